This is an optimization exercise on Yosys and OpenROAD, whose aim is small area, a short achievable clock period and few clock cycles per item, not a production implementation. RTL that was checked went through simulation tests only; none was proved equivalent to the original. The runs stand in the order in which they began. Some may have run side by side, so a run need not build on the results above it, and the first need not be the original design. Some runs may be left out. An edit can pass the tests and still lose a function that they never use. For run 1, only the layout was checked, not whether the RTL still works.

$ cat config.mk
export PLATFORM = sky130hd
export DESIGN_NAME = comb_stage
export DESIGN_NICKNAME = comb_stage
export VERILOG_FILES = /design/flow/design.v
export SDC_FILE = /design/flow/constraint.sdc
export NUM_CORES = 4
export LEC_CHECK = 0
export CAP_MARGIN = 20
export CORE_MARGIN = 2
export CORE_UTILIZATION = 40
export PLACE_DENSITY = 0.6
export SLEW_MARGIN = 20
$ cat constraint.sdc
create_clock -name core_clock -period 45.0 [get_ports {clk}]
set_input_delay 9.0000 -clock core_clock [delete_from_list [all_inputs] [get_ports {clk}]]
set_output_delay 9.0000 -clock core_clock [all_outputs]
set_load 0.01 [all_outputs]
$ cat design.v
module fp_mul (
    input  wire [31:0] a,
    input  wire [31:0] b,
    output reg  [31:0] y
);
    wire        sa = a[31];
    wire        sb = b[31];
    wire [7:0]  ea = a[30:23];
    wire [7:0]  eb = b[30:23];
    wire [22:0] fa = a[22:0];
    wire [22:0] fb = b[22:0];
    wire a_zero = (ea == 8'd0);
    wire b_zero = (eb == 8'd0);
    wire a_inf  = (ea == 8'hFF) && (fa == 23'd0);
    wire b_inf  = (eb == 8'hFF) && (fb == 23'd0);
    wire a_nan  = (ea == 8'hFF) && (fa != 23'd0);
    wire b_nan  = (eb == 8'hFF) && (fb != 23'd0);
    wire sy = sa ^ sb;
    wire [47:0] prod = {1'b1, fa} * {1'b1, fb};
    reg  [23:0] mant;
    reg         guard;
    reg         sticky;
    reg  signed [9:0] exp_n;    
    reg  [24:0] mant_r;         
    reg  signed [9:0] exp_r;
    always @(*) begin
        if (prod[47]) begin
            mant   = prod[47:24];
            guard  = prod[23];
            sticky = |prod[22:0];
            exp_n  = $signed({2'b00, ea}) + $signed({2'b00, eb}) - 10'sd126;
        end else begin
            mant   = prod[46:23];
            guard  = prod[22];
            sticky = |prod[21:0];
            exp_n  = $signed({2'b00, ea}) + $signed({2'b00, eb}) - 10'sd127;
        end
        mant_r = {1'b0, mant} + {24'd0, guard & (sticky | mant[0])};
        if (mant_r[24]) begin
            exp_r = exp_n + 10'sd1;
        end else begin
            exp_r = exp_n;
        end
        if (a_nan || b_nan || (a_inf && b_zero) || (a_zero && b_inf)) begin
            y = 32'h7FC00000;
        end else if (a_inf || b_inf) begin
            y = {sy, 8'hFF, 23'd0};
        end else if (a_zero || b_zero) begin
            y = {sy, 31'd0};
        end else if (exp_n < 10'sd1) begin
            y = {sy, 31'd0};
        end else if (exp_r > 10'sd254) begin
            y = {sy, 8'hFF, 23'd0};
        end else if (mant_r[24]) begin
            y = {sy, exp_r[7:0], mant_r[23:1]};
        end else begin
            y = {sy, exp_r[7:0], mant_r[22:0]};
        end
    end
endmodule
module fp_add (
    input  wire [31:0] a,
    input  wire [31:0] b,
    output reg  [31:0] y
);
    wire        sa = a[31];
    wire        sb = b[31];
    wire [7:0]  ea = a[30:23];
    wire [7:0]  eb = b[30:23];
    wire [22:0] fa = a[22:0];
    wire [22:0] fb = b[22:0];
    wire a_zero = (ea == 8'd0);
    wire b_zero = (eb == 8'd0);
    wire a_inf  = (ea == 8'hFF) && (fa == 23'd0);
    wire b_inf  = (eb == 8'hFF) && (fb == 23'd0);
    wire a_nan  = (ea == 8'hFF) && (fa != 23'd0);
    wire b_nan  = (eb == 8'hFF) && (fb != 23'd0);
    wire        swap = {eb, fb} > {ea, fa};
    wire        sp   = swap ? sb : sa;
    wire        sq   = swap ? sa : sb;
    wire [7:0]  ep   = swap ? eb : ea;
    wire [7:0]  eq   = swap ? ea : eb;
    wire [23:0] mp   = swap ? {1'b1, fb} : {1'b1, fa};
    wire [23:0] mq   = swap ? {1'b1, fa} : {1'b1, fb};
    wire [7:0]  diff = ep - eq;
    wire        subtract = sp ^ sq;
    reg  [26:0] q_al;
    reg  [50:0] q_wide;
    reg  [27:0] sum;
    reg  [26:0] norm;
    reg  [4:0]  lz;
    reg  signed [9:0] exp_n;
    reg  [24:0] mant_r;
    reg  signed [9:0] exp_r;
    reg         guard;
    reg         sticky;
    integer     i;
    always @(*) begin
        q_wide = {mq, 27'd0} >> diff;
        if (diff > 8'd26) begin
            q_al = 27'd1;
        end else begin
            q_al = {q_wide[50:25], |q_wide[24:0]};
        end
        if (subtract) begin
            sum = {1'b0, mp, 3'b000} - {1'b0, q_al};
        end else begin
            sum = {1'b0, mp, 3'b000} + {1'b0, q_al};
        end
        lz = 5'd0;
        for (i = 0; i <= 26; i = i + 1) begin
            if (sum[i]) begin
                lz = 5'd26 - i[4:0];
            end
        end
        if (sum[27]) begin
            norm  = {sum[27:2], sum[1] | sum[0]};
            exp_n = $signed({2'b00, ep}) + 10'sd1;
        end else begin
            norm  = sum[26:0] << lz;
            exp_n = $signed({2'b00, ep}) - $signed({5'd0, lz});
        end
        guard  = norm[2];
        sticky = norm[1] | norm[0];
        mant_r = {1'b0, norm[26:3]} + {24'd0, guard & (sticky | norm[3])};
        if (mant_r[24]) begin
            exp_r = exp_n + 10'sd1;
        end else begin
            exp_r = exp_n;
        end
        if (a_nan || b_nan || (a_inf && b_inf && (sa != sb))) begin
            y = 32'h7FC00000;
        end else if (a_inf) begin
            y = {sa, 8'hFF, 23'd0};
        end else if (b_inf) begin
            y = {sb, 8'hFF, 23'd0};
        end else if (a_zero && b_zero) begin
            y = {sa & sb, 31'd0};
        end else if (b_zero) begin
            y = a;
        end else if (a_zero) begin
            y = b;
        end else if (sum == 28'd0) begin
            y = 32'd0;
        end else if (exp_n < 10'sd1) begin
            y = {sp, 31'd0};
        end else if (exp_r > 10'sd254) begin
            y = {sp, 8'hFF, 23'd0};
        end else if (mant_r[24]) begin
            y = {sp, exp_r[7:0], mant_r[23:1]};
        end else begin
            y = {sp, exp_r[7:0], mant_r[22:0]};
        end
    end
endmodule
module comb_stage (
    input  wire        clk,
    input  wire        rst,         
    input  wire        in_valid,
    output wire        in_ready,
    input  wire [31:0] a,           
    input  wire [31:0] b,           
    input  wire [31:0] c,           
    input  wire [31:0] u,           
    input  wire        u_ok,        
    input  wire [31:0] v,           
    input  wire        v_ok,        
    output reg         out_valid,
    output reg  [31:0] x,           
    output reg         x_ok,        
    output reg         num          
);
    reg        s1_valid;
    reg [31:0] s1_a, s1_b, s1_c, s1_u, s1_v;
    reg        s1_u_ok, s1_v_ok;
    assign in_ready = 1'b1;
    always @(posedge clk) begin
        if (rst) begin
            s1_valid <= 1'b0;
        end else begin
            s1_valid <= in_valid;
        end
        if (in_valid) begin
            s1_a    <= a;
            s1_b    <= b;
            s1_c    <= c;
            s1_u    <= u;
            s1_v    <= v;
            s1_u_ok <= u_ok;
            s1_v_ok <= v_ok;
        end
    end
    wire [31:0] au, bv, sum_ab, result;
    fp_mul mul_au (.a(s1_a), .b(s1_u), .y(au));
    fp_mul mul_bv (.a(s1_b), .b(s1_v), .y(bv));
    fp_add add_ab (.a(au), .b(bv), .y(sum_ab));
    fp_add add_c  (.a(sum_ab), .b(s1_c), .y(result));
    wire a_zero   = (s1_a[30:23] == 8'd0);
    wire b_zero   = (s1_b[30:23] == 8'd0);
    wire ops_ok   = (s1_u_ok || a_zero) && (s1_v_ok || b_zero);
    wire finite   = (result[30:23] != 8'hFF);
    always @(posedge clk) begin
        if (rst) begin
            out_valid <= 1'b0;
            x         <= 32'd0;
            x_ok      <= 1'b0;
            num       <= 1'b0;
        end else begin
            out_valid <= s1_valid;
            if (s1_valid) begin
                x_ok <= ops_ok && finite;
                num  <= ops_ok && !finite;
                x    <= (ops_ok && finite) ? result : 32'd0;
            end
        end
    end
endmodule
$ cat run.sh
#!/bin/bash
# synth_recipe.tcl (not shown) runs the flow's synth.tcl, then flattens the netlist and writes it again
# the make line also repeats each setting of config.mk as NAME=value (left out here)
make -C /OpenROAD-flow-scripts/flow DESIGN_CONFIG=/design/flow/config.mk WORK_HOME=/design/flow/orfs CLKGATE_MAP_FILE= SYNTH_SCRIPT=/design/flow/synth_recipe.tcl finish
==> reports/results.ini, run 1 <==
[cells_and_area]
drive_gt1_share_pct=6.454
seqCellArea_um2=5585
final_area_um2=83370
multi_input_area_um2=64100
synthToLayoutAreaGrowth_pct=8.336
final_nets=11620
fillers=19400

[setup_path]
start_kind=register
critPathCaptureType=register
cp.arrival_ns=42.76
required_ns=45.47
worstSetupPathType=reg -> reg
slowest_delay_ns=0.92
critPathMaxFanout=27
crit_path_top_delay_cell=o311ai_1
path_common_cell=nor2_1

[die]
core_area_um2=190600
rows=160
die_x_um=442.6
initial_core_util_pct=40.38
dieHeight_um=442.6
ios=201
dieArea_um2=195900

[grt]
grt_overflow=0
track_usage_pct=31.02
antenna_found_initial=10
grt_pass1_wl_um=470000
grt_max_degree=67
grt_pass1_vias=75440

[synth]
synth_ff_type=edfxtp_1
synth_seq_cells=198
synth_top_area_cell=fa_1
syn_area_um2=76950
synth.most_common_cell=inv_1
synth-edff-count=162
yosys-top-cells-area=fa_1, ha_1, inv_1, edfxtp_1, nand2_1
synthArstFlopShare_pct=0
seq_area_frac_synth_pct=7.258
yosysWarnings=3
synth_top_area_share_pct=25.23
ys_top_cells_by_count=inv_1, nand2_1, fa_1, nor2_1, and2_1
synth_area_per_cell_um2=7.749
synthCells=9930
synth.distinct_cells=146

[drt]
route.vias.total=76710
dr.first_iter.drc_count=9038
drcViolationCount=0
viasPerCell=6.155
routedWlPerCell_um=24.99
postRouteAntennaNets=0
routed_wl_um=311400
drt_pre_antenna_iters=8

[sta]
clock.fmax_mhz=23.65
period_share_pct=93.98
period_minus_slack_ns=42.29
finClkSkew_ns=0.03366
finalMaxSlewViolations=0
slew_headroom_pct=19.56
hold_viol_final=0
setup_violations=0
max_slew.worst_pin.slew_ns=1.194

[placed_design]
portBuffers=199
gp_congestion=1.023
dp_hpwl_um=245000
dpl_cell_area_um2=81900

[run]
max_cap_violations=0

[clock_tree]
cts_buffers=17
htree_levels=4
clockBufferDepth=2
clk_pin_slew_ns=0.12
tritoncts=done
clk_latency_ns=0.61
cts_root_buffer=clkbuf_16
cts.sinks=198

[run_status]
outcome=timing/DRC/antenna clean

[worst_hold_path]
hold_path.class=reg -> reg

logic make-up (layout without fill, tap and decap cells):
group	count (synthesis)	after routing	synth area share, %
AO/OA/AOI/OAI	2260	2261	20.34
XOR/XNOR	250	250	2.875
adder cells (fa/ha/maj)	1518	1518	34.15
buffers and inverters	1927	1943	9.753
flip-flops	198	198	7.258
multiplexers	167	167	2.484
other	1	4	0.004873
AND/OR/NAND/NOR	3609	3610	23.14
flip-flops by register name, summed over array words and instances (netlist names), 32 cells and up:
name  cells
s1_a     32
s1_u     32
s1_b     32
s1_c     32
x        32
s1_v     32
final cells by class:
type                            instances  area share (%)
Timing Repair Buffer                  526           5.645
Antenna cell                            3        0.009005
Multi-Input combinational cell       7807           76.89
Inverter                             1385           6.278
Tap cell                             2511           3.769
Clock buffer                           17          0.5103
Clock inverter                         15          0.2011
Sequential cell                       198           6.700
repair_timing:
item	4_1_cts	5_1_grt
setup buffers	0	69
gates resized for setup	0	29
setup endpoints to repair	0	34
hold endpoints to repair	0	0
hold buffers	0	0
metal layers:
| metal | share of wire (%) | vias to the layer above | GRT usage (%) |
|---|---|---|---|
| li1 | - | 33850 | - |
| met1 | 42 | 38080 | 42.59 |
| met2 | 44 | 4093 | 48.70 |
| met3 | 9.4 | 680 | 5.494 |
| met4 | 4.2 | 6 | 11.31 |
| met5 | 0.014 | - | 0 |
cell usage in the layout, fill, tap and decap left out, types with 102 or more instances in the layout:
cell,count
ha_1,547
nand3_1,251
and2_1,567
a21o_1,102
nand4_1,132
nand2_1,1226
inv_1,1362
nor3_1,189
o21ai_0,408
edfxtp_1,162
o211ai_1,115
buf_4,300
nor2_1,654
clkdlybuf4s50_1,198
fa_1,970
a211oi_1,103
mux2i_1,106
xnor2_1,158
a21oi_1,508
worst paths after layout:
path	from	to	slack, ns	depth (start not counted)
max	s1_a[18]	x[26]	2.71	188
min	x[18]	x[18]	0.49	1
max reg2reg	s1_a[18]	x[26]	2.71	188
min reg2reg	x[18]	x[18]	0.49	1
critical path: cells and delay by family, from the launching register on:
kind / cells / cell delay [ns]
adder cells (fa/ha/maj): 17 / 7.09
multiplexers: 4 / 0.89
flip-flops: 1 / 0.69
AO/OA/AOI/OAI: 83 / 18.62
buffers and inverters: 15 / 2.44
AND/OR/NAND/NOR: 69 / 12.35
per-stage QoR:
step	util [%]	cells	hold WS, ns	setup slack (ns)	setup TNS (ns)
global placement	42.93	12350	0.4530	2.163	0
global route	43.74	12460	0.5224	-0.02163	-0.02163
floorplan	-	9930	0.4545	6.984	0
finish	43.74	12460	0.4883	2.709	0
CTS	43.28	12380	0.4897	1.385	0
detailed placement	42.97	12350	0.4616	1.544	0
Power of run 1 is not shown: default switching activity piles up to over one toggle a cycle in this logic, so the estimate is an artifact.
==> run 2, diff against run 1 <==
==> design.v (replaced) <==
module fp_mul (
    input  wire [31:0] a,
    input  wire [31:0] b,
    output wire [31:0] y,
    output wire        nf
);
    wire [7:0] ea = a[30:23];
    wire [7:0] eb = b[30:23];
    wire       sy = a[31] ^ b[31];
    wire nf_in   = (&ea) | (&eb);
    wire zero_in = ~(|ea) | ~(|eb);
    wire [47:0] prod = {1'b1, a[22:0]} * {1'b1, b[22:0]};
    wire        hi   = prod[47];
    wire [23:0] mant   = hi ? prod[47:24] : prod[46:23];
    wire        guard  = hi ? prod[23] : prod[22];
    wire        sticky = hi ? (|prod[22:0]) : (|prod[21:0]);
    wire [24:0] mant_r = {1'b0, mant} + {24'd0, guard & (sticky | mant[0])};
    wire signed [9:0] exp_n = $signed({2'b00, ea}) + $signed({2'b00, eb})
                              - 10'sd127 + $signed({9'd0, hi});
    wire signed [9:0] exp_r = exp_n + $signed({9'd0, mant_r[24]});
    wire tiny = (exp_n < 10'sd1);
    wire ovf  = (exp_r > 10'sd254);
    assign nf = nf_in | ovf;
    assign y  = (zero_in | tiny) ? {sy, 31'd0} : {sy, exp_r[7:0], mant_r[22:0]};
endmodule
module fp_add (
    input  wire [31:0] a,
    input  wire [31:0] b,
    output wire [31:0] y,
    output wire        ovf
);
    wire [7:0] ea = a[30:23];
    wire [7:0] eb = b[30:23];
    wire       ha = |ea;
    wire       hb = |eb;
    wire        swap = {eb, b[22:0]} > {ea, a[22:0]};
    wire        sp   = swap ? b[31] : a[31];
    wire [7:0]  ep   = swap ? eb : ea;
    wire [7:0]  diff = swap ? (eb - ea) : (ea - eb);
    wire [23:0] mp   = swap ? {hb, b[22:0] & {23{hb}}} : {ha, a[22:0] & {23{ha}}};
    wire [23:0] mq   = swap ? {ha, a[22:0] & {23{ha}}} : {hb, b[22:0] & {23{hb}}};
    wire        subtract = a[31] ^ b[31];
    wire [50:0] q_wide = {mq, 27'd0} >> diff[4:0];
    wire        far    = (diff > 8'd26);
    wire [26:0] q_al   = far ? {26'd0, mq[23]}
                             : {q_wide[50:25], |q_wide[24:0]};
    wire [27:0] sum = subtract ? ({1'b0, mp, 3'b000} - {1'b0, q_al})
                               : ({1'b0, mp, 3'b000} + {1'b0, q_al});
    reg  [4:0] lz;
    integer    i;
    always @(*) begin
        lz = 5'd0;
        for (i = 0; i <= 26; i = i + 1)
            if (sum[i]) lz = 5'd26 - i[4:0];
    end
    wire [26:0] norm  = sum[27] ? {sum[27:2], sum[1] | sum[0]} : (sum[26:0] << lz);
    wire signed [9:0] exp_n = sum[27] ? $signed({2'b00, ep}) + 10'sd1
                                      : $signed({2'b00, ep}) - $signed({5'd0, lz});
    wire [24:0] mant_r = {1'b0, norm[26:3]} + {24'd0, norm[2] & (norm[1] | norm[0] | norm[3])};
    wire signed [9:0] exp_r = exp_n + $signed({9'd0, mant_r[24]});
    wire zero = (sum == 28'd0);
    wire tiny = (exp_n < 10'sd1);
    assign ovf = ~zero & (exp_r > 10'sd254);
    assign y = zero ? {a[31] & b[31], 31'd0}
             : tiny ? {sp, 31'd0}
             : {sp, exp_r[7:0], mant_r[22:0]};
endmodule
module comb_stage (
    input  wire        clk,
    input  wire        rst,         
    input  wire        in_valid,
    output wire        in_ready,
    input  wire [31:0] a,           
    input  wire [31:0] b,           
    input  wire [31:0] c,           
    input  wire [31:0] u,           
    input  wire        u_ok,        
    input  wire [31:0] v,           
    input  wire        v_ok,        
    output reg         out_valid,
    output reg  [31:0] x,           
    output reg         x_ok,        
    output reg         num          
);
    assign in_ready = 1'b1;
    reg        s0_valid;
    reg [31:0] s0_a, s0_b, s0_c, s0_u, s0_v;
    reg        s0_u_ok, s0_v_ok;
    always @(posedge clk) begin
        s0_valid <= in_valid & ~rst;
        s0_a     <= a;
        s0_b     <= b;
        s0_c     <= c;
        s0_u     <= u;
        s0_v     <= v;
        s0_u_ok  <= u_ok;
        s0_v_ok  <= v_ok;
    end
    wire [31:0] au, bv;
    wire        au_nf, bv_nf;
    fp_mul mul_au (.a(s0_a), .b(s0_u), .y(au), .nf(au_nf));
    fp_mul mul_bv (.a(s0_b), .b(s0_v), .y(bv), .nf(bv_nf));
    wire ops_ok = (s0_u_ok | ~(|s0_a[30:23])) & (s0_v_ok | ~(|s0_b[30:23]));
    wire c_nf   = &s0_c[30:23];
    reg        s1_valid;
    reg [31:0] s1_au, s1_bv, s1_c;
    reg        s1_nf, s1_ok;
    always @(posedge clk) begin
        s1_valid <= s0_valid & ~rst;
        s1_au    <= au;
        s1_bv    <= bv;
        s1_c     <= s0_c;
        s1_nf    <= au_nf | bv_nf | c_nf;
        s1_ok    <= ops_ok;
    end
    wire [31:0] sum_ab;
    wire        ab_ovf;
    fp_add add_ab (.a(s1_au), .b(s1_bv), .y(sum_ab), .ovf(ab_ovf));
    reg        s2_valid;
    reg [31:0] s2_ab, s2_c;
    reg        s2_nf, s2_ok;
    always @(posedge clk) begin
        s2_valid <= s1_valid & ~rst;
        s2_ab    <= sum_ab;
        s2_c     <= s1_c;
        s2_nf    <= s1_nf | ab_ovf;
        s2_ok    <= s1_ok;
    end
    wire [31:0] result;
    wire        r_ovf;
    fp_add add_c (.a(s2_ab), .b(s2_c), .y(result), .ovf(r_ovf));
    wire finite = ~(s2_nf | r_ovf);
    always @(posedge clk) begin
        out_valid <= s2_valid & ~rst;
        x_ok      <= s2_ok & finite;
        num       <= s2_ok & ~finite;
        x         <= (s2_ok & finite) ? result : 32'd0;
    end
endmodule
==> run 2 against run 1 <==
Net effect: cell area decreased by 8.4%; final cell count down 12%; fmax rose to 2.7 times the previous value; highest routed layer unchanged; hold slack got worse by 0.16 ns; first-iteration DRC count shrank 49%; die area shrank 8.3%; sequential share of layout area up 2.8 points; via count fell by 21%; still clean on timing, DRC and antenna.
==> reports/results.ini, run 2 <==
[synth]
ys_top_cells_by_count=inv_1, nand2_1, fa_1, ha_1, and2_1  ; was inv_1, nand2_1, fa_1, nor2_1, and2_1
seq_area_frac_synth_pct=10.33  ; was 7.258%
synth_top_area_cell=fa_1  ; unchanged
synth_ff_type=dfxtp_1  ; was edfxtp_1
synth.distinct_cells=130  ; was 146
synth_top_area_share_pct=27.64  ; was 25.23%
synth.most_common_cell=inv_1  ; unchanged
syn_area_um2=70530  ; was 76950 um2
synth-edff-count=0  ; was 162
synth_seq_cells=364  ; was 198
yosys-top-cells-area=fa_1, dfxtp_1, ha_1, inv_1, nand2_1  ; was fa_1, ha_1, inv_1, edfxtp_1, nand2_1
synthCells=8580  ; was 9930
yosysWarnings=2  ; was 3
synthArstFlopShare_pct=0  ; unchanged
synth_area_per_cell_um2=8.221  ; was 7.749 um2

[worst_hold_path]
holdPathEnd=s2_c[28]  ; was x[18]
whs_path_depth=0  ; was 1
hold_path.class=reg -> reg  ; unchanged
min_from=s1_c[28]  ; was x[18]

[die]
dieHeight_um=423.9  ; was 442.6 um
initial_core_util_pct=40.14  ; was 40.38%
dieArea_um2=179700  ; was 195900 um2
core_area_um2=175700  ; was 190600 um2
ios=201  ; unchanged
die_x_um=423.9  ; was 442.6 um
rows=154  ; was 160

[sta]
setup_ws_ns=29.42  ; was 2.709 ns
tns_ns=0  ; unchanged
rsz0062_at_grt=no
setup_violations=0  ; unchanged
max_slew.worst_pin.slew_ns=1.131  ; was 1.194 ns
finClkSkew_ns=0.05037  ; was 0.03366 ns
period_minus_slack_ns=15.58  ; was 42.29 ns
period_share_pct=34.61  ; was 93.98%
finalMaxSlewViolations=0  ; unchanged
hold_viol_final=0  ; unchanged
clock.fmax_mhz=64.20  ; was 23.65 MHz
slew_headroom_pct=23.40  ; was 19.56%

[drt]
dr.first_iter.drc_count=4626  ; was 9038
viasPerCell=5.570  ; was 6.155
route.vias.total=60850  ; was 76710
routed_wl_um=223900  ; was 311400 um
routedWlPerCell_um=20.50  ; was 24.99 um
postRouteAntennaNets=0  ; unchanged
drcViolationCount=0  ; unchanged
drt_pre_antenna_iters=6  ; was 8

[setup_path]
worstSetupPathType=reg -> reg  ; unchanged
start_kind=register  ; unchanged
slowest_delay_ns=0.74  ; was 0.92 ns
r2r_cells=55  ; was 188
required_ns=45.60  ; was 45.47 ns
critPathCaptureType=register  ; unchanged
reg2reg_from=s2_c[28]  ; was s1_a[18]
crit_path_top_delay_cell=or3_1  ; was o311ai_1
r2r_setup_slack_ns=29.42  ; was 2.71 ns
r2r-end=x[0]  ; was x[26]
cp.arrival_ns=16.18  ; was 42.76 ns
critPathMaxFanout=40  ; was 27

[cells_and_area]
final_area_um2=76380  ; was 83370 um2
mostFrequentLayoutCells=inv_1, nand2_1, fa_1  ; unchanged
stdcell_count=10930  ; was 12460
final_nets=10260  ; was 11620
final_common_cell=inv_1  ; unchanged
synthToLayoutAreaGrowth_pct=8.288  ; was 8.336%
drive_gt1_share_pct=4.985  ; was 6.454%
num_antenna_cells=0  ; was 3

[placed_design]
dp_hpwl_um=175200  ; was 245000 um
gp_congestion=0.9379  ; was 1.023
dp_cells=10840  ; was 12350
pre_cts_ws_ns=29.63  ; was 1.544 ns
dpl_cell_area_um2=74720  ; was 81900 um2
portBuffers=199  ; unchanged

[clock_tree]
ctsHoldBuffers=0  ; unchanged
tritoncts=done  ; unchanged
clk_pin_slew_ns=0.05  ; was 0.12 ns
cts.sinks=364  ; was 198
cts_resized=0  ; unchanged
htree_levels=2  ; was 4
cts_root_buffer=clkbuf_16  ; unchanged
clk_latency_ns=0.71  ; was 0.61 ns
cts_buffers=49  ; was 17
clockBufferDepth=3  ; was 2
postCtsSetupBuffers=0  ; unchanged

[grt]
track_usage_pct=24.96  ; was 31.02%
grt_max_degree=77  ; was 67
grt_pass1_wl_um=356700  ; was 470000 um
grt_pass1_vias=62590  ; was 75440
antenna_found_initial=2  ; was 10
grt_overflow=0  ; unchanged

[run]
max_cap_violations=0  ; unchanged

[run_status]
outcome=timing/DRC/antenna clean  ; unchanged

[run 2: area by class of cell]
class	instances	area, um2
flip-flops and latches	364	7289
multi-input cells	6459	56440
clock inverters	26	285.3
fillers	17590	99350
well taps	2340	2928
clock buffers	64	1375
inverters	1330	4997
repair buffers	342	3065
[run 2: worst max-delay path, delay by kind of cell (launching register included)]
kind                     cells  cell delay, ns
AND/OR/NAND/NOR             14            4.29
buffers and inverters        7            1.84
flip-flops                   1            0.38
AO/OA/AOI/OAI               25            5.96
adder cells (fa/ha/maj)      5            1.41
multiplexers                 3            1.16
XOR/XNOR                     1            0.41
[run 2: metal layers]
layer | track usage [%] | vias up | share of wire, %
li1 | - | 28110 | -
met1 | 33.41 | 30370 | 44
met2 | 41.47 | 1987 | 47
met3 | 3.176 | 376 | 6.1
met4 | 8.505 | 4 | 3.5
met5 | 0 | - | 0.012
[run 2: worst max path at each step]
stage | from | end | slack [ns] | depth (start not counted)
5_1_grt | s2_c[28] | x[0] | 28.34 | 55
2_1_floorplan | s2_c[27] | x[20] | 32.81 | 62
3_3_place_gp | s2_c[28] | x[0] | 29.88 | 55
3_5_place_dp | s2_c[28] | x[0] | 29.63 | 55
6_report | s2_c[28] | x[0] | 29.42 | 55
4_1_cts | s2_c[28] | x[0] | 29.59 | 55
[run 2: kinds of logic (layout without fill, tap and decap cells)]
family / after synthesis / in the layout / synth area share, %
buffers and inverters: 1757 / 1762 / 9.726
AO/OA/AOI/OAI: 1431 / 1431 / 14.02
adder cells (fa/ha/maj): 1544 / 1544 / 37.76
multiplexers: 290 / 290 / 4.688
XOR/XNOR: 263 / 263 / 3.287
other: 1 / 1 / 0.005317
flip-flops: 364 / 364 / 10.33
AND/OR/NAND/NOR: 2930 / 2930 / 20.19
[run 2: metrics by stage]
stage	utilization, %	hold slack, ns
finish	43.46	0.3257
global route	43.46	0.3275
CTS	43.46	0.3248
detailed placement	42.52	0.3121
global placement	42.52	0.3121
floorplan	-	0.3096
Testbench counts for the RTL of run 2, summed over its fixed seeds: cycles 16,032, items 16,000.
Power of run 2 is left out for the same reason.
==> run 3, diff against run 2 <==
==> design.v (replaced) <==
module fp_mul_core (
    input  wire [31:0] a,
    input  wire [31:0] b,
    output wire [25:0] pt,      
    output wire        pst,     
    output wire [9:0]  esm,     
    output wire        sy,      
    output wire        zero,    
    output wire        nf       
);
    wire [7:0] ea = a[30:23];
    wire [7:0] eb = b[30:23];
    wire [47:0] prod;
    mul24 m (.x(a[22:0]), .y(b[22:0]), .p(prod));
    assign pt   = prod[47:22];
    assign pst  = |prod[21:0];
    assign esm  = {2'b00, ea} + {2'b00, eb} - 10'd127;
    assign sy   = a[31] ^ b[31];
    assign zero = ~(|ea) | ~(|eb);
    assign nf   = (&ea) | (&eb);
endmodule
module fp_mul_round (
    input  wire [25:0] pt,
    input  wire        pst,
    input  wire [9:0]  esm,
    input  wire        sy,
    input  wire        zero,
    output wire [31:0] y,
    output wire        ovf
);
    wire        hi  = pt[25];
    wire        r_h = pt[1] & (pt[0] | pst | pt[2]);
    wire        r_l = pt[0] & (pst | pt[1]);
    wire [23:0] m_h, m_l;
    wire        c_h, c_l;
    pfx_inc #(.W(24)) inc_h (.a(pt[25:2]), .ci(r_h), .s(m_h), .co(c_h));
    pfx_inc #(.W(24)) inc_l (.a(pt[24:1]), .ci(r_l), .s(m_l), .co(c_l));
    wire [23:0] mant_r = hi ? m_h : m_l;
    wire        carry  = hi ? c_h : c_l;
    wire signed [9:0] e0 = $signed(esm);
    wire signed [9:0] e1 = $signed(esm) + 10'sd1;
    wire signed [9:0] e2 = $signed(esm) + 10'sd2;
    wire [7:0] exp_r = (hi & carry) ? e2[7:0] : (hi | carry) ? e1[7:0] : e0[7:0];
    wire tiny = hi ? (e1 < 10'sd1) : (e0 < 10'sd1);     
    wire ovf_r = (hi & carry) ? (e2 > 10'sd254) : (hi | carry) ? (e1 > 10'sd254) : (e0 > 10'sd254);
    assign ovf = ~zero & ovf_r;
    assign y   = (zero | tiny) ? {sy, 31'd0} : {sy, exp_r, mant_r[22:0]};
endmodule
module mul24 (
    input  wire [22:0] x,
    input  wire [22:0] y,
    output wire [47:0] p
);
    wire [528:0] pp;
    genvar gi, gj;
    generate for (gi = 0; gi < 23; gi = gi + 1) begin : g_pp
        for (gj = 0; gj < 23; gj = gj + 1) begin : g_ppj
            assign pp[gi*23+gj] = x[gi] & y[gj];
        end
    end endgenerate
    wire t1, t2, t3, t4, t5, t6, t7, t8, t9, t10, t11, t12, t13, t14, t15, t16, t17, t18, t19, t20, t21, t22, t23, t24, t25, t26, t27, t28, t29, t30, t31, t32, t33, t34, t35, t36, t37, t38, t39, t40, t41, t42, t43, t44, t45, t46, t47, t48, t49, t50, t51, t52, t53, t54, t55, t56, t57, t58, t59, t60, t61, t62, t63, t64, t65, t66, t67, t68, t69, t70, t71, t72, t73, t74, t75, t76, t77, t78, t79, t80, t81, t82, t83, t84, t85, t86, t87, t88, t89, t90, t91, t92, t93, t94, t95, t96, t97, t98, t99, t100, t101, t102, t103, t104, t105, t106, t107, t108, t109, t110, t111, t112, t113, t114, t115, t116, t117, t118, t119, t120, t121, t122, t123, t124, t125, t126, t127, t128, t129, t130, t131, t132, t133, t134, t135, t136, t137, t138, t139, t140, t141, t142, t143, t144, t145, t146, t147, t148, t149, t150, t151, t152, t153, t154, t155, t156, t157, t158, t159, t160, t161, t162, t163, t164, t165, t166, t167, t168, t169, t170, t171, t172, t173, t174, t175, t176, t177, t178, t179, t180, t181, t182, t183, t184, t185, t186, t187, t188, t189, t190, t191, t192, t193, t194, t195, t196, t197, t198, t199, t200, t201, t202, t203, t204, t205, t206, t207, t208, t209, t210, t211, t212, t213, t214, t215, t216, t217, t218, t219, t220, t221, t222, t223, t224, t225, t226, t227, t228, t229, t230, t231, t232, t233, t234, t235, t236, t237, t238, t239, t240, t241, t242, t243, t244, t245, t246, t247, t248, t249, t250, t251, t252, t253, t254, t255, t256, t257, t258, t259, t260, t261, t262, t263, t264, t265, t266, t267, t268, t269, t270, t271, t272, t273, t274, t275, t276, t277, t278, t279, t280, t281, t282, t283, t284, t285, t286, t287, t288, t289, t290, t291, t292, t293, t294, t295, t296, t297, t298, t299, t300, t301, t302, t303, t304, t305, t306, t307, t308, t309, t310, t311, t312, t313, t314, t315, t316, t317, t318, t319, t320, t321, t322, t323, t324, t325, t326, t327, t328, t329, t330, t331, t332, t333, t334, t335, t336, t337, t338, t339, t340, t341, t342, t343, t344, t345, t346, t347, t348, t349, t350, t351, t352, t353, t354, t355, t356, t357, t358, t359, t360, t361, t362, t363, t364, t365, t366, t367, t368, t369, t370, t371, t372, t373, t374, t375, t376, t377, t378, t379, t380, t381, t382, t383, t384, t385, t386, t387, t388, t389, t390, t391, t392, t393, t394, t395, t396, t397, t398, t399, t400, t401, t402, t403, t404, t405, t406, t407, t408, t409, t410, t411, t412, t413, t414, t415, t416, t417, t418, t419, t420, t421, t422, t423, t424, t425, t426, t427, t428, t429, t430, t431, t432, t433, t434, t435, t436, t437, t438, t439, t440, t441, t442, t443, t444, t445, t446, t447, t448, t449, t450, t451, t452, t453, t454, t455, t456, t457, t458, t459, t460, t461, t462, t463, t464, t465, t466, t467, t468, t469, t470, t471, t472, t473, t474, t475, t476, t477, t478, t479, t480, t481, t482, t483, t484, t485, t486, t487, t488, t489, t490, t491, t492, t493, t494, t495, t496, t497, t498, t499, t500, t501, t502, t503, t504, t505, t506, t507, t508, t509, t510, t511, t512, t513, t514, t515, t516, t517, t518, t519, t520, t521, t522, t523, t524, t525, t526, t527, t528, t529, t530, t531, t532, t533, t534, t535, t536, t537, t538, t539, t540, t541, t542, t543, t544, t545, t546, t547, t548, t549, t550, t551, t552, t553, t554, t555, t556, t557, t558, t559, t560, t561, t562, t563, t564, t565, t566, t567, t568, t569, t570, t571, t572, t573, t574, t575, t576, t577, t578, t579, t580, t581, t582, t583, t584, t585, t586, t587, t588, t589, t590, t591, t592, t593, t594, t595, t596, t597, t598, t599, t600, t601, t602, t603, t604, t605, t606, t607, t608, t609, t610, t611, t612, t613, t614, t615, t616, t617, t618, t619, t620, t621, t622, t623, t624, t625, t626, t627, t628, t629, t630, t631, t632, t633, t634, t635, t636, t637, t638, t639, t640, t641, t642, t643, t644, t645, t646, t647, t648, t649, t650, t651, t652, t653, t654, t655, t656, t657, t658, t659, t660, t661, t662, t663, t664, t665, t666, t667, t668, t669, t670, t671, t672, t673, t674, t675, t676, t677, t678, t679, t680, t681, t682, t683, t684, t685, t686, t687, t688, t689, t690, t691, t692, t693, t694, t695, t696, t697, t698, t699, t700, t701, t702, t703, t704, t705, t706, t707, t708, t709, t710, t711, t712, t713, t714, t715, t716, t717, t718, t719, t720, t721, t722, t723, t724, t725, t726, t727, t728, t729, t730, t731, t732, t733, t734, t735, t736, t737, t738, t739, t740, t741, t742, t743, t744, t745, t746, t747, t748, t749, t750, t751, t752, t753, t754, t755, t756, t757, t758, t759, t760, t761, t762, t763, t764, t765, t766, t767, t768, t769, t770, t771, t772, t773, t774, t775, t776, t777, t778, t779, t780, t781, t782, t783, t784, t785, t786, t787, t788, t789, t790, t791, t792, t793, t794, t795, t796, t797, t798, t799, t800, t801, t802, t803, t804, t805, t806, t807, t808, t809, t810, t811, t812, t813, t814, t815, t816, t817, t818, t819, t820, t821, t822, t823, t824, t825, t826, t827, t828, t829, t830, t831, t832, t833, t834, t835, t836, t837, t838, t839, t840, t841, t842, t843, t844, t845, t846, t847, t848, t849, t850, t851, t852, t853, t854, t855, t856, t857, t858, t859, t860, t861, t862, t863, t864, t865, t866, t867, t868, t869, t870, t871, t872, t873, t874, t875, t876, t877, t878, t879, t880, t881, t882, t883, t884, t885, t886, t887, t888, t889, t890, t891, t892, t893, t894, t895, t896, t897, t898, t899, t900, t901, t902, t903, t904, t905, t906, t907, t908, t909, t910, t911, t912, t913, t914, t915, t916, t917, t918, t919, t920, t921, t922, t923, t924, t925, t926, t927, t928, t929, t930, t931, t932, t933, t934, t935, t936, t937, t938, t939, t940, t941, t942, t943, t944, t945, t946, t947, t948, t949, t950, t951, t952, t953, t954, t955, t956, t957, t958, t959, t960, t961, t962, t963, t964, t965, t966, t967, t968, t969, t970, t971, t972, t973, t974, t975, t976, t977, t978, t979, t980, t981, t982, t983, t984, t985, t986, t987, t988, t989, t990, t991, t992, t993, t994, t995, t996, t997, t998, t999, t1000, t1001, t1002, t1003, t1004, t1005, t1006, t1007, t1008, t1009, t1010, t1011, t1012;
    ha ut1 (.a(pp[19]), .b(pp[41]), .s(t1), .co(t2));
    fa ut3 (.a(pp[20]), .b(pp[42]), .c(pp[64]), .s(t3), .co(t4));
    ha ut5 (.a(pp[86]), .b(pp[108]), .s(t5), .co(t6));
    fa ut7 (.a(pp[21]), .b(pp[43]), .c(pp[65]), .s(t7), .co(t8));
    fa ut9 (.a(pp[87]), .b(pp[109]), .c(pp[131]), .s(t9), .co(t10));
    ha ut11 (.a(pp[153]), .b(pp[175]), .s(t11), .co(t12));
    fa ut13 (.a(pp[22]), .b(pp[44]), .c(pp[66]), .s(t13), .co(t14));
    fa ut15 (.a(pp[88]), .b(pp[110]), .c(pp[132]), .s(t15), .co(t16));
    fa ut17 (.a(pp[154]), .b(pp[176]), .c(pp[198]), .s(t17), .co(t18));
    ha ut19 (.a(pp[220]), .b(pp[242]), .s(t19), .co(t20));
    fa ut21 (.a(pp[45]), .b(pp[67]), .c(pp[89]), .s(t21), .co(t22));
    fa ut23 (.a(pp[111]), .b(pp[133]), .c(pp[155]), .s(t23), .co(t24));
    fa ut25 (.a(pp[177]), .b(pp[199]), .c(pp[221]), .s(t25), .co(t26));
    fa ut27 (.a(pp[243]), .b(pp[265]), .c(pp[287]), .s(t27), .co(t28));
    ha ut29 (.a(pp[309]), .b(pp[331]), .s(t29), .co(t30));
    fa ut31 (.a(pp[68]), .b(pp[90]), .c(pp[112]), .s(t31), .co(t32));
    fa ut33 (.a(pp[134]), .b(pp[156]), .c(pp[178]), .s(t33), .co(t34));
    fa ut35 (.a(pp[200]), .b(pp[222]), .c(pp[244]), .s(t35), .co(t36));
    fa ut37 (.a(pp[266]), .b(pp[288]), .c(pp[310]), .s(t37), .co(t38));
    ha ut39 (.a(pp[332]), .b(pp[354]), .s(t39), .co(t40));
    fa ut41 (.a(pp[91]), .b(pp[113]), .c(pp[135]), .s(t41), .co(t42));
    fa ut43 (.a(pp[157]), .b(pp[179]), .c(pp[201]), .s(t43), .co(t44));
    fa ut45 (.a(pp[223]), .b(pp[245]), .c(pp[267]), .s(t45), .co(t46));
    fa ut47 (.a(pp[289]), .b(pp[311]), .c(pp[333]), .s(t47), .co(t48));
    fa ut49 (.a(pp[114]), .b(pp[136]), .c(pp[158]), .s(t49), .co(t50));
    fa ut51 (.a(pp[180]), .b(pp[202]), .c(pp[224]), .s(t51), .co(t52));
    fa ut53 (.a(pp[246]), .b(pp[268]), .c(pp[290]), .s(t53), .co(t54));
    fa ut55 (.a(pp[137]), .b(pp[159]), .c(pp[181]), .s(t55), .co(t56));
    fa ut57 (.a(pp[203]), .b(pp[225]), .c(pp[247]), .s(t57), .co(t58));
    fa ut59 (.a(pp[160]), .b(pp[182]), .c(pp[204]), .s(t59), .co(t60));
    ha ut61 (.a(pp[13]), .b(pp[35]), .s(t61), .co(t62));
    fa ut63 (.a(pp[14]), .b(pp[36]), .c(pp[58]), .s(t63), .co(t64));
    ha ut65 (.a(pp[80]), .b(pp[102]), .s(t65), .co(t66));
    fa ut67 (.a(pp[15]), .b(pp[37]), .c(pp[59]), .s(t67), .co(t68));
    fa ut69 (.a(pp[81]), .b(pp[103]), .c(pp[125]), .s(t69), .co(t70));
    ha ut71 (.a(pp[147]), .b(pp[169]), .s(t71), .co(t72));
    fa ut73 (.a(pp[16]), .b(pp[38]), .c(pp[60]), .s(t73), .co(t74));
    fa ut75 (.a(pp[82]), .b(pp[104]), .c(pp[126]), .s(t75), .co(t76));
    fa ut77 (.a(pp[148]), .b(pp[170]), .c(pp[192]), .s(t77), .co(t78));
    ha ut79 (.a(pp[214]), .b(pp[236]), .s(t79), .co(t80));
    fa ut81 (.a(pp[17]), .b(pp[39]), .c(pp[61]), .s(t81), .co(t82));
    fa ut83 (.a(pp[83]), .b(pp[105]), .c(pp[127]), .s(t83), .co(t84));
    fa ut85 (.a(pp[149]), .b(pp[171]), .c(pp[193]), .s(t85), .co(t86));
    fa ut87 (.a(pp[215]), .b(pp[237]), .c(pp[259]), .s(t87), .co(t88));
    ha ut89 (.a(pp[281]), .b(pp[303]), .s(t89), .co(t90));
    fa ut91 (.a(pp[18]), .b(pp[40]), .c(pp[62]), .s(t91), .co(t92));
    fa ut93 (.a(pp[84]), .b(pp[106]), .c(pp[128]), .s(t93), .co(t94));
    fa ut95 (.a(pp[150]), .b(pp[172]), .c(pp[194]), .s(t95), .co(t96));
    fa ut97 (.a(pp[216]), .b(pp[238]), .c(pp[260]), .s(t97), .co(t98));
    fa ut99 (.a(pp[282]), .b(pp[304]), .c(pp[326]), .s(t99), .co(t100));
    ha ut101 (.a(pp[348]), .b(pp[370]), .s(t101), .co(t102));
    fa ut103 (.a(t1), .b(pp[63]), .c(pp[85]), .s(t103), .co(t104));
    fa ut105 (.a(pp[107]), .b(pp[129]), .c(pp[151]), .s(t105), .co(t106));
    fa ut107 (.a(pp[173]), .b(pp[195]), .c(pp[217]), .s(t107), .co(t108));
    fa ut109 (.a(pp[239]), .b(pp[261]), .c(pp[283]), .s(t109), .co(t110));
    fa ut111 (.a(pp[305]), .b(pp[327]), .c(pp[349]), .s(t111), .co(t112));
    fa ut113 (.a(pp[371]), .b(pp[393]), .c(pp[415]), .s(t113), .co(t114));
    fa ut115 (.a(t2), .b(t3), .c(t5), .s(t115), .co(t116));
    fa ut117 (.a(pp[130]), .b(pp[152]), .c(pp[174]), .s(t117), .co(t118));
    fa ut119 (.a(pp[196]), .b(pp[218]), .c(pp[240]), .s(t119), .co(t120));
    fa ut121 (.a(pp[262]), .b(pp[284]), .c(pp[306]), .s(t121), .co(t122));
    fa ut123 (.a(pp[328]), .b(pp[350]), .c(pp[372]), .s(t123), .co(t124));
    fa ut125 (.a(pp[394]), .b(pp[416]), .c(pp[438]), .s(t125), .co(t126));
    fa ut127 (.a(t4), .b(t6), .c(t7), .s(t127), .co(t128));
    fa ut129 (.a(t9), .b(t11), .c(pp[197]), .s(t129), .co(t130));
    fa ut131 (.a(pp[219]), .b(pp[241]), .c(pp[263]), .s(t131), .co(t132));
    fa ut133 (.a(pp[285]), .b(pp[307]), .c(pp[329]), .s(t133), .co(t134));
    fa ut135 (.a(pp[351]), .b(pp[373]), .c(pp[395]), .s(t135), .co(t136));
    fa ut137 (.a(pp[417]), .b(pp[439]), .c(pp[461]), .s(t137), .co(t138));
    fa ut139 (.a(t8), .b(t10), .c(t12), .s(t139), .co(t140));
    fa ut141 (.a(t13), .b(t15), .c(t17), .s(t141), .co(t142));
    fa ut143 (.a(t19), .b(pp[264]), .c(pp[286]), .s(t143), .co(t144));
    fa ut145 (.a(pp[308]), .b(pp[330]), .c(pp[352]), .s(t145), .co(t146));
    fa ut147 (.a(pp[374]), .b(pp[396]), .c(pp[418]), .s(t147), .co(t148));
    fa ut149 (.a(pp[440]), .b(pp[462]), .c(pp[484]), .s(t149), .co(t150));
    fa ut151 (.a(t14), .b(t16), .c(t18), .s(t151), .co(t152));
    fa ut153 (.a(t20), .b(t21), .c(t23), .s(t153), .co(t154));
    fa ut155 (.a(t25), .b(t27), .c(t29), .s(t155), .co(t156));
    fa ut157 (.a(pp[353]), .b(pp[375]), .c(pp[397]), .s(t157), .co(t158));
    fa ut159 (.a(pp[419]), .b(pp[441]), .c(pp[463]), .s(t159), .co(t160));
    fa ut161 (.a(pp[485]), .b(pp[507]), .c(x[0]), .s(t161), .co(t162));
    fa ut163 (.a(t22), .b(t24), .c(t26), .s(t163), .co(t164));
    fa ut165 (.a(t28), .b(t30), .c(t31), .s(t165), .co(t166));
    fa ut167 (.a(t33), .b(t35), .c(t37), .s(t167), .co(t168));
    fa ut169 (.a(t39), .b(pp[376]), .c(pp[398]), .s(t169), .co(t170));
    fa ut171 (.a(pp[420]), .b(pp[442]), .c(pp[464]), .s(t171), .co(t172));
    fa ut173 (.a(pp[486]), .b(pp[508]), .c(x[1]), .s(t173), .co(t174));
    fa ut175 (.a(t32), .b(t34), .c(t36), .s(t175), .co(t176));
    fa ut177 (.a(t38), .b(t40), .c(t41), .s(t177), .co(t178));
    fa ut179 (.a(t43), .b(t45), .c(t47), .s(t179), .co(t180));
    fa ut181 (.a(pp[355]), .b(pp[377]), .c(pp[399]), .s(t181), .co(t182));
    fa ut183 (.a(pp[421]), .b(pp[443]), .c(pp[465]), .s(t183), .co(t184));
    fa ut185 (.a(pp[487]), .b(pp[509]), .c(x[2]), .s(t185), .co(t186));
    fa ut187 (.a(t42), .b(t44), .c(t46), .s(t187), .co(t188));
    fa ut189 (.a(t48), .b(t49), .c(t51), .s(t189), .co(t190));
    fa ut191 (.a(t53), .b(pp[312]), .c(pp[334]), .s(t191), .co(t192));
    fa ut193 (.a(pp[356]), .b(pp[378]), .c(pp[400]), .s(t193), .co(t194));
    fa ut195 (.a(pp[422]), .b(pp[444]), .c(pp[466]), .s(t195), .co(t196));
    fa ut197 (.a(pp[488]), .b(pp[510]), .c(x[3]), .s(t197), .co(t198));
    fa ut199 (.a(t50), .b(t52), .c(t54), .s(t199), .co(t200));
    fa ut201 (.a(t55), .b(t57), .c(pp[269]), .s(t201), .co(t202));
    fa ut203 (.a(pp[291]), .b(pp[313]), .c(pp[335]), .s(t203), .co(t204));
    fa ut205 (.a(pp[357]), .b(pp[379]), .c(pp[401]), .s(t205), .co(t206));
    fa ut207 (.a(pp[423]), .b(pp[445]), .c(pp[467]), .s(t207), .co(t208));
    fa ut209 (.a(pp[489]), .b(pp[511]), .c(x[4]), .s(t209), .co(t210));
    fa ut211 (.a(t56), .b(t58), .c(t59), .s(t211), .co(t212));
    fa ut213 (.a(pp[226]), .b(pp[248]), .c(pp[270]), .s(t213), .co(t214));
    fa ut215 (.a(pp[292]), .b(pp[314]), .c(pp[336]), .s(t215), .co(t216));
    fa ut217 (.a(pp[358]), .b(pp[380]), .c(pp[402]), .s(t217), .co(t218));
    fa ut219 (.a(pp[424]), .b(pp[446]), .c(pp[468]), .s(t219), .co(t220));
    fa ut221 (.a(pp[490]), .b(pp[512]), .c(x[5]), .s(t221), .co(t222));
    fa ut223 (.a(t60), .b(pp[183]), .c(pp[205]), .s(t223), .co(t224));
    fa ut225 (.a(pp[227]), .b(pp[249]), .c(pp[271]), .s(t225), .co(t226));
    fa ut227 (.a(pp[293]), .b(pp[315]), .c(pp[337]), .s(t227), .co(t228));
    fa ut229 (.a(pp[359]), .b(pp[381]), .c(pp[403]), .s(t229), .co(t230));
    fa ut231 (.a(pp[425]), .b(pp[447]), .c(pp[469]), .s(t231), .co(t232));
    fa ut233 (.a(pp[491]), .b(pp[513]), .c(x[6]), .s(t233), .co(t234));
    fa ut235 (.a(pp[206]), .b(pp[228]), .c(pp[250]), .s(t235), .co(t236));
    fa ut237 (.a(pp[272]), .b(pp[294]), .c(pp[316]), .s(t237), .co(t238));
    fa ut239 (.a(pp[338]), .b(pp[360]), .c(pp[382]), .s(t239), .co(t240));
    fa ut241 (.a(pp[404]), .b(pp[426]), .c(pp[448]), .s(t241), .co(t242));
    fa ut243 (.a(pp[470]), .b(pp[492]), .c(pp[514]), .s(t243), .co(t244));
    fa ut245 (.a(pp[229]), .b(pp[251]), .c(pp[273]), .s(t245), .co(t246));
    fa ut247 (.a(pp[295]), .b(pp[317]), .c(pp[339]), .s(t247), .co(t248));
    fa ut249 (.a(pp[361]), .b(pp[383]), .c(pp[405]), .s(t249), .co(t250));
    fa ut251 (.a(pp[427]), .b(pp[449]), .c(pp[471]), .s(t251), .co(t252));
    fa ut253 (.a(pp[252]), .b(pp[274]), .c(pp[296]), .s(t253), .co(t254));
    fa ut255 (.a(pp[318]), .b(pp[340]), .c(pp[362]), .s(t255), .co(t256));
    fa ut257 (.a(pp[384]), .b(pp[406]), .c(pp[428]), .s(t257), .co(t258));
    fa ut259 (.a(pp[275]), .b(pp[297]), .c(pp[319]), .s(t259), .co(t260));
    fa ut261 (.a(pp[341]), .b(pp[363]), .c(pp[385]), .s(t261), .co(t262));
    fa ut263 (.a(pp[298]), .b(pp[320]), .c(pp[342]), .s(t263), .co(t264));
    ha ut265 (.a(pp[9]), .b(pp[31]), .s(t265), .co(t266));
    fa ut267 (.a(pp[10]), .b(pp[32]), .c(pp[54]), .s(t267), .co(t268));
    ha ut269 (.a(pp[76]), .b(pp[98]), .s(t269), .co(t270));
    fa ut271 (.a(pp[11]), .b(pp[33]), .c(pp[55]), .s(t271), .co(t272));
    fa ut273 (.a(pp[77]), .b(pp[99]), .c(pp[121]), .s(t273), .co(t274));
    ha ut275 (.a(pp[143]), .b(pp[165]), .s(t275), .co(t276));
    fa ut277 (.a(pp[12]), .b(pp[34]), .c(pp[56]), .s(t277), .co(t278));
    fa ut279 (.a(pp[78]), .b(pp[100]), .c(pp[122]), .s(t279), .co(t280));
    fa ut281 (.a(pp[144]), .b(pp[166]), .c(pp[188]), .s(t281), .co(t282));
    ha ut283 (.a(pp[210]), .b(pp[232]), .s(t283), .co(t284));
    fa ut285 (.a(t61), .b(pp[57]), .c(pp[79]), .s(t285), .co(t286));
    fa ut287 (.a(pp[101]), .b(pp[123]), .c(pp[145]), .s(t287), .co(t288));
    fa ut289 (.a(pp[167]), .b(pp[189]), .c(pp[211]), .s(t289), .co(t290));
    fa ut291 (.a(pp[233]), .b(pp[255]), .c(pp[277]), .s(t291), .co(t292));
    fa ut293 (.a(t62), .b(t63), .c(t65), .s(t293), .co(t294));
    fa ut295 (.a(pp[124]), .b(pp[146]), .c(pp[168]), .s(t295), .co(t296));
    fa ut297 (.a(pp[190]), .b(pp[212]), .c(pp[234]), .s(t297), .co(t298));
    fa ut299 (.a(pp[256]), .b(pp[278]), .c(pp[300]), .s(t299), .co(t300));
    fa ut301 (.a(t64), .b(t66), .c(t67), .s(t301), .co(t302));
    fa ut303 (.a(t69), .b(t71), .c(pp[191]), .s(t303), .co(t304));
    fa ut305 (.a(pp[213]), .b(pp[235]), .c(pp[257]), .s(t305), .co(t306));
    fa ut307 (.a(pp[279]), .b(pp[301]), .c(pp[323]), .s(t307), .co(t308));
    fa ut309 (.a(t68), .b(t70), .c(t72), .s(t309), .co(t310));
    fa ut311 (.a(t73), .b(t75), .c(t77), .s(t311), .co(t312));
    fa ut313 (.a(t79), .b(pp[258]), .c(pp[280]), .s(t313), .co(t314));
    fa ut315 (.a(pp[302]), .b(pp[324]), .c(pp[346]), .s(t315), .co(t316));
    fa ut317 (.a(t74), .b(t76), .c(t78), .s(t317), .co(t318));
    fa ut319 (.a(t80), .b(t81), .c(t83), .s(t319), .co(t320));
    fa ut321 (.a(t85), .b(t87), .c(t89), .s(t321), .co(t322));
    fa ut323 (.a(pp[325]), .b(pp[347]), .c(pp[369]), .s(t323), .co(t324));
    fa ut325 (.a(t82), .b(t84), .c(t86), .s(t325), .co(t326));
    fa ut327 (.a(t88), .b(t90), .c(t91), .s(t327), .co(t328));
    fa ut329 (.a(t93), .b(t95), .c(t97), .s(t329), .co(t330));
    fa ut331 (.a(t99), .b(t101), .c(pp[392]), .s(t331), .co(t332));
    fa ut333 (.a(t92), .b(t94), .c(t96), .s(t333), .co(t334));
    fa ut335 (.a(t98), .b(t100), .c(t102), .s(t335), .co(t336));
    fa ut337 (.a(t103), .b(t105), .c(t107), .s(t337), .co(t338));
    fa ut339 (.a(t109), .b(t111), .c(t113), .s(t339), .co(t340));
    fa ut341 (.a(t104), .b(t106), .c(t108), .s(t341), .co(t342));
    fa ut343 (.a(t110), .b(t112), .c(t114), .s(t343), .co(t344));
    fa ut345 (.a(t115), .b(t117), .c(t119), .s(t345), .co(t346));
    fa ut347 (.a(t121), .b(t123), .c(t125), .s(t347), .co(t348));
    fa ut349 (.a(t116), .b(t118), .c(t120), .s(t349), .co(t350));
    fa ut351 (.a(t122), .b(t124), .c(t126), .s(t351), .co(t352));
    fa ut353 (.a(t127), .b(t129), .c(t131), .s(t353), .co(t354));
    fa ut355 (.a(t133), .b(t135), .c(t137), .s(t355), .co(t356));
    fa ut357 (.a(t128), .b(t130), .c(t132), .s(t357), .co(t358));
    fa ut359 (.a(t134), .b(t136), .c(t138), .s(t359), .co(t360));
    fa ut361 (.a(t139), .b(t141), .c(t143), .s(t361), .co(t362));
    fa ut363 (.a(t145), .b(t147), .c(t149), .s(t363), .co(t364));
    fa ut365 (.a(t140), .b(t142), .c(t144), .s(t365), .co(t366));
    fa ut367 (.a(t146), .b(t148), .c(t150), .s(t367), .co(t368));
    fa ut369 (.a(t151), .b(t153), .c(t155), .s(t369), .co(t370));
    fa ut371 (.a(t157), .b(t159), .c(t161), .s(t371), .co(t372));
    fa ut373 (.a(t152), .b(t154), .c(t156), .s(t373), .co(t374));
    fa ut375 (.a(t158), .b(t160), .c(t162), .s(t375), .co(t376));
    fa ut377 (.a(t163), .b(t165), .c(t167), .s(t377), .co(t378));
    fa ut379 (.a(t169), .b(t171), .c(t173), .s(t379), .co(t380));
    fa ut381 (.a(t164), .b(t166), .c(t168), .s(t381), .co(t382));
    fa ut383 (.a(t170), .b(t172), .c(t174), .s(t383), .co(t384));
    fa ut385 (.a(t175), .b(t177), .c(t179), .s(t385), .co(t386));
    fa ut387 (.a(t181), .b(t183), .c(t185), .s(t387), .co(t388));
    fa ut389 (.a(t176), .b(t178), .c(t180), .s(t389), .co(t390));
    fa ut391 (.a(t182), .b(t184), .c(t186), .s(t391), .co(t392));
    fa ut393 (.a(t187), .b(t189), .c(t191), .s(t393), .co(t394));
    fa ut395 (.a(t193), .b(t195), .c(t197), .s(t395), .co(t396));
    fa ut397 (.a(t188), .b(t190), .c(t192), .s(t397), .co(t398));
    fa ut399 (.a(t194), .b(t196), .c(t198), .s(t399), .co(t400));
    fa ut401 (.a(t199), .b(t201), .c(t203), .s(t401), .co(t402));
    fa ut403 (.a(t205), .b(t207), .c(t209), .s(t403), .co(t404));
    fa ut405 (.a(t200), .b(t202), .c(t204), .s(t405), .co(t406));
    fa ut407 (.a(t206), .b(t208), .c(t210), .s(t407), .co(t408));
    fa ut409 (.a(t211), .b(t213), .c(t215), .s(t409), .co(t410));
    fa ut411 (.a(t217), .b(t219), .c(t221), .s(t411), .co(t412));
    fa ut413 (.a(t212), .b(t214), .c(t216), .s(t413), .co(t414));
    fa ut415 (.a(t218), .b(t220), .c(t222), .s(t415), .co(t416));
    fa ut417 (.a(t223), .b(t225), .c(t227), .s(t417), .co(t418));
    fa ut419 (.a(t229), .b(t231), .c(t233), .s(t419), .co(t420));
    fa ut421 (.a(t224), .b(t226), .c(t228), .s(t421), .co(t422));
    fa ut423 (.a(t230), .b(t232), .c(t234), .s(t423), .co(t424));
    fa ut425 (.a(t235), .b(t237), .c(t239), .s(t425), .co(t426));
    fa ut427 (.a(t241), .b(t243), .c(x[7]), .s(t427), .co(t428));
    fa ut429 (.a(t236), .b(t238), .c(t240), .s(t429), .co(t430));
    fa ut431 (.a(t242), .b(t244), .c(t245), .s(t431), .co(t432));
    fa ut433 (.a(t247), .b(t249), .c(t251), .s(t433), .co(t434));
    fa ut435 (.a(pp[493]), .b(pp[515]), .c(x[8]), .s(t435), .co(t436));
    fa ut437 (.a(t246), .b(t248), .c(t250), .s(t437), .co(t438));
    fa ut439 (.a(t252), .b(t253), .c(t255), .s(t439), .co(t440));
    fa ut441 (.a(t257), .b(pp[450]), .c(pp[472]), .s(t441), .co(t442));
    fa ut443 (.a(pp[494]), .b(pp[516]), .c(x[9]), .s(t443), .co(t444));
    fa ut445 (.a(t254), .b(t256), .c(t258), .s(t445), .co(t446));
    fa ut447 (.a(t259), .b(t261), .c(pp[407]), .s(t447), .co(t448));
    fa ut449 (.a(pp[429]), .b(pp[451]), .c(pp[473]), .s(t449), .co(t450));
    fa ut451 (.a(pp[495]), .b(pp[517]), .c(x[10]), .s(t451), .co(t452));
    fa ut453 (.a(t260), .b(t262), .c(t263), .s(t453), .co(t454));
    fa ut455 (.a(pp[364]), .b(pp[386]), .c(pp[408]), .s(t455), .co(t456));
    fa ut457 (.a(pp[430]), .b(pp[452]), .c(pp[474]), .s(t457), .co(t458));
    fa ut459 (.a(pp[496]), .b(pp[518]), .c(x[11]), .s(t459), .co(t460));
    fa ut461 (.a(t264), .b(pp[321]), .c(pp[343]), .s(t461), .co(t462));
    fa ut463 (.a(pp[365]), .b(pp[387]), .c(pp[409]), .s(t463), .co(t464));
    fa ut465 (.a(pp[431]), .b(pp[453]), .c(pp[475]), .s(t465), .co(t466));
    fa ut467 (.a(pp[497]), .b(pp[519]), .c(x[12]), .s(t467), .co(t468));
    fa ut469 (.a(pp[344]), .b(pp[366]), .c(pp[388]), .s(t469), .co(t470));
    fa ut471 (.a(pp[410]), .b(pp[432]), .c(pp[454]), .s(t471), .co(t472));
    fa ut473 (.a(pp[476]), .b(pp[498]), .c(pp[520]), .s(t473), .co(t474));
    fa ut475 (.a(pp[367]), .b(pp[389]), .c(pp[411]), .s(t475), .co(t476));
    fa ut477 (.a(pp[433]), .b(pp[455]), .c(pp[477]), .s(t477), .co(t478));
    fa ut479 (.a(pp[390]), .b(pp[412]), .c(pp[434]), .s(t479), .co(t480));
    ha ut481 (.a(pp[6]), .b(pp[28]), .s(t481), .co(t482));
    fa ut483 (.a(pp[7]), .b(pp[29]), .c(pp[51]), .s(t483), .co(t484));
    ha ut485 (.a(pp[73]), .b(pp[95]), .s(t485), .co(t486));
    fa ut487 (.a(pp[8]), .b(pp[30]), .c(pp[52]), .s(t487), .co(t488));
    fa ut489 (.a(pp[74]), .b(pp[96]), .c(pp[118]), .s(t489), .co(t490));
    ha ut491 (.a(pp[140]), .b(pp[162]), .s(t491), .co(t492));
    fa ut493 (.a(t265), .b(pp[53]), .c(pp[75]), .s(t493), .co(t494));
    fa ut495 (.a(pp[97]), .b(pp[119]), .c(pp[141]), .s(t495), .co(t496));
    fa ut497 (.a(pp[163]), .b(pp[185]), .c(pp[207]), .s(t497), .co(t498));
    fa ut499 (.a(t266), .b(t267), .c(t269), .s(t499), .co(t500));
    fa ut501 (.a(pp[120]), .b(pp[142]), .c(pp[164]), .s(t501), .co(t502));
    fa ut503 (.a(pp[186]), .b(pp[208]), .c(pp[230]), .s(t503), .co(t504));
    fa ut505 (.a(t268), .b(t270), .c(t271), .s(t505), .co(t506));
    fa ut507 (.a(t273), .b(t275), .c(pp[187]), .s(t507), .co(t508));
    fa ut509 (.a(pp[209]), .b(pp[231]), .c(pp[253]), .s(t509), .co(t510));
    fa ut511 (.a(t272), .b(t274), .c(t276), .s(t511), .co(t512));
    fa ut513 (.a(t277), .b(t279), .c(t281), .s(t513), .co(t514));
    fa ut515 (.a(t283), .b(pp[254]), .c(pp[276]), .s(t515), .co(t516));
    fa ut517 (.a(t278), .b(t280), .c(t282), .s(t517), .co(t518));
    fa ut519 (.a(t284), .b(t285), .c(t287), .s(t519), .co(t520));
    fa ut521 (.a(t289), .b(t291), .c(pp[299]), .s(t521), .co(t522));
    fa ut523 (.a(t286), .b(t288), .c(t290), .s(t523), .co(t524));
    fa ut525 (.a(t292), .b(t293), .c(t295), .s(t525), .co(t526));
    fa ut527 (.a(t297), .b(t299), .c(pp[322]), .s(t527), .co(t528));
    fa ut529 (.a(t294), .b(t296), .c(t298), .s(t529), .co(t530));
    fa ut531 (.a(t300), .b(t301), .c(t303), .s(t531), .co(t532));
    fa ut533 (.a(t305), .b(t307), .c(pp[345]), .s(t533), .co(t534));
    fa ut535 (.a(t302), .b(t304), .c(t306), .s(t535), .co(t536));
    fa ut537 (.a(t308), .b(t309), .c(t311), .s(t537), .co(t538));
    fa ut539 (.a(t313), .b(t315), .c(pp[368]), .s(t539), .co(t540));
    fa ut541 (.a(t310), .b(t312), .c(t314), .s(t541), .co(t542));
    fa ut543 (.a(t316), .b(t317), .c(t319), .s(t543), .co(t544));
    fa ut545 (.a(t321), .b(t323), .c(pp[391]), .s(t545), .co(t546));
    fa ut547 (.a(t318), .b(t320), .c(t322), .s(t547), .co(t548));
    fa ut549 (.a(t324), .b(t325), .c(t327), .s(t549), .co(t550));
    fa ut551 (.a(t329), .b(t331), .c(pp[414]), .s(t551), .co(t552));
    fa ut553 (.a(t326), .b(t328), .c(t330), .s(t553), .co(t554));
    fa ut555 (.a(t332), .b(t333), .c(t335), .s(t555), .co(t556));
    fa ut557 (.a(t337), .b(t339), .c(pp[437]), .s(t557), .co(t558));
    fa ut559 (.a(t334), .b(t336), .c(t338), .s(t559), .co(t560));
    fa ut561 (.a(t340), .b(t341), .c(t343), .s(t561), .co(t562));
    fa ut563 (.a(t345), .b(t347), .c(pp[460]), .s(t563), .co(t564));
    fa ut565 (.a(t342), .b(t344), .c(t346), .s(t565), .co(t566));
    fa ut567 (.a(t348), .b(t349), .c(t351), .s(t567), .co(t568));
    fa ut569 (.a(t353), .b(t355), .c(pp[483]), .s(t569), .co(t570));
    fa ut571 (.a(t350), .b(t352), .c(t354), .s(t571), .co(t572));
    fa ut573 (.a(t356), .b(t357), .c(t359), .s(t573), .co(t574));
    fa ut575 (.a(t361), .b(t363), .c(pp[506]), .s(t575), .co(t576));
    fa ut577 (.a(t358), .b(t360), .c(t362), .s(t577), .co(t578));
    fa ut579 (.a(t364), .b(t365), .c(t367), .s(t579), .co(t580));
    fa ut581 (.a(t369), .b(t371), .c(y[0]), .s(t581), .co(t582));
    fa ut583 (.a(t366), .b(t368), .c(t370), .s(t583), .co(t584));
    fa ut585 (.a(t372), .b(t373), .c(t375), .s(t585), .co(t586));
    fa ut587 (.a(t377), .b(t379), .c(y[1]), .s(t587), .co(t588));
    fa ut589 (.a(t374), .b(t376), .c(t378), .s(t589), .co(t590));
    fa ut591 (.a(t380), .b(t381), .c(t383), .s(t591), .co(t592));
    fa ut593 (.a(t385), .b(t387), .c(y[2]), .s(t593), .co(t594));
    fa ut595 (.a(t382), .b(t384), .c(t386), .s(t595), .co(t596));
    fa ut597 (.a(t388), .b(t389), .c(t391), .s(t597), .co(t598));
    fa ut599 (.a(t393), .b(t395), .c(y[3]), .s(t599), .co(t600));
    fa ut601 (.a(t390), .b(t392), .c(t394), .s(t601), .co(t602));
    fa ut603 (.a(t396), .b(t397), .c(t399), .s(t603), .co(t604));
    fa ut605 (.a(t401), .b(t403), .c(y[4]), .s(t605), .co(t606));
    fa ut607 (.a(t398), .b(t400), .c(t402), .s(t607), .co(t608));
    fa ut609 (.a(t404), .b(t405), .c(t407), .s(t609), .co(t610));
    fa ut611 (.a(t409), .b(t411), .c(y[5]), .s(t611), .co(t612));
    fa ut613 (.a(t406), .b(t408), .c(t410), .s(t613), .co(t614));
    fa ut615 (.a(t412), .b(t413), .c(t415), .s(t615), .co(t616));
    fa ut617 (.a(t417), .b(t419), .c(y[6]), .s(t617), .co(t618));
    fa ut619 (.a(t414), .b(t416), .c(t418), .s(t619), .co(t620));
    fa ut621 (.a(t420), .b(t421), .c(t423), .s(t621), .co(t622));
    fa ut623 (.a(t425), .b(t427), .c(y[7]), .s(t623), .co(t624));
    fa ut625 (.a(t422), .b(t424), .c(t426), .s(t625), .co(t626));
    fa ut627 (.a(t428), .b(t429), .c(t431), .s(t627), .co(t628));
    fa ut629 (.a(t433), .b(t435), .c(y[8]), .s(t629), .co(t630));
    fa ut631 (.a(t430), .b(t432), .c(t434), .s(t631), .co(t632));
    fa ut633 (.a(t436), .b(t437), .c(t439), .s(t633), .co(t634));
    fa ut635 (.a(t441), .b(t443), .c(y[9]), .s(t635), .co(t636));
    fa ut637 (.a(t438), .b(t440), .c(t442), .s(t637), .co(t638));
    fa ut639 (.a(t444), .b(t445), .c(t447), .s(t639), .co(t640));
    fa ut641 (.a(t449), .b(t451), .c(y[10]), .s(t641), .co(t642));
    fa ut643 (.a(t446), .b(t448), .c(t450), .s(t643), .co(t644));
    fa ut645 (.a(t452), .b(t453), .c(t455), .s(t645), .co(t646));
    fa ut647 (.a(t457), .b(t459), .c(y[11]), .s(t647), .co(t648));
    fa ut649 (.a(t454), .b(t456), .c(t458), .s(t649), .co(t650));
    fa ut651 (.a(t460), .b(t461), .c(t463), .s(t651), .co(t652));
    fa ut653 (.a(t465), .b(t467), .c(y[12]), .s(t653), .co(t654));
    fa ut655 (.a(t462), .b(t464), .c(t466), .s(t655), .co(t656));
    fa ut657 (.a(t468), .b(t469), .c(t471), .s(t657), .co(t658));
    fa ut659 (.a(t473), .b(x[13]), .c(y[13]), .s(t659), .co(t660));
    fa ut661 (.a(t470), .b(t472), .c(t474), .s(t661), .co(t662));
    fa ut663 (.a(t475), .b(t477), .c(pp[499]), .s(t663), .co(t664));
    fa ut665 (.a(pp[521]), .b(x[14]), .c(y[14]), .s(t665), .co(t666));
    fa ut667 (.a(t476), .b(t478), .c(t479), .s(t667), .co(t668));
    fa ut669 (.a(pp[456]), .b(pp[478]), .c(pp[500]), .s(t669), .co(t670));
    fa ut671 (.a(pp[522]), .b(x[15]), .c(y[15]), .s(t671), .co(t672));
    fa ut673 (.a(t480), .b(pp[413]), .c(pp[435]), .s(t673), .co(t674));
    fa ut675 (.a(pp[457]), .b(pp[479]), .c(pp[501]), .s(t675), .co(t676));
    fa ut677 (.a(pp[523]), .b(x[16]), .c(y[16]), .s(t677), .co(t678));
    fa ut679 (.a(pp[436]), .b(pp[458]), .c(pp[480]), .s(t679), .co(t680));
    fa ut681 (.a(pp[502]), .b(pp[524]), .c(x[17]), .s(t681), .co(t682));
    fa ut683 (.a(pp[459]), .b(pp[481]), .c(pp[503]), .s(t683), .co(t684));
    ha ut685 (.a(pp[4]), .b(pp[26]), .s(t685), .co(t686));
    fa ut687 (.a(pp[5]), .b(pp[27]), .c(pp[49]), .s(t687), .co(t688));
    ha ut689 (.a(pp[71]), .b(pp[93]), .s(t689), .co(t690));
    fa ut691 (.a(t481), .b(pp[50]), .c(pp[72]), .s(t691), .co(t692));
    fa ut693 (.a(pp[94]), .b(pp[116]), .c(pp[138]), .s(t693), .co(t694));
    fa ut695 (.a(t482), .b(t483), .c(t485), .s(t695), .co(t696));
    fa ut697 (.a(pp[117]), .b(pp[139]), .c(pp[161]), .s(t697), .co(t698));
    fa ut699 (.a(t484), .b(t486), .c(t487), .s(t699), .co(t700));
    fa ut701 (.a(t489), .b(t491), .c(pp[184]), .s(t701), .co(t702));
    fa ut703 (.a(t488), .b(t490), .c(t492), .s(t703), .co(t704));
    fa ut705 (.a(t493), .b(t495), .c(t497), .s(t705), .co(t706));
    fa ut707 (.a(t494), .b(t496), .c(t498), .s(t707), .co(t708));
    fa ut709 (.a(t499), .b(t501), .c(t503), .s(t709), .co(t710));
    fa ut711 (.a(t500), .b(t502), .c(t504), .s(t711), .co(t712));
    fa ut713 (.a(t505), .b(t507), .c(t509), .s(t713), .co(t714));
    fa ut715 (.a(t506), .b(t508), .c(t510), .s(t715), .co(t716));
    fa ut717 (.a(t511), .b(t513), .c(t515), .s(t717), .co(t718));
    fa ut719 (.a(t512), .b(t514), .c(t516), .s(t719), .co(t720));
    fa ut721 (.a(t517), .b(t519), .c(t521), .s(t721), .co(t722));
    fa ut723 (.a(t518), .b(t520), .c(t522), .s(t723), .co(t724));
    fa ut725 (.a(t523), .b(t525), .c(t527), .s(t725), .co(t726));
    fa ut727 (.a(t524), .b(t526), .c(t528), .s(t727), .co(t728));
    fa ut729 (.a(t529), .b(t531), .c(t533), .s(t729), .co(t730));
    fa ut731 (.a(t530), .b(t532), .c(t534), .s(t731), .co(t732));
    fa ut733 (.a(t535), .b(t537), .c(t539), .s(t733), .co(t734));
    fa ut735 (.a(t536), .b(t538), .c(t540), .s(t735), .co(t736));
    fa ut737 (.a(t541), .b(t543), .c(t545), .s(t737), .co(t738));
    fa ut739 (.a(t542), .b(t544), .c(t546), .s(t739), .co(t740));
    fa ut741 (.a(t547), .b(t549), .c(t551), .s(t741), .co(t742));
    fa ut743 (.a(t548), .b(t550), .c(t552), .s(t743), .co(t744));
    fa ut745 (.a(t553), .b(t555), .c(t557), .s(t745), .co(t746));
    fa ut747 (.a(t554), .b(t556), .c(t558), .s(t747), .co(t748));
    fa ut749 (.a(t559), .b(t561), .c(t563), .s(t749), .co(t750));
    fa ut751 (.a(t560), .b(t562), .c(t564), .s(t751), .co(t752));
    fa ut753 (.a(t565), .b(t567), .c(t569), .s(t753), .co(t754));
    fa ut755 (.a(t566), .b(t568), .c(t570), .s(t755), .co(t756));
    fa ut757 (.a(t571), .b(t573), .c(t575), .s(t757), .co(t758));
    fa ut759 (.a(t572), .b(t574), .c(t576), .s(t759), .co(t760));
    fa ut761 (.a(t577), .b(t579), .c(t581), .s(t761), .co(t762));
    fa ut763 (.a(t578), .b(t580), .c(t582), .s(t763), .co(t764));
    fa ut765 (.a(t583), .b(t585), .c(t587), .s(t765), .co(t766));
    fa ut767 (.a(t584), .b(t586), .c(t588), .s(t767), .co(t768));
    fa ut769 (.a(t589), .b(t591), .c(t593), .s(t769), .co(t770));
    fa ut771 (.a(t590), .b(t592), .c(t594), .s(t771), .co(t772));
    fa ut773 (.a(t595), .b(t597), .c(t599), .s(t773), .co(t774));
    fa ut775 (.a(t596), .b(t598), .c(t600), .s(t775), .co(t776));
    fa ut777 (.a(t601), .b(t603), .c(t605), .s(t777), .co(t778));
    fa ut779 (.a(t602), .b(t604), .c(t606), .s(t779), .co(t780));
    fa ut781 (.a(t607), .b(t609), .c(t611), .s(t781), .co(t782));
    fa ut783 (.a(t608), .b(t610), .c(t612), .s(t783), .co(t784));
    fa ut785 (.a(t613), .b(t615), .c(t617), .s(t785), .co(t786));
    fa ut787 (.a(t614), .b(t616), .c(t618), .s(t787), .co(t788));
    fa ut789 (.a(t619), .b(t621), .c(t623), .s(t789), .co(t790));
    fa ut791 (.a(t620), .b(t622), .c(t624), .s(t791), .co(t792));
    fa ut793 (.a(t625), .b(t627), .c(t629), .s(t793), .co(t794));
    fa ut795 (.a(t626), .b(t628), .c(t630), .s(t795), .co(t796));
    fa ut797 (.a(t631), .b(t633), .c(t635), .s(t797), .co(t798));
    fa ut799 (.a(t632), .b(t634), .c(t636), .s(t799), .co(t800));
    fa ut801 (.a(t637), .b(t639), .c(t641), .s(t801), .co(t802));
    fa ut803 (.a(t638), .b(t640), .c(t642), .s(t803), .co(t804));
    fa ut805 (.a(t643), .b(t645), .c(t647), .s(t805), .co(t806));
    fa ut807 (.a(t644), .b(t646), .c(t648), .s(t807), .co(t808));
    fa ut809 (.a(t649), .b(t651), .c(t653), .s(t809), .co(t810));
    fa ut811 (.a(t650), .b(t652), .c(t654), .s(t811), .co(t812));
    fa ut813 (.a(t655), .b(t657), .c(t659), .s(t813), .co(t814));
    fa ut815 (.a(t656), .b(t658), .c(t660), .s(t815), .co(t816));
    fa ut817 (.a(t661), .b(t663), .c(t665), .s(t817), .co(t818));
    fa ut819 (.a(t662), .b(t664), .c(t666), .s(t819), .co(t820));
    fa ut821 (.a(t667), .b(t669), .c(t671), .s(t821), .co(t822));
    fa ut823 (.a(t668), .b(t670), .c(t672), .s(t823), .co(t824));
    fa ut825 (.a(t673), .b(t675), .c(t677), .s(t825), .co(t826));
    fa ut827 (.a(t674), .b(t676), .c(t678), .s(t827), .co(t828));
    fa ut829 (.a(t679), .b(t681), .c(y[17]), .s(t829), .co(t830));
    fa ut831 (.a(t680), .b(t682), .c(t683), .s(t831), .co(t832));
    fa ut833 (.a(pp[525]), .b(x[18]), .c(y[18]), .s(t833), .co(t834));
    fa ut835 (.a(t684), .b(pp[482]), .c(pp[504]), .s(t835), .co(t836));
    fa ut837 (.a(pp[526]), .b(x[19]), .c(y[19]), .s(t837), .co(t838));
    fa ut839 (.a(pp[505]), .b(pp[527]), .c(x[20]), .s(t839), .co(t840));
    ha ut841 (.a(pp[3]), .b(pp[25]), .s(t841), .co(t842));
    fa ut843 (.a(t685), .b(pp[48]), .c(pp[70]), .s(t843), .co(t844));
    fa ut845 (.a(t686), .b(t687), .c(t689), .s(t845), .co(t846));
    fa ut847 (.a(t688), .b(t690), .c(t691), .s(t847), .co(t848));
    fa ut849 (.a(t692), .b(t694), .c(t695), .s(t849), .co(t850));
    fa ut851 (.a(t696), .b(t698), .c(t699), .s(t851), .co(t852));
    fa ut853 (.a(t700), .b(t702), .c(t703), .s(t853), .co(t854));
    fa ut855 (.a(t704), .b(t706), .c(t707), .s(t855), .co(t856));
    fa ut857 (.a(t708), .b(t710), .c(t711), .s(t857), .co(t858));
    fa ut859 (.a(t712), .b(t714), .c(t715), .s(t859), .co(t860));
    fa ut861 (.a(t716), .b(t718), .c(t719), .s(t861), .co(t862));
    fa ut863 (.a(t720), .b(t722), .c(t723), .s(t863), .co(t864));
    fa ut865 (.a(t724), .b(t726), .c(t727), .s(t865), .co(t866));
    fa ut867 (.a(t728), .b(t730), .c(t731), .s(t867), .co(t868));
    fa ut869 (.a(t732), .b(t734), .c(t735), .s(t869), .co(t870));
    fa ut871 (.a(t736), .b(t738), .c(t739), .s(t871), .co(t872));
    fa ut873 (.a(t740), .b(t742), .c(t743), .s(t873), .co(t874));
    fa ut875 (.a(t744), .b(t746), .c(t747), .s(t875), .co(t876));
    fa ut877 (.a(t748), .b(t750), .c(t751), .s(t877), .co(t878));
    fa ut879 (.a(t752), .b(t754), .c(t755), .s(t879), .co(t880));
    fa ut881 (.a(t756), .b(t758), .c(t759), .s(t881), .co(t882));
    fa ut883 (.a(t760), .b(t762), .c(t763), .s(t883), .co(t884));
    fa ut885 (.a(t764), .b(t766), .c(t767), .s(t885), .co(t886));
    fa ut887 (.a(t768), .b(t770), .c(t771), .s(t887), .co(t888));
    fa ut889 (.a(t772), .b(t774), .c(t775), .s(t889), .co(t890));
    fa ut891 (.a(t776), .b(t778), .c(t779), .s(t891), .co(t892));
    fa ut893 (.a(t780), .b(t782), .c(t783), .s(t893), .co(t894));
    fa ut895 (.a(t784), .b(t786), .c(t787), .s(t895), .co(t896));
    fa ut897 (.a(t788), .b(t790), .c(t791), .s(t897), .co(t898));
    fa ut899 (.a(t792), .b(t794), .c(t795), .s(t899), .co(t900));
    fa ut901 (.a(t796), .b(t798), .c(t799), .s(t901), .co(t902));
    fa ut903 (.a(t800), .b(t802), .c(t803), .s(t903), .co(t904));
    fa ut905 (.a(t804), .b(t806), .c(t807), .s(t905), .co(t906));
    fa ut907 (.a(t808), .b(t810), .c(t811), .s(t907), .co(t908));
    fa ut909 (.a(t812), .b(t814), .c(t815), .s(t909), .co(t910));
    fa ut911 (.a(t816), .b(t818), .c(t819), .s(t911), .co(t912));
    fa ut913 (.a(t820), .b(t822), .c(t823), .s(t913), .co(t914));
    fa ut915 (.a(t824), .b(t826), .c(t827), .s(t915), .co(t916));
    fa ut917 (.a(t828), .b(t830), .c(t831), .s(t917), .co(t918));
    fa ut919 (.a(t832), .b(t834), .c(t835), .s(t919), .co(t920));
    fa ut921 (.a(t836), .b(t838), .c(t839), .s(t921), .co(t922));
    fa ut923 (.a(t840), .b(pp[528]), .c(x[21]), .s(t923), .co(t924));
    ha ut925 (.a(pp[2]), .b(pp[24]), .s(t925), .co(t926));
    fa ut927 (.a(t841), .b(pp[47]), .c(pp[69]), .s(t927), .co(t928));
    fa ut929 (.a(t842), .b(t843), .c(pp[92]), .s(t929), .co(t930));
    fa ut931 (.a(t844), .b(t845), .c(pp[115]), .s(t931), .co(t932));
    fa ut933 (.a(t846), .b(t847), .c(t693), .s(t933), .co(t934));
    fa ut935 (.a(t848), .b(t849), .c(t697), .s(t935), .co(t936));
    fa ut937 (.a(t850), .b(t851), .c(t701), .s(t937), .co(t938));
    fa ut939 (.a(t852), .b(t853), .c(t705), .s(t939), .co(t940));
    fa ut941 (.a(t854), .b(t855), .c(t709), .s(t941), .co(t942));
    fa ut943 (.a(t856), .b(t857), .c(t713), .s(t943), .co(t944));
    fa ut945 (.a(t858), .b(t859), .c(t717), .s(t945), .co(t946));
    fa ut947 (.a(t860), .b(t861), .c(t721), .s(t947), .co(t948));
    fa ut949 (.a(t862), .b(t863), .c(t725), .s(t949), .co(t950));
    fa ut951 (.a(t864), .b(t865), .c(t729), .s(t951), .co(t952));
    fa ut953 (.a(t866), .b(t867), .c(t733), .s(t953), .co(t954));
    fa ut955 (.a(t868), .b(t869), .c(t737), .s(t955), .co(t956));
    fa ut957 (.a(t870), .b(t871), .c(t741), .s(t957), .co(t958));
    fa ut959 (.a(t872), .b(t873), .c(t745), .s(t959), .co(t960));
    fa ut961 (.a(t874), .b(t875), .c(t749), .s(t961), .co(t962));
    fa ut963 (.a(t876), .b(t877), .c(t753), .s(t963), .co(t964));
    fa ut965 (.a(t878), .b(t879), .c(t757), .s(t965), .co(t966));
    fa ut967 (.a(t880), .b(t881), .c(t761), .s(t967), .co(t968));
    fa ut969 (.a(t882), .b(t883), .c(t765), .s(t969), .co(t970));
    fa ut971 (.a(t884), .b(t885), .c(t769), .s(t971), .co(t972));
    fa ut973 (.a(t886), .b(t887), .c(t773), .s(t973), .co(t974));
    fa ut975 (.a(t888), .b(t889), .c(t777), .s(t975), .co(t976));
    fa ut977 (.a(t890), .b(t891), .c(t781), .s(t977), .co(t978));
    fa ut979 (.a(t892), .b(t893), .c(t785), .s(t979), .co(t980));
    fa ut981 (.a(t894), .b(t895), .c(t789), .s(t981), .co(t982));
    fa ut983 (.a(t896), .b(t897), .c(t793), .s(t983), .co(t984));
    fa ut985 (.a(t898), .b(t899), .c(t797), .s(t985), .co(t986));
    fa ut987 (.a(t900), .b(t901), .c(t801), .s(t987), .co(t988));
    fa ut989 (.a(t902), .b(t903), .c(t805), .s(t989), .co(t990));
    fa ut991 (.a(t904), .b(t905), .c(t809), .s(t991), .co(t992));
    fa ut993 (.a(t906), .b(t907), .c(t813), .s(t993), .co(t994));
    fa ut995 (.a(t908), .b(t909), .c(t817), .s(t995), .co(t996));
    fa ut997 (.a(t910), .b(t911), .c(t821), .s(t997), .co(t998));
    fa ut999 (.a(t912), .b(t913), .c(t825), .s(t999), .co(t1000));
    fa ut1001 (.a(t914), .b(t915), .c(t829), .s(t1001), .co(t1002));
    fa ut1003 (.a(t916), .b(t917), .c(t833), .s(t1003), .co(t1004));
    fa ut1005 (.a(t918), .b(t919), .c(t837), .s(t1005), .co(t1006));
    fa ut1007 (.a(t920), .b(t921), .c(y[20]), .s(t1007), .co(t1008));
    fa ut1009 (.a(t922), .b(t923), .c(y[21]), .s(t1009), .co(t1010));
    fa ut1011 (.a(t924), .b(x[22]), .c(y[22]), .s(t1011), .co(t1012));
    wire [47:0] ra = {1'b0, t1012, t1010, t1008, t1006, t1004, t1002, t1000, t998, t996, t994, t992, t990, t988, t986, t984, t982, t980, t978, t976, t974, t972, t970, t968, t966, t964, t962, t960, t958, t956, t954, t952, t950, t948, t946, t944, t942, t940, t938, t936, t934, t932, t930, t928, t926, t925, pp[1], pp[0]};
    wire [47:0] rb = {1'b0, 1'b1, t1011, t1009, t1007, t1005, t1003, t1001, t999, t997, t995, t993, t991, t989, t987, t985, t983, t981, t979, t977, t975, t973, t971, t969, t967, t965, t963, t961, t959, t957, t955, t953, t951, t949, t947, t945, t943, t941, t939, t937, t935, t933, t931, t929, t927, pp[46], pp[23], 1'b0};
    wire [47:0] g0 = ra & rb;
    wire [47:0] p0 = ra ^ rb;
    wire gg1 = g0[1] | (p0[1] & g0[0]);
    wire pg1 = p0[1] & p0[0];
    wire gg2 = g0[3] | (p0[3] & g0[2]);
    wire pg2 = p0[3] & p0[2];
    wire gg3 = g0[5] | (p0[5] & g0[4]);
    wire pg3 = p0[5] & p0[4];
    wire gg4 = g0[7] | (p0[7] & g0[6]);
    wire pg4 = p0[7] & p0[6];
    wire gg5 = g0[9] | (p0[9] & g0[8]);
    wire pg5 = p0[9] & p0[8];
    wire gg6 = g0[11] | (p0[11] & g0[10]);
    wire pg6 = p0[11] & p0[10];
    wire gg7 = g0[13] | (p0[13] & g0[12]);
    wire pg7 = p0[13] & p0[12];
    wire gg8 = g0[15] | (p0[15] & g0[14]);
    wire pg8 = p0[15] & p0[14];
    wire gg9 = g0[17] | (p0[17] & g0[16]);
    wire pg9 = p0[17] & p0[16];
    wire gg10 = g0[19] | (p0[19] & g0[18]);
    wire pg10 = p0[19] & p0[18];
    wire gg11 = g0[21] | (p0[21] & g0[20]);
    wire pg11 = p0[21] & p0[20];
    wire gg12 = g0[23] | (p0[23] & g0[22]);
    wire pg12 = p0[23] & p0[22];
    wire gg13 = g0[25] | (p0[25] & g0[24]);
    wire pg13 = p0[25] & p0[24];
    wire gg14 = g0[27] | (p0[27] & g0[26]);
    wire pg14 = p0[27] & p0[26];
    wire gg15 = g0[29] | (p0[29] & g0[28]);
    wire pg15 = p0[29] & p0[28];
    wire gg16 = g0[31] | (p0[31] & g0[30]);
    wire pg16 = p0[31] & p0[30];
    wire gg17 = g0[33] | (p0[33] & g0[32]);
    wire pg17 = p0[33] & p0[32];
    wire gg18 = g0[35] | (p0[35] & g0[34]);
    wire pg18 = p0[35] & p0[34];
    wire gg19 = g0[37] | (p0[37] & g0[36]);
    wire pg19 = p0[37] & p0[36];
    wire gg20 = g0[39] | (p0[39] & g0[38]);
    wire pg20 = p0[39] & p0[38];
    wire gg21 = g0[41] | (p0[41] & g0[40]);
    wire pg21 = p0[41] & p0[40];
    wire gg22 = g0[43] | (p0[43] & g0[42]);
    wire pg22 = p0[43] & p0[42];
    wire gg23 = g0[45] | (p0[45] & g0[44]);
    wire pg23 = p0[45] & p0[44];
    wire gg24 = g0[47] | (p0[47] & g0[46]);
    wire pg24 = p0[47] & p0[46];
    wire gg25 = g0[2] | (p0[2] & gg1);
    wire pg25 = p0[2] & pg1;
    wire gg26 = gg2 | (pg2 & gg1);
    wire pg26 = pg2 & pg1;
    wire gg27 = g0[6] | (p0[6] & gg3);
    wire pg27 = p0[6] & pg3;
    wire gg28 = gg4 | (pg4 & gg3);
    wire pg28 = pg4 & pg3;
    wire gg29 = g0[10] | (p0[10] & gg5);
    wire pg29 = p0[10] & pg5;
    wire gg30 = gg6 | (pg6 & gg5);
    wire pg30 = pg6 & pg5;
    wire gg31 = g0[14] | (p0[14] & gg7);
    wire pg31 = p0[14] & pg7;
    wire gg32 = gg8 | (pg8 & gg7);
    wire pg32 = pg8 & pg7;
    wire gg33 = g0[18] | (p0[18] & gg9);
    wire pg33 = p0[18] & pg9;
    wire gg34 = gg10 | (pg10 & gg9);
    wire pg34 = pg10 & pg9;
    wire gg35 = g0[22] | (p0[22] & gg11);
    wire pg35 = p0[22] & pg11;
    wire gg36 = gg12 | (pg12 & gg11);
    wire pg36 = pg12 & pg11;
    wire gg37 = g0[26] | (p0[26] & gg13);
    wire pg37 = p0[26] & pg13;
    wire gg38 = gg14 | (pg14 & gg13);
    wire pg38 = pg14 & pg13;
    wire gg39 = g0[30] | (p0[30] & gg15);
    wire pg39 = p0[30] & pg15;
    wire gg40 = gg16 | (pg16 & gg15);
    wire pg40 = pg16 & pg15;
    wire gg41 = g0[34] | (p0[34] & gg17);
    wire pg41 = p0[34] & pg17;
    wire gg42 = gg18 | (pg18 & gg17);
    wire pg42 = pg18 & pg17;
    wire gg43 = g0[38] | (p0[38] & gg19);
    wire pg43 = p0[38] & pg19;
    wire gg44 = gg20 | (pg20 & gg19);
    wire pg44 = pg20 & pg19;
    wire gg45 = g0[42] | (p0[42] & gg21);
    wire pg45 = p0[42] & pg21;
    wire gg46 = gg22 | (pg22 & gg21);
    wire pg46 = pg22 & pg21;
    wire gg47 = g0[46] | (p0[46] & gg23);
    wire pg47 = p0[46] & pg23;
    wire gg48 = gg24 | (pg24 & gg23);
    wire pg48 = pg24 & pg23;
    wire gg49 = g0[4] | (p0[4] & gg26);
    wire pg49 = p0[4] & pg26;
    wire gg50 = gg3 | (pg3 & gg26);
    wire pg50 = pg3 & pg26;
    wire gg51 = gg27 | (pg27 & gg26);
    wire pg51 = pg27 & pg26;
    wire gg52 = gg28 | (pg28 & gg26);
    wire pg52 = pg28 & pg26;
    wire gg53 = g0[12] | (p0[12] & gg30);
    wire pg53 = p0[12] & pg30;
    wire gg54 = gg7 | (pg7 & gg30);
    wire pg54 = pg7 & pg30;
    wire gg55 = gg31 | (pg31 & gg30);
    wire pg55 = pg31 & pg30;
    wire gg56 = gg32 | (pg32 & gg30);
    wire pg56 = pg32 & pg30;
    wire gg57 = g0[20] | (p0[20] & gg34);
    wire pg57 = p0[20] & pg34;
    wire gg58 = gg11 | (pg11 & gg34);
    wire pg58 = pg11 & pg34;
    wire gg59 = gg35 | (pg35 & gg34);
    wire pg59 = pg35 & pg34;
    wire gg60 = gg36 | (pg36 & gg34);
    wire pg60 = pg36 & pg34;
    wire gg61 = g0[28] | (p0[28] & gg38);
    wire pg61 = p0[28] & pg38;
    wire gg62 = gg15 | (pg15 & gg38);
    wire pg62 = pg15 & pg38;
    wire gg63 = gg39 | (pg39 & gg38);
    wire pg63 = pg39 & pg38;
    wire gg64 = gg40 | (pg40 & gg38);
    wire pg64 = pg40 & pg38;
    wire gg65 = g0[36] | (p0[36] & gg42);
    wire pg65 = p0[36] & pg42;
    wire gg66 = gg19 | (pg19 & gg42);
    wire pg66 = pg19 & pg42;
    wire gg67 = gg43 | (pg43 & gg42);
    wire pg67 = pg43 & pg42;
    wire gg68 = gg44 | (pg44 & gg42);
    wire pg68 = pg44 & pg42;
    wire gg69 = g0[44] | (p0[44] & gg46);
    wire pg69 = p0[44] & pg46;
    wire gg70 = gg23 | (pg23 & gg46);
    wire pg70 = pg23 & pg46;
    wire gg71 = gg47 | (pg47 & gg46);
    wire pg71 = pg47 & pg46;
    wire gg72 = gg48 | (pg48 & gg46);
    wire pg72 = pg48 & pg46;
    wire gg73 = g0[8] | (p0[8] & gg52);
    wire pg73 = p0[8] & pg52;
    wire gg74 = gg5 | (pg5 & gg52);
    wire pg74 = pg5 & pg52;
    wire gg75 = gg29 | (pg29 & gg52);
    wire pg75 = pg29 & pg52;
    wire gg76 = gg30 | (pg30 & gg52);
    wire pg76 = pg30 & pg52;
    wire gg77 = gg53 | (pg53 & gg52);
    wire pg77 = pg53 & pg52;
    wire gg78 = gg54 | (pg54 & gg52);
    wire pg78 = pg54 & pg52;
    wire gg79 = gg55 | (pg55 & gg52);
    wire pg79 = pg55 & pg52;
    wire gg80 = gg56 | (pg56 & gg52);
    wire pg80 = pg56 & pg52;
    wire gg81 = g0[24] | (p0[24] & gg60);
    wire pg81 = p0[24] & pg60;
    wire gg82 = gg13 | (pg13 & gg60);
    wire pg82 = pg13 & pg60;
    wire gg83 = gg37 | (pg37 & gg60);
    wire pg83 = pg37 & pg60;
    wire gg84 = gg38 | (pg38 & gg60);
    wire pg84 = pg38 & pg60;
    wire gg85 = gg61 | (pg61 & gg60);
    wire pg85 = pg61 & pg60;
    wire gg86 = gg62 | (pg62 & gg60);
    wire pg86 = pg62 & pg60;
    wire gg87 = gg63 | (pg63 & gg60);
    wire pg87 = pg63 & pg60;
    wire gg88 = gg64 | (pg64 & gg60);
    wire pg88 = pg64 & pg60;
    wire gg89 = g0[40] | (p0[40] & gg68);
    wire pg89 = p0[40] & pg68;
    wire gg90 = gg21 | (pg21 & gg68);
    wire pg90 = pg21 & pg68;
    wire gg91 = gg45 | (pg45 & gg68);
    wire pg91 = pg45 & pg68;
    wire gg92 = gg46 | (pg46 & gg68);
    wire pg92 = pg46 & pg68;
    wire gg93 = gg69 | (pg69 & gg68);
    wire pg93 = pg69 & pg68;
    wire gg94 = gg70 | (pg70 & gg68);
    wire pg94 = pg70 & pg68;
    wire gg95 = gg71 | (pg71 & gg68);
    wire pg95 = pg71 & pg68;
    wire gg96 = gg72 | (pg72 & gg68);
    wire pg96 = pg72 & pg68;
    wire gg97 = g0[16] | (p0[16] & gg80);
    wire pg97 = p0[16] & pg80;
    wire gg98 = gg9 | (pg9 & gg80);
    wire pg98 = pg9 & pg80;
    wire gg99 = gg33 | (pg33 & gg80);
    wire pg99 = pg33 & pg80;
    wire gg100 = gg34 | (pg34 & gg80);
    wire pg100 = pg34 & pg80;
    wire gg101 = gg57 | (pg57 & gg80);
    wire pg101 = pg57 & pg80;
    wire gg102 = gg58 | (pg58 & gg80);
    wire pg102 = pg58 & pg80;
    wire gg103 = gg59 | (pg59 & gg80);
    wire pg103 = pg59 & pg80;
    wire gg104 = gg60 | (pg60 & gg80);
    wire pg104 = pg60 & pg80;
    wire gg105 = gg81 | (pg81 & gg80);
    wire pg105 = pg81 & pg80;
    wire gg106 = gg82 | (pg82 & gg80);
    wire pg106 = pg82 & pg80;
    wire gg107 = gg83 | (pg83 & gg80);
    wire pg107 = pg83 & pg80;
    wire gg108 = gg84 | (pg84 & gg80);
    wire pg108 = pg84 & pg80;
    wire gg109 = gg85 | (pg85 & gg80);
    wire pg109 = pg85 & pg80;
    wire gg110 = gg86 | (pg86 & gg80);
    wire pg110 = pg86 & pg80;
    wire gg111 = gg87 | (pg87 & gg80);
    wire pg111 = pg87 & pg80;
    wire gg112 = gg88 | (pg88 & gg80);
    wire pg112 = pg88 & pg80;
    wire gg113 = g0[32] | (p0[32] & gg112);
    wire pg113 = p0[32] & pg112;
    wire gg114 = gg17 | (pg17 & gg112);
    wire pg114 = pg17 & pg112;
    wire gg115 = gg41 | (pg41 & gg112);
    wire pg115 = pg41 & pg112;
    wire gg116 = gg42 | (pg42 & gg112);
    wire pg116 = pg42 & pg112;
    wire gg117 = gg65 | (pg65 & gg112);
    wire pg117 = pg65 & pg112;
    wire gg118 = gg66 | (pg66 & gg112);
    wire pg118 = pg66 & pg112;
    wire gg119 = gg67 | (pg67 & gg112);
    wire pg119 = pg67 & pg112;
    wire gg120 = gg68 | (pg68 & gg112);
    wire pg120 = pg68 & pg112;
    wire gg121 = gg89 | (pg89 & gg112);
    wire pg121 = pg89 & pg112;
    wire gg122 = gg90 | (pg90 & gg112);
    wire pg122 = pg90 & pg112;
    wire gg123 = gg91 | (pg91 & gg112);
    wire pg123 = pg91 & pg112;
    wire gg124 = gg92 | (pg92 & gg112);
    wire pg124 = pg92 & pg112;
    wire gg125 = gg93 | (pg93 & gg112);
    wire pg125 = pg93 & pg112;
    wire gg126 = gg94 | (pg94 & gg112);
    wire pg126 = pg94 & pg112;
    wire gg127 = gg95 | (pg95 & gg112);
    wire pg127 = pg95 & pg112;
    wire gg128 = gg96 | (pg96 & gg112);
    wire pg128 = pg96 & pg112;
    assign p[0] = p0[0];
    assign p[1] = p0[1] ^ g0[0];
    assign p[2] = p0[2] ^ gg1;
    assign p[3] = p0[3] ^ gg25;
    assign p[4] = p0[4] ^ gg26;
    assign p[5] = p0[5] ^ gg49;
    assign p[6] = p0[6] ^ gg50;
    assign p[7] = p0[7] ^ gg51;
    assign p[8] = p0[8] ^ gg52;
    assign p[9] = p0[9] ^ gg73;
    assign p[10] = p0[10] ^ gg74;
    assign p[11] = p0[11] ^ gg75;
    assign p[12] = p0[12] ^ gg76;
    assign p[13] = p0[13] ^ gg77;
    assign p[14] = p0[14] ^ gg78;
    assign p[15] = p0[15] ^ gg79;
    assign p[16] = p0[16] ^ gg80;
    assign p[17] = p0[17] ^ gg97;
    assign p[18] = p0[18] ^ gg98;
    assign p[19] = p0[19] ^ gg99;
    assign p[20] = p0[20] ^ gg100;
    assign p[21] = p0[21] ^ gg101;
    assign p[22] = p0[22] ^ gg102;
    assign p[23] = p0[23] ^ gg103;
    assign p[24] = p0[24] ^ gg104;
    assign p[25] = p0[25] ^ gg105;
    assign p[26] = p0[26] ^ gg106;
    assign p[27] = p0[27] ^ gg107;
    assign p[28] = p0[28] ^ gg108;
    assign p[29] = p0[29] ^ gg109;
    assign p[30] = p0[30] ^ gg110;
    assign p[31] = p0[31] ^ gg111;
    assign p[32] = p0[32] ^ gg112;
    assign p[33] = p0[33] ^ gg113;
    assign p[34] = p0[34] ^ gg114;
    assign p[35] = p0[35] ^ gg115;
    assign p[36] = p0[36] ^ gg116;
    assign p[37] = p0[37] ^ gg117;
    assign p[38] = p0[38] ^ gg118;
    assign p[39] = p0[39] ^ gg119;
    assign p[40] = p0[40] ^ gg120;
    assign p[41] = p0[41] ^ gg121;
    assign p[42] = p0[42] ^ gg122;
    assign p[43] = p0[43] ^ gg123;
    assign p[44] = p0[44] ^ gg124;
    assign p[45] = p0[45] ^ gg125;
    assign p[46] = p0[46] ^ gg126;
    assign p[47] = p0[47] ^ gg127;
endmodule
module fa (input wire a, input wire b, input wire c, output wire s, output wire co);
    assign s  = a ^ b ^ c;
    assign co = (a & b) | (c & (a ^ b));
endmodule
module ha (input wire a, input wire b, output wire s, output wire co);
    assign s  = a ^ b;
    assign co = a & b;
endmodule
module fp_add_align (
    input  wire [31:0] a,
    input  wire [31:0] b,
    output wire [27:0] sum,     
    output wire [7:0]  ep,      
    output wire        sp,      
    output wire        sz       
);
    wire [7:0] ea = a[30:23];
    wire [7:0] eb = b[30:23];
    wire       ha = |ea;
    wire       hb = |eb;
    wire [23:0] ma = {ha, a[22:0] & {23{ha}}};
    wire [23:0] mb = {hb, b[22:0] & {23{hb}}};
    wire [7:0] d_ab, d_ba;
    wire       e_ge, e_le, f_ge;
    pfx_add #(.W(8))  sub_ab (.a(ea), .b(~eb), .ci(1'b1), .s(d_ab), .co(e_ge));
    pfx_add #(.W(8))  sub_ba (.a(eb), .b(~ea), .ci(1'b1), .s(d_ba), .co(e_le));
    pfx_carry #(.W(23)) cmp_f (.a(a[22:0]), .b(~b[22:0]), .ci(1'b1), .co(f_ge));
    wire        swap = ~e_ge | (e_le & ~f_ge);
    wire [7:0]  diff = e_ge ? d_ab : d_ba;
    wire [23:0] mp   = swap ? mb : ma;
    wire [23:0] mq   = swap ? ma : mb;
    assign ep = swap ? eb : ea;
    assign sp = swap ? b[31] : a[31];
    assign sz = a[31] & b[31];
    wire [25:0] qx   = {mq, 2'b00};
    wire [25:0] q_sh = qx >> diff;
    wire        q_st = |(qx & ~({26{1'b1}} << diff));
    wire [26:0] q_al = {q_sh, q_st};
    wire subtract = a[31] ^ b[31];
    wire co_unused;
    pfx_add #(.W(28)) add (.a({1'b0, mp, 3'b000}), .b({1'b0, q_al} ^ {28{subtract}}),
                           .ci(subtract), .s(sum), .co(co_unused));
endmodule
module fp_add_norm (
    input  wire [27:0] sum,
    input  wire [7:0]  ep,
    input  wire        sp,
    input  wire        sz,
    output wire [31:0] y,
    output wire        ovf
);
    reg  [4:0] lz;
    integer    i;
    always @(*) begin
        lz = 5'd0;
        for (i = 0; i <= 26; i = i + 1)
            if (sum[i]) lz = 5'd26 - i[4:0];
    end
    wire [26:0] norm  = sum[27] ? {sum[27:2], sum[1] | sum[0]} : (sum[26:0] << lz);
    wire signed [9:0] exp_n = sum[27] ? $signed({2'b00, ep}) + 10'sd1
                                      : $signed({2'b00, ep}) - $signed({5'd0, lz});
    wire        rnd = norm[2] & (norm[1] | norm[0] | norm[3]);
    wire [23:0] mant_r;
    wire        mcarry;
    pfx_inc #(.W(24)) inc (.a(norm[26:3]), .ci(rnd), .s(mant_r), .co(mcarry));
    wire signed [9:0] exp_r = exp_n + $signed({9'd0, mcarry});
    wire zero = (sum == 28'd0);
    wire tiny = (exp_n < 10'sd1);
    assign ovf = ~zero & (exp_r > 10'sd254);
    assign y = zero ? {sz, 31'd0}
             : tiny ? {sp, 31'd0}
             : {sp, exp_r[7:0], mant_r[22:0]};
endmodule
module pfx_add #(parameter W = 8) (
    input  wire [W-1:0] a,
    input  wire [W-1:0] b,
    input  wire         ci,
    output wire [W-1:0] s,
    output wire         co
);
    wire [W-1:0] g0 = (a & b) | ({{(W-1){1'b0}}, ci} & (a ^ b));
    wire [W-1:0] p0 = a ^ b;
    wire [W-1:0] gc;
    pfx_tree #(.W(W)) t (.g(g0), .p(p0), .gc(gc));
    assign s  = p0 ^ {gc[W-2:0], ci};
    assign co = gc[W-1];
endmodule
module pfx_carry #(parameter W = 8) (
    input  wire [W-1:0] a,
    input  wire [W-1:0] b,
    input  wire         ci,
    output wire         co
);
    wire [W-1:0] g0 = (a & b) | ({{(W-1){1'b0}}, ci} & (a ^ b));
    wire [W-1:0] p0 = a ^ b;
    wire [W-1:0] gc;
    pfx_tree #(.W(W)) t (.g(g0), .p(p0), .gc(gc));
    assign co = gc[W-1];
endmodule
module pfx_inc #(parameter W = 8) (
    input  wire [W-1:0] a,
    input  wire         ci,
    output wire [W-1:0] s,
    output wire         co
);
    wire [W-1:0] g0 = {{(W-1){1'b0}}, ci & a[0]};
    wire [W-1:0] gc;
    pfx_tree #(.W(W)) t (.g(g0), .p(a), .gc(gc));
    assign s  = a ^ {gc[W-2:0], ci};
    assign co = gc[W-1];
endmodule
module pfx_tree #(parameter W = 8) (
    input  wire [W-1:0] g,
    input  wire [W-1:0] p,
    output wire [W-1:0] gc
);
    localparam L = (W <= 2) ? 1 : (W <= 4) ? 2 : (W <= 8) ? 3 : (W <= 16) ? 4 : (W <= 32) ? 5 : 6;
    wire [W-1:0] gl [0:L];
    wire [W-1:0] pl [0:L];
    assign gl[0] = g;
    assign pl[0] = p;
    genvar lv, i;
    generate
        for (lv = 0; lv < L; lv = lv + 1) begin : g_lv
            for (i = 0; i < W; i = i + 1) begin : g_i
                if ((i >> lv) % 2 == 1) begin : g_node
                    assign gl[lv+1][i] = gl[lv][i] | (pl[lv][i] & gl[lv][((i >> lv) << lv) - 1]);
                    assign pl[lv+1][i] = pl[lv][i] & pl[lv][((i >> lv) << lv) - 1];
                end else begin : g_pass
                    assign gl[lv+1][i] = gl[lv][i];
                    assign pl[lv+1][i] = pl[lv][i];
                end
            end
        end
    endgenerate
    assign gc = gl[L];
endmodule
module comb_stage (
    input  wire        clk,
    input  wire        rst,         
    input  wire        in_valid,
    output wire        in_ready,
    input  wire [31:0] a,           
    input  wire [31:0] b,           
    input  wire [31:0] c,           
    input  wire [31:0] u,           
    input  wire        u_ok,        
    input  wire [31:0] v,           
    input  wire        v_ok,        
    output reg         out_valid,
    output reg  [31:0] x,           
    output reg         x_ok,        
    output reg         num          
);
    assign in_ready = 1'b1;
    reg        s0_valid;
    reg [31:0] s0_a, s0_b, s0_c, s0_u, s0_v;
    reg        s0_u_ok, s0_v_ok;
    always @(posedge clk) begin
        s0_valid <= in_valid & ~rst;
        s0_a     <= a;
        s0_b     <= b;
        s0_c     <= c;
        s0_u     <= u;
        s0_v     <= v;
        s0_u_ok  <= u_ok;
        s0_v_ok  <= v_ok;
    end
    wire [25:0] au_pt, bv_pt;
    wire [9:0]  au_es, bv_es;
    wire        au_pst, au_sy, au_zero, au_nf;
    wire        bv_pst, bv_sy, bv_zero, bv_nf;
    fp_mul_core mul_au (.a(s0_a), .b(s0_u), .pt(au_pt), .pst(au_pst), .esm(au_es),
                        .sy(au_sy), .zero(au_zero), .nf(au_nf));
    fp_mul_core mul_bv (.a(s0_b), .b(s0_v), .pt(bv_pt), .pst(bv_pst), .esm(bv_es),
                        .sy(bv_sy), .zero(bv_zero), .nf(bv_nf));
    wire ops_ok = (s0_u_ok | ~(|s0_a[30:23])) & (s0_v_ok | ~(|s0_b[30:23]));
    reg        s1_valid;
    reg [25:0] s1_au_pt, s1_bv_pt;
    reg [9:0]  s1_au_es, s1_bv_es;
    reg        s1_au_pst, s1_au_sy, s1_au_zero;
    reg        s1_bv_pst, s1_bv_sy, s1_bv_zero;
    reg [31:0] s1_c;
    reg        s1_nf, s1_ok;
    always @(posedge clk) begin
        s1_valid   <= s0_valid & ~rst;
        s1_au_pt   <= au_pt;
        s1_au_pst  <= au_pst;
        s1_au_es   <= au_es;
        s1_au_sy   <= au_sy;
        s1_au_zero <= au_zero;
        s1_bv_pt   <= bv_pt;
        s1_bv_pst  <= bv_pst;
        s1_bv_es   <= bv_es;
        s1_bv_sy   <= bv_sy;
        s1_bv_zero <= bv_zero;
        s1_c       <= s0_c;
        s1_nf      <= au_nf | bv_nf | (&s0_c[30:23]);
        s1_ok      <= ops_ok;
    end
    wire [31:0] au, bv;
    wire        au_ovf, bv_ovf;
    fp_mul_round rnd_au (.pt(s1_au_pt), .pst(s1_au_pst), .esm(s1_au_es), .sy(s1_au_sy),
                         .zero(s1_au_zero), .y(au), .ovf(au_ovf));
    fp_mul_round rnd_bv (.pt(s1_bv_pt), .pst(s1_bv_pst), .esm(s1_bv_es), .sy(s1_bv_sy),
                         .zero(s1_bv_zero), .y(bv), .ovf(bv_ovf));
    wire [27:0] ab_sum;
    wire [7:0]  ab_ep;
    wire        ab_sp, ab_sz;
    fp_add_align al_ab (.a(au), .b(bv), .sum(ab_sum), .ep(ab_ep), .sp(ab_sp), .sz(ab_sz));
    reg        s2_valid;
    reg [27:0] s2_sum;
    reg [7:0]  s2_ep;
    reg        s2_sp, s2_sz;
    reg [31:0] s2_c;
    reg        s2_nf, s2_ok;
    always @(posedge clk) begin
        s2_valid <= s1_valid & ~rst;
        s2_sum   <= ab_sum;
        s2_ep    <= ab_ep;
        s2_sp    <= ab_sp;
        s2_sz    <= ab_sz;
        s2_c     <= s1_c;
        s2_nf    <= s1_nf | au_ovf | bv_ovf;
        s2_ok    <= s1_ok;
    end
    wire [31:0] ab;
    wire        ab_ovf;
    fp_add_norm nm_ab (.sum(s2_sum), .ep(s2_ep), .sp(s2_sp), .sz(s2_sz), .y(ab), .ovf(ab_ovf));
    reg        s3_valid;
    reg [31:0] s3_ab, s3_c;
    reg        s3_nf, s3_ok;
    always @(posedge clk) begin
        s3_valid <= s2_valid & ~rst;
        s3_ab    <= ab;
        s3_c     <= s2_c;
        s3_nf    <= s2_nf | ab_ovf;
        s3_ok    <= s2_ok;
    end
    wire [27:0] r_sum;
    wire [7:0]  r_ep;
    wire        r_sp, r_sz;
    fp_add_align al_c (.a(s3_ab), .b(s3_c), .sum(r_sum), .ep(r_ep), .sp(r_sp), .sz(r_sz));
    reg        s4_valid;
    reg [27:0] s4_sum;
    reg [7:0]  s4_ep;
    reg        s4_sp, s4_sz;
    reg        s4_nf, s4_ok;
    always @(posedge clk) begin
        s4_valid <= s3_valid & ~rst;
        s4_sum   <= r_sum;
        s4_ep    <= r_ep;
        s4_sp    <= r_sp;
        s4_sz    <= r_sz;
        s4_nf    <= s3_nf;
        s4_ok    <= s3_ok;
    end
    wire [31:0] result;
    wire        r_ovf;
    fp_add_norm nm_c (.sum(s4_sum), .ep(s4_ep), .sp(s4_sp), .sz(s4_sz), .y(result), .ovf(r_ovf));
    wire finite = ~(s4_nf | r_ovf);
    always @(posedge clk) begin
        out_valid <= s4_valid & ~rst;
        x_ok      <= s4_ok & finite;
        num       <= s4_ok & ~finite;
        x         <= (s4_ok & finite) ? result : 32'd0;
    end
endmodule
--- a/config.mk
+++ b/config.mk
@@ -11,2 +11,3 @@
 export PLACE_DENSITY = 0.6
 export SLEW_MARGIN = 20
+export SYNTH_HIERARCHICAL = 1
==> run 3 against run 2 <==
Net effect: synthesized cell count shrank 23%; still clean on timing, DRC and antenna; register-to-register slack better by 6.0 ns; first-iteration DRC count fell by 28%; clock skew up 0.0047 ns; non-clock buffer count shrank 26; fmax is 47% higher; die area down 8.0%; setup slack improved by 5.0 ns; sequential cell count rose by 128; critical path depth down 54; sequential share of layout area up 4.2 points; routed wire length down 15%.
==> reports/results.ini, run 3 <==
[drt]
routedWlPerCell_um=20.99  ; was 20.50 um
viasPerCell=5.544  ; was 5.570
drt_pre_antenna_iters=6  ; unchanged
top_layer=met5  ; unchanged
wl_met2_um=92950  ; was 104900 um
route.vias.total=50580  ; was 60850
dr.first_iter.drc_count=3312  ; was 4626
postRouteAntennaNets=0  ; unchanged
routed_wl_um=191500  ; was 223900 um
wl_met3_um=11050  ; was 13550 um
drcViolationCount=0  ; unchanged
wl_met1_um=79950  ; was 97650 um

[die]
dieHeight_um=406.7  ; was 423.9 um
rows=147  ; was 154
ios=201  ; unchanged
core_area_um2=160800  ; was 175700 um2
dieArea_um2=165400  ; was 179700 um2
initial_core_util_pct=40.34  ; was 40.14%
die_x_um=406.7  ; was 423.9 um

[cells_and_area]
mostFrequentLayoutCells=and2_1, fa_1, dfxtp_1  ; was inv_1, nand2_1, fa_1
synthToLayoutAreaGrowth_pct=10.93  ; was 8.288%
final_common_cell=and2_1  ; was inv_1
final_nets=8396  ; was 10260
drive_gt1_share_pct=7.111  ; was 4.985%

[setup_path]
cp.arrival_ns=1.57  ; was 16.18 ns
slowest_delay_ns=0.53  ; was 0.74 ns
reg2reg_from=s1_bv_pt[1]  ; was s2_c[28]
crit_path_top_delay_cell=clkdlybuf4s50_1  ; was or3_1
worstSetupPathType=reg -> out  ; was reg -> reg
path_buf_inv=1  ; was 7
critPathTopFamily=buffers and inverters  ; was compound AO/OA/AOI/OAI gates
start_kind=register  ; unchanged
critPathMaxFanout=1  ; was 40
required_ns=36.00  ; was 45.60 ns
crit_chain=clkdlybuf4s50_1
critPathLaunch=x[11]  ; was s2_c[28]
critPathCaptureType=output pin  ; was register

[placed_design]
portBuffers=199  ; unchanged
gp_congestion=0.9317  ; was 0.9379
dp_hpwl_um=140900  ; was 175200 um

[clock_tree]
cts.sinks=492  ; was 364
cts_buffers=59  ; was 49
ctsHoldBuffers=0  ; unchanged
clockBufferDepth=3  ; unchanged
cts_root_buffer=clkbuf_16  ; unchanged
clk_latency_ns=0.73  ; was 0.71 ns
cts_resized=0  ; unchanged
tritoncts=done  ; unchanged
clk_pin_slew_ns=0.07  ; was 0.05 ns
postCtsSetupBuffers=0  ; unchanged
htree_levels=2  ; unchanged

[worst_hold_path]
hold_path.class=reg -> reg  ; unchanged
min_from=s1_c[22]  ; was s1_c[28]

[sta]
hold_viol_final=0  ; unchanged
tns_ns=0  ; unchanged
max_slew.worst_pin.slew_ns=1.146  ; was 1.131 ns
clock.fmax_mhz=94.65  ; was 64.20 MHz
finClkSkew_ns=0.05508  ; was 0.05037 ns
period_share_pct=23.48  ; was 34.61%
setup_violations=0  ; unchanged
finalMaxSlewViolations=0  ; unchanged
period_minus_slack_ns=10.57  ; was 15.58 ns
rsz0062_at_grt=no  ; unchanged
slew_headroom_pct=23.51  ; was 23.40%

[grt]
antenna_found_initial=5  ; was 2
grt_overflow=0  ; unchanged
track_usage_pct=23.42  ; was 24.96%
grt_pass1_vias=53440  ; was 62590
grt_pass1_wl_um=304100  ; was 356700 um
grt_max_degree=48  ; was 77

[synth]
syn_area_um2=64850  ; was 70530 um2
synth_area_per_cell_um2=9.829  ; was 8.221 um2
synthCells=6598  ; was 8580
yosysWarnings=12  ; was 2

[run_status]
outcome=timing/DRC/antenna clean  ; unchanged

[run]
max_cap_violations=0  ; unchanged

## run 3: cell count changes in the layout (fill, tap and decap cells not counted), moves of 74 or more
cell / delta
inv_1: -1114
and2_1: +620
nand2_1: -770
conb_1: +320
dfxtp_1: +123
xnor2_1: -74
nand3_1: -108
ha_1: -237
o21ai_0: -79
xor2_1: +208
a21oi_1: -81
nor2_1: -284
## run 3: layout make-up
type | count | area (um2)
Clock inverter | 35 | 445.4
Tap cell | 2160 | 2703
Fill cell | 15480 | 88810
Clock buffer | 72 | 1615
Multi-Input combinational cell | 5828 | 53620
Sequential cell | 492 | 9858
Timing Repair Buffer | 316 | 2870
Antenna cell | 2 | 5.005
Inverter | 218 | 823.3
## run 3: worst paths after layout
kind | to | slack (ns) | cells past startpoint
max | x[11] | 34.43 | 1
min | s2_c[22] | 0.32 | 0
min reg2reg | s2_c[22] | 0.32 | 0
max reg2reg | s2_sum[23] | 35.41 | 32
## run 3: metrics by stage
stage / utilization (%) / cells / instance area, um2 / worst slack [ns] / hold slack [ns]
after floorplan: - / 6908 / 66020 / 35.67 / 0.3096
after global placement: 43.46 / 9014 / 69860 / 35.17 / 0.3109
after detailed placement: 43.46 / 9014 / 69860 / 35.16 / 0.3121
after CTS: 44.74 / 9121 / 71920 / 34.35 / 0.3173
after global routing: 44.75 / 9121 / 71930 / 34.36 / 0.3304
final: 44.75 / 9123 / 71940 / 34.43 / 0.3205
## run 3: routing by layer
metal  GRT usage (%)  vias to the layer above
li1                -                    23060
met1           29.94                    25420
met2           40.15                     1688
met3           3.043                      407
met4           8.986                        2
met5               0                        -
Testbench counts for the RTL of run 3, summed over its fixed seeds: cycles 16,048, items 16,000.
Power of run 3 is left out for the same reason.
==> run 4, diff against run 3 <==
--- a/design.v
+++ b/design.v
@@ -2,6 +2,7 @@
     input  wire [31:0] a,
     input  wire [31:0] b,
-    output wire [25:0] pt,      
-    output wire        pst,     
+    output wire [22:0] mf,      
+    output wire        hi,      
+    output wire        rc,      
     output wire [9:0]  esm,     
     output wire        sy,      
@@ -13,6 +14,11 @@
     wire [47:0] prod;
     mul24 m (.x(a[22:0]), .y(b[22:0]), .p(prod));
-    assign pt   = prod[47:22];
-    assign pst  = |prod[21:0];
+    assign hi = prod[47];
+    wire [23:0] mant   = hi ? prod[47:24] : prod[46:23];
+    wire        guard  = hi ? prod[23] : prod[22];
+    wire        sticky = hi ? (|prod[22:0]) : (|prod[21:0]);
+    wire [23:0] mant_r;
+    pfx_inc #(.W(24)) inc (.a(mant), .ci(guard & (sticky | mant[0])), .s(mant_r), .co(rc));
+    assign mf = mant_r[22:0];
     assign esm  = {2'b00, ea} + {2'b00, eb} - 10'd127;
     assign sy   = a[31] ^ b[31];
@@ -20,7 +26,8 @@
     assign nf   = (&ea) | (&eb);
 endmodule
-module fp_mul_round (
-    input  wire [25:0] pt,
-    input  wire        pst,
+module fp_mul_pack (
+    input  wire [22:0] mf,
+    input  wire        hi,
+    input  wire        rc,
     input  wire [9:0]  esm,
     input  wire        sy,
@@ -29,21 +36,12 @@
     output wire        ovf
 );
-    wire        hi  = pt[25];
-    wire        r_h = pt[1] & (pt[0] | pst | pt[2]);
-    wire        r_l = pt[0] & (pst | pt[1]);
-    wire [23:0] m_h, m_l;
-    wire        c_h, c_l;
-    pfx_inc #(.W(24)) inc_h (.a(pt[25:2]), .ci(r_h), .s(m_h), .co(c_h));
-    pfx_inc #(.W(24)) inc_l (.a(pt[24:1]), .ci(r_l), .s(m_l), .co(c_l));
-    wire [23:0] mant_r = hi ? m_h : m_l;
-    wire        carry  = hi ? c_h : c_l;
     wire signed [9:0] e0 = $signed(esm);
     wire signed [9:0] e1 = $signed(esm) + 10'sd1;
     wire signed [9:0] e2 = $signed(esm) + 10'sd2;
-    wire [7:0] exp_r = (hi & carry) ? e2[7:0] : (hi | carry) ? e1[7:0] : e0[7:0];
+    wire [7:0] exp_r = (hi & rc) ? e2[7:0] : (hi | rc) ? e1[7:0] : e0[7:0];
     wire tiny = hi ? (e1 < 10'sd1) : (e0 < 10'sd1);     
-    wire ovf_r = (hi & carry) ? (e2 > 10'sd254) : (hi | carry) ? (e1 > 10'sd254) : (e0 > 10'sd254);
+    wire ovf_r = (hi & rc) ? (e2 > 10'sd254) : (hi | rc) ? (e1 > 10'sd254) : (e0 > 10'sd254);
     assign ovf = ~zero & ovf_r;
-    assign y   = (zero | tiny) ? {sy, 31'd0} : {sy, exp_r, mant_r[22:0]};
+    assign y   = (zero | tiny) ? {sy, 31'd0} : {sy, exp_r, mf};
 endmodule
 module mul24 (
@@ -52,178 +50,180 @@
     output wire [47:0] p
 );
-    wire [528:0] pp;
+    wire [528:0] ppn;
+    wire [22:0] xn = ~x;
+    wire [22:0] yn = ~y;
     genvar gi, gj;
     generate for (gi = 0; gi < 23; gi = gi + 1) begin : g_pp
         for (gj = 0; gj < 23; gj = gj + 1) begin : g_ppj
-            assign pp[gi*23+gj] = x[gi] & y[gj];
+            assign ppn[gi*23+gj] = ~(x[gi] & y[gj]);
         end
     end endgenerate
     wire t1, t2, t3, t4, t5, t6, t7, t8, t9, t10, t11, t12, t13, t14, t15, t16, t17, t18, t19, t20, t21, t22, t23, t24, t25, t26, t27, t28, t29, t30, t31, t32, t33, t34, t35, t36, t37, t38, t39, t40, t41, t42, t43, t44, t45, t46, t47, t48, t49, t50, t51, t52, t53, t54, t55, t56, t57, t58, t59, t60, t61, t62, t63, t64, t65, t66, t67, t68, t69, t70, t71, t72, t73, t74, t75, t76, t77, t78, t79, t80, t81, t82, t83, t84, t85, t86, t87, t88, t89, t90, t91, t92, t93, t94, t95, t96, t97, t98, t99, t100, t101, t102, t103, t104, t105, t106, t107, t108, t109, t110, t111, t112, t113, t114, t115, t116, t117, t118, t119, t120, t121, t122, t123, t124, t125, t126, t127, t128, t129, t130, t131, t132, t133, t134, t135, t136, t137, t138, t139, t140, t141, t142, t143, t144, t145, t146, t147, t148, t149, t150, t151, t152, t153, t154, t155, t156, t157, t158, t159, t160, t161, t162, t163, t164, t165, t166, t167, t168, t169, t170, t171, t172, t173, t174, t175, t176, t177, t178, t179, t180, t181, t182, t183, t184, t185, t186, t187, t188, t189, t190, t191, t192, t193, t194, t195, t196, t197, t198, t199, t200, t201, t202, t203, t204, t205, t206, t207, t208, t209, t210, t211, t212, t213, t214, t215, t216, t217, t218, t219, t220, t221, t222, t223, t224, t225, t226, t227, t228, t229, t230, t231, t232, t233, t234, t235, t236, t237, t238, t239, t240, t241, t242, t243, t244, t245, t246, t247, t248, t249, t250, t251, t252, t253, t254, t255, t256, t257, t258, t259, t260, t261, t262, t263, t264, t265, t266, t267, t268, t269, t270, t271, t272, t273, t274, t275, t276, t277, t278, t279, t280, t281, t282, t283, t284, t285, t286, t287, t288, t289, t290, t291, t292, t293, t294, t295, t296, t297, t298, t299, t300, t301, t302, t303, t304, t305, t306, t307, t308, t309, t310, t311, t312, t313, t314, t315, t316, t317, t318, t319, t320, t321, t322, t323, t324, t325, t326, t327, t328, t329, t330, t331, t332, t333, t334, t335, t336, t337, t338, t339, t340, t341, t342, t343, t344, t345, t346, t347, t348, t349, t350, t351, t352, t353, t354, t355, t356, t357, t358, t359, t360, t361, t362, t363, t364, t365, t366, t367, t368, t369, t370, t371, t372, t373, t374, t375, t376, t377, t378, t379, t380, t381, t382, t383, t384, t385, t386, t387, t388, t389, t390, t391, t392, t393, t394, t395, t396, t397, t398, t399, t400, t401, t402, t403, t404, t405, t406, t407, t408, t409, t410, t411, t412, t413, t414, t415, t416, t417, t418, t419, t420, t421, t422, t423, t424, t425, t426, t427, t428, t429, t430, t431, t432, t433, t434, t435, t436, t437, t438, t439, t440, t441, t442, t443, t444, t445, t446, t447, t448, t449, t450, t451, t452, t453, t454, t455, t456, t457, t458, t459, t460, t461, t462, t463, t464, t465, t466, t467, t468, t469, t470, t471, t472, t473, t474, t475, t476, t477, t478, t479, t480, t481, t482, t483, t484, t485, t486, t487, t488, t489, t490, t491, t492, t493, t494, t495, t496, t497, t498, t499, t500, t501, t502, t503, t504, t505, t506, t507, t508, t509, t510, t511, t512, t513, t514, t515, t516, t517, t518, t519, t520, t521, t522, t523, t524, t525, t526, t527, t528, t529, t530, t531, t532, t533, t534, t535, t536, t537, t538, t539, t540, t541, t542, t543, t544, t545, t546, t547, t548, t549, t550, t551, t552, t553, t554, t555, t556, t557, t558, t559, t560, t561, t562, t563, t564, t565, t566, t567, t568, t569, t570, t571, t572, t573, t574, t575, t576, t577, t578, t579, t580, t581, t582, t583, t584, t585, t586, t587, t588, t589, t590, t591, t592, t593, t594, t595, t596, t597, t598, t599, t600, t601, t602, t603, t604, t605, t606, t607, t608, t609, t610, t611, t612, t613, t614, t615, t616, t617, t618, t619, t620, t621, t622, t623, t624, t625, t626, t627, t628, t629, t630, t631, t632, t633, t634, t635, t636, t637, t638, t639, t640, t641, t642, t643, t644, t645, t646, t647, t648, t649, t650, t651, t652, t653, t654, t655, t656, t657, t658, t659, t660, t661, t662, t663, t664, t665, t666, t667, t668, t669, t670, t671, t672, t673, t674, t675, t676, t677, t678, t679, t680, t681, t682, t683, t684, t685, t686, t687, t688, t689, t690, t691, t692, t693, t694, t695, t696, t697, t698, t699, t700, t701, t702, t703, t704, t705, t706, t707, t708, t709, t710, t711, t712, t713, t714, t715, t716, t717, t718, t719, t720, t721, t722, t723, t724, t725, t726, t727, t728, t729, t730, t731, t732, t733, t734, t735, t736, t737, t738, t739, t740, t741, t742, t743, t744, t745, t746, t747, t748, t749, t750, t751, t752, t753, t754, t755, t756, t757, t758, t759, t760, t761, t762, t763, t764, t765, t766, t767, t768, t769, t770, t771, t772, t773, t774, t775, t776, t777, t778, t779, t780, t781, t782, t783, t784, t785, t786, t787, t788, t789, t790, t791, t792, t793, t794, t795, t796, t797, t798, t799, t800, t801, t802, t803, t804, t805, t806, t807, t808, t809, t810, t811, t812, t813, t814, t815, t816, t817, t818, t819, t820, t821, t822, t823, t824, t825, t826, t827, t828, t829, t830, t831, t832, t833, t834, t835, t836, t837, t838, t839, t840, t841, t842, t843, t844, t845, t846, t847, t848, t849, t850, t851, t852, t853, t854, t855, t856, t857, t858, t859, t860, t861, t862, t863, t864, t865, t866, t867, t868, t869, t870, t871, t872, t873, t874, t875, t876, t877, t878, t879, t880, t881, t882, t883, t884, t885, t886, t887, t888, t889, t890, t891, t892, t893, t894, t895, t896, t897, t898, t899, t900, t901, t902, t903, t904, t905, t906, t907, t908, t909, t910, t911, t912, t913, t914, t915, t916, t917, t918, t919, t920, t921, t922, t923, t924, t925, t926, t927, t928, t929, t930, t931, t932, t933, t934, t935, t936, t937, t938, t939, t940, t941, t942, t943, t944, t945, t946, t947, t948, t949, t950, t951, t952, t953, t954, t955, t956, t957, t958, t959, t960, t961, t962, t963, t964, t965, t966, t967, t968, t969, t970, t971, t972, t973, t974, t975, t976, t977, t978, t979, t980, t981, t982, t983, t984, t985, t986, t987, t988, t989, t990, t991, t992, t993, t994, t995, t996, t997, t998, t999, t1000, t1001, t1002, t1003, t1004, t1005, t1006, t1007, t1008, t1009, t1010, t1011, t1012;
-    ha ut1 (.a(pp[19]), .b(pp[41]), .s(t1), .co(t2));
-    fa ut3 (.a(pp[20]), .b(pp[42]), .c(pp[64]), .s(t3), .co(t4));
-    ha ut5 (.a(pp[86]), .b(pp[108]), .s(t5), .co(t6));
-    fa ut7 (.a(pp[21]), .b(pp[43]), .c(pp[65]), .s(t7), .co(t8));
-    fa ut9 (.a(pp[87]), .b(pp[109]), .c(pp[131]), .s(t9), .co(t10));
-    ha ut11 (.a(pp[153]), .b(pp[175]), .s(t11), .co(t12));
-    fa ut13 (.a(pp[22]), .b(pp[44]), .c(pp[66]), .s(t13), .co(t14));
-    fa ut15 (.a(pp[88]), .b(pp[110]), .c(pp[132]), .s(t15), .co(t16));
-    fa ut17 (.a(pp[154]), .b(pp[176]), .c(pp[198]), .s(t17), .co(t18));
-    ha ut19 (.a(pp[220]), .b(pp[242]), .s(t19), .co(t20));
-    fa ut21 (.a(pp[45]), .b(pp[67]), .c(pp[89]), .s(t21), .co(t22));
-    fa ut23 (.a(pp[111]), .b(pp[133]), .c(pp[155]), .s(t23), .co(t24));
-    fa ut25 (.a(pp[177]), .b(pp[199]), .c(pp[221]), .s(t25), .co(t26));
-    fa ut27 (.a(pp[243]), .b(pp[265]), .c(pp[287]), .s(t27), .co(t28));
-    ha ut29 (.a(pp[309]), .b(pp[331]), .s(t29), .co(t30));
-    fa ut31 (.a(pp[68]), .b(pp[90]), .c(pp[112]), .s(t31), .co(t32));
-    fa ut33 (.a(pp[134]), .b(pp[156]), .c(pp[178]), .s(t33), .co(t34));
-    fa ut35 (.a(pp[200]), .b(pp[222]), .c(pp[244]), .s(t35), .co(t36));
-    fa ut37 (.a(pp[266]), .b(pp[288]), .c(pp[310]), .s(t37), .co(t38));
-    ha ut39 (.a(pp[332]), .b(pp[354]), .s(t39), .co(t40));
-    fa ut41 (.a(pp[91]), .b(pp[113]), .c(pp[135]), .s(t41), .co(t42));
-    fa ut43 (.a(pp[157]), .b(pp[179]), .c(pp[201]), .s(t43), .co(t44));
-    fa ut45 (.a(pp[223]), .b(pp[245]), .c(pp[267]), .s(t45), .co(t46));
-    fa ut47 (.a(pp[289]), .b(pp[311]), .c(pp[333]), .s(t47), .co(t48));
-    fa ut49 (.a(pp[114]), .b(pp[136]), .c(pp[158]), .s(t49), .co(t50));
-    fa ut51 (.a(pp[180]), .b(pp[202]), .c(pp[224]), .s(t51), .co(t52));
-    fa ut53 (.a(pp[246]), .b(pp[268]), .c(pp[290]), .s(t53), .co(t54));
-    fa ut55 (.a(pp[137]), .b(pp[159]), .c(pp[181]), .s(t55), .co(t56));
-    fa ut57 (.a(pp[203]), .b(pp[225]), .c(pp[247]), .s(t57), .co(t58));
-    fa ut59 (.a(pp[160]), .b(pp[182]), .c(pp[204]), .s(t59), .co(t60));
-    ha ut61 (.a(pp[13]), .b(pp[35]), .s(t61), .co(t62));
-    fa ut63 (.a(pp[14]), .b(pp[36]), .c(pp[58]), .s(t63), .co(t64));
-    ha ut65 (.a(pp[80]), .b(pp[102]), .s(t65), .co(t66));
-    fa ut67 (.a(pp[15]), .b(pp[37]), .c(pp[59]), .s(t67), .co(t68));
-    fa ut69 (.a(pp[81]), .b(pp[103]), .c(pp[125]), .s(t69), .co(t70));
-    ha ut71 (.a(pp[147]), .b(pp[169]), .s(t71), .co(t72));
-    fa ut73 (.a(pp[16]), .b(pp[38]), .c(pp[60]), .s(t73), .co(t74));
-    fa ut75 (.a(pp[82]), .b(pp[104]), .c(pp[126]), .s(t75), .co(t76));
-    fa ut77 (.a(pp[148]), .b(pp[170]), .c(pp[192]), .s(t77), .co(t78));
-    ha ut79 (.a(pp[214]), .b(pp[236]), .s(t79), .co(t80));
-    fa ut81 (.a(pp[17]), .b(pp[39]), .c(pp[61]), .s(t81), .co(t82));
-    fa ut83 (.a(pp[83]), .b(pp[105]), .c(pp[127]), .s(t83), .co(t84));
-    fa ut85 (.a(pp[149]), .b(pp[171]), .c(pp[193]), .s(t85), .co(t86));
-    fa ut87 (.a(pp[215]), .b(pp[237]), .c(pp[259]), .s(t87), .co(t88));
-    ha ut89 (.a(pp[281]), .b(pp[303]), .s(t89), .co(t90));
-    fa ut91 (.a(pp[18]), .b(pp[40]), .c(pp[62]), .s(t91), .co(t92));
-    fa ut93 (.a(pp[84]), .b(pp[106]), .c(pp[128]), .s(t93), .co(t94));
-    fa ut95 (.a(pp[150]), .b(pp[172]), .c(pp[194]), .s(t95), .co(t96));
-    fa ut97 (.a(pp[216]), .b(pp[238]), .c(pp[260]), .s(t97), .co(t98));
-    fa ut99 (.a(pp[282]), .b(pp[304]), .c(pp[326]), .s(t99), .co(t100));
-    ha ut101 (.a(pp[348]), .b(pp[370]), .s(t101), .co(t102));
-    fa ut103 (.a(t1), .b(pp[63]), .c(pp[85]), .s(t103), .co(t104));
-    fa ut105 (.a(pp[107]), .b(pp[129]), .c(pp[151]), .s(t105), .co(t106));
-    fa ut107 (.a(pp[173]), .b(pp[195]), .c(pp[217]), .s(t107), .co(t108));
-    fa ut109 (.a(pp[239]), .b(pp[261]), .c(pp[283]), .s(t109), .co(t110));
-    fa ut111 (.a(pp[305]), .b(pp[327]), .c(pp[349]), .s(t111), .co(t112));
-    fa ut113 (.a(pp[371]), .b(pp[393]), .c(pp[415]), .s(t113), .co(t114));
+    fa ut1 (.a(ppn[19]), .b(ppn[41]), .c(1'b1), .s(t1), .co(t2));
+    fa ut3 (.a(ppn[20]), .b(ppn[42]), .c(ppn[64]), .s(t3), .co(t4));
+    fa ut5 (.a(ppn[86]), .b(ppn[108]), .c(1'b1), .s(t5), .co(t6));
+    fa ut7 (.a(ppn[21]), .b(ppn[43]), .c(ppn[65]), .s(t7), .co(t8));
+    fa ut9 (.a(ppn[87]), .b(ppn[109]), .c(ppn[131]), .s(t9), .co(t10));
+    fa ut11 (.a(ppn[153]), .b(ppn[175]), .c(1'b1), .s(t11), .co(t12));
+    fa ut13 (.a(ppn[22]), .b(ppn[44]), .c(ppn[66]), .s(t13), .co(t14));
+    fa ut15 (.a(ppn[88]), .b(ppn[110]), .c(ppn[132]), .s(t15), .co(t16));
+    fa ut17 (.a(ppn[154]), .b(ppn[176]), .c(ppn[198]), .s(t17), .co(t18));
+    fa ut19 (.a(ppn[220]), .b(ppn[242]), .c(1'b1), .s(t19), .co(t20));
+    fa ut21 (.a(ppn[45]), .b(ppn[67]), .c(ppn[89]), .s(t21), .co(t22));
+    fa ut23 (.a(ppn[111]), .b(ppn[133]), .c(ppn[155]), .s(t23), .co(t24));
+    fa ut25 (.a(ppn[177]), .b(ppn[199]), .c(ppn[221]), .s(t25), .co(t26));
+    fa ut27 (.a(ppn[243]), .b(ppn[265]), .c(ppn[287]), .s(t27), .co(t28));
+    fa ut29 (.a(ppn[309]), .b(ppn[331]), .c(1'b1), .s(t29), .co(t30));
+    fa ut31 (.a(ppn[68]), .b(ppn[90]), .c(ppn[112]), .s(t31), .co(t32));
+    fa ut33 (.a(ppn[134]), .b(ppn[156]), .c(ppn[178]), .s(t33), .co(t34));
+    fa ut35 (.a(ppn[200]), .b(ppn[222]), .c(ppn[244]), .s(t35), .co(t36));
+    fa ut37 (.a(ppn[266]), .b(ppn[288]), .c(ppn[310]), .s(t37), .co(t38));
+    fa ut39 (.a(ppn[332]), .b(ppn[354]), .c(1'b1), .s(t39), .co(t40));
+    fa ut41 (.a(ppn[91]), .b(ppn[113]), .c(ppn[135]), .s(t41), .co(t42));
+    fa ut43 (.a(ppn[157]), .b(ppn[179]), .c(ppn[201]), .s(t43), .co(t44));
+    fa ut45 (.a(ppn[223]), .b(ppn[245]), .c(ppn[267]), .s(t45), .co(t46));
+    fa ut47 (.a(ppn[289]), .b(ppn[311]), .c(ppn[333]), .s(t47), .co(t48));
+    fa ut49 (.a(ppn[114]), .b(ppn[136]), .c(ppn[158]), .s(t49), .co(t50));
+    fa ut51 (.a(ppn[180]), .b(ppn[202]), .c(ppn[224]), .s(t51), .co(t52));
+    fa ut53 (.a(ppn[246]), .b(ppn[268]), .c(ppn[290]), .s(t53), .co(t54));
+    fa ut55 (.a(ppn[137]), .b(ppn[159]), .c(ppn[181]), .s(t55), .co(t56));
+    fa ut57 (.a(ppn[203]), .b(ppn[225]), .c(ppn[247]), .s(t57), .co(t58));
+    fa ut59 (.a(ppn[160]), .b(ppn[182]), .c(ppn[204]), .s(t59), .co(t60));
+    fa ut61 (.a(ppn[13]), .b(ppn[35]), .c(1'b1), .s(t61), .co(t62));
+    fa ut63 (.a(ppn[14]), .b(ppn[36]), .c(ppn[58]), .s(t63), .co(t64));
+    fa ut65 (.a(ppn[80]), .b(ppn[102]), .c(1'b1), .s(t65), .co(t66));
+    fa ut67 (.a(ppn[15]), .b(ppn[37]), .c(ppn[59]), .s(t67), .co(t68));
+    fa ut69 (.a(ppn[81]), .b(ppn[103]), .c(ppn[125]), .s(t69), .co(t70));
+    fa ut71 (.a(ppn[147]), .b(ppn[169]), .c(1'b1), .s(t71), .co(t72));
+    fa ut73 (.a(ppn[16]), .b(ppn[38]), .c(ppn[60]), .s(t73), .co(t74));
+    fa ut75 (.a(ppn[82]), .b(ppn[104]), .c(ppn[126]), .s(t75), .co(t76));
+    fa ut77 (.a(ppn[148]), .b(ppn[170]), .c(ppn[192]), .s(t77), .co(t78));
+    fa ut79 (.a(ppn[214]), .b(ppn[236]), .c(1'b1), .s(t79), .co(t80));
+    fa ut81 (.a(ppn[17]), .b(ppn[39]), .c(ppn[61]), .s(t81), .co(t82));
+    fa ut83 (.a(ppn[83]), .b(ppn[105]), .c(ppn[127]), .s(t83), .co(t84));
+    fa ut85 (.a(ppn[149]), .b(ppn[171]), .c(ppn[193]), .s(t85), .co(t86));
+    fa ut87 (.a(ppn[215]), .b(ppn[237]), .c(ppn[259]), .s(t87), .co(t88));
+    fa ut89 (.a(ppn[281]), .b(ppn[303]), .c(1'b1), .s(t89), .co(t90));
+    fa ut91 (.a(ppn[18]), .b(ppn[40]), .c(ppn[62]), .s(t91), .co(t92));
+    fa ut93 (.a(ppn[84]), .b(ppn[106]), .c(ppn[128]), .s(t93), .co(t94));
+    fa ut95 (.a(ppn[150]), .b(ppn[172]), .c(ppn[194]), .s(t95), .co(t96));
+    fa ut97 (.a(ppn[216]), .b(ppn[238]), .c(ppn[260]), .s(t97), .co(t98));
+    fa ut99 (.a(ppn[282]), .b(ppn[304]), .c(ppn[326]), .s(t99), .co(t100));
+    fa ut101 (.a(ppn[348]), .b(ppn[370]), .c(1'b1), .s(t101), .co(t102));
+    fa ut103 (.a(t1), .b(ppn[63]), .c(ppn[85]), .s(t103), .co(t104));
+    fa ut105 (.a(ppn[107]), .b(ppn[129]), .c(ppn[151]), .s(t105), .co(t106));
+    fa ut107 (.a(ppn[173]), .b(ppn[195]), .c(ppn[217]), .s(t107), .co(t108));
+    fa ut109 (.a(ppn[239]), .b(ppn[261]), .c(ppn[283]), .s(t109), .co(t110));
+    fa ut111 (.a(ppn[305]), .b(ppn[327]), .c(ppn[349]), .s(t111), .co(t112));
+    fa ut113 (.a(ppn[371]), .b(ppn[393]), .c(ppn[415]), .s(t113), .co(t114));
     fa ut115 (.a(t2), .b(t3), .c(t5), .s(t115), .co(t116));
-    fa ut117 (.a(pp[130]), .b(pp[152]), .c(pp[174]), .s(t117), .co(t118));
-    fa ut119 (.a(pp[196]), .b(pp[218]), .c(pp[240]), .s(t119), .co(t120));
-    fa ut121 (.a(pp[262]), .b(pp[284]), .c(pp[306]), .s(t121), .co(t122));
-    fa ut123 (.a(pp[328]), .b(pp[350]), .c(pp[372]), .s(t123), .co(t124));
-    fa ut125 (.a(pp[394]), .b(pp[416]), .c(pp[438]), .s(t125), .co(t126));
+    fa ut117 (.a(ppn[130]), .b(ppn[152]), .c(ppn[174]), .s(t117), .co(t118));
+    fa ut119 (.a(ppn[196]), .b(ppn[218]), .c(ppn[240]), .s(t119), .co(t120));
+    fa ut121 (.a(ppn[262]), .b(ppn[284]), .c(ppn[306]), .s(t121), .co(t122));
+    fa ut123 (.a(ppn[328]), .b(ppn[350]), .c(ppn[372]), .s(t123), .co(t124));
+    fa ut125 (.a(ppn[394]), .b(ppn[416]), .c(ppn[438]), .s(t125), .co(t126));
     fa ut127 (.a(t4), .b(t6), .c(t7), .s(t127), .co(t128));
-    fa ut129 (.a(t9), .b(t11), .c(pp[197]), .s(t129), .co(t130));
-    fa ut131 (.a(pp[219]), .b(pp[241]), .c(pp[263]), .s(t131), .co(t132));
-    fa ut133 (.a(pp[285]), .b(pp[307]), .c(pp[329]), .s(t133), .co(t134));
-    fa ut135 (.a(pp[351]), .b(pp[373]), .c(pp[395]), .s(t135), .co(t136));
-    fa ut137 (.a(pp[417]), .b(pp[439]), .c(pp[461]), .s(t137), .co(t138));
+    fa ut129 (.a(t9), .b(t11), .c(ppn[197]), .s(t129), .co(t130));
+    fa ut131 (.a(ppn[219]), .b(ppn[241]), .c(ppn[263]), .s(t131), .co(t132));
+    fa ut133 (.a(ppn[285]), .b(ppn[307]), .c(ppn[329]), .s(t133), .co(t134));
+    fa ut135 (.a(ppn[351]), .b(ppn[373]), .c(ppn[395]), .s(t135), .co(t136));
+    fa ut137 (.a(ppn[417]), .b(ppn[439]), .c(ppn[461]), .s(t137), .co(t138));
     fa ut139 (.a(t8), .b(t10), .c(t12), .s(t139), .co(t140));
     fa ut141 (.a(t13), .b(t15), .c(t17), .s(t141), .co(t142));
-    fa ut143 (.a(t19), .b(pp[264]), .c(pp[286]), .s(t143), .co(t144));
-    fa ut145 (.a(pp[308]), .b(pp[330]), .c(pp[352]), .s(t145), .co(t146));
-    fa ut147 (.a(pp[374]), .b(pp[396]), .c(pp[418]), .s(t147), .co(t148));
-    fa ut149 (.a(pp[440]), .b(pp[462]), .c(pp[484]), .s(t149), .co(t150));
+    fa ut143 (.a(t19), .b(ppn[264]), .c(ppn[286]), .s(t143), .co(t144));
+    fa ut145 (.a(ppn[308]), .b(ppn[330]), .c(ppn[352]), .s(t145), .co(t146));
+    fa ut147 (.a(ppn[374]), .b(ppn[396]), .c(ppn[418]), .s(t147), .co(t148));
+    fa ut149 (.a(ppn[440]), .b(ppn[462]), .c(ppn[484]), .s(t149), .co(t150));
     fa ut151 (.a(t14), .b(t16), .c(t18), .s(t151), .co(t152));
     fa ut153 (.a(t20), .b(t21), .c(t23), .s(t153), .co(t154));
     fa ut155 (.a(t25), .b(t27), .c(t29), .s(t155), .co(t156));
-    fa ut157 (.a(pp[353]), .b(pp[375]), .c(pp[397]), .s(t157), .co(t158));
-    fa ut159 (.a(pp[419]), .b(pp[441]), .c(pp[463]), .s(t159), .co(t160));
-    fa ut161 (.a(pp[485]), .b(pp[507]), .c(x[0]), .s(t161), .co(t162));
+    fa ut157 (.a(ppn[353]), .b(ppn[375]), .c(ppn[397]), .s(t157), .co(t158));
+    fa ut159 (.a(ppn[419]), .b(ppn[441]), .c(ppn[463]), .s(t159), .co(t160));
+    fa ut161 (.a(ppn[485]), .b(ppn[507]), .c(xn[0]), .s(t161), .co(t162));
     fa ut163 (.a(t22), .b(t24), .c(t26), .s(t163), .co(t164));
     fa ut165 (.a(t28), .b(t30), .c(t31), .s(t165), .co(t166));
     fa ut167 (.a(t33), .b(t35), .c(t37), .s(t167), .co(t168));
-    fa ut169 (.a(t39), .b(pp[376]), .c(pp[398]), .s(t169), .co(t170));
-    fa ut171 (.a(pp[420]), .b(pp[442]), .c(pp[464]), .s(t171), .co(t172));
-    fa ut173 (.a(pp[486]), .b(pp[508]), .c(x[1]), .s(t173), .co(t174));
+    fa ut169 (.a(t39), .b(ppn[376]), .c(ppn[398]), .s(t169), .co(t170));
+    fa ut171 (.a(ppn[420]), .b(ppn[442]), .c(ppn[464]), .s(t171), .co(t172));
+    fa ut173 (.a(ppn[486]), .b(ppn[508]), .c(xn[1]), .s(t173), .co(t174));
     fa ut175 (.a(t32), .b(t34), .c(t36), .s(t175), .co(t176));
     fa ut177 (.a(t38), .b(t40), .c(t41), .s(t177), .co(t178));
     fa ut179 (.a(t43), .b(t45), .c(t47), .s(t179), .co(t180));
-    fa ut181 (.a(pp[355]), .b(pp[377]), .c(pp[399]), .s(t181), .co(t182));
-    fa ut183 (.a(pp[421]), .b(pp[443]), .c(pp[465]), .s(t183), .co(t184));
-    fa ut185 (.a(pp[487]), .b(pp[509]), .c(x[2]), .s(t185), .co(t186));
+    fa ut181 (.a(ppn[355]), .b(ppn[377]), .c(ppn[399]), .s(t181), .co(t182));
+    fa ut183 (.a(ppn[421]), .b(ppn[443]), .c(ppn[465]), .s(t183), .co(t184));
+    fa ut185 (.a(ppn[487]), .b(ppn[509]), .c(xn[2]), .s(t185), .co(t186));
     fa ut187 (.a(t42), .b(t44), .c(t46), .s(t187), .co(t188));
     fa ut189 (.a(t48), .b(t49), .c(t51), .s(t189), .co(t190));
-    fa ut191 (.a(t53), .b(pp[312]), .c(pp[334]), .s(t191), .co(t192));
-    fa ut193 (.a(pp[356]), .b(pp[378]), .c(pp[400]), .s(t193), .co(t194));
-    fa ut195 (.a(pp[422]), .b(pp[444]), .c(pp[466]), .s(t195), .co(t196));
-    fa ut197 (.a(pp[488]), .b(pp[510]), .c(x[3]), .s(t197), .co(t198));
+    fa ut191 (.a(t53), .b(ppn[312]), .c(ppn[334]), .s(t191), .co(t192));
+    fa ut193 (.a(ppn[356]), .b(ppn[378]), .c(ppn[400]), .s(t193), .co(t194));
+    fa ut195 (.a(ppn[422]), .b(ppn[444]), .c(ppn[466]), .s(t195), .co(t196));
+    fa ut197 (.a(ppn[488]), .b(ppn[510]), .c(xn[3]), .s(t197), .co(t198));
     fa ut199 (.a(t50), .b(t52), .c(t54), .s(t199), .co(t200));
-    fa ut201 (.a(t55), .b(t57), .c(pp[269]), .s(t201), .co(t202));
-    fa ut203 (.a(pp[291]), .b(pp[313]), .c(pp[335]), .s(t203), .co(t204));
-    fa ut205 (.a(pp[357]), .b(pp[379]), .c(pp[401]), .s(t205), .co(t206));
-    fa ut207 (.a(pp[423]), .b(pp[445]), .c(pp[467]), .s(t207), .co(t208));
-    fa ut209 (.a(pp[489]), .b(pp[511]), .c(x[4]), .s(t209), .co(t210));
+    fa ut201 (.a(t55), .b(t57), .c(ppn[269]), .s(t201), .co(t202));
+    fa ut203 (.a(ppn[291]), .b(ppn[313]), .c(ppn[335]), .s(t203), .co(t204));
+    fa ut205 (.a(ppn[357]), .b(ppn[379]), .c(ppn[401]), .s(t205), .co(t206));
+    fa ut207 (.a(ppn[423]), .b(ppn[445]), .c(ppn[467]), .s(t207), .co(t208));
+    fa ut209 (.a(ppn[489]), .b(ppn[511]), .c(xn[4]), .s(t209), .co(t210));
     fa ut211 (.a(t56), .b(t58), .c(t59), .s(t211), .co(t212));
-    fa ut213 (.a(pp[226]), .b(pp[248]), .c(pp[270]), .s(t213), .co(t214));
-    fa ut215 (.a(pp[292]), .b(pp[314]), .c(pp[336]), .s(t215), .co(t216));
-    fa ut217 (.a(pp[358]), .b(pp[380]), .c(pp[402]), .s(t217), .co(t218));
-    fa ut219 (.a(pp[424]), .b(pp[446]), .c(pp[468]), .s(t219), .co(t220));
-    fa ut221 (.a(pp[490]), .b(pp[512]), .c(x[5]), .s(t221), .co(t222));
-    fa ut223 (.a(t60), .b(pp[183]), .c(pp[205]), .s(t223), .co(t224));
-    fa ut225 (.a(pp[227]), .b(pp[249]), .c(pp[271]), .s(t225), .co(t226));
-    fa ut227 (.a(pp[293]), .b(pp[315]), .c(pp[337]), .s(t227), .co(t228));
-    fa ut229 (.a(pp[359]), .b(pp[381]), .c(pp[403]), .s(t229), .co(t230));
-    fa ut231 (.a(pp[425]), .b(pp[447]), .c(pp[469]), .s(t231), .co(t232));
-    fa ut233 (.a(pp[491]), .b(pp[513]), .c(x[6]), .s(t233), .co(t234));
-    fa ut235 (.a(pp[206]), .b(pp[228]), .c(pp[250]), .s(t235), .co(t236));
-    fa ut237 (.a(pp[272]), .b(pp[294]), .c(pp[316]), .s(t237), .co(t238));
-    fa ut239 (.a(pp[338]), .b(pp[360]), .c(pp[382]), .s(t239), .co(t240));
-    fa ut241 (.a(pp[404]), .b(pp[426]), .c(pp[448]), .s(t241), .co(t242));
-    fa ut243 (.a(pp[470]), .b(pp[492]), .c(pp[514]), .s(t243), .co(t244));
-    fa ut245 (.a(pp[229]), .b(pp[251]), .c(pp[273]), .s(t245), .co(t246));
-    fa ut247 (.a(pp[295]), .b(pp[317]), .c(pp[339]), .s(t247), .co(t248));
-    fa ut249 (.a(pp[361]), .b(pp[383]), .c(pp[405]), .s(t249), .co(t250));
-    fa ut251 (.a(pp[427]), .b(pp[449]), .c(pp[471]), .s(t251), .co(t252));
-    fa ut253 (.a(pp[252]), .b(pp[274]), .c(pp[296]), .s(t253), .co(t254));
-    fa ut255 (.a(pp[318]), .b(pp[340]), .c(pp[362]), .s(t255), .co(t256));
-    fa ut257 (.a(pp[384]), .b(pp[406]), .c(pp[428]), .s(t257), .co(t258));
-    fa ut259 (.a(pp[275]), .b(pp[297]), .c(pp[319]), .s(t259), .co(t260));
-    fa ut261 (.a(pp[341]), .b(pp[363]), .c(pp[385]), .s(t261), .co(t262));
-    fa ut263 (.a(pp[298]), .b(pp[320]), .c(pp[342]), .s(t263), .co(t264));
-    ha ut265 (.a(pp[9]), .b(pp[31]), .s(t265), .co(t266));
-    fa ut267 (.a(pp[10]), .b(pp[32]), .c(pp[54]), .s(t267), .co(t268));
-    ha ut269 (.a(pp[76]), .b(pp[98]), .s(t269), .co(t270));
-    fa ut271 (.a(pp[11]), .b(pp[33]), .c(pp[55]), .s(t271), .co(t272));
-    fa ut273 (.a(pp[77]), .b(pp[99]), .c(pp[121]), .s(t273), .co(t274));
-    ha ut275 (.a(pp[143]), .b(pp[165]), .s(t275), .co(t276));
-    fa ut277 (.a(pp[12]), .b(pp[34]), .c(pp[56]), .s(t277), .co(t278));
-    fa ut279 (.a(pp[78]), .b(pp[100]), .c(pp[122]), .s(t279), .co(t280));
-    fa ut281 (.a(pp[144]), .b(pp[166]), .c(pp[188]), .s(t281), .co(t282));
-    ha ut283 (.a(pp[210]), .b(pp[232]), .s(t283), .co(t284));
-    fa ut285 (.a(t61), .b(pp[57]), .c(pp[79]), .s(t285), .co(t286));
-    fa ut287 (.a(pp[101]), .b(pp[123]), .c(pp[145]), .s(t287), .co(t288));
-    fa ut289 (.a(pp[167]), .b(pp[189]), .c(pp[211]), .s(t289), .co(t290));
-    fa ut291 (.a(pp[233]), .b(pp[255]), .c(pp[277]), .s(t291), .co(t292));
+    fa ut213 (.a(ppn[226]), .b(ppn[248]), .c(ppn[270]), .s(t213), .co(t214));
+    fa ut215 (.a(ppn[292]), .b(ppn[314]), .c(ppn[336]), .s(t215), .co(t216));
+    fa ut217 (.a(ppn[358]), .b(ppn[380]), .c(ppn[402]), .s(t217), .co(t218));
+    fa ut219 (.a(ppn[424]), .b(ppn[446]), .c(ppn[468]), .s(t219), .co(t220));
+    fa ut221 (.a(ppn[490]), .b(ppn[512]), .c(xn[5]), .s(t221), .co(t222));
+    fa ut223 (.a(t60), .b(ppn[183]), .c(ppn[205]), .s(t223), .co(t224));
+    fa ut225 (.a(ppn[227]), .b(ppn[249]), .c(ppn[271]), .s(t225), .co(t226));
+    fa ut227 (.a(ppn[293]), .b(ppn[315]), .c(ppn[337]), .s(t227), .co(t228));
+    fa ut229 (.a(ppn[359]), .b(ppn[381]), .c(ppn[403]), .s(t229), .co(t230));
+    fa ut231 (.a(ppn[425]), .b(ppn[447]), .c(ppn[469]), .s(t231), .co(t232));
+    fa ut233 (.a(ppn[491]), .b(ppn[513]), .c(xn[6]), .s(t233), .co(t234));
+    fa ut235 (.a(ppn[206]), .b(ppn[228]), .c(ppn[250]), .s(t235), .co(t236));
+    fa ut237 (.a(ppn[272]), .b(ppn[294]), .c(ppn[316]), .s(t237), .co(t238));
+    fa ut239 (.a(ppn[338]), .b(ppn[360]), .c(ppn[382]), .s(t239), .co(t240));
+    fa ut241 (.a(ppn[404]), .b(ppn[426]), .c(ppn[448]), .s(t241), .co(t242));
+    fa ut243 (.a(ppn[470]), .b(ppn[492]), .c(ppn[514]), .s(t243), .co(t244));
+    fa ut245 (.a(ppn[229]), .b(ppn[251]), .c(ppn[273]), .s(t245), .co(t246));
+    fa ut247 (.a(ppn[295]), .b(ppn[317]), .c(ppn[339]), .s(t247), .co(t248));
+    fa ut249 (.a(ppn[361]), .b(ppn[383]), .c(ppn[405]), .s(t249), .co(t250));
+    fa ut251 (.a(ppn[427]), .b(ppn[449]), .c(ppn[471]), .s(t251), .co(t252));
+    fa ut253 (.a(ppn[252]), .b(ppn[274]), .c(ppn[296]), .s(t253), .co(t254));
+    fa ut255 (.a(ppn[318]), .b(ppn[340]), .c(ppn[362]), .s(t255), .co(t256));
+    fa ut257 (.a(ppn[384]), .b(ppn[406]), .c(ppn[428]), .s(t257), .co(t258));
+    fa ut259 (.a(ppn[275]), .b(ppn[297]), .c(ppn[319]), .s(t259), .co(t260));
+    fa ut261 (.a(ppn[341]), .b(ppn[363]), .c(ppn[385]), .s(t261), .co(t262));
+    fa ut263 (.a(ppn[298]), .b(ppn[320]), .c(ppn[342]), .s(t263), .co(t264));
+    fa ut265 (.a(ppn[9]), .b(ppn[31]), .c(1'b1), .s(t265), .co(t266));
+    fa ut267 (.a(ppn[10]), .b(ppn[32]), .c(ppn[54]), .s(t267), .co(t268));
+    fa ut269 (.a(ppn[76]), .b(ppn[98]), .c(1'b1), .s(t269), .co(t270));
+    fa ut271 (.a(ppn[11]), .b(ppn[33]), .c(ppn[55]), .s(t271), .co(t272));
+    fa ut273 (.a(ppn[77]), .b(ppn[99]), .c(ppn[121]), .s(t273), .co(t274));
+    fa ut275 (.a(ppn[143]), .b(ppn[165]), .c(1'b1), .s(t275), .co(t276));
+    fa ut277 (.a(ppn[12]), .b(ppn[34]), .c(ppn[56]), .s(t277), .co(t278));
+    fa ut279 (.a(ppn[78]), .b(ppn[100]), .c(ppn[122]), .s(t279), .co(t280));
+    fa ut281 (.a(ppn[144]), .b(ppn[166]), .c(ppn[188]), .s(t281), .co(t282));
+    fa ut283 (.a(ppn[210]), .b(ppn[232]), .c(1'b1), .s(t283), .co(t284));
+    fa ut285 (.a(t61), .b(ppn[57]), .c(ppn[79]), .s(t285), .co(t286));
+    fa ut287 (.a(ppn[101]), .b(ppn[123]), .c(ppn[145]), .s(t287), .co(t288));
+    fa ut289 (.a(ppn[167]), .b(ppn[189]), .c(ppn[211]), .s(t289), .co(t290));
+    fa ut291 (.a(ppn[233]), .b(ppn[255]), .c(ppn[277]), .s(t291), .co(t292));
     fa ut293 (.a(t62), .b(t63), .c(t65), .s(t293), .co(t294));
-    fa ut295 (.a(pp[124]), .b(pp[146]), .c(pp[168]), .s(t295), .co(t296));
-    fa ut297 (.a(pp[190]), .b(pp[212]), .c(pp[234]), .s(t297), .co(t298));
-    fa ut299 (.a(pp[256]), .b(pp[278]), .c(pp[300]), .s(t299), .co(t300));
+    fa ut295 (.a(ppn[124]), .b(ppn[146]), .c(ppn[168]), .s(t295), .co(t296));
+    fa ut297 (.a(ppn[190]), .b(ppn[212]), .c(ppn[234]), .s(t297), .co(t298));
+    fa ut299 (.a(ppn[256]), .b(ppn[278]), .c(ppn[300]), .s(t299), .co(t300));
     fa ut301 (.a(t64), .b(t66), .c(t67), .s(t301), .co(t302));
-    fa ut303 (.a(t69), .b(t71), .c(pp[191]), .s(t303), .co(t304));
-    fa ut305 (.a(pp[213]), .b(pp[235]), .c(pp[257]), .s(t305), .co(t306));
-    fa ut307 (.a(pp[279]), .b(pp[301]), .c(pp[323]), .s(t307), .co(t308));
+    fa ut303 (.a(t69), .b(t71), .c(ppn[191]), .s(t303), .co(t304));
+    fa ut305 (.a(ppn[213]), .b(ppn[235]), .c(ppn[257]), .s(t305), .co(t306));
+    fa ut307 (.a(ppn[279]), .b(ppn[301]), .c(ppn[323]), .s(t307), .co(t308));
     fa ut309 (.a(t68), .b(t70), .c(t72), .s(t309), .co(t310));
     fa ut311 (.a(t73), .b(t75), .c(t77), .s(t311), .co(t312));
-    fa ut313 (.a(t79), .b(pp[258]), .c(pp[280]), .s(t313), .co(t314));
-    fa ut315 (.a(pp[302]), .b(pp[324]), .c(pp[346]), .s(t315), .co(t316));
+    fa ut313 (.a(t79), .b(ppn[258]), .c(ppn[280]), .s(t313), .co(t314));
+    fa ut315 (.a(ppn[302]), .b(ppn[324]), .c(ppn[346]), .s(t315), .co(t316));
     fa ut317 (.a(t74), .b(t76), .c(t78), .s(t317), .co(t318));
     fa ut319 (.a(t80), .b(t81), .c(t83), .s(t319), .co(t320));
     fa ut321 (.a(t85), .b(t87), .c(t89), .s(t321), .co(t322));
-    fa ut323 (.a(pp[325]), .b(pp[347]), .c(pp[369]), .s(t323), .co(t324));
+    fa ut323 (.a(ppn[325]), .b(ppn[347]), .c(ppn[369]), .s(t323), .co(t324));
     fa ut325 (.a(t82), .b(t84), .c(t86), .s(t325), .co(t326));
     fa ut327 (.a(t88), .b(t90), .c(t91), .s(t327), .co(t328));
     fa ut329 (.a(t93), .b(t95), .c(t97), .s(t329), .co(t330));
-    fa ut331 (.a(t99), .b(t101), .c(pp[392]), .s(t331), .co(t332));
+    fa ut331 (.a(t99), .b(t101), .c(ppn[392]), .s(t331), .co(t332));
     fa ut333 (.a(t92), .b(t94), .c(t96), .s(t333), .co(t334));
     fa ut335 (.a(t98), .b(t100), .c(t102), .s(t335), .co(t336));
@@ -273,142 +273,142 @@
     fa ut423 (.a(t230), .b(t232), .c(t234), .s(t423), .co(t424));
     fa ut425 (.a(t235), .b(t237), .c(t239), .s(t425), .co(t426));
-    fa ut427 (.a(t241), .b(t243), .c(x[7]), .s(t427), .co(t428));
+    fa ut427 (.a(t241), .b(t243), .c(xn[7]), .s(t427), .co(t428));
     fa ut429 (.a(t236), .b(t238), .c(t240), .s(t429), .co(t430));
     fa ut431 (.a(t242), .b(t244), .c(t245), .s(t431), .co(t432));
     fa ut433 (.a(t247), .b(t249), .c(t251), .s(t433), .co(t434));
-    fa ut435 (.a(pp[493]), .b(pp[515]), .c(x[8]), .s(t435), .co(t436));
+    fa ut435 (.a(ppn[493]), .b(ppn[515]), .c(xn[8]), .s(t435), .co(t436));
     fa ut437 (.a(t246), .b(t248), .c(t250), .s(t437), .co(t438));
     fa ut439 (.a(t252), .b(t253), .c(t255), .s(t439), .co(t440));
-    fa ut441 (.a(t257), .b(pp[450]), .c(pp[472]), .s(t441), .co(t442));
-    fa ut443 (.a(pp[494]), .b(pp[516]), .c(x[9]), .s(t443), .co(t444));
+    fa ut441 (.a(t257), .b(ppn[450]), .c(ppn[472]), .s(t441), .co(t442));
+    fa ut443 (.a(ppn[494]), .b(ppn[516]), .c(xn[9]), .s(t443), .co(t444));
     fa ut445 (.a(t254), .b(t256), .c(t258), .s(t445), .co(t446));
-    fa ut447 (.a(t259), .b(t261), .c(pp[407]), .s(t447), .co(t448));
-    fa ut449 (.a(pp[429]), .b(pp[451]), .c(pp[473]), .s(t449), .co(t450));
-    fa ut451 (.a(pp[495]), .b(pp[517]), .c(x[10]), .s(t451), .co(t452));
+    fa ut447 (.a(t259), .b(t261), .c(ppn[407]), .s(t447), .co(t448));
+    fa ut449 (.a(ppn[429]), .b(ppn[451]), .c(ppn[473]), .s(t449), .co(t450));
+    fa ut451 (.a(ppn[495]), .b(ppn[517]), .c(xn[10]), .s(t451), .co(t452));
     fa ut453 (.a(t260), .b(t262), .c(t263), .s(t453), .co(t454));
-    fa ut455 (.a(pp[364]), .b(pp[386]), .c(pp[408]), .s(t455), .co(t456));
-    fa ut457 (.a(pp[430]), .b(pp[452]), .c(pp[474]), .s(t457), .co(t458));
-    fa ut459 (.a(pp[496]), .b(pp[518]), .c(x[11]), .s(t459), .co(t460));
-    fa ut461 (.a(t264), .b(pp[321]), .c(pp[343]), .s(t461), .co(t462));
-    fa ut463 (.a(pp[365]), .b(pp[387]), .c(pp[409]), .s(t463), .co(t464));
-    fa ut465 (.a(pp[431]), .b(pp[453]), .c(pp[475]), .s(t465), .co(t466));
-    fa ut467 (.a(pp[497]), .b(pp[519]), .c(x[12]), .s(t467), .co(t468));
-    fa ut469 (.a(pp[344]), .b(pp[366]), .c(pp[388]), .s(t469), .co(t470));
-    fa ut471 (.a(pp[410]), .b(pp[432]), .c(pp[454]), .s(t471), .co(t472));
-    fa ut473 (.a(pp[476]), .b(pp[498]), .c(pp[520]), .s(t473), .co(t474));
-    fa ut475 (.a(pp[367]), .b(pp[389]), .c(pp[411]), .s(t475), .co(t476));
-    fa ut477 (.a(pp[433]), .b(pp[455]), .c(pp[477]), .s(t477), .co(t478));
-    fa ut479 (.a(pp[390]), .b(pp[412]), .c(pp[434]), .s(t479), .co(t480));
-    ha ut481 (.a(pp[6]), .b(pp[28]), .s(t481), .co(t482));
-    fa ut483 (.a(pp[7]), .b(pp[29]), .c(pp[51]), .s(t483), .co(t484));
-    ha ut485 (.a(pp[73]), .b(pp[95]), .s(t485), .co(t486));
-    fa ut487 (.a(pp[8]), .b(pp[30]), .c(pp[52]), .s(t487), .co(t488));
-    fa ut489 (.a(pp[74]), .b(pp[96]), .c(pp[118]), .s(t489), .co(t490));
-    ha ut491 (.a(pp[140]), .b(pp[162]), .s(t491), .co(t492));
-    fa ut493 (.a(t265), .b(pp[53]), .c(pp[75]), .s(t493), .co(t494));
-    fa ut495 (.a(pp[97]), .b(pp[119]), .c(pp[141]), .s(t495), .co(t496));
-    fa ut497 (.a(pp[163]), .b(pp[185]), .c(pp[207]), .s(t497), .co(t498));
+    fa ut455 (.a(ppn[364]), .b(ppn[386]), .c(ppn[408]), .s(t455), .co(t456));
+    fa ut457 (.a(ppn[430]), .b(ppn[452]), .c(ppn[474]), .s(t457), .co(t458));
+    fa ut459 (.a(ppn[496]), .b(ppn[518]), .c(xn[11]), .s(t459), .co(t460));
+    fa ut461 (.a(t264), .b(ppn[321]), .c(ppn[343]), .s(t461), .co(t462));
+    fa ut463 (.a(ppn[365]), .b(ppn[387]), .c(ppn[409]), .s(t463), .co(t464));
+    fa ut465 (.a(ppn[431]), .b(ppn[453]), .c(ppn[475]), .s(t465), .co(t466));
+    fa ut467 (.a(ppn[497]), .b(ppn[519]), .c(xn[12]), .s(t467), .co(t468));
+    fa ut469 (.a(ppn[344]), .b(ppn[366]), .c(ppn[388]), .s(t469), .co(t470));
+    fa ut471 (.a(ppn[410]), .b(ppn[432]), .c(ppn[454]), .s(t471), .co(t472));
+    fa ut473 (.a(ppn[476]), .b(ppn[498]), .c(ppn[520]), .s(t473), .co(t474));
+    fa ut475 (.a(ppn[367]), .b(ppn[389]), .c(ppn[411]), .s(t475), .co(t476));
+    fa ut477 (.a(ppn[433]), .b(ppn[455]), .c(ppn[477]), .s(t477), .co(t478));
+    fa ut479 (.a(ppn[390]), .b(ppn[412]), .c(ppn[434]), .s(t479), .co(t480));
+    fa ut481 (.a(ppn[6]), .b(ppn[28]), .c(1'b1), .s(t481), .co(t482));
+    fa ut483 (.a(ppn[7]), .b(ppn[29]), .c(ppn[51]), .s(t483), .co(t484));
+    fa ut485 (.a(ppn[73]), .b(ppn[95]), .c(1'b1), .s(t485), .co(t486));
+    fa ut487 (.a(ppn[8]), .b(ppn[30]), .c(ppn[52]), .s(t487), .co(t488));
+    fa ut489 (.a(ppn[74]), .b(ppn[96]), .c(ppn[118]), .s(t489), .co(t490));
+    fa ut491 (.a(ppn[140]), .b(ppn[162]), .c(1'b1), .s(t491), .co(t492));
+    fa ut493 (.a(t265), .b(ppn[53]), .c(ppn[75]), .s(t493), .co(t494));
+    fa ut495 (.a(ppn[97]), .b(ppn[119]), .c(ppn[141]), .s(t495), .co(t496));
+    fa ut497 (.a(ppn[163]), .b(ppn[185]), .c(ppn[207]), .s(t497), .co(t498));
     fa ut499 (.a(t266), .b(t267), .c(t269), .s(t499), .co(t500));
-    fa ut501 (.a(pp[120]), .b(pp[142]), .c(pp[164]), .s(t501), .co(t502));
-    fa ut503 (.a(pp[186]), .b(pp[208]), .c(pp[230]), .s(t503), .co(t504));
+    fa ut501 (.a(ppn[120]), .b(ppn[142]), .c(ppn[164]), .s(t501), .co(t502));
+    fa ut503 (.a(ppn[186]), .b(ppn[208]), .c(ppn[230]), .s(t503), .co(t504));
     fa ut505 (.a(t268), .b(t270), .c(t271), .s(t505), .co(t506));
-    fa ut507 (.a(t273), .b(t275), .c(pp[187]), .s(t507), .co(t508));
-    fa ut509 (.a(pp[209]), .b(pp[231]), .c(pp[253]), .s(t509), .co(t510));
+    fa ut507 (.a(t273), .b(t275), .c(ppn[187]), .s(t507), .co(t508));
+    fa ut509 (.a(ppn[209]), .b(ppn[231]), .c(ppn[253]), .s(t509), .co(t510));
     fa ut511 (.a(t272), .b(t274), .c(t276), .s(t511), .co(t512));
     fa ut513 (.a(t277), .b(t279), .c(t281), .s(t513), .co(t514));
-    fa ut515 (.a(t283), .b(pp[254]), .c(pp[276]), .s(t515), .co(t516));
+    fa ut515 (.a(t283), .b(ppn[254]), .c(ppn[276]), .s(t515), .co(t516));
     fa ut517 (.a(t278), .b(t280), .c(t282), .s(t517), .co(t518));
     fa ut519 (.a(t284), .b(t285), .c(t287), .s(t519), .co(t520));
-    fa ut521 (.a(t289), .b(t291), .c(pp[299]), .s(t521), .co(t522));
+    fa ut521 (.a(t289), .b(t291), .c(ppn[299]), .s(t521), .co(t522));
     fa ut523 (.a(t286), .b(t288), .c(t290), .s(t523), .co(t524));
     fa ut525 (.a(t292), .b(t293), .c(t295), .s(t525), .co(t526));
-    fa ut527 (.a(t297), .b(t299), .c(pp[322]), .s(t527), .co(t528));
+    fa ut527 (.a(t297), .b(t299), .c(ppn[322]), .s(t527), .co(t528));
     fa ut529 (.a(t294), .b(t296), .c(t298), .s(t529), .co(t530));
     fa ut531 (.a(t300), .b(t301), .c(t303), .s(t531), .co(t532));
-    fa ut533 (.a(t305), .b(t307), .c(pp[345]), .s(t533), .co(t534));
+    fa ut533 (.a(t305), .b(t307), .c(ppn[345]), .s(t533), .co(t534));
     fa ut535 (.a(t302), .b(t304), .c(t306), .s(t535), .co(t536));
     fa ut537 (.a(t308), .b(t309), .c(t311), .s(t537), .co(t538));
-    fa ut539 (.a(t313), .b(t315), .c(pp[368]), .s(t539), .co(t540));
+    fa ut539 (.a(t313), .b(t315), .c(ppn[368]), .s(t539), .co(t540));
     fa ut541 (.a(t310), .b(t312), .c(t314), .s(t541), .co(t542));
     fa ut543 (.a(t316), .b(t317), .c(t319), .s(t543), .co(t544));
-    fa ut545 (.a(t321), .b(t323), .c(pp[391]), .s(t545), .co(t546));
+    fa ut545 (.a(t321), .b(t323), .c(ppn[391]), .s(t545), .co(t546));
     fa ut547 (.a(t318), .b(t320), .c(t322), .s(t547), .co(t548));
     fa ut549 (.a(t324), .b(t325), .c(t327), .s(t549), .co(t550));
-    fa ut551 (.a(t329), .b(t331), .c(pp[414]), .s(t551), .co(t552));
+    fa ut551 (.a(t329), .b(t331), .c(ppn[414]), .s(t551), .co(t552));
     fa ut553 (.a(t326), .b(t328), .c(t330), .s(t553), .co(t554));
     fa ut555 (.a(t332), .b(t333), .c(t335), .s(t555), .co(t556));
-    fa ut557 (.a(t337), .b(t339), .c(pp[437]), .s(t557), .co(t558));
+    fa ut557 (.a(t337), .b(t339), .c(ppn[437]), .s(t557), .co(t558));
     fa ut559 (.a(t334), .b(t336), .c(t338), .s(t559), .co(t560));
     fa ut561 (.a(t340), .b(t341), .c(t343), .s(t561), .co(t562));
-    fa ut563 (.a(t345), .b(t347), .c(pp[460]), .s(t563), .co(t564));
+    fa ut563 (.a(t345), .b(t347), .c(ppn[460]), .s(t563), .co(t564));
     fa ut565 (.a(t342), .b(t344), .c(t346), .s(t565), .co(t566));
     fa ut567 (.a(t348), .b(t349), .c(t351), .s(t567), .co(t568));
-    fa ut569 (.a(t353), .b(t355), .c(pp[483]), .s(t569), .co(t570));
+    fa ut569 (.a(t353), .b(t355), .c(ppn[483]), .s(t569), .co(t570));
     fa ut571 (.a(t350), .b(t352), .c(t354), .s(t571), .co(t572));
     fa ut573 (.a(t356), .b(t357), .c(t359), .s(t573), .co(t574));
-    fa ut575 (.a(t361), .b(t363), .c(pp[506]), .s(t575), .co(t576));
+    fa ut575 (.a(t361), .b(t363), .c(ppn[506]), .s(t575), .co(t576));
     fa ut577 (.a(t358), .b(t360), .c(t362), .s(t577), .co(t578));
     fa ut579 (.a(t364), .b(t365), .c(t367), .s(t579), .co(t580));
-    fa ut581 (.a(t369), .b(t371), .c(y[0]), .s(t581), .co(t582));
+    fa ut581 (.a(t369), .b(t371), .c(yn[0]), .s(t581), .co(t582));
     fa ut583 (.a(t366), .b(t368), .c(t370), .s(t583), .co(t584));
     fa ut585 (.a(t372), .b(t373), .c(t375), .s(t585), .co(t586));
-    fa ut587 (.a(t377), .b(t379), .c(y[1]), .s(t587), .co(t588));
+    fa ut587 (.a(t377), .b(t379), .c(yn[1]), .s(t587), .co(t588));
     fa ut589 (.a(t374), .b(t376), .c(t378), .s(t589), .co(t590));
     fa ut591 (.a(t380), .b(t381), .c(t383), .s(t591), .co(t592));
-    fa ut593 (.a(t385), .b(t387), .c(y[2]), .s(t593), .co(t594));
+    fa ut593 (.a(t385), .b(t387), .c(yn[2]), .s(t593), .co(t594));
     fa ut595 (.a(t382), .b(t384), .c(t386), .s(t595), .co(t596));
     fa ut597 (.a(t388), .b(t389), .c(t391), .s(t597), .co(t598));
-    fa ut599 (.a(t393), .b(t395), .c(y[3]), .s(t599), .co(t600));
+    fa ut599 (.a(t393), .b(t395), .c(yn[3]), .s(t599), .co(t600));
     fa ut601 (.a(t390), .b(t392), .c(t394), .s(t601), .co(t602));
     fa ut603 (.a(t396), .b(t397), .c(t399), .s(t603), .co(t604));
-    fa ut605 (.a(t401), .b(t403), .c(y[4]), .s(t605), .co(t606));
+    fa ut605 (.a(t401), .b(t403), .c(yn[4]), .s(t605), .co(t606));
     fa ut607 (.a(t398), .b(t400), .c(t402), .s(t607), .co(t608));
     fa ut609 (.a(t404), .b(t405), .c(t407), .s(t609), .co(t610));
-    fa ut611 (.a(t409), .b(t411), .c(y[5]), .s(t611), .co(t612));
+    fa ut611 (.a(t409), .b(t411), .c(yn[5]), .s(t611), .co(t612));
     fa ut613 (.a(t406), .b(t408), .c(t410), .s(t613), .co(t614));
     fa ut615 (.a(t412), .b(t413), .c(t415), .s(t615), .co(t616));
-    fa ut617 (.a(t417), .b(t419), .c(y[6]), .s(t617), .co(t618));
+    fa ut617 (.a(t417), .b(t419), .c(yn[6]), .s(t617), .co(t618));
     fa ut619 (.a(t414), .b(t416), .c(t418), .s(t619), .co(t620));
     fa ut621 (.a(t420), .b(t421), .c(t423), .s(t621), .co(t622));
-    fa ut623 (.a(t425), .b(t427), .c(y[7]), .s(t623), .co(t624));
+    fa ut623 (.a(t425), .b(t427), .c(yn[7]), .s(t623), .co(t624));
     fa ut625 (.a(t422), .b(t424), .c(t426), .s(t625), .co(t626));
     fa ut627 (.a(t428), .b(t429), .c(t431), .s(t627), .co(t628));
-    fa ut629 (.a(t433), .b(t435), .c(y[8]), .s(t629), .co(t630));
+    fa ut629 (.a(t433), .b(t435), .c(yn[8]), .s(t629), .co(t630));
     fa ut631 (.a(t430), .b(t432), .c(t434), .s(t631), .co(t632));
     fa ut633 (.a(t436), .b(t437), .c(t439), .s(t633), .co(t634));
-    fa ut635 (.a(t441), .b(t443), .c(y[9]), .s(t635), .co(t636));
+    fa ut635 (.a(t441), .b(t443), .c(yn[9]), .s(t635), .co(t636));
     fa ut637 (.a(t438), .b(t440), .c(t442), .s(t637), .co(t638));
     fa ut639 (.a(t444), .b(t445), .c(t447), .s(t639), .co(t640));
-    fa ut641 (.a(t449), .b(t451), .c(y[10]), .s(t641), .co(t642));
+    fa ut641 (.a(t449), .b(t451), .c(yn[10]), .s(t641), .co(t642));
     fa ut643 (.a(t446), .b(t448), .c(t450), .s(t643), .co(t644));
     fa ut645 (.a(t452), .b(t453), .c(t455), .s(t645), .co(t646));
-    fa ut647 (.a(t457), .b(t459), .c(y[11]), .s(t647), .co(t648));
+    fa ut647 (.a(t457), .b(t459), .c(yn[11]), .s(t647), .co(t648));
     fa ut649 (.a(t454), .b(t456), .c(t458), .s(t649), .co(t650));
     fa ut651 (.a(t460), .b(t461), .c(t463), .s(t651), .co(t652));
-    fa ut653 (.a(t465), .b(t467), .c(y[12]), .s(t653), .co(t654));
+    fa ut653 (.a(t465), .b(t467), .c(yn[12]), .s(t653), .co(t654));
     fa ut655 (.a(t462), .b(t464), .c(t466), .s(t655), .co(t656));
     fa ut657 (.a(t468), .b(t469), .c(t471), .s(t657), .co(t658));
-    fa ut659 (.a(t473), .b(x[13]), .c(y[13]), .s(t659), .co(t660));
+    fa ut659 (.a(t473), .b(xn[13]), .c(yn[13]), .s(t659), .co(t660));
     fa ut661 (.a(t470), .b(t472), .c(t474), .s(t661), .co(t662));
-    fa ut663 (.a(t475), .b(t477), .c(pp[499]), .s(t663), .co(t664));
-    fa ut665 (.a(pp[521]), .b(x[14]), .c(y[14]), .s(t665), .co(t666));
+    fa ut663 (.a(t475), .b(t477), .c(ppn[499]), .s(t663), .co(t664));
+    fa ut665 (.a(ppn[521]), .b(xn[14]), .c(yn[14]), .s(t665), .co(t666));
     fa ut667 (.a(t476), .b(t478), .c(t479), .s(t667), .co(t668));
-    fa ut669 (.a(pp[456]), .b(pp[478]), .c(pp[500]), .s(t669), .co(t670));
-    fa ut671 (.a(pp[522]), .b(x[15]), .c(y[15]), .s(t671), .co(t672));
-    fa ut673 (.a(t480), .b(pp[413]), .c(pp[435]), .s(t673), .co(t674));
-    fa ut675 (.a(pp[457]), .b(pp[479]), .c(pp[501]), .s(t675), .co(t676));
-    fa ut677 (.a(pp[523]), .b(x[16]), .c(y[16]), .s(t677), .co(t678));
-    fa ut679 (.a(pp[436]), .b(pp[458]), .c(pp[480]), .s(t679), .co(t680));
-    fa ut681 (.a(pp[502]), .b(pp[524]), .c(x[17]), .s(t681), .co(t682));
-    fa ut683 (.a(pp[459]), .b(pp[481]), .c(pp[503]), .s(t683), .co(t684));
-    ha ut685 (.a(pp[4]), .b(pp[26]), .s(t685), .co(t686));
-    fa ut687 (.a(pp[5]), .b(pp[27]), .c(pp[49]), .s(t687), .co(t688));
-    ha ut689 (.a(pp[71]), .b(pp[93]), .s(t689), .co(t690));
-    fa ut691 (.a(t481), .b(pp[50]), .c(pp[72]), .s(t691), .co(t692));
-    fa ut693 (.a(pp[94]), .b(pp[116]), .c(pp[138]), .s(t693), .co(t694));
+    fa ut669 (.a(ppn[456]), .b(ppn[478]), .c(ppn[500]), .s(t669), .co(t670));
+    fa ut671 (.a(ppn[522]), .b(xn[15]), .c(yn[15]), .s(t671), .co(t672));
+    fa ut673 (.a(t480), .b(ppn[413]), .c(ppn[435]), .s(t673), .co(t674));
+    fa ut675 (.a(ppn[457]), .b(ppn[479]), .c(ppn[501]), .s(t675), .co(t676));
+    fa ut677 (.a(ppn[523]), .b(xn[16]), .c(yn[16]), .s(t677), .co(t678));
+    fa ut679 (.a(ppn[436]), .b(ppn[458]), .c(ppn[480]), .s(t679), .co(t680));
+    fa ut681 (.a(ppn[502]), .b(ppn[524]), .c(xn[17]), .s(t681), .co(t682));
+    fa ut683 (.a(ppn[459]), .b(ppn[481]), .c(ppn[503]), .s(t683), .co(t684));
+    fa ut685 (.a(ppn[4]), .b(ppn[26]), .c(1'b1), .s(t685), .co(t686));
+    fa ut687 (.a(ppn[5]), .b(ppn[27]), .c(ppn[49]), .s(t687), .co(t688));
+    fa ut689 (.a(ppn[71]), .b(ppn[93]), .c(1'b1), .s(t689), .co(t690));
+    fa ut691 (.a(t481), .b(ppn[50]), .c(ppn[72]), .s(t691), .co(t692));
+    fa ut693 (.a(ppn[94]), .b(ppn[116]), .c(ppn[138]), .s(t693), .co(t694));
     fa ut695 (.a(t482), .b(t483), .c(t485), .s(t695), .co(t696));
-    fa ut697 (.a(pp[117]), .b(pp[139]), .c(pp[161]), .s(t697), .co(t698));
+    fa ut697 (.a(ppn[117]), .b(ppn[139]), .c(ppn[161]), .s(t697), .co(t698));
     fa ut699 (.a(t484), .b(t486), .c(t487), .s(t699), .co(t700));
-    fa ut701 (.a(t489), .b(t491), .c(pp[184]), .s(t701), .co(t702));
+    fa ut701 (.a(t489), .b(t491), .c(ppn[184]), .s(t701), .co(t702));
     fa ut703 (.a(t488), .b(t490), .c(t492), .s(t703), .co(t704));
     fa ut705 (.a(t493), .b(t495), .c(t497), .s(t705), .co(t706));
@@ -474,12 +474,12 @@
     fa ut825 (.a(t673), .b(t675), .c(t677), .s(t825), .co(t826));
     fa ut827 (.a(t674), .b(t676), .c(t678), .s(t827), .co(t828));
-    fa ut829 (.a(t679), .b(t681), .c(y[17]), .s(t829), .co(t830));
+    fa ut829 (.a(t679), .b(t681), .c(yn[17]), .s(t829), .co(t830));
     fa ut831 (.a(t680), .b(t682), .c(t683), .s(t831), .co(t832));
-    fa ut833 (.a(pp[525]), .b(x[18]), .c(y[18]), .s(t833), .co(t834));
-    fa ut835 (.a(t684), .b(pp[482]), .c(pp[504]), .s(t835), .co(t836));
-    fa ut837 (.a(pp[526]), .b(x[19]), .c(y[19]), .s(t837), .co(t838));
-    fa ut839 (.a(pp[505]), .b(pp[527]), .c(x[20]), .s(t839), .co(t840));
-    ha ut841 (.a(pp[3]), .b(pp[25]), .s(t841), .co(t842));
-    fa ut843 (.a(t685), .b(pp[48]), .c(pp[70]), .s(t843), .co(t844));
+    fa ut833 (.a(ppn[525]), .b(xn[18]), .c(yn[18]), .s(t833), .co(t834));
+    fa ut835 (.a(t684), .b(ppn[482]), .c(ppn[504]), .s(t835), .co(t836));
+    fa ut837 (.a(ppn[526]), .b(xn[19]), .c(yn[19]), .s(t837), .co(t838));
+    fa ut839 (.a(ppn[505]), .b(ppn[527]), .c(xn[20]), .s(t839), .co(t840));
+    fa ut841 (.a(ppn[3]), .b(ppn[25]), .c(1'b1), .s(t841), .co(t842));
+    fa ut843 (.a(t685), .b(ppn[48]), .c(ppn[70]), .s(t843), .co(t844));
     fa ut845 (.a(t686), .b(t687), .c(t689), .s(t845), .co(t846));
     fa ut847 (.a(t688), .b(t690), .c(t691), .s(t847), .co(t848));
@@ -521,9 +521,9 @@
     fa ut919 (.a(t832), .b(t834), .c(t835), .s(t919), .co(t920));
     fa ut921 (.a(t836), .b(t838), .c(t839), .s(t921), .co(t922));
-    fa ut923 (.a(t840), .b(pp[528]), .c(x[21]), .s(t923), .co(t924));
-    ha ut925 (.a(pp[2]), .b(pp[24]), .s(t925), .co(t926));
-    fa ut927 (.a(t841), .b(pp[47]), .c(pp[69]), .s(t927), .co(t928));
-    fa ut929 (.a(t842), .b(t843), .c(pp[92]), .s(t929), .co(t930));
-    fa ut931 (.a(t844), .b(t845), .c(pp[115]), .s(t931), .co(t932));
+    fa ut923 (.a(t840), .b(ppn[528]), .c(xn[21]), .s(t923), .co(t924));
+    fa ut925 (.a(ppn[2]), .b(ppn[24]), .c(1'b1), .s(t925), .co(t926));
+    fa ut927 (.a(t841), .b(ppn[47]), .c(ppn[69]), .s(t927), .co(t928));
+    fa ut929 (.a(t842), .b(t843), .c(ppn[92]), .s(t929), .co(t930));
+    fa ut931 (.a(t844), .b(t845), .c(ppn[115]), .s(t931), .co(t932));
     fa ut933 (.a(t846), .b(t847), .c(t693), .s(t933), .co(t934));
     fa ut935 (.a(t848), .b(t849), .c(t697), .s(t935), .co(t936));
@@ -563,10 +563,10 @@
     fa ut1003 (.a(t916), .b(t917), .c(t833), .s(t1003), .co(t1004));
     fa ut1005 (.a(t918), .b(t919), .c(t837), .s(t1005), .co(t1006));
-    fa ut1007 (.a(t920), .b(t921), .c(y[20]), .s(t1007), .co(t1008));
-    fa ut1009 (.a(t922), .b(t923), .c(y[21]), .s(t1009), .co(t1010));
-    fa ut1011 (.a(t924), .b(x[22]), .c(y[22]), .s(t1011), .co(t1012));
-    wire [47:0] ra = {1'b0, t1012, t1010, t1008, t1006, t1004, t1002, t1000, t998, t996, t994, t992, t990, t988, t986, t984, t982, t980, t978, t976, t974, t972, t970, t968, t966, t964, t962, t960, t958, t956, t954, t952, t950, t948, t946, t944, t942, t940, t938, t936, t934, t932, t930, t928, t926, t925, pp[1], pp[0]};
-    wire [47:0] rb = {1'b0, 1'b1, t1011, t1009, t1007, t1005, t1003, t1001, t999, t997, t995, t993, t991, t989, t987, t985, t983, t981, t979, t977, t975, t973, t971, t969, t967, t965, t963, t961, t959, t957, t955, t953, t951, t949, t947, t945, t943, t941, t939, t937, t935, t933, t931, t929, t927, pp[46], pp[23], 1'b0};
-    wire [47:0] g0 = ra & rb;
+    fa ut1007 (.a(t920), .b(t921), .c(yn[20]), .s(t1007), .co(t1008));
+    fa ut1009 (.a(t922), .b(t923), .c(yn[21]), .s(t1009), .co(t1010));
+    fa ut1011 (.a(t924), .b(xn[22]), .c(yn[22]), .s(t1011), .co(t1012));
+    wire [47:0] ra = {1'b1, t1012, t1010, t1008, t1006, t1004, t1002, t1000, t998, t996, t994, t992, t990, t988, t986, t984, t982, t980, t978, t976, t974, t972, t970, t968, t966, t964, t962, t960, t958, t956, t954, t952, t950, t948, t946, t944, t942, t940, t938, t936, t934, t932, t930, t928, t926, t925, ppn[1], ppn[0]};
+    wire [47:0] rb = {1'b1, 1'b0, t1011, t1009, t1007, t1005, t1003, t1001, t999, t997, t995, t993, t991, t989, t987, t985, t983, t981, t979, t977, t975, t973, t971, t969, t967, t965, t963, t961, t959, t957, t955, t953, t951, t949, t947, t945, t943, t941, t939, t937, t935, t933, t931, t929, t927, ppn[46], ppn[23], 1'b1};
+    wire [47:0] g0 = (ra & rb) | {47'd0, ra[0] | rb[0]};
     wire [47:0] p0 = ra ^ rb;
     wire gg1 = g0[1] | (p0[1] & g0[0]);
@@ -827,51 +827,51 @@
     wire pg128 = pg96 & pg112;
     assign p[0] = p0[0];
-    assign p[1] = p0[1] ^ g0[0];
-    assign p[2] = p0[2] ^ gg1;
-    assign p[3] = p0[3] ^ gg25;
-    assign p[4] = p0[4] ^ gg26;
-    assign p[5] = p0[5] ^ gg49;
-    assign p[6] = p0[6] ^ gg50;
-    assign p[7] = p0[7] ^ gg51;
-    assign p[8] = p0[8] ^ gg52;
-    assign p[9] = p0[9] ^ gg73;
-    assign p[10] = p0[10] ^ gg74;
-    assign p[11] = p0[11] ^ gg75;
-    assign p[12] = p0[12] ^ gg76;
-    assign p[13] = p0[13] ^ gg77;
-    assign p[14] = p0[14] ^ gg78;
-    assign p[15] = p0[15] ^ gg79;
-    assign p[16] = p0[16] ^ gg80;
-    assign p[17] = p0[17] ^ gg97;
-    assign p[18] = p0[18] ^ gg98;
-    assign p[19] = p0[19] ^ gg99;
-    assign p[20] = p0[20] ^ gg100;
-    assign p[21] = p0[21] ^ gg101;
-    assign p[22] = p0[22] ^ gg102;
-    assign p[23] = p0[23] ^ gg103;
-    assign p[24] = p0[24] ^ gg104;
-    assign p[25] = p0[25] ^ gg105;
-    assign p[26] = p0[26] ^ gg106;
-    assign p[27] = p0[27] ^ gg107;
-    assign p[28] = p0[28] ^ gg108;
-    assign p[29] = p0[29] ^ gg109;
-    assign p[30] = p0[30] ^ gg110;
-    assign p[31] = p0[31] ^ gg111;
-    assign p[32] = p0[32] ^ gg112;
-    assign p[33] = p0[33] ^ gg113;
-    assign p[34] = p0[34] ^ gg114;
-    assign p[35] = p0[35] ^ gg115;
-    assign p[36] = p0[36] ^ gg116;
-    assign p[37] = p0[37] ^ gg117;
-    assign p[38] = p0[38] ^ gg118;
-    assign p[39] = p0[39] ^ gg119;
-    assign p[40] = p0[40] ^ gg120;
-    assign p[41] = p0[41] ^ gg121;
-    assign p[42] = p0[42] ^ gg122;
-    assign p[43] = p0[43] ^ gg123;
-    assign p[44] = p0[44] ^ gg124;
-    assign p[45] = p0[45] ^ gg125;
-    assign p[46] = p0[46] ^ gg126;
-    assign p[47] = p0[47] ^ gg127;
+    assign p[1] = ~(p0[1] ^ g0[0]);
+    assign p[2] = ~(p0[2] ^ gg1);
+    assign p[3] = ~(p0[3] ^ gg25);
+    assign p[4] = ~(p0[4] ^ gg26);
+    assign p[5] = ~(p0[5] ^ gg49);
+    assign p[6] = ~(p0[6] ^ gg50);
+    assign p[7] = ~(p0[7] ^ gg51);
+    assign p[8] = ~(p0[8] ^ gg52);
+    assign p[9] = ~(p0[9] ^ gg73);
+    assign p[10] = ~(p0[10] ^ gg74);
+    assign p[11] = ~(p0[11] ^ gg75);
+    assign p[12] = ~(p0[12] ^ gg76);
+    assign p[13] = ~(p0[13] ^ gg77);
+    assign p[14] = ~(p0[14] ^ gg78);
+    assign p[15] = ~(p0[15] ^ gg79);
+    assign p[16] = ~(p0[16] ^ gg80);
+    assign p[17] = ~(p0[17] ^ gg97);
+    assign p[18] = ~(p0[18] ^ gg98);
+    assign p[19] = ~(p0[19] ^ gg99);
+    assign p[20] = ~(p0[20] ^ gg100);
+    assign p[21] = ~(p0[21] ^ gg101);
+    assign p[22] = ~(p0[22] ^ gg102);
+    assign p[23] = ~(p0[23] ^ gg103);
+    assign p[24] = ~(p0[24] ^ gg104);
+    assign p[25] = ~(p0[25] ^ gg105);
+    assign p[26] = ~(p0[26] ^ gg106);
+    assign p[27] = ~(p0[27] ^ gg107);
+    assign p[28] = ~(p0[28] ^ gg108);
+    assign p[29] = ~(p0[29] ^ gg109);
+    assign p[30] = ~(p0[30] ^ gg110);
+    assign p[31] = ~(p0[31] ^ gg111);
+    assign p[32] = ~(p0[32] ^ gg112);
+    assign p[33] = ~(p0[33] ^ gg113);
+    assign p[34] = ~(p0[34] ^ gg114);
+    assign p[35] = ~(p0[35] ^ gg115);
+    assign p[36] = ~(p0[36] ^ gg116);
+    assign p[37] = ~(p0[37] ^ gg117);
+    assign p[38] = ~(p0[38] ^ gg118);
+    assign p[39] = ~(p0[39] ^ gg119);
+    assign p[40] = ~(p0[40] ^ gg120);
+    assign p[41] = ~(p0[41] ^ gg121);
+    assign p[42] = ~(p0[42] ^ gg122);
+    assign p[43] = ~(p0[43] ^ gg123);
+    assign p[44] = ~(p0[44] ^ gg124);
+    assign p[45] = ~(p0[45] ^ gg125);
+    assign p[46] = ~(p0[46] ^ gg126);
+    assign p[47] = ~(p0[47] ^ gg127);
 endmodule
 module fa (input wire a, input wire b, input wire c, output wire s, output wire co);
@@ -879,8 +879,4 @@
     assign co = (a & b) | (c & (a ^ b));
 endmodule
-module ha (input wire a, input wire b, output wire s, output wire co);
-    assign s  = a ^ b;
-    assign co = a & b;
-endmodule
 module fp_add_align (
     input  wire [31:0] a,
@@ -1043,29 +1039,31 @@
         s0_v_ok  <= v_ok;
     end
-    wire [25:0] au_pt, bv_pt;
+    wire [22:0] au_mf, bv_mf;
     wire [9:0]  au_es, bv_es;
-    wire        au_pst, au_sy, au_zero, au_nf;
-    wire        bv_pst, bv_sy, bv_zero, bv_nf;
-    fp_mul_core mul_au (.a(s0_a), .b(s0_u), .pt(au_pt), .pst(au_pst), .esm(au_es),
+    wire        au_hi, au_rc, au_sy, au_zero, au_nf;
+    wire        bv_hi, bv_rc, bv_sy, bv_zero, bv_nf;
+    fp_mul_core mul_au (.a(s0_a), .b(s0_u), .mf(au_mf), .hi(au_hi), .rc(au_rc), .esm(au_es),
                         .sy(au_sy), .zero(au_zero), .nf(au_nf));
-    fp_mul_core mul_bv (.a(s0_b), .b(s0_v), .pt(bv_pt), .pst(bv_pst), .esm(bv_es),
+    fp_mul_core mul_bv (.a(s0_b), .b(s0_v), .mf(bv_mf), .hi(bv_hi), .rc(bv_rc), .esm(bv_es),
                         .sy(bv_sy), .zero(bv_zero), .nf(bv_nf));
     wire ops_ok = (s0_u_ok | ~(|s0_a[30:23])) & (s0_v_ok | ~(|s0_b[30:23]));
     reg        s1_valid;
-    reg [25:0] s1_au_pt, s1_bv_pt;
+    reg [22:0] s1_au_mf, s1_bv_mf;
     reg [9:0]  s1_au_es, s1_bv_es;
-    reg        s1_au_pst, s1_au_sy, s1_au_zero;
-    reg        s1_bv_pst, s1_bv_sy, s1_bv_zero;
+    reg        s1_au_hi, s1_au_rc, s1_au_sy, s1_au_zero;
+    reg        s1_bv_hi, s1_bv_rc, s1_bv_sy, s1_bv_zero;
     reg [31:0] s1_c;
     reg        s1_nf, s1_ok;
     always @(posedge clk) begin
         s1_valid   <= s0_valid & ~rst;
-        s1_au_pt   <= au_pt;
-        s1_au_pst  <= au_pst;
+        s1_au_mf   <= au_mf;
+        s1_au_hi   <= au_hi;
+        s1_au_rc   <= au_rc;
         s1_au_es   <= au_es;
         s1_au_sy   <= au_sy;
         s1_au_zero <= au_zero;
-        s1_bv_pt   <= bv_pt;
-        s1_bv_pst  <= bv_pst;
+        s1_bv_mf   <= bv_mf;
+        s1_bv_hi   <= bv_hi;
+        s1_bv_rc   <= bv_rc;
         s1_bv_es   <= bv_es;
         s1_bv_sy   <= bv_sy;
@@ -1077,8 +1075,8 @@
     wire [31:0] au, bv;
     wire        au_ovf, bv_ovf;
-    fp_mul_round rnd_au (.pt(s1_au_pt), .pst(s1_au_pst), .esm(s1_au_es), .sy(s1_au_sy),
-                         .zero(s1_au_zero), .y(au), .ovf(au_ovf));
-    fp_mul_round rnd_bv (.pt(s1_bv_pt), .pst(s1_bv_pst), .esm(s1_bv_es), .sy(s1_bv_sy),
-                         .zero(s1_bv_zero), .y(bv), .ovf(bv_ovf));
+    fp_mul_pack pk_au (.mf(s1_au_mf), .hi(s1_au_hi), .rc(s1_au_rc), .esm(s1_au_es), .sy(s1_au_sy),
+                       .zero(s1_au_zero), .y(au), .ovf(au_ovf));
+    fp_mul_pack pk_bv (.mf(s1_bv_mf), .hi(s1_bv_hi), .rc(s1_bv_rc), .esm(s1_bv_es), .sy(s1_bv_sy),
+                       .zero(s1_bv_zero), .y(bv), .ovf(bv_ovf));
     wire [27:0] ab_sum;
     wire [7:0]  ab_ep;
==> run 4 against run 3 <==
Net effect: global-route usage is 0.15 points lower; fmax grew 0.21%; critical path depth stayed put; synthesized cell count fell by 0.79%; via count decreased by 1.7%; critical endpoint is now x[3]; setup slack improved by 0.023 ns; non-clock buffer count rose by 17; still clean on timing, DRC and antenna; area after synthesis is 4.6% lower; hold slack better by 0.0016 ns; cell area down 4.5%; routed wire length down 5.2%.
==> reports/results.ini, run 4 <==
[clock_tree]
clk_latency_ns=0.72  ; was 0.73 ns
cts_root_buffer=clkbuf_16  ; unchanged
clk_pin_slew_ns=0.06  ; was 0.07 ns
ctsHoldBuffers=0  ; unchanged
clockBufferDepth=3  ; unchanged
htree_levels=2  ; unchanged
cts_buffers=59  ; unchanged
cts.sinks=488  ; was 492
postCtsSetupBuffers=0  ; unchanged
cts_resized=0  ; unchanged
tritoncts=done  ; unchanged

[die]
initial_core_util_pct=40.21  ; was 40.34%
ios=201  ; unchanged
dieHeight_um=397.3  ; was 406.7 um
rows=144  ; was 147
die_x_um=397.3  ; was 406.7 um
dieArea_um2=157800  ; was 165400 um2
core_area_um2=153900  ; was 160800 um2

[drt]
viasPerCell=5.575  ; was 5.544
dr.first_iter.drc_count=3470  ; was 3312
route.vias.total=49730  ; was 50580
postRouteAntennaNets=0  ; unchanged
routedWlPerCell_um=20.34  ; was 20.99 um
routed_wl_um=181500  ; was 191500 um
drt_pre_antenna_iters=6  ; unchanged
drcViolationCount=0  ; unchanged

[grt]
grt_overflow=0  ; unchanged
track_usage_pct=23.26  ; was 23.42%
grt_pass1_wl_um=293400  ; was 304100 um
grt_pass1_vias=53300  ; was 53440
antenna_found_initial=1  ; was 5
grt_max_degree=45  ; was 48

[synth]
synthCells=6546  ; was 6598
syn_area_um2=61870  ; was 64850 um2
yosysWarnings=12  ; unchanged
synth_area_per_cell_um2=9.452  ; was 9.829 um2

[sta]
finClkSkew_ns=0.04651  ; was 0.05508 ns
clock.fmax_mhz=94.85  ; was 94.65 MHz
period_share_pct=23.43  ; was 23.48%
hold_viol_final=0  ; unchanged
tns_ns=0  ; unchanged
slew_headroom_pct=27.05  ; was 23.51%
period_minus_slack_ns=10.54  ; was 10.57 ns
max_slew.worst_pin.slew_ns=1.093  ; was 1.146 ns
finalMaxSlewViolations=0  ; unchanged
setup_violations=0  ; unchanged
rsz0062_at_grt=no  ; unchanged

[cells_and_area]
final_common_cell=nand2_1  ; was and2_1
mostFrequentLayoutCells=nand2_1, fa_1, dfxtp_1  ; was and2_1, fa_1, dfxtp_1
drive_gt1_share_pct=7.460  ; was 7.111%
final_area_um2=68730  ; was 71940 um2
num_antenna_cells=0  ; was 2
synthToLayoutAreaGrowth_pct=11.09  ; was 10.93%
fillers=14890  ; was 15480
final_nets=8307  ; was 8396

[setup_path]
crit_chain=clkdlybuf4s50_1  ; unchanged
worstSetupPathType=reg -> out  ; unchanged
path_buf_inv=1  ; unchanged
start_kind=register  ; unchanged
cp.arrival_ns=1.54  ; was 1.57 ns
critPathMaxFanout=1  ; unchanged
critPathTopFamily=buffers and inverters  ; unchanged
critPathCaptureType=output pin  ; unchanged
slowest_delay_ns=0.52  ; was 0.53 ns
required_ns=36.00  ; about the same
crit_path_top_delay_cell=clkdlybuf4s50_1  ; unchanged

[placed_design]
gp_congestion=0.9438  ; was 0.9317
portBuffers=199  ; unchanged
dp_hpwl_um=134200  ; was 140900 um
dpl_cell_area_um2=66630  ; was 69860 um2

[run_status]
outcome=timing/DRC/antenna clean  ; unchanged

[worst_hold_path]
hold_path.class=reg -> reg  ; unchanged

[run]
max_cap_violations=0  ; unchanged

-- run 4: per-layer routing --
metal,track usage (%),part of all wire (%),vias up
met1,29.29,41,25010
li1,-,-,22540
met2,40.61,49,1768
met5,0,0,-
met4,7.657,3.4,0
met3,3.616,6.4,418
-- run 4: final cells by class --
class                           count  area [um2]  area share, %
Sequential cell                   488        9769          14.21
Clock inverter                     40       500.5         0.7281
Inverter                          298        1129          1.642
Timing Repair Buffer              333        2998          4.362
Clock buffer                       70        1608          2.339
Multi-Input combinational cell   5648       50170          72.99
Tap cell                         2044        2557          3.721
-- run 4: through the flow --
step | hold slack [ns] | cells | worst slack [ns] | utilization, %
3_3_place_gp | 0.3136 | 8811 | 35.18 | 43.30
4_1_cts | 0.3227 | 8921 | 34.39 | 44.67
6_report | 0.3221 | 8921 | 34.46 | 44.67
5_1_grt | 0.3269 | 8921 | 34.37 | 44.67
3_5_place_dp | 0.3121 | 8811 | 35.17 | 43.30
2_1_floorplan | 0.3096 | 6800 | 35.67 | -
-- run 4: path summary, 6_finish.rpt --
| check | from | endpoint | slack, ns | depth (start not counted) |
|---|---|---|---|---|
| worst max-delay path | x[3] | x[3] | 34.46 | 1 |
| worst min-delay path | s1_c[6] | s2_c[6] | 0.32 | 0 |
| worst max register to register | s0_a[9] | s1_au_mf[22] | 35.42 | 31 |
| worst min register to register | s1_c[6] | s2_c[6] | 0.32 | 0 |
Testbench counts for the RTL of run 4, summed over its fixed seeds: cycles 16,048, items 16,000.
Power of run 4 is left out for the same reason.
==> run 5, diff against run 4 <==
--- a/design.v
+++ b/design.v
@@ -976,9 +976,29 @@
     output wire         co
 );
-    wire [W-1:0] g0 = {{(W-1){1'b0}}, ci & a[0]};
-    wire [W-1:0] gc;
-    pfx_tree #(.W(W)) t (.g(g0), .p(a), .gc(gc));
-    assign s  = a ^ {gc[W-2:0], ci};
-    assign co = gc[W-1];
+    wire [W-1:0] pa;
+    pfx_and #(.W(W)) t (.a(a), .pa(pa));
+    assign s  = a ^ ({pa[W-2:0], 1'b1} & {W{ci}});
+    assign co = ci & pa[W-1];
+endmodule
+module pfx_and #(parameter W = 8) (
+    input  wire [W-1:0] a,
+    output wire [W-1:0] pa
+);
+    localparam L = (W <= 2) ? 1 : (W <= 4) ? 2 : (W <= 8) ? 3 : (W <= 16) ? 4 : (W <= 32) ? 5 : 6;
+    wire [W-1:0] pl [0:L];
+    assign pl[0] = a;
+    genvar lv, i;
+    generate
+        for (lv = 0; lv < L; lv = lv + 1) begin : g_lv
+            for (i = 0; i < W; i = i + 1) begin : g_i
+                if ((i >> lv) % 2 == 1) begin : g_node
+                    assign pl[lv+1][i] = pl[lv][i] & pl[lv][((i >> lv) << lv) - 1];
+                end else begin : g_pass
+                    assign pl[lv+1][i] = pl[lv][i];
+                end
+            end
+        end
+    endgenerate
+    assign pa = pl[L];
 endmodule
 module pfx_tree #(parameter W = 8) (
==> flow/run.sh (new file) <==
#!/bin/bash
# Layout: the standard flow (standard.sh) unchanged, except that the port
# buffers the flow inserts on every input and output are sky130_fd_sc_hd__buf_2
# cells rather than the resizer's default choice. make's output goes to
# standard.log; ORFS keeps each step's own log under orfs/logs/.
set -euo pipefail
export BUFFER_PORTS_ARGS="-buffer_cell sky130_fd_sc_hd__buf_2"
bash standard.sh > standard.log 2>&1
==> standard.sh (new file) <==
#!/bin/bash
# synth_recipe.tcl (not shown) runs the flow's synth.tcl, then flattens the netlist and writes it again
# the make line also repeats each setting of config.mk as NAME=value (left out here)
make -C /OpenROAD-flow-scripts/flow DESIGN_CONFIG=/design/flow/config.mk WORK_HOME=/design/flow/orfs CLKGATE_MAP_FILE= SYNTH_SCRIPT=/design/flow/synth_recipe.tcl "${@:-finish}"
removed: run.sh
==> run 5 against run 4 <==
Net effect: sequential cell count is the same; setup slack improved by 0.40 ns; area after synthesis increased by 0.42%; critical endpoint is now out_valid.
==> reports/results.ini, run 5 <==
[die]
core_area_um2=154200  ; was 153900 um2
initial_core_util_pct=40.28  ; was 40.21%
dieHeight_um=398.1  ; was 397.3 um
dieArea_um2=158500  ; was 157800 um2
ios=201  ; unchanged
rows=144  ; unchanged
die_x_um=398.1  ; was 397.3 um

[drt]
postRouteAntennaNets=0  ; unchanged
top_layer=met4  ; unchanged
routedWlPerCell_um=20.91  ; was 20.34 um
drt_pre_antenna_iters=6  ; unchanged
wl_met1_um=74270  ; was 73990 um
drcViolationCount=0  ; unchanged
wl_met3_um=11970  ; was 11620 um
routed_wl_um=182800  ; was 181500 um
wl_met2_um=89040  ; was 89620 um
dr.first_iter.drc_count=3502  ; was 3470
viasPerCell=5.674  ; was 5.575
route.vias.total=49610  ; was 49730

[setup_path]
critPathCaptureType=output pin  ; unchanged
reg2reg_from=s1_bv_es[2]  ; was s0_a[9]
r2r_setup_slack_ns=36.21  ; was 35.42 ns
crit_chain=buf_2  ; was clkdlybuf4s50_1
worstSetupPathType=reg -> out  ; unchanged
required_ns=36.00  ; about the same
crit_path_top_delay_cell=dfxtp_1  ; was clkdlybuf4s50_1
r2r_cells=28  ; was 31
start_kind=register  ; unchanged
path_buf_inv=1  ; unchanged
cp.arrival_ns=1.15  ; was 1.54 ns
critPathTopFamily=flip-flops  ; was buffers and inverters
slowest_delay_ns=0.31  ; was 0.52 ns
r2r-end=s2_sum[23]  ; was s1_au_mf[22]
critPathMaxFanout=1  ; unchanged

[clock_tree]
cts_buffers=59  ; unchanged
cts.sinks=488  ; unchanged
cts_resized=0  ; unchanged
tritoncts=done  ; unchanged
clockBufferDepth=3  ; unchanged
htree_levels=2  ; unchanged
ctsHoldBuffers=0  ; unchanged
clk_latency_ns=0.72  ; about the same
clk_pin_slew_ns=0.06  ; about the same
postCtsSetupBuffers=0  ; unchanged
cts_root_buffer=clkbuf_16  ; unchanged

[grt]
grt_max_degree=45  ; unchanged
antenna_found_initial=0  ; was 1
grt_pass1_wl_um=294300  ; was 293400 um
track_usage_pct=23.31  ; was 23.26%
grt_overflow=0  ; unchanged
grt_pass1_vias=53100  ; was 53300

[worst_hold_path]
min_from=s1_c[1]  ; was s1_c[6]
holdPathEnd=s2_c[1]  ; was s2_c[6]
hold_path.class=reg -> reg  ; unchanged
whs_path_depth=0  ; unchanged

[cells_and_area]
final_nets=8125  ; was 8307
final_common_cell=nand2_1  ; unchanged
stdcell_count=8744  ; was 8921
num_antenna_cells=0  ; unchanged
mostFrequentLayoutCells=nand2_1, fa_1, dfxtp_1  ; unchanged
synthToLayoutAreaGrowth_pct=7.681  ; was 11.09%
final_area_um2=66900  ; was 68730 um2
drive_gt1_share_pct=11.33  ; was 7.460%

[placed_design]
portBuffers=199  ; unchanged
gp_congestion=0.9412  ; was 0.9438
dpl_cell_area_um2=64860  ; was 66630 um2
dp_cells=8633  ; was 8811
dp_hpwl_um=134600  ; was 134200 um
pre_cts_ws_ns=35.58  ; was 35.17 ns

[sta]
slew_headroom_pct=22.96  ; was 27.05%
tns_ns=0  ; unchanged
period_share_pct=22.55  ; was 23.43%
setup_ws_ns=34.85  ; was 34.46 ns
rsz0062_at_grt=no  ; unchanged
finClkSkew_ns=0.02872  ; was 0.04651 ns
clock.fmax_mhz=98.55  ; was 94.85 MHz
setup_violations=0  ; unchanged
max_slew.worst_pin.slew_ns=1.154  ; was 1.093 ns
period_minus_slack_ns=10.15  ; was 10.54 ns
hold_viol_final=0  ; unchanged
finalMaxSlewViolations=0  ; unchanged

[synth]
synthCells=6598  ; was 6546
yosysWarnings=12  ; unchanged
synth_area_per_cell_um2=9.416  ; was 9.452 um2
syn_area_um2=62130  ; was 61870 um2

[run_status]
outcome=timing/DRC/antenna clean  ; unchanged

[run]
max_cap_violations=0  ; unchanged

==> run 5: cell types whose count changed in the layout (fill, tap and decap cells not counted), sizes merged, moves of 20 or more <==
cell / before / now
a21oi: 258 / 222
nand2: 1358 / 1446
and2: 158 / 178
xnor2: 108 / 196
buf: 134 / 327
o21ai: 221 / 191
nand4: 40 / 60
clkdlybuf4s50: 199 / 0
xor2: 250 / 156
conb: 265 / 61
a21o: 142 / 98
==> run 5: final cells by class <==
| type | count | area (um2) |
|---|---|---|
| Clock inverter | 40 | 437.9 |
| Timing Repair Buffer | 327 | 1957 |
| Tap cell | 2044 | 2557 |
| Fill cell | 15070 | 87330 |
| Inverter | 306 | 1159 |
| Multi-Input combinational cell | 5468 | 49430 |
| Sequential cell | 488 | 9772 |
| Clock buffer | 71 | 1592 |
==> run 5: per-layer routing <==
metal	track usage (%)	vias up
met4	8.969	0
met3	3.616	464
met1	29.46	24880
li1	-	22360
met5	0	-
met2	39.95	1903
==> run 5: how the worst max path moves through the flow <==
| stage | start | cells past startpoint | slack (ns) | endpoint |
|---|---|---|---|---|
| after floorplan | num | 0 | 35.67 | num |
| after global placement | x[28] | 1 | 35.59 | x[28] |
| after detailed placement | x[28] | 1 | 35.58 | x[28] |
| after CTS | out_valid | 1 | 34.77 | out_valid |
| after global routing | x[28] | 1 | 34.76 | x[28] |
| final | out_valid | 1 | 34.85 | out_valid |
==> run 5: stage by stage <==
stage                     utilization [%]  hold WS [ns]
after CTS                           43.37        0.3231
final                               43.38        0.3208
after global placement              42.05        0.3135
after floorplan                         -        0.3096
after global routing                43.38        0.3233
after detailed placement            42.05        0.3121
==> run 5: worst register-to-register path, delay by kind of cell (launching register included) <==
kind | cells | cell delay [ns]
multiplexers | 1 | 0.62
XOR/XNOR | 2 | 0.30
flip-flops | 1 | 0.50
AND/OR/NAND/NOR | 9 | 3.03
buffers and inverters | 2 | 0.40
adder cells (fa/ha/maj) | 3 | 1.16
AO/OA/AOI/OAI | 11 | 2.66
Testbench counts for the RTL of run 5, summed over its fixed seeds: cycles 16,048, items 16,000.
Power of run 5 is left out for the same reason.
==> run 6, diff against run 5 <==
==> design.v (replaced) <==
module fp_mul_core (
    input  wire [31:0] a,
    input  wire [31:0] b,
    output wire [22:0] mf,      
    output wire        hi,      
    output wire        rc,      
    output wire [9:0]  esm,     
    output wire        sy,      
    output wire        zero,    
    output wire        nf       
);
    wire [7:0] ea = a[30:23];
    wire [7:0] eb = b[30:23];
    wire [47:0] prod;
    mul24 m (.x(a[22:0]), .y(b[22:0]), .p(prod));
    assign hi = prod[47];
    wire [23:0] mant   = hi ? prod[47:24] : prod[46:23];
    wire        guard  = hi ? prod[23] : prod[22];
    wire        sticky = hi ? (|prod[22:0]) : (|prod[21:0]);
    wire [23:0] mant_r;
    pfx_inc #(.W(24)) inc (.a(mant), .ci(guard & (sticky | mant[0])), .s(mant_r), .co(rc));
    assign mf = mant_r[22:0];
    assign esm  = {2'b00, ea} + {2'b00, eb} - 10'd127;
    assign sy   = a[31] ^ b[31];
    assign zero = ~(|ea) | ~(|eb);
    assign nf   = (&ea) | (&eb);
endmodule
module fp_mul_pack (
    input  wire [22:0] mf,
    input  wire        hi,
    input  wire        rc,
    input  wire [9:0]  esm,
    input  wire        sy,
    input  wire        zero,
    output wire [31:0] y,
    output wire        ovf
);
    wire signed [9:0] e0 = $signed(esm);
    wire signed [9:0] e1 = $signed(esm) + 10'sd1;
    wire signed [9:0] e2 = $signed(esm) + 10'sd2;
    wire [7:0] exp_r = (hi & rc) ? e2[7:0] : (hi | rc) ? e1[7:0] : e0[7:0];
    wire tiny = hi ? (e1 < 10'sd1) : (e0 < 10'sd1);     
    wire ovf_r = (hi & rc) ? (e2 > 10'sd254) : (hi | rc) ? (e1 > 10'sd254) : (e0 > 10'sd254);
    assign ovf = ~zero & ovf_r;
    assign y   = (zero | tiny) ? {sy, 31'd0} : {sy, exp_r, mf};
endmodule
module mul24 (
    input  wire [22:0] x,
    input  wire [22:0] y,
    output wire [47:0] p
);
    wire [23:0] xm = {1'b1, x};
    wire [25:0] ym = {2'b01, y, 1'b0};    
    wire [11:0] neg, nneg;
    wire [24:0] pp0;
    wire [24:0] pp1;
    wire [24:0] pp2;
    wire [24:0] pp3;
    wire [24:0] pp4;
    wire [24:0] pp5;
    wire [24:0] pp6;
    wire [24:0] pp7;
    wire [24:0] pp8;
    wire [24:0] pp9;
    wire [24:0] pp10;
    wire [24:0] pp11;
    genvar gk;
    booth_row r0 (.b(ym[2:0]), .xm(xm), .pp(pp0), .neg(neg[0]));
    booth_row r1 (.b(ym[4:2]), .xm(xm), .pp(pp1), .neg(neg[1]));
    booth_row r2 (.b(ym[6:4]), .xm(xm), .pp(pp2), .neg(neg[2]));
    booth_row r3 (.b(ym[8:6]), .xm(xm), .pp(pp3), .neg(neg[3]));
    booth_row r4 (.b(ym[10:8]), .xm(xm), .pp(pp4), .neg(neg[4]));
    booth_row r5 (.b(ym[12:10]), .xm(xm), .pp(pp5), .neg(neg[5]));
    booth_row r6 (.b(ym[14:12]), .xm(xm), .pp(pp6), .neg(neg[6]));
    booth_row r7 (.b(ym[16:14]), .xm(xm), .pp(pp7), .neg(neg[7]));
    booth_row r8 (.b(ym[18:16]), .xm(xm), .pp(pp8), .neg(neg[8]));
    booth_row r9 (.b(ym[20:18]), .xm(xm), .pp(pp9), .neg(neg[9]));
    booth_row r10 (.b(ym[22:20]), .xm(xm), .pp(pp10), .neg(neg[10]));
    booth_row r11 (.b(ym[24:22]), .xm(xm), .pp(pp11), .neg(neg[11]));
    assign nneg = ~neg;
    wire t1, t2, t3, t4, t5, t6, t7, t8, t9, t10, t11, t12, t13, t14, t15, t16, t17, t18, t19, t20, t21, t22, t23, t24, t25, t26, t27, t28, t29, t30, t31, t32, t33, t34, t35, t36, t37, t38, t39, t40, t41, t42, t43, t44, t45, t46, t47, t48, t49, t50, t51, t52, t53, t54, t55, t56, t57, t58, t59, t60, t61, t62, t63, t64, t65, t66, t67, t68, t69, t70, t71, t72, t73, t74, t75, t76, t77, t78, t79, t80, t81, t82, t83, t84, t85, t86, t87, t88, t89, t90, t91, t92, t93, t94, t95, t96, t97, t98, t99, t100, t101, t102, t103, t104, t105, t106, t107, t108, t109, t110, t111, t112, t113, t114, t115, t116, t117, t118, t119, t120, t121, t122, t123, t124, t125, t126, t127, t128, t129, t130, t131, t132, t133, t134, t135, t136, t137, t138, t139, t140, t141, t142, t143, t144, t145, t146, t147, t148, t149, t150, t151, t152, t153, t154, t155, t156, t157, t158, t159, t160, t161, t162, t163, t164, t165, t166, t167, t168, t169, t170, t171, t172, t173, t174, t175, t176, t177, t178, t179, t180, t181, t182, t183, t184, t185, t186, t187, t188, t189, t190, t191, t192, t193, t194, t195, t196, t197, t198, t199, t200, t201, t202, t203, t204, t205, t206, t207, t208, t209, t210, t211, t212, t213, t214, t215, t216, t217, t218, t219, t220, t221, t222, t223, t224, t225, t226, t227, t228, t229, t230, t231, t232, t233, t234, t235, t236, t237, t238, t239, t240, t241, t242, t243, t244, t245, t246, t247, t248, t249, t250, t251, t252, t253, t254, t255, t256, t257, t258, t259, t260, t261, t262, t263, t264, t265, t266, t267, t268, t269, t270, t271, t272, t273, t274, t275, t276, t277, t278, t279, t280, t281, t282, t283, t284, t285, t286, t287, t288, t289, t290, t291, t292, t293, t294, t295, t296, t297, t298, t299, t300, t301, t302, t303, t304, t305, t306, t307, t308, t309, t310, t311, t312, t313, t314, t315, t316, t317, t318, t319, t320, t321, t322, t323, t324, t325, t326, t327, t328, t329, t330, t331, t332, t333, t334, t335, t336, t337, t338, t339, t340, t341, t342, t343, t344, t345, t346, t347, t348, t349, t350, t351, t352, t353, t354, t355, t356, t357, t358, t359, t360, t361, t362, t363, t364, t365, t366, t367, t368, t369, t370, t371, t372, t373, t374, t375, t376, t377, t378, t379, t380, t381, t382, t383, t384, t385, t386, t387, t388, t389, t390, t391, t392, t393, t394, t395, t396, t397, t398, t399, t400, t401, t402, t403, t404, t405, t406, t407, t408, t409, t410, t411, t412, t413, t414, t415, t416, t417, t418, t419, t420, t421, t422, t423, t424, t425, t426, t427, t428, t429, t430, t431, t432, t433, t434, t435, t436, t437, t438, t439, t440, t441, t442, t443, t444, t445, t446, t447, t448, t449, t450, t451, t452, t453, t454, t455, t456, t457, t458, t459, t460, t461, t462, t463, t464, t465, t466, t467, t468, t469, t470, t471, t472, t473, t474, t475, t476, t477, t478, t479, t480, t481, t482, t483, t484, t485, t486, t487, t488, t489, t490, t491, t492, t493, t494, t495, t496, t497, t498, t499, t500, t501, t502, t503, t504, t505, t506, t507, t508, t509, t510, t511, t512, t513, t514, t515, t516, t517, t518, t519, t520, t521, t522, t523, t524, t525, t526, t527, t528, t529, t530, t531, t532, t533, t534, t535, t536, t537, t538, t539, t540, t541, t542, t543, t544, t545, t546, t547, t548, t549, t550, t551, t552, t553, t554, t555, t556, t557, t558, t559, t560, t561, t562, t563, t564, t565, t566, t567, t568, t569, t570, t571, t572, t573, t574, t575, t576, t577, t578, t579, t580, t581, t582, t583, t584, t585, t586, t587, t588, t589, t590, t591, t592, t593, t594, t595, t596, t597, t598;
    assign t1 = ~nneg[0];
    assign t2 = nneg[0];
    assign t3 = ~pp1[24];
    assign t4 = pp1[24];
    assign t5 = ~pp2[24];
    assign t6 = pp2[24];
    assign t7 = ~pp3[24];
    assign t8 = pp3[24];
    assign t9 = ~pp4[24];
    assign t10 = pp4[24];
    assign t11 = ~pp5[24];
    assign t12 = pp5[24];
    assign t13 = ~pp6[24];
    assign t14 = pp6[24];
    assign t15 = ~pp7[24];
    assign t16 = pp7[24];
    assign t17 = ~pp8[24];
    assign t18 = pp8[24];
    assign t19 = ~pp9[24];
    assign t20 = pp9[24];
    assign t21 = ~pp10[24];
    assign t22 = pp10[24];
    assign t23 = ~pp11[24];
    assign t24 = pp11[24];
    assign t25 = ~nneg[11];
    assign t26 = nneg[11];
    ha ut27 (.a(pp0[16]), .b(pp1[14]), .s(t27), .co(t28));
    ha ut29 (.a(pp0[17]), .b(pp1[15]), .s(t29), .co(t30));
    fa ut31 (.a(pp0[18]), .b(pp1[16]), .c(pp2[14]), .s(t31), .co(t32));
    ha ut33 (.a(pp3[12]), .b(pp4[10]), .s(t33), .co(t34));
    fa ut35 (.a(pp0[19]), .b(pp1[17]), .c(pp2[15]), .s(t35), .co(t36));
    ha ut37 (.a(pp3[13]), .b(pp4[11]), .s(t37), .co(t38));
    fa ut39 (.a(pp0[20]), .b(pp1[18]), .c(pp2[16]), .s(t39), .co(t40));
    fa ut41 (.a(pp3[14]), .b(pp4[12]), .c(pp5[10]), .s(t41), .co(t42));
    ha ut43 (.a(pp6[8]), .b(pp7[6]), .s(t43), .co(t44));
    fa ut45 (.a(pp0[21]), .b(pp1[19]), .c(pp2[17]), .s(t45), .co(t46));
    fa ut47 (.a(pp3[15]), .b(pp4[13]), .c(pp5[11]), .s(t47), .co(t48));
    ha ut49 (.a(pp6[9]), .b(pp7[7]), .s(t49), .co(t50));
    fa ut51 (.a(pp0[22]), .b(pp1[20]), .c(pp2[18]), .s(t51), .co(t52));
    fa ut53 (.a(pp3[16]), .b(pp4[14]), .c(pp5[12]), .s(t53), .co(t54));
    fa ut55 (.a(pp6[10]), .b(pp7[8]), .c(pp8[6]), .s(t55), .co(t56));
    ha ut57 (.a(pp9[4]), .b(pp10[2]), .s(t57), .co(t58));
    fa ut59 (.a(pp0[23]), .b(pp1[21]), .c(pp2[19]), .s(t59), .co(t60));
    fa ut61 (.a(pp3[17]), .b(pp4[15]), .c(pp5[13]), .s(t61), .co(t62));
    fa ut63 (.a(pp6[11]), .b(pp7[9]), .c(pp8[7]), .s(t63), .co(t64));
    ha ut65 (.a(pp9[5]), .b(pp10[3]), .s(t65), .co(t66));
    fa ut67 (.a(pp0[24]), .b(pp1[22]), .c(pp2[20]), .s(t67), .co(t68));
    fa ut69 (.a(pp3[18]), .b(pp4[16]), .c(pp5[14]), .s(t69), .co(t70));
    fa ut71 (.a(pp6[12]), .b(pp7[10]), .c(pp8[8]), .s(t71), .co(t72));
    fa ut73 (.a(pp9[6]), .b(pp10[4]), .c(pp11[2]), .s(t73), .co(t74));
    fa ut75 (.a(pp1[23]), .b(pp2[21]), .c(pp3[19]), .s(t75), .co(t76));
    fa ut77 (.a(pp4[17]), .b(pp5[15]), .c(pp6[13]), .s(t77), .co(t78));
    fa ut79 (.a(pp7[11]), .b(pp8[9]), .c(pp9[7]), .s(t79), .co(t80));
    fa ut81 (.a(pp10[5]), .b(pp11[3]), .c(x[1]), .s(t81), .co(t82));
    fa ut83 (.a(pp2[22]), .b(pp3[20]), .c(pp4[18]), .s(t83), .co(t84));
    fa ut85 (.a(pp5[16]), .b(pp6[14]), .c(pp7[12]), .s(t85), .co(t86));
    fa ut87 (.a(pp8[10]), .b(pp9[8]), .c(pp10[6]), .s(t87), .co(t88));
    fa ut89 (.a(pp11[4]), .b(x[2]), .c(t2), .s(t89), .co(t90));
    fa ut91 (.a(nneg[1]), .b(pp2[23]), .c(pp3[21]), .s(t91), .co(t92));
    fa ut93 (.a(pp4[19]), .b(pp5[17]), .c(pp6[15]), .s(t93), .co(t94));
    fa ut95 (.a(pp7[13]), .b(pp8[11]), .c(pp9[9]), .s(t95), .co(t96));
    fa ut97 (.a(pp10[7]), .b(pp11[5]), .c(x[3]), .s(t97), .co(t98));
    fa ut99 (.a(pp3[22]), .b(pp4[20]), .c(pp5[18]), .s(t99), .co(t100));
    fa ut101 (.a(pp6[16]), .b(pp7[14]), .c(pp8[12]), .s(t101), .co(t102));
    fa ut103 (.a(pp9[10]), .b(pp10[8]), .c(pp11[6]), .s(t103), .co(t104));
    fa ut105 (.a(nneg[2]), .b(pp3[23]), .c(pp4[21]), .s(t105), .co(t106));
    fa ut107 (.a(pp5[19]), .b(pp6[17]), .c(pp7[15]), .s(t107), .co(t108));
    fa ut109 (.a(pp8[13]), .b(pp9[11]), .c(pp10[9]), .s(t109), .co(t110));
    fa ut111 (.a(pp4[22]), .b(pp5[20]), .c(pp6[18]), .s(t111), .co(t112));
    fa ut113 (.a(pp7[16]), .b(pp8[14]), .c(pp9[12]), .s(t113), .co(t114));
    fa ut115 (.a(nneg[3]), .b(pp4[23]), .c(pp5[21]), .s(t115), .co(t116));
    fa ut117 (.a(pp6[19]), .b(pp7[17]), .c(pp8[15]), .s(t117), .co(t118));
    fa ut119 (.a(pp5[22]), .b(pp6[20]), .c(pp7[18]), .s(t119), .co(t120));
    fa ut121 (.a(nneg[4]), .b(pp5[23]), .c(pp6[21]), .s(t121), .co(t122));
    ha ut123 (.a(pp0[10]), .b(pp1[8]), .s(t123), .co(t124));
    ha ut125 (.a(pp0[11]), .b(pp1[9]), .s(t125), .co(t126));
    fa ut127 (.a(pp0[12]), .b(pp1[10]), .c(pp2[8]), .s(t127), .co(t128));
    ha ut129 (.a(pp3[6]), .b(pp4[4]), .s(t129), .co(t130));
    fa ut131 (.a(pp0[13]), .b(pp1[11]), .c(pp2[9]), .s(t131), .co(t132));
    ha ut133 (.a(pp3[7]), .b(pp4[5]), .s(t133), .co(t134));
    fa ut135 (.a(pp0[14]), .b(pp1[12]), .c(pp2[10]), .s(t135), .co(t136));
    fa ut137 (.a(pp3[8]), .b(pp4[6]), .c(pp5[4]), .s(t137), .co(t138));
    ha ut139 (.a(pp6[2]), .b(pp7[0]), .s(t139), .co(t140));
    fa ut141 (.a(pp0[15]), .b(pp1[13]), .c(pp2[11]), .s(t141), .co(t142));
    fa ut143 (.a(pp3[9]), .b(pp4[7]), .c(pp5[5]), .s(t143), .co(t144));
    ha ut145 (.a(pp6[3]), .b(pp7[1]), .s(t145), .co(t146));
    fa ut147 (.a(t27), .b(pp2[12]), .c(pp3[10]), .s(t147), .co(t148));
    fa ut149 (.a(pp4[8]), .b(pp5[6]), .c(pp6[4]), .s(t149), .co(t150));
    fa ut151 (.a(pp7[2]), .b(pp8[0]), .c(neg[8]), .s(t151), .co(t152));
    fa ut153 (.a(t28), .b(t29), .c(pp2[13]), .s(t153), .co(t154));
    fa ut155 (.a(pp3[11]), .b(pp4[9]), .c(pp5[7]), .s(t155), .co(t156));
    fa ut157 (.a(pp6[5]), .b(pp7[3]), .c(pp8[1]), .s(t157), .co(t158));
    fa ut159 (.a(t30), .b(t31), .c(t33), .s(t159), .co(t160));
    fa ut161 (.a(pp5[8]), .b(pp6[6]), .c(pp7[4]), .s(t161), .co(t162));
    fa ut163 (.a(pp8[2]), .b(pp9[0]), .c(neg[9]), .s(t163), .co(t164));
    fa ut165 (.a(t32), .b(t34), .c(t35), .s(t165), .co(t166));
    fa ut167 (.a(t37), .b(pp5[9]), .c(pp6[7]), .s(t167), .co(t168));
    fa ut169 (.a(pp7[5]), .b(pp8[3]), .c(pp9[1]), .s(t169), .co(t170));
    fa ut171 (.a(t36), .b(t38), .c(t39), .s(t171), .co(t172));
    fa ut173 (.a(t41), .b(t43), .c(pp8[4]), .s(t173), .co(t174));
    fa ut175 (.a(pp9[2]), .b(pp10[0]), .c(neg[10]), .s(t175), .co(t176));
    fa ut177 (.a(t40), .b(t42), .c(t44), .s(t177), .co(t178));
    fa ut179 (.a(t45), .b(t47), .c(t49), .s(t179), .co(t180));
    fa ut181 (.a(pp8[5]), .b(pp9[3]), .c(pp10[1]), .s(t181), .co(t182));
    fa ut183 (.a(t46), .b(t48), .c(t50), .s(t183), .co(t184));
    fa ut185 (.a(t51), .b(t53), .c(t55), .s(t185), .co(t186));
    fa ut187 (.a(t57), .b(pp11[0]), .c(neg[11]), .s(t187), .co(t188));
    fa ut189 (.a(t52), .b(t54), .c(t56), .s(t189), .co(t190));
    fa ut191 (.a(t58), .b(t59), .c(t61), .s(t191), .co(t192));
    fa ut193 (.a(t63), .b(t65), .c(pp11[1]), .s(t193), .co(t194));
    fa ut195 (.a(t60), .b(t62), .c(t64), .s(t195), .co(t196));
    fa ut197 (.a(t66), .b(t67), .c(t69), .s(t197), .co(t198));
    fa ut199 (.a(t71), .b(t73), .c(x[0]), .s(t199), .co(t200));
    fa ut201 (.a(t68), .b(t70), .c(t72), .s(t201), .co(t202));
    fa ut203 (.a(t74), .b(t75), .c(t77), .s(t203), .co(t204));
    fa ut205 (.a(t79), .b(t81), .c(t1), .s(t205), .co(t206));
    fa ut207 (.a(t76), .b(t78), .c(t80), .s(t207), .co(t208));
    fa ut209 (.a(t82), .b(t83), .c(t85), .s(t209), .co(t210));
    fa ut211 (.a(t87), .b(t89), .c(t3), .s(t211), .co(t212));
    fa ut213 (.a(t84), .b(t86), .c(t88), .s(t213), .co(t214));
    fa ut215 (.a(t90), .b(t91), .c(t93), .s(t215), .co(t216));
    fa ut217 (.a(t95), .b(t97), .c(t4), .s(t217), .co(t218));
    fa ut219 (.a(t92), .b(t94), .c(t96), .s(t219), .co(t220));
    fa ut221 (.a(t98), .b(t99), .c(t101), .s(t221), .co(t222));
    fa ut223 (.a(t103), .b(x[4]), .c(t5), .s(t223), .co(t224));
    fa ut225 (.a(t100), .b(t102), .c(t104), .s(t225), .co(t226));
    fa ut227 (.a(t105), .b(t107), .c(t109), .s(t227), .co(t228));
    fa ut229 (.a(pp11[7]), .b(x[5]), .c(t6), .s(t229), .co(t230));
    fa ut231 (.a(t106), .b(t108), .c(t110), .s(t231), .co(t232));
    fa ut233 (.a(t111), .b(t113), .c(pp10[10]), .s(t233), .co(t234));
    fa ut235 (.a(pp11[8]), .b(x[6]), .c(t7), .s(t235), .co(t236));
    fa ut237 (.a(t112), .b(t114), .c(t115), .s(t237), .co(t238));
    fa ut239 (.a(t117), .b(pp9[13]), .c(pp10[11]), .s(t239), .co(t240));
    fa ut241 (.a(pp11[9]), .b(x[7]), .c(t8), .s(t241), .co(t242));
    fa ut243 (.a(t116), .b(t118), .c(t119), .s(t243), .co(t244));
    fa ut245 (.a(pp8[16]), .b(pp9[14]), .c(pp10[12]), .s(t245), .co(t246));
    fa ut247 (.a(pp11[10]), .b(x[8]), .c(t9), .s(t247), .co(t248));
    fa ut249 (.a(t120), .b(t121), .c(pp7[19]), .s(t249), .co(t250));
    fa ut251 (.a(pp8[17]), .b(pp9[15]), .c(pp10[13]), .s(t251), .co(t252));
    fa ut253 (.a(pp11[11]), .b(x[9]), .c(t10), .s(t253), .co(t254));
    fa ut255 (.a(t122), .b(pp6[22]), .c(pp7[20]), .s(t255), .co(t256));
    fa ut257 (.a(pp8[18]), .b(pp9[16]), .c(pp10[14]), .s(t257), .co(t258));
    fa ut259 (.a(pp11[12]), .b(x[10]), .c(t11), .s(t259), .co(t260));
    fa ut261 (.a(nneg[5]), .b(pp6[23]), .c(pp7[21]), .s(t261), .co(t262));
    fa ut263 (.a(pp8[19]), .b(pp9[17]), .c(pp10[15]), .s(t263), .co(t264));
    fa ut265 (.a(pp11[13]), .b(x[11]), .c(t12), .s(t265), .co(t266));
    fa ut267 (.a(pp7[22]), .b(pp8[20]), .c(pp9[18]), .s(t267), .co(t268));
    fa ut269 (.a(pp10[16]), .b(pp11[14]), .c(x[12]), .s(t269), .co(t270));
    fa ut271 (.a(nneg[6]), .b(pp7[23]), .c(pp8[21]), .s(t271), .co(t272));
    fa ut273 (.a(pp9[19]), .b(pp10[17]), .c(pp11[15]), .s(t273), .co(t274));
    fa ut275 (.a(pp8[22]), .b(pp9[20]), .c(pp10[18]), .s(t275), .co(t276));
    fa ut277 (.a(nneg[7]), .b(pp8[23]), .c(pp9[21]), .s(t277), .co(t278));
    ha ut279 (.a(pp0[6]), .b(pp1[4]), .s(t279), .co(t280));
    ha ut281 (.a(pp0[7]), .b(pp1[5]), .s(t281), .co(t282));
    fa ut283 (.a(pp0[8]), .b(pp1[6]), .c(pp2[4]), .s(t283), .co(t284));
    ha ut285 (.a(pp3[2]), .b(pp4[0]), .s(t285), .co(t286));
    fa ut287 (.a(pp0[9]), .b(pp1[7]), .c(pp2[5]), .s(t287), .co(t288));
    ha ut289 (.a(pp3[3]), .b(pp4[1]), .s(t289), .co(t290));
    fa ut291 (.a(t123), .b(pp2[6]), .c(pp3[4]), .s(t291), .co(t292));
    fa ut293 (.a(pp4[2]), .b(pp5[0]), .c(neg[5]), .s(t293), .co(t294));
    fa ut295 (.a(t124), .b(t125), .c(pp2[7]), .s(t295), .co(t296));
    fa ut297 (.a(pp3[5]), .b(pp4[3]), .c(pp5[1]), .s(t297), .co(t298));
    fa ut299 (.a(t126), .b(t127), .c(t129), .s(t299), .co(t300));
    fa ut301 (.a(pp5[2]), .b(pp6[0]), .c(neg[6]), .s(t301), .co(t302));
    fa ut303 (.a(t128), .b(t130), .c(t131), .s(t303), .co(t304));
    fa ut305 (.a(t133), .b(pp5[3]), .c(pp6[1]), .s(t305), .co(t306));
    fa ut307 (.a(t132), .b(t134), .c(t135), .s(t307), .co(t308));
    fa ut309 (.a(t137), .b(t139), .c(neg[7]), .s(t309), .co(t310));
    fa ut311 (.a(t136), .b(t138), .c(t140), .s(t311), .co(t312));
    fa ut313 (.a(t141), .b(t143), .c(t145), .s(t313), .co(t314));
    fa ut315 (.a(t142), .b(t144), .c(t146), .s(t315), .co(t316));
    fa ut317 (.a(t147), .b(t149), .c(t151), .s(t317), .co(t318));
    fa ut319 (.a(t148), .b(t150), .c(t152), .s(t319), .co(t320));
    fa ut321 (.a(t153), .b(t155), .c(t157), .s(t321), .co(t322));
    fa ut323 (.a(t154), .b(t156), .c(t158), .s(t323), .co(t324));
    fa ut325 (.a(t159), .b(t161), .c(t163), .s(t325), .co(t326));
    fa ut327 (.a(t160), .b(t162), .c(t164), .s(t327), .co(t328));
    fa ut329 (.a(t165), .b(t167), .c(t169), .s(t329), .co(t330));
    fa ut331 (.a(t166), .b(t168), .c(t170), .s(t331), .co(t332));
    fa ut333 (.a(t171), .b(t173), .c(t175), .s(t333), .co(t334));
    fa ut335 (.a(t172), .b(t174), .c(t176), .s(t335), .co(t336));
    fa ut337 (.a(t177), .b(t179), .c(t181), .s(t337), .co(t338));
    fa ut339 (.a(t178), .b(t180), .c(t182), .s(t339), .co(t340));
    fa ut341 (.a(t183), .b(t185), .c(t187), .s(t341), .co(t342));
    fa ut343 (.a(t184), .b(t186), .c(t188), .s(t343), .co(t344));
    fa ut345 (.a(t189), .b(t191), .c(t193), .s(t345), .co(t346));
    fa ut347 (.a(t190), .b(t192), .c(t194), .s(t347), .co(t348));
    fa ut349 (.a(t195), .b(t197), .c(t199), .s(t349), .co(t350));
    fa ut351 (.a(t196), .b(t198), .c(t200), .s(t351), .co(t352));
    fa ut353 (.a(t201), .b(t203), .c(t205), .s(t353), .co(t354));
    fa ut355 (.a(t202), .b(t204), .c(t206), .s(t355), .co(t356));
    fa ut357 (.a(t207), .b(t209), .c(t211), .s(t357), .co(t358));
    fa ut359 (.a(t208), .b(t210), .c(t212), .s(t359), .co(t360));
    fa ut361 (.a(t213), .b(t215), .c(t217), .s(t361), .co(t362));
    fa ut363 (.a(t214), .b(t216), .c(t218), .s(t363), .co(t364));
    fa ut365 (.a(t219), .b(t221), .c(t223), .s(t365), .co(t366));
    fa ut367 (.a(t220), .b(t222), .c(t224), .s(t367), .co(t368));
    fa ut369 (.a(t225), .b(t227), .c(t229), .s(t369), .co(t370));
    fa ut371 (.a(t226), .b(t228), .c(t230), .s(t371), .co(t372));
    fa ut373 (.a(t231), .b(t233), .c(t235), .s(t373), .co(t374));
    fa ut375 (.a(t232), .b(t234), .c(t236), .s(t375), .co(t376));
    fa ut377 (.a(t237), .b(t239), .c(t241), .s(t377), .co(t378));
    fa ut379 (.a(t238), .b(t240), .c(t242), .s(t379), .co(t380));
    fa ut381 (.a(t243), .b(t245), .c(t247), .s(t381), .co(t382));
    fa ut383 (.a(t244), .b(t246), .c(t248), .s(t383), .co(t384));
    fa ut385 (.a(t249), .b(t251), .c(t253), .s(t385), .co(t386));
    fa ut387 (.a(t250), .b(t252), .c(t254), .s(t387), .co(t388));
    fa ut389 (.a(t255), .b(t257), .c(t259), .s(t389), .co(t390));
    fa ut391 (.a(t256), .b(t258), .c(t260), .s(t391), .co(t392));
    fa ut393 (.a(t261), .b(t263), .c(t265), .s(t393), .co(t394));
    fa ut395 (.a(t262), .b(t264), .c(t266), .s(t395), .co(t396));
    fa ut397 (.a(t267), .b(t269), .c(t13), .s(t397), .co(t398));
    fa ut399 (.a(t268), .b(t270), .c(t271), .s(t399), .co(t400));
    fa ut401 (.a(t273), .b(x[13]), .c(t14), .s(t401), .co(t402));
    fa ut403 (.a(t272), .b(t274), .c(t275), .s(t403), .co(t404));
    fa ut405 (.a(pp11[16]), .b(x[14]), .c(t15), .s(t405), .co(t406));
    fa ut407 (.a(t276), .b(t277), .c(pp10[19]), .s(t407), .co(t408));
    fa ut409 (.a(pp11[17]), .b(x[15]), .c(t16), .s(t409), .co(t410));
    fa ut411 (.a(t278), .b(pp9[22]), .c(pp10[20]), .s(t411), .co(t412));
    fa ut413 (.a(pp11[18]), .b(x[16]), .c(t17), .s(t413), .co(t414));
    fa ut415 (.a(nneg[8]), .b(pp9[23]), .c(pp10[21]), .s(t415), .co(t416));
    fa ut417 (.a(pp11[19]), .b(x[17]), .c(t18), .s(t417), .co(t418));
    fa ut419 (.a(pp10[22]), .b(pp11[20]), .c(x[18]), .s(t419), .co(t420));
    fa ut421 (.a(nneg[9]), .b(pp10[23]), .c(pp11[21]), .s(t421), .co(t422));
    ha ut423 (.a(pp0[4]), .b(pp1[2]), .s(t423), .co(t424));
    ha ut425 (.a(pp0[5]), .b(pp1[3]), .s(t425), .co(t426));
    fa ut427 (.a(t279), .b(pp2[2]), .c(pp3[0]), .s(t427), .co(t428));
    fa ut429 (.a(t280), .b(t281), .c(pp2[3]), .s(t429), .co(t430));
    fa ut431 (.a(t282), .b(t283), .c(t285), .s(t431), .co(t432));
    fa ut433 (.a(t284), .b(t286), .c(t287), .s(t433), .co(t434));
    fa ut435 (.a(t288), .b(t290), .c(t291), .s(t435), .co(t436));
    fa ut437 (.a(t292), .b(t294), .c(t295), .s(t437), .co(t438));
    fa ut439 (.a(t296), .b(t298), .c(t299), .s(t439), .co(t440));
    fa ut441 (.a(t300), .b(t302), .c(t303), .s(t441), .co(t442));
    fa ut443 (.a(t304), .b(t306), .c(t307), .s(t443), .co(t444));
    fa ut445 (.a(t308), .b(t310), .c(t311), .s(t445), .co(t446));
    fa ut447 (.a(t312), .b(t314), .c(t315), .s(t447), .co(t448));
    fa ut449 (.a(t316), .b(t318), .c(t319), .s(t449), .co(t450));
    fa ut451 (.a(t320), .b(t322), .c(t323), .s(t451), .co(t452));
    fa ut453 (.a(t324), .b(t326), .c(t327), .s(t453), .co(t454));
    fa ut455 (.a(t328), .b(t330), .c(t331), .s(t455), .co(t456));
    fa ut457 (.a(t332), .b(t334), .c(t335), .s(t457), .co(t458));
    fa ut459 (.a(t336), .b(t338), .c(t339), .s(t459), .co(t460));
    fa ut461 (.a(t340), .b(t342), .c(t343), .s(t461), .co(t462));
    fa ut463 (.a(t344), .b(t346), .c(t347), .s(t463), .co(t464));
    fa ut465 (.a(t348), .b(t350), .c(t351), .s(t465), .co(t466));
    fa ut467 (.a(t352), .b(t354), .c(t355), .s(t467), .co(t468));
    fa ut469 (.a(t356), .b(t358), .c(t359), .s(t469), .co(t470));
    fa ut471 (.a(t360), .b(t362), .c(t363), .s(t471), .co(t472));
    fa ut473 (.a(t364), .b(t366), .c(t367), .s(t473), .co(t474));
    fa ut475 (.a(t368), .b(t370), .c(t371), .s(t475), .co(t476));
    fa ut477 (.a(t372), .b(t374), .c(t375), .s(t477), .co(t478));
    fa ut479 (.a(t376), .b(t378), .c(t379), .s(t479), .co(t480));
    fa ut481 (.a(t380), .b(t382), .c(t383), .s(t481), .co(t482));
    fa ut483 (.a(t384), .b(t386), .c(t387), .s(t483), .co(t484));
    fa ut485 (.a(t388), .b(t390), .c(t391), .s(t485), .co(t486));
    fa ut487 (.a(t392), .b(t394), .c(t395), .s(t487), .co(t488));
    fa ut489 (.a(t396), .b(t398), .c(t399), .s(t489), .co(t490));
    fa ut491 (.a(t400), .b(t402), .c(t403), .s(t491), .co(t492));
    fa ut493 (.a(t404), .b(t406), .c(t407), .s(t493), .co(t494));
    fa ut495 (.a(t408), .b(t410), .c(t411), .s(t495), .co(t496));
    fa ut497 (.a(t412), .b(t414), .c(t415), .s(t497), .co(t498));
    fa ut499 (.a(t416), .b(t418), .c(t419), .s(t499), .co(t500));
    fa ut501 (.a(t420), .b(t421), .c(x[19]), .s(t501), .co(t502));
    fa ut503 (.a(t422), .b(pp11[22]), .c(x[20]), .s(t503), .co(t504));
    fa ut505 (.a(nneg[10]), .b(pp11[23]), .c(x[21]), .s(t505), .co(t506));
    ha ut507 (.a(pp0[2]), .b(pp1[0]), .s(t507), .co(t508));
    ha ut509 (.a(pp0[3]), .b(pp1[1]), .s(t509), .co(t510));
    fa ut511 (.a(t423), .b(pp2[0]), .c(neg[2]), .s(t511), .co(t512));
    fa ut513 (.a(t424), .b(t425), .c(pp2[1]), .s(t513), .co(t514));
    fa ut515 (.a(t426), .b(t427), .c(neg[3]), .s(t515), .co(t516));
    fa ut517 (.a(t428), .b(t429), .c(pp3[1]), .s(t517), .co(t518));
    fa ut519 (.a(t430), .b(t431), .c(neg[4]), .s(t519), .co(t520));
    fa ut521 (.a(t432), .b(t433), .c(t289), .s(t521), .co(t522));
    fa ut523 (.a(t434), .b(t435), .c(t293), .s(t523), .co(t524));
    fa ut525 (.a(t436), .b(t437), .c(t297), .s(t525), .co(t526));
    fa ut527 (.a(t438), .b(t439), .c(t301), .s(t527), .co(t528));
    fa ut529 (.a(t440), .b(t441), .c(t305), .s(t529), .co(t530));
    fa ut531 (.a(t442), .b(t443), .c(t309), .s(t531), .co(t532));
    fa ut533 (.a(t444), .b(t445), .c(t313), .s(t533), .co(t534));
    fa ut535 (.a(t446), .b(t447), .c(t317), .s(t535), .co(t536));
    fa ut537 (.a(t448), .b(t449), .c(t321), .s(t537), .co(t538));
    fa ut539 (.a(t450), .b(t451), .c(t325), .s(t539), .co(t540));
    fa ut541 (.a(t452), .b(t453), .c(t329), .s(t541), .co(t542));
    fa ut543 (.a(t454), .b(t455), .c(t333), .s(t543), .co(t544));
    fa ut545 (.a(t456), .b(t457), .c(t337), .s(t545), .co(t546));
    fa ut547 (.a(t458), .b(t459), .c(t341), .s(t547), .co(t548));
    fa ut549 (.a(t460), .b(t461), .c(t345), .s(t549), .co(t550));
    fa ut551 (.a(t462), .b(t463), .c(t349), .s(t551), .co(t552));
    fa ut553 (.a(t464), .b(t465), .c(t353), .s(t553), .co(t554));
    fa ut555 (.a(t466), .b(t467), .c(t357), .s(t555), .co(t556));
    fa ut557 (.a(t468), .b(t469), .c(t361), .s(t557), .co(t558));
    fa ut559 (.a(t470), .b(t471), .c(t365), .s(t559), .co(t560));
    fa ut561 (.a(t472), .b(t473), .c(t369), .s(t561), .co(t562));
    fa ut563 (.a(t474), .b(t475), .c(t373), .s(t563), .co(t564));
    fa ut565 (.a(t476), .b(t477), .c(t377), .s(t565), .co(t566));
    fa ut567 (.a(t478), .b(t479), .c(t381), .s(t567), .co(t568));
    fa ut569 (.a(t480), .b(t481), .c(t385), .s(t569), .co(t570));
    fa ut571 (.a(t482), .b(t483), .c(t389), .s(t571), .co(t572));
    fa ut573 (.a(t484), .b(t485), .c(t393), .s(t573), .co(t574));
    fa ut575 (.a(t486), .b(t487), .c(t397), .s(t575), .co(t576));
    fa ut577 (.a(t488), .b(t489), .c(t401), .s(t577), .co(t578));
    fa ut579 (.a(t490), .b(t491), .c(t405), .s(t579), .co(t580));
    fa ut581 (.a(t492), .b(t493), .c(t409), .s(t581), .co(t582));
    fa ut583 (.a(t494), .b(t495), .c(t413), .s(t583), .co(t584));
    fa ut585 (.a(t496), .b(t497), .c(t417), .s(t585), .co(t586));
    fa ut587 (.a(t498), .b(t499), .c(t19), .s(t587), .co(t588));
    fa ut589 (.a(t500), .b(t501), .c(t20), .s(t589), .co(t590));
    fa ut591 (.a(t502), .b(t503), .c(t21), .s(t591), .co(t592));
    fa ut593 (.a(t504), .b(t505), .c(t22), .s(t593), .co(t594));
    fa ut595 (.a(t506), .b(x[22]), .c(t23), .s(t595), .co(t596));
    ha ut597 (.a(t24), .b(t25), .s(t597), .co(t598));
    wire [47:0] ra = {t596, t594, t592, t590, t588, t586, t584, t582, t580, t578, t576, t574, t572, t570, t568, t566, t564, t562, t560, t558, t556, t554, t552, t550, t548, t546, t544, t542, t540, t538, t536, t534, t532, t530, t528, t526, t524, t522, t520, t518, t516, t514, t512, t510, t508, t507, pp0[1], pp0[0]};
    wire [47:0] rb = {t597, t595, t593, t591, t589, t587, t585, t583, t581, t579, t577, t575, t573, t571, t569, t567, t565, t563, t561, t559, t557, t555, t553, t551, t549, t547, t545, t543, t541, t539, t537, t535, t533, t531, t529, t527, t525, t523, t521, t519, t517, t515, t513, t511, t509, neg[1], 1'b0, neg[0]};
    wire [47:0] g0 = ra & rb;
    wire [47:0] p0 = ra ^ rb;
    wire gg1 = g0[1] | (p0[1] & g0[0]);
    wire pg1 = p0[1] & p0[0];
    wire gg2 = g0[3] | (p0[3] & g0[2]);
    wire pg2 = p0[3] & p0[2];
    wire gg3 = g0[5] | (p0[5] & g0[4]);
    wire pg3 = p0[5] & p0[4];
    wire gg4 = g0[7] | (p0[7] & g0[6]);
    wire pg4 = p0[7] & p0[6];
    wire gg5 = g0[9] | (p0[9] & g0[8]);
    wire pg5 = p0[9] & p0[8];
    wire gg6 = g0[11] | (p0[11] & g0[10]);
    wire pg6 = p0[11] & p0[10];
    wire gg7 = g0[13] | (p0[13] & g0[12]);
    wire pg7 = p0[13] & p0[12];
    wire gg8 = g0[15] | (p0[15] & g0[14]);
    wire pg8 = p0[15] & p0[14];
    wire gg9 = g0[17] | (p0[17] & g0[16]);
    wire pg9 = p0[17] & p0[16];
    wire gg10 = g0[19] | (p0[19] & g0[18]);
    wire pg10 = p0[19] & p0[18];
    wire gg11 = g0[21] | (p0[21] & g0[20]);
    wire pg11 = p0[21] & p0[20];
    wire gg12 = g0[23] | (p0[23] & g0[22]);
    wire pg12 = p0[23] & p0[22];
    wire gg13 = g0[25] | (p0[25] & g0[24]);
    wire pg13 = p0[25] & p0[24];
    wire gg14 = g0[27] | (p0[27] & g0[26]);
    wire pg14 = p0[27] & p0[26];
    wire gg15 = g0[29] | (p0[29] & g0[28]);
    wire pg15 = p0[29] & p0[28];
    wire gg16 = g0[31] | (p0[31] & g0[30]);
    wire pg16 = p0[31] & p0[30];
    wire gg17 = g0[33] | (p0[33] & g0[32]);
    wire pg17 = p0[33] & p0[32];
    wire gg18 = g0[35] | (p0[35] & g0[34]);
    wire pg18 = p0[35] & p0[34];
    wire gg19 = g0[37] | (p0[37] & g0[36]);
    wire pg19 = p0[37] & p0[36];
    wire gg20 = g0[39] | (p0[39] & g0[38]);
    wire pg20 = p0[39] & p0[38];
    wire gg21 = g0[41] | (p0[41] & g0[40]);
    wire pg21 = p0[41] & p0[40];
    wire gg22 = g0[43] | (p0[43] & g0[42]);
    wire pg22 = p0[43] & p0[42];
    wire gg23 = g0[45] | (p0[45] & g0[44]);
    wire pg23 = p0[45] & p0[44];
    wire gg24 = g0[47] | (p0[47] & g0[46]);
    wire pg24 = p0[47] & p0[46];
    wire gg25 = g0[2] | (p0[2] & gg1);
    wire pg25 = p0[2] & pg1;
    wire gg26 = gg2 | (pg2 & gg1);
    wire pg26 = pg2 & pg1;
    wire gg27 = g0[6] | (p0[6] & gg3);
    wire pg27 = p0[6] & pg3;
    wire gg28 = gg4 | (pg4 & gg3);
    wire pg28 = pg4 & pg3;
    wire gg29 = g0[10] | (p0[10] & gg5);
    wire pg29 = p0[10] & pg5;
    wire gg30 = gg6 | (pg6 & gg5);
    wire pg30 = pg6 & pg5;
    wire gg31 = g0[14] | (p0[14] & gg7);
    wire pg31 = p0[14] & pg7;
    wire gg32 = gg8 | (pg8 & gg7);
    wire pg32 = pg8 & pg7;
    wire gg33 = g0[18] | (p0[18] & gg9);
    wire pg33 = p0[18] & pg9;
    wire gg34 = gg10 | (pg10 & gg9);
    wire pg34 = pg10 & pg9;
    wire gg35 = g0[22] | (p0[22] & gg11);
    wire pg35 = p0[22] & pg11;
    wire gg36 = gg12 | (pg12 & gg11);
    wire pg36 = pg12 & pg11;
    wire gg37 = g0[26] | (p0[26] & gg13);
    wire pg37 = p0[26] & pg13;
    wire gg38 = gg14 | (pg14 & gg13);
    wire pg38 = pg14 & pg13;
    wire gg39 = g0[30] | (p0[30] & gg15);
    wire pg39 = p0[30] & pg15;
    wire gg40 = gg16 | (pg16 & gg15);
    wire pg40 = pg16 & pg15;
    wire gg41 = g0[34] | (p0[34] & gg17);
    wire pg41 = p0[34] & pg17;
    wire gg42 = gg18 | (pg18 & gg17);
    wire pg42 = pg18 & pg17;
    wire gg43 = g0[38] | (p0[38] & gg19);
    wire pg43 = p0[38] & pg19;
    wire gg44 = gg20 | (pg20 & gg19);
    wire pg44 = pg20 & pg19;
    wire gg45 = g0[42] | (p0[42] & gg21);
    wire pg45 = p0[42] & pg21;
    wire gg46 = gg22 | (pg22 & gg21);
    wire pg46 = pg22 & pg21;
    wire gg47 = g0[46] | (p0[46] & gg23);
    wire pg47 = p0[46] & pg23;
    wire gg48 = gg24 | (pg24 & gg23);
    wire pg48 = pg24 & pg23;
    wire gg49 = g0[4] | (p0[4] & gg26);
    wire pg49 = p0[4] & pg26;
    wire gg50 = gg3 | (pg3 & gg26);
    wire pg50 = pg3 & pg26;
    wire gg51 = gg27 | (pg27 & gg26);
    wire pg51 = pg27 & pg26;
    wire gg52 = gg28 | (pg28 & gg26);
    wire pg52 = pg28 & pg26;
    wire gg53 = g0[12] | (p0[12] & gg30);
    wire pg53 = p0[12] & pg30;
    wire gg54 = gg7 | (pg7 & gg30);
    wire pg54 = pg7 & pg30;
    wire gg55 = gg31 | (pg31 & gg30);
    wire pg55 = pg31 & pg30;
    wire gg56 = gg32 | (pg32 & gg30);
    wire pg56 = pg32 & pg30;
    wire gg57 = g0[20] | (p0[20] & gg34);
    wire pg57 = p0[20] & pg34;
    wire gg58 = gg11 | (pg11 & gg34);
    wire pg58 = pg11 & pg34;
    wire gg59 = gg35 | (pg35 & gg34);
    wire pg59 = pg35 & pg34;
    wire gg60 = gg36 | (pg36 & gg34);
    wire pg60 = pg36 & pg34;
    wire gg61 = g0[28] | (p0[28] & gg38);
    wire pg61 = p0[28] & pg38;
    wire gg62 = gg15 | (pg15 & gg38);
    wire pg62 = pg15 & pg38;
    wire gg63 = gg39 | (pg39 & gg38);
    wire pg63 = pg39 & pg38;
    wire gg64 = gg40 | (pg40 & gg38);
    wire pg64 = pg40 & pg38;
    wire gg65 = g0[36] | (p0[36] & gg42);
    wire pg65 = p0[36] & pg42;
    wire gg66 = gg19 | (pg19 & gg42);
    wire pg66 = pg19 & pg42;
    wire gg67 = gg43 | (pg43 & gg42);
    wire pg67 = pg43 & pg42;
    wire gg68 = gg44 | (pg44 & gg42);
    wire pg68 = pg44 & pg42;
    wire gg69 = g0[44] | (p0[44] & gg46);
    wire pg69 = p0[44] & pg46;
    wire gg70 = gg23 | (pg23 & gg46);
    wire pg70 = pg23 & pg46;
    wire gg71 = gg47 | (pg47 & gg46);
    wire pg71 = pg47 & pg46;
    wire gg72 = gg48 | (pg48 & gg46);
    wire pg72 = pg48 & pg46;
    wire gg73 = g0[8] | (p0[8] & gg52);
    wire pg73 = p0[8] & pg52;
    wire gg74 = gg5 | (pg5 & gg52);
    wire pg74 = pg5 & pg52;
    wire gg75 = gg29 | (pg29 & gg52);
    wire pg75 = pg29 & pg52;
    wire gg76 = gg30 | (pg30 & gg52);
    wire pg76 = pg30 & pg52;
    wire gg77 = gg53 | (pg53 & gg52);
    wire pg77 = pg53 & pg52;
    wire gg78 = gg54 | (pg54 & gg52);
    wire pg78 = pg54 & pg52;
    wire gg79 = gg55 | (pg55 & gg52);
    wire pg79 = pg55 & pg52;
    wire gg80 = gg56 | (pg56 & gg52);
    wire pg80 = pg56 & pg52;
    wire gg81 = g0[24] | (p0[24] & gg60);
    wire pg81 = p0[24] & pg60;
    wire gg82 = gg13 | (pg13 & gg60);
    wire pg82 = pg13 & pg60;
    wire gg83 = gg37 | (pg37 & gg60);
    wire pg83 = pg37 & pg60;
    wire gg84 = gg38 | (pg38 & gg60);
    wire pg84 = pg38 & pg60;
    wire gg85 = gg61 | (pg61 & gg60);
    wire pg85 = pg61 & pg60;
    wire gg86 = gg62 | (pg62 & gg60);
    wire pg86 = pg62 & pg60;
    wire gg87 = gg63 | (pg63 & gg60);
    wire pg87 = pg63 & pg60;
    wire gg88 = gg64 | (pg64 & gg60);
    wire pg88 = pg64 & pg60;
    wire gg89 = g0[40] | (p0[40] & gg68);
    wire pg89 = p0[40] & pg68;
    wire gg90 = gg21 | (pg21 & gg68);
    wire pg90 = pg21 & pg68;
    wire gg91 = gg45 | (pg45 & gg68);
    wire pg91 = pg45 & pg68;
    wire gg92 = gg46 | (pg46 & gg68);
    wire pg92 = pg46 & pg68;
    wire gg93 = gg69 | (pg69 & gg68);
    wire pg93 = pg69 & pg68;
    wire gg94 = gg70 | (pg70 & gg68);
    wire pg94 = pg70 & pg68;
    wire gg95 = gg71 | (pg71 & gg68);
    wire pg95 = pg71 & pg68;
    wire gg96 = gg72 | (pg72 & gg68);
    wire pg96 = pg72 & pg68;
    wire gg97 = g0[16] | (p0[16] & gg80);
    wire pg97 = p0[16] & pg80;
    wire gg98 = gg9 | (pg9 & gg80);
    wire pg98 = pg9 & pg80;
    wire gg99 = gg33 | (pg33 & gg80);
    wire pg99 = pg33 & pg80;
    wire gg100 = gg34 | (pg34 & gg80);
    wire pg100 = pg34 & pg80;
    wire gg101 = gg57 | (pg57 & gg80);
    wire pg101 = pg57 & pg80;
    wire gg102 = gg58 | (pg58 & gg80);
    wire pg102 = pg58 & pg80;
    wire gg103 = gg59 | (pg59 & gg80);
    wire pg103 = pg59 & pg80;
    wire gg104 = gg60 | (pg60 & gg80);
    wire pg104 = pg60 & pg80;
    wire gg105 = gg81 | (pg81 & gg80);
    wire pg105 = pg81 & pg80;
    wire gg106 = gg82 | (pg82 & gg80);
    wire pg106 = pg82 & pg80;
    wire gg107 = gg83 | (pg83 & gg80);
    wire pg107 = pg83 & pg80;
    wire gg108 = gg84 | (pg84 & gg80);
    wire pg108 = pg84 & pg80;
    wire gg109 = gg85 | (pg85 & gg80);
    wire pg109 = pg85 & pg80;
    wire gg110 = gg86 | (pg86 & gg80);
    wire pg110 = pg86 & pg80;
    wire gg111 = gg87 | (pg87 & gg80);
    wire pg111 = pg87 & pg80;
    wire gg112 = gg88 | (pg88 & gg80);
    wire pg112 = pg88 & pg80;
    wire gg113 = g0[32] | (p0[32] & gg112);
    wire pg113 = p0[32] & pg112;
    wire gg114 = gg17 | (pg17 & gg112);
    wire pg114 = pg17 & pg112;
    wire gg115 = gg41 | (pg41 & gg112);
    wire pg115 = pg41 & pg112;
    wire gg116 = gg42 | (pg42 & gg112);
    wire pg116 = pg42 & pg112;
    wire gg117 = gg65 | (pg65 & gg112);
    wire pg117 = pg65 & pg112;
    wire gg118 = gg66 | (pg66 & gg112);
    wire pg118 = pg66 & pg112;
    wire gg119 = gg67 | (pg67 & gg112);
    wire pg119 = pg67 & pg112;
    wire gg120 = gg68 | (pg68 & gg112);
    wire pg120 = pg68 & pg112;
    wire gg121 = gg89 | (pg89 & gg112);
    wire pg121 = pg89 & pg112;
    wire gg122 = gg90 | (pg90 & gg112);
    wire pg122 = pg90 & pg112;
    wire gg123 = gg91 | (pg91 & gg112);
    wire pg123 = pg91 & pg112;
    wire gg124 = gg92 | (pg92 & gg112);
    wire pg124 = pg92 & pg112;
    wire gg125 = gg93 | (pg93 & gg112);
    wire pg125 = pg93 & pg112;
    wire gg126 = gg94 | (pg94 & gg112);
    wire pg126 = pg94 & pg112;
    wire gg127 = gg95 | (pg95 & gg112);
    wire pg127 = pg95 & pg112;
    wire gg128 = gg96 | (pg96 & gg112);
    wire pg128 = pg96 & pg112;
    assign p[0] = p0[0];
    assign p[1] = p0[1] ^ g0[0];
    assign p[2] = p0[2] ^ gg1;
    assign p[3] = p0[3] ^ gg25;
    assign p[4] = p0[4] ^ gg26;
    assign p[5] = p0[5] ^ gg49;
    assign p[6] = p0[6] ^ gg50;
    assign p[7] = p0[7] ^ gg51;
    assign p[8] = p0[8] ^ gg52;
    assign p[9] = p0[9] ^ gg73;
    assign p[10] = p0[10] ^ gg74;
    assign p[11] = p0[11] ^ gg75;
    assign p[12] = p0[12] ^ gg76;
    assign p[13] = p0[13] ^ gg77;
    assign p[14] = p0[14] ^ gg78;
    assign p[15] = p0[15] ^ gg79;
    assign p[16] = p0[16] ^ gg80;
    assign p[17] = p0[17] ^ gg97;
    assign p[18] = p0[18] ^ gg98;
    assign p[19] = p0[19] ^ gg99;
    assign p[20] = p0[20] ^ gg100;
    assign p[21] = p0[21] ^ gg101;
    assign p[22] = p0[22] ^ gg102;
    assign p[23] = p0[23] ^ gg103;
    assign p[24] = p0[24] ^ gg104;
    assign p[25] = p0[25] ^ gg105;
    assign p[26] = p0[26] ^ gg106;
    assign p[27] = p0[27] ^ gg107;
    assign p[28] = p0[28] ^ gg108;
    assign p[29] = p0[29] ^ gg109;
    assign p[30] = p0[30] ^ gg110;
    assign p[31] = p0[31] ^ gg111;
    assign p[32] = p0[32] ^ gg112;
    assign p[33] = p0[33] ^ gg113;
    assign p[34] = p0[34] ^ gg114;
    assign p[35] = p0[35] ^ gg115;
    assign p[36] = p0[36] ^ gg116;
    assign p[37] = p0[37] ^ gg117;
    assign p[38] = p0[38] ^ gg118;
    assign p[39] = p0[39] ^ gg119;
    assign p[40] = p0[40] ^ gg120;
    assign p[41] = p0[41] ^ gg121;
    assign p[42] = p0[42] ^ gg122;
    assign p[43] = p0[43] ^ gg123;
    assign p[44] = p0[44] ^ gg124;
    assign p[45] = p0[45] ^ gg125;
    assign p[46] = p0[46] ^ gg126;
    assign p[47] = p0[47] ^ gg127;
endmodule
module booth_row (
    input  wire [2:0]  b,
    input  wire [23:0] xm,
    output wire [24:0] pp,
    output wire        neg
);
    wire one = b[1] ^ b[0];
    wire two = (b[2] & ~b[1] & ~b[0]) | (~b[2] & b[1] & b[0]);
    assign neg = b[2] & ~(b[1] & b[0]);
    wire [25:0] xn;                  
    assign xn[0] = neg;
    assign xn[25] = neg;
    genvar k;
    generate for (k = 0; k < 24; k = k + 1) begin : g_x
        xor2 xq (.a(xm[k]), .b(neg), .y(xn[k+1]));
    end endgenerate
    genvar j;
    generate for (j = 0; j < 25; j = j + 1) begin : g_bit
        booth_sel s (.x1(xn[j+1]), .x2(xn[j]), .one(one), .two(two), .pp(pp[j]));
    end endgenerate
endmodule
module xor2 (input wire a, input wire b, output wire y);
    assign y = a ^ b;
endmodule
module booth_sel (input wire x1, input wire x2, input wire one, input wire two, output wire pp);
    assign pp = (x1 & one) | (x2 & two);
endmodule
module fa (input wire a, input wire b, input wire c, output wire s, output wire co);
    assign s  = a ^ b ^ c;
    assign co = (a & b) | (c & (a ^ b));
endmodule
module ha (input wire a, input wire b, output wire s, output wire co);
    assign s  = a ^ b;
    assign co = a & b;
endmodule
module fp_add_align (
    input  wire [31:0] a,
    input  wire [31:0] b,
    output wire [27:0] sum,     
    output wire [7:0]  ep,      
    output wire        sp,      
    output wire        sz       
);
    wire [7:0] ea = a[30:23];
    wire [7:0] eb = b[30:23];
    wire       ha = |ea;
    wire       hb = |eb;
    wire [23:0] ma = {ha, a[22:0] & {23{ha}}};
    wire [23:0] mb = {hb, b[22:0] & {23{hb}}};
    wire [7:0] d_ab, d_ba;
    wire       e_ge, e_le, f_ge;
    pfx_add #(.W(8))  sub_ab (.a(ea), .b(~eb), .ci(1'b1), .s(d_ab), .co(e_ge));
    pfx_add #(.W(8))  sub_ba (.a(eb), .b(~ea), .ci(1'b1), .s(d_ba), .co(e_le));
    pfx_carry #(.W(23)) cmp_f (.a(a[22:0]), .b(~b[22:0]), .ci(1'b1), .co(f_ge));
    wire        swap = ~e_ge | (e_le & ~f_ge);
    wire [7:0]  diff = e_ge ? d_ab : d_ba;
    wire [23:0] mp   = swap ? mb : ma;
    wire [23:0] mq   = swap ? ma : mb;
    assign ep = swap ? eb : ea;
    assign sp = swap ? b[31] : a[31];
    assign sz = a[31] & b[31];
    wire [25:0] qx   = {mq, 2'b00};
    wire [25:0] q_sh = qx >> diff;
    wire        q_st = |(qx & ~({26{1'b1}} << diff));
    wire [26:0] q_al = {q_sh, q_st};
    wire subtract = a[31] ^ b[31];
    wire co_unused;
    pfx_add #(.W(28)) add (.a({1'b0, mp, 3'b000}), .b({1'b0, q_al} ^ {28{subtract}}),
                           .ci(subtract), .s(sum), .co(co_unused));
endmodule
module fp_add_norm (
    input  wire [27:0] sum,
    input  wire [7:0]  ep,
    input  wire        sp,
    input  wire        sz,
    output wire [31:0] y,
    output wire        ovf
);
    reg  [4:0] lz;
    integer    i;
    always @(*) begin
        lz = 5'd0;
        for (i = 0; i <= 26; i = i + 1)
            if (sum[i]) lz = 5'd26 - i[4:0];
    end
    wire [26:0] norm  = sum[27] ? {sum[27:2], sum[1] | sum[0]} : (sum[26:0] << lz);
    wire signed [9:0] exp_n = sum[27] ? $signed({2'b00, ep}) + 10'sd1
                                      : $signed({2'b00, ep}) - $signed({5'd0, lz});
    wire        rnd = norm[2] & (norm[1] | norm[0] | norm[3]);
    wire [23:0] mant_r;
    wire        mcarry;
    pfx_inc #(.W(24)) inc (.a(norm[26:3]), .ci(rnd), .s(mant_r), .co(mcarry));
    wire signed [9:0] exp_r = exp_n + $signed({9'd0, mcarry});
    wire zero = (sum == 28'd0);
    wire tiny = (exp_n < 10'sd1);
    assign ovf = ~zero & (exp_r > 10'sd254);
    assign y = zero ? {sz, 31'd0}
             : tiny ? {sp, 31'd0}
             : {sp, exp_r[7:0], mant_r[22:0]};
endmodule
module pfx_add #(parameter W = 8) (
    input  wire [W-1:0] a,
    input  wire [W-1:0] b,
    input  wire         ci,
    output wire [W-1:0] s,
    output wire         co
);
    wire [W-1:0] g0 = (a & b) | ({{(W-1){1'b0}}, ci} & (a ^ b));
    wire [W-1:0] p0 = a ^ b;
    wire [W-1:0] gc;
    pfx_tree #(.W(W)) t (.g(g0), .p(p0), .gc(gc));
    assign s  = p0 ^ {gc[W-2:0], ci};
    assign co = gc[W-1];
endmodule
module pfx_carry #(parameter W = 8) (
    input  wire [W-1:0] a,
    input  wire [W-1:0] b,
    input  wire         ci,
    output wire         co
);
    wire [W-1:0] g0 = (a & b) | ({{(W-1){1'b0}}, ci} & (a ^ b));
    wire [W-1:0] p0 = a ^ b;
    wire [W-1:0] gc;
    pfx_tree #(.W(W)) t (.g(g0), .p(p0), .gc(gc));
    assign co = gc[W-1];
endmodule
module pfx_inc #(parameter W = 8) (
    input  wire [W-1:0] a,
    input  wire         ci,
    output wire [W-1:0] s,
    output wire         co
);
    wire [W-1:0] pa;
    pfx_and #(.W(W)) t (.a(a), .pa(pa));
    assign s  = a ^ ({pa[W-2:0], 1'b1} & {W{ci}});
    assign co = ci & pa[W-1];
endmodule
module pfx_and #(parameter W = 8) (
    input  wire [W-1:0] a,
    output wire [W-1:0] pa
);
    localparam L = (W <= 2) ? 1 : (W <= 4) ? 2 : (W <= 8) ? 3 : (W <= 16) ? 4 : (W <= 32) ? 5 : 6;
    wire [W-1:0] pl [0:L];
    assign pl[0] = a;
    genvar lv, i;
    generate
        for (lv = 0; lv < L; lv = lv + 1) begin : g_lv
            for (i = 0; i < W; i = i + 1) begin : g_i
                if ((i >> lv) % 2 == 1) begin : g_node
                    assign pl[lv+1][i] = pl[lv][i] & pl[lv][((i >> lv) << lv) - 1];
                end else begin : g_pass
                    assign pl[lv+1][i] = pl[lv][i];
                end
            end
        end
    endgenerate
    assign pa = pl[L];
endmodule
module pfx_tree #(parameter W = 8) (
    input  wire [W-1:0] g,
    input  wire [W-1:0] p,
    output wire [W-1:0] gc
);
    localparam L = (W <= 2) ? 1 : (W <= 4) ? 2 : (W <= 8) ? 3 : (W <= 16) ? 4 : (W <= 32) ? 5 : 6;
    wire [W-1:0] gl [0:L];
    wire [W-1:0] pl [0:L];
    assign gl[0] = g;
    assign pl[0] = p;
    genvar lv, i;
    generate
        for (lv = 0; lv < L; lv = lv + 1) begin : g_lv
            for (i = 0; i < W; i = i + 1) begin : g_i
                if ((i >> lv) % 2 == 1) begin : g_node
                    assign gl[lv+1][i] = gl[lv][i] | (pl[lv][i] & gl[lv][((i >> lv) << lv) - 1]);
                    assign pl[lv+1][i] = pl[lv][i] & pl[lv][((i >> lv) << lv) - 1];
                end else begin : g_pass
                    assign gl[lv+1][i] = gl[lv][i];
                    assign pl[lv+1][i] = pl[lv][i];
                end
            end
        end
    endgenerate
    assign gc = gl[L];
endmodule
module comb_stage (
    input  wire        clk,
    input  wire        rst,         
    input  wire        in_valid,
    output wire        in_ready,
    input  wire [31:0] a,           
    input  wire [31:0] b,           
    input  wire [31:0] c,           
    input  wire [31:0] u,           
    input  wire        u_ok,        
    input  wire [31:0] v,           
    input  wire        v_ok,        
    output reg         out_valid,
    output reg  [31:0] x,           
    output reg         x_ok,        
    output reg         num          
);
    assign in_ready = 1'b1;
    reg        s0_valid;
    reg [31:0] s0_a, s0_b, s0_c, s0_u, s0_v;
    reg        s0_u_ok, s0_v_ok;
    always @(posedge clk) begin
        s0_valid <= in_valid & ~rst;
        s0_a     <= a;
        s0_b     <= b;
        s0_c     <= c;
        s0_u     <= u;
        s0_v     <= v;
        s0_u_ok  <= u_ok;
        s0_v_ok  <= v_ok;
    end
    wire [22:0] au_mf, bv_mf;
    wire [9:0]  au_es, bv_es;
    wire        au_hi, au_rc, au_sy, au_zero, au_nf;
    wire        bv_hi, bv_rc, bv_sy, bv_zero, bv_nf;
    fp_mul_core mul_au (.a(s0_a), .b(s0_u), .mf(au_mf), .hi(au_hi), .rc(au_rc), .esm(au_es),
                        .sy(au_sy), .zero(au_zero), .nf(au_nf));
    fp_mul_core mul_bv (.a(s0_b), .b(s0_v), .mf(bv_mf), .hi(bv_hi), .rc(bv_rc), .esm(bv_es),
                        .sy(bv_sy), .zero(bv_zero), .nf(bv_nf));
    wire ops_ok = (s0_u_ok | ~(|s0_a[30:23])) & (s0_v_ok | ~(|s0_b[30:23]));
    reg        s1_valid;
    reg [22:0] s1_au_mf, s1_bv_mf;
    reg [9:0]  s1_au_es, s1_bv_es;
    reg        s1_au_hi, s1_au_rc, s1_au_sy, s1_au_zero;
    reg        s1_bv_hi, s1_bv_rc, s1_bv_sy, s1_bv_zero;
    reg [31:0] s1_c;
    reg        s1_nf, s1_ok;
    always @(posedge clk) begin
        s1_valid   <= s0_valid & ~rst;
        s1_au_mf   <= au_mf;
        s1_au_hi   <= au_hi;
        s1_au_rc   <= au_rc;
        s1_au_es   <= au_es;
        s1_au_sy   <= au_sy;
        s1_au_zero <= au_zero;
        s1_bv_mf   <= bv_mf;
        s1_bv_hi   <= bv_hi;
        s1_bv_rc   <= bv_rc;
        s1_bv_es   <= bv_es;
        s1_bv_sy   <= bv_sy;
        s1_bv_zero <= bv_zero;
        s1_c       <= s0_c;
        s1_nf      <= au_nf | bv_nf | (&s0_c[30:23]);
        s1_ok      <= ops_ok;
    end
    wire [31:0] au, bv;
    wire        au_ovf, bv_ovf;
    fp_mul_pack pk_au (.mf(s1_au_mf), .hi(s1_au_hi), .rc(s1_au_rc), .esm(s1_au_es), .sy(s1_au_sy),
                       .zero(s1_au_zero), .y(au), .ovf(au_ovf));
    fp_mul_pack pk_bv (.mf(s1_bv_mf), .hi(s1_bv_hi), .rc(s1_bv_rc), .esm(s1_bv_es), .sy(s1_bv_sy),
                       .zero(s1_bv_zero), .y(bv), .ovf(bv_ovf));
    wire [27:0] ab_sum;
    wire [7:0]  ab_ep;
    wire        ab_sp, ab_sz;
    fp_add_align al_ab (.a(au), .b(bv), .sum(ab_sum), .ep(ab_ep), .sp(ab_sp), .sz(ab_sz));
    reg        s2_valid;
    reg [27:0] s2_sum;
    reg [7:0]  s2_ep;
    reg        s2_sp, s2_sz;
    reg [31:0] s2_c;
    reg        s2_nf, s2_ok;
    always @(posedge clk) begin
        s2_valid <= s1_valid & ~rst;
        s2_sum   <= ab_sum;
        s2_ep    <= ab_ep;
        s2_sp    <= ab_sp;
        s2_sz    <= ab_sz;
        s2_c     <= s1_c;
        s2_nf    <= s1_nf | au_ovf | bv_ovf;
        s2_ok    <= s1_ok;
    end
    wire [31:0] ab;
    wire        ab_ovf;
    fp_add_norm nm_ab (.sum(s2_sum), .ep(s2_ep), .sp(s2_sp), .sz(s2_sz), .y(ab), .ovf(ab_ovf));
    reg        s3_valid;
    reg [31:0] s3_ab, s3_c;
    reg        s3_nf, s3_ok;
    always @(posedge clk) begin
        s3_valid <= s2_valid & ~rst;
        s3_ab    <= ab;
        s3_c     <= s2_c;
        s3_nf    <= s2_nf | ab_ovf;
        s3_ok    <= s2_ok;
    end
    wire [27:0] r_sum;
    wire [7:0]  r_ep;
    wire        r_sp, r_sz;
    fp_add_align al_c (.a(s3_ab), .b(s3_c), .sum(r_sum), .ep(r_ep), .sp(r_sp), .sz(r_sz));
    reg        s4_valid;
    reg [27:0] s4_sum;
    reg [7:0]  s4_ep;
    reg        s4_sp, s4_sz;
    reg        s4_nf, s4_ok;
    always @(posedge clk) begin
        s4_valid <= s3_valid & ~rst;
        s4_sum   <= r_sum;
        s4_ep    <= r_ep;
        s4_sp    <= r_sp;
        s4_sz    <= r_sz;
        s4_nf    <= s3_nf;
        s4_ok    <= s3_ok;
    end
    wire [31:0] result;
    wire        r_ovf;
    fp_add_norm nm_c (.sum(s4_sum), .ep(s4_ep), .sp(s4_sp), .sz(s4_sz), .y(result), .ovf(r_ovf));
    wire finite = ~(s4_nf | r_ovf);
    always @(posedge clk) begin
        out_valid <= s4_valid & ~rst;
        x_ok      <= s4_ok & finite;
        num       <= s4_ok & ~finite;
        x         <= (s4_ok & finite) ? result : 32'd0;
    end
endmodule
==> run 6 against run 5 <==
Net effect: utilization increased by 0.50 points; global-route usage down 0.71 points; via count is 2.3% lower; count of clock-buffer cells in the layout fell by 1; non-clock buffer count decreased by 28; sequential share of layout area increased by 0.49 points; register-to-register slack worse by 0.06 ns; sequential cell count did not move; setup slack better by 0.017 ns; critical path depth did not move; hold slack got worse by 0.0068 ns.
==> reports/results.ini, run 6 <==
[setup_path]
path_buf_inv=1  ; unchanged
critPathTopFamily=flip-flops  ; unchanged
r2r-end=s2_sum[23]  ; unchanged
critPathCaptureType=output pin  ; unchanged
required_ns=36.00  ; about the same
start_kind=register  ; unchanged
crit_path_top_delay_cell=dfxtp_1  ; unchanged
r2r_cells=28  ; unchanged
r2r_setup_slack_ns=36.15  ; was 36.21 ns
worstSetupPathType=reg -> out  ; unchanged
critPathMaxFanout=1  ; unchanged
slowest_delay_ns=0.31  ; about the same
reg2reg_from=s1_bv_es[2]  ; unchanged
crit_chain=buf_2  ; unchanged
cp.arrival_ns=1.13  ; was 1.15 ns

[clock_tree]
cts.sinks=488  ; unchanged
ctsHoldBuffers=0  ; unchanged
cts_resized=0  ; unchanged
cts_root_buffer=clkbuf_16  ; unchanged
clk_pin_slew_ns=0.06  ; about the same
tritoncts=done  ; unchanged
clockBufferDepth=3  ; unchanged
clk_latency_ns=0.70  ; was 0.72 ns
cts_buffers=58  ; was 59
postCtsSetupBuffers=0  ; unchanged
htree_levels=2  ; unchanged

[worst_hold_path]
holdPathEnd=s2_c[4]  ; was s2_c[1]
whs_path_depth=0  ; unchanged
min_from=s1_c[4]  ; was s1_c[1]
hold_path.class=reg -> reg  ; unchanged

[drt]
routedWlPerCell_um=20.98  ; was 20.91 um
routed_wl_um=173900  ; was 182800 um
viasPerCell=5.850  ; was 5.674
drcViolationCount=0  ; unchanged
drt_pre_antenna_iters=6  ; unchanged
route.vias.total=48500  ; was 49610
postRouteAntennaNets=0  ; unchanged
dr.first_iter.drc_count=3501  ; was 3502

[grt]
grt_pass1_vias=50110  ; was 53100
grt_max_degree=44  ; was 45
antenna_found_initial=2  ; was 0
track_usage_pct=22.59  ; was 23.31%
grt_pass1_wl_um=277800  ; was 294300 um
grt_overflow=0  ; unchanged

[die]
dieArea_um2=151400  ; was 158500 um2
core_area_um2=147500  ; was 154200 um2
die_x_um=389.1  ; was 398.1 um
initial_core_util_pct=40.22  ; was 40.28%
rows=141  ; was 144
ios=201  ; unchanged
dieHeight_um=389.1  ; was 398.1 um

[cells_and_area]
num_antenna_cells=0  ; unchanged
final_common_cell=xor2_1  ; was nand2_1
final_core_util_pct=43.88  ; was 43.38%
synthToLayoutAreaGrowth_pct=9.107  ; was 7.681%
stdcell_count=8290  ; was 8744
mostFrequentLayoutCells=xor2_1, a22o_1, fa_1  ; was nand2_1, fa_1, dfxtp_1
drive_gt1_share_pct=12.33  ; was 11.33%
final_nets=7374  ; was 8125

[synth]
syn_area_um2=59310  ; was 62130 um2
synth_area_per_cell_um2=9.723  ; was 9.416 um2
yosysWarnings=12  ; unchanged
synthCells=6100  ; was 6598

[placed_design]
dp_hpwl_um=135400  ; was 134600 um
dp_cells=8180  ; was 8633
gp_congestion=0.9512  ; was 0.9412
portBuffers=199  ; unchanged

[sta]
rsz0062_at_grt=no  ; unchanged
finalMaxSlewViolations=0  ; unchanged
slew_headroom_pct=18.73  ; was 22.96%
hold_viol_final=0  ; unchanged
period_minus_slack_ns=10.13  ; was 10.15 ns
holdWs_ns=0.3140  ; was 0.3208 ns
finClkSkew_ns=0.06591  ; was 0.02872 ns
tns_ns=0  ; unchanged
clock.fmax_mhz=98.71  ; was 98.55 MHz
period_share_pct=22.51  ; was 22.55%
setup_violations=0  ; unchanged
max_slew.worst_pin.slew_ns=1.217  ; was 1.154 ns

[run_status]
outcome=timing/DRC/antenna clean  ; unchanged

[run]
max_cap_violations=0  ; unchanged

run 6: cell type report:
cell class              count  area [um2]
well taps                1930        2415
inverters                 260       980.9
clock inverters            39       546.8
fillers                 14260       82770
repair buffers            299        1750
clock buffers              70        1577
multi-input cells        5204       47680
flip-flops and latches    488        9769
run 6: worst max-delay path by stage:
stage	from	end	slack [ns]	depth (start not counted)
finish	x[3]	x[3]	34.87	1
global route	x_ok	x_ok	34.78	1
CTS	x[27]	x[27]	34.80	1
detailed placement	x[27]	x[27]	35.58	1
global placement	out_valid	out_valid	35.60	1
floorplan	num	num	35.67	0
run 6: per-layer routing:
metal	track usage [%]	vias up	part of all wire, %
li1	-	22730	-
met1	28.49	23820	42
met2	39.47	1550	49
met3	2.995	400	5.5
met4	7.851	0	3.6
met5	0	-	0
run 6: per-stage QoR:
stage	instance area (um2)	setup slack [ns]
floorplan	59470	35.67
global route	64710	34.78
finish	64710	34.87
CTS	64680	34.80
global placement	62550	35.60
detailed placement	62560	35.58
run 6: worst register-to-register path, delay by kind of cell (launching register included):
family	cells	cell delay (ns)
AO/OA/AOI/OAI	11	2.71
adder cells (fa/ha/maj)	3	1.15
multiplexers	1	0.62
AND/OR/NAND/NOR	9	3.12
flip-flops	1	0.47
XOR/XNOR	2	0.31
buffers and inverters	2	0.41
Testbench counts for the RTL of run 6, summed over its fixed seeds: cycles 16,048, items 16,000.
Power of run 6 is left out for the same reason.
==> run 7, diff against run 6 <==
--- a/design.v
+++ b/design.v
@@ -43,5 +43,5 @@
     wire ovf_r = (hi & rc) ? (e2 > 10'sd254) : (hi | rc) ? (e1 > 10'sd254) : (e0 > 10'sd254);
     assign ovf = ~zero & ovf_r;
-    assign y   = (zero | tiny) ? {sy, 31'd0} : {sy, exp_r, mf};
+    assign y   = {sy, (zero | tiny) ? 8'd0 : exp_r, mf};
 endmodule
 module mul24 (
--- a/config.mk
+++ b/config.mk
@@ -8,6 +8,6 @@
 export CAP_MARGIN = 20
 export CORE_MARGIN = 2
-export CORE_UTILIZATION = 40
-export PLACE_DENSITY = 0.6
+export CORE_UTILIZATION = 70
+export PLACE_DENSITY = 0.8
 export SLEW_MARGIN = 20
 export SYNTH_HIERARCHICAL = 1
==> run 7 against run 6 <==
Net effect: hold slack gained 0.010 ns; global-route usage grew 17 points; sequential share of layout area rose by 0.44 points; clock skew down 0.028 ns; via count increased by 4.2%; critical path depth unchanged; count of clock-buffer cells in the layout fell by 11.
==> reports/results.ini, run 7 <==
[cells_and_area]
synthToLayoutAreaGrowth_pct=6.211  ; was 9.107%
final_nets=7273  ; was 7374
num_antenna_cells=0  ; unchanged
final_common_cell=xor2_1  ; unchanged
drive_gt1_share_pct=12.11  ; was 12.33%
fillers=6082  ; was 14260
mostFrequentLayoutCells=xor2_1, a22o_1, fa_1  ; unchanged
multi_input_area_um2=47170  ; was 47680 um2
stdcell_count=7386  ; was 8290
seqCellArea_um2=9772  ; was 9769 um2

[clock_tree]
cts_resized=0  ; unchanged
clockBufferDepth=3  ; unchanged
clk_pin_slew_ns=0.07  ; was 0.06 ns
ctsHoldBuffers=0  ; unchanged
clk_latency_ns=0.69  ; was 0.70 ns
cts_root_buffer=clkbuf_16  ; unchanged
cts.sinks=488  ; unchanged
postCtsSetupBuffers=0  ; unchanged
htree_levels=2  ; unchanged
cts_buffers=50  ; was 58
tritoncts=done  ; unchanged

[placed_design]
dp_hpwl_um=130300  ; was 135400 um
portBuffers=199  ; unchanged
gp_congestion=0.9875  ; was 0.9512
dp_cells=7292  ; was 8180

[sta]
hold_viol_final=0  ; unchanged
clock.fmax_mhz=98.85  ; was 98.71 MHz
rsz0062_at_grt=no  ; unchanged
max_slew.worst_pin.slew_ns=1.188  ; was 1.217 ns
period_share_pct=22.48  ; was 22.51%
slew_headroom_pct=20.68  ; was 18.73%
finClkSkew_ns=0.03821  ; was 0.06591 ns
setup_violations=0  ; unchanged
tns_ns=0  ; unchanged
period_minus_slack_ns=10.12  ; was 10.13 ns
finalMaxSlewViolations=0  ; unchanged

[die]
rows=106  ; was 141
die_x_um=294.8  ; was 389.1 um
dieArea_um2=86920  ; was 151400 um2
initial_core_util_pct=70.75  ; was 40.22%
dieHeight_um=294.8  ; was 389.1 um
core_area_um2=83690  ; was 147500 um2
ios=201  ; unchanged

[drt]
postRouteAntennaNets=0  ; unchanged
routed_wl_um=174800  ; was 173900 um
dr.first_iter.drc_count=4923  ; was 3501
viasPerCell=6.841  ; was 5.850
drt_pre_antenna_iters=6  ; unchanged
routedWlPerCell_um=23.67  ; was 20.98 um
route.vias.total=50530  ; was 48500
drcViolationCount=0  ; unchanged

[run_status]
outcome=timing/DRC/antenna clean  ; unchanged

[grt]
grt_pass1_vias=50910  ; was 50110
grt_pass1_wl_um=274600  ; was 277800 um
grt_overflow=0  ; unchanged
grt_max_degree=44  ; unchanged
track_usage_pct=39.81  ; was 22.59%
antenna_found_initial=0  ; was 2

[setup_path]
reg2reg_from=s1_bv_es[2]  ; unchanged
cp.arrival_ns=1.12  ; was 1.13 ns
crit_path_top_delay_cell=dfxtp_1  ; unchanged
critPathLaunch=x[13]  ; was x[3]
crit_chain=buf_2  ; unchanged
start_kind=register  ; unchanged
required_ns=36.00  ; about the same
critPathCaptureType=output pin  ; unchanged
path_buf_inv=1  ; unchanged
critPathTopFamily=flip-flops  ; unchanged
worstSetupPathType=reg -> out  ; unchanged
critPathMaxFanout=1  ; unchanged
slowest_delay_ns=0.32  ; was 0.31 ns

[worst_hold_path]
hold_path.class=reg -> reg  ; unchanged
min_from=s2_c[8]  ; was s1_c[4]

[synth]
synthCells=6054  ; was 6100
syn_area_um2=59210  ; was 59310 um2
yosysWarnings=12  ; unchanged
synth_area_per_cell_um2=9.780  ; was 9.723 um2

[run]
max_cap_violations=0  ; unchanged

[run 7: final timing paths]
kind                end  slack [ns]  cells past startpoint
max               x[13]       34.88                      1
min             s3_c[8]        0.32                      0
max reg2reg  s2_sum[23]       36.00                     27
min reg2reg     s3_c[8]        0.32                      0
[run 7: per-stage QoR]
step	hold WS, ns	util, %	setup WS (ns)	instance area [um2]
2_1_floorplan	0.3096	-	35.67	59370
3_3_place_gp	0.3108	72.89	35.60	61000
3_5_place_dp	0.3121	72.89	35.58	61000
4_1_cts	0.3253	75.09	34.84	62840
5_1_grt	0.3307	75.14	34.83	62890
6_report	0.3242	75.14	34.88	62890
[run 7: final cells by class]
cell class | instances | area share (%)
tap | 1134 | 2.256
multi-input combinational | 5116 | 75.01
clock inverter | 35 | 0.8217
clock buffer | 59 | 2.107
timing repair buffer | 292 | 2.694
inverter | 262 | 1.572
sequential | 488 | 15.54
[run 7: metal layers]
metal / share of wire [%] / global-route usage (%) / routed length, um / up-vias
met2: 47 / 66.03 / 82080 / 2878
li1: - / - / - / 22430
met3: 9.4 / 7.986 / 16390 / 817
met5: 0 / 0 / 0 / -
met4: 6.6 / 23.86 / 11600 / 0
met1: 37 / 47.79 / 64730 / 24410
Testbench counts for the RTL of run 7, summed over its fixed seeds: cycles 16,048, items 16,000.
Power of run 7 is left out for the same reason.
==> run 8, diff against run 7 <==
--- a/config.mk
+++ b/config.mk
@@ -9,4 +9,6 @@
 export CORE_MARGIN = 2
 export CORE_UTILIZATION = 70
+export CTS_CLUSTER_DIAMETER = 120
+export CTS_CLUSTER_SIZE = 25
 export PLACE_DENSITY = 0.8
 export SLEW_MARGIN = 20
==> run 8 against run 7 <==
Net effect: still clean on timing, DRC and antenna; global-route usage decreased by 0.70 points; count of clock-buffer cells in the layout fell by 28; sequential share of layout area grew 0.22 points; sequential cell count did not move; critical path depth unchanged; critical path type unchanged; highest routed layer unchanged.
==> reports/results.ini, run 8 <==
[run_status]
outcome=timing/DRC/antenna clean  ; unchanged

[die]
dieArea_um2=86920  ; unchanged
rows=106  ; unchanged
ios=201  ; unchanged
initial_core_util_pct=70.75  ; unchanged
die_x_um=294.8  ; unchanged
dieHeight_um=294.8  ; unchanged
core_area_um2=83690  ; unchanged

[sta]
finClkSkew_ns=0.02462  ; was 0.03821 ns
slew_headroom_pct=19.38  ; was 20.68%
clock.fmax_mhz=98.87  ; was 98.85 MHz
finalMaxSlewViolations=0  ; unchanged
tns_ns=0  ; unchanged
setup_violations=0  ; unchanged
period_minus_slack_ns=10.11  ; was 10.12 ns
hold_viol_final=0  ; unchanged
period_share_pct=22.48  ; about the same
max_slew.worst_pin.slew_ns=1.208  ; was 1.188 ns
rsz0062_at_grt=no  ; unchanged

[placed_design]
portBuffers=199  ; unchanged
dpl_cell_area_um2=61000  ; unchanged
dp_hpwl_um=130300  ; unchanged
gp_congestion=0.9875  ; unchanged

[clock_tree]
clk_pin_slew_ns=0.10  ; was 0.07 ns
clk_latency_ns=0.67  ; was 0.69 ns
htree_levels=1  ; was 2
cts_buffers=28  ; was 50
tritoncts=done  ; unchanged
cts_resized=0  ; unchanged
cts.sinks=488  ; unchanged
cts_root_buffer=clkbuf_16  ; unchanged
ctsHoldBuffers=0  ; unchanged
clockBufferDepth=3  ; unchanged
postCtsSetupBuffers=0  ; unchanged

[setup_path]
critPathTopFamily=flip-flops  ; unchanged
critPathMaxFanout=1  ; unchanged
required_ns=36.00  ; about the same
path_buf_inv=1  ; unchanged
slowest_delay_ns=0.33  ; was 0.32 ns
reg2reg_from=s1_bv_es[2]  ; unchanged
worstSetupPathType=reg -> out  ; unchanged
r2r_setup_slack_ns=35.87  ; was 36.00 ns
start_kind=register  ; unchanged
crit_chain=buf_2  ; unchanged
r2r-end=s2_sum[23]  ; unchanged
r2r_cells=27  ; unchanged
cp.arrival_ns=1.11  ; was 1.12 ns
critPathCaptureType=output pin  ; unchanged
crit_path_top_delay_cell=dfxtp_1  ; unchanged

[synth]
synthCells=6054  ; unchanged
syn_area_um2=59210  ; unchanged
synth_area_per_cell_um2=9.780  ; unchanged
yosysWarnings=12  ; unchanged

[grt]
grt_pass1_vias=50440  ; was 50910
met2_usage_pct=65.48  ; was 66.03%
antenna_found_initial=0  ; unchanged
track_usage_pct=39.11  ; was 39.81%
grt_overflow=0  ; unchanged
grt_util_met3_pct=7.624  ; was 7.986%
grt_pass1_wl_um=271100  ; was 274600 um
grt_max_degree=44  ; unchanged
top_usage_layer=met2  ; unchanged
met1_usage_pct=47.47  ; was 47.79%

[cells_and_area]
mostFrequentLayoutCells=xor2_1, a22o_1, fa_1  ; unchanged
fillers=6239  ; was 6082
multi_input_area_um2=47170  ; unchanged
final_common_cell=xor2_1  ; unchanged
synthToLayoutAreaGrowth_pct=4.696  ; was 6.211%
final_area_um2=61990  ; was 62890 um2
seqCellArea_um2=9771  ; was 9772 um2
final_nets=7251  ; was 7273
num_antenna_cells=0  ; unchanged
drive_gt1_share_pct=11.43  ; was 12.11%

[run]
max_cap_violations=0  ; unchanged

[drt]
route.vias.total=50050  ; was 50530
drt_pre_antenna_iters=7  ; was 6
viasPerCell=6.824  ; was 6.841
routed_wl_um=172600  ; was 174800 um
dr.first_iter.drc_count=4581  ; was 4923
postRouteAntennaNets=0  ; unchanged
routedWlPerCell_um=23.53  ; was 23.67 um
drcViolationCount=0  ; unchanged

[worst_hold_path]
hold_path.class=reg -> reg  ; unchanged
whs_path_depth=0  ; unchanged
min_from=s2_c[24]  ; was s2_c[8]
holdPathEnd=s3_c[24]  ; was s3_c[8]

## run 8: cell types whose count changed in the layout (fill, tap and decap cells not counted), moves of 2 or more
| cell | previous run | this run |
|---|---|---|
| inv_8 | 4 | 1 |
| clkinv_4 | 4 | 0 |
| inv_12 | 0 | 2 |
| clkbuf_8 | 4 | 2 |
| clkbuf_1 | 5 | 1 |
| inv_16 | 0 | 2 |
| clkinvlp_4 | 4 | 2 |
| clkinv_8 | 3 | 1 |
| clkbuf_16 | 50 | 28 |
| bufinv_16 | 8 | 1 |
| clkinv_2 | 8 | 0 |
## run 8: area by class of cell
cell class | instances | area share (%)
Tap cell | 1134 | 2.289
Inverter | 262 | 1.595
Timing Repair Buffer | 292 | 2.733
Sequential cell | 488 | 15.76
Clock inverter | 12 | 0.3452
Multi-Input combinational cell | 5116 | 76.10
Clock buffer | 31 | 1.181
## run 8: how the worst max path moves through the flow
stage,from,to,cells after the start
after floorplan,num,num,0
after global placement,x[30],x[30],1
after detailed placement,x[12],x[12],1
after CTS,x[16],x[16],1
after global routing,x[12],x[12],1
final,x[12],x[12],1
## run 8: per-layer routing
| layer | wire length, um | vias to the layer above | part of all wire (%) |
|---|---|---|---|
| met4 | 10510 | 0 | 6.1 |
| met1 | 65270 | 24260 | 38 |
| li1 | - | 22340 | - |
| met5 | 0 | - | 0 |
| met3 | 15310 | 695 | 8.9 |
| met2 | 81480 | 2759 | 47 |
## run 8: metrics by stage
step / util [%] / hold WS [ns] / cells / worst slack (ns)
after global routing: 74.07 / 0.3356 / 7335 / 34.83
final: 74.07 / 0.3204 / 7335 / 34.89
after detailed placement: 72.89 / 0.3121 / 7292 / 35.58
after floorplan: - / 0.3096 / 6096 / 35.67
after CTS: 74.02 / 0.3180 / 7335 / 34.85
after global placement: 72.89 / 0.3108 / 7292 / 35.60
Power of run 8 is left out for the same reason.
==> run 9, diff against run 8 <==
==> flow/run.sh (replaced) <==
#!/bin/bash
# Layout: the standard flow (standard.sh) with two changes.
#  1. The port buffers the flow inserts on every input and output are
#     sky130_fd_sc_hd__buf_2 cells rather than the resizer's default choice.
#  2. Between synthesis and floorplanning, flow/downsize.tcl swaps the
#     combinational cells of drive strength 2 or more that lie only on short
#     paths (worst setup slack at least 37 ns against the 45 ns clock) for the
#     same function at drive strength 1. Flip-flops are not touched.
# Each tool's output goes to a log of its own here; ORFS also keeps each
# step's log under orfs/logs/.
set -euo pipefail
export BUFFER_PORTS_ARGS="-buffer_cell sky130_fd_sc_hd__buf_2"
bash standard.sh synth > synth.log 2>&1
R="orfs/results/${FLOW_PLATFORM}/comb_stage/base"
DOWNSIZE_LIB="${FLOW_HOME}/platforms/${FLOW_PLATFORM}/lib/sky130_fd_sc_hd__tt_025C_1v80.lib" \
DOWNSIZE_ODB="$R/1_synth.odb" DOWNSIZE_SDC="$R/1_synth.sdc" DOWNSIZE_MIN_SLACK=37.0 \
  openroad -exit flow/downsize.tcl > downsize.log 2>&1
bash standard.sh > standard.log 2>&1
==> flow/downsize.tcl (new file) <==
# Swap combinational cells of drive strength 2 or more (buffers, inverters and
# flip-flops excepted) for the same function at drive strength 1 when every
# path through the cell is short: its worst setup slack is at least
# DOWNSIZE_MIN_SLACK ns. Runs on the synthesized design before floorplanning.
set odb $::env(DOWNSIZE_ODB)
read_liberty $::env(DOWNSIZE_LIB)
read_db $odb
read_sdc $::env(DOWNSIZE_SDC)
set_load 0.004 [get_nets *]
set min_slack $::env(DOWNSIZE_MIN_SLACK)
set db [ord::get_db]
set cand {}
foreach inst [[ord::get_db_block] getInsts] {
  set m [$inst getMaster]
  set name [$m getName]
  if {![regexp {^(sky130_fd_sc_hd__(\w+?))_(\d+)$} $name -> base func drive]} { continue }
  if {$drive < 2} { continue }
  if {[regexp {^(buf|clkbuf|dly|clkdly|dfxtp|dfrtp|dfstp|dfxbp|edfxtp|sdf|dlx|conb|tap|fill|decap|diode|inv|clkinv)} $func]} { continue }
  set nm [$db findMaster ${base}_1]
  if {$nm == "NULL" || $nm == ""} { continue }
  set worst 1e9
  foreach it [$inst getITerms] {
    if {![$it isOutputSignal]} { continue }
    set pin [get_pins [$inst getName]/[[$it getMTerm] getName]]
    set s [get_property $pin slack_max]
    if {$s < $worst} { set worst $s }
  }
  if {$worst >= $min_slack} { lappend cand [list $inst $nm] }
}
set n 0
foreach c $cand {
  [lindex $c 0] swapMaster [lindex $c 1]
  incr n
}
puts "downsized $n cells"
write_db $odb
--- a/config.mk
+++ b/config.mk
@@ -9,6 +9,4 @@
 export CORE_MARGIN = 2
 export CORE_UTILIZATION = 70
-export CTS_CLUSTER_DIAMETER = 120
-export CTS_CLUSTER_SIZE = 25
 export PLACE_DENSITY = 0.8
 export SLEW_MARGIN = 20
==> run 9 against run 8 <==
Net effect: synthesized cell count is the same; via count grew 0.24%; utilization grew 1.3 points; critical path type unchanged; critical endpoint is now num.
==> reports/results.ini, run 9 <==
[worst_hold_path]
whs_path_depth=0  ; unchanged
holdPathEnd=s1_c[17]  ; was s3_c[24]
min_from=s0_c[17]  ; was s2_c[24]
hold_path.class=reg -> reg  ; unchanged

[synth]
synthCells=6054  ; unchanged
synth_area_per_cell_um2=9.649  ; was 9.780 um2
yosysWarnings=12  ; unchanged
syn_area_um2=58410  ; was 59210 um2

[run]
max_cap_violations=0  ; unchanged

[grt]
grt_overflow=0  ; unchanged
grt_pass1_wl_um=271000  ; was 271100 um
grt_max_degree=44  ; unchanged
antenna_found_initial=2  ; was 0
grt_pass1_vias=50420  ; was 50440
track_usage_pct=39.29  ; was 39.11%

[drt]
routed_wl_um=170400  ; was 172600 um
dr.first_iter.drc_count=5272  ; was 4581
viasPerCell=6.847  ; was 6.824
postRouteAntennaNets=0  ; unchanged
route.vias.total=50170  ; was 50050
routedWlPerCell_um=23.25  ; was 23.53 um
drcViolationCount=0  ; unchanged
drt_pre_antenna_iters=9  ; was 7

[sta]
rsz0062_at_grt=no  ; unchanged
clock.fmax_mhz=98.61  ; was 98.87 MHz
slew_headroom_pct=19.02  ; was 19.38%
period_share_pct=22.53  ; was 22.48%
period_minus_slack_ns=10.14  ; was 10.11 ns
setup_violations=0  ; unchanged
finClkSkew_ns=0.03396  ; was 0.02462 ns
finalMaxSlewViolations=0  ; unchanged
tns_ns=0  ; unchanged
max_slew.worst_pin.slew_ns=1.212  ; was 1.208 ns
hold_viol_final=0  ; unchanged

[cells_and_area]
mostFrequentLayoutCells=xor2_1, a22o_1, fa_1  ; unchanged
num_antenna_cells=0  ; unchanged
synthToLayoutAreaGrowth_pct=6.269  ; was 4.696%
final_nets=7280  ; was 7251
drive_gt1_share_pct=9.364  ; was 11.43%
final_core_util_pct=75.36  ; was 74.07%
final_common_cell=xor2_1  ; unchanged
fillers=5972  ; was 6239

[clock_tree]
htree_levels=2  ; was 1
cts.sinks=488  ; unchanged
tritoncts=done  ; unchanged
cts_resized=0  ; unchanged
clk_pin_slew_ns=0.06  ; was 0.10 ns
cts_root_buffer=clkbuf_16  ; unchanged
clockBufferDepth=3  ; unchanged
ctsHoldBuffers=0  ; unchanged
postCtsSetupBuffers=0  ; unchanged
clk_latency_ns=0.68  ; was 0.67 ns
cts_buffers=53  ; was 28

[die]
initial_core_util_pct=70.92  ; was 70.75%
ios=201  ; unchanged
core_area_um2=82370  ; was 83690 um2
dieHeight_um=292.9  ; was 294.8 um
rows=105  ; was 106
dieArea_um2=85780  ; was 86920 um2
die_x_um=292.9  ; was 294.8 um

[setup_path]
start_kind=register  ; unchanged
worstSetupPathType=reg -> out  ; unchanged
critPathTopFamily=flip-flops  ; unchanged
crit_path_top_delay_cell=dfxtp_1  ; unchanged
reg2reg_from=s1_au_es[2]  ; was s1_bv_es[2]
path_buf_inv=1  ; unchanged
critPathCaptureType=output pin  ; unchanged
cp.arrival_ns=1.14  ; was 1.11 ns
r2r_setup_slack_ns=36.06  ; was 35.87 ns
crit_chain=buf_2  ; unchanged
slowest_delay_ns=0.34  ; was 0.33 ns
r2r-end=s2_sum[23]  ; unchanged
critPathMaxFanout=1  ; unchanged
r2r_cells=26  ; was 27
required_ns=36.00  ; about the same

[placed_design]
gp_congestion=0.9861  ; was 0.9875
dp_hpwl_um=127600  ; was 130300 um
portBuffers=199  ; unchanged

[run_status]
outcome=timing/DRC/antenna clean  ; unchanged

run 9: area by class of cell:
type | instances | area [um2] | area share [%]
clock buffers | 64 | 1438 | 2.316
clock inverters | 32 | 389.1 | 0.6268
inverters | 262 | 988.4 | 1.592
multi-input cells | 5116 | 46430 | 74.79
flip-flops and latches | 488 | 9769 | 15.74
well taps | 1070 | 1339 | 2.157
repair buffers | 296 | 1724 | 2.777
run 9: worst max path at each step:
| stage | from | end | slack, ns | cells after the start |
|---|---|---|---|---|
| floorplan | num | num | 35.67 | 0 |
| global placement | x[11] | x[11] | 35.59 | 1 |
| detailed placement | x[7] | x[7] | 35.56 | 1 |
| CTS | num | num | 34.82 | 1 |
| global route | num | num | 34.83 | 1 |
| finish | num | num | 34.86 | 1 |
run 9: metrics by stage:
stage	std cells	hold WS, ns	instance area, um2	worst slack, ns
finish	7328	0.3257	62080	34.86
global route	7328	0.3297	62080	34.83
CTS	7328	0.3258	62040	34.82
detailed placement	7232	0.3121	60220	35.56
global placement	7232	0.3100	60220	35.59
floorplan	6096	0.3096	58570	35.67
run 9: per-layer routing:
| layer | vias to the layer above | track usage (%) | share of wire, % |
|---|---|---|---|
| li1 | 22430 | - | - |
| met1 | 24110 | 50.87 | 39 |
| met2 | 2986 | 62.92 | 45 |
| met3 | 649 | 7.952 | 10 |
| met4 | 2 | 19.04 | 5.2 |
| met5 | - | 0 | 0.0059 |
Power of run 9 is left out for the same reason.
==> run 10, diff against run 9 <==
--- a/config.mk
+++ b/config.mk
@@ -9,4 +9,6 @@
 export CORE_MARGIN = 2
 export CORE_UTILIZATION = 70
+export CTS_CLUSTER_DIAMETER = 120
+export CTS_CLUSTER_SIZE = 25
 export PLACE_DENSITY = 0.8
 export SLEW_MARGIN = 20
==> run 10 against run 9 <==
Net effect: global-route usage shrank 0.80 points; die area is the same; non-clock buffer count grew 1; first-iteration DRC count shrank 0.44%; setup slack gained 0.023 ns; sequential share of layout area grew 0.24 points; critical path type unchanged; critical endpoint is now x[7].
==> reports/results.ini, run 10 <==
[die]
die_x_um=292.9  ; unchanged
dieHeight_um=292.9  ; unchanged
ios=201  ; unchanged
rows=105  ; unchanged
initial_core_util_pct=70.92  ; unchanged
core_area_um2=82370  ; unchanged
dieArea_um2=85780  ; unchanged

[clock_tree]
cts.sinks=488  ; unchanged
clk_pin_slew_ns=0.10  ; was 0.06 ns
tritoncts=done  ; unchanged
cts_resized=0  ; unchanged
ctsHoldBuffers=0  ; unchanged
cts_buffers=28  ; was 53
cts_root_buffer=clkbuf_16  ; unchanged
postCtsSetupBuffers=0  ; unchanged
clockBufferDepth=3  ; unchanged
htree_levels=1  ; was 2
clk_latency_ns=0.68  ; about the same

[placed_design]
dpl_cell_area_um2=60220  ; unchanged
dp_hpwl_um=127600  ; unchanged
portBuffers=199  ; unchanged
gp_congestion=0.9861  ; unchanged

[worst_hold_path]
hold_path.class=reg -> reg  ; unchanged

[setup_path]
start_kind=register  ; unchanged
path_buf_inv=1  ; unchanged
crit_path_top_delay_cell=dfxtp_1  ; unchanged
critPathMaxFanout=1  ; unchanged
required_ns=36.00  ; about the same
cp.arrival_ns=1.12  ; was 1.14 ns
critPathTopFamily=flip-flops  ; unchanged
slowest_delay_ns=0.33  ; was 0.34 ns
worstSetupPathType=reg -> out  ; unchanged
critPathCaptureType=output pin  ; unchanged
crit_chain=buf_2  ; unchanged

[cells_and_area]
final_area_um2=61150  ; was 62080 um2
mostFrequentLayoutCells=xor2_1, a22o_1, fa_1  ; unchanged
num_antenna_cells=0  ; unchanged
drive_gt1_share_pct=8.685  ; was 9.364%
final_common_cell=xor2_1  ; unchanged
synthToLayoutAreaGrowth_pct=4.684  ; was 6.269%
final_nets=7256  ; was 7280

[drt]
drt_pre_antenna_iters=9  ; unchanged
dr.first_iter.drc_count=5249  ; was 5272
routed_wl_um=167000  ; was 170400 um
drcViolationCount=0  ; unchanged
routedWlPerCell_um=22.96  ; was 23.25 um
postRouteAntennaNets=0  ; unchanged
route.vias.total=49620  ; was 50170
viasPerCell=6.819  ; was 6.847

[sta]
slew_headroom_pct=22.57  ; was 19.02%
holdWs_ns=0.3301  ; was 0.3257 ns
clock.fmax_mhz=98.84  ; was 98.61 MHz
finClkSkew_ns=0.03368  ; was 0.03396 ns
finalMaxSlewViolations=0  ; unchanged
hold_viol_final=0  ; unchanged
max_slew.worst_pin.slew_ns=1.160  ; was 1.212 ns
setup_violations=0  ; unchanged
period_minus_slack_ns=10.12  ; was 10.14 ns
rsz0062_at_grt=no  ; unchanged
period_share_pct=22.48  ; was 22.53%
tns_ns=0  ; unchanged

[grt]
antenna_found_initial=2  ; unchanged
track_usage_pct=38.48  ; was 39.29%
grt_max_degree=44  ; unchanged
grt_pass1_vias=49520  ; was 50420
grt_overflow=0  ; unchanged
grt_pass1_wl_um=266300  ; was 271000 um

[synth]
syn_area_um2=58410  ; unchanged
synthCells=6054  ; unchanged
yosysWarnings=12  ; unchanged
synth_area_per_cell_um2=9.649  ; unchanged

[run_status]
outcome=timing/DRC/antenna clean  ; unchanged

[run]
max_cap_violations=0  ; unchanged

==> run 10: worst register-to-register path, delay by kind of cell, from the launching register on <==
kind                       cells  cell delay, ns
xor gates and xnor gates       2            0.33
and+or+nand+nor                6            2.37
muxes                          1            0.62
DFF                            1            0.62
adders and majority gates      3            1.25
AOI/OAI and AO/OA             13            3.30
buffers and inverters          1            0.33
==> run 10: area by class of cell <==
type | count | area (um2)
Clock inverter | 15 | 195.2
Multi-Input combinational cell | 5116 | 46420
Timing Repair Buffer | 297 | 1735
Fill cell | 6125 | 21220
Clock buffer | 28 | 700.7
Inverter | 262 | 988.4
Sequential cell | 488 | 9771
Tap cell | 1070 | 1339
==> run 10: layer usage <==
metal | vias up | global-route usage, % | wire length, um
met1 | 23850 | 50.96 | 66360
met4 | 0 | 16.76 | 8050
met5 | - | 0.2269 | 0
li1 | 22330 | - | -
met3 | 580 | 6.647 | 16600
met2 | 2850 | 62.03 | 76020
==> run 10: final timing paths <==
path | startpoint | to | slack (ns) | cells past startpoint
worst max-delay path | x[7] | x[7] | 34.88 | 1
worst max register to register | s1_au_es[2] | s2_sum[23] | 36.10 | 26
worst min-delay path | s1_c[1] | s2_c[1] | 0.33 | 0
worst min register to register | s1_c[1] | s2_c[1] | 0.33 | 0
==> run 10: stage by stage <==
step           setup slack [ns]  util, %  instances
2_1_floorplan             35.67        -       6096
3_3_place_gp              35.59    73.10       7232
3_5_place_dp              35.56    73.10       7232
4_1_cts                   34.84    74.19       7275
5_1_grt                   34.84    74.24       7276
6_report                  34.88    74.24       7276
Power of run 10 is left out for the same reason.
==> run 11, diff against run 10 <==
--- a/flow/run.sh
+++ b/flow/run.sh
@@ -5,5 +5,5 @@
 #  2. Between synthesis and floorplanning, flow/downsize.tcl swaps the
 #     combinational cells of drive strength 2 or more that lie only on short
-#     paths (worst setup slack at least 37 ns against the 45 ns clock) for the
+#     paths (worst setup slack at least 36.8 ns against the 45 ns clock) for the
 #     same function at drive strength 1. Flip-flops are not touched.
 # Each tool's output goes to a log of its own here; ORFS also keeps each
@@ -14,5 +14,5 @@
 R="orfs/results/${FLOW_PLATFORM}/comb_stage/base"
 DOWNSIZE_LIB="${FLOW_HOME}/platforms/${FLOW_PLATFORM}/lib/sky130_fd_sc_hd__tt_025C_1v80.lib" \
-DOWNSIZE_ODB="$R/1_synth.odb" DOWNSIZE_SDC="$R/1_synth.sdc" DOWNSIZE_MIN_SLACK=37.0 \
+DOWNSIZE_ODB="$R/1_synth.odb" DOWNSIZE_SDC="$R/1_synth.sdc" DOWNSIZE_MIN_SLACK=36.8 \
   openroad -exit flow/downsize.tcl > downsize.log 2>&1
 bash standard.sh > standard.log 2>&1
--- a/config.mk
+++ b/config.mk
@@ -8,8 +8,8 @@
 export CAP_MARGIN = 20
 export CORE_MARGIN = 2
-export CORE_UTILIZATION = 70
+export CORE_UTILIZATION = 75
 export CTS_CLUSTER_DIAMETER = 120
 export CTS_CLUSTER_SIZE = 25
-export PLACE_DENSITY = 0.8
+export PLACE_DENSITY = 0.85
 export SLEW_MARGIN = 20
 export SYNTH_HIERARCHICAL = 1
==> run 11 against run 10 <==
Net effect: final cell count down 0.47%; first-iteration DRC count is 7.6% higher; cell area fell by 0.28%; clock skew fell by 0.0073 ns.
==> reports/results.ini, run 11 <==
[synth]
syn_area_um2=58270  ; was 58410 um2
yosysWarnings=12  ; unchanged
synth_area_per_cell_um2=9.624  ; was 9.649 um2
synthCells=6054  ; unchanged

[setup_path]
r2r_cells=24  ; was 26
cp.arrival_ns=1.11  ; was 1.12 ns
crit_cells=1  ; unchanged
crit_chain=buf_2  ; unchanged
path_buf_inv=1  ; unchanged
crit_path_top_delay_cell=dfxtp_1  ; unchanged
critPathCaptureType=output pin  ; unchanged
slowest_delay_ns=0.33  ; about the same
required_ns=36.00  ; about the same
worstSetupPathType=reg -> out  ; unchanged
critPathTopFamily=flip-flops  ; unchanged
critPathMaxFanout=1  ; unchanged
start_kind=register  ; unchanged

[placed_design]
portBuffers=199  ; unchanged
dp_cells=7199  ; was 7232
dp_hpwl_um=130500  ; was 127600 um
gp_congestion=0.9830  ; was 0.9861

[sta]
period_minus_slack_ns=10.11  ; was 10.12 ns
slew_headroom_pct=17.48  ; was 22.57%
tns_ns=0  ; unchanged
rsz0062_at_grt=no  ; unchanged
hold_viol_final=0  ; unchanged
setup_violations=0  ; unchanged
finalMaxSlewViolations=0  ; unchanged
clock.fmax_mhz=98.93  ; was 98.84 MHz
period_share_pct=22.46  ; was 22.48%
max_slew.worst_pin.slew_ns=1.236  ; was 1.160 ns
finClkSkew_ns=0.02636  ; was 0.03368 ns

[drt]
routedWlPerCell_um=23.78  ; was 22.96 um
dr.first_iter.drc_count=5650  ; was 5249
route.vias.total=50780  ; was 49620
drt_pre_antenna_iters=13  ; was 9
postRouteAntennaNets=0  ; unchanged
drcViolationCount=0  ; unchanged
viasPerCell=7.012  ; was 6.819
routed_wl_um=172200  ; was 167000 um

[clock_tree]
cts_resized=0  ; unchanged
cts_root_buffer=clkbuf_16  ; unchanged
htree_levels=1  ; unchanged
tritoncts=done  ; unchanged
clockBufferDepth=3  ; unchanged
cts.sinks=488  ; unchanged
clk_latency_ns=0.66  ; was 0.68 ns
cts_buffers=27  ; was 28
postCtsSetupBuffers=0  ; unchanged
ctsHoldBuffers=0  ; unchanged
clk_pin_slew_ns=0.10  ; about the same

[cells_and_area]
multi_input_area_um2=46310  ; was 46420 um2
stdcell_count=7242  ; was 7276
drive_gt1_share_pct=8.148  ; was 8.685%
seqCellArea_um2=9771  ; unchanged
synthToLayoutAreaGrowth_pct=4.660  ; was 4.684%
final_nets=7252  ; was 7256
fillers=5079  ; was 6125
mostFrequentLayoutCells=xor2_1, a22o_1, fa_1  ; unchanged
final_common_cell=xor2_1  ; unchanged

[die]
die_x_um=282.7  ; was 292.9 um
rows=102  ; was 105
core_area_um2=77210  ; was 82370 um2
initial_core_util_pct=75.46  ; was 70.92%
dieArea_um2=79930  ; was 85780 um2
dieHeight_um=282.7  ; was 292.9 um
ios=201  ; unchanged

[grt]
grt_pass1_wl_um=270100  ; was 266300 um
track_usage_pct=42.37  ; was 38.48%
grt_pass1_vias=50890  ; was 49520
antenna_found_initial=1  ; was 2
grt_max_degree=44  ; unchanged
grt_overflow=0  ; unchanged

[run]
max_cap_violations=0  ; unchanged

[run_status]
outcome=timing/DRC/antenna clean  ; unchanged

[worst_hold_path]
hold_path.class=reg -> reg  ; unchanged
whs_path_depth=0  ; unchanged

## run 11: path summary, 6_finish.rpt
kind                    to  slack, ns  startpoint
hold reg to reg   s3_c[28]       0.33    s2_c[28]
setup / recovery      x[9]      34.89        x[9]
hold / removal    s3_c[28]       0.33    s2_c[28]
setup reg to reg  s1_au_rc      35.90     s0_u[3]
## run 11: layout make-up
type,count,area share [%]
clock inverter,11,0.3529
antenna,4,0.01641
multi-input combinational,5116,75.94
inverter,262,1.621
tap,1040,2.134
timing repair buffer,294,2.809
sequential,488,16.02
clock buffer,27,1.108
## run 11: metal layers
layer / track usage, % / part of all wire (%) / up-vias
li1: - / - / 22350
met1: 52.23 / 37 / 24370
met2: 69.62 / 46 / 3207
met3: 8.497 / 9.9 / 856
met4: 23.82 / 6.5 / 0
met5: 0.1221 / 0 / -
## run 11: per-stage QoR
stage	instance area [um2]	setup WS [ns]	util, %	hold WS, ns
2_1_floorplan	58420	35.67	-	0.3096
3_3_place_gp	60030	35.59	77.74	0.3097
3_5_place_dp	60030	35.57	77.74	0.3121
4_1_cts	60920	34.85	78.90	0.3288
5_1_grt	60970	34.84	78.97	0.3333
6_report	60980	34.89	78.98	0.3321
Power of run 11 is left out for the same reason.

==> afterwards: timing with drivers on the ports <==
No port has a modelled driver above. Below, the same layouts with a new extraction and two added sets of constraints.
Step 1, drivers: a clkbuf_16 drives clk and a buf_2 each remaining input, both assumed.
Step 2 times the ports against the registers' clock, not the clock port: input delays grow and output delays shrink by t, the midpoint of the rising clock arrivals with the driver on.
a / b / c = ideal ports / drivers / drivers and shift; a / b = the first two.
run | shift t [ns] | setup slack, ns | worst hold slack (ns)
run 1 | 0.665 | 2.709 / 2.709 / 2.709 | 0.488 / 0.488 / 0.488
run 2 | 0.761 | 29.424 / 29.424 / 29.424 | 0.326 / 0.326 / 0.326
run 3 | 0.773 | 34.435 / 34.360 / 35.133 | 0.320 / 0.320 / 0.320
run 4 | 0.778 | 34.457 / 34.373 / 35.151 | 0.322 / 0.322 / 0.322
run 5 | 0.778 | 34.853 / 34.776 / 35.553 | 0.321 / 0.321 / 0.321
run 6 | 0.757 | 34.869 / 34.779 / 35.536 | 0.314 / 0.314 / 0.314
run 7 | 0.739 | 34.884 / 34.811 / 35.550 | 0.324 / 0.324 / 0.324
run 8 | 0.730 | 34.885 / 34.815 / 35.545 | 0.320 / 0.320 / 0.320
run 9 | 0.741 | 34.859 / 34.786 / 35.527 | 0.326 / 0.326 / 0.326
run 10 | 0.744 | 34.882 / 34.806 / 35.551 | 0.330 / 0.330 / 0.330
run 11 | 0.724 | 34.892 / 34.818 / 35.541 | 0.332 / 0.332 / 0.332
After both steps setup and hold are still met in every run listed.
